Context: an optimization exercise on an open-source flow, tuned for small area and a short achievable clock period. The choices shown serve that exercise and are no tape-out recipe. RTL that was checked went through simulation tests only; none was proved equivalent to the original. The runs stand in the order in which they began. Some may have run side by side, so a run need not build on the results above it, and the first need not be the original design. Not every run is shown, and edits may drop behaviour that the tests do not exercise. Function not checked in runs 2 to 9, 22 and 23: the RTL went through the layout flow alone. The clock port is modelled as an ideal driver; clocking choices that lean on that would not hold on a real chip.

===== flow/run.sh =====
#!/bin/bash
# synth_recipe.tcl (not shown) runs the flow's synth.tcl, then flattens the netlist and writes it again
# the make line also repeats each setting of config.mk as NAME=value (left out here)
make -C /OpenROAD-flow-scripts/flow DESIGN_CONFIG=/design/flow/config.mk WORK_HOME=/design/flow/orfs CLKGATE_MAP_FILE= SYNTH_SCRIPT=/design/flow/synth_recipe.tcl finish

===== flow/config.mk =====
export PLATFORM = sky130hd
export DESIGN_NAME = mole_lane_rx
export DESIGN_NICKNAME = mole_lane_rx
export VERILOG_FILES = /design/flow/design.v
export SDC_FILE = /design/flow/constraint.sdc
export NUM_CORES = 4
export LEC_CHECK = 0
export CAP_MARGIN = 20
export CORE_MARGIN = 2
export CORE_UTILIZATION = 40
export SLEW_MARGIN = 20

===== flow/constraint.sdc =====
create_clock -name core_clock -period 9.0 [get_ports {clk}]
set_input_delay 1.8000 -clock core_clock [delete_from_list [all_inputs] [get_ports {clk}]]
set_output_delay 1.8000 -clock core_clock [all_outputs]
set_load 0.01 [all_outputs]

===== flow/design.v =====
module mole_lane_rx (
    input  wire        clk,
    input  wire        rst,
    input  wire        in_valid,
    input  wire [1:0]  in_hdr,
    input  wire [63:0] in_data,
    output reg         out_valid,
    output reg  [1:0]  out_hdr,
    output reg  [63:0] out_data,
    output reg         sig_valid,
    output reg  [7:0]  sig_code,
    output reg  [39:0] sig_arg,
    output reg         frm_valid,
    output reg         frm_good,
    output reg  [1:0]  frm_class,
    output reg  [15:0] frm_seq,
    output reg  [6:0]  frm_dest,
    output reg  [6:0]  frm_words,
    output reg         aln_valid,
    output reg  [3:0]  aln_lane,
    output reg  [1:0]  aln_port,
    output reg  [15:0] aln_seq,
    output reg  [4:0]  aln_bip_errs,
    output reg  [15:0] cnt_block_err,
    output reg  [15:0] cnt_signal_bad,
    output reg  [15:0] cnt_crc_err,
    output reg  [15:0] cnt_bip_err,
    output reg         frozen,
    output reg         lane_drop
);
    localparam [7:0] T_IDLE  = 8'h1E;
    localparam [7:0] T_SIG   = 8'h2D;
    localparam [7:0] T_LINK  = 8'h33;
    localparam [7:0] T_ALIGN = 8'h4B;
    localparam [7:0] T_TRAIN = 8'h55;
    localparam [7:0] T_FSTA  = 8'h78;
    localparam [7:0] T_FEND  = 8'h87;
    function [31:0] crc32_step64;
        input [31:0] crc;
        input [63:0] d;
        input [6:0]  nbits;
        integer i;
        reg [31:0] c;
        begin
            c = crc;
            for (i = 0; i < 64; i = i + 1)
                if (i < nbits)
                    c = (c >> 1) ^ ((c[0] ^ d[i]) ? 32'hEDB88320 : 32'h0);
            crc32_step64 = c;
        end
    endfunction
    function [7:0] crc8_sig;
        input [63:0] p;
        integer b, i;
        reg [7:0] c;
        reg fb;
        begin
            c = 8'h00;
            for (b = 1; b <= 6; b = b + 1)
                for (i = 7; i >= 0; i = i - 1) begin
                    fb = c[7] ^ p[8*b + i];
                    c  = {c[6:0], 1'b0} ^ (fb ? 8'h07 : 8'h00);
                end
            crc8_sig = c;
        end
    endfunction
    reg  [57:0] hist;
    wire [121:0] ext = {in_data, hist};
    reg  [63:0] desc;
    integer k;
    always @(*) begin
        for (k = 0; k < 64; k = k + 1)
            desc[k] = ext[58 + k] ^ ext[58 + k - 39] ^ ext[k];
    end
    wire is_data  = (in_hdr == 2'b01);
    wire is_ctrl  = (in_hdr == 2'b10);
    wire hdr_bad  = !is_data && !is_ctrl;
    wire is_raw   = is_ctrl && (in_data[7:0] == T_ALIGN || in_data[7:0] == T_TRAIN);
    wire is_align = is_raw && (in_data[7:0] == T_ALIGN);
    wire [63:0] payload = is_raw ? in_data : desc;
    wire [7:0]  ctype   = payload[7:0];
    wire type_known = ctype == T_IDLE || ctype == T_SIG || ctype == T_LINK ||
                      ctype == T_FSTA || ctype == T_FEND;
    wire c_idle = is_ctrl && !is_raw && ctype == T_IDLE;
    wire c_sig  = is_ctrl && !is_raw && ctype == T_SIG;
    wire c_fsta = is_ctrl && !is_raw && ctype == T_FSTA;
    wire c_fend = is_ctrl && !is_raw && ctype == T_FEND;
    wire blk_err = hdr_bad || (is_ctrl && !is_raw && !type_known);
    reg  [47:0] last_msg;
    reg  [2:0]  sig_dist;     
    wire        sig_crc_ok = (crc8_sig(payload) == payload[63:56]);
    wire        sig_dup    = (sig_dist <= 3'd4) && (payload[55:8] == last_msg);
    wire        sig_take   = c_sig && sig_crc_ok && !sig_dup;
    reg         in_frame;
    reg  [31:0] fcrc;
    reg  [6:0]  fcount;
    reg  [1:0]  f_class;
    reg  [15:0] f_seq;
    reg  [6:0]  f_dest;
    reg  [6:0]  f_words;
    wire [31:0] crc_start = crc32_step64(32'hFFFFFFFF, {8'h00, payload[63:8]}, 7'd56);
    wire [31:0] crc_data  = crc32_step64(fcrc, payload, 7'd64);
    wire        fend_good = (~fcrc == payload[39:8]) && (fcount == f_words) &&
                            (f_words != 7'd0) && (f_words <= 7'd64);
    reg  [15:0] bip;
    wire [15:0] bip_blk  = in_data[15:0] ^ in_data[31:16] ^ in_data[47:32] ^
                           in_data[63:48] ^ {14'b0, in_hdr};
    wire [15:0] bip_diff = bip ^ in_data[47:32];
    reg  [4:0]  bip_pop;
    integer m;
    always @(*) begin
        bip_pop = 5'd0;
        for (m = 0; m < 16; m = m + 1)
            bip_pop = bip_pop + {4'b0, bip_diff[m]};
    end
    reg  [4:0]  bip_h1, bip_h2, bip_h3;    
    wire [6:0]  bip_sum4 = bip_pop + bip_h1 + bip_h2 + bip_h3;
    reg  [11:0] win_blocks;
    reg  [11:0] win_idles;
    wire [12:0] idles_now = win_idles + {11'b0, c_idle};
    always @(posedge clk) begin
        if (rst) begin
            hist          <= 58'b0;
            out_valid     <= 1'b0;
            out_hdr       <= 2'b0;
            out_data      <= 64'b0;
            sig_valid     <= 1'b0;
            sig_code      <= 8'b0;
            sig_arg       <= 40'b0;
            frm_valid     <= 1'b0;
            frm_good      <= 1'b0;
            frm_class     <= 2'b0;
            frm_seq       <= 16'b0;
            frm_dest      <= 7'b0;
            frm_words     <= 7'b0;
            aln_valid     <= 1'b0;
            aln_lane      <= 4'b0;
            aln_port      <= 2'b0;
            aln_seq       <= 16'b0;
            aln_bip_errs  <= 5'b0;
            cnt_block_err <= 16'b0;
            cnt_signal_bad<= 16'b0;
            cnt_crc_err   <= 16'b0;
            cnt_bip_err   <= 16'b0;
            frozen        <= 1'b0;
            lane_drop     <= 1'b0;
            last_msg      <= 48'b0;
            sig_dist      <= 3'd7;
            in_frame      <= 1'b0;
            fcrc          <= 32'b0;
            fcount        <= 7'b0;
            f_class       <= 2'b0;
            f_seq         <= 16'b0;
            f_dest        <= 7'b0;
            f_words       <= 7'b0;
            bip           <= 16'b0;
            bip_h1        <= 5'b0;
            bip_h2        <= 5'b0;
            bip_h3        <= 5'b0;
            win_blocks    <= 12'b0;
            win_idles     <= 12'b0;
        end else begin
            out_valid <= 1'b0;
            sig_valid <= 1'b0;
            frm_valid <= 1'b0;
            aln_valid <= 1'b0;
            if (in_valid) begin
                out_valid <= 1'b1;
                out_hdr   <= in_hdr;
                out_data  <= payload;
                if (!is_raw)
                    hist <= in_data[63:6];
                if (blk_err)
                    cnt_block_err <= cnt_block_err + 16'd1;
                if (sig_take) begin
                    sig_valid <= 1'b1;
                    sig_code  <= payload[15:8];
                    sig_arg   <= payload[55:16];
                    last_msg  <= payload[55:8];
                    sig_dist  <= 3'd1;
                end else if (sig_dist != 3'd7) begin
                    sig_dist  <= sig_dist + 3'd1;
                end
                if (c_sig && !sig_crc_ok)
                    cnt_signal_bad <= cnt_signal_bad + 16'd1;
                if (c_fsta) begin
                    if (in_frame) begin
                        frm_valid   <= 1'b1;
                        frm_good    <= 1'b0;
                        frm_class   <= f_class;
                        frm_seq     <= f_seq;
                        frm_dest    <= f_dest;
                        frm_words   <= f_words;
                        cnt_crc_err <= cnt_crc_err + 16'd1;
                    end
                    in_frame <= 1'b1;
                    fcrc     <= crc_start;
                    fcount   <= 7'd0;
                    f_class  <= payload[9:8];
                    f_seq    <= payload[31:16];
                    f_words  <= payload[38:32];
                    f_dest   <= payload[46:40];
                end else if (c_fend && in_frame) begin
                    frm_valid <= 1'b1;
                    frm_good  <= fend_good;
                    frm_class <= f_class;
                    frm_seq   <= f_seq;
                    frm_dest  <= f_dest;
                    frm_words <= f_words;
                    if (!fend_good)
                        cnt_crc_err <= cnt_crc_err + 16'd1;
                    in_frame  <= 1'b0;
                end else if (is_data && in_frame) begin
                    fcrc <= crc_data;
                    if (fcount != 7'd127)
                        fcount <= fcount + 7'd1;
                end
                if (is_align) begin
                    aln_valid    <= 1'b1;
                    aln_lane     <= in_data[11:8];
                    aln_port     <= in_data[13:12];
                    aln_seq      <= in_data[31:16];
                    aln_bip_errs <= bip_pop;
                    cnt_bip_err  <= cnt_bip_err + {11'b0, bip_pop};
                    if (bip_sum4 >= 7'd16)
                        lane_drop <= 1'b1;
                    bip_h3 <= bip_h2;
                    bip_h2 <= bip_h1;
                    bip_h1 <= bip_pop;
                    bip    <= 16'b0;
                end else begin
                    bip <= bip ^ bip_blk;
                end
                if (win_blocks == 12'd4095) begin
                    if (idles_now > 13'd3686)
                        frozen <= 1'b1;
                    else if (idles_now <= 13'd2048)
                        frozen <= 1'b0;
                    win_blocks <= 12'd0;
                    win_idles  <= 12'd0;
                end else begin
                    win_blocks <= win_blocks + 12'd1;
                    win_idles  <= idles_now[11:0];
                end
            end
        end
    end
endmodule

==> run summary, run 1 <==
* Status: complete, no violations
* GR Overflow Total at 0
* Syn Inst Count at 3,733
* Synth cell types at 70
* Worst path most repeated cell: xnor3_1
* Slew Limit Fails at 0
* Worst r2r src: hist[9]
* GPL Wtd Cong at 1.005
* First drt pass iteration count at 5
* Global-route wire length before repair at 188.9 mm
* Ys flop type: dfxtp_1
* Critical path's top delay family: XOR/XNOR gates
* H-tree levels at 2
* Total nets after synthesis at 3,851
* Synth-to-Final Area Change at 21.38%
* Die Y-Extent at 302.2 µm
* Synthesized area at 35,570 µm²
* Final core occ at 0.4893
* Seq cells post-synth at 427
* Worst EP arrival at 9.21 ns
* Core area at 88,240 µm²
* Crit path kind: primary input to register
* Clock buffer depth at 3
* Clock-pin slew on the worst setup and hold paths at 0.06 ns
* Final wirelength at 131.4 mm
* Post-DP HPWL at 103.6 mm
* Pin count of the biggest net entering global routing at 94
* Critical-path top delay cell: o211ai_1
* Initial DRC count at 2,558
* Final worst slack at 0.3111 ns
* Worst EP required at 9.52 ns
* Crit. Startpoint: in_data[4]
* All-layer global routing usage at 0.2821
* Starting Density at 0.4031
* Vias per inst at 5.188
* Die ar. at 91,330 µm²
* Worst-Margin Slew at 1.174 ns
* CTS tree: done
* Post-synth EDFFs at 0
* Clk root buf: clkbuf_16
* RSZ-0062 raised after global routing: false
* Crit path largest cell delay at 0.62 ns
* Crit path buffers/inverters at 3
* Final Hold Viols at 0
* Crit-path max FO at 22
* Max-Cap Viols at 0
* Sequential cell area at 8548 µm²
* Critical Path Sink Type: register
* Fraction of layout instances using a drive strength above 1 at 0.1170
* Fill count at 8,358
* WL/cell at 24.42 µm
* Startpoint Class: primary input
* Minimum clock period at 8.689 ns
* Commonest non-fill, non-tap cells in the layout: xnor2_1, nand2_1, dfxtp_1
* Final worst-path cycle share at 0.9654
* Area of the multi-input gates at 26,160 µm²
* IO Port Bufs at 312
* Post-Syn Area per Cell at 9.529 µm²
* Die X at 302.2 µm
* Pre-CTS WS at -0.1745 ns
* Rows at 109
* Via count at 27,910
* Fraction of registers with async set or reset after synthesis at 0
* Clock Latency Late Sink at 0.61 ns
* Crit path cell chain: clkdlybuf4s50_1 -> nor4bb_2 -> o211a_4 -> buf_4 -> buf_4 -> nor2_1 -> xnor2_1 -> xnor3_1 -> xor2_1 -> xnor3_1 -> xnor3_1 -> xnor3_1 -> xor2_1 -> xor3_1 -> and3_1 -> mux2i_1 -> nor2_1 -> o211ai_1 -> nand3_1 -> or3_1 -> or3_1 -> a21oi_1
* Max-Slew Margin vs Limit at 0.2137
* Worst hold path type: register to register
* Highest Clock Rate at 0.1151 GHz
* Min-delay src: f_seq[14]
* Clock skew at 0.02463 ns
* CTS buffer count at 47
* Antenna violations before repair at 9
* Nets@finish at 4,292
* Most common cell after layout, fill and taps aside: xnor2_1
* I/O pin count at 313
* Final setup fails at 0
* Antenna-violating nets left at 0
* Ys Warns at 1
* Hold-fix buffers, CTS at 0
* Vias in the first global route at 27,040
* Clk sink count at 427
* Seq/Total Area, Yosys at 0.2403
* Drc violations at 0
[layer usage]
metal / GRT usage / vias up / wire [µm]
li1: - / 13070 / -
met1: 0.3889 / 13480 / 56910
met2: 0.4397 / 1096 / 57800
met3: 0.04913 / 248 / 10870
met4: 0.1093 / 16 / 5693
met5: 0 / - / 103
[path summary, 6_finish.rpt]
kind                              to  slack, ns  depth (start not counted)
setup / recovery  cnt_signal_bad[15]       0.31                         22
hold / removal           frm_seq[14]       0.45                          2
setup reg to reg  cnt_signal_bad[15]       1.83                         19
hold reg to reg          frm_seq[14]       0.45                          2
[registers in the layout, summed over array words and instances, names as in the netlist, 7 cells and up]
signal / flops
aln_seq: 16
bip: 16
cnt_bip_err: 16
cnt_block_err: 16
cnt_crc_err: 16
cnt_signal_bad: 16
f_dest: 7
f_seq: 16
f_words: 7
fcount: 7
fcrc: 32
frm_dest: 7
frm_seq: 16
frm_words: 7
hist: 58
last_msg: 48
out_data: 64
win_blocks: 12
win_idles: 12
[cell usage after synthesis, types with 4 or more instances]
master    number  area share
or2_2         11      0.0019
xor3_2         5      0.0035
buf_1          9     0.00095
and3_1        18      0.0032
nand4_1       29      0.0051
a211oi_1     115       0.024
clkbuf_1     150       0.016
ha_1          28      0.0098
xor3_1        29       0.019
xnor2_2       55       0.025
xnor2_4       23       0.018
or3_1         13      0.0023
a22oi_1        6      0.0013
nand2b_1       8      0.0014
nand3_1       36      0.0051
xnor3_1      188        0.12
o211ai_1       4     0.00084
nand2_1      428       0.045
xnor2_1      882        0.22
inv_1         51      0.0054
xor2_2        16      0.0073
fa_1          21       0.012
nor4_1        21      0.0037
buf_2         16      0.0023
nor3_1        20      0.0028
o21ai_0       73       0.010
nor3b_1        4     0.00084
xnor3_2       15       0.010
buf_4          5      0.0011
mux2i_1       15      0.0042
nor2_1       344       0.036
and2_1         6      0.0011
o21ai_1        7     0.00098
a21oi_1      188       0.026
xor2_1       408        0.10
dfxtp_1      427        0.24
nor2b_1        5     0.00088
[stage by stage]
step                hold WS (ns)  cell area, µm²  TNS (ns)  std cells
detailed placement        0.4412           41480    -3.989       5289
floorplan                 0.4249           35570         0       3733
global route              0.4647           43170         0       5378
CTS                       0.4525           43150         0       5377
finish                    0.4464           43180         0       5380
global placement          0.4337           41470    -2.137       5289
[what timing repair did]
item | CTS | global route
endpoints found under the setup margin | 0 | 34
setup buffers | 0 | 0
gates resized for setup | 0 | 1
[worst register-to-register path, delay by kind of cell, from the launching register on]
kind	cells	cell delay (ns)
DFF	1	0.33
and+or+nand+nor	6	1.79
muxes	1	0.14
xor gates and xnor gates	10	4.07
AOI/OAI and AO/OA	2	0.76
[logic make-up after synthesis]
kind of cell / after synthesis / share of synthesized area
AOI/OAI and AO/OA: 421 / 0.07116
xor gates and xnor gates: 1622 / 0.5206
adders and majority gates: 49 / 0.02167
buffers and inverters: 234 / 0.02642
DFF: 427 / 0.2403
muxes: 15 / 0.004221
and+or+nand+nor: 965 / 0.1156
[area by class of cell]
class / count / share of cell area
Inverter: 51 / 0.004434
Clock buffer: 65 / 0.03069
Sequential cell: 427 / 0.1980
Timing Repair Buffer: 575 / 0.1193
Antenna cell: 2 / 0.0001159
Clock inverter: 23 / 0.007911
Tap cell: 1165 / 0.03376
Multi-Input combinational cell: 3072 / 0.6058
Power of run 1 is not shown: default switching activity piles up to over one toggle a cycle in this logic, so the estimate is an artifact.
==> run 2: changes to the inputs <==
==> flow/design.v (replaced) <==
module mole_lane_rx (
    input  wire        clk,
    input  wire        rst,
    input  wire        in_valid,
    input  wire [1:0]  in_hdr,
    input  wire [63:0] in_data,
    output reg         out_valid,
    output reg  [1:0]  out_hdr,
    output reg  [63:0] out_data,
    output reg         sig_valid,
    output wire [7:0]  sig_code,
    output wire [39:0] sig_arg,
    output reg         frm_valid,
    output reg         frm_good,
    output reg  [1:0]  frm_class,
    output reg  [15:0] frm_seq,
    output reg  [6:0]  frm_dest,
    output reg  [6:0]  frm_words,
    output reg         aln_valid,
    output wire [3:0]  aln_lane,
    output wire [1:0]  aln_port,
    output wire [15:0] aln_seq,
    output reg  [4:0]  aln_bip_errs,
    output reg  [15:0] cnt_block_err,
    output reg  [15:0] cnt_signal_bad,
    output reg  [15:0] cnt_crc_err,
    output reg  [15:0] cnt_bip_err,
    output reg         frozen,
    output reg         lane_drop
);
    localparam [7:0] T_IDLE  = 8'h1E;
    localparam [7:0] T_SIG   = 8'h2D;
    localparam [7:0] T_LINK  = 8'h33;
    localparam [7:0] T_ALIGN = 8'h4B;
    localparam [7:0] T_TRAIN = 8'h55;
    localparam [7:0] T_FSTA  = 8'h78;
    localparam [7:0] T_FEND  = 8'h87;
    localparam [31:0] FSTA_SEED = 32'hF0958FA1;
    function [31:0] crc32_step64;
        input [31:0] crc;
        input [63:0] d;
        integer i;
        reg [31:0] c;
        begin
            c = crc;
            for (i = 0; i < 64; i = i + 1)
                c = (c >> 1) ^ ((c[0] ^ d[i]) ? 32'hEDB88320 : 32'h0);
            crc32_step64 = c;
        end
    endfunction
    function [7:0] crc8_sig;
        input [63:0] p;
        integer b, i;
        reg [7:0] c;
        reg fb;
        begin
            c = 8'h00;
            for (b = 1; b <= 6; b = b + 1)
                for (i = 7; i >= 0; i = i - 1) begin
                    fb = c[7] ^ p[8*b + i];
                    c  = {c[6:0], 1'b0} ^ (fb ? 8'h07 : 8'h00);
                end
            crc8_sig = c;
        end
    endfunction
    reg  [57:0] hist;
    wire [121:0] ext = {in_data, hist};
    reg  [63:0] desc;
    integer k;
    always @(*) begin
        for (k = 0; k < 64; k = k + 1)
            desc[k] = ext[58 + k] ^ ext[58 + k - 39] ^ ext[k];
    end
    wire is_data  = (in_hdr == 2'b01);
    wire is_ctrl  = (in_hdr == 2'b10);
    wire hdr_bad  = !is_data && !is_ctrl;
    wire is_raw   = is_ctrl && (in_data[7:0] == T_ALIGN || in_data[7:0] == T_TRAIN);
    wire is_align = is_ctrl && (in_data[7:0] == T_ALIGN);
    wire [63:0] payload = is_raw ? in_data : desc;
    wire [7:0]  ctype   = desc[7:0];
    wire is_sctrl = is_ctrl && !is_raw;
    wire type_known = ctype == T_IDLE || ctype == T_SIG || ctype == T_LINK ||
                      ctype == T_FSTA || ctype == T_FEND;
    wire c_idle = is_sctrl && ctype == T_IDLE;
    wire c_sig  = is_sctrl && ctype == T_SIG;
    wire c_fsta = is_sctrl && ctype == T_FSTA;
    wire c_fend = is_sctrl && ctype == T_FEND;
    wire blk_err = hdr_bad || (is_sctrl && !type_known);
    reg  [15:0] bip;
    wire [15:0] bip_blk  = in_data[15:0] ^ in_data[31:16] ^ in_data[47:32] ^
                           in_data[63:48] ^ {14'b0, in_hdr};
    wire [15:0] bip_diff = bip ^ in_data[47:32];
    reg  [4:0]  bip_pop;
    integer m;
    always @(*) begin
        bip_pop = 5'd0;
        for (m = 0; m < 16; m = m + 1)
            bip_pop = bip_pop + {4'b0, bip_diff[m]};
    end
    reg s1_data, s1_idle, s1_sig, s1_fsta, s1_fend, s1_err;
    reg         in_frame;
    reg  [31:0] fcrc;
    reg  [6:0]  fcount;       
    reg  [47:0] last_msg;     
    reg  [2:0]  sig_dist;     
    reg  [4:0]  bip_h1, bip_h2, bip_h3;
    reg  [11:0] win_blocks;
    reg  [11:0] win_idles;
    assign sig_code = last_msg[7:0];
    assign sig_arg  = last_msg[47:8];
    assign aln_lane = out_data[11:8];
    assign aln_port = out_data[13:12];
    assign aln_seq  = out_data[31:16];
    wire [63:0] p1 = out_data;
    wire fend_close = s1_fend && in_frame;
    wire in_frame_nx = s1_fsta ? 1'b1 : (s1_fend ? 1'b0 : in_frame);
    wire        sig_crc_ok = (crc8_sig(p1) == p1[63:56]);
    wire        sig_dup    = (sig_dist <= 3'd4) && (p1[55:8] == last_msg);
    wire        sig_good   = s1_sig && sig_crc_ok;
    wire        sig_take   = sig_good && !sig_dup;
    wire [31:0] crc_in    = s1_fsta ? FSTA_SEED : fcrc;
    wire [31:0] crc_next  = crc32_step64(crc_in, p1);
    wire        fend_good = (~fcrc == p1[39:8]) && (fcount == frm_words) &&
                            (frm_words != 7'd0) && (frm_words <= 7'd64);
    wire [6:0]  bip_sum4 = aln_bip_errs + bip_h1 + bip_h2 + bip_h3;
    wire [12:0] idles_now = win_idles + {11'b0, s1_idle};
    wire        s1_valid = out_valid;
    always @(posedge clk) begin
        out_hdr      <= in_hdr;
        out_data     <= payload;
        aln_bip_errs <= bip_pop;
        if (s1_fsta) begin
            frm_class <= p1[9:8];
            frm_seq   <= p1[31:16];
            frm_words <= p1[38:32];
            frm_dest  <= p1[46:40];
        end
        if (s1_fsta || s1_data)
            fcrc <= crc_next;
        if (s1_fsta)
            fcount <= 7'd0;
        else if (s1_data && !(fcount[6] && fcount[0]))
            fcount <= fcount + 7'd1;
        if (sig_good)
            last_msg <= p1[55:8];
        if (rst) begin
            hist          <= 58'b0;
            bip           <= 16'b0;
            out_valid     <= 1'b0;
            aln_valid     <= 1'b0;
            s1_data       <= 1'b0;
            s1_idle       <= 1'b0;
            s1_sig        <= 1'b0;
            s1_fsta       <= 1'b0;
            s1_fend       <= 1'b0;
            s1_err        <= 1'b0;
            sig_valid     <= 1'b0;
            frm_valid     <= 1'b0;
            frm_good      <= 1'b0;
            cnt_block_err <= 16'b0;
            cnt_signal_bad<= 16'b0;
            cnt_crc_err   <= 16'b0;
            cnt_bip_err   <= 16'b0;
            frozen        <= 1'b0;
            lane_drop     <= 1'b0;
            sig_dist      <= 3'd7;
            in_frame      <= 1'b0;
            bip_h1        <= 5'b0;
            bip_h2        <= 5'b0;
            bip_h3        <= 5'b0;
            win_blocks    <= 12'b0;
            win_idles     <= 12'b0;
        end else begin
            out_valid <= in_valid;
            aln_valid <= in_valid && is_align;
            s1_data   <= in_valid && is_data;
            s1_idle   <= in_valid && c_idle;
            s1_sig    <= in_valid && c_sig;
            s1_fsta   <= in_valid && c_fsta;
            s1_fend   <= in_valid && c_fend;
            s1_err    <= in_valid && blk_err;
            if (in_valid) begin
                if (!is_raw)
                    hist <= in_data[63:6];
                if (is_align)
                    bip <= 16'b0;
                else
                    bip <= bip ^ bip_blk;
            end
            frm_valid <= (in_valid && c_fsta && in_frame_nx) || fend_close;
            frm_good  <= fend_close && fend_good;
            in_frame <= in_frame_nx;
            if (frm_valid && !frm_good)
                cnt_crc_err <= cnt_crc_err + 16'd1;
            if (s1_err)
                cnt_block_err <= cnt_block_err + 16'd1;
            sig_valid <= sig_take;
            if (sig_take)
                sig_dist <= 3'd1;
            else if (s1_valid && sig_dist != 3'd7)
                sig_dist <= sig_dist + 3'd1;
            if (s1_sig && !sig_crc_ok)
                cnt_signal_bad <= cnt_signal_bad + 16'd1;
            if (aln_valid) begin
                cnt_bip_err <= cnt_bip_err + {11'b0, aln_bip_errs};
                if (bip_sum4 >= 7'd16)
                    lane_drop <= 1'b1;
                bip_h3 <= bip_h2;
                bip_h2 <= bip_h1;
                bip_h1 <= aln_bip_errs;
            end
            if (s1_valid) begin
                if (win_blocks == 12'd4095) begin
                    if (idles_now > 13'd3686)
                        frozen <= 1'b1;
                    else if (idles_now <= 13'd2048)
                        frozen <= 1'b0;
                    win_blocks <= 12'd0;
                    win_idles  <= 12'd0;
                end else begin
                    win_blocks <= win_blocks + 12'd1;
                    win_idles  <= idles_now[11:0];
                end
            end
        end
    end
endmodule
--- a/flow/config.mk
+++ b/flow/config.mk
@@ -8,4 +8,5 @@
 export CAP_MARGIN = 20
 export CORE_MARGIN = 2
 export CORE_UTILIZATION = 40
+export SETUP_SLACK_MARGIN = 5
 export SLEW_MARGIN = 20
==> run 2 against run 1 <==
  * Worst setup slack better by 2.7 ns
  * Routed wire length is 30% lower
  * Register-to-register slack better by 1.2 ns
  * Non-clock buffer count is 130 higher
  * Largest cell class unchanged
==> run summary, run 2 <==
* Ys flop type: dfxtp_1 (unchanged)
* Biggest regs: out_data: 64 flops, hist: 58 flops, last_msg: 48 flops (unchanged)
* Max reg flops at 64 (unchanged)
* WL/cell at 23.41 µm (was 24.42 µm)
* Crit path largest cell delay at 0.50 ns (was 0.62 ns)
* Core area at 63,310 µm² (was 88,240 µm²)
* Max-Cap Viols at 0 (unchanged)
* Initial DRC count at 1,491 (was 2,558)
* Synthesized area at 25,720 µm² (was 35,570 µm²)
* I/O pin count at 313 (unchanged)
* Simple-gate share of the synthesized area at 0.1052 (was 0.1156)
* Clock-pin slew on the worst setup and hold paths at 0.06 ns (about the same)
* H-tree levels at 2 (unchanged)
* Clock buffer depth at 3 (unchanged)
* Nets@finish at 3,149 (was 4,292)
* Post-synth EDFFs at 112 (was 0)
* Mux cell area share after synthesis at 0.01090 (was 0.004221)
* CTS buffer count at 44 (was 47)
* All-layer global routing usage at 0.2665 (was 0.2821)
* Max-Slew Margin vs Limit at 0.3068 (was 0.2137)
* Die X at 257.6 µm (was 302.2 µm)
* First drt pass iteration count at 5 (unchanged)
* Synth cell types at 65 (was 70)
* Status: complete, no violations (unchanged)
* Setup tns final at 0 ns (unchanged)
* # diodes at 0 (was 2)
* Die Y-Extent at 257.6 µm (was 302.2 µm)
* Startpoint Class: register (was primary input)
* Worst EP arrival at 6.29 ns (was 9.21 ns)
* Post-DP HPWL at 64.07 mm (was 103.6 mm)
* Die ar. at 66,350 µm² (was 91,330 µm²)
* Critical Path Sink Type: register (unchanged)
* Hold-fix buffers, CTS at 0 (unchanged)
* Top cells by area, synth: dfxtp_1, xnor2_1, edfxtp_1, xnor3_1, xor2_1 (was dfxtp_1, xnor2_1, xnor3_1, xor2_1, nand2_1)
* Crit path cell chain: buf_6 -> nor2_2 -> xnor2_2 -> xnor3_2 -> xnor3_2 -> buf_12 -> xor2_4 -> xnor3_2 -> buf_6 -> buf_6 -> xnor2_4 -> xnor3_2 -> xnor3_2 -> xnor2_2 -> xor3_2 -> xnor2_4 -> xnor2_4 -> xnor2_2 -> xor3_1 (was clkdlybuf4s50_1 -> nor4bb_2 -> o211a_4 -> buf_4 -> buf_4 -> nor2_1 -> xnor2_1 -> xnor3_1 -> xor2_1 -> xnor3_1 -> xnor3_1 -> xnor3_1 -> xor2_1 -> xor3_1 -> and3_1 -> mux2i_1 -> nor2_1 -> o211ai_1 -> nand3_1 -> or3_1 -> or3_1 -> a21oi_1)
* Pin count of the biggest net entering global routing at 97 (was 94)
* Seq cells post-synth at 384 (was 427)
* Clk sink count at 384 (was 427)
* Count leader, synth: xnor2_1 (unchanged)
* Vias in the first global route at 19,460 (was 27,040)
* Worst hold path type: register to register (unchanged)
* CTS tree: done (unchanged)
* RSZ-0062 raised after global routing: true (was false)
* Clock skew at 0.02080 ns (was 0.02463 ns)
* Worst path most repeated cell: xnor3_2 (was xnor3_1)
* Crit path kind: register to register (was primary input to register)
* Post-synth top area share at 0.2117 (was 0.2403)
* Antenna-violating nets left at 0 (unchanged)
* Final Hold Viols at 0 (unchanged)
* Area leader, netlist: dfxtp_1 (unchanged)
* Rows at 92 (was 109)
* Crit-path max FO at 4 (was 22)
* XOR/XNOR share of the synthesized area at 0.4473 (was 0.5206)
* Synth-to-Final Area Change at 44.51% (was 21.38%)
* IO Port Bufs at 312 (unchanged)
* Hold slack at 0.4666 ns (was 0.4464 ns)
* Starting Density at 0.4063 (was 0.4031)
* Largest Register: out_data (unchanged)
* Minimum clock period at 5.981 ns (was 8.689 ns)
* Drc violations at 0 (unchanged)
* Clk root buf: clkbuf_16 (unchanged)
* Total nets after synthesis at 2,511 (was 3,851)
* Post-Syn Area per Cell at 10.75 µm² (was 9.529 µm²)
* Fraction of registers with async set or reset after synthesis at 0 (unchanged)
* Critical-path top delay cell: xnor3_2 (was o211ai_1)
* Vias per inst at 5.036 (was 5.188)
* R2R setup slack at 3.02 ns (was 1.83 ns)
* Highest Clock Rate at 0.1672 GHz (was 0.1151 GHz)
* Clock Latency Late Sink at 0.59 ns (was 0.61 ns)
* Adder-cell share of the synthesized area at 0.02996 (was 0.02167)
* Seq/Total Area, Yosys at 0.3424 (was 0.2403)
* Commonest cells post-synth: xnor2_1, xor2_1, dfxtp_1 (was xnor2_1, nand2_1, dfxtp_1)
* GR Overflow Total at 0 (unchanged)
* Worst EP required at 9.31 ns (was 9.52 ns)
* GPL Wtd Cong at 0.9662 (was 1.005)
* Global-route wire length before repair at 131.5 mm (was 188.9 mm)
* Most common cell after layout, fill and taps aside: xnor2_1 (unchanged)
* Slew Limit Fails at 0 (unchanged)
* Final worst-path cycle share at 0.6646 (was 0.9654)
* Fraction of layout instances using a drive strength above 1 at 0.2885 (was 0.1170)
* Final setup fails at 0 (unchanged)
* Antenna violations before repair at 3 (was 9)
* Syn Inst Count at 2,393 (was 3,733)
* Commonest non-fill, non-tap cells in the layout: xnor2_1, buf_4, clkdlybuf4s50_1 (was xnor2_1, nand2_1, dfxtp_1)
* Ys Warns at 1 (unchanged)
* Via count at 19,690 (was 27,910)
* Largest family of logic cells by synthesized area: XOR/XNOR gates (unchanged)
* Final wirelength at 91.54 mm (was 131.4 mm)
* Worst-Margin Slew at 1.030 ns (was 1.174 ns)
* Post-synthesis compound-gate area fraction at 0.03536 (was 0.07116)
==> run 2: kinds of logic (layout without fill, tap and decap cells) <==
kind of cell	after synthesis	in the layout
XOR/XNOR	1007	1008
flip-flops	384	384
AND/OR/NAND/NOR	603	609
multiplexers	28	28
buffers and inverters	162	826
AO/OA/AOI/OAI	160	160
adder cells (fa/ha/maj)	49	49
==> run 2: final timing paths <==
| check | from | end | depth (start not counted) |
|---|---|---|---|
| setup / recovery | fcrc[0] | fcrc[23] | 19 |
| hold reg to reg | hist[16] | hist[16] | 2 |
| setup reg to reg | fcrc[0] | fcrc[23] | 19 |
| hold / removal | hist[16] | hist[16] | 2 |
==> run 2: metal layers <==
metal / share of wire / up-vias / GRT usage / routed length (µm)
met5: 0.00037 / - / 0 / 34
met4: 0.043 / 6 / 0.09152 / 3930
met3: 0.064 / 162 / 0.05173 / 5877
met2: 0.47 / 687 / 0.4429 / 43360
met1: 0.42 / 9729 / 0.3480 / 38330
li1: - / 9105 / - / -
==> run 2: repair_timing <==
action	4_1_cts	5_1_grt
pin swaps	157	120
gates cloned	8	1
setup buffers	246	119
setup endpoints to repair	165	162
gates resized for setup	358	152
==> run 2: final cells by class <==
type / count / area (µm²)
Clock inverter: 16 / 121.4
Fill cell: 5115 / 26140
Tap cell: 846 / 1059
Timing Repair Buffer: 705 / 6760
Inverter: 42 / 157.7
Clock buffer: 63 / 1254
Multi-Input combinational cell: 1854 / 18960
Sequential cell: 384 / 8866
==> run 2: through the flow <==
step / utilization / std cells / setup slack, ns / area (µm²)
2_1_floorplan: - / 2393 / 3.228 / 26270
3_3_place_gp: 0.4742 / 3457 / 2.065 / 30020
3_5_place_dp: 0.4742 / 3457 / 1.942 / 30020
4_1_cts: 0.5577 / 3790 / 3.072 / 35310
5_1_grt: 0.5872 / 3910 / 2.927 / 37170
6_report: 0.5872 / 3910 / 3.019 / 37170
==> run 2: worst max-delay path: cells and delay by family, from the launching register on <==
| family | cells | cell delay (ns) |
|---|---|---|
| XOR/XNOR | 14 | 4.51 |
| buffers and inverters | 4 | 0.60 |
| flip-flops | 1 | 0.47 |
| AND/OR/NAND/NOR | 1 | 0.12 |
Power of run 2 is left out for the same reason.
==> run 3: changes to the inputs <==
--- a/flow/config.mk
+++ b/flow/config.mk
@@ -8,5 +8,4 @@
 export CAP_MARGIN = 20
 export CORE_MARGIN = 2
 export CORE_UTILIZATION = 40
-export SETUP_SLACK_MARGIN = 5
 export SLEW_MARGIN = 20
==> run 3 against run 2 <==
  * Still clean on timing, DRC and antenna
  * Die area unchanged
  * Via count down 9.6%
  * Clock-buffer cell count is 8 lower
  * Area after synthesis unchanged
  * Sequential share of layout area is 4.5 points higher
  * Largest cell class unchanged
  * Highest routed layer unchanged
==> run summary, run 3 <==
* Worst EP required at 9.32 ns (was 9.31 ns)
* Total nets after synthesis at 2,511 (unchanged)
* First drt pass iteration count at 5 (unchanged)
* Most common cell after layout, fill and taps aside: xnor2_1 (unchanged)
* Max-Cap Viols at 0 (unchanged)
* Synth cell types at 65 (unchanged)
* Worst path most repeated cell: xnor3_1 (was xnor3_2)
* Ys Warns at 1 (unchanged)
* Status: complete, no violations (unchanged)
* Critical-path top delay cell: dfxtp_4 (was xnor3_2)
* Final Hold Viols at 0 (unchanged)
* Worst EP arrival at 7.53 ns (was 6.29 ns)
* Rows at 92 (unchanged)
* Vias per inst at 5.025 (was 5.036)
* Drc violations at 0 (unchanged)
* Setup tns final at 0 ns (unchanged)
* Via count at 17,800 (was 19,690)
* Critical Path Sink Type: register (unchanged)
* Minimum clock period at 7.216 ns (was 5.981 ns)
* Antenna violations before repair at 4 (was 3)
* Slew Limit Fails at 0 (unchanged)
* Post-Syn Area per Cell at 10.75 µm² (unchanged)
* Clock-pin slew on the worst setup and hold paths at 0.07 ns (was 0.06 ns)
* Syn Inst Count at 2,393 (unchanged)
* Antenna-violating nets left at 0 (unchanged)
* I/O pin count at 313 (unchanged)
* Highest Clock Rate at 0.1386 GHz (was 0.1672 GHz)
* Resized cells post-CTS at 0 (was 358)
* Crit path kind: register to register (unchanged)
* H-tree levels at 2 (unchanged)
* Vias in the first global route at 17,900 (was 19,460)
* Clock skew at 0.02178 ns (was 0.02080 ns)
* Area leader, netlist: dfxtp_1 (unchanged)
* Core area at 63,310 µm² (unchanged)
* Fraction of layout instances using a drive strength above 1 at 0.07047 (was 0.2885)
* Seq/Total Area, Yosys at 0.3424 (unchanged)
* Top cells by area, synth: dfxtp_1, xnor2_1, edfxtp_1, xnor3_1, xor2_1 (unchanged)
* Clock buffer depth at 3 (unchanged)
* Commonest non-fill, non-tap cells in the layout: xnor2_1, clkdlybuf4s50_1, xor2_1 (was xnor2_1, buf_4, clkdlybuf4s50_1)
* Crit-path max FO at 54 (was 4)
* Clk sink count at 384 (unchanged)
* GPL Wtd Cong at 0.9500 (was 0.9662)
* Worst-Margin Slew at 1.173 ns (was 1.030 ns)
* Largest Register: out_data (unchanged)
* CTS tree: done (unchanged)
* Post-synth EDFFs at 112 (unchanged)
* Commonest cells post-synth: xnor2_1, xor2_1, dfxtp_1 (unchanged)
* Seq cells post-synth at 384 (unchanged)
* Die X at 257.6 µm (unchanged)
* Die ar. at 66,350 µm² (unchanged)
* IO Port Bufs at 312 (unchanged)
* Ys flop type: dfxtp_1 (unchanged)
* Clock Latency Late Sink at 0.58 ns (was 0.59 ns)
* CTS buffer count at 44 (unchanged)
* Post-synth top area share at 0.2117 (unchanged)
* Count leader, synth: xnor2_1 (unchanged)
* Max-Slew Margin vs Limit at 0.2181 (was 0.3068)
* # diodes at 0 (unchanged)
* Initial DRC count at 1,331 (was 1,491)
* Global-route wire length before repair at 121.1 mm (was 131.5 mm)
* Max reg flops at 64 (unchanged)
* Crit path buffers/inverters at 1 (was 4)
* Final wirelength at 83.69 mm (was 91.54 mm)
* Starting Density at 0.4063 (unchanged)
* Crit path cell chain: buf_4 -> nor2_1 -> xnor2_1 -> xnor3_1 -> xnor3_1 -> xnor2_2 -> xor3_2 -> xnor2_1 -> xor2_1 -> xor2_1 -> xnor2_1 -> xnor3_1 -> xnor3_1 -> xor3_1 (was buf_6 -> nor2_2 -> xnor2_2 -> xnor3_2 -> xnor3_2 -> buf_12 -> xor2_4 -> xnor3_2 -> buf_6 -> buf_6 -> xnor2_4 -> xnor3_2 -> xnor3_2 -> xnor2_2 -> xor3_2 -> xnor2_4 -> xnor2_4 -> xnor2_2 -> xor3_1)
* Final setup fails at 0 (unchanged)
* Post-DP HPWL at 64.54 mm (was 64.07 mm)
* Crit path largest cell delay at 0.82 ns (was 0.50 ns)
* GR Overflow Total at 0 (unchanged)
* Synthesized area at 25,720 µm² (unchanged)
* Fraction of registers with async set or reset after synthesis at 0 (unchanged)
* Postcts setup bufs at 0 (was 246)
* Startpoint Class: register (unchanged)
* Nets@finish at 2,780 (was 3,149)
* RSZ-0062 raised after global routing: false (was true)
* Synth-to-Final Area Change at 20.86% (was 44.51%)
* All-layer global routing usage at 0.2478 (was 0.2665)
* Clk root buf: clkbuf_16 (unchanged)
* Critical path's top delay family: XOR/XNOR gates (unchanged)
* WL/cell at 23.63 µm (was 23.41 µm)
* Die Y-Extent at 257.6 µm (unchanged)
* Biggest regs: out_data: 64 flops, hist: 58 flops, last_msg: 48 flops (unchanged)
* Pin count of the biggest net entering global routing at 67 (was 97)
* Hold-fix buffers, CTS at 0 (unchanged)
* Final worst-path cycle share at 0.8018 (was 0.6646)
* Worst hold path type: register to register (unchanged)
==> run 3: changes by cell type in the layout (fill, tap and decap cells not counted), sizes merged, moves of 4 or more <==
| cell | before | now |
|---|---|---|
| buf | 403 | 32 |
| clkdlybuf4s50 | 294 | 311 |
| clkbuf | 63 | 55 |
| and2 | 14 | 8 |
| bufinv | 0 | 6 |
| dlygate4sd2 | 5 | 0 |
| clkinv | 13 | 17 |
==> run 3: layer usage <==
layer | wire, µm | global-route usage
met3 | 6284 | 0.05349
met4 | 2956 | 0.08044
met2 | 38510 | 0.4026
met5 | 46 | 0
met1 | 35880 | 0.3293
==> run 3: worst min-delay path, stage by stage, from the launching register on <==
cell	delay, ns
dfxtp_1	0.32
nand2_1	0.05
a21oi_1	0.05
==> run 3: final cells by class <==
cell class | count | area (µm²)
inverter | 42 | 157.7
sequential | 384 | 8812
clock buffer | 55 | 1219
multi-input combinational | 1847 | 16180
tap | 846 | 1059
fill | 5803 | 32220
timing repair buffer | 343 | 3353
clock inverter | 25 | 311.5
==> run 3: cell families (layout without fill, tap and decap cells) <==
| logic type | count (synthesis) | in the layout | share of synthesized area |
|---|---|---|---|
| AND/OR/NAND/NOR | 603 | 603 | 0.1052 |
| XOR/XNOR | 1007 | 1007 | 0.4473 |
| AO/OA/AOI/OAI | 160 | 160 | 0.03536 |
| adder cells (fa/ha/maj) | 49 | 49 | 0.02996 |
| flip-flops | 384 | 384 | 0.3424 |
| multiplexers | 28 | 28 | 0.01090 |
| buffers and inverters | 162 | 465 | 0.02880 |
==> run 3: final timing paths <==
check                start       end  slack, ns  cells after the start
setup / recovery   s1_fsta  fcrc[23]       1.78                     14
hold / removal    hist[13]  hist[13]       0.47                      2
setup reg to reg   s1_fsta  fcrc[23]       1.78                     14
hold reg to reg   hist[13]  hist[13]       0.47                      2
==> run 3: through the flow <==
stage	hold WS (ns)	area [µm²]	setup slack, ns	std cells	util
finish	0.4663	31090	1.784	3542	0.4910
global route	0.4833	31090	1.431	3542	0.4910
CTS	0.4677	31090	1.777	3542	0.4910
detailed placement	0.4595	29560	1.823	3462	0.4669
global placement	0.4532	29560	1.938	3462	0.4669
floorplan	0.4481	25720	2.170	2393	-
Power of run 3 is left out for the same reason.
==> run 4: changes to the inputs <==
--- a/flow/design.v
+++ b/flow/design.v
@@ -17,9 +17,9 @@
     output reg  [6:0]  frm_dest,
     output reg  [6:0]  frm_words,
     output reg         aln_valid,
-    output wire [3:0]  aln_lane,
-    output wire [1:0]  aln_port,
-    output wire [15:0] aln_seq,
+    output reg  [3:0]  aln_lane,
+    output reg  [1:0]  aln_port,
+    output reg  [15:0] aln_seq,
     output reg  [4:0]  aln_bip_errs,
     output reg  [15:0] cnt_block_err,
     output reg  [15:0] cnt_signal_bad,
@@ -36,33 +36,6 @@
     localparam [7:0] T_FSTA  = 8'h78;
     localparam [7:0] T_FEND  = 8'h87;
     localparam [31:0] FSTA_SEED = 32'hF0958FA1;
-    function [31:0] crc32_step64;
-        input [31:0] crc;
-        input [63:0] d;
-        integer i;
-        reg [31:0] c;
-        begin
-            c = crc;
-            for (i = 0; i < 64; i = i + 1)
-                c = (c >> 1) ^ ((c[0] ^ d[i]) ? 32'hEDB88320 : 32'h0);
-            crc32_step64 = c;
-        end
-    endfunction
-    function [7:0] crc8_sig;
-        input [63:0] p;
-        integer b, i;
-        reg [7:0] c;
-        reg fb;
-        begin
-            c = 8'h00;
-            for (b = 1; b <= 6; b = b + 1)
-                for (i = 7; i >= 0; i = i - 1) begin
-                    fb = c[7] ^ p[8*b + i];
-                    c  = {c[6:0], 1'b0} ^ (fb ? 8'h07 : 8'h00);
-                end
-            crc8_sig = c;
-        end
-    endfunction
     reg  [57:0] hist;
     wire [121:0] ext = {in_data, hist};
     reg  [63:0] desc;
@@ -87,16 +60,21 @@
     wire c_fend = is_sctrl && ctype == T_FEND;
     wire blk_err = hdr_bad || (is_sctrl && !type_known);
     reg  [15:0] bip;
+    reg         bip_isdiff;
     wire [15:0] bip_blk  = in_data[15:0] ^ in_data[31:16] ^ in_data[47:32] ^
                            in_data[63:48] ^ {14'b0, in_hdr};
-    wire [15:0] bip_diff = bip ^ in_data[47:32];
-    reg  [4:0]  bip_pop;
-    integer m;
+    wire [15:0] bip_base = bip_isdiff ? 16'b0 : bip;
+    wire [15:0] bip_add  = is_align ? in_data[47:32] : bip_blk;
+    reg  [2:0]  bip_grp [0:3];
+    integer g;
     always @(*) begin
-        bip_pop = 5'd0;
-        for (m = 0; m < 16; m = m + 1)
-            bip_pop = bip_pop + {4'b0, bip_diff[m]};
+        for (g = 0; g < 4; g = g + 1)
+            bip_grp[g] = {2'b0, bip[4*g]} + {2'b0, bip[4*g+1]} +
+                         {2'b0, bip[4*g+2]} + {2'b0, bip[4*g+3]};
     end
+    wire [3:0]  bip_p01 = bip_grp[0] + bip_grp[1];
+    wire [3:0]  bip_p23 = bip_grp[2] + bip_grp[3];
+    wire [4:0]  bip_pop = bip_p01 + bip_p23;
     reg s1_data, s1_idle, s1_sig, s1_fsta, s1_fend, s1_err;
     reg         in_frame;
     reg  [31:0] fcrc;
@@ -108,18 +86,58 @@
     reg  [11:0] win_idles;
     assign sig_code = last_msg[7:0];
     assign sig_arg  = last_msg[47:8];
-    assign aln_lane = out_data[11:8];
-    assign aln_port = out_data[13:12];
-    assign aln_seq  = out_data[31:16];
+    reg         s1_align;
     wire [63:0] p1 = out_data;
     wire fend_close = s1_fend && in_frame;
     wire in_frame_nx = s1_fsta ? 1'b1 : (s1_fend ? 1'b0 : in_frame);
-    wire        sig_crc_ok = (crc8_sig(p1) == p1[63:56]);
+    wire [7:0]  sig_syn;
+    assign sig_syn[0] = ^{p1[8], p1[11], p1[13], p1[18], p1[19], p1[23], p1[28], p1[30], p1[31], p1[32], p1[34], p1[35], p1[37], p1[39], p1[40], p1[44], p1[46], p1[48], p1[54], p1[55], p1[56]};
+    assign sig_syn[1] = ^{p1[9], p1[11], p1[12], p1[13], p1[14], p1[16], p1[18], p1[20], p1[23], p1[24], p1[28], p1[29], p1[30], p1[32], p1[33], p1[34], p1[36], p1[37], p1[38], p1[39], p1[41], p1[44], p1[45], p1[46], p1[47], p1[48], p1[49], p1[54], p1[57]};
+    assign sig_syn[2] = ^{p1[10], p1[11], p1[12], p1[14], p1[15], p1[17], p1[18], p1[21], p1[23], p1[24], p1[25], p1[28], p1[29], p1[33], p1[38], p1[40], p1[42], p1[44], p1[45], p1[47], p1[48], p1[49], p1[50], p1[54], p1[58]};
+    assign sig_syn[3] = ^{p1[8], p1[11], p1[12], p1[13], p1[15], p1[18], p1[19], p1[22], p1[25], p1[26], p1[29], p1[30], p1[32], p1[34], p1[39], p1[41], p1[43], p1[45], p1[46], p1[49], p1[50], p1[51], p1[55], p1[59]};
+    assign sig_syn[4] = ^{p1[9], p1[12], p1[13], p1[14], p1[19], p1[20], p1[23], p1[24], p1[26], p1[27], p1[30], p1[31], p1[33], p1[35], p1[40], p1[42], p1[44], p1[46], p1[47], p1[50], p1[51], p1[52], p1[60]};
+    assign sig_syn[5] = ^{p1[8], p1[10], p1[13], p1[14], p1[15], p1[16], p1[20], p1[21], p1[25], p1[27], p1[28], p1[31], p1[32], p1[34], p1[36], p1[41], p1[43], p1[45], p1[47], p1[51], p1[52], p1[53], p1[61]};
+    assign sig_syn[6] = ^{p1[9], p1[11], p1[14], p1[15], p1[16], p1[17], p1[21], p1[22], p1[26], p1[28], p1[29], p1[32], p1[33], p1[35], p1[37], p1[42], p1[44], p1[46], p1[52], p1[53], p1[54], p1[62]};
+    assign sig_syn[7] = ^{p1[10], p1[12], p1[15], p1[17], p1[18], p1[22], p1[23], p1[27], p1[29], p1[30], p1[33], p1[34], p1[36], p1[38], p1[43], p1[45], p1[47], p1[53], p1[54], p1[55], p1[63]};
+    wire        sig_crc_ok = (sig_syn == 8'd0);
     wire        sig_dup    = (sig_dist <= 3'd4) && (p1[55:8] == last_msg);
     wire        sig_good   = s1_sig && sig_crc_ok;
     wire        sig_take   = sig_good && !sig_dup;
     wire [31:0] crc_in    = s1_fsta ? FSTA_SEED : fcrc;
-    wire [31:0] crc_next  = crc32_step64(crc_in, p1);
+    wire [31:0] crc_next;
+    wire [31:0] crc_t = crc_in ^ p1[31:0];
+    assign crc_next[0] = ^{crc_t[1], crc_t[3], crc_t[4], crc_t[6], crc_t[9], crc_t[10], crc_t[11], crc_t[14], crc_t[16], crc_t[17], crc_t[19], crc_t[20], crc_t[27], crc_t[30], p1[32], p1[33], p1[34], p1[35], p1[36], p1[38], p1[39], p1[40], p1[48], p1[52], p1[54], p1[55], p1[58]};
+    assign crc_next[1] = ^{crc_t[0], crc_t[2], crc_t[4], crc_t[5], crc_t[7], crc_t[10], crc_t[11], crc_t[12], crc_t[15], crc_t[17], crc_t[18], crc_t[20], crc_t[21], crc_t[28], crc_t[31], p1[33], p1[34], p1[35], p1[36], p1[37], p1[39], p1[40], p1[41], p1[49], p1[53], p1[55], p1[56], p1[59]};
+    assign crc_next[2] = ^{crc_t[0], crc_t[1], crc_t[3], crc_t[5], crc_t[6], crc_t[8], crc_t[11], crc_t[12], crc_t[13], crc_t[16], crc_t[18], crc_t[19], crc_t[21], crc_t[22], crc_t[29], p1[32], p1[34], p1[35], p1[36], p1[37], p1[38], p1[40], p1[41], p1[42], p1[50], p1[54], p1[56], p1[57], p1[60]};
+    assign crc_next[3] = ^{crc_t[0], crc_t[1], crc_t[2], crc_t[4], crc_t[6], crc_t[7], crc_t[9], crc_t[12], crc_t[13], crc_t[14], crc_t[17], crc_t[19], crc_t[20], crc_t[22], crc_t[23], crc_t[30], p1[33], p1[35], p1[36], p1[37], p1[38], p1[39], p1[41], p1[42], p1[43], p1[51], p1[55], p1[57], p1[58], p1[61]};
+    assign crc_next[4] = ^{crc_t[0], crc_t[1], crc_t[2], crc_t[3], crc_t[5], crc_t[7], crc_t[8], crc_t[10], crc_t[13], crc_t[14], crc_t[15], crc_t[18], crc_t[20], crc_t[21], crc_t[23], crc_t[24], crc_t[31], p1[34], p1[36], p1[37], p1[38], p1[39], p1[40], p1[42], p1[43], p1[44], p1[52], p1[56], p1[58], p1[59], p1[62]};
+    assign crc_next[5] = ^{crc_t[1], crc_t[2], crc_t[3], crc_t[4], crc_t[6], crc_t[8], crc_t[9], crc_t[11], crc_t[14], crc_t[15], crc_t[16], crc_t[19], crc_t[21], crc_t[22], crc_t[24], crc_t[25], p1[32], p1[35], p1[37], p1[38], p1[39], p1[40], p1[41], p1[43], p1[44], p1[45], p1[53], p1[57], p1[59], p1[60], p1[63]};
+    assign crc_next[6] = ^{crc_t[1], crc_t[2], crc_t[5], crc_t[6], crc_t[7], crc_t[11], crc_t[12], crc_t[14], crc_t[15], crc_t[19], crc_t[22], crc_t[23], crc_t[25], crc_t[26], crc_t[27], crc_t[30], p1[32], p1[34], p1[35], p1[41], p1[42], p1[44], p1[45], p1[46], p1[48], p1[52], p1[55], p1[60], p1[61]};
+    assign crc_next[7] = ^{crc_t[0], crc_t[2], crc_t[3], crc_t[6], crc_t[7], crc_t[8], crc_t[12], crc_t[13], crc_t[15], crc_t[16], crc_t[20], crc_t[23], crc_t[24], crc_t[26], crc_t[27], crc_t[28], crc_t[31], p1[33], p1[35], p1[36], p1[42], p1[43], p1[45], p1[46], p1[47], p1[49], p1[53], p1[56], p1[61], p1[62]};
+    assign crc_next[8] = ^{crc_t[1], crc_t[3], crc_t[4], crc_t[7], crc_t[8], crc_t[9], crc_t[13], crc_t[14], crc_t[16], crc_t[17], crc_t[21], crc_t[24], crc_t[25], crc_t[27], crc_t[28], crc_t[29], p1[32], p1[34], p1[36], p1[37], p1[43], p1[44], p1[46], p1[47], p1[48], p1[50], p1[54], p1[57], p1[62], p1[63]};
+    assign crc_next[9] = ^{crc_t[1], crc_t[2], crc_t[3], crc_t[5], crc_t[6], crc_t[8], crc_t[11], crc_t[15], crc_t[16], crc_t[18], crc_t[19], crc_t[20], crc_t[22], crc_t[25], crc_t[26], crc_t[27], crc_t[28], crc_t[29], p1[32], p1[34], p1[36], p1[37], p1[39], p1[40], p1[44], p1[45], p1[47], p1[49], p1[51], p1[52], p1[54], p1[63]};
+    assign crc_next[10] = ^{crc_t[1], crc_t[2], crc_t[7], crc_t[10], crc_t[11], crc_t[12], crc_t[14], crc_t[21], crc_t[23], crc_t[26], crc_t[28], crc_t[29], p1[32], p1[34], p1[36], p1[37], p1[39], p1[41], p1[45], p1[46], p1[50], p1[53], p1[54], p1[58]};
+    assign crc_next[11] = ^{crc_t[2], crc_t[3], crc_t[8], crc_t[11], crc_t[12], crc_t[13], crc_t[15], crc_t[22], crc_t[24], crc_t[27], crc_t[29], crc_t[30], p1[33], p1[35], p1[37], p1[38], p1[40], p1[42], p1[46], p1[47], p1[51], p1[54], p1[55], p1[59]};
+    assign crc_next[12] = ^{crc_t[3], crc_t[4], crc_t[9], crc_t[12], crc_t[13], crc_t[14], crc_t[16], crc_t[23], crc_t[25], crc_t[28], crc_t[30], crc_t[31], p1[34], p1[36], p1[38], p1[39], p1[41], p1[43], p1[47], p1[48], p1[52], p1[55], p1[56], p1[60]};
+    assign crc_next[13] = ^{crc_t[4], crc_t[5], crc_t[10], crc_t[13], crc_t[14], crc_t[15], crc_t[17], crc_t[24], crc_t[26], crc_t[29], crc_t[31], p1[32], p1[35], p1[37], p1[39], p1[40], p1[42], p1[44], p1[48], p1[49], p1[53], p1[56], p1[57], p1[61]};
+    assign crc_next[14] = ^{crc_t[5], crc_t[6], crc_t[11], crc_t[14], crc_t[15], crc_t[16], crc_t[18], crc_t[25], crc_t[27], crc_t[30], p1[32], p1[33], p1[36], p1[38], p1[40], p1[41], p1[43], p1[45], p1[49], p1[50], p1[54], p1[57], p1[58], p1[62]};
+    assign crc_next[15] = ^{crc_t[6], crc_t[7], crc_t[12], crc_t[15], crc_t[16], crc_t[17], crc_t[19], crc_t[26], crc_t[28], crc_t[31], p1[33], p1[34], p1[37], p1[39], p1[41], p1[42], p1[44], p1[46], p1[50], p1[51], p1[55], p1[58], p1[59], p1[63]};
+    assign crc_next[16] = ^{crc_t[1], crc_t[3], crc_t[4], crc_t[6], crc_t[7], crc_t[8], crc_t[9], crc_t[10], crc_t[11], crc_t[13], crc_t[14], crc_t[18], crc_t[19], crc_t[29], crc_t[30], p1[33], p1[36], p1[39], p1[42], p1[43], p1[45], p1[47], p1[48], p1[51], p1[54], p1[55], p1[56], p1[58], p1[59], p1[60]};
+    assign crc_next[17] = ^{crc_t[0], crc_t[2], crc_t[4], crc_t[5], crc_t[7], crc_t[8], crc_t[9], crc_t[10], crc_t[11], crc_t[12], crc_t[14], crc_t[15], crc_t[19], crc_t[20], crc_t[30], crc_t[31], p1[34], p1[37], p1[40], p1[43], p1[44], p1[46], p1[48], p1[49], p1[52], p1[55], p1[56], p1[57], p1[59], p1[60], p1[61]};
+    assign crc_next[18] = ^{crc_t[1], crc_t[3], crc_t[5], crc_t[6], crc_t[8], crc_t[9], crc_t[10], crc_t[11], crc_t[12], crc_t[13], crc_t[15], crc_t[16], crc_t[20], crc_t[21], crc_t[31], p1[32], p1[35], p1[38], p1[41], p1[44], p1[45], p1[47], p1[49], p1[50], p1[53], p1[56], p1[57], p1[58], p1[60], p1[61], p1[62]};
+    assign crc_next[19] = ^{crc_t[0], crc_t[2], crc_t[4], crc_t[6], crc_t[7], crc_t[9], crc_t[10], crc_t[11], crc_t[12], crc_t[13], crc_t[14], crc_t[16], crc_t[17], crc_t[21], crc_t[22], p1[32], p1[33], p1[36], p1[39], p1[42], p1[45], p1[46], p1[48], p1[50], p1[51], p1[54], p1[57], p1[58], p1[59], p1[61], p1[62], p1[63]};
+    assign crc_next[20] = ^{crc_t[4], crc_t[5], crc_t[6], crc_t[7], crc_t[8], crc_t[9], crc_t[12], crc_t[13], crc_t[15], crc_t[16], crc_t[18], crc_t[19], crc_t[20], crc_t[22], crc_t[23], crc_t[27], crc_t[30], p1[32], p1[35], p1[36], p1[37], p1[38], p1[39], p1[43], p1[46], p1[47], p1[48], p1[49], p1[51], p1[54], p1[59], p1[60], p1[62], p1[63]};
+    assign crc_next[21] = ^{crc_t[0], crc_t[1], crc_t[3], crc_t[4], crc_t[5], crc_t[7], crc_t[8], crc_t[11], crc_t[13], crc_t[21], crc_t[23], crc_t[24], crc_t[27], crc_t[28], crc_t[30], crc_t[31], p1[32], p1[34], p1[35], p1[37], p1[44], p1[47], p1[49], p1[50], p1[54], p1[58], p1[60], p1[61], p1[63]};
+    assign crc_next[22] = ^{crc_t[2], crc_t[3], crc_t[5], crc_t[8], crc_t[10], crc_t[11], crc_t[12], crc_t[16], crc_t[17], crc_t[19], crc_t[20], crc_t[22], crc_t[24], crc_t[25], crc_t[27], crc_t[28], crc_t[29], crc_t[30], crc_t[31], p1[34], p1[39], p1[40], p1[45], p1[50], p1[51], p1[52], p1[54], p1[58], p1[59], p1[61], p1[62]};
+    assign crc_next[23] = ^{crc_t[0], crc_t[3], crc_t[4], crc_t[6], crc_t[9], crc_t[11], crc_t[12], crc_t[13], crc_t[17], crc_t[18], crc_t[20], crc_t[21], crc_t[23], crc_t[25], crc_t[26], crc_t[28], crc_t[29], crc_t[30], crc_t[31], p1[32], p1[35], p1[40], p1[41], p1[46], p1[51], p1[52], p1[53], p1[55], p1[59], p1[60], p1[62], p1[63]};
+    assign crc_next[24] = ^{crc_t[3], crc_t[5], crc_t[6], crc_t[7], crc_t[9], crc_t[11], crc_t[12], crc_t[13], crc_t[16], crc_t[17], crc_t[18], crc_t[20], crc_t[21], crc_t[22], crc_t[24], crc_t[26], crc_t[29], crc_t[31], p1[34], p1[35], p1[38], p1[39], p1[40], p1[41], p1[42], p1[47], p1[48], p1[53], p1[55], p1[56], p1[58], p1[60], p1[61], p1[63]};
+    assign crc_next[25] = ^{crc_t[1], crc_t[3], crc_t[7], crc_t[8], crc_t[9], crc_t[11], crc_t[12], crc_t[13], crc_t[16], crc_t[18], crc_t[20], crc_t[21], crc_t[22], crc_t[23], crc_t[25], p1[33], p1[34], p1[38], p1[41], p1[42], p1[43], p1[49], p1[52], p1[55], p1[56], p1[57], p1[58], p1[59], p1[61], p1[62]};
+    assign crc_next[26] = ^{crc_t[0], crc_t[2], crc_t[4], crc_t[8], crc_t[9], crc_t[10], crc_t[12], crc_t[13], crc_t[14], crc_t[17], crc_t[19], crc_t[21], crc_t[22], crc_t[23], crc_t[24], crc_t[26], p1[34], p1[35], p1[39], p1[42], p1[43], p1[44], p1[50], p1[53], p1[56], p1[57], p1[58], p1[59], p1[60], p1[62], p1[63]};
+    assign crc_next[27] = ^{crc_t[0], crc_t[4], crc_t[5], crc_t[6], crc_t[13], crc_t[15], crc_t[16], crc_t[17], crc_t[18], crc_t[19], crc_t[22], crc_t[23], crc_t[24], crc_t[25], crc_t[30], p1[32], p1[33], p1[34], p1[38], p1[39], p1[43], p1[44], p1[45], p1[48], p1[51], p1[52], p1[55], p1[57], p1[59], p1[60], p1[61], p1[63]};
+    assign crc_next[28] = ^{crc_t[3], crc_t[4], crc_t[5], crc_t[7], crc_t[9], crc_t[10], crc_t[11], crc_t[18], crc_t[23], crc_t[24], crc_t[25], crc_t[26], crc_t[27], crc_t[30], crc_t[31], p1[32], p1[36], p1[38], p1[44], p1[45], p1[46], p1[48], p1[49], p1[53], p1[54], p1[55], p1[56], p1[60], p1[61], p1[62]};
+    assign crc_next[29] = ^{crc_t[4], crc_t[5], crc_t[6], crc_t[8], crc_t[10], crc_t[11], crc_t[12], crc_t[19], crc_t[24], crc_t[25], crc_t[26], crc_t[27], crc_t[28], crc_t[31], p1[32], p1[33], p1[37], p1[39], p1[45], p1[46], p1[47], p1[49], p1[50], p1[54], p1[55], p1[56], p1[57], p1[61], p1[62], p1[63]};
+    assign crc_next[30] = ^{crc_t[0], crc_t[1], crc_t[3], crc_t[4], crc_t[5], crc_t[7], crc_t[10], crc_t[12], crc_t[13], crc_t[14], crc_t[16], crc_t[17], crc_t[19], crc_t[25], crc_t[26], crc_t[28], crc_t[29], crc_t[30], p1[35], p1[36], p1[39], p1[46], p1[47], p1[50], p1[51], p1[52], p1[54], p1[56], p1[57], p1[62], p1[63]};
+    assign crc_next[31] = ^{crc_t[0], crc_t[2], crc_t[3], crc_t[5], crc_t[8], crc_t[9], crc_t[10], crc_t[13], crc_t[15], crc_t[16], crc_t[18], crc_t[19], crc_t[26], crc_t[29], crc_t[31], p1[32], p1[33], p1[34], p1[35], p1[37], p1[38], p1[39], p1[47], p1[51], p1[53], p1[54], p1[57], p1[63]};
     wire        fend_good = (~fcrc == p1[39:8]) && (fcount == frm_words) &&
                             (frm_words != 7'd0) && (frm_words <= 7'd64);
     wire [6:0]  bip_sum4 = aln_bip_errs + bip_h1 + bip_h2 + bip_h3;
@@ -129,6 +147,9 @@
         out_hdr      <= in_hdr;
         out_data     <= payload;
         aln_bip_errs <= bip_pop;
+        aln_lane     <= out_data[11:8];
+        aln_port     <= out_data[13:12];
+        aln_seq      <= out_data[31:16];
         if (s1_fsta) begin
             frm_class <= p1[9:8];
             frm_seq   <= p1[31:16];
@@ -146,6 +167,8 @@
         if (rst) begin
             hist          <= 58'b0;
             bip           <= 16'b0;
+            bip_isdiff    <= 1'b0;
+            s1_align      <= 1'b0;
             out_valid     <= 1'b0;
             aln_valid     <= 1'b0;
             s1_data       <= 1'b0;
@@ -172,7 +195,8 @@
             win_idles     <= 12'b0;
         end else begin
             out_valid <= in_valid;
-            aln_valid <= in_valid && is_align;
+            s1_align  <= in_valid && is_align;
+            aln_valid <= s1_align;
             s1_data   <= in_valid && is_data;
             s1_idle   <= in_valid && c_idle;
             s1_sig    <= in_valid && c_sig;
@@ -182,10 +206,8 @@
             if (in_valid) begin
                 if (!is_raw)
                     hist <= in_data[63:6];
-                if (is_align)
-                    bip <= 16'b0;
-                else
-                    bip <= bip ^ bip_blk;
+                bip        <= bip_base ^ bip_add;
+                bip_isdiff <= is_align;
             end
             frm_valid <= (in_valid && c_fsta && in_frame_nx) || fend_close;
             frm_good  <= fend_close && fend_good;
==> run 4 against run 3 <==
  * Critical endpoint is now hist[15]
  * Area after synthesis decreased by 8.7%
  * Non-clock buffer count up 10
  * Largest cell class unchanged
  * Via count grew 1.1%
  * Final area is 6.5% lower
  * Flip-flop and latch count is 24 higher
  * Die area is 8.6% lower
  * Core utilization grew 1.1 points
  * Final cell count fell by 2.0%
  * Synthesized cell count decreased by 0.17%
  * Routed wire length is 3.8% higher
==> run summary, run 4 <==
* Final worst-path cycle share at 0.5030 (was 0.8018)
* Post-Syn Area per Cell at 9.832 µm² (was 10.75 µm²)
* XOR/XNOR share of the synthesized area at 0.3556 (was 0.4473)
* Antenna-violating nets left at 0 (unchanged)
* Highest Clock Rate at 0.2209 GHz (was 0.1386 GHz)
* IO Port Bufs at 312 (unchanged)
* Crit path largest cell delay at 0.71 ns (was 0.82 ns)
* Clock Latency Late Sink at 0.61 ns (was 0.58 ns)
* WL/cell at 25.01 µm (was 23.63 µm)
* Resized cells post-CTS at 0 (unchanged)
* Worst EP arrival at 5.03 ns (was 7.53 ns)
* Final wirelength at 86.85 mm (was 83.69 mm)
* Mux cell area share after synthesis at 0.01332 (was 0.01090)
* Synthesized area at 23,490 µm² (was 25,720 µm²)
* Worst path most repeated cell: nand2_1 (was xnor3_1)
* Post-synthesis compound-gate area fraction at 0.05279 (was 0.03536)
* Fraction of layout instances using a drive strength above 1 at 0.05135 (was 0.07047)
* Max-Cap Viols at 0 (unchanged)
* Global-route wire length before repair at 124.6 mm (was 121.1 mm)
* Worst r2r src: s1_fsta (unchanged)
* Die Y-Extent at 246.3 µm (was 257.6 µm)
* Clock-pin slew on the worst setup and hold paths at 0.06 ns (was 0.07 ns)
* H-tree levels at 2 (unchanged)
* Cells on Worst Hold Path at 1 (was 2)
* Via count at 17,990 (was 17,800)
* GPL Wtd Cong at 1.016 (was 0.9500)
* Starting Density at 0.4056 (was 0.4063)
* Seq/Total Area, Yosys at 0.3955 (was 0.3424)
* Fill count at 5,407 (was 5,803)
* Worst EP required at 9.51 ns (was 9.32 ns)
* Worst Reg-to-Reg Cells at 9 (was 14)
* Ys flop type: dfxtp_1 (unchanged)
* RSZ-0062 raised after global routing: false (unchanged)
* Rows at 88 (was 92)
* Area leader, netlist: dfxtp_1 (unchanged)
* Syn Inst Count at 2,389 (was 2,393)
* Simple-gate share of the synthesized area at 0.1186 (was 0.1052)
* Drc violations at 0 (unchanged)
* Clock skew at 0.03093 ns (was 0.02178 ns)
* Worst-Margin Slew at 1.238 ns (was 1.173 ns)
* Slew Limit Fails at 0 (unchanged)
* Clock buffer depth at 3 (unchanged)
* Seq cells post-synth at 408 (was 384)
* Startpoint Class: primary input (was register)
* # diodes at 0 (unchanged)
* Critical-path top delay cell: nand2_1 (was dfxtp_4)
* R2R setup slack at 4.57 ns (was 1.78 ns)
* Post-DP HPWL at 64.95 mm (was 64.54 mm)
* Max-Slew Margin vs Limit at 0.1720 (was 0.2181)
* Core area at 57,920 µm² (was 63,310 µm²)
* Status: complete, no violations (unchanged)
* Clk root buf: clkbuf_16 (unchanged)
* All-layer global routing usage at 0.2846 (was 0.2478)
* Vias per inst at 5.182 (was 5.025)
* Die X at 246.3 µm (was 257.6 µm)
* Vias in the first global route at 17,600 (was 17,900)
* Most common cell after layout, fill and taps aside: xnor2_1 (unchanged)
* Commonest cells post-synth: xnor2_1, dfxtp_1, xor2_1 (was xnor2_1, xor2_1, dfxtp_1)
* Total nets after synthesis at 2,507 (was 2,511)
* CTS buffer count at 47 (was 44)
* I/O pin count at 313 (unchanged)
* Postcts setup bufs at 0 (unchanged)
* Antenna violations before repair at 1 (was 4)
* Biggest regs: out_data: 64 flops, hist: 58 flops, last_msg: 48 flops (unchanged)
* Final Hold Viols at 0 (unchanged)
* Critical Path Sink Type: register (unchanged)
* Die ar. at 60,680 µm² (was 66,350 µm²)
* Crit-path max FO at 31 (was 54)
* Reg-to-reg endpoint: fcrc[26] (was fcrc[23])
* Initial DRC count at 1,519 (was 1,331)
* Largest Register: out_data (unchanged)
* GR Overflow Total at 0 (unchanged)
* Hold-fix buffers, CTS at 0 (unchanged)
* Max reg flops at 64 (unchanged)
* CTS tree: done (unchanged)
* Synth-to-Final Area Change at 23.78% (was 20.86%)
* Pin count of the biggest net entering global routing at 101 (was 67)
* Crit path cell chain: clkdlybuf4s50_1 -> nor4bb_1 -> nand2_1 -> or2_2 -> nand2_1 -> buf_4 -> nand2_1 -> a21oi_1 (was buf_4 -> nor2_1 -> xnor2_1 -> xnor3_1 -> xnor3_1 -> xnor2_2 -> xor3_2 -> xnor2_1 -> xor2_1 -> xor2_1 -> xnor2_1 -> xnor3_1 -> xnor3_1 -> xor3_1)
* Post-synth top area share at 0.2523 (was 0.2117)
* Minimum clock period at 4.527 ns (was 7.216 ns)
* Post-synth EDFFs at 112 (unchanged)
* Final setup fails at 0 (unchanged)
* Crit path kind: primary input to register (was register to register)
* Synth cell types at 59 (was 65)
* Hold path endpoint: aln_valid (was hist[13])
* Largest family of logic cells by synthesized area: XOR/XNOR gates (unchanged)
* Ys Warns at 2 (was 1)
* Top cells by area, synth: dfxtp_1, xnor2_1, edfxtp_1, xor2_1, nand2_1 (was dfxtp_1, xnor2_1, edfxtp_1, xnor3_1, xor2_1)
* Count leader, synth: xnor2_1 (unchanged)
* Setup tns final at 0 ns (unchanged)
* Commonest non-fill, non-tap cells in the layout: xnor2_1, clkdlybuf4s50_1, dfxtp_1 (was xnor2_1, clkdlybuf4s50_1, xor2_1)
* Worst hold path type: register to register (unchanged)
* First drt pass iteration count at 5 (unchanged)
* Min-delay src: s1_align (was hist[13])
* Clk sink count at 408 (was 384)
* Fraction of registers with async set or reset after synthesis at 0 (unchanged)
* Nets@finish at 2,787 (was 2,780)
* Adder-cell share of the synthesized area at 0.03281 (was 0.02996)
run 4: cell count changes in the layout (fill, tap and decap cells not counted), moves of 13 or more:
cell / previous run / this run
nand2_1: 252 / 230
xnor2_1: 526 / 602
xnor3_2: 20 / 0
xnor3_1: 116 / 20
o21ai_0: 32 / 46
a32oi_1: 0 / 15
xor3_1: 18 / 1
nand2b_1: 8 / 24
inv_1: 41 / 54
xnor2_2: 24 / 6
dfxtp_1: 271 / 295
run 4: worst max-delay path by stage:
stage,start,end,depth (start not counted)
finish,in_data[0],hist[15],8
global route,in_data[0],hist[15],8
CTS,out_data[39],last_msg[36],8
detailed placement,in_data[0],hist[13],8
global placement,in_data[0],hist[8],8
floorplan,out_data[28],last_msg[0],9
run 4: metrics by stage:
stage	hold slack [ns]	worst slack (ns)	instances	instance area, µm²	util
final	0.4702	4.473	3472	29080	0.5020
after floorplan	0.3992	4.744	2389	23490	-
after global routing	0.4782	4.297	3472	29080	0.5020
after detailed placement	0.4275	3.980	3385	27370	0.4725
after CTS	0.4717	4.362	3472	29070	0.5020
after global placement	0.4322	4.053	3385	27360	0.4724
run 4: cell families after synthesis:
kind of cell,count (synthesis)
AO/OA/AOI/OAI,206
XOR/XNOR,911
adder cells (fa/ha/maj),49
buffers and inverters,177
flip-flops,408
multiplexers,31
AND/OR/NAND/NOR,607
run 4: layer usage:
layer  track usage  part of all wire
met1        0.3747              0.42
met2        0.4700              0.47
met3       0.04194             0.065
met4        0.1107             0.042
met5             0                 0
run 4: layout make-up:
class	count	area (µm²)	share of cell area
Multi-Input combinational cell	1804	13480	0.4636
Sequential cell	408	9293	0.3196
Clock inverter	24	400.4	0.01377
Inverter	55	206.4	0.007100
Tap cell	765	957.2	0.03292
Clock buffer	63	1308	0.04497
Timing Repair Buffer	353	3432	0.1180
run 4: worst max-delay path, delay by kind of cell:
| kind | cells | cell delay, ns |
|---|---|---|
| AND/OR/NAND/NOR | 5 | 1.93 |
| AO/OA/AOI/OAI | 1 | 0.17 |
| buffers and inverters | 2 | 1.09 |
Power of run 4 is not shown: the default activity estimate is doubtful for this run.
==> run 5: changes to the inputs <==
--- a/flow/config.mk
+++ b/flow/config.mk
@@ -8,4 +8,5 @@
 export CAP_MARGIN = 20
 export CORE_MARGIN = 2
 export CORE_UTILIZATION = 40
+export SETUP_SLACK_MARGIN = 5
 export SLEW_MARGIN = 20
==> run 5 against run 4 <==
  * Maximum frequency up 14%
  * Synthesized cell count stayed put
  * Global-route usage down 0.37 points
  * Core utilization hardly changed
  * Non-clock buffer count is 1 higher
  * First-iteration DRC count shrank 5.3%
  * Final cell count barely moved
  * Area after synthesis unchanged
  * Die area unchanged
  * Sequential share of layout area up 0.056 points
==> run summary, run 5 <==
* Simple-gate share of the synthesized area at 0.1186 (unchanged)
* Largest family of logic cells by synthesized area: XOR/XNOR gates (unchanged)
* Fraction of layout instances using a drive strength above 1 at 0.05908 (was 0.05135)
* Top cells by area, synth: dfxtp_1, xnor2_1, edfxtp_1, xor2_1, nand2_1 (unchanged)
* CTS buffer count at 47 (unchanged)
* Mux cell area share after synthesis at 0.01332 (unchanged)
* Largest Register: out_data (unchanged)
* Final worst-path cycle share at 0.4412 (was 0.5030)
* Hold-fix buffers, CTS at 0 (unchanged)
* Die ar. at 60,680 µm² (unchanged)
* Global-route wire length before repair at 123.3 mm (was 124.6 mm)
* Slew Limit Fails at 0 (unchanged)
* Adder-cell share of the synthesized area at 0.03281 (unchanged)
* Crit path largest cell delay at 0.89 ns (was 0.71 ns)
* Crit path cell chain: clkdlybuf4s50_1 (was clkdlybuf4s50_1 -> nor4bb_1 -> nand2_1 -> or2_2 -> nand2_1 -> buf_4 -> nand2_1 -> a21oi_1)
* Commonest non-fill, non-tap cells in the layout: xnor2_1, clkdlybuf4s50_1, dfxtp_1 (unchanged)
* Drc violations at 0 (unchanged)
* Synthesized area at 23,490 µm² (unchanged)
* Area leader, netlist: dfxtp_1 (unchanged)
* Minimum clock period at 3.971 ns (was 4.527 ns)
* Antenna-violating nets left at 0 (unchanged)
* Initial DRC count at 1,438 (was 1,519)
* IO Port Bufs at 312 (unchanged)
* First drt pass iteration count at 5 (unchanged)
* Seq cells post-synth at 408 (unchanged)
* Synth-to-Final Area Change at 23.70% (was 23.78%)
* Post-Syn Area per Cell at 9.832 µm² (unchanged)
* Vias per inst at 5.126 (was 5.182)
* Pin count of the biggest net entering global routing at 97 (was 101)
* Clock-pin slew on the worst setup and hold paths at 0.06 ns (about the same)
* Crit path buffers/inverters at 1 (was 2)
* Critical Path Sink Type: primary output (was register)
* Max-Cap Viols at 0 (unchanged)
* Clk root buf: clkbuf_16 (unchanged)
* Total nets after synthesis at 2,507 (unchanged)
* Die Y-Extent at 246.3 µm (unchanged)
* Antenna violations before repair at 4 (was 1)
* Count leader, synth: xnor2_1 (unchanged)
* Rows at 88 (unchanged)
* WL/cell at 24.71 µm (was 25.01 µm)
* Clock buffer depth at 3 (unchanged)
* RSZ-0062 raised after global routing: false (unchanged)
* Crit path kind: register to primary output (was primary input to register)
* Fraction of registers with async set or reset after synthesis at 0 (unchanged)
* Most common cell after layout, fill and taps aside: xnor2_1 (unchanged)
* Postcts setup bufs at 0 (unchanged)
* Vias in the first global route at 17,890 (was 17,600)
* Worst EP required at 7.20 ns (was 9.51 ns)
* Clock Latency Late Sink at 0.60 ns (was 0.61 ns)
* Commonest cells post-synth: xnor2_1, dfxtp_1, xor2_1 (unchanged)
* Die X at 246.3 µm (unchanged)
* GR Overflow Total at 0 (unchanged)
* Setup tns final at 0 ns (unchanged)
* Ys flop type: dfxtp_1 (unchanged)
* Via count at 17,810 (was 17,990)
* All-layer global routing usage at 0.2809 (was 0.2846)
* Ys Warns at 2 (unchanged)
* I/O pin count at 313 (unchanged)
* Synth cell types at 59 (unchanged)
* Starting Density at 0.4056 (unchanged)
* Critical path's top delay family: flip-flops (was simple AND/OR/NAND/NOR gates)
* CTS tree: done (unchanged)
* Final setup fails at 0 (unchanged)
* Clk sink count at 408 (unchanged)
* Status: complete, no violations (unchanged)
* Syn Inst Count at 2,389 (unchanged)
* Core area at 57,920 µm² (unchanged)
* Final Hold Viols at 0 (unchanged)
* Final wirelength at 85.84 mm (was 86.85 mm)
* Post-synthesis compound-gate area fraction at 0.05279 (unchanged)
* Clock skew at 0.01566 ns (was 0.03093 ns)
* Fill count at 5,432 (was 5,407)
* Highest Clock Rate at 0.2519 GHz (was 0.2209 GHz)
* Critical-path top delay cell: dfxtp_1 (was nand2_1)
* Biggest regs: out_data: 64 flops, hist: 58 flops, last_msg: 48 flops (unchanged)
* Nets@finish at 2,789 (was 2,787)
* Startpoint Class: register (was primary input)
* Worst-Margin Slew at 1.162 ns (was 1.238 ns)
* Max-Slew Margin vs Limit at 0.2199 (was 0.1720)
* Post-synth EDFFs at 112 (unchanged)
* Seq/Total Area, Yosys at 0.3955 (unchanged)
* Worst EP arrival at 2.17 ns (was 5.03 ns)
* GPL Wtd Cong at 1.029 (was 1.016)
* XOR/XNOR share of the synthesized area at 0.3556 (unchanged)
* Max reg flops at 64 (unchanged)
* Worst hold path type: register to register (unchanged)
* Post-DP HPWL at 64.67 mm (was 64.95 mm)
* Post-synth top area share at 0.2523 (unchanged)
* H-tree levels at 2 (unchanged)
* Crit-path max FO at 9 (was 31)
## run 5: cell counts after synthesis
No cell type changed its count.
## run 5: metal layers
layer | part of all wire | up-vias | wire [µm] | track usage
li1 | - | 8345 | - | -
met1 | 0.42 | 8674 | 35970 | 0.3586
met2 | 0.47 | 623 | 40400 | 0.4702
met3 | 0.070 | 158 | 5971 | 0.05490
met4 | 0.040 | 6 | 3457 | 0.1022
met5 | 0.00045 | - | 39 | 0
## run 5: worst paths after layout
path / startpoint / end / slack [ns] / cells after the start
max: out_data[13] / out_data[13] / 5.03 / 1
max reg2reg: out_data[48] / last_msg[18] / 5.08 / 8
min: s1_align / aln_valid / 0.46 / 1
min reg2reg: s1_align / aln_valid / 0.46 / 1
## run 5: kinds of logic after synthesis
kind of cell             count (synthesis)
multiplexers                            31
adder cells (fa/ha/maj)                 49
buffers and inverters                  177
AO/OA/AOI/OAI                          206
XOR/XNOR                               911
flip-flops                             408
AND/OR/NAND/NOR                        607
## run 5: per-stage QoR
step	worst slack [ns]	instance area [µm²]	util	instances	hold slack, ns
after floorplan	5.057	23490	-	2389	0.3992
after global placement	4.122	27370	0.4725	3386	0.4337
after detailed placement	4.062	27380	0.4728	3386	0.4511
after CTS	5.004	29010	0.5009	3473	0.4632
after global routing	5.004	29050	0.5016	3473	0.4713
final	5.029	29060	0.5017	3474	0.4592
## run 5: cell type report
class	count	area (µm²)	share of cell area
clock inverter	22	203.9	0.007019
multi-input combinational	1805	13570	0.4669
clock buffer	64	1363	0.04690
timing repair buffer	354	3455	0.1189
tap	765	957.2	0.03294
sequential	408	9303	0.3202
inverter	55	206.4	0.007105
antenna	1	2.502	0.00008613
## run 5: timing repair
action / CTS / global route
endpoints found under the setup margin: 135 / 129
resized for setup: 16 / 12
cloned: 1 / 0
Power of run 5 is not shown: the default activity estimate is doubtful for this run.
==> run 6: changes to the inputs <==
==> flow/design.v (replaced) <==
module mole_lane_rx (
    input  wire        clk,
    input  wire        rst,
    input  wire        in_valid,
    input  wire [1:0]  in_hdr,
    input  wire [63:0] in_data,
    output reg         out_valid,
    output reg  [1:0]  out_hdr,
    output reg  [63:0] out_data,
    output reg         sig_valid,
    output wire [7:0]  sig_code,
    output wire [39:0] sig_arg,
    output reg         frm_valid,
    output reg         frm_good,
    output reg  [1:0]  frm_class,
    output reg  [15:0] frm_seq,
    output reg  [6:0]  frm_dest,
    output reg  [6:0]  frm_words,
    output reg         aln_valid,
    output reg  [3:0]  aln_lane,
    output reg  [1:0]  aln_port,
    output reg  [15:0] aln_seq,
    output reg  [4:0]  aln_bip_errs,
    output reg  [15:0] cnt_block_err,
    output reg  [15:0] cnt_signal_bad,
    output reg  [15:0] cnt_crc_err,
    output reg  [15:0] cnt_bip_err,
    output reg         frozen,
    output reg         lane_drop
);
    localparam [7:0] T_IDLE  = 8'h1E;
    localparam [7:0] T_SIG   = 8'h2D;
    localparam [7:0] T_LINK  = 8'h33;
    localparam [7:0] T_ALIGN = 8'h4B;
    localparam [7:0] T_TRAIN = 8'h55;
    localparam [7:0] T_FSTA  = 8'h78;
    localparam [7:0] T_FEND  = 8'h87;
    localparam [31:0] FSTA_SEED = 32'hF0958FA1;
    reg  [57:0] hist;
    wire [121:0] ext = {in_data, hist};
    reg  [63:0] desc;
    integer k;
    always @(*) begin
        for (k = 0; k < 64; k = k + 1)
            desc[k] = ext[58 + k] ^ ext[58 + k - 39] ^ ext[k];
    end
    wire is_data  = (in_hdr == 2'b01);
    wire is_ctrl  = (in_hdr == 2'b10);
    wire hdr_bad  = !is_data && !is_ctrl;
    wire is_raw   = is_ctrl && (in_data[7:0] == T_ALIGN || in_data[7:0] == T_TRAIN);
    wire is_align = is_ctrl && (in_data[7:0] == T_ALIGN);
    wire [63:0] payload = is_raw ? in_data : desc;
    wire [7:0]  ctype   = desc[7:0];
    wire is_sctrl = is_ctrl && !is_raw;
    wire type_known = ctype == T_IDLE || ctype == T_SIG || ctype == T_LINK ||
                      ctype == T_FSTA || ctype == T_FEND;
    wire c_idle = is_sctrl && ctype == T_IDLE;
    wire c_sig  = is_sctrl && ctype == T_SIG;
    wire c_fsta = is_sctrl && ctype == T_FSTA;
    wire c_fend = is_sctrl && ctype == T_FEND;
    wire blk_err = hdr_bad || (is_sctrl && !type_known);
    reg  [15:0] bip;
    reg         bip_isdiff;
    wire [15:0] bip_blk  = in_data[15:0] ^ in_data[31:16] ^ in_data[47:32] ^
                           in_data[63:48] ^ {14'b0, in_hdr};
    wire [15:0] bip_base = bip_isdiff ? 16'b0 : bip;
    wire [15:0] bip_add  = is_align ? in_data[47:32] : bip_blk;
    reg  [2:0]  bip_grp [0:3];
    integer g;
    always @(*) begin
        for (g = 0; g < 4; g = g + 1)
            bip_grp[g] = {2'b0, bip[4*g]} + {2'b0, bip[4*g+1]} +
                         {2'b0, bip[4*g+2]} + {2'b0, bip[4*g+3]};
    end
    wire [3:0]  bip_p01 = bip_grp[0] + bip_grp[1];
    wire [3:0]  bip_p23 = bip_grp[2] + bip_grp[3];
    wire [4:0]  bip_pop = bip_p01 + bip_p23;
    reg s1_data, s1_idle, s1_sig, s1_fsta, s1_fend, s1_err;
    reg         in_frame;
    reg  [31:0] fcrc;
    reg  [6:0]  fcount;       
    reg  [47:0] last_msg;     
    reg  [2:0]  sig_dist;     
    reg  [4:0]  bip_h1, bip_h2, bip_h3;
    reg  [11:0] win_blocks;
    reg  [11:0] win_idles;
    assign sig_code = last_msg[7:0];
    assign sig_arg  = last_msg[47:8];
    reg         s1_align;
    wire [63:0] p1 = out_data;
    wire fend_close = s1_fend && in_frame;
    wire in_frame_nx = s1_fsta ? 1'b1 : (s1_fend ? 1'b0 : in_frame);
    wire [7:0]  sig_syn;
    mole_lane_rx_crc8 u_crc8 (.p1(p1), .sig_syn(sig_syn));
    wire        sig_crc_ok = (sig_syn == 8'd0);
    wire        sig_dup    = (sig_dist <= 3'd4) && (p1[55:8] == last_msg);
    wire        sig_good   = s1_sig && sig_crc_ok;
    wire        sig_take   = sig_good && !sig_dup;
    wire [31:0] crc_in    = s1_fsta ? FSTA_SEED : fcrc;
    wire [31:0] crc_next;
    mole_lane_rx_crc32 u_crc32 (.crc_in(crc_in), .p1(p1), .crc_next(crc_next));
    wire        fend_good = (~fcrc == p1[39:8]) && (fcount == frm_words) &&
                            (frm_words != 7'd0) && (frm_words <= 7'd64);
    wire [6:0]  bip_sum4 = aln_bip_errs + bip_h1 + bip_h2 + bip_h3;
    wire [12:0] idles_now = win_idles + {11'b0, s1_idle};
    wire        s1_valid = out_valid;
    always @(posedge clk) begin
        out_hdr      <= in_hdr;
        out_data     <= payload;
        aln_bip_errs <= bip_pop;
        aln_lane     <= out_data[11:8];
        aln_port     <= out_data[13:12];
        aln_seq      <= out_data[31:16];
        if (s1_fsta) begin
            frm_class <= p1[9:8];
            frm_seq   <= p1[31:16];
            frm_words <= p1[38:32];
            frm_dest  <= p1[46:40];
        end
        if (s1_fsta || s1_data)
            fcrc <= crc_next;
        if (s1_fsta)
            fcount <= 7'd0;
        else if (s1_data && !(fcount[6] && fcount[0]))
            fcount <= fcount + 7'd1;
        if (sig_good)
            last_msg <= p1[55:8];
        if (rst) begin
            hist          <= 58'b0;
            bip           <= 16'b0;
            bip_isdiff    <= 1'b0;
            s1_align      <= 1'b0;
            out_valid     <= 1'b0;
            aln_valid     <= 1'b0;
            s1_data       <= 1'b0;
            s1_idle       <= 1'b0;
            s1_sig        <= 1'b0;
            s1_fsta       <= 1'b0;
            s1_fend       <= 1'b0;
            s1_err        <= 1'b0;
            sig_valid     <= 1'b0;
            frm_valid     <= 1'b0;
            frm_good      <= 1'b0;
            cnt_block_err <= 16'b0;
            cnt_signal_bad<= 16'b0;
            cnt_crc_err   <= 16'b0;
            cnt_bip_err   <= 16'b0;
            frozen        <= 1'b0;
            lane_drop     <= 1'b0;
            sig_dist      <= 3'd7;
            in_frame      <= 1'b0;
            bip_h1        <= 5'b0;
            bip_h2        <= 5'b0;
            bip_h3        <= 5'b0;
            win_blocks    <= 12'b0;
            win_idles     <= 12'b0;
        end else begin
            out_valid <= in_valid;
            s1_align  <= in_valid && is_align;
            aln_valid <= s1_align;
            s1_data   <= in_valid && is_data;
            s1_idle   <= in_valid && c_idle;
            s1_sig    <= in_valid && c_sig;
            s1_fsta   <= in_valid && c_fsta;
            s1_fend   <= in_valid && c_fend;
            s1_err    <= in_valid && blk_err;
            if (in_valid) begin
                if (!is_raw)
                    hist <= in_data[63:6];
                bip        <= bip_base ^ bip_add;
                bip_isdiff <= is_align;
            end
            frm_valid <= (in_valid && c_fsta && in_frame_nx) || fend_close;
            frm_good  <= fend_close && fend_good;
            in_frame <= in_frame_nx;
            if (frm_valid && !frm_good)
                cnt_crc_err <= cnt_crc_err + 16'd1;
            if (s1_err)
                cnt_block_err <= cnt_block_err + 16'd1;
            sig_valid <= sig_take;
            if (sig_take)
                sig_dist <= 3'd1;
            else if (s1_valid && sig_dist != 3'd7)
                sig_dist <= sig_dist + 3'd1;
            if (s1_sig && !sig_crc_ok)
                cnt_signal_bad <= cnt_signal_bad + 16'd1;
            if (aln_valid) begin
                cnt_bip_err <= cnt_bip_err + {11'b0, aln_bip_errs};
                if (bip_sum4 >= 7'd16)
                    lane_drop <= 1'b1;
                bip_h3 <= bip_h2;
                bip_h2 <= bip_h1;
                bip_h1 <= aln_bip_errs;
            end
            if (s1_valid) begin
                if (win_blocks == 12'd4095) begin
                    if (idles_now > 13'd3686)
                        frozen <= 1'b1;
                    else if (idles_now <= 13'd2048)
                        frozen <= 1'b0;
                    win_blocks <= 12'd0;
                    win_idles  <= 12'd0;
                end else begin
                    win_blocks <= win_blocks + 12'd1;
                    win_idles  <= idles_now[11:0];
                end
            end
        end
    end
endmodule
module mole_lane_rx_crc32 (
    input  wire [31:0] crc_in,
    input  wire [63:0] p1,
    output wire [31:0] crc_next
);
    wire [31:0] crc_t = crc_in ^ p1[31:0];
    wire crcx0 = crc_t[13] ^ crc_t[3];
    wire crcx1 = p1[32] ^ crc_t[11];
    wire crcx2 = p1[39] ^ crc_t[19];
    wire crcx3 = crc_t[16] ^ crc_t[6];
    wire crcx4 = crc_t[4] ^ crc_t[9];
    wire crcx5 = p1[35] ^ crc_t[12];
    wire crcx6 = p1[36] ^ p1[54];
    wire crcx7 = p1[34] ^ crc_t[5];
    wire crcx8 = p1[37] ^ crc_t[8];
    wire crcx9 = p1[55] ^ crc_t[30];
    wire crcx10 = p1[56] ^ crc_t[10];
    wire crcx11 = p1[46] ^ crc_t[7];
    wire crcx12 = crcx0 ^ p1[47];
    wire crcx13 = crc_t[1] ^ crc_t[14];
    wire crcx14 = crc_t[15] ^ crc_t[2];
    wire crcx15 = p1[38] ^ crc_t[18];
    wire crcx16 = p1[61] ^ crc_t[31];
    wire crcx17 = crcx2 ^ p1[51];
    wire crcx18 = crcx1 ^ p1[45];
    wire crcx19 = p1[50] ^ p1[57];
    wire crcx20 = p1[42] ^ p1[58];
    wire crcx21 = p1[43] ^ p1[59];
    wire crcx22 = p1[44] ^ p1[60];
    wire crcx23 = p1[40] ^ crc_t[20];
    wire crcx24 = p1[41] ^ crc_t[21];
    wire crcx25 = p1[52] ^ crc_t[25];
    wire crcx26 = p1[53] ^ crc_t[26];
    wire crcx27 = p1[63] ^ crc_t[17];
    wire crcx28 = crcx4 ^ p1[48];
    wire crcx29 = p1[49] ^ p1[62];
    wire crcx30 = crc_t[0] ^ crc_t[23];
    wire crcx31 = crc_t[24] ^ crc_t[27];
    wire crcx32 = crcx6 ^ crc_t[29];
    wire crcx33 = crcx3 ^ p1[33];
    wire crcx34 = crcx14 ^ crcx7;
    wire crcx35 = crcx20 ^ crc_t[22];
    wire crcx36 = crc_t[12] ^ crc_t[28];
    wire crcx37 = crcx29 ^ crc_t[5];
    wire crcx38 = crcx24 ^ crcx5;
    wire crcx39 = crcx8 ^ crc_t[22];
    wire crcx40 = crcx16 ^ crcx31;
    wire crcx41 = crcx27 ^ p1[62];
    wire crcx42 = crcx28 ^ crcx9;
    wire crcx43 = p1[33] ^ crc_t[11];
    wire crcx44 = crcx21 ^ crc_t[24];
    wire crcx45 = crcx11 ^ crcx13;
    wire crcx46 = crcx10 ^ crcx22;
    wire crcx47 = p1[36] ^ p1[39];
    wire crcx48 = p1[40] ^ p1[42];
    wire crcx49 = p1[56] ^ p1[60];
    wire crcx50 = p1[41] ^ p1[43];
    wire crcx51 = p1[57] ^ p1[61];
    wire crcx52 = p1[35] ^ p1[57];
    wire crcx53 = p1[47] ^ p1[63];
    wire crcx54 = p1[50] ^ p1[58];
    wire crcx55 = p1[51] ^ p1[59];
    wire crcx56 = crcx6 ^ crc_t[27];
    wire crcx57 = crcx47 ^ crc_t[31];
    wire crcx58 = p1[37] ^ crc_t[17];
    wire crcx59 = p1[49] ^ crc_t[4];
    wire crcx60 = p1[55] ^ crc_t[7];
    wire crcx61 = crc_t[18] ^ crc_t[28];
    wire crcx62 = crcx19 ^ crc_t[0];
    wire crcx63 = crc_t[13] ^ crc_t[2];
    wire crcx64 = p1[45] ^ crc_t[8];
    wire crcx65 = crcx19 ^ crc_t[25];
    wire crcx66 = p1[34] ^ crc_t[16];
    wire crcx67 = p1[54] ^ crc_t[29];
    wire crcx68 = crc_t[13] ^ crc_t[15];
    wire crcx69 = crcx13 ^ p1[38];
    wire crcx70 = crcx23 ^ crcx61;
    wire crcx71 = crcx0 ^ crcx15;
    wire crcx72 = crcx30 ^ crcx4;
    wire crcx73 = crcx35 ^ crcx63;
    wire crcx74 = crcx5 ^ crcx9;
    wire crcx75 = crcx8 ^ crc_t[21];
    wire crcx76 = crcx25 ^ crc_t[22];
    wire crcx77 = crcx15 ^ crcx37;
    wire crcx78 = crcx12 ^ crcx17;
    wire crcx79 = p1[32] ^ p1[44];
    wire crcx80 = p1[34] ^ p1[37];
    wire crcx81 = p1[39] ^ p1[48];
    wire crcx82 = crc_t[10] ^ crc_t[17];
    wire crcx83 = crcx51 ^ crc_t[20];
    wire crcx84 = p1[33] ^ crc_t[6];
    wire crcx85 = crcx20 ^ p1[44];
    wire crcx86 = crcx22 ^ p1[63];
    wire crcx87 = crc_t[25] ^ crc_t[3];
    wire crcx88 = crcx22 ^ p1[48];
    wire crcx89 = p1[41] ^ crc_t[26];
    wire crcx90 = crcx29 ^ p1[56];
    wire crcx91 = p1[43] ^ crc_t[28];
    wire crcx92 = crcx53 ^ crc_t[26];
    wire crcx93 = crcx54 ^ crc_t[2];
    wire crcx94 = p1[39] ^ crc_t[10];
    wire crcx95 = crcx55 ^ p1[46];
    wire crcx96 = crcx50 ^ crc_t[14];
    wire crcx97 = crcx81 ^ crc_t[24];
    wire crcx98 = p1[58] ^ crc_t[15];
    wire crcx99 = p1[60] ^ crc_t[6];
    wire crcx100 = crcx21 ^ crc_t[12];
    wire crcx101 = crcx19 ^ crc_t[8];
    wire crcx102 = crc_t[1] ^ crc_t[9];
    wire crcx103 = crc_t[14] ^ crc_t[21];
    wire crcx104 = crc_t[28] ^ crc_t[30];
    wire crcx105 = crcx1 ^ p1[35];
    wire crcx106 = crcx2 ^ p1[34];
    wire crcx107 = crcx23 ^ crcx82;
    wire crcx108 = crcx10 ^ crcx43;
    wire crcx109 = crcx58 ^ crcx59;
    wire crcx110 = crcx3 ^ crcx32;
    wire crcx111 = crcx7 ^ crc_t[1];
    wire crcx112 = crcx30 ^ crcx44;
    wire crcx113 = crcx3 ^ p1[53];
    wire crcx114 = crcx11 ^ crcx26;
    wire crcx115 = crcx24 ^ crc_t[23];
    wire crcx116 = crcx36 ^ crcx80;
    wire crcx117 = crcx25 ^ crcx66;
    wire crcx118 = crcx16 ^ crcx26;
    wire crcx119 = crcx67 ^ crc_t[16];
    wire crcx120 = crcx15 ^ crcx27;
    wire crcx121 = crcx35 ^ crcx60;
    wire crcx122 = crcx34 ^ crcx57;
    wire crcx123 = crcx38 ^ crcx70;
    wire crcx124 = crcx110 ^ crcx39;
    wire crcx125 = crcx72 ^ crcx73;
    wire crcx126 = crcx113 ^ crcx18;
    wire crcx127 = crcx18 ^ crcx34;
    wire crcx128 = crcx114 ^ crcx40;
    wire crcx129 = crcx12 ^ crcx14;
    wire crcx130 = crcx12 ^ crcx75;
    wire crcx131 = crcx28 ^ crcx41;
    wire crcx132 = crcx18 ^ crcx33;
    wire crcx133 = crcx17 ^ crcx33;
    wire crcx134 = crcx12 ^ crcx38;
    assign crc_next[0] = ^{crcx105, crcx106, crcx107, crcx33, crcx42, crcx56, crcx69, p1[52], p1[58], crc_t[3]};
    assign crc_next[1] = ^{crcx108, crcx109, crcx122, crcx123, crcx60, p1[53], p1[59], crc_t[0]};
    assign crc_next[2] = ^{crcx1, crcx111, crcx124, crcx38, crcx48, crcx49, crcx62, crcx71, crc_t[19]};
    assign crc_next[3] = ^{crcx125, crcx17, crcx50, crcx58, crcx69, crcx74, crcx83, crcx84, p1[36], crc_t[7]};
    assign crc_next[4] = ^{crcx10, crcx112, crcx122, crcx13, crcx23, crcx71, crcx75, crcx85, p1[52], p1[62], crc_t[7]};
    assign crc_next[5] = ^{crcx126, crcx14, crcx2, crcx24, crcx39, crcx4, crcx44, crcx52, crcx69, crcx86, crcx87, p1[40]};
    assign crc_next[6] = ^{crcx127, crcx45, crcx74, crcx76, crcx88, crcx89, p1[42], p1[61], crc_t[19], crc_t[23], crc_t[27], crc_t[6]};
    assign crc_next[7] = ^{crcx128, crcx129, crcx30, crcx33, crcx5, crcx64, crcx90, crcx91, p1[36], p1[42], crc_t[20]};
    assign crc_next[8] = ^{crcx130, crcx131, crcx31, crcx32, crcx45, crcx65, crcx66, crcx79, crcx91};
    assign crc_next[9] = ^{crcx124, crcx127, crcx17, crcx25, crcx70, crcx92, p1[44], p1[49], crc_t[1], crc_t[27], crc_t[3]};
    assign crc_next[10] = ^{crcx115, crcx116, crcx18, crcx26, crcx32, crcx45, crcx93, crcx94};
    assign crc_next[11] = ^{crcx129, crcx31, crcx39, crcx43, crcx48, crcx67, crcx74, crcx95, p1[38]};
    assign crc_next[12] = ^{crcx117, crcx12, crcx36, crcx42, crcx49, crcx57, crcx96, p1[38], crc_t[23]};
    assign crc_next[13] = ^{crcx10, crcx109, crcx118, crcx48, crcx52, crcx68, crcx79, crcx97, crc_t[14], crc_t[29], crc_t[5]};
    assign crc_next[14] = ^{crcx132, crcx56, crcx65, crcx77, crcx96, crcx98, p1[40], crc_t[30]};
    assign crc_next[15] = ^{crcx11, crcx116, crcx133, crcx27, crcx85, crcx89, p1[50], p1[55], p1[59], crc_t[15], crc_t[31]};
    assign crc_next[16] = ^{crcx108, crcx13, crcx20, crcx21, crcx32, crcx42, crcx64, crcx78, crcx99, crc_t[18], crc_t[7]};
    assign crc_next[17] = ^{crcx100, crcx11, crcx16, crcx23, crcx34, crcx42, crcx46, crcx8, p1[49], p1[52], p1[57], crc_t[0], crc_t[11], crc_t[14], crc_t[19]};
    assign crc_next[18] = ^{crcx101, crcx102, crcx126, crcx134, crcx16, crcx37, crcx46, crcx98, p1[38], crc_t[20]};
    assign crc_next[19] = ^{crcx103, crcx11, crcx131, crcx132, crcx55, crcx6, crcx62, crcx73, crcx94, p1[61], crc_t[12]};
    assign crc_next[20] = ^{crcx11, crcx17, crcx21, crcx28, crcx3, crcx39, crcx5, crcx53, crcx56, crcx68, crcx77, p1[32], p1[60], crc_t[20], crc_t[23], crc_t[30]};
    assign crc_next[21] = ^{crcx104, crcx105, crcx111, crcx130, crcx30, crcx40, crcx54, crcx59, crcx86, p1[54], crc_t[7]};
    assign crc_next[22] = ^{crcx107, crcx119, crcx17, crcx36, crcx40, crcx64, crcx7, crcx76, crcx93, p1[59], p1[62], crc_t[11], crc_t[3], crc_t[30]};
    assign crc_next[23] = ^{crcx0, crcx1, crcx123, crcx25, crcx26, crcx41, crcx72, crcx9, crcx95, crcx99, crc_t[29], crc_t[31]};
    assign crc_next[24] = ^{crcx118, crcx120, crcx121, crcx134, crcx23, crcx3, crcx49, crcx7, crcx97, crc_t[11], crc_t[29], crc_t[9]};
    assign crc_next[25] = ^{crcx100, crcx102, crcx115, crcx117, crcx121, crcx43, crcx71, crcx83, crcx90, crc_t[8]};
    assign crc_next[26] = ^{crcx101, crcx103, crcx106, crcx125, crcx26, crcx41, crcx44, crcx46, crcx5};
    assign crc_next[27] = ^{crcx112, crcx120, crcx133, crcx51, crcx68, crcx7, crcx76, crcx88, crcx9, p1[32], p1[45], crc_t[4]};
    assign crc_next[28] = ^{crcx128, crcx18, crcx42, crcx46, crcx6, crcx77, crcx87, crc_t[23]};
    assign crc_next[29] = ^{crcx10, crcx18, crcx2, crcx36, crcx37, crcx40, crcx65, crcx8, crcx84, crcx92, p1[46], p1[54], p1[55], crc_t[4]};
    assign crc_next[30] = ^{crcx10, crcx104, crcx25, crcx32, crcx41, crcx45, crcx5, crcx62, crcx78, crc_t[16], crc_t[26], crc_t[4], crc_t[5]};
    assign crc_next[31] = ^{crcx119, crcx15, crcx26, crcx34, crcx52, crcx78, crcx8, p1[32], p1[33], p1[63], crc_t[0], crc_t[10], crc_t[31], crc_t[9]};
endmodule
module mole_lane_rx_crc8 (
    input  wire [63:0] p1,
    output wire [7:0]  sig_syn
);
    wire sigx0 = p1[11] ^ p1[18];
    wire sigx1 = p1[13] ^ p1[30];
    wire sigx2 = p1[23] ^ p1[44];
    wire sigx3 = p1[28] ^ p1[32];
    wire sigx4 = p1[12] ^ p1[29];
    wire sigx5 = p1[14] ^ p1[33];
    wire sigx6 = p1[34] ^ p1[45];
    wire sigx7 = p1[46] ^ sigx1;
    wire sigx8 = p1[37] ^ p1[54];
    wire sigx9 = p1[20] ^ p1[47];
    wire sigx10 = p1[10] ^ p1[15];
    wire sigx11 = p1[39] ^ sigx0;
    wire sigx12 = p1[40] ^ sigx2;
    wire sigx13 = sigx3 ^ sigx8;
    wire sigx14 = p1[24] ^ sigx5;
    wire sigx15 = sigx4 ^ sigx6;
    wire sigx16 = p1[19] ^ sigx7;
    wire sigx17 = p1[31] ^ p1[35];
    wire sigx18 = p1[55] ^ p1[8];
    wire sigx19 = p1[16] ^ p1[36];
    wire sigx20 = p1[38] ^ p1[48];
    wire sigx21 = p1[41] ^ p1[49];
    wire sigx22 = p1[17] ^ p1[21];
    wire sigx23 = p1[25] ^ p1[50];
    wire sigx24 = p1[47] ^ p1[54];
    wire sigx25 = p1[15] ^ p1[22];
    wire sigx26 = p1[26] ^ p1[51];
    wire sigx27 = p1[27] ^ p1[52];
    wire sigx28 = p1[42] ^ p1[9];
    wire sigx29 = p1[43] ^ p1[53];
    wire sigx30 = sigx19 ^ sigx9;
    wire sigx31 = sigx10 ^ sigx24;
    wire sigx32 = sigx11 ^ sigx13;
    wire sigx33 = sigx12 ^ sigx17;
    wire sigx34 = sigx16 ^ sigx33;
    assign sig_syn[0] = ^{p1[34], p1[48], p1[56], sigx18, sigx32, sigx34};
    assign sig_syn[1] = ^{p1[57], p1[9], sigx14, sigx15, sigx2, sigx20, sigx21, sigx30, sigx32, sigx7};
    assign sig_syn[2] = ^{p1[28], p1[42], p1[45], p1[49], p1[58], sigx0, sigx12, sigx14, sigx20, sigx22, sigx23, sigx31, sigx4};
    assign sig_syn[3] = ^{p1[32], p1[43], p1[59], sigx11, sigx15, sigx16, sigx18, sigx21, sigx23, sigx25, sigx26};
    assign sig_syn[4] = ^{p1[12], p1[50], p1[60], sigx14, sigx26, sigx27, sigx28, sigx34, sigx9};
    assign sig_syn[5] = ^{p1[13], p1[14], p1[21], p1[25], p1[31], p1[41], p1[51], p1[61], p1[8], sigx10, sigx27, sigx29, sigx3, sigx30, sigx6};
    assign sig_syn[6] = ^{p1[11], p1[16], p1[26], p1[29], p1[35], p1[44], p1[46], p1[52], p1[53], p1[62], sigx13, sigx22, sigx25, sigx28, sigx5};
    assign sig_syn[7] = ^{p1[17], p1[18], p1[22], p1[23], p1[27], p1[30], p1[33], p1[36], p1[38], p1[55], p1[63], sigx15, sigx29, sigx31};
endmodule
==> flow/flow/run.sh (new file) <==
#!/bin/bash
# Standard layout, with fast port buffers and a tighter setup target for
# timing repair. Each tool's output goes to the ORFS logs under orfs/logs;
# make's own output goes to flow_make.log.
set -euo pipefail
bash standard.sh "BUFFER_PORTS_ARGS=-buffer_cell sky130_fd_sc_hd__buf_2" SETUP_SLACK_MARGIN=6.0 finish > flow_make.log 2>&1
==> flow/standard.sh (new file) <==
#!/bin/bash
# synth_recipe.tcl (not shown) runs the flow's synth.tcl, then flattens the netlist and writes it again
# the make line also repeats each setting of config.mk as NAME=value (left out here)
make -C /OpenROAD-flow-scripts/flow DESIGN_CONFIG=/design/flow/config.mk WORK_HOME=/design/flow/orfs CLKGATE_MAP_FILE= SYNTH_SCRIPT=/design/flow/synth_recipe.tcl "${@:-finish}"
--- a/flow/config.mk
+++ b/flow/config.mk
@@ -8,5 +8,4 @@
 export CAP_MARGIN = 20
 export CORE_MARGIN = 2
 export CORE_UTILIZATION = 40
-export SETUP_SLACK_MARGIN = 5
 export SLEW_MARGIN = 20
removed: flow/run.sh
==> run 6 against run 5 <==
  * First-iteration DRC count up 52%
  * Clock skew up 0.0080 ns
  * Worst setup slack better by 0.59 ns
  * Flip-flop and latch count unchanged
  * Largest cell class unchanged
  * Critical path type is now register to register
  * Area after synthesis down 0.91%
  * Global-route usage up 2.4 points
  * Critical endpoint is now aln_bip_errs[1]
  * Core utilization up 5.8 points
  * Sequential share of layout area down 2.5 points
==> run summary, run 6 <==
* Status: complete, no violations (unchanged)
* Antenna violations before repair at 4 (unchanged)
* Max-Slew Margin vs Limit at 0.2662 (was 0.2199)
* Count leader, synth: xnor2_1 (unchanged)
* Post-synth top area share at 0.2546 (was 0.2523)
* Vias per inst at 5.406 (was 5.126)
* Sequential cell area at 9530 µm² (was 9303 µm²)
* Die X at 245.2 µm (was 246.3 µm)
* Rows at 88 (unchanged)
* Final wirelength at 95.28 mm (was 85.84 mm)
* Fraction of layout instances using a drive strength above 1 at 0.3316 (was 0.05908)
* Post-synth EDFFs at 112 (unchanged)
* Post-Syn Area per Cell at 9.694 µm² (was 9.832 µm²)
* Final worst-path cycle share at 0.3752 (was 0.4412)
* Post-DP HPWL at 62.02 mm (was 64.67 mm)
* Synth cell types at 58 (was 59)
* Minimum clock period at 3.377 ns (was 3.971 ns)
* Synthesized area at 23,270 µm² (was 23,490 µm²)
* Vias in the first global route at 19,460 (was 17,890)
* Antenna-violating nets left at 0 (unchanged)
* IO Port Bufs at 312 (unchanged)
* CTS buffer count at 47 (unchanged)
* Initial DRC count at 2,189 (was 1,438)
* Via count at 20,120 (was 17,810)
* Hold-fix buffers, CTS at 0 (unchanged)
* Critical-path top delay cell: fa_1 (was dfxtp_1)
* GPL Wtd Cong at 0.9607 (was 1.029)
* Starting Density at 0.4042 (was 0.4056)
* CTS tree: done (unchanged)
* Most common cell after layout, fill and taps aside: xnor2_1 (unchanged)
* Area of the multi-input gates at 15,010 µm² (was 13,570 µm²)
* Final setup fails at 0 (unchanged)
* Die Y-Extent at 245.2 µm (was 246.3 µm)
* Total nets after synthesis at 2,519 (was 2,507)
* Final Hold Viols at 0 (unchanged)
* Cells on Worst Hold Path at 1 (unchanged)
* Worst-Margin Slew at 1.099 ns (was 1.162 ns)
* Commonest cells post-synth: xnor2_1, xor2_1, dfxtp_1 (was xnor2_1, dfxtp_1, xor2_1)
* Highest Clock Rate at 0.2962 GHz (was 0.2519 GHz)
* Biggest regs: out_data: 64 flops, hist: 58 flops, last_msg: 48 flops (unchanged)
* Hold slack at 0.4480 ns (was 0.4592 ns)
* Worst EP required at 9.49 ns (was 7.20 ns)
* Clock buffer depth at 3 (unchanged)
* Fill count at 4,878 (was 5,432)
* Crit path kind: register to register (was register to primary output)
* All-layer global routing usage at 0.3047 (was 0.2809)
* Clk root buf: clkbuf_16 (unchanged)
* Setup tns final at 0 ns (unchanged)
* Drc violations at 0 (unchanged)
* Core area at 57,590 µm² (was 57,920 µm²)
* Worst EP arrival at 3.87 ns (was 2.17 ns)
* Die ar. at 60,130 µm² (was 60,680 µm²)
* Clock Latency Late Sink at 0.59 ns (was 0.60 ns)
* WL/cell at 25.60 µm (was 24.71 µm)
* H-tree levels at 2 (unchanged)
* Ys Warns at 2 (unchanged)
* Seq/Total Area, Yosys at 0.3991 (was 0.3955)
* Worst hold path type: register to register (unchanged)
* Crit path cell chain: inv_2 -> fa_1 -> inv_1 -> fa_1 -> inv_1 -> fa_2 -> fa_1 -> inv_2 -> ha_4 -> inv_2 -> fa_2 -> inv_2 (was clkdlybuf4s50_1)
* I/O pin count at 313 (unchanged)
* Synth-to-Final Area Change at 38.58% (was 23.70%)
* Worst Reg-to-Reg Cells at 12 (was 8)
* Max-Cap Viols at 0 (unchanged)
* Worst r2r src: bip[13] (was out_data[48])
* Nets@finish at 3,035 (was 2,789)
* Critical Path Sink Type: register (was primary output)
* Clock-pin slew on the worst setup and hold paths at 0.06 ns (about the same)
* Commonest non-fill, non-tap cells in the layout: xnor2_1, buf_2, xor2_1 (was xnor2_1, clkdlybuf4s50_1, dfxtp_1)
* Largest Register: out_data (unchanged)
* GR Overflow Total at 0 (unchanged)
* Slew Limit Fails at 0 (unchanged)
* Ys flop type: dfxtp_1 (unchanged)
* Crit. Startpoint: bip[13] (was out_data[13])
* Max reg flops at 64 (unchanged)
* Startpoint Class: register (unchanged)
* Clk sink count at 408 (unchanged)
* Fraction of registers with async set or reset after synthesis at 0 (unchanged)
* RSZ-0062 raised after global routing: true (was false)
* Area leader, netlist: dfxtp_1 (unchanged)
* Syn Inst Count at 2,401 (was 2,389)
* Seq cells post-synth at 408 (unchanged)
* First drt pass iteration count at 5 (unchanged)
* Crit path largest cell delay at 0.57 ns (was 0.89 ns)
* Global-route wire length before repair at 132.7 mm (was 123.3 mm)
* Clock skew at 0.02362 ns (was 0.01566 ns)
* Top cells by area, synth: dfxtp_1, xnor2_1, edfxtp_1, xor2_1, nand2_1 (unchanged)
* Worst path most repeated cell: inv_2
* Min-delay src: s1_align (unchanged)
* Crit-path max FO at 3 (was 9)
* Pin count of the biggest net entering global routing at 97 (unchanged)
## run 6: cell types whose count changed in the layout (fill, tap and decap cells not counted), moves of 27 or more
cell,previous run,this run
clkdlybuf4s50_1,308,0
buf_2,0,266
buf_4,38,188
dfxtp_1,287,205
xnor2_1,595,531
buf_6,5,55
dfxtp_4,1,51
buf_12,0,47
xor2_2,2,37
dfxtp_2,8,40
xnor2_2,13,45
a21oi_1,103,75
o21ai_0,46,19
## run 6: metrics by stage
stage	setup WS (ns)	instances	instance area (µm²)	util
6_report	5.623	3722	32250	0.5601
5_1_grt	5.502	3720	32250	0.5600
3_5_place_dp	4.313	3376	25650	0.4454
3_3_place_gp	4.388	3376	25650	0.4454
4_1_cts	5.619	3672	30930	0.5371
2_1_floorplan	5.402	2401	23740	-
## run 6: cell type report
type                    instances  share of cell area
diodes                          2           0.0001552
clock buffers                  57             0.03825
clock inverters                30             0.01276
inverters                      59            0.006944
multi-input cells            1820              0.4652
flip-flops and latches        408              0.2955
well taps                     765             0.02968
repair buffers                581              0.1515
## run 6: kinds of logic (layout without fill, tap and decap cells)
group	Yosys count	count (layout)	share of synthesized area
DFF	408	408	0.3991
xor gates and xnor gates	910	910	0.3527
other	0	2	0
and+or+nand+nor	617	637	0.1205
adders and majority gates	49	49	0.03311
AOI/OAI and AO/OA	199	199	0.05177
buffers and inverters	193	727	0.03209
muxes	25	25	0.01075
## run 6: worst paths after layout
kind                                         to  slack (ns)
worst max-delay path            aln_bip_errs[1]        5.62
worst min register to register        aln_valid        0.45
worst max register to register  aln_bip_errs[1]        5.62
worst min-delay path                  aln_valid        0.45
## run 6: metal layers
metal	share of wire	global-route usage
met1	0.39	0.3841
met2	0.46	0.5004
met3	0.086	0.05664
met4	0.062	0.1503
met5	0	0
## run 6: critical path, delay by kind of cell, from the launching register on
family / cells / cell delay [ns]
fa+ha+maj: 6 / 2.63
flops: 1 / 0.35
buf+inv: 6 / 0.30
## run 6: timing repair
| action | CTS | global route |
|---|---|---|
| resized for setup | 393 | 205 |
| gates cloned | 27 | 7 |
| setup buffers | 182 | 41 |
| hold endpoints to repair | 0 | 0 |
| setup endpoints to repair | 281 | 247 |
| pin swaps | 83 | 86 |
Power of run 6 is not shown: the default activity estimate is doubtful for this run.
==> run 7: changes to the inputs <==
==> flow/flow/run.sh (replaced) <==
#!/bin/bash
# Standard layout, with fast port buffers and a tighter setup target for
# timing repair. Each tool's output goes to the ORFS logs under orfs/logs;
# make's own output goes to flow_make.log.
set -euo pipefail
bash standard.sh "BUFFER_PORTS_ARGS=-buffer_cell sky130_fd_sc_hd__buf_2" SETUP_SLACK_MARGIN=5.5 finish > flow_make.log 2>&1
==> run 7 against run 6 <==
  * Clock-buffer cell count grew 1
  * Core utilization shrank 8.1 points
  * Synthesized cell count is the same
  * Critical endpoint is now last_msg[26]
  * Register-to-register slack lost 0.13 ns
  * Still clean on timing, DRC and antenna
==> run summary, run 7 <==
* Final wirelength at 84.20 mm (was 95.28 mm)
* Top cells by area, synth: dfxtp_1, xnor2_1, edfxtp_1, xor2_1, nand2_1 (unchanged)
* Seq/Total Area, Yosys at 0.3991 (unchanged)
* CTS buffer count at 47 (unchanged)
* Setup tns final at 0 ns (unchanged)
* Crit-path max FO at 40 (was 3)
* Antenna-violating nets left at 0 (unchanged)
* Clk root buf: clkbuf_16 (unchanged)
* First drt pass iteration count at 5 (unchanged)
* Hold-fix buffers, CTS at 0 (unchanged)
* Initial DRC count at 1,549 (was 2,189)
* H-tree levels at 2 (unchanged)
* Highest Clock Rate at 0.2855 GHz (was 0.2962 GHz)
* Post-Syn Area per Cell at 9.694 µm² (unchanged)
* Pin count of the biggest net entering global routing at 99 (was 97)
* Crit path cell chain: xnor3_1 -> xnor3_2 -> xor3_1 -> nand3_1 -> a211o_1 -> a2111oi_4 -> buf_12 -> and2_4 (was inv_2 -> fa_1 -> inv_1 -> fa_1 -> inv_1 -> fa_2 -> fa_1 -> inv_2 -> ha_4 -> inv_2 -> fa_2 -> inv_2)
* Seq cells post-synth at 408 (unchanged)
* Drc violations at 0 (unchanged)
* Max-Slew Margin vs Limit at 0.3058 (was 0.2662)
* Critical Path Sink Type: register (unchanged)
* Area leader, netlist: dfxtp_1 (unchanged)
* Reg-to-reg endpoint: last_msg[26] (was aln_bip_errs[1])
* Crit path depth at 8 (was 12)
* Vias in the first global route at 17,540 (was 19,460)
* Synthesized area at 23,270 µm² (unchanged)
* Die Y-Extent at 245.2 µm (unchanged)
* Largest Register: out_data (unchanged)
* Antenna violations before repair at 2 (was 4)
* Crit path buffers/inverters at 1 (was 6)
* Ys Warns at 2 (unchanged)
* Starting Density at 0.4042 (unchanged)
* Clock Latency Late Sink at 0.60 ns (was 0.59 ns)
* Fraction of layout instances using a drive strength above 1 at 0.1869 (was 0.3316)
* Commonest cells post-synth: xnor2_1, xor2_1, dfxtp_1 (unchanged)
* GR Overflow Total at 0 (unchanged)
* Status: complete, no violations (unchanged)
* Clock buffer depth at 3 (unchanged)
* Final worst-path cycle share at 0.3891 (was 0.3752)
* Minimum clock period at 3.502 ns (was 3.377 ns)
* WL/cell at 24.24 µm (was 25.60 µm)
* Clock-pin slew on the worst setup and hold paths at 0.06 ns (about the same)
* Rows at 88 (unchanged)
* Synth cell types at 58 (unchanged)
* Core area at 57,590 µm² (unchanged)
* Worst Reg-to-Reg Cells at 8 (was 12)
* Final Hold Viols at 0 (unchanged)
* All-layer global routing usage at 0.2745 (was 0.3047)
* Synth-to-Final Area Change at 18.49% (was 38.58%)
* Critical-path top delay cell: dfxtp_4 (was fa_1)
* Worst EP arrival at 3.77 ns (was 3.87 ns)
* Die ar. at 60,130 µm² (unchanged)
* Clock skew at 0.02650 ns (was 0.02362 ns)
* Worst hold path type: register to register (unchanged)
* Biggest regs: out_data: 64 flops, hist: 58 flops, last_msg: 48 flops (unchanged)
* IO Port Bufs at 312 (unchanged)
* Commonest non-fill, non-tap cells in the layout: xnor2_1, buf_2, xor2_1 (unchanged)
* Ys flop type: dfxtp_1 (unchanged)
* CTS tree: done (unchanged)
* Post-synth top area share at 0.2546 (unchanged)
* GPL Wtd Cong at 0.9919 (was 0.9607)
* Critical path's top delay family: XOR/XNOR gates (was adder cells)
* Nets@finish at 2,786 (was 3,035)
* Most common cell after layout, fill and taps aside: xnor2_1 (unchanged)
* Count leader, synth: xnor2_1 (unchanged)
* Syn Inst Count at 2,401 (unchanged)
* Crit. Startpoint: out_data[46] (was bip[13])
* Worst-Margin Slew at 1.041 ns (was 1.099 ns)
* Crit path kind: register to register (unchanged)
* Total nets after synthesis at 2,519 (unchanged)
* Fill count at 5,427 (was 4,878)
* Final core occ at 0.4789 (was 0.5601)
* Worst EP required at 9.27 ns (was 9.49 ns)
* Fraction of registers with async set or reset after synthesis at 0 (unchanged)
* Startpoint Class: register (unchanged)
* Via count at 18,180 (was 20,120)
* Die X at 245.2 µm (unchanged)
* Final setup fails at 0 (unchanged)
* Slew Limit Fails at 0 (unchanged)
* Worst r2r src: out_data[46] (was bip[13])
* Vias per inst at 5.233 (was 5.406)
* Clk sink count at 408 (unchanged)
* RSZ-0062 raised after global routing: true (unchanged)
* I/O pin count at 313 (unchanged)
* Crit path largest cell delay at 0.48 ns (was 0.57 ns)
* Post-DP HPWL at 61.83 mm (was 62.02 mm)
* Max reg flops at 64 (unchanged)
* Post-synth EDFFs at 112 (unchanged)
* Max-Cap Viols at 0 (unchanged)
* R2R setup slack at 5.50 ns (was 5.62 ns)
* Critical Path End: last_msg[26] (was aln_bip_errs[1])
* Global-route wire length before repair at 119.8 mm (was 132.7 mm)
[run 7: how the worst min path moves through the flow]
stage	from	end	slack, ns	cells after the start
finish	s1_align	aln_valid	0.45	1
global route	s1_align	aln_valid	0.47	1
CTS	s1_align	aln_valid	0.45	1
detailed placement	s1_align	aln_valid	0.44	1
global placement	s1_align	aln_valid	0.42	1
floorplan	out_data[13]	aln_port[1]	0.40	0
[run 7: cell families after synthesis]
kind of cell               Yosys count  share of synthesized area
and+or+nand+nor                    617                     0.1205
DFF                                408                     0.3991
buffers and inverters              193                    0.03209
muxes                               25                    0.01075
AOI/OAI and AO/OA                  199                    0.05177
adders and majority gates           49                    0.03311
xor gates and xnor gates           910                     0.3527
[run 7: per-layer routing]
metal,up-vias,share of wire,GRT usage
li1,8322,-,-
met1,8894,0.42,0.3627
met2,773,0.46,0.4463
met3,186,0.075,0.04483
met4,0,0.045,0.1107
met5,-,0,0
[run 7: metrics by stage]
step           instances  hold WS [ns]  worst slack (ns)  instance area [µm²]
2_1_floorplan       2401        0.3992             5.402                23450
4_1_cts             3465        0.4545             5.469                27370
6_report            3473        0.4523             5.498                27580
5_1_grt             3472        0.4709             5.488                27580
3_5_place_dp        3371        0.4431             4.606                25510
3_3_place_gp        3371        0.4216             4.663                25510
[run 7: cell type report]
type | count | area, µm² | share of cell area
Tap cell | 765 | 957.2 | 0.03471
Timing Repair Buffer | 344 | 1866 | 0.06764
Multi-Input combinational cell | 1808 | 13540 | 0.4908
Antenna cell | 1 | 2.502 | 0.00009074
Sequential cell | 408 | 9339 | 0.3386
Inverter | 59 | 221.5 | 0.008030
Clock buffer | 58 | 1299 | 0.04709
Clock inverter | 30 | 357.8 | 0.01298
[run 7: timing repair]
item,CTS,global route
resized for setup,45,32
endpoints found under the setup margin,166,139
cloned,6,2
pin swaps,2,4
setup buffers,0,5
Power of run 7 is not shown: the default activity estimate is doubtful for this run.
==> run 8: changes to the inputs <==
--- a/flow/config.mk
+++ b/flow/config.mk
@@ -7,5 +7,5 @@
 export LEC_CHECK = 0
 export CAP_MARGIN = 20
 export CORE_MARGIN = 2
-export CORE_UTILIZATION = 40
+export CORE_UTILIZATION = 65
 export SLEW_MARGIN = 20
==> run 8 against run 7 <==
  * Still clean
  * Critical path depth unchanged
  * Hold slack worse by 0.0055 ns
  * Final cell count shrank 9.1%
  * Synthesized cell count unchanged
  * Area after synthesis did not move
  * Routed wire length fell by 3.5%
  * Via count is 5.2% higher
  * Die area shrank 38%
  * Global-route usage up 15 points
  * Worst setup slack worse by 0.043 ns
  * First-iteration DRC count is 59% higher
  * Final area decreased by 2.3%
  * Critical endpoint is now last_msg[10]
==> run summary, run 8 <==
* H-tree levels at 2 (unchanged)
* RSZ-0062 raised after global routing: true (unchanged)
* Crit. Startpoint: out_data[40] (was out_data[46])
* Post-DP HPWL at 58.03 mm (was 61.83 mm)
* Slew Limit Fails at 0 (unchanged)
* Most Crowded Layer GR: met2 (unchanged)
* First drt pass iteration count at 7 (was 5)
* Die ar. at 37,340 µm² (was 60,130 µm²)
* Commonest cells post-synth: xnor2_1, xor2_1, dfxtp_1 (unchanged)
* Crit path depth at 8 (unchanged)
* Vias per inst at 6.059 (was 5.233)
* Synth-to-Final Area Change at 15.73% (was 18.49%)
* Seq/Total Area, Yosys at 0.3991 (unchanged)
* Ys Warns at 2 (unchanged)
* Post-synth EDFFs at 112 (unchanged)
* Worst path most repeated cell: xnor2_1
* GR Overflow Total at 0 (unchanged)
* Critical-path top delay cell: xnor2_1 (was dfxtp_4)
* Met2 GRT Util at 0.6852 (was 0.4463)
* Crit path buffers/inverters at 1 (unchanged)
* Setup tns final at 0 ns (unchanged)
* Fraction of layout instances using a drive strength above 1 at 0.1764 (was 0.1869)
* I/O pin count at 313 (unchanged)
* Biggest regs: out_data: 64 flops, hist: 58 flops, last_msg: 48 flops (unchanged)
* Clock buffer depth at 3 (unchanged)
* Critical Path Sink Type: register (unchanged)
* Final wirelength at 81.24 mm (was 84.20 mm)
* Startpoint Class: register (unchanged)
* Nets@finish at 2,780 (was 2,786)
* Clock-pin slew on the worst setup and hold paths at 0.07 ns (was 0.06 ns)
* Antenna violations before repair at 1 (was 2)
* Final worst-path cycle share at 0.3939 (was 0.3891)
* Fraction of registers with async set or reset after synthesis at 0 (unchanged)
* Final core occ at 0.7610 (was 0.4789)
* Clock skew at 0.02118 ns (was 0.02650 ns)
* Final setup fails at 0 (unchanged)
* Worst EP arrival at 3.83 ns (was 3.77 ns)
* Highest Clock Rate at 0.2821 GHz (was 0.2855 GHz)
* Hold slack at 0.4468 ns (was 0.4523 ns)
* Final Hold Viols at 0 (unchanged)
* Minimum clock period at 3.545 ns (was 3.502 ns)
* Vias in the first global route at 18,520 (was 17,540)
* Cells on Worst Hold Path at 1 (unchanged)
* Post-synth top area share at 0.2546 (unchanged)
* Top cells by area, synth: dfxtp_1, xnor2_1, edfxtp_1, xor2_1, nand2_1 (unchanged)
* Clk sink count at 408 (unchanged)
* Worst EP required at 9.28 ns (was 9.27 ns)
* Critical path's top delay family: XOR/XNOR gates (unchanged)
* Via count at 19,120 (was 18,180)
* Worst-Margin Slew at 1.007 ns (was 1.041 ns)
* Seq cells post-synth at 408 (unchanged)
* Die X at 193.2 µm (was 245.2 µm)
* Hold-fix buffers, CTS at 0 (unchanged)
* Count leader, synth: xnor2_1 (unchanged)
* Status: complete, no violations (unchanged)
* Met3 GRT Util at 0.08769 (was 0.04483)
* Total nets after synthesis at 2,519 (unchanged)
* Min-delay src: s1_align (unchanged)
* Crit path largest cell delay at 0.86 ns (was 0.48 ns)
* Max-Cap Viols at 0 (unchanged)
* IO Port Bufs at 312 (unchanged)
* Crit path cell chain: xnor2_1 -> xor2_1 -> xnor3_1 -> xnor2_1 -> nand2_1 -> a2111oi_4 -> buf_12 -> and2_4 (was xnor3_1 -> xnor3_2 -> xor3_1 -> nand3_1 -> a211o_1 -> a2111oi_4 -> buf_12 -> and2_4)
* Post-Layout Cell Count at 3,156 (was 3,473)
* Met1 usage at 0.5122 (was 0.3627)
* Worst Reg-to-Reg Cells at 8 (unchanged)
* Commonest non-fill, non-tap cells in the layout: xnor2_1, buf_2, xor2_1 (unchanged)
* Starting Density at 0.6575 (was 0.4042)
* Core area at 35,400 µm² (was 57,590 µm²)
* Largest Register: out_data (unchanged)
* CTS buffer count at 42 (was 47)
* All-layer global routing usage at 0.4198 (was 0.2745)
* Die Y-Extent at 193.2 µm (was 245.2 µm)
* Global-route wire length before repair at 117.6 mm (was 119.8 mm)
* Syn Inst Count at 2,401 (unchanged)
* Clk root buf: clkbuf_16 (unchanged)
* CTS tree: done (unchanged)
* Area leader, netlist: dfxtp_1 (unchanged)
* GPL Wtd Cong at 1.000 (was 0.9919)
* Synthesized area at 23,270 µm² (unchanged)
* Drc violations at 0 (unchanged)
* Worst hold path type: register to register (unchanged)
* Crit-path max FO at 41 (was 40)
* Max reg flops at 64 (unchanged)
* Initial DRC count at 2,469 (was 1,549)
* Placed cells at 3,063 (was 3,371)
* Ys flop type: dfxtp_1 (unchanged)
* Rows at 69 (was 88)
* Post-Syn Area per Cell at 9.694 µm² (unchanged)
* Crit path kind: register to register (unchanged)
* Synth cell types at 58 (unchanged)
* Most common cell after layout, fill and taps aside: xnor2_1 (unchanged)
* WL/cell at 25.74 µm (was 24.24 µm)
* Pin count of the biggest net entering global routing at 96 (was 99)
* Clock Latency Late Sink at 0.59 ns (was 0.60 ns)
* Worst r2r src: out_data[40] (was out_data[46])
* Antenna-violating nets left at 0 (unchanged)
* Max-Slew Margin vs Limit at 0.3237 (was 0.3058)
## run 8: path summary, 6_finish.rpt
path	slack, ns	to
max	5.45	last_msg[10]
min	0.45	aln_valid
max reg2reg	5.45	last_msg[10]
min reg2reg	0.45	aln_valid
## run 8: final cells by class
class                           count  area, µm²
Clock inverter                     13      150.1
Fill cell                        2334       8459
Sequential cell                   408       9324
Timing Repair Buffer              342       1849
Antenna cell                        2      5.005
Clock buffer                       62       1261
Multi-Input combinational cell   1809      13550
Inverter                           59      221.5
Tap cell                          461      576.8
## run 8: timing repair
item                                    in CTS  in global routing
endpoints found under the setup margin     166                143
cloned                                       4                  5
resized for setup                           44                 26
setup buffers                                3                  4
pin swaps                                    1                  4
## run 8: cells by family (layout without fill, tap and decap cells)
logic type | Yosys count | in the layout | synth area share
xor gates and xnor gates | 910 | 910 | 0.3527
and+or+nand+nor | 617 | 626 | 0.1205
DFF | 408 | 408 | 0.3991
AOI/OAI and AO/OA | 199 | 199 | 0.05177
buffers and inverters | 193 | 476 | 0.03209
adders and majority gates | 49 | 49 | 0.03311
muxes | 25 | 25 | 0.01075
other | 0 | 2 | 0
## run 8: through the flow
stage	instance area, µm²	setup slack, ns
2_1_floorplan	23450	5.402
3_3_place_gp	25110	4.421
3_5_place_dp	25110	4.280
4_1_cts	26780	5.502
5_1_grt	26930	5.441
6_report	26940	5.455
## run 8: layer usage
layer	up-vias	wire length, µm
met5	-	0
met4	0	5749
met3	345	8585
met2	1279	37700
met1	9198	29200
li1	8299	-
Power of run 8 is not shown: the default activity estimate is doubtful for this run.
==> run 9: changes to the inputs <==
--- a/flow/config.mk
+++ b/flow/config.mk
@@ -7,5 +7,6 @@
 export LEC_CHECK = 0
 export CAP_MARGIN = 20
 export CORE_MARGIN = 2
-export CORE_UTILIZATION = 65
+export CORE_UTILIZATION = 40
+export CTS_BUF_LIST = sky130_fd_sc_hd__clkbuf_8
 export SLEW_MARGIN = 20
==> run 9 against run 8 <==
  * Still clean on timing, DRC and antenna
  * Via count down 4.3%
  * Core utilization down 29 points
  * Non-clock buffer count up 3
  * Worst setup slack better by 0.037 ns
  * Sequential share of layout area down 0.50 points
  * Clock-buffer cell count up 27
  * Routed wire length up 3.9%
  * Global-route usage down 14 points
  * Die area up 61%
==> run summary, run 9 <==
* Post-synth EDFFs at 112 (unchanged)
* CTS buffer count at 75 (was 42)
* Max-Cap Viols at 0 (unchanged)
* Crit path cell chain: xnor3_1 -> xnor3_2 -> xor3_1 -> nand3_1 -> a211o_1 -> a2111oi_4 -> buf_12 -> and2_4 -> buf_12 (was xnor2_1 -> xor2_1 -> xnor3_1 -> xnor2_1 -> nand2_1 -> a2111oi_4 -> buf_12 -> and2_4)
* IO Port Bufs at 312 (unchanged)
* Crit path largest cell delay at 0.48 ns (was 0.86 ns)
* Post-DP HPWL at 61.83 mm (was 58.03 mm)
* Clk root buf: clkbuf_8 (was clkbuf_16)
* Area leader, netlist: dfxtp_1 (unchanged)
* Max-Slew Margin vs Limit at 0.3084 (was 0.3237)
* Post-Syn Area per Cell at 9.694 µm² (unchanged)
* Commonest non-fill, non-tap cells in the layout: xnor2_1, buf_2, xor2_1 (unchanged)
* GR Overflow Total at 0 (unchanged)
* Setup tns final at 0 ns (unchanged)
* Fraction of layout instances using a drive strength above 1 at 0.1948 (was 0.1764)
* Commonest cells post-synth: xnor2_1, xor2_1, dfxtp_1 (unchanged)
* Worst EP required at 9.36 ns (was 9.28 ns)
* Count leader, synth: xnor2_1 (unchanged)
* Max reg flops at 64 (unchanged)
* Critical Path Sink Type: register (unchanged)
* Seq cells post-synth at 408 (unchanged)
* Final Hold Viols at 0 (unchanged)
* Clock buffer depth at 3 (unchanged)
* Antenna-violating nets left at 0 (unchanged)
* Clock skew at 0.04444 ns (was 0.02118 ns)
* Rows at 88 (was 69)
* Critical-path top delay cell: dfxtp_4 (was xnor2_1)
* Ys Warns at 2 (unchanged)
* Critical Path End: last_msg[24] (was last_msg[10])
* H-tree levels at 3 (was 2)
* Initial DRC count at 1,668 (was 2,469)
* Crit-path max FO at 38 (was 41)
* Final worst-path cycle share at 0.3898 (was 0.3939)
* Fill count at 5,459 (was 2,334)
* Worst hold path type: register to register (unchanged)
* Die ar. at 60,130 µm² (was 37,340 µm²)
* Worst-Margin Slew at 1.037 ns (was 1.007 ns)
* Worst r2r src: out_data[46] (was out_data[40])
* Most common cell after layout, fill and taps aside: xnor2_1 (unchanged)
* Post-synth top area share at 0.2546 (unchanged)
* Core area at 57,590 µm² (was 35,400 µm²)
* Final wirelength at 84.44 mm (was 81.24 mm)
* Total nets after synthesis at 2,519 (unchanged)
* Highest Clock Rate at 0.2851 GHz (was 0.2821 GHz)
* Starting Density at 0.4042 (was 0.6575)
* Die Y-Extent at 245.2 µm (was 193.2 µm)
* Worst path most repeated cell: buf_12 (was xnor2_1)
* Syn Inst Count at 2,401 (unchanged)
* First drt pass iteration count at 7 (unchanged)
* Final setup fails at 0 (unchanged)
* Cells on Worst Hold Path at 1 (unchanged)
* Synthesized area at 23,270 µm² (unchanged)
* Global-route wire length before repair at 120.2 mm (was 117.6 mm)
* I/O pin count at 313 (unchanged)
* All-layer global routing usage at 0.2760 (was 0.4198)
* Via count at 18,290 (was 19,120)
* Vias in the first global route at 17,770 (was 18,520)
* Synth-to-Final Area Change at 17.76% (was 15.73%)
* Fraction of registers with async set or reset after synthesis at 0 (unchanged)
* Slew Limit Fails at 0 (unchanged)
* Clk sink count at 408 (unchanged)
* Worst Reg-to-Reg Cells at 9 (was 8)
* Synth cell types at 58 (unchanged)
* Drc violations at 0 (unchanged)
* Startpoint Class: register (unchanged)
* Crit path kind: register to register (unchanged)
* Status: complete, no violations (unchanged)
* Seq/Total Area, Yosys at 0.3991 (unchanged)
* WL/cell at 23.99 µm (was 25.74 µm)
* Minimum clock period at 3.508 ns (was 3.545 ns)
* Worst EP arrival at 3.87 ns (was 3.83 ns)
* Crit. Startpoint: out_data[46] (was out_data[40])
* Ys flop type: dfxtp_1 (unchanged)
* CTS tree: done (unchanged)
* Hold-fix buffers, CTS at 0 (unchanged)
* Clock Latency Late Sink at 0.68 ns (was 0.59 ns)
* Reg-to-reg endpoint: last_msg[24] (was last_msg[10])
* GPL Wtd Cong at 0.9919 (was 1.000)
* R2R setup slack at 5.49 ns (was 5.45 ns)
* Biggest regs: out_data: 64 flops, hist: 58 flops, last_msg: 48 flops (unchanged)
* Pin count of the biggest net entering global routing at 99 (was 96)
* RSZ-0062 raised after global routing: true (unchanged)
* Nets@finish at 2,813 (was 2,780)
* Antenna violations before repair at 2 (was 1)
* Die X at 245.2 µm (was 193.2 µm)
* Vias per inst at 5.197 (was 6.059)
* Top cells by area, synth: dfxtp_1, xnor2_1, edfxtp_1, xor2_1, nand2_1 (unchanged)
* Clock-pin slew on the worst setup and hold paths at 0.06 ns (was 0.07 ns)
* Min-delay src: s1_align (unchanged)
* Largest Register: out_data (unchanged)
-- run 9: kinds of logic after synthesis --
family          after synthesis  synth area share
compound gates              199           0.05177
mux                          25           0.01075
xor+xnor                    910            0.3527
fa+ha+maj                    49           0.03311
flops                       408            0.3991
simple gates                617            0.1205
buf+inv                     193           0.03209
-- run 9: worst min path at each step --
| stage | endpoint |
|---|---|
| 2_1_floorplan | aln_port[1] |
| 3_3_place_gp | aln_valid |
| 3_5_place_dp | aln_valid |
| 4_1_cts | aln_valid |
| 5_1_grt | aln_valid |
| 6_report | aln_valid |
-- run 9: what timing repair did --
| item | CTS | global route |
|---|---|---|
| hold endpoints to repair | 0 | 0 |
| resized for setup | 54 | 29 |
| cloned | 5 | 1 |
| setup endpoints to repair | 177 | 103 |
| pin swaps | 2 | 4 |
| setup buffers | 2 | 4 |
-- run 9: layout make-up --
type,count,area (µm²),share of cell area
timing repair buffer,345,1893,0.06907
inverter,59,221.5,0.008080
multi-input combinational,1806,13520,0.4932
antenna,3,7.507,0.0002739
clock buffer,89,1225,0.04469
clock inverter,45,236.5,0.008628
sequential,408,9349,0.3411
tap,765,957.2,0.03492
-- run 9: per-stage QoR --
stage                     hold WS, ns  area [µm²]  setup WS, ns  utilization  cells
after floorplan                0.3992       23450         5.402            -   2401
after global placement         0.4216       25510         4.663       0.4431   3371
after detailed placement       0.4431       25510         4.606       0.4431   3371
after CTS                      0.4537       27220         5.505       0.4727   3512
after global routing           0.4705       27400         5.482       0.4758   3517
final                          0.4464       27410         5.492       0.4760   3520
-- run 9: routing by layer --
layer,vias to the layer above,global-route usage,routed length [µm]
met5,-,0,0
met4,0,0.1347,3944
met3,184,0.05161,6682
met2,805,0.4416,38750
met1,8927,0.3575,35060
li1,8378,-,-
-- run 9: worst max-delay path, delay by kind of cell (launching register included) --
| family | cells | cell delay (ns) |
|---|---|---|
| XOR/XNOR | 3 | 1.18 |
| buffers and inverters | 2 | 0.40 |
| flip-flops | 1 | 0.48 |
| AND/OR/NAND/NOR | 2 | 0.30 |
| AO/OA/AOI/OAI | 2 | 0.82 |
Power of run 9 is not shown: the default activity estimate is doubtful for this run.
==> run 10: changes to the inputs <==
--- a/flow/design.v
+++ b/flow/design.v
@@ -60,20 +60,19 @@
     wire c_fend = is_sctrl && ctype == T_FEND;
     wire blk_err = hdr_bad || (is_sctrl && !type_known);
     reg  [15:0] bip;
-    reg         bip_isdiff;
     wire [15:0] bip_blk  = in_data[15:0] ^ in_data[31:16] ^ in_data[47:32] ^
                            in_data[63:48] ^ {14'b0, in_hdr};
-    wire [15:0] bip_base = bip_isdiff ? 16'b0 : bip;
-    wire [15:0] bip_add  = is_align ? in_data[47:32] : bip_blk;
+    wire [15:0] bip_diff = bip ^ in_data[47:32];
     reg  [2:0]  bip_grp [0:3];
+    reg  [2:0]  s1_bgrp [0:3];
     integer g;
     always @(*) begin
         for (g = 0; g < 4; g = g + 1)
-            bip_grp[g] = {2'b0, bip[4*g]} + {2'b0, bip[4*g+1]} +
-                         {2'b0, bip[4*g+2]} + {2'b0, bip[4*g+3]};
+            bip_grp[g] = {2'b0, bip_diff[4*g]} + {2'b0, bip_diff[4*g+1]} +
+                         {2'b0, bip_diff[4*g+2]} + {2'b0, bip_diff[4*g+3]};
     end
-    wire [3:0]  bip_p01 = bip_grp[0] + bip_grp[1];
-    wire [3:0]  bip_p23 = bip_grp[2] + bip_grp[3];
+    wire [3:0]  bip_p01 = s1_bgrp[0] + s1_bgrp[1];
+    wire [3:0]  bip_p23 = s1_bgrp[2] + s1_bgrp[3];
     wire [4:0]  bip_pop = bip_p01 + bip_p23;
     reg s1_data, s1_idle, s1_sig, s1_fsta, s1_fend, s1_err;
     reg         in_frame;
@@ -81,6 +80,7 @@
     reg  [6:0]  fcount;       
     reg  [47:0] last_msg;     
     reg  [2:0]  sig_dist;     
+    reg         s2_sig_bad;   
     reg  [4:0]  bip_h1, bip_h2, bip_h3;
     reg  [11:0] win_blocks;
     reg  [11:0] win_idles;
@@ -107,6 +107,10 @@
     always @(posedge clk) begin
         out_hdr      <= in_hdr;
         out_data     <= payload;
+        s1_bgrp[0]   <= bip_grp[0];
+        s1_bgrp[1]   <= bip_grp[1];
+        s1_bgrp[2]   <= bip_grp[2];
+        s1_bgrp[3]   <= bip_grp[3];
         aln_bip_errs <= bip_pop;
         aln_lane     <= out_data[11:8];
         aln_port     <= out_data[13:12];
@@ -128,7 +132,6 @@
         if (rst) begin
             hist          <= 58'b0;
             bip           <= 16'b0;
-            bip_isdiff    <= 1'b0;
             s1_align      <= 1'b0;
             out_valid     <= 1'b0;
             aln_valid     <= 1'b0;
@@ -148,6 +151,7 @@
             frozen        <= 1'b0;
             lane_drop     <= 1'b0;
             sig_dist      <= 3'd7;
+            s2_sig_bad    <= 1'b0;
             in_frame      <= 1'b0;
             bip_h1        <= 5'b0;
             bip_h2        <= 5'b0;
@@ -167,8 +171,10 @@
             if (in_valid) begin
                 if (!is_raw)
                     hist <= in_data[63:6];
-                bip        <= bip_base ^ bip_add;
-                bip_isdiff <= is_align;
+                if (is_align)
+                    bip <= 16'b0;
+                else
+                    bip <= bip ^ bip_blk;
             end
             frm_valid <= (in_valid && c_fsta && in_frame_nx) || fend_close;
             frm_good  <= fend_close && fend_good;
@@ -182,7 +188,8 @@
                 sig_dist <= 3'd1;
             else if (s1_valid && sig_dist != 3'd7)
                 sig_dist <= sig_dist + 3'd1;
-            if (s1_sig && !sig_crc_ok)
+            s2_sig_bad <= s1_sig && !sig_crc_ok;
+            if (s2_sig_bad)
                 cnt_signal_bad <= cnt_signal_bad + 16'd1;
             if (aln_valid) begin
                 cnt_bip_err <= cnt_bip_err + {11'b0, aln_bip_errs};
==> flow/flow/run.sh (replaced) <==
#!/bin/bash
# Standard layout, with fast port buffers and a tighter setup target for
# timing repair. Each tool's output goes to the ORFS logs under orfs/logs;
# make's own output goes to flow_make.log.
set -euo pipefail
bash standard.sh "BUFFER_PORTS_ARGS=-buffer_cell sky130_fd_sc_hd__buf_2" SETUP_SLACK_MARGIN=5.8 finish > flow_make.log 2>&1
--- a/flow/config.mk
+++ b/flow/config.mk
@@ -8,5 +8,4 @@
 export CAP_MARGIN = 20
 export CORE_MARGIN = 2
 export CORE_UTILIZATION = 40
-export CTS_BUF_LIST = sky130_fd_sc_hd__clkbuf_8
 export SLEW_MARGIN = 20
==> run 10 against run 9 <==
  * Still clean
  * Via count fell by 3.2%
  * Flip-flop and latch count rose by 12
  * Clock skew decreased by 0.027 ns
  * Hold slack got worse by 0.011 ns
  * Synthesized cell count fell by 2.2%
  * Critical path depth down 8
  * Core utilization grew 0.36 points
  * Final cell count shrank 2.4%
  * Critical endpoint is now out_data[60]
  * Largest cell class unchanged
==> run summary, run 10 <==
* Area leader, netlist: dfxtp_1 (unchanged)
* Nets@finish at 2,746 (was 2,813)
* Clk root buf: clkbuf_16 (was clkbuf_8)
* Clk sink count at 420 (was 408)
* Worst-Margin Slew at 0.9398 ns (was 1.037 ns)
* Area of the multi-input gates at 13,890 µm² (was 13,520 µm²)
* IO Port Bufs at 312 (unchanged)
* Critical path's top delay family: flip-flops (was XOR/XNOR gates)
* Drc violations at 0 (unchanged)
* Crit path cell chain: buf_2 (was xnor3_1 -> xnor3_2 -> xor3_1 -> nand3_1 -> a211o_1 -> a2111oi_4 -> buf_12 -> and2_4 -> buf_12)
* GR Overflow Total at 0 (unchanged)
* Max-Slew Margin vs Limit at 0.3735 (was 0.3084)
* CTS buffer count at 48 (was 75)
* Via count at 17,710 (was 18,290)
* Max reg flops at 64 (unchanged)
* Minimum clock period at 3.189 ns (was 3.508 ns)
* GPL Wtd Cong at 0.9679 (was 0.9919)
* Synth cell types at 57 (was 58)
* Clock skew at 0.01793 ns (was 0.04444 ns)
* Worst Reg-to-Reg Cells at 8 (was 9)
* Pin count of the biggest net entering global routing at 80 (was 99)
* Final setup fails at 0 (unchanged)
* Fill count at 5,541 (was 5,459)
* Global-route wire length before repair at 116.9 mm (was 120.2 mm)
* RSZ-0062 raised after global routing: false (was true)
* Synth-to-Final Area Change at 18.90% (was 17.76%)
* Seq cells post-synth at 420 (was 408)
* Fraction of registers with async set or reset after synthesis at 0 (unchanged)
* H-tree levels at 2 (was 3)
* Post-DP HPWL at 61.74 mm (was 61.83 mm)
* Crit path depth at 1 (was 9)
* Seq/Total Area, Yosys at 0.4018 (was 0.3991)
* Die X at 247.5 µm (was 245.2 µm)
* Synthesized area at 23,720 µm² (was 23,270 µm²)
* Startpoint Class: register (unchanged)
* Post-Syn Area per Cell at 10.10 µm² (was 9.694 µm²)
* Setup tns final at 0 ns (unchanged)
* Syn Inst Count at 2,348 (was 2,401)
* Largest Register: out_data (unchanged)
* Die ar. at 61,250 µm² (was 60,130 µm²)
* Final Hold Viols at 0 (unchanged)
* Crit-path max FO at 6 (was 38)
* Core area at 58,800 µm² (was 57,590 µm²)
* Highest Clock Rate at 0.3136 GHz (was 0.2851 GHz)
* Critical-path top delay cell: dfxtp_2 (was dfxtp_4)
* First drt pass iteration count at 5 (was 7)
* All-layer global routing usage at 0.2643 (was 0.2760)
* Starting Density at 0.4033 (was 0.4042)
* Clock-pin slew on the worst setup and hold paths at 0.06 ns (about the same)
* Biggest regs: out_data: 64 flops, hist: 58 flops, last_msg: 48 flops (unchanged)
* Ys Warns at 3 (was 2)
* Vias per inst at 5.154 (was 5.197)
* Crit path kind: register to primary output (was register to register)
* Fraction of layout instances using a drive strength above 1 at 0.2063 (was 0.1948)
* Worst hold path type: register to register (unchanged)
* Hold-fix buffers, CTS at 0 (unchanged)
* Antenna violations before repair at 3 (was 2)
* Commonest cells post-synth: xnor2_1, dfxtp_1, xor2_1 (was xnor2_1, xor2_1, dfxtp_1)
* Final wirelength at 82.16 mm (was 84.44 mm)
* Count leader, synth: xnor2_1 (unchanged)
* Post-synth EDFFs at 112 (unchanged)
* Commonest non-fill, non-tap cells in the layout: xnor2_1, buf_2, xor2_1 (unchanged)
* Die Y-Extent at 247.5 µm (was 245.2 µm)
* Total nets after synthesis at 2,473 (was 2,519)
* Clock buffer depth at 3 (unchanged)
* Top cells by area, synth: dfxtp_1, xnor2_1, edfxtp_1, xor2_1, nand2_1 (unchanged)
* Post-synth top area share at 0.2600 (was 0.2546)
* Final worst-path cycle share at 0.3543 (was 0.3898)
* Rows at 89 (was 88)
* I/O pin count at 313 (unchanged)
* Slew Limit Fails at 0 (unchanged)
* Clock Latency Late Sink at 0.61 ns (was 0.68 ns)
* Worst EP required at 7.20 ns (was 9.36 ns)
* WL/cell at 23.91 µm (was 23.99 µm)
* Worst EP arrival at 1.39 ns (was 3.87 ns)
* Vias in the first global route at 17,480 (was 17,770)
* Crit path largest cell delay at 0.57 ns (was 0.48 ns)
* Max-Cap Viols at 0 (unchanged)
* Ys flop type: dfxtp_1 (unchanged)
* Critical Path Sink Type: primary output (was register)
* Most common cell after layout, fill and taps aside: xnor2_1 (unchanged)
* Initial DRC count at 1,613 (was 1,668)
* Crit path buffers/inverters at 1 (was 2)
* Antenna-violating nets left at 0 (unchanged)
* Cells on Worst Hold Path at 1 (unchanged)
* Status: complete, no violations (unchanged)
* Sequential cell area at 9693 µm² (was 9349 µm²)
* CTS tree: done (unchanged)
[run 10: cell types whose count changed after synthesis, moves of 14 or more]
cell	delta
clkbuf_1	-49
nand2b_1	-14
a21oi_1	-21
xnor2_2	+21
o21ai_0	-28
xnor2_1	+20
inv_1	-25
a32oi_1	-16
xor2_2	+15
buf_2	+31
[run 10: repair_timing]
item | CTS | global route
pin swaps | 3 | 4
gates resized for setup | 90 | 25
gates cloned | 2 | 1
endpoints found under the setup margin | 197 | 133
setup buffers | 5 | 13
[run 10: worst register-to-register path, stage by stage (launching register included)]
cell and delay [ns]:
dfxtp_4 0.57, buf_12 0.32, nor2b_1 0.18, xnor2_2 0.31
xor2_4 0.35, xor2_4 0.31, xor2_1 0.34, xor2_1 0.29
xnor2_1 0.15
[run 10: cells by family after synthesis]
family	after synthesis	share of synthesized area
xor gates and xnor gates	963	0.3783
and+or+nand+nor	603	0.1137
DFF	420	0.4018
buffers and inverters	157	0.02918
AOI/OAI and AO/OA	120	0.02849
adders and majority gates	56	0.03619
muxes	29	0.01229
[run 10: layout make-up]
class                   instances  area share
diodes                          2   0.0001775
clock buffers                  72     0.04872
clock inverters                18    0.009008
inverters                      35    0.004659
multi-input cells            1774      0.4928
flip-flops and latches        420      0.3438
well taps                     773     0.03430
repair buffers                342     0.06660
[run 10: metal layers]
layer / track usage / vias to the layer above / part of all wire
li1: - / 8089 / -
met1: 0.3398 / 8662 / 0.40
met2: 0.4220 / 763 / 0.47
met3: 0.04996 / 193 / 0.078
met4: 0.1388 / 2 / 0.053
met5: 0 / - / 0.00016
[run 10: worst paths after layout]
kind	start	endpoint	slack [ns]
max	out_data[60]	out_data[60]	5.81
min	s1_align	aln_valid	0.44
max reg2reg	s1_fsta	fcrc[31]	5.91
min reg2reg	s1_align	aln_valid	0.44
[run 10: through the flow]
step                      worst slack [ns]    util  instance area (µm²)  cells  hold slack [ns]
after detailed placement             4.768  0.4413                25950   3323           0.4204
after CTS                            5.717  0.4746                27910   3420           0.4347
after global placement               4.797  0.4412                25940   3323           0.4199
after global routing                 5.798  0.4795                28190   3434           0.4580
after floorplan                      5.111       -                24120   2348           0.3886
final                                5.811  0.4796                28200   3436           0.4355
Power of run 10 is not shown: the default activity estimate is doubtful for this run.
==> run 11: changes to the inputs <==
==> flow/flow/run.sh (replaced) <==
#!/bin/bash
# Standard layout, with fast port buffers and a tighter setup target for
# timing repair. Each tool's output goes to the ORFS logs under orfs/logs;
# make's own output goes to flow_make.log.
set -euo pipefail
bash standard.sh "BUFFER_PORTS_ARGS=-buffer_cell sky130_fd_sc_hd__buf_2" SETUP_SLACK_MARGIN=5.5 finish > flow_make.log 2>&1
==> run 11 against run 10 <==
  * Critical path depth unchanged
  * Maximum frequency down 8.6%
  * Via count down 1.1%
  * Highest routed layer unchanged
  * Die area unchanged
  * Non-clock buffer count down 13
  * Critical path type unchanged
  * Global-route usage down 0.73 points
  * Largest cell class unchanged
  * Still clean
  * Clock-buffer cell count down 3
  * Routed wire length down 2.3%
  * Hold slack worse by 0.0013 ns
==> run summary, run 11 <==
* Crit-path max FO at 6 (unchanged)
* Status: complete, no violations (unchanged)
* Count leader, synth: xnor2_1 (unchanged)
* Final core occ at 0.4701 (was 0.4796)
* Max-Slew Margin vs Limit at 0.3376 (was 0.3735)
* Nets@finish at 2,729 (was 2,746)
* Met2 GRT Util at 0.4274 (was 0.4220)
* Synthesized area at 23,720 µm² (unchanged)
* Biggest regs: out_data: 64 flops, hist: 58 flops, last_msg: 48 flops (unchanged)
* Max reg flops at 64 (unchanged)
* Commonest non-fill, non-tap cells in the layout: xnor2_1, buf_2, xor2_1 (unchanged)
* Initial DRC count at 1,561 (was 1,613)
* Die ar. at 61,250 µm² (unchanged)
* Critical-path top delay cell: dfxtp_1 (was dfxtp_2)
* Most Crowded Layer GR: met2 (unchanged)
* Clk sink count at 420 (unchanged)
* Crit path buffers/inverters at 1 (unchanged)
* All-layer global routing usage at 0.2570 (was 0.2643)
* Vias per inst at 5.129 (was 5.154)
* Post-Syn Area per Cell at 10.10 µm² (unchanged)
* Met3 GRT Util at 0.03676 (was 0.04996)
* H-tree levels at 2 (unchanged)
* Max-Cap Viols at 0 (unchanged)
* Fraction of registers with async set or reset after synthesis at 0 (unchanged)
* Critical Path Sink Type: primary output (unchanged)
* CTS buffer count at 47 (was 48)
* Clock-pin slew on the worst setup and hold paths at 0.06 ns (about the same)
* Clk root buf: clkbuf_16 (unchanged)
* Worst EP arrival at 1.69 ns (was 1.39 ns)
* Synth-to-Final Area Change at 16.56% (was 18.90%)
* Syn Inst Count at 2,348 (unchanged)
* Critical path's top delay family: flip-flops (unchanged)
* Placed cells at 3,326 (was 3,323)
* Core area at 58,800 µm² (unchanged)
* Vias in the first global route at 17,160 (was 17,480)
* Fraction of layout instances using a drive strength above 1 at 0.1874 (was 0.2063)
* Met1 usage at 0.3304 (was 0.3398)
* Clock buffer depth at 3 (unchanged)
* First drt pass iteration count at 5 (unchanged)
* Highest Clock Rate at 0.2868 GHz (was 0.3136 GHz)
* RSZ-0062 raised after global routing: false (unchanged)
* R2R setup slack at 5.53 ns (was 5.91 ns)
* Crit path kind: register to primary output (unchanged)
* Post-synth EDFFs at 112 (unchanged)
* Drc violations at 0 (unchanged)
* Die Y-Extent at 247.5 µm (unchanged)
* GPL Wtd Cong at 1.000 (was 0.9679)
* Largest Register: out_data (unchanged)
* Via count at 17,520 (was 17,710)
* Post-DP HPWL at 59.89 mm (was 61.74 mm)
* Worst EP required at 7.20 ns (about the same)
* Commonest cells post-synth: xnor2_1, dfxtp_1, xor2_1 (unchanged)
* WL/cell at 23.50 µm (was 23.91 µm)
* Final Hold Viols at 0 (unchanged)
* I/O pin count at 313 (unchanged)
* Final setup fails at 0 (unchanged)
* Rows at 89 (unchanged)
* Startpoint Class: register (unchanged)
* Global-route wire length before repair at 114.8 mm (was 116.9 mm)
* Die X at 247.5 µm (unchanged)
* Antenna-violating nets left at 0 (unchanged)
* Top cells by area, synth: dfxtp_1, xnor2_1, edfxtp_1, xor2_1, nand2_1 (unchanged)
* Post-synth top area share at 0.2600 (unchanged)
* Antenna violations before repair at 3 (unchanged)
* Crit path cell chain: buf_2 (unchanged)
* Most common cell after layout, fill and taps aside: xnor2_1 (unchanged)
* Final worst slack at 5.513 ns (was 5.811 ns)
* Crit path largest cell delay at 0.83 ns (was 0.57 ns)
* Final wirelength at 80.25 mm (was 82.16 mm)
* Post-Layout Cell Count at 3,415 (was 3,436)
* Worst hold path type: register to register (unchanged)
* Area leader, netlist: dfxtp_1 (unchanged)
* Seq/Total Area, Yosys at 0.4018 (unchanged)
* Seq cells post-synth at 420 (unchanged)
* Pre-CTS WS at 4.644 ns (was 4.768 ns)
* Ys Warns at 3 (unchanged)
* GR Overflow Total at 0 (unchanged)
* Synth cell types at 57 (unchanged)
* CTS tree: done (unchanged)
* Worst-Margin Slew at 0.9936 ns (was 0.9398 ns)
* Total nets after synthesis at 2,473 (unchanged)
* IO Port Bufs at 312 (unchanged)
* Final worst-path cycle share at 0.3875 (was 0.3543)
* # diodes at 0 (was 2)
* Ys flop type: dfxtp_1 (unchanged)
* Pin count of the biggest net entering global routing at 91 (was 80)
* Clock skew at 0.02338 ns (was 0.01793 ns)
* Slew Limit Fails at 0 (unchanged)
* Starting Density at 0.4033 (unchanged)
* Clock Latency Late Sink at 0.59 ns (was 0.61 ns)
* Minimum clock period at 3.487 ns (was 3.189 ns)
* Setup tns final at 0 ns (unchanged)
run 11: changes by cell type in the layout (fill, tap and decap cells not counted), moves of 5 or more:
cell / before / now
xor2_4: 9 / 2
dfxtp_1: 251 / 274
buf_4: 21 / 12
xor2_1: 299 / 304
xnor2_1: 588 / 598
xnor2_2: 34 / 26
clkinv_2: 3 / 8
dfxtp_2: 20 / 29
dfxtp_4: 37 / 5
run 11: area by class of cell:
| class | instances | area, µm² |
|---|---|---|
| fill | 5540 | 31150 |
| multi-input combinational | 1771 | 13650 |
| sequential | 420 | 9584 |
| timing repair buffer | 329 | 1753 |
| clock buffer | 69 | 1361 |
| tap | 773 | 967.2 |
| clock inverter | 18 | 198.9 |
| inverter | 35 | 131.4 |
run 11: cells by family after synthesis:
family | Yosys count | share of synthesized area
muxes | 29 | 0.01229
buffers and inverters | 157 | 0.02918
DFF | 420 | 0.4018
and+or+nand+nor | 603 | 0.1137
AOI/OAI and AO/OA | 120 | 0.02849
adders and majority gates | 56 | 0.03619
xor gates and xnor gates | 963 | 0.3783
run 11: per-layer routing:
metal / vias to the layer above / share of wire
li1: 8024 / -
met1: 8648 / 0.42
met2: 681 / 0.47
met3: 162 / 0.063
met4: 2 / 0.046
met5: - / 0.00015
run 11: worst paths after layout:
| kind | endpoint | depth (start not counted) | start |
|---|---|---|---|
| setup / recovery | out_data[61] | 1 | out_data[61] |
| hold / removal | aln_valid | 1 | s1_align |
| setup reg to reg | last_msg[20] | 8 | out_data[17] |
| hold reg to reg | aln_valid | 1 | s1_align |
run 11: stage by stage:
stage,instance area [µm²],hold WS (ns)
6_report,27640,0.4342
5_1_grt,27640,0.4501
4_1_cts,27590,0.4387
3_5_place_dp,25940,0.4247
3_3_place_gp,25940,0.4275
2_1_floorplan,23980,0.3886
run 11: what timing repair did:
action,CTS,global route
gates resized for setup,24,11
setup endpoints to repair,140,109
hold buffers,0,0
gates cloned,0,1
setup buffers,1,0
Power of run 11 is not shown: the default activity estimate is doubtful for this run.
==> run 12: changes to the inputs <==
==> flow/flow/run.sh (replaced) <==
#!/bin/bash
# Standard layout, with fast port buffers and a tighter setup target for
# timing repair. Each tool's output goes to the ORFS logs under orfs/logs;
# make's own output goes to flow_make.log.
set -euo pipefail
bash standard.sh "BUFFER_PORTS_ARGS=-buffer_cell sky130_fd_sc_hd__buf_2" SETUP_SLACK_MARGIN=6.2 finish > flow_make.log 2>&1
==> run 12 against run 11 <==
  * Sequential share of layout area is 5.2 points lower
  * Global-route usage is 4.1 points higher
  * Routed wire length is 18% higher
  * Non-clock buffer count is 329 higher
  * Critical path depth stayed put
  * Via count is 11% higher
  * Register-to-register slack better by 0.48 ns
  * Synthesized cell count stayed put
  * Final cell count is 9.8% higher
  * Worst setup slack better by 0.36 ns
  * Largest cell class unchanged
==> run summary, run 12 <==
* Status: complete, no violations (unchanged)
* Startpoint Class: register (unchanged)
* Crit. Startpoint: last_msg[14] (was out_data[61])
* CTS tree: done (unchanged)
* Seq cells post-synth at 420 (unchanged)
* Worst EP required at 7.20 ns (about the same)
* Worst hold path type: register to register (unchanged)
* Antenna violations before repair at 1 (was 3)
* GR Overflow Total at 0 (unchanged)
* Global-route wire length before repair at 131.0 mm (was 114.8 mm)
* Final setup fails at 0 (unchanged)
* Ys flop type: dfxtp_1 (unchanged)
* Vias per inst at 5.192 (was 5.129)
* IO Port Bufs at 312 (unchanged)
* Total nets after synthesis at 2,473 (unchanged)
* Worst-Margin Slew at 0.9910 ns (was 0.9936 ns)
* Most common cell after layout, fill and taps aside: xnor2_1 (unchanged)
* Crit path largest cell delay at 0.52 ns (was 0.83 ns)
* Cells on Worst Hold Path at 1 (unchanged)
* Fraction of layout instances using a drive strength above 1 at 0.3794 (was 0.1874)
* Synthesized area at 23,720 µm² (unchanged)
* Via count at 19,470 (was 17,520)
* Nets@finish at 3,063 (was 2,729)
* Minimum clock period at 3.124 ns (was 3.487 ns)
* Post-Syn Area per Cell at 10.10 µm² (unchanged)
* Fraction of registers with async set or reset after synthesis at 0 (unchanged)
* Clock skew at 0.02390 ns (was 0.02338 ns)
* Critical-path top delay cell: edfxtp_1 (was dfxtp_1)
* Synth cell types at 57 (unchanged)
* Clk root buf: clkbuf_16 (unchanged)
* Crit path cell chain: buf_2 (unchanged)
* RSZ-0062 raised after global routing: true (was false)
* R2R setup slack at 6.01 ns (was 5.53 ns)
* Clk sink count at 420 (unchanged)
* Pre-CTS WS at 4.603 ns (was 4.644 ns)
* Critical Path Sink Type: primary output (unchanged)
* Clock Latency Late Sink at 0.61 ns (was 0.59 ns)
* GPL Wtd Cong at 0.9736 (was 1.000)
* Worst r2r src: out_data[30] (was out_data[17])
* All-layer global routing usage at 0.2979 (was 0.2570)
* Slew Limit Fails at 0 (unchanged)
* Clock buffer depth at 3 (unchanged)
* Vias in the first global route at 19,030 (was 17,160)
* Core area at 58,800 µm² (unchanged)
* # diodes at 0 (unchanged)
* Drc violations at 0 (unchanged)
* Reg-to-reg endpoint: last_msg[22] (was last_msg[20])
* Final worst-path cycle share at 0.3471 (was 0.3875)
* Clock-pin slew on the worst setup and hold paths at 0.06 ns (about the same)
* Critical Path End: sig_arg[6] (was out_data[61])
* Post-DP HPWL at 63.10 mm (was 59.89 mm)
* Critical path's top delay family: flip-flops (unchanged)
* Count leader, synth: xnor2_1 (unchanged)
* Final Hold Viols at 0 (unchanged)
* Die Y-Extent at 247.5 µm (unchanged)
* Highest Clock Rate at 0.3201 GHz (was 0.2868 GHz)
* Top cells by area, synth: dfxtp_1, xnor2_1, edfxtp_1, xor2_1, nand2_1 (unchanged)
* Crit path kind: register to primary output (unchanged)
* CTS buffer count at 46 (was 47)
* Max-Slew Margin vs Limit at 0.3393 (was 0.3376)
* Commonest non-fill, non-tap cells in the layout: xnor2_1, buf_4, xor2_1 (was xnor2_1, buf_2, xor2_1)
* Seq/Total Area, Yosys at 0.4018 (unchanged)
* Antenna-violating nets left at 0 (unchanged)
* Pin count of the biggest net entering global routing at 101 (was 91)
* Crit path buffers/inverters at 1 (unchanged)
* Max-Cap Viols at 0 (unchanged)
* Starting Density at 0.4033 (unchanged)
* H-tree levels at 2 (unchanged)
* Setup tns final at 0 ns (unchanged)
* Post-synth EDFFs at 112 (unchanged)
* Max reg flops at 64 (unchanged)
* Hold slack at 0.4386 ns (was 0.4342 ns)
* Die ar. at 61,250 µm² (unchanged)
* Final wirelength at 94.74 mm (was 80.25 mm)
* Rows at 89 (unchanged)
* First drt pass iteration count at 6 (was 5)
* Crit path depth at 1 (unchanged)
* Biggest regs: out_data: 64 flops, hist: 58 flops, last_msg: 48 flops (unchanged)
* Syn Inst Count at 2,348 (unchanged)
* Worst Reg-to-Reg Cells at 10 (was 8)
* Die X at 247.5 µm (unchanged)
* Ys Warns at 3 (unchanged)
* Final worst slack at 5.876 ns (was 5.513 ns)
* WL/cell at 25.27 µm (was 23.50 µm)
* Area leader, netlist: dfxtp_1 (unchanged)
* Worst EP arrival at 1.32 ns (was 1.69 ns)
* I/O pin count at 313 (unchanged)
* Hold-fix buffers, CTS at 0 (unchanged)
* Largest Register: out_data (unchanged)
* Synth-to-Final Area Change at 41.95% (was 16.56%)
* Initial DRC count at 1,692 (was 1,561)
* Crit-path max FO at 2 (was 6)
* Post-synth top area share at 0.2600 (unchanged)
* Commonest cells post-synth: xnor2_1, dfxtp_1, xor2_1 (unchanged)
-- run 12: cell type report --
cell class,instances,area (µm²)
Inverter,35,131.4
Tap cell,773,967.2
Multi-Input combinational cell,1777,15280
Timing Repair Buffer,658,5802
Clock buffer,59,1260
Sequential cell,420,9923
Fill cell,4932,25130
Clock inverter,27,304.0
-- run 12: routing by layer --
layer,global-route usage,up-vias,part of all wire
met5,0,-,0
met4,0.1633,0,0.062
met3,0.04877,261,0.087
met2,0.4788,949,0.47
met1,0.3826,9568,0.39
li1,-,8688,-
-- run 12: kinds of logic after synthesis --
logic type / Yosys count / share of synthesized area
xor gates and xnor gates: 963 / 0.3783
and+or+nand+nor: 603 / 0.1137
DFF: 420 / 0.4018
buffers and inverters: 157 / 0.02918
AOI/OAI and AO/OA: 120 / 0.02849
adders and majority gates: 56 / 0.03619
muxes: 29 / 0.01229
-- run 12: worst reg2reg max path: stages (launching register included) --
cell and delay (ns):
dfxtp_4 0.36, buf_6 0.13, xnor2_2 0.15, xnor2_2 0.23, xor3_2 0.40, xnor3_2 0.43, mux2i_4 0.24, nor4_4 0.30
buf_6 0.18, buf_4 0.13, buf_12 0.13
-- run 12: worst min-delay path by stage --
stage	start	endpoint	slack [ns]
finish	s1_align	aln_valid	0.44
CTS	s1_align	aln_valid	0.44
floorplan	out_data[19]	aln_seq[3]	0.39
detailed placement	s1_align	aln_valid	0.43
global placement	s1_align	aln_valid	0.43
global route	s1_align	aln_valid	0.46
-- run 12: through the flow --
step	cell area, µm²	std cells	utilization
2_1_floorplan	24820	2348	-
3_3_place_gp	26460	3320	0.4500
3_5_place_dp	26470	3320	0.4501
4_1_cts	32220	3667	0.5481
5_1_grt	33660	3749	0.5725
6_report	33660	3749	0.5725
-- run 12: what timing repair did --
| item | 4_1_cts | 5_1_grt |
|---|---|---|
| hold endpoints to repair | 0 | 0 |
| setup endpoints to repair | 550 | 450 |
| resized for setup | 487 | 138 |
| pin swaps | 18 | 36 |
| gates cloned | 7 | 10 |
| setup buffers | 254 | 72 |
Power of run 12 is not shown: the default activity estimate is doubtful for this run.
==> run 13: changes to the inputs <==
==> flow/flow/run.sh (replaced) <==
#!/bin/bash
# Standard layout, with fast port buffers and a tighter setup target for
# timing repair. Each tool's output goes to the ORFS logs under orfs/logs;
# make's own output goes to flow_make.log.
set -euo pipefail
bash standard.sh "BUFFER_PORTS_ARGS=-buffer_cell sky130_fd_sc_hd__buf_2" SETUP_SLACK_MARGIN=6.0 finish > flow_make.log 2>&1
==> run 13 against run 12 <==
  * Largest cell class unchanged
  * Register-to-register slack worse by 0.07 ns
  * Critical path depth unchanged
  * Final cell count down 3.7%
  * Sequential share of layout area up 2.4 points
==> run summary, run 13 <==
* Status: complete, no violations (unchanged)
* Synth-to-Final Area Change at 29.86% (was 41.95%)
* Pin count of the biggest net entering global routing at 95 (was 101)
* XOR/XNOR share of the synthesized area at 0.3783 (unchanged)
* GR Overflow Total at 0 (unchanged)
* Startpoint Class: register (unchanged)
* Clock Latency Late Sink at 0.61 ns (about the same)
* Max-Cap Viols at 0 (unchanged)
* Syn Inst Count at 2,348 (unchanged)
* Sequential cell area at 9808 µm² (was 9923 µm²)
* RSZ-0062 raised after global routing: true (unchanged)
* Die X at 247.5 µm (unchanged)
* Count leader, synth: xnor2_1 (unchanged)
* Fraction of registers with async set or reset after synthesis at 0 (unchanged)
* Ys Warns at 3 (unchanged)
* Commonest non-fill, non-tap cells in the layout: xnor2_1, xor2_1, buf_2 (was xnor2_1, buf_4, xor2_1)
* Reg-to-reg endpoint: last_msg[19] (was last_msg[22])
* Post-DP HPWL at 60.61 mm (was 63.10 mm)
* Adder-cell share of the synthesized area at 0.03619 (unchanged)
* GPL Wtd Cong at 0.9750 (was 0.9736)
* Max reg flops at 64 (unchanged)
* Clk root buf: clkbuf_16 (unchanged)
* Worst Reg-to-Reg Cells at 10 (unchanged)
* Slew Limit Fails at 0 (unchanged)
* Clk sink count at 420 (unchanged)
* Min-delay src: out_data[11] (was s1_align)
* Simple-gate share of the synthesized area at 0.1137 (unchanged)
* Worst-Margin Slew at 0.9803 ns (was 0.9910 ns)
* Cells on Worst Hold Path at 0 (was 1)
* Ys flop type: dfxtp_1 (unchanged)
* First drt pass iteration count at 7 (was 6)
* Clock skew at 0.04700 ns (was 0.02390 ns)
* Area leader, netlist: dfxtp_1 (unchanged)
* Critical-path top delay cell: edfxtp_1 (unchanged)
* Crit-path max FO at 2 (unchanged)
* Max-Slew Margin vs Limit at 0.3465 (was 0.3393)
* Worst EP arrival at 1.30 ns (was 1.32 ns)
* Global-route wire length before repair at 122.3 mm (was 131.0 mm)
* Highest Clock Rate at 0.3225 GHz (was 0.3201 GHz)
* Hold path endpoint: aln_lane[3] (was aln_valid)
* Seq/Total Area, Yosys at 0.4018 (unchanged)
* Final setup fails at 0 (unchanged)
* Commonest cells post-synth: xnor2_1, dfxtp_1, xor2_1 (unchanged)
* Worst hold path type: register to register (unchanged)
* Most common cell after layout, fill and taps aside: xnor2_1 (unchanged)
* Die Y-Extent at 247.5 µm (unchanged)
* Setup tns final at 0 ns (unchanged)
* Hold-fix buffers, CTS at 0 (unchanged)
* Worst r2r src: out_data[18] (was out_data[30])
* Largest Register: out_data (unchanged)
* Critical Path Sink Type: primary output (unchanged)
* All-layer global routing usage at 0.2766 (was 0.2979)
* Critical path's top delay family: flip-flops (unchanged)
* Drc violations at 0 (unchanged)
* Starting Density at 0.4033 (unchanged)
* Top cells by area, synth: dfxtp_1, xnor2_1, edfxtp_1, xor2_1, nand2_1 (unchanged)
* Post-synthesis compound-gate area fraction at 0.02849 (unchanged)
* Final worst-path cycle share at 0.3445 (was 0.3471)
* Synthesized area at 23,720 µm² (unchanged)
* Crit path cell chain: buf_2 (unchanged)
* Synth cell types at 57 (unchanged)
* Antenna-violating nets left at 0 (unchanged)
* CTS buffer count at 47 (was 46)
* Minimum clock period at 3.101 ns (was 3.124 ns)
* Die ar. at 61,250 µm² (unchanged)
* Vias in the first global route at 18,100 (was 19,030)
* Rows at 89 (unchanged)
* Post-synth top area share at 0.2600 (unchanged)
* Worst EP required at 7.20 ns (about the same)
* IO Port Bufs at 312 (unchanged)
* Final Hold Viols at 0 (unchanged)
* Total nets after synthesis at 2,473 (unchanged)
* Antenna violations before repair at 6 (was 1)
* H-tree levels at 2 (unchanged)
* Seq cells post-synth at 420 (unchanged)
* Final wirelength at 87.74 mm (was 94.74 mm)
* Crit path kind: register to primary output (unchanged)
* Mux cell area share after synthesis at 0.01229 (unchanged)
* Post-Syn Area per Cell at 10.10 µm² (unchanged)
* Biggest regs: out_data: 64 flops, hist: 58 flops, last_msg: 48 flops (unchanged)
* Crit path largest cell delay at 0.51 ns (was 0.52 ns)
* Vias per inst at 5.189 (was 5.192)
* Fraction of layout instances using a drive strength above 1 at 0.3012 (was 0.3794)
* Via count at 18,740 (was 19,470)
* R2R setup slack at 5.94 ns (was 6.01 ns)
* Fill count at 5,220 (was 4,932)
* Initial DRC count at 1,654 (was 1,692)
* Largest family of logic cells by synthesized area: XOR/XNOR gates (unchanged)
* Area of the multi-input gates at 14,460 µm² (was 15,280 µm²)
* Core area at 58,800 µm² (unchanged)
* WL/cell at 24.30 µm (was 25.27 µm)
* Post-synth EDFFs at 112 (unchanged)
* Clock-pin slew on the worst setup and hold paths at 0.06 ns (about the same)
* Clock buffer depth at 3 (unchanged)
* CTS tree: done (unchanged)
* I/O pin count at 313 (unchanged)
* Nets@finish at 2,921 (was 3,063)
* Crit path buffers/inverters at 1 (unchanged)
==> run 13: area by class of cell <==
cell class	instances	area share
tap	773	0.03140
timing repair buffer	519	0.1198
sequential	420	0.3185
multi-input combinational	1773	0.4694
antenna	3	0.0002438
inverter	35	0.004266
clock inverter	19	0.009101
clock buffer	69	0.04729
==> run 13: per-stage QoR <==
step	cells	setup slack, ns	instance area [µm²]	util	hold slack [ns]
6_report	3611	5.899	30800	0.5238	0.4065
5_1_grt	3609	5.862	30790	0.5237	0.4075
3_5_place_dp	3325	4.689	26350	0.4481	0.4255
2_1_floorplan	2348	5.111	24650	-	0.3886
3_3_place_gp	3325	4.755	26350	0.4481	0.4178
4_1_cts	3565	5.885	30030	0.5108	0.4085
==> run 13: layer usage <==
metal / GRT usage / wire, µm / up-vias
met2: 0.4479 / 40970 / 931
met4: 0.1425 / 5010 / 2
met1: 0.3587 / 34590 / 9145
met5: 0 / 12 / -
li1: - / - / 8434
met3: 0.04109 / 7147 / 225
==> run 13: worst max-delay path by stage <==
| stage | from | endpoint | slack, ns | depth (start not counted) |
|---|---|---|---|---|
| finish | last_msg[4] | sig_code[4] | 5.90 | 1 |
| global route | out_data[54] | last_msg[19] | 5.86 | 11 |
| CTS | last_msg[4] | sig_code[4] | 5.89 | 1 |
| detailed placement | in_data[4] | out_data[48] | 4.69 | 7 |
| global placement | in_data[4] | out_data[18] | 4.75 | 7 |
| floorplan | out_data[32] | last_msg[0] | 5.11 | 8 |
==> run 13: logic make-up after synthesis <==
kind of cell             count (synthesis)
AO/OA/AOI/OAI                          120
XOR/XNOR                               963
adder cells (fa/ha/maj)                 56
buffers and inverters                  157
flip-flops                             420
multiplexers                            29
AND/OR/NAND/NOR                        603
==> run 13: what timing repair did <==
item                       in CTS  in global routing
resized for setup             208                 70
setup endpoints to repair     388                159
setup buffers                 149                 36
pin swaps                       7                 15
gates cloned                    3                  7
Power of run 13 is not shown: the default activity estimate is doubtful for this run.
==> run 14: changes to the inputs <==
==> flow/flow/run.sh (replaced) <==
#!/bin/bash
# The standard layout (standard.sh, the standard flow's own ORFS flow and synthesis),
# with two changes: the port buffers are buf_2 cells, and timing repair aims
# for 5.8 ns of setup slack. The ORFS tools write their full logs under
# orfs/logs/; make's own output goes to flow_make.log in this folder.
set -euo pipefail
bash standard.sh "BUFFER_PORTS_ARGS=-buffer_cell sky130_fd_sc_hd__buf_2" SETUP_SLACK_MARGIN=5.8 finish > flow_make.log 2>&1
==> run 14 against run 13 <==
  * Hold slack improved by 0.029 ns
  * Still clean on timing, DRC and antenna
  * Global-route usage is 1.2 points lower
  * Final area decreased by 8.4%
  * Register-to-register slack worse by 0.03 ns
  * Area after synthesis is the same
  * Critical path depth did not move
==> run summary, run 14 <==
* Fraction of registers with async set or reset after synthesis at 0 (unchanged)
* GPL Wtd Cong at 0.9679 (was 0.9750)
* Max reg flops at 64 (unchanged)
* Worst EP arrival at 1.39 ns (was 1.30 ns)
* RSZ-0062 raised after global routing: false (was true)
* Commonest cells post-synth: xnor2_1, dfxtp_1, xor2_1 (unchanged)
* I/O pin count at 313 (unchanged)
* First drt pass iteration count at 5 (was 7)
* Die ar. at 61,250 µm² (unchanged)
* Critical Path Sink Type: primary output (unchanged)
* Starting Density at 0.4033 (unchanged)
* Worst r2r src: s1_fsta (was out_data[18])
* Via count at 17,710 (was 18,740)
* Minimum clock period at 3.189 ns (was 3.101 ns)
* Fill count at 5,541 (was 5,220)
* Commonest non-fill, non-tap cells in the layout: xnor2_1, buf_2, xor2_1 (was xnor2_1, xor2_1, buf_2)
* Vias per inst at 5.154 (was 5.189)
* Slew Limit Fails at 0 (unchanged)
* Area leader, netlist: dfxtp_1 (unchanged)
* Syn Inst Count at 2,348 (unchanged)
* Crit path largest cell delay at 0.57 ns (was 0.51 ns)
* Clk root buf: clkbuf_16 (unchanged)
* Global-route wire length before repair at 116.9 mm (was 122.3 mm)
* Antenna-violating nets left at 0 (unchanged)
* Post-synth EDFFs at 112 (unchanged)
* Crit. Startpoint: out_data[60] (was last_msg[4])
* Core area at 58,800 µm² (unchanged)
* Status: complete, no violations (unchanged)
* Post-synth top area share at 0.2600 (unchanged)
* Setup tns final at 0 ns (unchanged)
* Nets@finish at 2,746 (was 2,921)
* Biggest regs: out_data: 64 flops, hist: 58 flops, last_msg: 48 flops (unchanged)
* Largest Register: out_data (unchanged)
* Fraction of layout instances using a drive strength above 1 at 0.2063 (was 0.3012)
* Clock Latency Late Sink at 0.61 ns (about the same)
* Startpoint Class: register (unchanged)
* Crit path kind: register to primary output (unchanged)
* Synth-to-Final Area Change at 18.90% (was 29.86%)
* Hold-fix buffers, CTS at 0 (unchanged)
* Count leader, synth: xnor2_1 (unchanged)
* Worst hold path type: register to register (unchanged)
* Min-delay src: s1_align (was out_data[11])
* Final Hold Viols at 0 (unchanged)
* Total nets after synthesis at 2,473 (unchanged)
* CTS tree: done (unchanged)
* Synth cell types at 57 (unchanged)
* Vias in the first global route at 17,480 (was 18,100)
* Worst EP required at 7.20 ns (about the same)
* Crit path cell chain: buf_2 (unchanged)
* Final worst-path cycle share at 0.3543 (was 0.3445)
* Synthesized area at 23,720 µm² (unchanged)
* CTS buffer count at 48 (was 47)
* Top cells by area, synth: dfxtp_1, xnor2_1, edfxtp_1, xor2_1, nand2_1 (unchanged)
* Clock skew at 0.01793 ns (was 0.04700 ns)
* Ys flop type: dfxtp_1 (unchanged)
* Die Y-Extent at 247.5 µm (unchanged)
* Die X at 247.5 µm (unchanged)
* Seq cells post-synth at 420 (unchanged)
* Clock buffer depth at 3 (unchanged)
* Ys Warns at 3 (unchanged)
* Crit-path max FO at 6 (was 2)
* WL/cell at 23.91 µm (was 24.30 µm)
* Worst-Margin Slew at 0.9398 ns (was 0.9803 ns)
* All-layer global routing usage at 0.2643 (was 0.2766)
* Antenna violations before repair at 3 (was 6)
* Clock-pin slew on the worst setup and hold paths at 0.06 ns (about the same)
* Crit path buffers/inverters at 1 (unchanged)
* Drc violations at 0 (unchanged)
* IO Port Bufs at 312 (unchanged)
* Post-Syn Area per Cell at 10.10 µm² (unchanged)
* Final setup fails at 0 (unchanged)
* Post-DP HPWL at 61.74 mm (was 60.61 mm)
* Most common cell after layout, fill and taps aside: xnor2_1 (unchanged)
* Clk sink count at 420 (unchanged)
* Max-Slew Margin vs Limit at 0.3735 (was 0.3465)
* H-tree levels at 2 (unchanged)
* Rows at 89 (unchanged)
* Initial DRC count at 1,613 (was 1,654)
* Max-Cap Viols at 0 (unchanged)
* Seq/Total Area, Yosys at 0.4018 (unchanged)
* Highest Clock Rate at 0.3136 GHz (was 0.3225 GHz)
* Final wirelength at 82.16 mm (was 87.74 mm)
* Pin count of the biggest net entering global routing at 80 (was 95)
* Critical-path top delay cell: dfxtp_2 (was edfxtp_1)
* Critical path's top delay family: flip-flops (unchanged)
* GR Overflow Total at 0 (unchanged)
==> run 14: cell counts after synthesis <==
Identical to the previous run, type by type.
==> run 14: per-layer routing <==
| metal | share of wire | global-route usage | up-vias |
|---|---|---|---|
| met2 | 0.47 | 0.4220 | 763 |
| li1 | - | - | 8089 |
| met4 | 0.053 | 0.1388 | 2 |
| met1 | 0.40 | 0.3398 | 8662 |
| met3 | 0.078 | 0.04996 | 193 |
| met5 | 0.00016 | 0 | - |
==> run 14: final cells by class <==
type	count	area (µm²)	area share
clock buffers	72	1374	0.04872
flip-flops and latches	420	9693	0.3438
inverters	35	131.4	0.004659
well taps	773	967.2	0.03430
multi-input cells	1774	13890	0.4928
diodes	2	5.005	0.0001775
clock inverters	18	254.0	0.009008
repair buffers	342	1878	0.06660
==> run 14: worst reg2reg max path, cell delays in order (launching register included) <==
cell and delay [ns]:
dfxtp_4 0.57, buf_12 0.32, nor2b_1 0.18, xnor2_2 0.31, xor2_4 0.35, xor2_4 0.31, xor2_1 0.34, xor2_1 0.29
xnor2_1 0.15
==> run 14: through the flow <==
step                hold WS [ns]  worst slack, ns  cell area, µm²  utilization  instances
global placement          0.4199            4.797           25940       0.4412       3323
CTS                       0.4347            5.717           27910       0.4746       3420
detailed placement        0.4204            4.768           25950       0.4413       3323
floorplan                 0.3886            5.111           24120            -       2348
finish                    0.4355            5.811           28200       0.4796       3436
global route              0.4580            5.798           28190       0.4795       3434
==> run 14: cell families after synthesis <==
group,count (synthesis),share of synthesized area
AOI/OAI and AO/OA,120,0.02849
buffers and inverters,157,0.02918
muxes,29,0.01229
xor gates and xnor gates,963,0.3783
adders and majority gates,56,0.03619
and+or+nand+nor,603,0.1137
DFF,420,0.4018
==> run 14: what timing repair did <==
action,in CTS,in global routing
setup buffers,5,13
resized for setup,90,25
pin swaps,3,4
cloned,2,1
endpoints found under the setup margin,197,133
==> run 14: final timing paths <==
kind | to | slack, ns | depth (start not counted)
setup / recovery | out_data[60] | 5.81 | 1
setup reg to reg | fcrc[31] | 5.91 | 8
hold / removal | aln_valid | 0.44 | 1
hold reg to reg | aln_valid | 0.44 | 1
Power of run 14 is not shown: the default activity estimate is doubtful for this run.
==> run 15: changes to the inputs <==
==> flow/flow/run.sh (replaced) <==
#!/bin/bash
# Standard layout, with fast port buffers and a tighter setup target for
# timing repair. Each tool's output goes to the ORFS logs under orfs/logs;
# make's own output goes to flow_make.log.
set -euo pipefail
bash standard.sh "BUFFER_PORTS_ARGS=-buffer_cell sky130_fd_sc_hd__buf_2" SETUP_SLACK_MARGIN=5.8 finish > flow_make.log 2>&1
--- a/flow/config.mk
+++ b/flow/config.mk
@@ -8,4 +8,6 @@
 export CAP_MARGIN = 20
 export CORE_MARGIN = 2
 export CORE_UTILIZATION = 40
+export CTS_CLUSTER_DIAMETER = 150
+export CTS_CLUSTER_SIZE = 30
 export SLEW_MARGIN = 20
==> run 15 against run 14 <==
  * Still clean on timing, DRC and antenna
  * First-iteration DRC count rose by 1.8%
  * Hold slack improved by 0.013 ns
  * Register-to-register slack improved by 0.02 ns
  * Final cell count fell by 1.9%
  * Die area did not move
  * Global-route usage fell by 0.35 points
  * Clock-buffer cell count fell by 45
  * Synthesized cell count did not move
  * Worst setup slack got worse by 0.0041 ns
  * Maximum frequency fell by 0.13%
  * Non-clock buffer count fell by 7
  * Core utilization fell by 2.0 points
  * Critical path type unchanged
==> run summary, run 15 <==
* Max reg flops at 64 (unchanged)
* Worst Reg-to-Reg Cells at 7 (was 8)
* Worst EP required at 7.20 ns (about the same)
* Final worst-path cycle share at 0.3548 (was 0.3543)
* Global-route wire length before repair at 115.8 mm (was 116.9 mm)
* GR Overflow Total at 0 (unchanged)
* Core area at 58,800 µm² (unchanged)
* Most common cell after layout, fill and taps aside: xnor2_1 (unchanged)
* Clk sink count at 420 (unchanged)
* H-tree levels at 1 (was 2)
* Synthesized area at 23,720 µm² (unchanged)
* Drc violations at 0 (unchanged)
* Syn Inst Count at 2,348 (unchanged)
* Crit path kind: register to primary output (unchanged)
* Fill count at 5,659 (was 5,541)
* Max-Slew Margin vs Limit at 0.3688 (was 0.3735)
* Clock skew at 0.02228 ns (was 0.01793 ns)
* Starting Density at 0.4033 (unchanged)
* Critical path's top delay family: flip-flops (unchanged)
* Vias per inst at 5.143 (was 5.154)
* Ys Warns at 3 (unchanged)
* Commonest non-fill, non-tap cells in the layout: xnor2_1, buf_2, xor2_1 (unchanged)
* Clock buffer depth at 3 (unchanged)
* Status: complete, no violations (unchanged)
* Count leader, synth: xnor2_1 (unchanged)
* Worst hold path type: register to register (unchanged)
* Worst-Margin Slew at 0.9468 ns (was 0.9398 ns)
* Fraction of layout instances using a drive strength above 1 at 0.1870 (was 0.2063)
* IO Port Bufs at 312 (unchanged)
* Initial DRC count at 1,642 (was 1,613)
* Antenna violations before repair at 2 (was 3)
* Startpoint Class: register (unchanged)
* Die Y-Extent at 247.5 µm (unchanged)
* CTS buffer count at 18 (was 48)
* Via count at 17,330 (was 17,710)
* Die ar. at 61,250 µm² (unchanged)
* Cells on Worst Hold Path at 1 (unchanged)
* Final Hold Viols at 0 (unchanged)
* Critical Path Sink Type: primary output (unchanged)
* Crit path cell chain: buf_2 (unchanged)
* Biggest regs: out_data: 64 flops, hist: 58 flops, last_msg: 48 flops (unchanged)
* Ys flop type: dfxtp_1 (unchanged)
* Crit-path max FO at 8 (was 6)
* Post-synth EDFFs at 112 (unchanged)
* RSZ-0062 raised after global routing: false (unchanged)
* Max-Cap Viols at 0 (unchanged)
* Post-synth top area share at 0.2600 (unchanged)
* Vias in the first global route at 17,090 (was 17,480)
* Post-Syn Area per Cell at 10.10 µm² (unchanged)
* Final setup fails at 0 (unchanged)
* Nets@finish at 2,709 (was 2,746)
* Synth-to-Final Area Change at 13.90% (was 18.90%)
* WL/cell at 24.17 µm (was 23.91 µm)
* Antenna-violating nets left at 0 (unchanged)
* All-layer global routing usage at 0.2607 (was 0.2643)
* CTS tree: done (unchanged)
* Crit path largest cell delay at 0.62 ns (was 0.57 ns)
* Slew Limit Fails at 0 (unchanged)
* Rows at 89 (unchanged)
* Crit path depth at 1 (unchanged)
* Seq/Total Area, Yosys at 0.4018 (unchanged)
* Post-DP HPWL at 61.74 mm (unchanged)
* Largest Register: out_data (unchanged)
* Critical-path top delay cell: dfxtp_2 (unchanged)
* Top cells by area, synth: dfxtp_1, xnor2_1, edfxtp_1, xor2_1, nand2_1 (unchanged)
* Clk root buf: clkbuf_16 (unchanged)
* Clock Latency Late Sink at 0.57 ns (was 0.61 ns)
* Commonest cells post-synth: xnor2_1, dfxtp_1, xor2_1 (unchanged)
* Area leader, netlist: dfxtp_1 (unchanged)
* Highest Clock Rate at 0.3132 GHz (was 0.3136 GHz)
* GPL Wtd Cong at 0.9679 (unchanged)
* Fraction of registers with async set or reset after synthesis at 0 (unchanged)
* Die X at 247.5 µm (unchanged)
* Pin count of the biggest net entering global routing at 80 (unchanged)
* Seq cells post-synth at 420 (unchanged)
* Setup tns final at 0 ns (unchanged)
* First drt pass iteration count at 5 (unchanged)
* Total nets after synthesis at 2,473 (unchanged)
* Crit path buffers/inverters at 1 (unchanged)
* Minimum clock period at 3.193 ns (was 3.189 ns)
* Final wirelength at 81.43 mm (was 82.16 mm)
* Worst EP arrival at 1.39 ns (about the same)
* I/O pin count at 313 (unchanged)
* Clock-pin slew on the worst setup and hold paths at 0.11 ns (was 0.06 ns)
* Synth cell types at 57 (unchanged)
## run 15: cell counts after synthesis
No cell type changed its count.
## run 15: worst paths after layout
path | endpoint | start | slack (ns)
worst max register to register | last_msg[11] | out_data[34] | 5.93
worst max-delay path | out_data[56] | out_data[56] | 5.81
worst min-delay path | aln_valid | s1_align | 0.45
worst min register to register | aln_valid | s1_align | 0.45
## run 15: what timing repair did
action / in CTS / in global routing
setup buffers: 5 / 6
resized for setup: 85 / 20
hold buffers: 0 / 0
gates cloned: 2 / 1
setup endpoints to repair: 194 / 129
pin swaps: 3 / 1
## run 15: layout make-up
class | instances | area [µm²] | area share
Antenna cell | 2 | 5.005 | 0.0001853
Clock buffer | 27 | 505.5 | 0.01871
Clock inverter | 3 | 41.29 | 0.001529
Inverter | 35 | 131.4 | 0.004864
Multi-Input combinational cell | 1774 | 13850 | 0.5126
Sequential cell | 420 | 9684 | 0.3585
Tap cell | 773 | 967.2 | 0.03581
Timing Repair Buffer | 335 | 1829 | 0.06772
## run 15: per-stage QoR
step	utilization	hold WS (ns)	setup slack (ns)	instances	instance area, µm²
after floorplan	-	0.3886	5.111	2348	24120
after detailed placement	0.4413	0.4204	4.768	3323	25950
after CTS	0.4560	0.4493	5.765	3360	26810
final	0.4594	0.4488	5.807	3369	27010
after global routing	0.4593	0.4687	5.801	3367	27010
after global placement	0.4412	0.4199	4.797	3323	25940
## run 15: cell families (layout without fill, tap and decap cells)
kind of cell	Yosys count	in the layout	share of synthesized area
AOI/OAI and AO/OA	120	120	0.02849
xor gates and xnor gates	963	963	0.3783
adders and majority gates	56	56	0.03619
buffers and inverters	157	400	0.02918
DFF	420	420	0.4018
muxes	29	29	0.01229
other	0	2	0
and+or+nand+nor	603	606	0.1137
## run 15: layer usage
layer,wire length [µm],global-route usage,vias to the layer above
li1,-,-,7967
met1,33450,0.3409,8510
met2,37850,0.4196,686
met3,6003,0.04379,163
met4,4118,0.1243,0
met5,0,0,-
## run 15: worst reg2reg max path, delay by kind of cell (launching register included)
family	cells	cell delay (ns)
xor+xnor	4	1.31
buf+inv	1	0.28
flops	1	0.58
mux	1	0.22
simple gates	1	0.35
Power of run 15 is not shown: the default activity estimate is doubtful for this run.
==> run 16: changes to the inputs <==
--- a/flow/config.mk
+++ b/flow/config.mk
@@ -8,6 +8,6 @@
 export CAP_MARGIN = 20
 export CORE_MARGIN = 2
 export CORE_UTILIZATION = 40
-export CTS_CLUSTER_DIAMETER = 150
-export CTS_CLUSTER_SIZE = 30
+export CTS_CLUSTER_DIAMETER = 120
+export CTS_CLUSTER_SIZE = 24
 export SLEW_MARGIN = 20
==> run 16 against run 15 <==
  * Still clean
  * Global-route usage barely moved
  * Die area unchanged
  * Critical path depth rose by 7
  * Non-clock buffer count unchanged
  * First-iteration DRC count down 0.85%
  * Area after synthesis unchanged
  * Register-to-register slack got worse by 0.13 ns
  * Flip-flop and latch count unchanged
  * Clock-buffer cell count is 5 higher
  * Synthesized cell count did not move
==> run summary, run 16 <==
* Drc violations at 0 (unchanged)
* Core area at 58,800 µm² (unchanged)
* Highest Clock Rate at 0.3127 GHz (was 0.3132 GHz)
* Clk root buf: clkbuf_16 (unchanged)
* Vias per inst at 5.154 (was 5.143)
* Largest family of logic cells by synthesized area: XOR/XNOR gates (unchanged)
* Synth cell types at 57 (unchanged)
* Adder-cell share of the synthesized area at 0.03619 (unchanged)
* GR Overflow Total at 0 (unchanged)
* Commonest non-fill, non-tap cells in the layout: xnor2_1, buf_2, xor2_1 (unchanged)
* RSZ-0062 raised after global routing: true (was false)
* Status: complete, no violations (unchanged)
* Antenna-violating nets left at 0 (unchanged)
* Biggest regs: out_data: 64 flops, hist: 58 flops, last_msg: 48 flops (unchanged)
* Syn Inst Count at 2,348 (unchanged)
* Max reg flops at 64 (unchanged)
* # diodes at 0 (was 2)
* First drt pass iteration count at 5 (unchanged)
* All-layer global routing usage at 0.2605 (was 0.2607)
* Clock skew at 0.02244 ns (was 0.02228 ns)
* Post-synth EDFFs at 112 (unchanged)
* Count leader, synth: xnor2_1 (unchanged)
* Setup tns final at 0 ns (unchanged)
* Fill count at 5,634 (was 5,659)
* Slew Limit Fails at 0 (unchanged)
* Final worst slack at 5.803 ns (was 5.807 ns)
* Clock Latency Late Sink at 0.58 ns (was 0.57 ns)
* Hold slack at 0.4444 ns (was 0.4488 ns)
* Ys flop type: dfxtp_1 (unchanged)
* Critical Path Sink Type: register (was primary output)
* Antenna violations before repair at 1 (was 2)
* Worst EP arrival at 3.58 ns (was 1.39 ns)
* Synthesized area at 23,720 µm² (unchanged)
* Crit-path max FO at 52 (was 8)
* Pin count of the biggest net entering global routing at 80 (unchanged)
* Pre-CTS WS at 4.768 ns (unchanged)
* Worst-Margin Slew at 0.9476 ns (was 0.9468 ns)
* Seq cells post-synth at 420 (unchanged)
* CTS tree: done (unchanged)
* Worst EP required at 9.38 ns (was 7.20 ns)
* Clock-pin slew on the worst setup and hold paths at 0.10 ns (was 0.11 ns)
* Post-synth top area share at 0.2600 (unchanged)
* Die Y-Extent at 247.5 µm (unchanged)
* Crit path kind: register to register (was register to primary output)
* Largest Register: out_data (unchanged)
* Max-Cap Viols at 0 (unchanged)
* Simple-gate share of the synthesized area at 0.1137 (unchanged)
* Area leader, netlist: dfxtp_1 (unchanged)
* Initial DRC count at 1,628 (was 1,642)
* IO Port Bufs at 312 (unchanged)
* Final setup fails at 0 (unchanged)
* Nets@finish at 2,713 (was 2,709)
* Final Hold Viols at 0 (unchanged)
* Die ar. at 61,250 µm² (unchanged)
* CTS buffer count at 22 (was 18)
* Rows at 89 (unchanged)
* Final wirelength at 81.43 mm (about the same)
* Clk sink count at 420 (unchanged)
* Max-Slew Margin vs Limit at 0.3637 (was 0.3688)
* GPL Wtd Cong at 0.9679 (unchanged)
* Most common cell after layout, fill and taps aside: xnor2_1 (unchanged)
* Clock buffer depth at 3 (unchanged)
* Post-DP HPWL at 61.74 mm (unchanged)
* Startpoint Class: register (unchanged)
* Post-Syn Area per Cell at 10.10 µm² (unchanged)
* Commonest cells post-synth: xnor2_1, dfxtp_1, xor2_1 (unchanged)
* Mux cell area share after synthesis at 0.01229 (unchanged)
* Fraction of registers with async set or reset after synthesis at 0 (unchanged)
* Top cells by area, synth: dfxtp_1, xnor2_1, edfxtp_1, xor2_1, nand2_1 (unchanged)
* Total nets after synthesis at 2,473 (unchanged)
* XOR/XNOR share of the synthesized area at 0.3783 (unchanged)
* Synth-to-Final Area Change at 14.50% (was 13.90%)
* Worst hold path type: register to register (unchanged)
* WL/cell at 24.14 µm (was 24.17 µm)
* Seq/Total Area, Yosys at 0.4018 (unchanged)
* Minimum clock period at 3.197 ns (was 3.193 ns)
* Fraction of layout instances using a drive strength above 1 at 0.1904 (was 0.1870)
* Ys Warns at 3 (unchanged)
* Die X at 247.5 µm (unchanged)
* Starting Density at 0.4033 (unchanged)
* I/O pin count at 313 (unchanged)
* Via count at 17,380 (was 17,330)
* H-tree levels at 1 (unchanged)
* Vias in the first global route at 17,180 (was 17,090)
* Final worst-path cycle share at 0.3553 (was 0.3548)
* Post-synthesis compound-gate area fraction at 0.02849 (unchanged)
* Global-route wire length before repair at 116.2 mm (was 115.8 mm)
## run 16: worst max-delay path, stage by stage, from the launching register on
cell,delay (ns)
dfxtp_4,0.59
buf_12,0.33
nor2_1,0.17
xnor2_4,0.38
xor2_4,0.37
xor2_1,0.13
xnor2_1,0.34
xnor3_1,0.36
xnor2_1,0.28
## run 16: metal layers
layer | up-vias | share of wire | GRT usage
met4 | 0 | 0.042 | 0.1023
li1 | 7978 | - | -
met5 | - | 0 | 0
met2 | 677 | 0.47 | 0.4302
met3 | 156 | 0.069 | 0.03590
met1 | 8573 | 0.41 | 0.3450
## run 16: what timing repair did
item                                    CTS  global route
endpoints found under the setup margin  194           103
hold buffers                              0             0
gates cloned                              2             1
setup buffers                             5             6
resized for setup                        85            25
pin swaps                                 3             3
## run 16: worst paths after layout
check	slack (ns)	end	depth (start not counted)	startpoint
worst max register to register	5.80	fcrc[13]	8	s1_fsta
worst min register to register	0.44	aln_valid	1	s1_align
worst min-delay path	0.44	aln_valid	1	s1_align
worst max-delay path	5.80	fcrc[13]	8	s1_fsta
## run 16: stage by stage
step,std cells,area (µm²),utilization
6_report,3373,27150,0.4618
5_1_grt,3373,27150,0.4618
4_1_cts,3366,26910,0.4577
3_5_place_dp,3323,25950,0.4413
3_3_place_gp,3323,25940,0.4412
2_1_floorplan,2348,24120,-
## run 16: layout make-up
| cell class | count | area, µm² | share of cell area |
|---|---|---|---|
| clock buffer | 32 | 609.3 | 0.02244 |
| clock inverter | 4 | 43.79 | 0.001613 |
| timing repair buffer | 335 | 1822 | 0.06709 |
| sequential | 420 | 9682 | 0.3566 |
| inverter | 35 | 131.4 | 0.004838 |
| multi-input combinational | 1774 | 13900 | 0.5118 |
| tap | 773 | 967.2 | 0.03562 |
## run 16: cells by family after synthesis
family | count (synthesis)
multiplexers | 29
AND/OR/NAND/NOR | 603
buffers and inverters | 157
adder cells (fa/ha/maj) | 56
XOR/XNOR | 963
flip-flops | 420
AO/OA/AOI/OAI | 120
Power of run 16 is not shown: the default activity estimate is doubtful for this run.
==> run 17: changes to the inputs <==
--- a/flow/design.v
+++ b/flow/design.v
@@ -96,7 +96,7 @@
     wire        sig_dup    = (sig_dist <= 3'd4) && (p1[55:8] == last_msg);
     wire        sig_good   = s1_sig && sig_crc_ok;
     wire        sig_take   = sig_good && !sig_dup;
-    wire [31:0] crc_in    = s1_fsta ? FSTA_SEED : fcrc;
+    wire [31:0] crc_in    = fcrc;
     wire [31:0] crc_next;
     mole_lane_rx_crc32 u_crc32 (.crc_in(crc_in), .p1(p1), .crc_next(crc_next));
     wire        fend_good = (~fcrc == p1[39:8]) && (fcount == frm_words) &&
@@ -121,7 +121,9 @@
             frm_words <= p1[38:32];
             frm_dest  <= p1[46:40];
         end
-        if (s1_fsta || s1_data)
+        if (in_valid && c_fsta)
+            fcrc <= FSTA_SEED;
+        else if (s1_fsta || s1_data)
             fcrc <= crc_next;
         if (s1_fsta)
             fcount <= 7'd0;
--- a/flow/config.mk
+++ b/flow/config.mk
@@ -8,6 +8,6 @@
 export CAP_MARGIN = 20
 export CORE_MARGIN = 2
 export CORE_UTILIZATION = 40
-export CTS_CLUSTER_DIAMETER = 120
-export CTS_CLUSTER_SIZE = 24
+export CTS_CLUSTER_DIAMETER = 140
+export CTS_CLUSTER_SIZE = 27
 export SLEW_MARGIN = 20
==> run 17 against run 16 <==
  * Clock-buffer cell count is 3 lower
  * Register-to-register slack hardly changed
  * Still clean
  * Maximum frequency down 0.36%
  * Final cell count decreased by 1.1%
==> run summary, run 17 <==
* Status: complete, no violations (unchanged)
* Post-DP HPWL at 62.92 mm (was 61.74 mm)
* Min-delay src: s1_align (unchanged)
* Sequential cell area at 9324 µm² (was 9682 µm²)
* All-layer global routing usage at 0.2602 (was 0.2605)
* Clk root buf: clkbuf_16 (unchanged)
* Clock buffer depth at 3 (unchanged)
* Global-route wire length before repair at 118.5 mm (was 116.2 mm)
* Synth cell types at 69 (was 57)
* # diodes at 0 (unchanged)
* Crit path buffers/inverters at 0 (was 1)
* Largest Register: out_data (unchanged)
* Critical-path top delay cell: xnor2_1 (was dfxtp_4)
* Ys flop type: dfxtp_1 (unchanged)
* Nets@finish at 2,679 (was 2,713)
* Max-Slew Margin vs Limit at 0.2924 (was 0.3637)
* Crit path largest cell delay at 0.59 ns (about the same)
* Cells on Worst Hold Path at 1 (unchanged)
* Max reg flops at 64 (unchanged)
* Pin count of the biggest net entering global routing at 102 (was 80)
* Crit-path max FO at 9 (was 52)
* I/O pin count at 313 (unchanged)
* Clk sink count at 420 (unchanged)
* H-tree levels at 1 (unchanged)
* Final worst-path cycle share at 0.3566 (was 0.3553)
* Critical path's top delay family: XOR/XNOR gates (unchanged)
* Worst hold path type: register to register (unchanged)
* Slew Limit Fails at 0 (unchanged)
* Synthesized area at 24,030 µm² (was 23,720 µm²)
* Die ar. at 62,040 µm² (was 61,250 µm²)
* Rows at 89 (unchanged)
* Vias per inst at 5.252 (was 5.154)
* Biggest regs: out_data: 64 flops, hist: 58 flops, last_msg: 48 flops (unchanged)
* Vias in the first global route at 17,140 (was 17,180)
* R2R setup slack at 5.79 ns (was 5.80 ns)
* Total nets after synthesis at 2,429 (was 2,473)
* CTS buffer count at 19 (was 22)
* Die X at 249.1 µm (was 247.5 µm)
* Area of the multi-input gates at 14,410 µm² (was 13,900 µm²)
* Post-route design area at 27,240 µm² (was 27,150 µm²)
* Area leader, netlist: dfxtp_1 (unchanged)
* GR Overflow Total at 0 (unchanged)
* Crit path cell chain: xnor2_1 -> xnor2_2 -> xnor2_2 -> xnor3_1 -> xnor2_1 -> xnor2_1 -> a211oi_2 (was buf_12 -> nor2_1 -> xnor2_4 -> xor2_4 -> xor2_1 -> xnor2_1 -> xnor3_1 -> xnor2_1)
* Minimum clock period at 3.209 ns (was 3.197 ns)
* Post-synth top area share at 0.2833 (was 0.2600)
* Die Y-Extent at 249.1 µm (was 247.5 µm)
* Fraction of layout instances using a drive strength above 1 at 0.2024 (was 0.1904)
* WL/cell at 25.11 µm (was 24.14 µm)
* Reg-to-reg endpoint: fcrc[27] (was fcrc[13])
* Commonest cells post-synth: xnor2_1, dfxtp_1, xor2_1 (unchanged)
* Startpoint Class: register (unchanged)
* Worst r2r src: out_data[24] (was s1_fsta)
* Max-Cap Viols at 0 (unchanged)
* Critical Path Sink Type: register (unchanged)
* Post-Syn Area per Cell at 10.43 µm² (was 10.10 µm²)
* Ys Warns at 3 (unchanged)
* Antenna violations before repair at 3 (was 1)
* Hold-fix buffers, CTS at 0 (unchanged)
* Hold path endpoint: aln_valid (unchanged)
* Top cells by area, synth: dfxtp_1, xnor2_1, xor2_1, edfxtp_1, xnor3_1 (was dfxtp_1, xnor2_1, edfxtp_1, xor2_1, nand2_1)
* Syn Inst Count at 2,304 (was 2,348)
* First drt pass iteration count at 8 (was 5)
* Commonest non-fill, non-tap cells in the layout: xnor2_1, buf_2, dfxtp_1 (was xnor2_1, buf_2, xor2_1)
* Worst path most repeated cell: xnor2_1 (unchanged)
* Final wirelength at 83.79 mm (was 81.43 mm)
* Count leader, synth: xnor2_1 (unchanged)
* IO Port Bufs at 312 (unchanged)
* Crit path kind: register to register (unchanged)
* Initial DRC count at 1,598 (was 1,628)
* Fraction of registers with async set or reset after synthesis at 0 (unchanged)
* Clock skew at 0.04123 ns (was 0.02244 ns)
* Worst-Margin Slew at 1.054 ns (was 0.9476 ns)
* Clock-pin slew on the worst setup and hold paths at 0.11 ns (was 0.10 ns)
* Most common cell after layout, fill and taps aside: xnor2_1 (unchanged)
* Final Hold Viols at 0 (unchanged)
* Via count at 17,530 (was 17,380)
* Clock Latency Late Sink at 0.57 ns (was 0.58 ns)
* CTS tree: done (unchanged)
* Fill count at 5,642 (was 5,634)
* Worst EP arrival at 3.71 ns (was 3.58 ns)
* Synth-to-Final Area Change at 13.37% (was 14.50%)
* RSZ-0062 raised after global routing: true (unchanged)
* Area after DPL at 26,090 µm² (was 25,950 µm²)
* Worst EP required at 9.50 ns (was 9.38 ns)
* Drc violations at 0 (unchanged)
* Seq/Total Area, Yosys at 0.3833 (was 0.4018)
* Core area at 59,240 µm² (was 58,800 µm²)
* Setup tns final at 0 ns (unchanged)
* GPL Wtd Cong at 0.9701 (was 0.9679)
* Highest Clock Rate at 0.3116 GHz (was 0.3127 GHz)
* Starting Density at 0.4056 (was 0.4033)
* Worst Reg-to-Reg Cells at 7 (was 8)
* Seq cells post-synth at 420 (unchanged)
* Final setup fails at 0 (unchanged)
* Post-synth EDFFs at 80 (was 112)
* Antenna-violating nets left at 0 (unchanged)
[run 17: changes by cell type in the layout (fill, tap and decap cells not counted), moves of 12 or more]
cell,before,now
a21oi_1,76,98
dfxtp_1,252,290
dfxtp_4,33,21
edfxtp_1,112,80
nand2_1,235,264
nor2_1,191,155
nor2b_1,22,7
o21ai_0,12,28
or3_1,3,21
xnor2_1,589,428
xnor3_1,12,71
xor2_1,299,286
[run 17: area by class of cell]
cell class,count,area share
clock buffer,29,0.01883
multi-input combinational,1737,0.5290
inverter,31,0.004272
timing repair buffer,345,0.06914
tap,773,0.03551
sequential,420,0.3423
clock inverter,2,0.0009187
[run 17: metal layers]
| metal | part of all wire | vias up | GRT usage | wire [µm] |
|---|---|---|---|---|
| met5 | 0 | - | 0 | 0 |
| met4 | 0.032 | 0 | 0.07642 | 2641 |
| met3 | 0.080 | 122 | 0.05131 | 6736 |
| met2 | 0.47 | 688 | 0.4299 | 39070 |
| met1 | 0.42 | 8711 | 0.3452 | 35350 |
| li1 | - | 8006 | - | - |
[run 17: cells by family after synthesis]
logic type / after synthesis / share of synthesized area
xor gates and xnor gates: 855 / 0.3788
muxes: 27 / 0.01177
and+or+nand+nor: 607 / 0.1146
adders and majority gates: 56 / 0.03573
buffers and inverters: 158 / 0.03161
DFF: 420 / 0.3833
AOI/OAI and AO/OA: 181 / 0.04421
[run 17: worst max-delay path by stage]
stage	from	endpoint	slack [ns]	cells past startpoint
global route	in_data[1]	fcrc[3]	5.79	8
detailed placement	in_data[4]	hist[19]	4.61	7
CTS	out_data[32]	last_msg[27]	5.75	9
floorplan	in_data[0]	fcrc[17]	5.41	9
global placement	in_data[4]	hist[6]	4.65	7
finish	out_data[24]	fcrc[27]	5.79	7
[run 17: stage by stage]
| step | utilization | worst slack [ns] | hold slack [ns] | instances |
|---|---|---|---|---|
| finish | 0.4598 | 5.791 | 0.4491 | 3337 |
| global route | 0.4598 | 5.787 | 0.4765 | 3337 |
| CTS | 0.4555 | 5.750 | 0.4508 | 3321 |
| detailed placement | 0.4404 | 4.612 | 0.4247 | 3276 |
| global placement | 0.4404 | 4.652 | 0.4287 | 3276 |
| floorplan | - | 5.415 | 0.3992 | 2304 |
[run 17: repair_timing]
| item | in CTS | in global routing |
|---|---|---|
| gates cloned | 7 | 4 |
| pin swaps | 5 | 5 |
| gates resized for setup | 90 | 25 |
| setup endpoints to repair | 208 | 115 |
| setup buffers | 7 | 12 |
Power of run 17 is not shown: the default activity estimate is doubtful for this run.
==> run 18: changes to the inputs <==
--- a/flow/design.v
+++ b/flow/design.v
@@ -96,7 +96,7 @@
     wire        sig_dup    = (sig_dist <= 3'd4) && (p1[55:8] == last_msg);
     wire        sig_good   = s1_sig && sig_crc_ok;
     wire        sig_take   = sig_good && !sig_dup;
-    wire [31:0] crc_in    = fcrc;
+    wire [31:0] crc_in    = s1_fsta ? FSTA_SEED : fcrc;
     wire [31:0] crc_next;
     mole_lane_rx_crc32 u_crc32 (.crc_in(crc_in), .p1(p1), .crc_next(crc_next));
     wire        fend_good = (~fcrc == p1[39:8]) && (fcount == frm_words) &&
@@ -121,9 +121,7 @@
             frm_words <= p1[38:32];
             frm_dest  <= p1[46:40];
         end
-        if (in_valid && c_fsta)
-            fcrc <= FSTA_SEED;
-        else if (s1_fsta || s1_data)
+        if (s1_fsta || s1_data)
             fcrc <= crc_next;
         if (s1_fsta)
             fcount <= 7'd0;
--- a/flow/config.mk
+++ b/flow/config.mk
@@ -7,7 +7,7 @@
 export LEC_CHECK = 0
 export CAP_MARGIN = 20
 export CORE_MARGIN = 2
-export CORE_UTILIZATION = 40
+export CORE_UTILIZATION = 60
 export CTS_CLUSTER_DIAMETER = 140
 export CTS_CLUSTER_SIZE = 27
 export SLEW_MARGIN = 20
==> run 18 against run 17 <==
  * Maximum frequency is 0.81% higher
  * Synthesized cell count increased by 1.9%
  * Critical path depth stayed put
  * Core utilization grew 22 points
  * First-iteration DRC count decreased by 12%
  * Flip-flop and latch count unchanged
  * Via count fell by 0.95%
==> run summary, run 18 <==
* Status: complete, no violations (unchanged)
* Ys Warns at 3 (unchanged)
* Synth cell types at 57 (was 69)
* Post-synth EDFFs at 112 (was 80)
* Largest Register: out_data (unchanged)
* Synth-to-Final Area Change at 11.93% (was 13.37%)
* Post-synthesis compound-gate area fraction at 0.02849 (was 0.04421)
* Highest Clock Rate at 0.3141 GHz (was 0.3116 GHz)
* Biggest regs: out_data: 64 flops, hist: 58 flops, last_msg: 48 flops (unchanged)
* Die ar. at 41,130 µm² (was 62,040 µm²)
* Crit-path max FO at 29 (was 9)
* Clock-pin slew on the worst setup and hold paths at 0.10 ns (was 0.11 ns)
* Worst-Margin Slew at 0.9661 ns (was 1.054 ns)
* Crit path largest cell delay at 0.44 ns (was 0.59 ns)
* Nets@finish at 2,703 (was 2,679)
* Area leader, netlist: dfxtp_1 (unchanged)
* Clock Latency Late Sink at 0.55 ns (was 0.57 ns)
* Total nets after synthesis at 2,473 (was 2,429)
* Antenna-violating nets left at 0 (unchanged)
* Crit path buffers/inverters at 1 (was 0)
* Count leader, synth: xnor2_1 (unchanged)
* Initial DRC count at 1,410 (was 1,598)
* Commonest cells post-synth: xnor2_1, dfxtp_1, xor2_1 (unchanged)
* Fraction of registers with async set or reset after synthesis at 0 (unchanged)
* CTS buffer count at 19 (unchanged)
* GPL Wtd Cong at 1.073 (was 0.9701)
* Crit path kind: primary input to register (was register to register)
* Fill count at 3,163 (was 5,642)
* Max reg flops at 64 (unchanged)
* RSZ-0062 raised after global routing: true (unchanged)
* Drc violations at 0 (unchanged)
* Post-Syn Area per Cell at 10.10 µm² (was 10.43 µm²)
* Met2 wire len at 33.73 mm (was 39.07 mm)
* Top cells by area, synth: dfxtp_1, xnor2_1, edfxtp_1, xor2_1, nand2_1 (was dfxtp_1, xnor2_1, xor2_1, edfxtp_1, xnor3_1)
* First drt pass iteration count at 6 (was 8)
* Global-route wire length before repair at 106.7 mm (was 118.5 mm)
* H-tree levels at 1 (unchanged)
* Clk sink count at 420 (unchanged)
* XOR/XNOR share of the synthesized area at 0.3783 (was 0.3788)
* Worst hold path type: register to register (unchanged)
* Critical path's top delay family: simple AND/OR/NAND/NOR gates (was XOR/XNOR gates)
* Pin count of the biggest net entering global routing at 113 (was 102)
* Post-DP HPWL at 55.39 mm (was 62.92 mm)
* Final setup fails at 0 (unchanged)
* WL/cell at 23.72 µm (was 25.11 µm)
* Clock buffer depth at 3 (unchanged)
* Mux cell area share after synthesis at 0.01229 (was 0.01177)
* Wire length on met3 at 6.414 mm (was 6.736 mm)
* All-layer global routing usage at 0.3521 (was 0.2602)
* Fraction of layout instances using a drive strength above 1 at 0.1839 (was 0.2024)
* Largest family of logic cells by synthesized area: XOR/XNOR gates (unchanged)
* Post-synth top area share at 0.2600 (was 0.2833)
* Final wirelength at 73.71 mm (was 83.79 mm)
* Uppermost layer routed: met4 (unchanged)
* Vias per inst at 5.588 (was 5.252)
* Metal-1 WL at 29.02 mm (was 35.35 mm)
* GR Overflow Total at 0 (unchanged)
* Crit path cell chain: buf_2 -> nor4bb_1 -> o21ai_2 -> or2_4 -> nand2_4 -> nand2_1 -> a21oi_1 (was xnor2_1 -> xnor2_2 -> xnor2_2 -> xnor3_1 -> xnor2_1 -> xnor2_1 -> a211oi_2)
* Critical Path Sink Type: register (unchanged)
* Commonest non-fill, non-tap cells in the layout: xnor2_1, buf_2, xor2_1 (was xnor2_1, buf_2, dfxtp_1)
* IO Port Bufs at 312 (unchanged)
* Clk root buf: clkbuf_16 (unchanged)
* Startpoint Class: primary input (was register)
* Worst EP arrival at 3.58 ns (was 3.71 ns)
* CTS tree: done (unchanged)
* Simple-gate share of the synthesized area at 0.1137 (was 0.1146)
* Critical-path top delay cell: o21ai_2 (was xnor2_1)
* Die X at 202.8 µm (was 249.1 µm)
* Seq cells post-synth at 420 (unchanged)
* Max-Cap Viols at 0 (unchanged)
* # diodes at 0 (unchanged)
* Ys flop type: dfxtp_1 (unchanged)
* Die Y-Extent at 202.8 µm (was 249.1 µm)
* Worst EP required at 9.40 ns (was 9.50 ns)
* Most common cell after layout, fill and taps aside: xnor2_1 (unchanged)
* Final worst-path cycle share at 0.3537 (was 0.3566)
* Adder-cell share of the synthesized area at 0.03619 (was 0.03573)
* Hold-fix buffers, CTS at 0 (unchanged)
* Setup tns final at 0 ns (unchanged)
* Slew Limit Fails at 0 (unchanged)
* Max-Slew Margin vs Limit at 0.3500 (was 0.2924)
* Final Hold Viols at 0 (unchanged)
* Synthesized area at 23,720 µm² (was 24,030 µm²)
* Vias in the first global route at 16,880 (was 17,140)
* Clock skew at 0.02656 ns (was 0.04123 ns)
* Rows at 72 (was 89)
* Minimum clock period at 3.183 ns (was 3.209 ns)
* Starting Density at 0.6108 (was 0.4056)
* Antenna violations before repair at 0 (was 3)
* Core area at 38,830 µm² (was 59,240 µm²)
* I/O pin count at 313 (unchanged)
* Seq/Total Area, Yosys at 0.4018 (was 0.3833)
* Via count at 17,360 (was 17,530)
* Syn Inst Count at 2,348 (was 2,304)
## run 18: layer usage
metal	vias to the layer above	global-route usage
met3	196	0.05939
met4	0	0.1882
li1	7954	-
met5	-	0
met2	850	0.5645
met1	8361	0.4572
## run 18: kinds of logic (layout without fill, tap and decap cells)
group,Yosys count,count (layout)
compound gates,120,120
xor+xnor,963,963
fa+ha+maj,56,56
buf+inv,157,395
flops,420,420
mux,29,29
simple gates,603,606
## run 18: through the flow
step             util  setup slack, ns  std cells  hold slack [ns]  cell area, µm²
2_1_floorplan       -            5.111       2348           0.3886           24120
6_report       0.6836            5.817       3107           0.4524           26540
5_1_grt        0.6836            5.738       3107           0.4787           26540
4_1_cts        0.6787            5.778       3103           0.4560           26350
3_3_place_gp   0.6593            4.752       3065           0.4246           25600
3_5_place_dp   0.6594            4.634       3066           0.4318           25600
## run 18: worst paths after layout
kind | start | endpoint | slack (ns) | cells past startpoint
worst max-delay path | in_data[4] | hist[17] | 5.82 | 7
worst min-delay path | s1_align | aln_valid | 0.45 | 1
worst min register to register | s1_align | aln_valid | 0.45 | 1
worst max register to register | s1_fsta | fcrc[30] | 5.83 | 9
## run 18: repair_timing
action / CTS / global route
setup buffers: 3 / 3
endpoints found under the setup margin: 211 / 103
cloned: 2 / 1
gates resized for setup: 63 / 28
pin swaps: 2 / 3
## run 18: cell type report
type                            instances  area [µm²]  share of cell area
Sequential cell                       420        9663              0.3640
Multi-Input combinational cell       1774       13780              0.5193
Timing Repair Buffer                  328        1748             0.06585
Clock inverter                          3       35.03            0.001320
Tap cell                              518       648.1             0.02442
Inverter                               35       131.4            0.004949
Clock buffer                           29       534.3             0.02013
Power of run 18 is not shown: the default activity estimate is doubtful for this run.
==> run 19: changes to the inputs <==
--- a/flow/design.v
+++ b/flow/design.v
@@ -96,7 +96,7 @@
     wire        sig_dup    = (sig_dist <= 3'd4) && (p1[55:8] == last_msg);
     wire        sig_good   = s1_sig && sig_crc_ok;
     wire        sig_take   = sig_good && !sig_dup;
-    wire [31:0] crc_in    = s1_fsta ? FSTA_SEED : fcrc;
+    wire [31:0] crc_in    = fcrc;
     wire [31:0] crc_next;
     mole_lane_rx_crc32 u_crc32 (.crc_in(crc_in), .p1(p1), .crc_next(crc_next));
     wire        fend_good = (~fcrc == p1[39:8]) && (fcount == frm_words) &&
@@ -121,7 +121,9 @@
             frm_words <= p1[38:32];
             frm_dest  <= p1[46:40];
         end
-        if (s1_fsta || s1_data)
+        if (in_valid && c_fsta)
+            fcrc <= FSTA_SEED;
+        else if (s1_fsta || s1_data)
             fcrc <= crc_next;
         if (s1_fsta)
             fcount <= 7'd0;
==> run 19 against run 18 <==
  * Hold slack better by 0.0040 ns
  * Sequential share of layout area down 1.6 points
  * Die area up 1.3%
  * Register-to-register slack better by 0.06 ns
  * Maximum frequency down 0.69%
  * Flip-flop and latch count unchanged
  * Critical endpoint is now out_data[54]
  * Largest cell class unchanged
==> run summary, run 19 <==
* Setup tns final at 0 ns (unchanged)
* IO Port Bufs at 312 (unchanged)
* Ys Warns at 3 (unchanged)
* Drc violations at 0 (unchanged)
* Seq cells post-synth at 420 (unchanged)
* Core area at 39,640 µm² (was 38,830 µm²)
* Post-synth top area share at 0.2833 (was 0.2600)
* First drt pass iteration count at 6 (unchanged)
* GR Overflow Total at 0 (unchanged)
* Worst EP required at 7.20 ns (was 9.40 ns)
* Worst r2r src: out_data[32] (was s1_fsta)
* Clock-pin slew on the worst setup and hold paths at 0.10 ns (about the same)
* Commonest cells post-synth: xnor2_1, dfxtp_1, xor2_1 (unchanged)
* All-layer global routing usage at 0.3649 (was 0.3521)
* Critical Path Sink Type: primary output (was register)
* Seq/Total Area, Yosys at 0.3833 (was 0.4018)
* H-tree levels at 1 (unchanged)
* Top cells by area, synth: dfxtp_1, xnor2_1, xor2_1, edfxtp_1, xnor3_1 (was dfxtp_1, xnor2_1, edfxtp_1, xor2_1, nand2_1)
* Rows at 73 (was 72)
* Crit path kind: register to primary output (was primary input to register)
* R2R setup slack at 5.89 ns (was 5.83 ns)
* Die X at 204.1 µm (was 202.8 µm)
* Nets@finish at 2,666 (was 2,703)
* Clock skew at 0.03623 ns (was 0.02656 ns)
* Fraction of registers with async set or reset after synthesis at 0 (unchanged)
* Worst Reg-to-Reg Cells at 7 (was 9)
* Slew Limit Fails at 0 (unchanged)
* Clock Latency Late Sink at 0.58 ns (was 0.55 ns)
* Crit path largest cell delay at 0.62 ns (was 0.44 ns)
* Ys flop type: dfxtp_1 (unchanged)
* Commonest non-fill, non-tap cells in the layout: xnor2_1, buf_2, xor2_1, dfxtp_1, nand2_1 (was xnor2_1, buf_2, xor2_1)
* Post-DP HPWL at 57.57 mm (was 55.39 mm)
* Met2 wire len at 35.99 mm (was 33.73 mm)
* Synth cell types at 69 (was 57)
* Starting Density at 0.6061 (was 0.6108)
* Initial DRC count at 1,620 (was 1,410)
* Fill count at 3,120 (was 3,163)
* Final Hold Viols at 0 (unchanged)
* Vias in the first global route at 17,000 (was 16,880)
* Antenna violations before repair at 1 (was 0)
* Clock buffer depth at 3 (unchanged)
* Via count at 17,860 (was 17,360)
* RSZ-0062 raised after global routing: false (was true)
* WL/cell at 25.20 µm (was 23.72 µm)
* Status: complete, no violations (unchanged)
* Die Y-Extent at 204.1 µm (was 202.8 µm)
* Critical path's top delay family: flip-flops (was simple AND/OR/NAND/NOR gates)
* Global-route wire length before repair at 111.2 mm (was 106.7 mm)
* Crit path buffers/inverters at 1 (unchanged)
* Most common cell after layout, fill and taps aside: xnor2_1 (unchanged)
* Area leader, netlist: dfxtp_1 (unchanged)
* Crit path cell chain: buf_2 (was buf_2 -> nor4bb_1 -> o21ai_2 -> or2_4 -> nand2_4 -> nand2_1 -> a21oi_1)
* Final setup fails at 0 (unchanged)
* Worst-Margin Slew at 0.8288 ns (was 0.9661 ns)
* Synth-to-Final Area Change at 11.62% (was 11.93%)
* Crit-path max FO at 9 (was 29)
* Hold-fix buffers, CTS at 0 (unchanged)
* Fraction of layout instances using a drive strength above 1 at 0.1973 (was 0.1839)
* CTS tree: done (unchanged)
* Uppermost layer routed: met4 (unchanged)
* Clk root buf: clkbuf_16 (unchanged)
* Antenna-violating nets left at 0 (unchanged)
* Clk sink count at 420 (unchanged)
* Final wirelength at 77.49 mm (was 73.71 mm)
* Worst EP arrival at 1.41 ns (was 3.58 ns)
* Critical-path top delay cell: dfxtp_2 (was o21ai_2)
* Max reg flops at 64 (unchanged)
* Wire length on met3 at 6.880 mm (was 6.414 mm)
* I/O pin count at 313 (unchanged)
* Worst hold path type: register to register (unchanged)
* Count leader, synth: xnor2_1 (unchanged)
* Pin count of the biggest net entering global routing at 68 (was 113)
* Synthesized area at 24,030 µm² (was 23,720 µm²)
* CTS buffer count at 20 (was 19)
* Post-Syn Area per Cell at 10.43 µm² (was 10.10 µm²)
* GPL Wtd Cong at 1.006 (was 1.073)
* Minimum clock period at 3.206 ns (was 3.183 ns)
* Post-synth EDFFs at 80 (was 112)
* Reg-to-reg endpoint: last_msg[22] (was fcrc[30])
* Vias per inst at 5.807 (was 5.588)
* Cells on Worst Hold Path at 1 (unchanged)
* Syn Inst Count at 2,304 (was 2,348)
* Startpoint Class: register (was primary input)
* Die ar. at 41,660 µm² (was 41,130 µm²)
* Biggest regs: out_data: 64 flops, hist: 58 flops, last_msg: 48 flops (unchanged)
* Metal-1 WL at 30.31 mm (was 29.02 mm)
* Largest Register: out_data (unchanged)
* Max-Cap Viols at 0 (unchanged)
* Highest Clock Rate at 0.3119 GHz (was 0.3141 GHz)
* Total nets after synthesis at 2,429 (was 2,473)
* Max-Slew Margin vs Limit at 0.4403 (was 0.3500)
* Min-delay src: s1_align (unchanged)
* Final worst-path cycle share at 0.3562 (was 0.3537)
* Hold path endpoint: aln_valid (unchanged)
run 19: changes by cell type in the layout (fill, tap and decap cells not counted), moves of 29 or more:
cell      before  now
dfxtp_1      255  289
xnor2_1      590  429
edfxtp_1     112   80
nor2_1       191  155
xnor3_1       12   71
nand2_1      235  264
run 19: stage by stage:
stage          utilization  hold WS (ns)  cell area [µm²]  instances  worst slack (ns)
6_report            0.6765        0.4564            26820       3075             5.794
5_1_grt             0.6764        0.4755            26810       3074             5.766
4_1_cts             0.6725        0.4596            26660       3067             5.732
3_5_place_dp        0.6507        0.4501            25790       3029             4.667
3_3_place_gp        0.6506        0.4317            25790       3029             4.779
2_1_floorplan            -        0.3992            24270       2304             5.415
run 19: worst max-delay path by stage:
stage               slack, ns  depth (start not counted)            to    startpoint
finish                   5.79                          1  out_data[54]  out_data[54]
global route             5.77                          7      hist[22]    in_data[4]
CTS                      5.73                          7  last_msg[23]  out_data[36]
detailed placement       4.67                          7      hist[47]    in_data[4]
global placement         4.78                          7      hist[49]    in_data[4]
floorplan                5.41                          9      fcrc[17]    in_data[0]
run 19: layout make-up:
cell class / instances / area (µm²) / share of cell area
Antenna cell: 1 / 2.502 / 0.00009331
Tap cell: 525 / 656.9 / 0.02449
Timing Repair Buffer: 334 / 1772 / 0.06607
Multi-Input combinational cell: 1734 / 14340 / 0.5348
Sequential cell: 420 / 9335 / 0.3481
Clock buffer: 27 / 526.8 / 0.01964
Inverter: 31 / 116.4 / 0.004339
Clock inverter: 3 / 66.31 / 0.002473
run 19: what timing repair did:
item                       in CTS  in global routing
setup buffers                   3                  4
pin swaps                       4                  5
gates resized for setup        83                 24
gates cloned                    5                  3
setup endpoints to repair     198                140
run 19: logic make-up (layout without fill, tap and decap cells):
logic type      count (synthesis)  after routing  synth area share
buf+inv                       158            395           0.03161
mux                            27             27           0.01177
flops                         420            420            0.3833
xor+xnor                      855            855            0.3788
simple gates                  607            615            0.1146
other cells                     0              1                 0
fa+ha+maj                      56             56           0.03573
compound gates                181            181           0.04421
run 19: layer usage:
layer | global-route usage | vias to the layer above
met2 | 0.6005 | 968
met4 | 0.1721 | 0
li1 | - | 8010
met1 | 0.4690 | 8646
met5 | 0 | -
met3 | 0.06250 | 232
Power of run 19 is not shown: the default activity estimate is doubtful for this run.
==> run 20: changes to the inputs <==
==> flow/flow/run.sh (replaced) <==
#!/bin/bash
# Standard layout, with fast port buffers and a tighter setup target for
# timing repair. Each tool's output goes to the ORFS logs under orfs/logs;
# make's own output goes to flow_make.log.
set -euo pipefail
bash standard.sh "BUFFER_PORTS_ARGS=-buffer_cell sky130_fd_sc_hd__buf_2" SETUP_SLACK_MARGIN=5.7 finish > flow_make.log 2>&1
==> run 20 against run 19 <==
  * Routed wire length is 2.7% lower
  * Final cell count shrank 0.33%
  * Still clean on timing, DRC and antenna
  * Register-to-register slack got worse by 0.13 ns
==> run summary, run 20 <==
* Status: complete, no violations (unchanged)
* Count leader, synth: xnor2_1 (unchanged)
* Clk sink count at 420 (unchanged)
* Seq/Total Area, Yosys at 0.3833 (unchanged)
* Most common cell after layout, fill and taps aside: xnor2_1 (unchanged)
* Top cells by area, synth: dfxtp_1, xnor2_1, xor2_1, edfxtp_1, xnor3_1 (unchanged)
* Slew Limit Fails at 0 (unchanged)
* Rows at 73 (unchanged)
* Syn Inst Count at 2,304 (unchanged)
* CTS tree: done (unchanged)
* All-layer global routing usage at 0.3593 (was 0.3649)
* CTS buffer count at 19 (was 20)
* Clock skew at 0.03800 ns (was 0.03623 ns)
* IO Port Bufs at 312 (unchanged)
* Starting Density at 0.6061 (unchanged)
* Crit path largest cell delay at 0.69 ns (was 0.62 ns)
* Crit path buffers/inverters at 1 (unchanged)
* Fraction of layout instances using a drive strength above 1 at 0.1878 (was 0.1973)
* Biggest regs: out_data: 64 flops, hist: 58 flops, last_msg: 48 flops (unchanged)
* Via count at 17,590 (was 17,860)
* Die X at 204.1 µm (unchanged)
* Post-Syn Area per Cell at 10.43 µm² (unchanged)
* Largest Register: out_data (unchanged)
* Clock Latency Late Sink at 0.57 ns (was 0.58 ns)
* Worst EP arrival at 1.48 ns (was 1.41 ns)
* First drt pass iteration count at 7 (was 6)
* Vias per inst at 5.739 (was 5.807)
* Crit path kind: register to primary output (unchanged)
* Crit-path max FO at 5 (was 9)
* Worst hold path type: register to register (unchanged)
* Max-Cap Viols at 0 (unchanged)
* Die Y-Extent at 204.1 µm (unchanged)
* Nets@finish at 2,659 (was 2,666)
* Startpoint Class: register (unchanged)
* Global-route wire length before repair at 110.3 mm (was 111.2 mm)
* Die ar. at 41,660 µm² (unchanged)
* Synth cell types at 69 (unchanged)
* Ys Warns at 3 (unchanged)
* Highest Clock Rate at 0.3051 GHz (was 0.3119 GHz)
* Vias in the first global route at 17,170 (was 17,000)
* Synthesized area at 24,030 µm² (unchanged)
* Pin count of the biggest net entering global routing at 76 (was 68)
* WL/cell at 24.59 µm (was 25.20 µm)
* Commonest cells post-synth: xnor2_1, dfxtp_1, xor2_1 (unchanged)
* Ys flop type: dfxtp_1 (unchanged)
* RSZ-0062 raised after global routing: false (unchanged)
* Final Hold Viols at 0 (unchanged)
* Final wirelength at 75.37 mm (was 77.49 mm)
* Antenna violations before repair at 1 (unchanged)
* Final worst-path cycle share at 0.3641 (was 0.3562)
* Clk root buf: clkbuf_16 (unchanged)
* Crit path cell chain: buf_2 (unchanged)
* Clock-pin slew on the worst setup and hold paths at 0.10 ns (about the same)
* # diodes at 0 (was 1)
* I/O pin count at 313 (unchanged)
* Setup tns final at 0 ns (unchanged)
* Fraction of registers with async set or reset after synthesis at 0 (unchanged)
* GR Overflow Total at 0 (unchanged)
* Synth-to-Final Area Change at 10.45% (was 11.62%)
* Post-synth top area share at 0.2833 (unchanged)
* Max reg flops at 64 (unchanged)
* Post-DP HPWL at 56.55 mm (was 57.57 mm)
* Hold slack at 0.4642 ns (was 0.4564 ns)
* Post-route design area at 26,540 µm² (was 26,820 µm²)
* Post-synth EDFFs at 80 (unchanged)
* Commonest non-fill, non-tap cells in the layout: xnor2_1, buf_2, dfxtp_1 (was xnor2_1, buf_2, xor2_1, dfxtp_1, nand2_1)
* Critical Path Sink Type: primary output (unchanged)
* Max-Slew Margin vs Limit at 0.3610 (was 0.4403)
* Worst-Margin Slew at 0.9517 ns (was 0.8288 ns)
* Hold-fix buffers, CTS at 0 (unchanged)
* Antenna-violating nets left at 0 (unchanged)
* Initial DRC count at 1,577 (was 1,620)
* Critical-path top delay cell: dfxtp_1 (was dfxtp_2)
* Core area at 39,640 µm² (unchanged)
* Minimum clock period at 3.277 ns (was 3.206 ns)
* Drc violations at 0 (unchanged)
* Area leader, netlist: dfxtp_1 (unchanged)
* Final setup fails at 0 (unchanged)
* Area after DPL at 25,780 µm² (was 25,790 µm²)
* Critical path's top delay family: flip-flops (unchanged)
* Clock buffer depth at 3 (unchanged)
* Worst EP required at 7.20 ns (about the same)
* H-tree levels at 1 (unchanged)
* Total nets after synthesis at 2,429 (unchanged)
* GPL Wtd Cong at 1.001 (was 1.006)
* Seq cells post-synth at 420 (unchanged)
[run 20: cell counts after synthesis]
No cell type changed its count.
[run 20: per-stage QoR]
step                cells  setup WS (ns)    util
floorplan            2304          5.415       -
global placement     3027          4.636  0.6501
detailed placement   3027          4.525  0.6503
CTS                  3063          5.684  0.6682
global route         3065          5.695  0.6694
finish               3065          5.723  0.6694
[run 20: cell families after synthesis]
| kind of cell | count (synthesis) | synth area share |
|---|---|---|
| xor gates and xnor gates | 855 | 0.3788 |
| and+or+nand+nor | 607 | 0.1146 |
| DFF | 420 | 0.3833 |
| AOI/OAI and AO/OA | 181 | 0.04421 |
| buffers and inverters | 158 | 0.03161 |
| adders and majority gates | 56 | 0.03573 |
| muxes | 27 | 0.01177 |
[run 20: what timing repair did]
item,CTS,global route
setup buffers,5,0
cloned,4,2
pin swaps,3,1
endpoints found under the setup margin,163,93
gates resized for setup,53,11
[run 20: final cells by class]
class	count	area, µm²
Clock buffer	25	498.0
Clock inverter	2	25.02
Fill cell	3148	13100
Inverter	31	116.4
Multi-Input combinational cell	1732	14250
Sequential cell	420	9276
Tap cell	525	656.9
Timing Repair Buffer	330	1712
[run 20: worst paths after layout]
check                      end         start  slack, ns  depth (start not counted)
setup reg to reg  last_msg[39]  out_data[13]       5.76                          6
hold reg to reg      aln_valid      s1_align       0.46                          1
setup / recovery  out_data[59]  out_data[59]       5.72                          1
hold / removal       aln_valid      s1_align       0.46                          1
[run 20: per-layer routing]
layer | share of wire | GRT usage
met1 | 0.40 | 0.4754
met2 | 0.46 | 0.5833
met3 | 0.084 | 0.05182
met4 | 0.055 | 0.1680
met5 | 0.00013 | 0
Power of run 20 is not shown: the default activity estimate is doubtful for this run.
==> run 21: changes to the inputs <==
==> flow/flow/run.sh (replaced) <==
#!/bin/bash
# Standard layout, with fast port buffers and a tighter setup target for
# timing repair. Each tool's output goes to the ORFS logs under orfs/logs;
# make's own output goes to flow_make.log.
set -euo pipefail
bash standard.sh "BUFFER_PORTS_ARGS=-buffer_cell sky130_fd_sc_hd__buf_2" SETUP_SLACK_MARGIN=5.95 finish > flow_make.log 2>&1
==> run 21 against run 20 <==
  * Still clean on timing, DRC and antenna
  * Critical path depth increased by 8
  * Hold slack lost 0.033 ns
  * Final cell count increased by 4.1%
  * Clock-buffer cell count increased by 1
  * Critical endpoint is now fcrc[14]
  * Area after synthesis stayed put
  * Worst setup slack better by 0.20 ns
  * Final area rose by 6.9%
==> run summary, run 21 <==
* CTS tree: done (unchanged)
* Slew Limit Fails at 0 (unchanged)
* Final core occ at 0.7156 (was 0.6694)
* Post-Syn Area per Cell at 10.43 µm² (unchanged)
* Vias per inst at 5.705 (was 5.739)
* Synth cell types at 69 (unchanged)
* Global-route wire length before repair at 113.6 mm (was 110.3 mm)
* Max reg flops at 64 (unchanged)
* Worst EP required at 9.41 ns (was 7.20 ns)
* Final worst slack at 5.920 ns (was 5.723 ns)
* Hold-fix buffers, CTS at 0 (unchanged)
* Worst Reg-to-Reg Cells at 7 (was 6)
* Clock buffer depth at 3 (unchanged)
* Setup tns final at 0 ns (unchanged)
* Max-Slew Margin vs Limit at 0.4192 (was 0.3610)
* H-tree levels at 1 (unchanged)
* Antenna violations before repair at 0 (was 1)
* Hold slack at 0.4308 ns (was 0.4642 ns)
* Startpoint Class: primary input (was register)
* RSZ-0062 raised after global routing: true (was false)
* Clock skew at 0.02692 ns (was 0.03800 ns)
* Adder-cell share of the synthesized area at 0.03573 (unchanged)
* Vias in the first global route at 17,290 (was 17,170)
* Seq/Total Area, Yosys at 0.3833 (unchanged)
* Seq cells post-synth at 420 (unchanged)
* Critical-path top delay cell: or4b_4 (was dfxtp_1)
* Post-synth top area share at 0.2833 (unchanged)
* Worst EP arrival at 3.49 ns (was 1.48 ns)
* Minimum clock period at 3.080 ns (was 3.277 ns)
* Die ar. at 41,660 µm² (unchanged)
* Area leader, netlist: dfxtp_1 (unchanged)
* Clock Latency Late Sink at 0.57 ns (about the same)
* Max-Cap Viols at 0 (unchanged)
* Clk root buf: clkbuf_16 (unchanged)
* Nets@finish at 2,784 (was 2,659)
* Total nets after synthesis at 2,429 (unchanged)
* Commonest non-fill, non-tap cells in the layout: xnor2_1, buf_2, xor2_1 (was xnor2_1, buf_2, dfxtp_1)
* Synthesized area at 24,030 µm² (unchanged)
* Commonest cells post-synth: xnor2_1, dfxtp_1, xor2_1 (unchanged)
* Synth-to-Final Area Change at 18.08% (was 10.45%)
* Mux cell area share after synthesis at 0.01177 (unchanged)
* Largest family of logic cells by synthesized area: XOR/XNOR gates (unchanged)
* GPL Wtd Cong at 1.024 (was 1.001)
* Antenna-violating nets left at 0 (unchanged)
* Pre-CTS WS at 4.749 ns (was 4.525 ns)
* Post-synthesis compound-gate area fraction at 0.04421 (unchanged)
* Most common cell after layout, fill and taps aside: xnor2_1 (unchanged)
* Crit-path max FO at 5 (unchanged)
* Final setup fails at 0 (unchanged)
* Core area at 39,640 µm² (unchanged)
* Highest Clock Rate at 0.3247 GHz (was 0.3051 GHz)
* Worst hold path type: register to register (unchanged)
* Final worst-path cycle share at 0.3422 (was 0.3641)
* CTS buffer count at 19 (unchanged)
* Final Hold Viols at 0 (unchanged)
* Die Y-Extent at 204.1 µm (unchanged)
* IO Port Bufs at 312 (unchanged)
* Fraction of layout instances using a drive strength above 1 at 0.2607 (was 0.1878)
* Crit path cell chain: buf_12 -> xnor2_4 -> xnor2_2 -> or4b_4 -> nor2_4 -> buf_12 -> and3_4 -> buf_4 -> a211oi_1 (was buf_2)
* Starting Density at 0.6061 (unchanged)
* Worst path most repeated cell: buf_12
* WL/cell at 24.80 µm (was 24.59 µm)
* Clk sink count at 420 (unchanged)
* Rows at 73 (unchanged)
* GR Overflow Total at 0 (unchanged)
* Via count at 18,210 (was 17,590)
* Pin count of the biggest net entering global routing at 77 (was 76)
* # diodes at 0 (unchanged)
* Final wirelength at 79.14 mm (was 75.37 mm)
* XOR/XNOR share of the synthesized area at 0.3788 (unchanged)
* Ys flop type: dfxtp_1 (unchanged)
* Drc violations at 0 (unchanged)
* Biggest regs: out_data: 64 flops, hist: 58 flops, last_msg: 48 flops (unchanged)
* Status: complete, no violations (unchanged)
* Post-DP HPWL at 57.12 mm (was 56.55 mm)
* First drt pass iteration count at 5 (was 7)
* Largest Register: out_data (unchanged)
* Critical Path Sink Type: register (was primary output)
* Crit path largest cell delay at 0.58 ns (was 0.69 ns)
* Worst-Margin Slew at 0.8633 ns (was 0.9517 ns)
* All-layer global routing usage at 0.3738 (was 0.3593)
* Ys Warns at 3 (unchanged)
* Die X at 204.1 µm (unchanged)
* Post-synth EDFFs at 80 (unchanged)
* Simple-gate share of the synthesized area at 0.1146 (unchanged)
* Count leader, synth: xnor2_1 (unchanged)
* Syn Inst Count at 2,304 (unchanged)
* Crit path kind: primary input to register (was register to primary output)
* Initial DRC count at 1,737 (was 1,577)
* Top cells by area, synth: dfxtp_1, xnor2_1, xor2_1, edfxtp_1, xnor3_1 (unchanged)
* Cells on Worst Hold Path at 0 (was 1)
* I/O pin count at 313 (unchanged)
* Clock-pin slew on the worst setup and hold paths at 0.10 ns (about the same)
* Fraction of registers with async set or reset after synthesis at 0 (unchanged)
==> run 21: kinds of logic (layout without fill, tap and decap cells) <==
| kind of cell | count (synthesis) | in the layout |
|---|---|---|
| muxes | 27 | 27 |
| adders and majority gates | 56 | 56 |
| xor gates and xnor gates | 855 | 855 |
| and+or+nand+nor | 607 | 615 |
| AOI/OAI and AO/OA | 181 | 181 |
| DFF | 420 | 420 |
| buffers and inverters | 158 | 512 |
==> run 21: cell type report <==
type                       count  area (µm²)
clock buffer                  26       511.7
clock inverter                 2       20.02
fill                        2994       11270
inverter                      31       116.4
multi-input combinational   1734       14720
sequential                   420        9415
tap                          525       656.9
timing repair buffer         453        2928
==> run 21: through the flow <==
stage          instance area (µm²)  instances
3_3_place_gp                 26130       3032
5_1_grt                      28370       3191
2_1_floorplan                24730       2304
6_report                     28370       3191
4_1_cts                      27880       3150
3_5_place_dp                 26140       3033
==> run 21: critical path, delay by kind of cell <==
kind            cells  cell delay (ns)
simple gates        3             0.99
buf+inv             3             0.38
xor+xnor            2             0.29
compound gates      1             0.03
==> run 21: path summary, 6_finish.rpt <==
check / from / to / slack, ns
max: in_data[1] / fcrc[14] / 5.92
min: out_data[9] / aln_lane[1] / 0.43
max reg2reg: out_data[37] / fcrc[5] / 5.94
min reg2reg: out_data[9] / aln_lane[1] / 0.43
==> run 21: per-layer routing <==
layer | global-route usage | up-vias | part of all wire
met5 | 0 | - | 0
met4 | 0.1848 | 0 | 0.058
met3 | 0.06346 | 236 | 0.087
met2 | 0.6065 | 949 | 0.46
met1 | 0.4848 | 8787 | 0.39
li1 | - | 8233 | -
==> run 21: what timing repair did <==
action	CTS	global route
pin swaps	9	7
setup endpoints to repair	276	155
gates resized for setup	170	26
setup buffers	80	41
cloned	9	0
endpoints found under the hold margin	0	0
Power of run 21 is not shown: the default activity estimate is doubtful for this run.
==> run 22: changes to the inputs <==
--- a/flow/design.v
+++ b/flow/design.v
@@ -74,6 +74,9 @@
     wire [3:0]  bip_p01 = s1_bgrp[0] + s1_bgrp[1];
     wire [3:0]  bip_p23 = s1_bgrp[2] + s1_bgrp[3];
     wire [4:0]  bip_pop = bip_p01 + bip_p23;
+    wire [7:0]  sig_syn;
+    reg  [7:0]  s1_syn;
+    mole_lane_rx_crc8 u_crc8 (.p1(desc), .sig_syn(sig_syn));
     reg s1_data, s1_idle, s1_sig, s1_fsta, s1_fend, s1_err;
     reg         in_frame;
     reg  [31:0] fcrc;
@@ -90,9 +93,7 @@
     wire [63:0] p1 = out_data;
     wire fend_close = s1_fend && in_frame;
     wire in_frame_nx = s1_fsta ? 1'b1 : (s1_fend ? 1'b0 : in_frame);
-    wire [7:0]  sig_syn;
-    mole_lane_rx_crc8 u_crc8 (.p1(p1), .sig_syn(sig_syn));
-    wire        sig_crc_ok = (sig_syn == 8'd0);
+    wire        sig_crc_ok = (s1_syn == 8'd0);
     wire        sig_dup    = (sig_dist <= 3'd4) && (p1[55:8] == last_msg);
     wire        sig_good   = s1_sig && sig_crc_ok;
     wire        sig_take   = sig_good && !sig_dup;
@@ -112,6 +113,7 @@
         s1_bgrp[2]   <= bip_grp[2];
         s1_bgrp[3]   <= bip_grp[3];
         aln_bip_errs <= bip_pop;
+        s1_syn       <= sig_syn;
         aln_lane     <= out_data[11:8];
         aln_port     <= out_data[13:12];
         aln_seq      <= out_data[31:16];
==> flow/flow/run.sh (replaced) <==
#!/bin/bash
# Standard layout, with fast port buffers and a tighter setup target for
# timing repair. Each tool's output goes to the ORFS logs under orfs/logs;
# make's own output goes to flow_make.log.
set -euo pipefail
bash standard.sh "BUFFER_PORTS_ARGS=-buffer_cell sky130_fd_sc_hd__buf_2" SETUP_SLACK_MARGIN=5.8 finish > flow_make.log 2>&1
==> run 22 against run 21 <==
  * Register-to-register slack worse by 0.11 ns
  * Sequential share of layout area up 0.89 points
  * Maximum frequency fell by 3.5%
  * Critical endpoint is now bip[4]
==> run summary, run 22 <==
* Status: complete, no violations (unchanged)
* All-layer global routing usage at 0.3772 (was 0.3738)
* Antenna violations before repair at 1 (was 0)
* Sequential cell area at 9430 µm² (was 9415 µm²)
* IO Port Bufs at 312 (unchanged)
* H-tree levels at 1 (unchanged)
* Worst EP required at 9.39 ns (was 9.41 ns)
* Biggest regs: out_data: 64 flops, hist: 58 flops, last_msg: 48 flops (unchanged)
* Clock Latency Late Sink at 0.55 ns (was 0.57 ns)
* Area of the multi-input gates at 15,020 µm² (was 14,720 µm²)
* Antenna-violating nets left at 0 (unchanged)
* Max-Slew Margin vs Limit at 0.3412 (was 0.4192)
* Clk root buf: clkbuf_16 (unchanged)
* Top cells by area, synth: dfxtp_1, xnor2_1, edfxtp_1, xor2_1, xnor3_1 (was dfxtp_1, xnor2_1, xor2_1, edfxtp_1, xnor3_1)
* Clk sink count at 428 (was 420)
* Final Hold Viols at 0 (unchanged)
* Total nets after synthesis at 2,536 (was 2,429)
* First drt pass iteration count at 5 (unchanged)
* Setup tns final at 0 ns (unchanged)
* Post-synth EDFFs at 80 (unchanged)
* Clock skew at 0.01939 ns (was 0.02692 ns)
* Initial DRC count at 1,737 (unchanged)
* Pin count of the biggest net entering global routing at 95 (was 77)
* Post-DP HPWL at 62.18 mm (was 57.12 mm)
* I/O pin count at 313 (unchanged)
* Clock buffer depth at 3 (unchanged)
* GPL Wtd Cong at 1.035 (was 1.024)
* Fraction of layout instances using a drive strength above 1 at 0.1921 (was 0.2607)
* Synth-to-Final Area Change at 13.00% (was 18.08%)
* Startpoint Class: primary input (unchanged)
* Final worst-path cycle share at 0.3546 (was 0.3422)
* Most common cell after layout, fill and taps aside: xnor2_1 (unchanged)
* Largest Register: out_data (unchanged)
* Die ar. at 42,450 µm² (was 41,660 µm²)
* Ys flop type: dfxtp_1 (unchanged)
* Post-synth top area share at 0.2844 (was 0.2833)
* Final wirelength at 81.27 mm (was 79.14 mm)
* Reg-to-reg endpoint: fcrc[8] (was fcrc[5])
* Seq cells post-synth at 428 (was 420)
* # diodes at 0 (unchanged)
* Hold path endpoint: aln_valid (was aln_lane[1])
* Ys Warns at 3 (unchanged)
* Critical Path Sink Type: register (unchanged)
* Worst-Margin Slew at 0.9859 ns (was 0.8633 ns)
* Minimum clock period at 3.192 ns (was 3.080 ns)
* Cells on Worst Hold Path at 1 (was 0)
* Synth cell types at 53 (was 69)
* Count leader, synth: xnor2_1 (unchanged)
* Rows at 74 (was 73)
* Syn Inst Count at 2,411 (was 2,304)
* Highest Clock Rate at 0.3133 GHz (was 0.3247 GHz)
* Global-route wire length before repair at 115.3 mm (was 113.6 mm)
* Crit path kind: primary input to register (unchanged)
* Clock-pin slew on the worst setup and hold paths at 0.12 ns (was 0.10 ns)
* Starting Density at 0.6039 (was 0.6061)
* WL/cell at 25.59 µm (was 24.80 µm)
* Vias per inst at 5.688 (was 5.705)
* Max-Cap Viols at 0 (unchanged)
* Nets@finish at 2,763 (was 2,784)
* Via count at 18,070 (was 18,210)
* Final setup fails at 0 (unchanged)
* Max reg flops at 64 (unchanged)
* Post-Syn Area per Cell at 10.16 µm² (was 10.43 µm²)
* Worst r2r src: out_data[1] (was out_data[37])
* Vias in the first global route at 17,450 (was 17,290)
* Min-delay src: s1_align (was out_data[9])
* Worst Reg-to-Reg Cells at 7 (unchanged)
* Synthesized area at 24,490 µm² (was 24,030 µm²)
* Drc violations at 0 (unchanged)
* CTS tree: done (unchanged)
* RSZ-0062 raised after global routing: false (was true)
* Slew Limit Fails at 0 (unchanged)
* Fill count at 3,211 (was 2,994)
* Seq/Total Area, Yosys at 0.3825 (was 0.3833)
* Fraction of registers with async set or reset after synthesis at 0 (unchanged)
* Crit-path max FO at 7 (was 5)
* CTS buffer count at 19 (unchanged)
* Die Y-Extent at 206.0 µm (was 204.1 µm)
* Commonest cells post-synth: xnor2_1, dfxtp_1, xor2_1 (unchanged)
* Core area at 40,550 µm² (was 39,640 µm²)
* Die X at 206.0 µm (was 204.1 µm)
* Area leader, netlist: dfxtp_1 (unchanged)
* R2R setup slack at 5.83 ns (was 5.94 ns)
* Commonest non-fill, non-tap cells in the layout: xnor2_1, buf_2, dfxtp_1 (was xnor2_1, buf_2, xor2_1)
* Worst hold path type: register to register (unchanged)
* Worst EP arrival at 3.58 ns (was 3.49 ns)
* GR Overflow Total at 0 (unchanged)
## run 22: cell count changes in the layout (fill, tap and decap cells not counted), sizes merged, moves of 8 or more
cell	delta
or3	-15
nor2b	+22
xnor2	+140
xnor3	-10
nor4	-9
xor2	-35
buf	-108
dfxtp	+8
nand2	-25
## run 22: kinds of logic (layout without fill, tap and decap cells)
logic type	count (synthesis)	after routing	share of synthesized area
adder cells (fa/ha/maj)	56	56	0.03504
AO/OA/AOI/OAI	179	179	0.04143
buffers and inverters	173	405	0.02728
XOR/XNOR	954	954	0.3929
multiplexers	25	25	0.01027
AND/OR/NAND/NOR	596	597	0.1105
flip-flops	428	428	0.3825
## run 22: stage by stage
step | hold WS (ns) | util | std cells | worst slack (ns) | instance area, µm²
after detailed placement | 0.4247 | 0.6576 | 3134 | 4.503 | 26670
after CTS | 0.4489 | 0.6757 | 3164 | 5.635 | 27400
final | 0.4503 | 0.6824 | 3176 | 5.808 | 27680
after global placement | 0.4192 | 0.6576 | 3134 | 4.593 | 26670
after floorplan | 0.3992 | - | 2411 | 5.513 | 25120
after global routing | 0.4674 | 0.6824 | 3176 | 5.760 | 27680
## run 22: how the worst max path moves through the flow
stage,start,to,slack [ns]
after detailed placement,in_data[4],bip[4],4.50
after global placement,in_data[4],bip[4],4.59
after global routing,in_data[0],bip[4],5.76
final,in_data[3],bip[4],5.81
after floorplan,in_data[54],s1_syn[1],5.51
after CTS,in_data[2],bip[4],5.64
## run 22: routing by layer
metal  track usage  vias to the layer above  part of all wire
li1              -                     8242                 -
met1        0.4905                     8703              0.39
met2        0.6178                      898              0.46
met3       0.05960                      222             0.089
met4        0.1763                        0             0.056
met5             0                        -                 0
## run 22: final cells by class
class,count,area share
clock buffer,26,0.01813
clock inverter,1,0.0001808
inverter,31,0.004250
multi-input combinational,1811,0.5428
sequential,428,0.3407
tap,532,0.02405
timing repair buffer,347,0.06985
## run 22: critical path: stages
cell and delay, ns:
clkbuf_4 0.21, nor4bb_4 0.33, o211ai_1 0.21, clkbuf_16 0.21, or2_4 0.27, and2_4 0.16
nor2b_1 0.14, nor2_1 0.17, a311oi_1 0.09
## run 22: what timing repair did
item	in CTS	in global routing
setup buffers	2	10
gates resized for setup	67	31
endpoints found under the hold margin	0	0
gates cloned	1	2
endpoints found under the setup margin	166	60
pin swaps	1	6
hold buffers	0	0
Power of run 22 is not shown: the default activity estimate is doubtful for this run.
==> run 23: changes to the inputs <==
--- a/flow/design.v
+++ b/flow/design.v
@@ -74,9 +74,6 @@
     wire [3:0]  bip_p01 = s1_bgrp[0] + s1_bgrp[1];
     wire [3:0]  bip_p23 = s1_bgrp[2] + s1_bgrp[3];
     wire [4:0]  bip_pop = bip_p01 + bip_p23;
-    wire [7:0]  sig_syn;
-    reg  [7:0]  s1_syn;
-    mole_lane_rx_crc8 u_crc8 (.p1(desc), .sig_syn(sig_syn));
     reg s1_data, s1_idle, s1_sig, s1_fsta, s1_fend, s1_err;
     reg         in_frame;
     reg  [31:0] fcrc;
@@ -90,10 +87,12 @@
     assign sig_code = last_msg[7:0];
     assign sig_arg  = last_msg[47:8];
     reg         s1_align;
-    wire [63:0] p1 = out_data;
+    reg  [63:0] p1;
     wire fend_close = s1_fend && in_frame;
     wire in_frame_nx = s1_fsta ? 1'b1 : (s1_fend ? 1'b0 : in_frame);
-    wire        sig_crc_ok = (s1_syn == 8'd0);
+    wire [7:0]  sig_syn;
+    mole_lane_rx_crc8 u_crc8 (.p1(p1), .sig_syn(sig_syn));
+    wire        sig_crc_ok = (sig_syn == 8'd0);
     wire        sig_dup    = (sig_dist <= 3'd4) && (p1[55:8] == last_msg);
     wire        sig_good   = s1_sig && sig_crc_ok;
     wire        sig_take   = sig_good && !sig_dup;
@@ -108,15 +107,15 @@
     always @(posedge clk) begin
         out_hdr      <= in_hdr;
         out_data     <= payload;
+        p1           <= payload;
         s1_bgrp[0]   <= bip_grp[0];
         s1_bgrp[1]   <= bip_grp[1];
         s1_bgrp[2]   <= bip_grp[2];
         s1_bgrp[3]   <= bip_grp[3];
         aln_bip_errs <= bip_pop;
-        s1_syn       <= sig_syn;
-        aln_lane     <= out_data[11:8];
-        aln_port     <= out_data[13:12];
-        aln_seq      <= out_data[31:16];
+        aln_lane     <= p1[11:8];
+        aln_port     <= p1[13:12];
+        aln_seq      <= p1[31:16];
         if (s1_fsta) begin
             frm_class <= p1[9:8];
             frm_seq   <= p1[31:16];
==> run 23 against run 22 <==
  * Still clean on timing, DRC and antenna
  * Worst setup slack worse by 0.015 ns
  * Critical path depth down 7
  * Critical endpoint is now out_data[34]
  * Clock skew up 0.022 ns
  * Flip-flop and latch count down 8
==> run summary, run 23 <==
* Clock Latency Late Sink at 0.56 ns (was 0.55 ns)
* Largest Register: p1 (was out_data)
* Crit path largest cell delay at 0.33 ns (about the same)
* Largest family of logic cells by synthesized area: XOR/XNOR gates (unchanged)
* First drt pass iteration count at 5 (unchanged)
* Minimum clock period at 3.207 ns (was 3.192 ns)
* Commonest non-fill, non-tap cells in the layout: xnor2_1, buf_2, xor2_1 (was xnor2_1, buf_2, dfxtp_1)
* Final wirelength at 76.36 mm (was 81.27 mm)
* Post-synthesis compound-gate area fraction at 0.04421 (was 0.04143)
* Seq/Total Area, Yosys at 0.3833 (was 0.3825)
* Seq cells post-synth at 420 (was 428)
* XOR/XNOR share of the synthesized area at 0.3788 (was 0.3929)
* Critical-path top delay cell: dfxtp_1 (was nor4bb_4)
* Drc violations at 0 (unchanged)
* WL/cell at 24.87 µm (was 25.59 µm)
* Nets@finish at 2,664 (was 2,763)
* GR Overflow Total at 0 (unchanged)
* Global-route wire length before repair at 110.4 mm (was 115.3 mm)
* Post-synth EDFFs at 80 (unchanged)
* Worst EP required at 7.20 ns (was 9.39 ns)
* Max-Slew Margin vs Limit at 0.3187 (was 0.3412)
* Antenna-violating nets left at 0 (unchanged)
* Final worst-path cycle share at 0.3563 (was 0.3546)
* Mux cell area share after synthesis at 0.01177 (was 0.01027)
* Pin count of the biggest net entering global routing at 64 (was 95)
* Simple-gate share of the synthesized area at 0.1146 (was 0.1105)
* Vias per inst at 5.713 (was 5.688)
* Status: complete, no violations (unchanged)
* Synthesized area at 24,030 µm² (was 24,490 µm²)
* CTS buffer count at 19 (unchanged)
* Highest Clock Rate at 0.3119 GHz (was 0.3133 GHz)
* Worst-Margin Slew at 1.015 ns (was 0.9859 ns)
* All-layer global routing usage at 0.3620 (was 0.3772)
* Final Hold Viols at 0 (unchanged)
* Max-Cap Viols at 0 (unchanged)
* Top cells by area, synth: dfxtp_1, xnor2_1, xor2_1, edfxtp_1, xnor3_1 (was dfxtp_1, xnor2_1, edfxtp_1, xor2_1, xnor3_1)
* Commonest cells post-synth: xnor2_1, dfxtp_1, xor2_1 (unchanged)
* Fill count at 3,141 (was 3,211)
* Clk root buf: clkbuf_16 (unchanged)
* Antenna violations before repair at 2 (was 1)
* Critical path's top delay family: buffers and inverters (was simple AND/OR/NAND/NOR gates)
* Area leader, netlist: dfxtp_1 (unchanged)
* Initial DRC count at 1,673 (was 1,737)
* IO Port Bufs at 312 (unchanged)
* I/O pin count at 313 (unchanged)
* Startpoint Class: register (was primary input)
* Post-DP HPWL at 57.34 mm (was 62.18 mm)
* Final setup fails at 0 (unchanged)
* Vias in the first global route at 16,880 (was 17,450)
* Die X at 204.1 µm (was 206.0 µm)
* Crit-path max FO at 11 (was 7)
* RSZ-0062 raised after global routing: true (was false)
* Syn Inst Count at 2,304 (was 2,411)
* Crit path kind: register to primary output (was primary input to register)
* Fraction of registers with async set or reset after synthesis at 0 (unchanged)
* Die ar. at 41,660 µm² (was 42,450 µm²)
* Crit path cell chain: buf_4 -> buf_2 (was clkbuf_4 -> nor4bb_4 -> o211ai_1 -> clkbuf_16 -> or2_4 -> and2_4 -> nor2b_1 -> nor2_1 -> a311oi_1)
* Crit path buffers/inverters at 2 (unchanged)
* Clock-pin slew on the worst setup and hold paths at 0.10 ns (was 0.12 ns)
* Worst EP arrival at 1.41 ns (was 3.58 ns)
* # diodes at 0 (unchanged)
* Worst hold path type: register to register (unchanged)
* Slew Limit Fails at 0 (unchanged)
* Post-Syn Area per Cell at 10.43 µm² (was 10.16 µm²)
* Ys Warns at 3 (unchanged)
* Ys flop type: dfxtp_1 (unchanged)
* Count leader, synth: xnor2_1 (unchanged)
* Synth cell types at 69 (was 53)
* H-tree levels at 1 (unchanged)
* Post-synth top area share at 0.2833 (was 0.2844)
* Max reg flops at 64 (unchanged)
* Fraction of layout instances using a drive strength above 1 at 0.1976 (was 0.1921)
* Synth-to-Final Area Change at 11.21% (was 13.00%)
* Starting Density at 0.6061 (was 0.6039)
* Most common cell after layout, fill and taps aside: xnor2_1 (unchanged)
* Clock buffer depth at 3 (unchanged)
* Biggest regs: p1: 64 flops, hist: 58 flops, last_msg: 48 flops (was out_data: 64 flops, hist: 58 flops, last_msg: 48 flops)
* Adder-cell share of the synthesized area at 0.03573 (was 0.03504)
* Die Y-Extent at 204.1 µm (was 206.0 µm)
* Via count at 17,550 (was 18,070)
* CTS tree: done (unchanged)
* Hold-fix buffers, CTS at 0 (unchanged)
* Setup tns final at 0 ns (unchanged)
* Clock skew at 0.04166 ns (was 0.01939 ns)
* Core area at 39,640 µm² (was 40,550 µm²)
* Clk sink count at 420 (was 428)
* GPL Wtd Cong at 1.021 (was 1.035)
* Rows at 73 (was 74)
* Total nets after synthesis at 2,429 (was 2,536)
* Critical Path Sink Type: primary output (was register)
## run 23: cell count changes after synthesis, moves of 8 or more
cell	before	now
nand2_1	240	265
nor4_1	16	24
dfxtp_1	348	340
xor2_1	262	291
nor2b_1	29	7
xnor2_4	0	8
xnor2_1	597	439
xnor2_2	11	21
buf_2	9	39
or3_1	6	21
a21oi_1	106	98
clkbuf_1	122	68
clkbuf_8	0	8
## run 23: final timing paths
kind / start / to / slack (ns) / cells after the start
min reg2reg: s1_align / aln_valid / 0.46 / 1
min: s1_align / aln_valid / 0.46 / 1
max: p1[34] / out_data[34] / 5.79 / 2
max reg2reg: p1[32] / s2_sig_bad / 5.80 / 10
## run 23: what timing repair did
action / in CTS / in global routing
gates cloned: 6 / 2
endpoints found under the hold margin: 0 / 0
resized for setup: 83 / 16
endpoints found under the setup margin: 191 / 128
pin swaps: 6 / 7
setup buffers: 2 / 7
## run 23: layout make-up
type / instances / area (µm²) / area share
clock inverter: 2 / 25.02 / 0.0009366
sequential: 420 / 9321 / 0.3489
tap: 525 / 656.9 / 0.02459
timing repair buffer: 333 / 1763 / 0.06598
clock buffer: 26 / 501.7 / 0.01878
inverter: 31 / 116.4 / 0.004355
multi-input combinational: 1734 / 14330 / 0.5365
## run 23: metal layers
metal,share of wire,wire (µm),track usage
met2,0.47,35710,0.5947
met1,0.39,29610,0.4697
met5,0.00033,25,0
met4,0.056,4270,0.1729
met3,0.088,6743,0.05501
## run 23: logic make-up after synthesis
group	count (synthesis)
buffers and inverters	158
AND/OR/NAND/NOR	607
multiplexers	27
adder cells (fa/ha/maj)	56
flip-flops	420
AO/OA/AOI/OAI	181
XOR/XNOR	855
## run 23: per-stage QoR
step	hold slack, ns	std cells	setup WS (ns)	utilization	cell area (µm²)
after floorplan	0.3992	2304	5.415	-	24270
after global routing	0.4739	3071	5.726	0.6740	26720
after global placement	0.4252	3026	4.796	0.6500	25770
final	0.4589	3071	5.793	0.6740	26720
after CTS	0.4620	3062	5.783	0.6704	26580
after detailed placement	0.4409	3026	4.653	0.6500	25770
Power of run 23 is not shown: the default activity estimate is doubtful for this run.
==> run 24: changes to the inputs <==
--- a/flow/design.v
+++ b/flow/design.v
@@ -87,7 +87,7 @@
     assign sig_code = last_msg[7:0];
     assign sig_arg  = last_msg[47:8];
     reg         s1_align;
-    reg  [63:0] p1;
+    wire [63:0] p1 = out_data;
     wire fend_close = s1_fend && in_frame;
     wire in_frame_nx = s1_fsta ? 1'b1 : (s1_fend ? 1'b0 : in_frame);
     wire [7:0]  sig_syn;
@@ -107,15 +107,14 @@
     always @(posedge clk) begin
         out_hdr      <= in_hdr;
         out_data     <= payload;
-        p1           <= payload;
         s1_bgrp[0]   <= bip_grp[0];
         s1_bgrp[1]   <= bip_grp[1];
         s1_bgrp[2]   <= bip_grp[2];
         s1_bgrp[3]   <= bip_grp[3];
         aln_bip_errs <= bip_pop;
-        aln_lane     <= p1[11:8];
-        aln_port     <= p1[13:12];
-        aln_seq      <= p1[31:16];
+        aln_lane     <= out_data[11:8];
+        aln_port     <= out_data[13:12];
+        aln_seq      <= out_data[31:16];
         if (s1_fsta) begin
             frm_class <= p1[9:8];
             frm_seq   <= p1[31:16];
==> flow/flow/run.sh (replaced) <==
#!/bin/bash
# The standard layout (standard.sh, the standard flow's own ORFS flow and synthesis),
# with two changes: the port buffers are buf_2 cells, and timing repair aims
# for 5.8 ns of setup slack. The ORFS tools write their full logs under
# orfs/logs/; make's own output goes to flow_make.log in this folder.
set -euo pipefail
bash standard.sh "BUFFER_PORTS_ARGS=-buffer_cell sky130_fd_sc_hd__buf_2" SETUP_SLACK_MARGIN=5.8 finish > flow_make.log 2>&1
==> run 24 against run 23 <==
  * Area after synthesis unchanged
  * Final area up 0.37%
  * Still clean
  * Largest cell class unchanged
  * Die area unchanged
  * Via count up 1.8%
  * Routed wire length up 1.5%
  * Final cell count up 0.13%
  * Clock-buffer cell count up 1
  * First-iteration DRC count down 3.2%
==> run summary, run 24 <==
* CTS tree: done (unchanged)
* Fraction of layout instances using a drive strength above 1 at 0.1973 (was 0.1976)
* Core area at 39,640 µm² (unchanged)
* Hold-fix buffers, CTS at 0 (unchanged)
* H-tree levels at 1 (unchanged)
* Area leader, netlist: dfxtp_1 (unchanged)
* Count leader, synth: xnor2_1 (unchanged)
* Ys flop type: dfxtp_1 (unchanged)
* Crit path cell chain: buf_2 (was buf_4 -> buf_2)
* Rows at 73 (unchanged)
* Commonest cells post-synth: xnor2_1, dfxtp_1, xor2_1 (unchanged)
* Worst EP required at 7.20 ns (about the same)
* Antenna violations before repair at 1 (was 2)
* Fill count at 3,120 (was 3,141)
* Die ar. at 41,660 µm² (unchanged)
* Crit path kind: register to primary output (unchanged)
* Starting Density at 0.6061 (unchanged)
* Pin count of the biggest net entering global routing at 68 (was 64)
* Total nets after synthesis at 2,429 (unchanged)
* Area after DPL at 25,790 µm² (was 25,770 µm²)
* Crit path largest cell delay at 0.62 ns (was 0.33 ns)
* Clock Latency Late Sink at 0.58 ns (was 0.56 ns)
* GPL Wtd Cong at 1.006 (was 1.021)
* Post-synth EDFFs at 80 (unchanged)
* Minimum clock period at 3.206 ns (was 3.207 ns)
* Clk sink count at 420 (unchanged)
* Post-route design area at 26,820 µm² (was 26,720 µm²)
* Vias in the first global route at 17,000 (was 16,880)
* Seq/Total Area, Yosys at 0.3833 (unchanged)
* Max-Cap Viols at 0 (unchanged)
* Status: complete, no violations (unchanged)
* Largest Register: out_data (was p1)
* First drt pass iteration count at 6 (was 5)
* Syn Inst Count at 2,304 (unchanged)
* Final Hold Viols at 0 (unchanged)
* I/O pin count at 313 (unchanged)
* Crit path buffers/inverters at 1 (was 2)
* WL/cell at 25.20 µm (was 24.87 µm)
* Final wirelength at 77.49 mm (was 76.36 mm)
* Synth cell types at 69 (unchanged)
* Sequential cell area at 9335 µm² (was 9321 µm²)
* Ys Warns at 3 (unchanged)
* Clock buffer depth at 3 (unchanged)
* Max reg flops at 64 (unchanged)
* Worst-Margin Slew at 0.8288 ns (was 1.015 ns)
* Drc violations at 0 (unchanged)
* Highest Clock Rate at 0.3119 GHz (about the same)
* Seq cells post-synth at 420 (unchanged)
* Critical-path top delay cell: dfxtp_2 (was dfxtp_1)
* Clock-pin slew on the worst setup and hold paths at 0.10 ns (about the same)
* Worst hold path type: register to register (unchanged)
* Die Y-Extent at 204.1 µm (unchanged)
* Area of the multi-input gates at 14,340 µm² (was 14,330 µm²)
* CTS buffer count at 20 (was 19)
* Max-Slew Margin vs Limit at 0.4403 (was 0.3187)
* Synthesized area at 24,030 µm² (unchanged)
* Most common cell after layout, fill and taps aside: xnor2_1 (unchanged)
* Fraction of registers with async set or reset after synthesis at 0 (unchanged)
* Initial DRC count at 1,620 (was 1,673)
* All-layer global routing usage at 0.3649 (was 0.3620)
* Antenna-violating nets left at 0 (unchanged)
* Worst EP arrival at 1.41 ns (about the same)
* Post-Syn Area per Cell at 10.43 µm² (unchanged)
* Clk root buf: clkbuf_16 (unchanged)
* Via count at 17,860 (was 17,550)
* Nets@finish at 2,666 (was 2,664)
* Final worst-path cycle share at 0.3562 (was 0.3563)
* Synth-to-Final Area Change at 11.62% (was 11.21%)
* Critical Path Sink Type: primary output (unchanged)
* RSZ-0062 raised after global routing: false (was true)
* Post-DP HPWL at 57.57 mm (was 57.34 mm)
* GR Overflow Total at 0 (unchanged)
* IO Port Bufs at 312 (unchanged)
* Die X at 204.1 µm (unchanged)
* Post-synth top area share at 0.2833 (unchanged)
* Setup tns final at 0 ns (unchanged)
* Top cells by area, synth: dfxtp_1, xnor2_1, xor2_1, edfxtp_1, xnor3_1 (unchanged)
* Biggest regs: out_data: 64 flops, hist: 58 flops, last_msg: 48 flops (was p1: 64 flops, hist: 58 flops, last_msg: 48 flops)
* Startpoint Class: register (unchanged)
* Commonest non-fill, non-tap cells in the layout: xnor2_1, buf_2, xor2_1, dfxtp_1, nand2_1 (was xnor2_1, buf_2, xor2_1)
* Clock skew at 0.03623 ns (was 0.04166 ns)
* Critical path's top delay family: flip-flops (was buffers and inverters)
* Vias per inst at 5.807 (was 5.713)
* Crit-path max FO at 9 (was 11)
* Final setup fails at 0 (unchanged)
* Global-route wire length before repair at 111.2 mm (was 110.4 mm)
* Slew Limit Fails at 0 (unchanged)
run 24: cell counts after synthesis:
Identical to the previous run, type by type.
run 24: cell type report:
cell class                 count  share of cell area
inverter                      31            0.004339
timing repair buffer         334             0.06607
tap                          525             0.02449
clock buffer                  27             0.01964
antenna                        1          0.00009331
sequential                   420              0.3481
clock inverter                 3            0.002473
multi-input combinational   1734              0.5348
run 24: cells by family (layout without fill, tap and decap cells):
logic type,after synthesis,count (layout),synth area share
other cells,0,1,0
buf+inv,158,395,0.03161
simple gates,607,615,0.1146
xor+xnor,855,855,0.3788
flops,420,420,0.3833
compound gates,181,181,0.04421
fa+ha+maj,56,56,0.03573
mux,27,27,0.01177
run 24: worst paths after layout:
kind | to | from | slack [ns] | depth (start not counted)
setup / recovery | out_data[54] | out_data[54] | 5.79 | 1
hold / removal | aln_valid | s1_align | 0.46 | 1
setup reg to reg | last_msg[22] | out_data[32] | 5.89 | 7
hold reg to reg | aln_valid | s1_align | 0.46 | 1
run 24: stage by stage:
stage                     hold WS [ns]  utilization  worst slack (ns)  cells
after floorplan                 0.3992            -             5.415   2304
after global placement          0.4317       0.6506             4.779   3029
after detailed placement        0.4501       0.6507             4.667   3029
after CTS                       0.4596       0.6725             5.732   3067
after global routing            0.4755       0.6764             5.766   3074
final                           0.4564       0.6765             5.794   3075
run 24: layer usage:
metal  vias to the layer above  global-route usage  wire, µm
met1                      8646              0.4690     30310
met5                         -                   0         0
met3                       232             0.06250      6880
li1                       8010                   -         -
met2                       968              0.6005     35990
met4                         0              0.1721      4311
run 24: repair_timing:
item	in CTS	in global routing
resized for setup	83	24
cloned	5	3
pin swaps	4	5
setup buffers	3	4
endpoints found under the setup margin	198	140
Power of run 24 is not shown: the default activity estimate is doubtful for this run.
==> run 25: changes to the inputs <==
--- a/flow/design.v
+++ b/flow/design.v
@@ -111,7 +111,6 @@
         s1_bgrp[1]   <= bip_grp[1];
         s1_bgrp[2]   <= bip_grp[2];
         s1_bgrp[3]   <= bip_grp[3];
-        aln_bip_errs <= bip_pop;
         aln_lane     <= out_data[11:8];
         aln_port     <= out_data[13:12];
         aln_seq      <= out_data[31:16];
@@ -152,6 +151,7 @@
             cnt_bip_err   <= 16'b0;
             frozen        <= 1'b0;
             lane_drop     <= 1'b0;
+            aln_bip_errs  <= 5'b0;
             sig_dist      <= 3'd7;
             s2_sig_bad    <= 1'b0;
             in_frame      <= 1'b0;
@@ -193,10 +193,11 @@
             s2_sig_bad <= s1_sig && !sig_crc_ok;
             if (s2_sig_bad)
                 cnt_signal_bad <= cnt_signal_bad + 16'd1;
+            aln_bip_errs <= s1_align ? bip_pop : 5'd0;
+            cnt_bip_err  <= cnt_bip_err + {11'b0, aln_bip_errs};
+            if (bip_sum4 >= 7'd16)
+                lane_drop <= 1'b1;
             if (aln_valid) begin
-                cnt_bip_err <= cnt_bip_err + {11'b0, aln_bip_errs};
-                if (bip_sum4 >= 7'd16)
-                    lane_drop <= 1'b1;
                 bip_h3 <= bip_h2;
                 bip_h2 <= bip_h1;
                 bip_h1 <= aln_bip_errs;
==> flow/flow/run.sh (replaced) <==
#!/bin/bash
# Standard layout, with fast port buffers and a tighter setup target for
# timing repair. Each tool's output goes to the ORFS logs under orfs/logs;
# make's own output goes to flow_make.log.
set -euo pipefail
bash standard.sh "BUFFER_PORTS_ARGS=-buffer_cell sky130_fd_sc_hd__buf_2" SETUP_SLACK_MARGIN=5.8 finish > flow_make.log 2>&1
==> run 25 against run 24 <==
  * Flip-flop and latch count is the same
  * Critical path type unchanged
  * Register-to-register slack worse by 0.09 ns
  * Still clean on timing, DRC and antenna
  * Highest routed layer unchanged
  * Hold slack gained 0.016 ns
  * Global-route usage increased by 0.40 points
  * Routed wire length fell by 1.7%
  * Sequential share of layout area up 0.28 points
==> run summary, run 25 <==
* Rows at 72 (was 73)
* Worst hold path type: register to register (unchanged)
* Die X at 201.2 µm (was 204.1 µm)
* Status: complete, no violations (unchanged)
* Max-Slew Margin vs Limit at 0.2490 (was 0.4403)
* Drc violations at 0 (unchanged)
* GR Overflow Total at 0 (unchanged)
* Clk root buf: clkbuf_16 (unchanged)
* Clock skew at 0.03334 ns (was 0.03623 ns)
* Area leader, netlist: dfxtp_1 (unchanged)
* Count leader, synth: xnor2_1 (unchanged)
* Pin count of the biggest net entering global routing at 98 (was 68)
* Nets@finish at 2,664 (was 2,666)
* Commonest non-fill, non-tap cells in the layout: xnor2_1, buf_2, dfxtp_1 (was xnor2_1, buf_2, xor2_1, dfxtp_1, nand2_1)
* H-tree levels at 1 (unchanged)
* Crit path kind: register to primary output (unchanged)
* Top cells by area, synth: dfxtp_1, xnor2_1, xor2_1, edfxtp_1, xnor3_1 (unchanged)
* Final worst-path cycle share at 0.3585 (was 0.3562)
* Worst-Margin Slew at 1.119 ns (was 0.8288 ns)
* Max-Cap Viols at 0 (unchanged)
* Highest Clock Rate at 0.3099 GHz (was 0.3119 GHz)
* Critical-path top delay cell: dfxtp_2 (unchanged)
* Fraction of layout instances using a drive strength above 1 at 0.1949 (was 0.1973)
* WL/cell at 24.85 µm (was 25.20 µm)
* Post-DP HPWL at 56.01 mm (was 57.57 mm)
* Antenna-violating nets left at 0 (unchanged)
* Starting Density at 0.6064 (was 0.6061)
* Worst EP required at 7.20 ns (about the same)
* All-layer global routing usage at 0.3690 (was 0.3649)
* I/O pin count at 313 (unchanged)
* Seq/Total Area, Yosys at 0.3948 (was 0.3833)
* Final Hold Viols at 0 (unchanged)
* Fraction of registers with async set or reset after synthesis at 0 (unchanged)
* Minimum clock period at 3.227 ns (was 3.206 ns)
* Ys flop type: dfxtp_1 (unchanged)
* Slew Limit Fails at 0 (unchanged)
* Global-route wire length before repair at 110.7 mm (was 111.2 mm)
* Clock Latency Late Sink at 0.56 ns (was 0.58 ns)
* Die Y-Extent at 201.2 µm (was 204.1 µm)
* GPL Wtd Cong at 0.9900 (was 1.006)
* First drt pass iteration count at 5 (was 6)
* Vias in the first global route at 17,160 (was 17,000)
* Crit path buffers/inverters at 1 (unchanged)
* Startpoint Class: register (unchanged)
* Post-Syn Area per Cell at 10.23 µm² (was 10.43 µm²)
* Clk sink count at 420 (unchanged)
* Crit path largest cell delay at 0.66 ns (was 0.62 ns)
* Antenna violations before repair at 5 (was 1)
* Syn Inst Count at 2,281 (was 2,304)
* Core area at 38,470 µm² (was 39,640 µm²)
* Via count at 17,560 (was 17,860)
* Ys Warns at 3 (unchanged)
* Post-synth top area share at 0.2918 (was 0.2833)
* Seq cells post-synth at 420 (unchanged)
* Setup tns final at 0 ns (unchanged)
* Worst EP arrival at 1.43 ns (was 1.41 ns)
* Crit-path max FO at 10 (was 9)
* Clock-pin slew on the worst setup and hold paths at 0.10 ns (about the same)
* RSZ-0062 raised after global routing: true (was false)
* Final wirelength at 76.17 mm (was 77.49 mm)
* Total nets after synthesis at 2,406 (was 2,429)
* Die ar. at 40,470 µm² (was 41,660 µm²)
* Vias per inst at 5.729 (was 5.807)
* Final setup fails at 0 (unchanged)
* Largest Register: out_data (unchanged)
* Synthesized area at 23,330 µm² (was 24,030 µm²)
* Synth cell types at 56 (was 69)
* Biggest regs: out_data: 64 flops, hist: 58 flops, last_msg: 48 flops (unchanged)
* Critical Path Sink Type: primary output (unchanged)
* CTS tree: done (unchanged)
* Initial DRC count at 1,895 (was 1,620)
* Critical path's top delay family: flip-flops (unchanged)
* Synth-to-Final Area Change at 13.98% (was 11.62%)
* Post-synth EDFFs at 80 (unchanged)
* Fill count at 2,919 (was 3,120)
* Most common cell after layout, fill and taps aside: xnor2_1 (unchanged)
* Max reg flops at 64 (unchanged)
* IO Port Bufs at 312 (unchanged)
* CTS buffer count at 19 (was 20)
* Crit path cell chain: buf_2 (unchanged)
* Clock buffer depth at 3 (unchanged)
* Commonest cells post-synth: xnor2_1, dfxtp_1, xor2_1 (unchanged)
==> run 25: cell count changes in the layout (fill, tap and decap cells not counted), sizes merged, moves of 4 or more <==
| cell | delta |
|---|---|
| xor2 | -17 |
| buf | +20 |
| nor2 | -7 |
| xnor2 | +39 |
| a21oi | -14 |
| mux2i | -6 |
| o21ai | -10 |
| nor2b | +5 |
| or3 | -12 |
| xnor3 | -9 |
| and3 | +18 |
| clkbuf | -4 |
==> run 25: final timing paths <==
path / startpoint / endpoint / slack (ns) / depth (start not counted)
min reg2reg: hist[16] / hist[16] / 0.47 / 2
max: out_data[21] / out_data[21] / 5.77 / 1
max reg2reg: out_data[21] / last_msg[7] / 5.80 / 7
min: hist[16] / hist[16] / 0.47 / 2
==> run 25: final cells by class <==
type / instances / area (µm²) / area share
sequential: 420 / 9329 / 0.3509
clock buffer: 25 / 498.0 / 0.01873
multi-input combinational: 1714 / 14030 / 0.5278
inverter: 32 / 120.1 / 0.004518
antenna: 2 / 5.005 / 0.0001882
tap: 518 / 648.1 / 0.02438
clock inverter: 2 / 16.27 / 0.0006118
timing repair buffer: 352 / 1938 / 0.07290
==> run 25: what timing repair did <==
action                     in CTS  in global routing
pin swaps                       4                  4
gates resized for setup        96                 34
gates cloned                    8                  2
setup buffers                   9                 12
setup endpoints to repair     274                147
hold buffers                    0                  0
==> run 25: per-stage QoR <==
step	worst slack (ns)	std cells	hold slack [ns]	utilization	instance area, µm²
final	5.773	3065	0.4720	0.6912	26590
after floorplan	5.686	2281	0.3878	-	23660
after detailed placement	4.119	3005	0.4598	0.6582	25320
after CTS	5.785	3049	0.4736	0.6835	26290
after global placement	4.251	3005	0.4528	0.6582	25320
after global routing	5.766	3063	0.4839	0.6910	26580
==> run 25: metal layers <==
layer  global-route usage  routed length (µm)  vias to the layer above  share of wire
met1               0.4730               29480                     8478           0.39
met3              0.08682                8139                      185           0.11
li1                     -                   -                     7949              -
met4               0.1476                3477                        0          0.046
met5                    0                   0                        -              0
met2               0.6048               35080                      948           0.46
==> run 25: kinds of logic (layout without fill, tap and decap cells) <==
group / count (synthesis) / after routing / synth area share
DFF: 420 / 420 / 0.3948
AOI/OAI and AO/OA: 163 / 163 / 0.04125
xor gates and xnor gates: 869 / 869 / 0.3765
muxes: 21 / 21 / 0.009011
adders and majority gates: 56 / 56 / 0.03680
other: 0 / 2 / 0
and+or+nand+nor: 595 / 605 / 0.1151
buffers and inverters: 157 / 411 / 0.02660
Power of run 25 is not shown: the default activity estimate is doubtful for this run.
==> run 26: changes to the inputs <==
--- a/flow/config.mk
+++ b/flow/config.mk
@@ -5,9 +5,9 @@
 export SDC_FILE = /design/flow/constraint.sdc
 export NUM_CORES = 4
 export LEC_CHECK = 0
-export CAP_MARGIN = 20
+export CAP_MARGIN = 0
 export CORE_MARGIN = 2
 export CORE_UTILIZATION = 60
 export CTS_CLUSTER_DIAMETER = 140
 export CTS_CLUSTER_SIZE = 27
-export SLEW_MARGIN = 20
+export SLEW_MARGIN = 0
==> run 26 against run 25 <==
  * Routed wire length stayed put
  * Synthesized cell count stayed put
  * Die area stayed put
  * Critical endpoint unchanged
==> run summary, run 26 <==
* Sequential cell area at 9329 µm² (unchanged)
* Final setup fails at 0 (unchanged)
* Max-Cap Viols at 0 (unchanged)
* Crit path kind: register to primary output (unchanged)
* Post-synth EDFFs at 80 (unchanged)
* Clock skew at 0.03334 ns (unchanged)
* Critical-path top delay cell: dfxtp_2 (unchanged)
* Critical path's top delay family: flip-flops (unchanged)
* Minimum clock period at 3.227 ns (unchanged)
* Clk sink count at 420 (unchanged)
* CTS tree: done (unchanged)
* Die X at 201.2 µm (unchanged)
* IO Port Bufs at 312 (unchanged)
* Total nets after synthesis at 2,406 (unchanged)
* Fraction of registers with async set or reset after synthesis at 0 (unchanged)
* Crit path buffers/inverters at 1 (unchanged)
* Starting Density at 0.6064 (unchanged)
* Global-route wire length before repair at 110.7 mm (unchanged)
* Most common cell after layout, fill and taps aside: xnor2_1 (unchanged)
* Nets@finish at 2,664 (unchanged)
* Via count at 17,560 (unchanged)
* Fraction of layout instances using a drive strength above 1 at 0.1949 (unchanged)
* Core area at 38,470 µm² (unchanged)
* Vias in the first global route at 17,160 (unchanged)
* Clock-pin slew on the worst setup and hold paths at 0.10 ns (about the same)
* Ys flop type: dfxtp_1 (unchanged)
* Pin count of the biggest net entering global routing at 98 (unchanged)
* Antenna-violating nets left at 0 (unchanged)
* Post-DP HPWL at 56.01 mm (unchanged)
* Initial DRC count at 1,895 (unchanged)
* Worst hold path type: register to register (unchanged)
* Post-Syn Area per Cell at 10.23 µm² (unchanged)
* Ys Warns at 3 (unchanged)
* Synthesized area at 23,330 µm² (unchanged)
* Worst EP arrival at 1.43 ns (about the same)
* Max reg flops at 64 (unchanged)
* Worst EP required at 7.20 ns (about the same)
* Commonest non-fill, non-tap cells in the layout: xnor2_1, buf_2, dfxtp_1 (unchanged)
* H-tree levels at 1 (unchanged)
* GPL Wtd Cong at 0.9900 (unchanged)
* Die Y-Extent at 201.2 µm (unchanged)
* Biggest regs: out_data: 64 flops, hist: 58 flops, last_msg: 48 flops (unchanged)
* Area leader, netlist: dfxtp_1 (unchanged)
* Largest Register: out_data (unchanged)
* RSZ-0062 raised after global routing: true (unchanged)
* Final wirelength at 76.17 mm (unchanged)
* Top cells by area, synth: dfxtp_1, xnor2_1, xor2_1, edfxtp_1, xnor3_1 (unchanged)
* Syn Inst Count at 2,281 (unchanged)
* Startpoint Class: register (unchanged)
* Slew Limit Fails at 0 (unchanged)
* Clk root buf: clkbuf_16 (unchanged)
* All-layer global routing usage at 0.3690 (unchanged)
* Clock buffer depth at 3 (unchanged)
* Rows at 72 (unchanged)
* Final worst-path cycle share at 0.3585 (unchanged)
* CTS buffer count at 19 (unchanged)
* Crit path largest cell delay at 0.66 ns (about the same)
* Die ar. at 40,470 µm² (unchanged)
* Fill count at 2,919 (unchanged)
* Max-Slew Margin vs Limit at 0.2490 (unchanged)
* WL/cell at 24.85 µm (unchanged)
* Commonest cells post-synth: xnor2_1, dfxtp_1, xor2_1 (unchanged)
* Vias per inst at 5.729 (unchanged)
* Critical Path Sink Type: primary output (unchanged)
* Crit-path max FO at 10 (unchanged)
* Seq cells post-synth at 420 (unchanged)
* Post-synth top area share at 0.2918 (unchanged)
* Synth cell types at 56 (unchanged)
* First drt pass iteration count at 5 (unchanged)
* Final Hold Viols at 0 (unchanged)
* Setup tns final at 0 ns (unchanged)
* Clock Latency Late Sink at 0.56 ns (about the same)
* Crit path cell chain: buf_2 (unchanged)
* Antenna violations before repair at 5 (unchanged)
* GR Overflow Total at 0 (unchanged)
* Highest Clock Rate at 0.3099 GHz (unchanged)
* Drc violations at 0 (unchanged)
* Worst-Margin Slew at 1.119 ns (unchanged)
* I/O pin count at 313 (unchanged)
* Hold-fix buffers, CTS at 0 (unchanged)
* Status: complete, no violations (unchanged)
* Count leader, synth: xnor2_1 (unchanged)
* Seq/Total Area, Yosys at 0.3948 (unchanged)
* Synth-to-Final Area Change at 13.98% (unchanged)
* Area of the multi-input gates at 14,030 µm² (unchanged)
-- run 26: cell counts after synthesis --
No cell type changed its count.
-- run 26: worst paths after layout --
path	startpoint	end	slack, ns	cells past startpoint
setup / recovery	out_data[21]	out_data[21]	5.77	1
hold / removal	hist[16]	hist[16]	0.47	2
setup reg to reg	out_data[21]	last_msg[7]	5.80	7
hold reg to reg	hist[16]	hist[16]	0.47	2
-- run 26: area by class of cell --
cell class | instances | area share
inverter | 32 | 0.004518
clock inverter | 2 | 0.0006118
timing repair buffer | 352 | 0.07290
clock buffer | 25 | 0.01873
antenna | 2 | 0.0001882
multi-input combinational | 1714 | 0.5278
tap | 518 | 0.02438
sequential | 420 | 0.3509
-- run 26: timing repair --
| item | in CTS | in global routing |
|---|---|---|
| setup endpoints to repair | 274 | 147 |
| cloned | 8 | 2 |
| gates resized for setup | 96 | 34 |
| pin swaps | 4 | 4 |
| setup buffers | 9 | 12 |
-- run 26: metal layers --
layer / track usage / wire length [µm] / up-vias
met2: 0.6048 / 35080 / 948
met1: 0.4730 / 29480 / 8478
met3: 0.08682 / 8139 / 185
li1: - / - / 7949
met5: 0 / 0 / -
met4: 0.1476 / 3477 / 0
-- run 26: cell families after synthesis --
| kind of cell | Yosys count | share of synthesized area |
|---|---|---|
| and+or+nand+nor | 595 | 0.1151 |
| AOI/OAI and AO/OA | 163 | 0.04125 |
| muxes | 21 | 0.009011 |
| xor gates and xnor gates | 869 | 0.3765 |
| adders and majority gates | 56 | 0.03680 |
| DFF | 420 | 0.3948 |
| buffers and inverters | 157 | 0.02660 |
-- run 26: per-stage QoR --
stage          setup WS, ns    util  instances  instance area, µm²  hold slack [ns]
2_1_floorplan         5.686       -       2281               23660           0.3878
3_3_place_gp          4.251  0.6582       3005               25320           0.4528
3_5_place_dp          4.119  0.6582       3005               25320           0.4598
4_1_cts               5.785  0.6835       3049               26290           0.4736
5_1_grt               5.766  0.6910       3063               26580           0.4839
6_report              5.773  0.6912       3065               26590           0.4720
Power of run 26 is not shown: the default activity estimate is doubtful for this run.
==> run 27: changes to the inputs <==
==> flow/flow/run.sh (replaced) <==
#!/bin/bash
set -euo pipefail
bash standard.sh "BUFFER_PORTS_ARGS=-buffer_cell sky130_fd_sc_hd__buf_2" SETUP_SLACK_MARGIN=5.8 "POST_CTS_TCL=$PWD/flow/post_cts.tcl" finish > flow_make.log 2>&1
==> flow/flow/post_cts.tcl (new file) <==
# After CTS and its timing repair: downsize cells that have slack to spare,
# keeping the same setup target as the repair.
report_worst_slack -max
report_design_area
repair_timing -recover_power 100 -setup_margin $::env(SETUP_SLACK_MARGIN) -verbose
detailed_placement
check_placement -verbose
report_worst_slack -max
report_design_area
--- a/flow/config.mk
+++ b/flow/config.mk
@@ -5,9 +5,9 @@
 export SDC_FILE = /design/flow/constraint.sdc
 export NUM_CORES = 4
 export LEC_CHECK = 0
-export CAP_MARGIN = 0
+export CAP_MARGIN = 20
 export CORE_MARGIN = 2
 export CORE_UTILIZATION = 60
 export CTS_CLUSTER_DIAMETER = 140
 export CTS_CLUSTER_SIZE = 27
-export SLEW_MARGIN = 0
+export SLEW_MARGIN = 20
==> run 27 against run 26 <==
  * Sequential share of layout area rose by 0.16 points
  * Clock-buffer cell count unchanged
  * Still clean on timing, DRC and antenna
  * Hold slack worse by 0.043 ns
  * Critical path depth grew 7
  * Maximum frequency is 2.4% lower
  * Via count is 0.56% higher
  * Routed wire length rose by 0.22%
  * Clock skew grew 0.00083 ns
==> run summary, run 27 <==
* Status: complete, no violations (unchanged)
* GR Overflow Total at 0 (unchanged)
* Worst r2r src: out_data[51] (was out_data[21])
* Final worst-path cycle share at 0.3673 (was 0.3585)
* Max-Cap Viols at 0 (unchanged)
* Post-Syn Area per Cell at 10.23 µm² (unchanged)
* Reg-to-reg endpoint: sig_valid (was last_msg[7])
* Uppermost layer routed: met4 (unchanged)
* Wire length on met3 at 7.623 mm (was 8.139 mm)
* Commonest cells post-synth: xnor2_1, dfxtp_1, xor2_1 (unchanged)
* Clock-pin slew on the worst setup and hold paths at 0.10 ns (about the same)
* R2R setup slack at 5.69 ns (was 5.80 ns)
* Crit path buffers/inverters at 1 (unchanged)
* IO Port Bufs at 312 (unchanged)
* Fraction of layout instances using a drive strength above 1 at 0.1067 (was 0.1949)
* Ys flop type: dfxtp_1 (unchanged)
* Seq cells post-synth at 420 (unchanged)
* Synthesized area at 23,330 µm² (unchanged)
* Rows at 72 (unchanged)
* Antenna violations before repair at 4 (was 5)
* RSZ-0062 raised after global routing: true (unchanged)
* Minimum clock period at 3.306 ns (was 3.227 ns)
* Worst hold path type: register to register (unchanged)
* Min-delay src: out_data[9] (was hist[16])
* Post-synth EDFFs at 80 (unchanged)
* Area leader, netlist: dfxtp_1 (unchanged)
* Max-Slew Margin vs Limit at 0.2360 (was 0.2490)
* Highest Clock Rate at 0.3025 GHz (was 0.3099 GHz)
* First drt pass iteration count at 7 (was 5)
* Worst Reg-to-Reg Cells at 8 (was 7)
* Max reg flops at 64 (unchanged)
* GPL Wtd Cong at 0.9900 (unchanged)
* Critical Path Sink Type: register (was primary output)
* Slew Limit Fails at 0 (unchanged)
* Post-DP HPWL at 56.01 mm (unchanged)
* Nets@finish at 2,678 (was 2,664)
* Clock Latency Late Sink at 0.56 ns (about the same)
* Final wirelength at 76.34 mm (was 76.17 mm)
* Metal-1 WL at 29.98 mm (was 29.48 mm)
* Vias per inst at 5.735 (was 5.729)
* Commonest non-fill, non-tap cells in the layout: xnor2_1, dfxtp_1, xor2_1 (was xnor2_1, buf_2, dfxtp_1)
* Crit path largest cell delay at 0.60 ns (was 0.66 ns)
* Fill count at 3,051 (was 2,919)
* Crit path kind: register to register (was register to primary output)
* WL/cell at 24.79 µm (was 24.85 µm)
* Biggest regs: out_data: 64 flops, hist: 58 flops, last_msg: 48 flops (unchanged)
* Setup tns final at 0 ns (unchanged)
* Critical path's top delay family: simple AND/OR/NAND/NOR gates (was flip-flops)
* Core area at 38,470 µm² (unchanged)
* I/O pin count at 313 (unchanged)
* CTS tree: done (unchanged)
* Critical-path top delay cell: dfxtp_2 (unchanged)
* Hold path endpoint: aln_lane[1] (was hist[16])
* Die ar. at 40,470 µm² (unchanged)
* Count leader, synth: xnor2_1 (unchanged)
* Worst-Margin Slew at 1.138 ns (was 1.119 ns)
* Worst EP arrival at 3.71 ns (was 1.43 ns)
* Crit-path max FO at 8 (was 10)
* Pin count of the biggest net entering global routing at 98 (unchanged)
* Drc violations at 0 (unchanged)
* Synth-to-Final Area Change at 13.56% (was 13.98%)
* Fraction of registers with async set or reset after synthesis at 0 (unchanged)
* Clk sink count at 420 (unchanged)
* Final Hold Viols at 0 (unchanged)
* Global-route wire length before repair at 110.5 mm (was 110.7 mm)
* Initial DRC count at 1,821 (was 1,895)
* Met2 wire len at 35.37 mm (was 35.08 mm)
* Worst EP required at 9.41 ns (was 7.20 ns)
* Cells on Worst Hold Path at 0 (was 2)
* Startpoint Class: register (unchanged)
* Largest Register: out_data (unchanged)
* Die Y-Extent at 201.2 µm (unchanged)
* Final setup fails at 0 (unchanged)
* Top cells by area, synth: dfxtp_1, xnor2_1, xor2_1, edfxtp_1, xnor3_1 (unchanged)
* Synth cell types at 56 (unchanged)
* Via count at 17,660 (was 17,560)
* Clock skew at 0.03417 ns (was 0.03334 ns)
* Syn Inst Count at 2,281 (unchanged)
* All-layer global routing usage at 0.3683 (was 0.3690)
* Crit path cell chain: xor2_1 -> xnor2_1 -> xnor3_1 -> or3_1 -> a2111o_1 -> nor2b_4 -> buf_4 -> nor4b_4 (was buf_2)
* Most common cell after layout, fill and taps aside: xnor2_1 (unchanged)
* Antenna-violating nets left at 0 (unchanged)
* Starting Density at 0.6064 (unchanged)
* Total nets after synthesis at 2,406 (unchanged)
* Seq/Total Area, Yosys at 0.3948 (unchanged)
* Ys Warns at 3 (unchanged)
* Post-synth top area share at 0.2918 (unchanged)
* Die X at 201.2 µm (unchanged)
* Vias in the first global route at 17,180 (was 17,160)
run 27: changes by cell type in the layout (fill, tap and decap cells not counted), sizes merged:
cell,before,now
buf,351,114
nand3,32,31
clkbuf,26,277
nand2,263,264
run 27: area by class of cell:
type / instances / area [µm²] / area share
multi-input combinational: 1714 / 14110 / 0.5325
tap: 518 / 648.1 / 0.02447
timing repair buffer: 366 / 1759 / 0.06641
clock inverter: 2 / 16.27 / 0.0006140
inverter: 32 / 120.1 / 0.004534
antenna: 2 / 5.005 / 0.0001889
clock buffer: 25 / 498.0 / 0.01880
sequential: 420 / 9336 / 0.3525
run 27: worst reg2reg max path, cell delays in order, from the launching register on:
cell	delay, ns
dfxtp_2	0.60
xor2_1	0.23
xnor2_1	0.15
xnor3_1	0.44
or3_1	0.37
a2111o_1	0.55
nor2b_4	0.31
buf_4	0.17
nor4b_4	0.35
run 27: cell families after synthesis:
| family | after synthesis | synth area share |
|---|---|---|
| adder cells (fa/ha/maj) | 56 | 0.03680 |
| AO/OA/AOI/OAI | 163 | 0.04125 |
| multiplexers | 21 | 0.009011 |
| XOR/XNOR | 869 | 0.3765 |
| buffers and inverters | 157 | 0.02660 |
| flip-flops | 420 | 0.3948 |
| AND/OR/NAND/NOR | 595 | 0.1151 |
run 27: metrics by stage:
stage / utilization / hold WS [ns] / instance area (µm²) / cells / worst slack, ns
2_1_floorplan: - / 0.3878 / 23660 / 2281 / 5.686
3_3_place_gp: 0.6582 / 0.4528 / 25320 / 3005 / 4.251
3_5_place_dp: 0.6582 / 0.4598 / 25320 / 3005 / 4.119
5_1_grt: 0.6885 / 0.4505 / 26480 / 3077 / 5.695
6_report: 0.6886 / 0.4293 / 26490 / 3079 / 5.694
run 27: how the worst max path moves through the flow:
stage	startpoint	endpoint	slack, ns	depth (start not counted)
after floorplan	in_data[5]	fcrc[17]	5.69	9
after global placement	in_data[3]	hist[55]	4.25	8
after detailed placement	in_data[3]	hist[26]	4.12	8
after global routing	out_data[27]	sig_valid	5.69	8
final	out_data[51]	sig_valid	5.69	8
run 27: metal layers:
layer  GRT usage  up-vias
met5           0        -
met4      0.1434        0
met3     0.08860      188
met2      0.6065      938
met1      0.4700     8567
li1            -     7965
Power of run 27 is not shown: the default activity estimate is doubtful for this run.
==> run 28: changes to the inputs <==
==> flow/flow/run.sh (replaced) <==
#!/bin/bash
# Standard layout, with fast port buffers and a tighter setup target for
# timing repair. Each tool's output goes to the ORFS logs under orfs/logs;
# make's own output goes to flow_make.log.
set -euo pipefail
bash standard.sh "BUFFER_PORTS_ARGS=-buffer_cell sky130_fd_sc_hd__buf_2" SETUP_SLACK_MARGIN=5.8 finish > flow_make.log 2>&1
--- a/flow/config.mk
+++ b/flow/config.mk
@@ -10,4 +10,5 @@
 export CORE_UTILIZATION = 60
 export CTS_CLUSTER_DIAMETER = 140
 export CTS_CLUSTER_SIZE = 27
+export PLACE_DENSITY = 0.85
 export SLEW_MARGIN = 20
removed: flow/flow/post_cts.tcl
==> run 28 against run 27 <==
  * Routed wire length grew 2.4%
  * Non-clock buffer count shrank 11
  * Highest routed layer unchanged
  * Hold slack gained 0.053 ns
  * Critical path type is now register to primary output
==> run summary, run 28 <==
* Clock Latency Late Sink at 0.58 ns (was 0.56 ns)
* Antenna-violating nets left at 0 (unchanged)
* Commonest cells post-synth: xnor2_1, dfxtp_1, xor2_1 (unchanged)
* Crit path kind: register to primary output (was register to register)
* Minimum clock period at 3.197 ns (was 3.306 ns)
* Commonest non-fill, non-tap cells in the layout: xnor2_1, buf_2, dfxtp_1 (was xnor2_1, dfxtp_1, xor2_1)
* Crit path largest cell delay at 0.60 ns (about the same)
* Clock skew at 0.05264 ns (was 0.03417 ns)
* Biggest regs: out_data: 64 flops, hist: 58 flops, last_msg: 48 flops (unchanged)
* Synthesized area at 23,330 µm² (unchanged)
* Ys flop type: dfxtp_1 (unchanged)
* Largest Register: out_data (unchanged)
* Most common cell after layout, fill and taps aside: xnor2_1 (unchanged)
* Core area at 38,470 µm² (unchanged)
* Met3 GRT Util at 0.06463 (was 0.08860)
* Syn Inst Count at 2,281 (unchanged)
* H-tree levels at 1
* Clk sink count at 420 (unchanged)
* Clock buffer depth at 3
* Max reg flops at 64 (unchanged)
* Rows at 72 (unchanged)
* Max-Cap Viols at 0 (unchanged)
* Total nets after synthesis at 2,406 (unchanged)
* Status: complete, no violations (unchanged)
* Post-synth top area share at 0.2918 (unchanged)
* Startpoint Class: register (unchanged)
* Drc violations at 0 (unchanged)
* Post-synth EDFFs at 80 (unchanged)
* Min-delay src: hist[11] (was out_data[9])
* Largest family of logic cells by synthesized area: XOR/XNOR gates (unchanged)
* Ys Warns at 3 (unchanged)
* Synth-to-Final Area Change at 13.66% (was 13.56%)
* Highest Clock Rate at 0.3128 GHz (was 0.3025 GHz)
* Setup tns final at 0 ns (unchanged)
* I/O pin count at 313 (unchanged)
* GPL Wtd Cong at 1.021 (was 0.9900)
* CTS tree: done (unchanged)
* Seq/Total Area, Yosys at 0.3948 (unchanged)
* Starting Density at 0.6064 (unchanged)
* Worst EP arrival at 1.40 ns (was 3.71 ns)
* Pin count of the biggest net entering global routing at 98 (unchanged)
* Worst r2r src: out_data[13] (was out_data[51])
* Vias in the first global route at 17,490 (was 17,180)
* Critical Path Sink Type: primary output (was register)
* XOR/XNOR share of the synthesized area at 0.3765 (unchanged)
* Die ar. at 40,470 µm² (unchanged)
* Top cells by area, synth: dfxtp_1, xnor2_1, xor2_1, edfxtp_1, xnor3_1 (unchanged)
* Fill count at 2,936 (was 3,051)
* Post-synthesis compound-gate area fraction at 0.04125 (unchanged)
* Crit path cell chain: buf_2 (was xor2_1 -> xnor2_1 -> xnor3_1 -> or3_1 -> a2111o_1 -> nor2b_4 -> buf_4 -> nor4b_4)
* Nets@finish at 2,664 (was 2,678)
* Max-Slew Margin vs Limit at 0.2958 (was 0.2360)
* Most Crowded Layer GR: met2 (unchanged)
* Count leader, synth: xnor2_1 (unchanged)
* Final worst-path cycle share at 0.3552 (was 0.3673)
* Seq cells post-synth at 420 (unchanged)
* Crit. Startpoint: out_data[21] (was out_data[51])
* CTS buffer count at 19
* All-layer global routing usage at 0.3793 (was 0.3683)
* Fraction of layout instances using a drive strength above 1 at 0.1903 (was 0.1067)
* Die X at 201.2 µm (unchanged)
* Post-Syn Area per Cell at 10.23 µm² (unchanged)
* Final Hold Viols at 0 (unchanged)
* Met1 usage at 0.4826 (was 0.4700)
* Critical Path End: out_data[21] (was sig_valid)
* Worst hold path type: register to register (unchanged)
* Post-DP HPWL at 58.49 mm (was 56.01 mm)
* Worst Reg-to-Reg Cells at 8 (unchanged)
* Cells on Worst Hold Path at 2 (was 0)
* Initial DRC count at 1,799 (was 1,821)
* Critical path's top delay family: flip-flops (was simple AND/OR/NAND/NOR gates)
* Critical-path top delay cell: dfxtp_2 (unchanged)
* Final wirelength at 78.16 mm (was 76.34 mm)
* Fraction of registers with async set or reset after synthesis at 0 (unchanged)
* Adder-cell share of the synthesized area at 0.03680 (unchanged)
* IO Port Bufs at 312 (unchanged)
* # diodes at 0 (was 2)
* Synth cell types at 56 (unchanged)
* Global-route wire length before repair at 113.7 mm (was 110.5 mm)
* Simple-gate share of the synthesized area at 0.1151 (unchanged)
* Final core occ at 0.6892 (was 0.6886)
* Mux cell area share after synthesis at 0.009011 (unchanged)
* Met2 GRT Util at 0.6199 (was 0.6065)
* Vias per inst at 5.804 (was 5.735)
* Clock-pin slew on the worst setup and hold paths at 0.11 ns (was 0.10 ns)
* Crit path depth at 1 (was 8)
* Slew Limit Fails at 0 (unchanged)
* Worst-Margin Slew at 1.051 ns (was 1.138 ns)
* Worst EP required at 7.20 ns (was 9.41 ns)
* Clk root buf: clkbuf_16
* First drt pass iteration count at 5 (was 7)
* Via count at 17,790 (was 17,660)
* Crit path buffers/inverters at 1 (unchanged)
* Final setup fails at 0 (unchanged)
* R2R setup slack at 5.86 ns (was 5.69 ns)
* Die Y-Extent at 201.2 µm (unchanged)
* WL/cell at 25.49 µm (was 24.79 µm)
* RSZ-0062 raised after global routing: false (was true)
* Crit-path max FO at 10 (was 8)
* Reg-to-reg endpoint: sig_dist[2] (was sig_valid)
* Area leader, netlist: dfxtp_1 (unchanged)
* GR Overflow Total at 0 (unchanged)
* Antenna violations before repair at 0 (was 4)
-- run 28: cell count changes in the layout (fill, tap and decap cells not counted), moves of 4 or more --
cell,before,now
buf_12,7,3
clkbuf_1,251,9
buf_2,67,311
clkbuf_4,4,0
xnor2_4,8,3
xnor2_1,478,484
-- run 28: final cells by class --
type,count,area (µm²),area share
Clock inverter,2,25.02,0.0009439
Inverter,32,120.1,0.004531
Clock buffer,28,509.2,0.01921
Timing Repair Buffer,355,1986,0.07490
Tap cell,518,648.1,0.02445
Sequential cell,420,9328,0.3518
Multi-Input combinational cell,1711,13900,0.5241
-- run 28: routing by layer --
layer  part of all wire  vias up
met1               0.38     8626
met3              0.092      249
met5                  0        -
met2               0.47      984
li1                   -     7935
met4              0.060        0
-- run 28: timing repair --
| action | in CTS | in global routing |
|---|---|---|
| pin swaps | 5 | 1 |
| setup endpoints to repair | 207 | 127 |
| resized for setup | 87 | 33 |
| setup buffers | 9 | 9 |
| hold buffers | 0 | 0 |
| gates cloned | 6 | 1 |
-- run 28: worst min path at each step --
stage / end / slack [ns]
after detailed placement: hist[14] / 0.47
final: hist[11] / 0.48
after floorplan: aln_port[0] / 0.39
after CTS: hist[14] / 0.48
after global routing: hist[11] / 0.49
after global placement: hist[14] / 0.45
-- run 28: stage by stage --
step / instance area (µm²) / setup slack (ns) / std cells / hold slack, ns
floorplan: 23660 / 5.686 / 2281 / 0.3878
global placement: 25360 / 4.679 / 3011 / 0.4543
detailed placement: 25360 / 4.601 / 3011 / 0.4669
CTS: 26280 / 5.749 / 3056 / 0.4822
global route: 26510 / 5.797 / 3066 / 0.4880
finish: 26510 / 5.803 / 3066 / 0.4825
-- run 28: cell families (layout without fill, tap and decap cells) --
group,Yosys count,in the layout
AOI/OAI and AO/OA,163,163
xor gates and xnor gates,869,869
adders and majority gates,56,56
buffers and inverters,157,417
DFF,420,420
muxes,21,21
and+or+nand+nor,595,602
Power of run 28 is not shown: the default activity estimate is doubtful for this run.
==> run 29: changes to the inputs <==
--- a/flow/config.mk
+++ b/flow/config.mk
@@ -7,7 +7,7 @@
 export LEC_CHECK = 0
 export CAP_MARGIN = 20
 export CORE_MARGIN = 2
-export CORE_UTILIZATION = 60
+export CORE_UTILIZATION = 75
 export CTS_CLUSTER_DIAMETER = 140
 export CTS_CLUSTER_SIZE = 27
 export PLACE_DENSITY = 0.85
==> run 29 against run 28 <==
  * Still clean on timing, DRC and antenna
  * Synthesized cell count unchanged
  * Register-to-register slack got worse by 0.66 ns
  * Critical path depth is 8 higher
==> run summary, run 29 <==
* Final Hold Viols at 0 (unchanged)
* Commonest cells post-synth: xnor2_1, dfxtp_1, xor2_1 (unchanged)
* Seq/Total Area, Yosys at 0.3948 (unchanged)
* Fraction of layout instances using a drive strength above 1 at 0.1976 (was 0.1903)
* Crit-path max FO at 7 (was 10)
* Slew Limit Fails at 0 (unchanged)
* Max-Slew Margin vs Limit at 0.1902 (was 0.2958)
* Hold-fix buffers, CTS at 0 (unchanged)
* Drc violations at 0 (unchanged)
* Syn Inst Count at 2,281 (unchanged)
* Rows at 64 (was 72)
* Die X at 180.4 µm (was 201.2 µm)
* GR Overflow Total at 0 (unchanged)
* Vias in the first global route at 19,360 (was 17,490)
* GPL Wtd Cong at 1.095 (was 1.021)
* Clk sink count at 420 (unchanged)
* Pin count of the biggest net entering global routing at 94 (was 98)
* I/O pin count at 313 (unchanged)
* WL/cell at 29.57 µm (was 25.49 µm)
* Ys flop type: dfxtp_1 (unchanged)
* First drt pass iteration count at 8 (was 5)
* Global-route wire length before repair at 121.3 mm (was 113.7 mm)
* Final core occ at 0.8649 (was 0.6892)
* Synthesized area at 23,330 µm² (unchanged)
* Highest Clock Rate at 0.2632 GHz (was 0.3128 GHz)
* Crit path kind: register to register (was register to primary output)
* Commonest non-fill, non-tap cells in the layout: xnor2_1, buf_2, dfxtp_1 (unchanged)
* Setup tns final at 0 ns (unchanged)
* Post-synth top area share at 0.2918 (unchanged)
* Die Y-Extent at 180.4 µm (was 201.2 µm)
* CTS tree: done (unchanged)
* Count leader, synth: xnor2_1 (unchanged)
* Synth cell types at 56 (unchanged)
* Status: complete, no violations (unchanged)
* Clock-pin slew on the worst setup and hold paths at 0.12 ns (was 0.11 ns)
* All-layer global routing usage at 0.4982 (was 0.3793)
* Final wirelength at 87.24 mm (was 78.16 mm)
* Minimum clock period at 3.800 ns (was 3.197 ns)
* H-tree levels at 1 (unchanged)
* Hold slack at 0.4617 ns (was 0.4825 ns)
* Clk root buf: clkbuf_16 (unchanged)
* Nets@finish at 2,668 (was 2,664)
* Most common cell after layout, fill and taps aside: xnor2_1 (unchanged)
* Total nets after synthesis at 2,406 (unchanged)
* Seq cells post-synth at 420 (unchanged)
* Clock Latency Late Sink at 0.59 ns (was 0.58 ns)
* Worst-Margin Slew at 1.215 ns (was 1.051 ns)
* Fill count at 1,433 (was 2,936)
* Top cells by area, synth: dfxtp_1, xnor2_1, xor2_1, edfxtp_1, xnor3_1 (unchanged)
* Synth-to-Final Area Change at 13.42% (was 13.66%)
* Via count at 20,050 (was 17,790)
* Initial DRC count at 2,987 (was 1,799)
* Startpoint Class: register (unchanged)
* Worst hold path type: register to register (unchanged)
* Largest Register: out_data (unchanged)
* Antenna-violating nets left at 0 (unchanged)
* Worst EP required at 9.30 ns (was 7.20 ns)
* Die ar. at 32,530 µm² (was 40,470 µm²)
* Clock buffer depth at 3 (unchanged)
* Critical Path Sink Type: register (was primary output)
* CTS buffer count at 19 (unchanged)
* Vias per inst at 6.796 (was 5.804)
* Fraction of registers with async set or reset after synthesis at 0 (unchanged)
* Starting Density at 0.7626 (was 0.6064)
* RSZ-0062 raised after global routing: true (was false)
* Post-Syn Area per Cell at 10.23 µm² (unchanged)
* Antenna violations before repair at 11 (was 0)
* Final setup fails at 0 (unchanged)
* IO Port Bufs at 312 (unchanged)
* Post-synth EDFFs at 80 (unchanged)
* Ys Warns at 3 (unchanged)
* Max-Cap Viols at 0 (unchanged)
* Final worst-path cycle share at 0.4222 (was 0.3552)
* Clock skew at 0.05526 ns (was 0.05264 ns)
* Max reg flops at 64 (unchanged)
* Worst EP arrival at 4.10 ns (was 1.40 ns)
* Post-DP HPWL at 56.80 mm (was 58.49 mm)
* Core area at 30,590 µm² (was 38,470 µm²)
* Biggest regs: out_data: 64 flops, hist: 58 flops, last_msg: 48 flops (unchanged)
* Area leader, netlist: dfxtp_1 (unchanged)
run 29: cell counts after synthesis:
Identical to the previous run, type by type.
run 29: metal layers:
metal,vias to the layer above,global-route usage,share of wire
met3,812,0.1855,0.16
met4,14,0.3665,0.11
met1,9313,0.5682,0.31
li1,7962,-,-
met5,-,0.01333,0.0016
met2,1948,0.7673,0.42
run 29: layout make-up:
cell class | instances | area [µm²] | area share
Clock inverter | 2 | 25.02 | 0.0009459
Inverter | 32 | 120.1 | 0.004540
Tap cell | 396 | 495.5 | 0.01873
Antenna cell | 4 | 10.01 | 0.0003783
Multi-Input combinational cell | 1715 | 13990 | 0.5288
Sequential cell | 420 | 9328 | 0.3526
Timing Repair Buffer | 355 | 1987 | 0.07510
Clock buffer | 26 | 501.7 | 0.01896
run 29: kinds of logic after synthesis:
group	after synthesis	synth area share
AOI/OAI and AO/OA	163	0.04125
xor gates and xnor gates	869	0.3765
adders and majority gates	56	0.03680
buffers and inverters	157	0.02660
DFF	420	0.3948
muxes	21	0.009011
and+or+nand+nor	595	0.1151
run 29: stage by stage:
stage                     cell area [µm²]  cells  setup slack [ns]
after floorplan                     23660   2281             5.686
after global placement              25130   2878             4.218
after detailed placement            25150   2879             4.025
after CTS                           26050   2920             5.760
after global routing                26450   2946             5.286
final                               26460   2950             5.200
run 29: final timing paths:
path         cells after the start  slack [ns]           end          from
max                              9        5.20  last_msg[31]  out_data[12]
min                              0        0.46    aln_seq[8]  out_data[24]
min reg2reg                      0        0.46    aln_seq[8]  out_data[24]
max reg2reg                      9        5.20  last_msg[31]  out_data[12]
run 29: worst max-delay path, stage by stage (launching register included):
cell and delay [ns]:
dfxtp_4 0.49, buf_4 0.32, xnor2_1 0.14, xnor2_1 0.67, xnor3_1 0.58, xnor2_1 0.20
a2111o_1 0.45, nor2b_4 0.21, buf_12 0.15, and3_2 0.31
run 29: repair_timing:
item / in CTS / in global routing
setup buffers: 5 / 23
setup endpoints to repair: 249 / 121
cloned: 8 / 3
resized for setup: 89 / 37
pin swaps: 5 / 5
Power of run 29 is not shown: the default activity estimate is doubtful for this run.
==> run 30: changes to the inputs <==
==> flow/flow/run.sh (replaced) <==
#!/bin/bash
# The standard layout (standard.sh, the standard flow's own ORFS flow and synthesis),
# with two changes: the port buffers are buf_2 cells, and timing repair aims
# for 5.8 ns of setup slack. The ORFS tools write their full logs under
# orfs/logs/; make's own output goes to flow_make.log in this folder.
set -euo pipefail
bash standard.sh "BUFFER_PORTS_ARGS=-buffer_cell sky130_fd_sc_hd__buf_2" SETUP_SLACK_MARGIN=5.8 finish > flow_make.log 2>&1
--- a/flow/config.mk
+++ b/flow/config.mk
@@ -7,7 +7,7 @@
 export LEC_CHECK = 0
 export CAP_MARGIN = 20
 export CORE_MARGIN = 2
-export CORE_UTILIZATION = 75
+export CORE_UTILIZATION = 60
 export CTS_CLUSTER_DIAMETER = 140
 export CTS_CLUSTER_SIZE = 27
 export PLACE_DENSITY = 0.85
==> run 30 against run 29 <==
  * Routed wire length down 10%
  * Clock-buffer cell count up 2
  * First-iteration DRC count down 40%
  * Maximum frequency up 19%
  * Critical path type is now register to primary output
  * Critical endpoint is now out_data[21]
==> run summary, run 30 <==
* R2R setup slack at 5.86 ns (was 5.20 ns)
* Post-synth EDFFs at 80 (unchanged)
* Antenna-violating nets left at 0 (unchanged)
* Minimum clock period at 3.197 ns (was 3.800 ns)
* Final Hold Viols at 0 (unchanged)
* Synthesized area at 23,330 µm² (unchanged)
* Final wirelength at 78.16 mm (was 87.24 mm)
* Status: complete, no violations (unchanged)
* Biggest regs: out_data: 64 flops, hist: 58 flops, last_msg: 48 flops (unchanged)
* Crit path buffers/inverters at 1 (was 2)
* Clk sink count at 420 (unchanged)
* Fraction of layout instances using a drive strength above 1 at 0.1903 (was 0.1976)
* Hold slack at 0.4825 ns (was 0.4617 ns)
* Rows at 72 (was 64)
* Hold-fix buffers, CTS at 0 (unchanged)
* Clock buffer depth at 3 (unchanged)
* Initial DRC count at 1,799 (was 2,987)
* Total nets after synthesis at 2,406 (unchanged)
* Vias in the first global route at 17,490 (was 19,360)
* Post-synth top area share at 0.2918 (unchanged)
* Largest Register: out_data (unchanged)
* Worst r2r src: out_data[13] (was out_data[12])
* Antenna violations before repair at 0 (was 11)
* Die X at 201.2 µm (was 180.4 µm)
* Crit-path max FO at 10 (was 7)
* Crit. Startpoint: out_data[21] (was out_data[12])
* Ys Warns at 3 (unchanged)
* Pin count of the biggest net entering global routing at 98 (was 94)
* Min-delay src: hist[11] (was out_data[24])
* Clk root buf: clkbuf_16 (unchanged)
* Global-route wire length before repair at 113.7 mm (was 121.3 mm)
* All-layer global routing usage at 0.3793 (was 0.4982)
* CTS tree: done (unchanged)
* Clock Latency Late Sink at 0.58 ns (was 0.59 ns)
* Crit path kind: register to primary output (was register to register)
* Post-Syn Area per Cell at 10.23 µm² (unchanged)
* RSZ-0062 raised after global routing: false (was true)
* Die Y-Extent at 201.2 µm (was 180.4 µm)
* WL/cell at 25.49 µm (was 29.57 µm)
* IO Port Bufs at 312 (unchanged)
* Commonest cells post-synth: xnor2_1, dfxtp_1, xor2_1 (unchanged)
* First drt pass iteration count at 5 (was 8)
* Post-DP HPWL at 58.49 mm (was 56.80 mm)
* Max-Slew Margin vs Limit at 0.2958 (was 0.1902)
* Count leader, synth: xnor2_1 (unchanged)
* Core area at 38,470 µm² (was 30,590 µm²)
* Synth-to-Final Area Change at 13.66% (was 13.42%)
* Fraction of registers with async set or reset after synthesis at 0 (unchanged)
* Die ar. at 40,470 µm² (was 32,530 µm²)
* Ys flop type: dfxtp_1 (unchanged)
* Vias per inst at 5.804 (was 6.796)
* I/O pin count at 313 (unchanged)
* Area leader, netlist: dfxtp_1 (unchanged)
* H-tree levels at 1 (unchanged)
* Synth cell types at 56 (unchanged)
* Clock skew at 0.05264 ns (was 0.05526 ns)
* Seq/Total Area, Yosys at 0.3948 (unchanged)
* Worst EP arrival at 1.40 ns (was 4.10 ns)
* Starting Density at 0.6064 (was 0.7626)
* Most common cell after layout, fill and taps aside: xnor2_1 (unchanged)
* Crit path largest cell delay at 0.60 ns (was 0.67 ns)
* Top cells by area, synth: dfxtp_1, xnor2_1, xor2_1, edfxtp_1, xnor3_1 (unchanged)
* Max-Cap Viols at 0 (unchanged)
* Final setup fails at 0 (unchanged)
* Critical path's top delay family: flip-flops (was XOR/XNOR gates)
* Worst hold path type: register to register (unchanged)
* Startpoint Class: register (unchanged)
* Via count at 17,790 (was 20,050)
* Clock-pin slew on the worst setup and hold paths at 0.11 ns (was 0.12 ns)
* Fill count at 2,936 (was 1,433)
* Area of the multi-input gates at 13,900 µm² (was 13,990 µm²)
* Drc violations at 0 (unchanged)
* Syn Inst Count at 2,281 (unchanged)
* Worst-Margin Slew at 1.051 ns (was 1.215 ns)
* Worst EP required at 7.20 ns (was 9.30 ns)
* Commonest non-fill, non-tap cells in the layout: xnor2_1, buf_2, dfxtp_1 (unchanged)
* CTS buffer count at 19 (unchanged)
* # diodes at 0 (was 4)
* Seq cells post-synth at 420 (unchanged)
* GR Overflow Total at 0 (unchanged)
* Nets@finish at 2,664 (was 2,668)
* Sequential cell area at 9328 µm² (unchanged)
* Max reg flops at 64 (unchanged)
* Highest Clock Rate at 0.3128 GHz (was 0.2632 GHz)
* Critical-path top delay cell: dfxtp_2 (was xnor2_1)
* Setup tns final at 0 ns (unchanged)
* Crit path cell chain: buf_2 (was buf_4 -> xnor2_1 -> xnor2_1 -> xnor3_1 -> xnor2_1 -> a2111o_1 -> nor2b_4 -> buf_12 -> and3_2)
* Final worst-path cycle share at 0.3552 (was 0.4222)
* GPL Wtd Cong at 1.021 (was 1.095)
* Slew Limit Fails at 0 (unchanged)
* Critical Path Sink Type: primary output (was register)
[run 30: logic make-up (layout without fill, tap and decap cells)]
| logic type | Yosys count | after routing | synth area share |
|---|---|---|---|
| adders and majority gates | 56 | 56 | 0.03680 |
| DFF | 420 | 420 | 0.3948 |
| AOI/OAI and AO/OA | 163 | 163 | 0.04125 |
| muxes | 21 | 21 | 0.009011 |
| and+or+nand+nor | 595 | 602 | 0.1151 |
| buffers and inverters | 157 | 417 | 0.02660 |
| xor gates and xnor gates | 869 | 869 | 0.3765 |
[run 30: final timing paths]
path,to,cells past startpoint
worst max-delay path,out_data[21],1
worst min-delay path,hist[11],2
worst max register to register,sig_dist[2],8
worst min register to register,hist[11],2
[run 30: layout make-up]
| cell class | count | area share |
|---|---|---|
| flip-flops and latches | 420 | 0.3518 |
| well taps | 518 | 0.02445 |
| clock inverters | 2 | 0.0009439 |
| inverters | 32 | 0.004531 |
| multi-input cells | 1711 | 0.5241 |
| repair buffers | 355 | 0.07490 |
| clock buffers | 28 | 0.01921 |
[run 30: timing repair]
action	in CTS	in global routing
pin swaps	5	1
setup buffers	9	9
gates cloned	6	1
endpoints found under the setup margin	207	127
hold endpoints to repair	0	0
resized for setup	87	33
[run 30: metrics by stage]
step                      setup slack [ns]  instances  utilization  cell area, µm²
final                                5.803       3066       0.6892           26510
after CTS                            5.749       3056       0.6833           26280
after detailed placement             4.601       3011       0.6593           25360
after floorplan                      5.686       2281            -           23660
after global routing                 5.797       3066       0.6892           26510
after global placement               4.679       3011       0.6593           25360
[run 30: metal layers]
layer | up-vias | GRT usage | wire length, µm
met5 | - | 0 | 0
met4 | 0 | 0.2056 | 4689
met3 | 249 | 0.06463 | 7204
met2 | 984 | 0.6199 | 36900
met1 | 8626 | 0.4826 | 29360
li1 | 7935 | - | -
Power of run 30 is not shown: the default activity estimate is doubtful for this run.
==> run 31: changes to the inputs <==
==> flow/flow/run.sh (replaced) <==
#!/bin/bash
# Standard layout, with fast port buffers and a tighter setup target for
# timing repair. Each tool's output goes to the ORFS logs under orfs/logs;
# make's own output goes to flow_make.log.
set -euo pipefail
bash standard.sh "BUFFER_PORTS_ARGS=-buffer_cell sky130_fd_sc_hd__buf_2" SETUP_SLACK_MARGIN=6.05 finish > flow_make.log 2>&1
==> run 31 against run 30 <==
  * The layout now fails its checks (capacitance limit, slew limit)
  * Hold slack worse by 0.055 ns
  * Die area unchanged
  * Critical endpoint is now last_msg[31]
  * Area after synthesis unchanged
==> run summary, run 31 <==
* Drc violations at 0 (unchanged)
* Max reg flops at 64 (unchanged)
* Rows at 72 (unchanged)
* Worst hold path type: register to register (unchanged)
* Seq cells post-synth at 420 (unchanged)
* Critical Path Sink Type: register (was primary output)
* Synth-to-Final Area Change at 28.02% (was 13.66%)
* Ys Warns at 3 (unchanged)
* Crit-path max FO at 6 (was 10)
* Die X at 201.2 µm (unchanged)
* Ys flop type: dfxtp_1 (unchanged)
* Most common cell after layout, fill and taps aside: xnor2_1 (unchanged)
* Final worst-path cycle share at 0.4520 (was 0.3552)
* Clock-pin slew on the worst setup and hold paths at 0.12 ns (was 0.11 ns)
* Commonest cells post-synth: xnor2_1, dfxtp_1, xor2_1 (unchanged)
* Final Hold Viols at 0 (unchanged)
* GPL Wtd Cong at 1.045 (was 1.021)
* Largest family of logic cells by synthesized area: XOR/XNOR gates (unchanged)
* Highest Clock Rate at 0.2458 GHz (was 0.3128 GHz)
* Minimum clock period at 4.068 ns (was 3.197 ns)
* Crit path kind: register to register (was register to primary output)
* Clock skew at 0.05069 ns (was 0.05264 ns)
* All-layer global routing usage at 0.4345 (was 0.3793)
* Startpoint Class: register (unchanged)
* I/O pin count at 313 (unchanged)
* Commonest non-fill, non-tap cells in the layout: xnor2_1, xor2_1, buf_2 (was xnor2_1, buf_2, dfxtp_1)
* Vias per inst at 6.539 (was 5.804)
* CTS buffer count at 19 (unchanged)
* Top cells by area, synth: dfxtp_1, xnor2_1, xor2_1, edfxtp_1, xnor3_1 (unchanged)
* Biggest regs: out_data: 64 flops, hist: 58 flops, last_msg: 48 flops (unchanged)
* Post-synthesis compound-gate area fraction at 0.04125 (unchanged)
* Final setup fails at 0 (unchanged)
* Core area at 38,470 µm² (unchanged)
* Die Y-Extent at 201.2 µm (unchanged)
* Largest Register: out_data (unchanged)
* Seq/Total Area, Yosys at 0.3948 (unchanged)
* Fraction of registers with async set or reset after synthesis at 0 (unchanged)
* Adder-cell share of the synthesized area at 0.03680 (unchanged)
* Global-route wire length before repair at 129.7 mm (was 113.7 mm)
* Initial DRC count at 3,349 (was 1,799)
* Setup tns final at 0 ns (unchanged)
* Worst EP required at 9.28 ns (was 7.20 ns)
* Clock Latency Late Sink at 0.61 ns (was 0.58 ns)
* Synth cell types at 56 (unchanged)
* Max-Cap Viols at 1 (was 0)
* Status: failed layout checks (was complete, no violations)
* Die ar. at 40,470 µm² (unchanged)
* IO Port Bufs at 312 (unchanged)
* Post-synth top area share at 0.2918 (unchanged)
* Clock buffer depth at 3 (unchanged)
* WL/cell at 31.16 µm (was 25.49 µm)
* Antenna violations before repair at 15 (was 0)
* Synthesized area at 23,330 µm² (unchanged)
* Nets@finish at 2,884 (was 2,664)
* H-tree levels at 1 (unchanged)
* Pin count of the biggest net entering global routing at 76 (was 98)
* Clk sink count at 420 (unchanged)
* SO Faults: capacitance limit, slew limit
* Worst-Margin Slew at 1.839 ns (was 1.051 ns)
* RSZ-0062 raised after global routing: true (was false)
* Count leader, synth: xnor2_1 (unchanged)
* Antenna-violating nets left at 0 (unchanged)
* Final wirelength at 102.7 mm (was 78.16 mm)
* Fraction of layout instances using a drive strength above 1 at 0.3074 (was 0.1903)
* Starting Density at 0.6064 (unchanged)
* Slew Limit Fails at 2 (was 0)
* Worst EP arrival at 4.35 ns (was 1.40 ns)
* Post-DP HPWL at 56.39 mm (was 58.49 mm)
* Simple-gate share of the synthesized area at 0.1151 (unchanged)
* Mux cell area share after synthesis at 0.009011 (unchanged)
* GR Overflow Total at 0 (unchanged)
* Post-Syn Area per Cell at 10.23 µm² (unchanged)
* Clk root buf: clkbuf_16 (unchanged)
* Syn Inst Count at 2,281 (unchanged)
* CTS tree: done (unchanged)
* First drt pass iteration count at 14 (was 5)
* Total nets after synthesis at 2,406 (unchanged)
* Max-Slew Margin vs Limit at -0.2387 (was 0.2958)
* Via count at 21,550 (was 17,790)
* Post-synth EDFFs at 80 (unchanged)
* XOR/XNOR share of the synthesized area at 0.3765 (unchanged)
* Area leader, netlist: dfxtp_1 (unchanged)
* Vias in the first global route at 19,770 (was 17,490)
[run 31: kinds of logic after synthesis]
| logic type | count (synthesis) |
|---|---|
| xor gates and xnor gates | 869 |
| and+or+nand+nor | 595 |
| DFF | 420 |
| AOI/OAI and AO/OA | 163 |
| buffers and inverters | 157 |
| adders and majority gates | 56 |
| muxes | 21 |
[run 31: cell type report]
| class | count | area [µm²] |
|---|---|---|
| multi-input cells | 1719 | 14890 |
| repair buffers | 567 | 4170 |
| clock buffers | 28 | 519.2 |
| clock inverters | 2 | 20.02 |
| diodes | 10 | 25.02 |
| fillers | 2224 | 8605 |
| inverters | 32 | 122.6 |
| flip-flops and latches | 420 | 9463 |
| well taps | 518 | 648.1 |
[run 31: through the flow]
step | hold slack, ns | instance area (µm²) | worst slack (ns) | utilization | instances
2_1_floorplan | 0.3878 | 23910 | 5.686 | - | 2281
3_3_place_gp | 0.4538 | 25450 | 4.467 | 0.6617 | 3008
3_5_place_dp | 0.4586 | 25450 | 4.290 | 0.6617 | 3008
4_1_cts | 0.4433 | 28540 | 5.918 | 0.7419 | 3223
5_1_grt | 0.4253 | 29840 | 5.039 | 0.7758 | 3288
6_report | 0.4277 | 29860 | 4.932 | 0.7763 | 3296
[run 31: worst max-delay path, stage by stage (launching register included)]
cell and delay [ns]:
dfxtp_4 0.48, xor2_1 0.65, xnor3_1 0.72, xnor3_1 0.33
or3_1 0.39, a2111o_1 0.51, nor2b_4 0.18, buf_6 0.12
and3_4 0.37
[run 31: path summary, 6_finish.rpt]
kind | start | endpoint | slack [ns] | cells after the start
worst min-delay path | out_data[25] | aln_seq[9] | 0.43 | 0
worst max register to register | out_data[9] | last_msg[31] | 4.93 | 8
worst max-delay path | out_data[9] | last_msg[31] | 4.93 | 8
worst min register to register | out_data[25] | aln_seq[9] | 0.43 | 0
[run 31: per-layer routing]
metal | global-route usage | wire length [µm]
met2 | 0.6655 | 42280
met4 | 0.2996 | 11650
met1 | 0.5136 | 32260
met5 | 0.001190 | 191
met3 | 0.1529 | 16310
[run 31: what timing repair did]
action / in CTS / in global routing
setup buffers: 172 / 60
endpoints found under the setup margin: 326 / 314
pin swaps: 17 / 30
hold endpoints to repair: 0 / 0
cloned: 13 / 3
resized for setup: 265 / 157
hold buffers: 0 / 0
Power of run 31 is not shown: the default activity estimate is doubtful for this run.
==> run 32: changes to the inputs <==
==> flow/flow/run.sh (replaced) <==
#!/bin/bash
# The standard layout (standard.sh) with three changes:
#  - synthesis maps with ORFS's ABC speed script minus its final buffering
#    and sizing steps (timing repair in the layout sizes cells instead);
#    everything else in synthesis, and so every register, is unchanged;
#  - the port buffers are buf_2 cells;
#  - timing repair aims for 5.8 ns of setup slack.
# The ORFS tools write their full logs under orfs/logs/; make's own output
# goes to flow_synth.log and flow_make.log in this folder.
set -euo pipefail
mkdir -p scripts_abc
cp -r "$FLOW_HOME/scripts/." scripts_abc/
head -n 30 "$FLOW_HOME/scripts/abc_speed.script" > scripts_abc/abc_speed.script
ARGS=("BUFFER_PORTS_ARGS=-buffer_cell sky130_fd_sc_hd__buf_2" SETUP_SLACK_MARGIN=5.8)
bash standard.sh "${ARGS[@]}" "SCRIPTS_DIR=$PWD/scripts_abc" synth > flow_synth.log 2>&1
bash standard.sh "${ARGS[@]}" finish > flow_make.log 2>&1
==> run 32 against run 31 <==
  * The run now finishes clean
  * Critical path type is now register to primary output
  * Clock-buffer cell count fell by 1
  * Die area fell by 2.3%
  * Hold slack improved by 0.053 ns
  * Synthesized cell count fell by 5.5%
  * Clock skew fell by 0.029 ns
==> run summary, run 32 <==
* Status: complete, no violations (was failed layout checks)
* WL/cell at 25.31 µm (was 31.16 µm)
* Die X at 198.8 µm (was 201.2 µm)
* R2R setup slack at 5.80 ns (was 4.93 ns)
* Antenna-violating nets left at 0 (unchanged)
* Total nets after synthesis at 2,281 (was 2,406)
* Synth-to-Final Area Change at 16.03% (was 28.02%)
* Syn Inst Count at 2,156 (was 2,281)
* Crit path cell chain: buf_4 -> buf_2 (was xor2_1 -> xnor3_1 -> xnor3_1 -> or3_1 -> a2111o_1 -> nor2b_4 -> buf_6 -> and3_4)
* Fraction of registers with async set or reset after synthesis at 0 (unchanged)
* CTS tree: done (unchanged)
* Post-synth EDFFs at 80 (unchanged)
* Crit-path max FO at 7 (was 6)
* Seq/Total Area, Yosys at 0.4044 (was 0.3948)
* Core area at 37,490 µm² (was 38,470 µm²)
* Max reg flops at 64 (unchanged)
* Final worst-path cycle share at 0.3582 (was 0.4520)
* Slew Limit Fails at 0 (was 2)
* Ys Warns at 3 (unchanged)
* Area after DPL at 25,280 µm² (was 25,450 µm²)
* Clk root buf: clkbuf_16 (unchanged)
* Global-route wire length before repair at 109.1 mm (was 129.7 mm)
* Antenna violations before repair at 1 (was 15)
* Area leader, netlist: dfxtp_1 (unchanged)
* GPL Wtd Cong at 1.016 (was 1.045)
* Nets@finish at 2,673 (was 2,884)
* Clock skew at 0.02138 ns (was 0.05069 ns)
* Initial DRC count at 1,976 (was 3,349)
* Post-synth top area share at 0.2989 (was 0.2918)
* Ys flop type: dfxtp_1 (unchanged)
* Commonest non-fill, non-tap cells in the layout: xnor2_1, buf_2, dfxtp_1 (was xnor2_1, xor2_1, buf_2)
* Worst r2r src: out_data[37] (was out_data[9])
* Highest Clock Rate at 0.3102 GHz (was 0.2458 GHz)
* Die ar. at 39,520 µm² (was 40,470 µm²)
* Setup tns final at 0 ns (unchanged)
* Worst hold path type: register to register (unchanged)
* Max-Cap Viols at 0 (was 1)
* Fraction of layout instances using a drive strength above 1 at 0.1839 (was 0.3074)
* Crit path kind: register to primary output (was register to register)
* Critical Path Sink Type: primary output (was register)
* Biggest regs: out_data: 64 flops, hist: 58 flops, last_msg: 48 flops (unchanged)
* I/O pin count at 313 (unchanged)
* Final setup fails at 0 (unchanged)
* Synth cell types at 46 (was 56)
* Final wirelength at 77.63 mm (was 102.7 mm)
* Clk sink count at 420 (unchanged)
* Top cells by area, synth: dfxtp_1, xnor2_1, xor2_1, edfxtp_1, xnor3_1 (unchanged)
* Rows at 71 (was 72)
* Commonest cells post-synth: xnor2_1, dfxtp_1, xor2_1 (unchanged)
* # diodes at 0 (was 10)
* Hold path endpoint: hist[11] (was aln_seq[9])
* Drc violations at 0 (unchanged)
* Post-route design area at 26,420 µm² (was 29,860 µm²)
* First drt pass iteration count at 6 (was 14)
* Worst EP arrival at 1.42 ns (was 4.35 ns)
* Seq cells post-synth at 420 (unchanged)
* Minimum clock period at 3.224 ns (was 4.068 ns)
* Most common cell after layout, fill and taps aside: xnor2_1 (unchanged)
* Synthesized area at 22,770 µm² (was 23,330 µm²)
* Critical-path top delay cell: dfxtp_1 (was xnor3_1)
* Startpoint Class: register (unchanged)
* Via count at 18,120 (was 21,550)
* Max-Slew Margin vs Limit at 0.2341 (was -0.2387)
* Final Hold Viols at 0 (unchanged)
* Cells on Worst Hold Path at 2 (was 0)
* Worst EP required at 7.20 ns (was 9.28 ns)
* Clock Latency Late Sink at 0.56 ns (was 0.61 ns)
* CTS buffer count at 19 (unchanged)
* Clock buffer depth at 3 (unchanged)
* GR Overflow Total at 0 (unchanged)
* All-layer global routing usage at 0.3792 (was 0.4345)
* Die Y-Extent at 198.8 µm (was 201.2 µm)
* Hold slack at 0.4807 ns (was 0.4277 ns)
* Post-Syn Area per Cell at 10.56 µm² (was 10.23 µm²)
* Post-DP HPWL at 56.53 mm (was 56.39 mm)
* Reg-to-reg endpoint: fcrc[9] (was last_msg[31])
* Crit path largest cell delay at 0.45 ns (was 0.72 ns)
* RSZ-0062 raised after global routing: true (unchanged)
* IO Port Bufs at 312 (unchanged)
* H-tree levels at 1 (unchanged)
* Vias in the first global route at 17,090 (was 19,770)
* Largest Register: out_data (unchanged)
* Vias per inst at 5.907 (was 6.539)
* Clock-pin slew on the worst setup and hold paths at 0.12 ns (about the same)
* Starting Density at 0.6074 (was 0.6064)
* Worst Reg-to-Reg Cells at 7 (was 8)
* Worst-Margin Slew at 1.149 ns (was 1.839 ns)
* Count leader, synth: xnor2_1 (unchanged)
* Min-delay src: hist[11] (was out_data[25])
* Pin count of the biggest net entering global routing at 88 (was 76)
run 32: cell types whose count changed in the layout (fill, tap and decap cells not counted), moves of 16 or more:
cell      delta
xnor2_1     +42
buf_2       +50
xnor2_4     -18
dfxtp_1     +53
xnor2_2     -24
buf_6       -58
buf_4      -176
buf_12      -18
clkinv_1    +30
inv_1       -30
dfxtp_2     -16
dfxtp_4     -37
run 32: routing by layer:
metal	share of wire	track usage
met5	0	0
met4	0.054	0.1739
met3	0.11	0.05900
met2	0.46	0.6116
met1	0.38	0.5041
run 32: through the flow:
stage | setup slack (ns) | instances | util
5_1_grt | 5.742 | 3067 | 0.7047
6_report | 5.776 | 3067 | 0.7047
3_3_place_gp | 5.171 | 3005 | 0.6737
2_1_floorplan | 5.772 | 2156 | -
3_5_place_dp | 5.099 | 3006 | 0.6743
4_1_cts | 5.795 | 3043 | 0.6944
run 32: logic make-up after synthesis:
| logic type | count (synthesis) | synth area share |
|---|---|---|
| flops | 420 | 0.4044 |
| buf+inv | 32 | 0.005276 |
| mux | 21 | 0.009232 |
| fa+ha+maj | 56 | 0.03770 |
| xor+xnor | 869 | 0.3839 |
| compound gates | 163 | 0.04226 |
| simple gates | 595 | 0.1172 |
run 32: how the worst max path moves through the flow:
stage | startpoint | endpoint | slack, ns | cells after the start
after global placement | in_data[4] | hist[42] | 5.17 | 7
final | out_data[48] | out_data[48] | 5.78 | 2
after global routing | out_data[42] | last_msg[2] | 5.74 | 7
after CTS | out_data[33] | last_msg[0] | 5.80 | 7
after floorplan | in_hdr[0] | hist[0] | 5.77 | 7
after detailed placement | rst | s1_idle | 5.10 | 6
run 32: timing repair:
item | in CTS | in global routing
gates cloned | 4 | 9
setup endpoints to repair | 170 | 163
pin swaps | 1 | 8
hold buffers | 0 | 0
setup buffers | 4 | 15
resized for setup | 60 | 37
run 32: cell type report:
class                      count  area [µm²]
clock buffer                  27       505.5
clock inverter                 2       25.02
fill                        2757       11070
inverter                      32       120.1
multi-input combinational   1717       13860
sequential                   420        9304
tap                          511       639.4
timing repair buffer         358        1961
run 32: critical path: cells and delay by family, from the launching register on:
| kind | cells | cell delay [ns] |
|---|---|---|
| buffers and inverters | 2 | 0.42 |
| DFF | 1 | 0.45 |
Power of run 32 is not shown: the default activity estimate is doubtful for this run.
==> run 33: changes to the inputs <==
==> flow/flow/run.sh (replaced) <==
#!/bin/bash
# Standard layout, with fast port buffers and a tighter setup target for
# timing repair. Each tool's output goes to the ORFS logs under orfs/logs;
# make's own output goes to flow_make.log.
set -euo pipefail
bash standard.sh "BUFFER_PORTS_ARGS=-buffer_cell sky130_fd_sc_hd__buf_2" SETUP_SLACK_MARGIN=5.8 finish > flow_make.log 2>&1
--- a/flow/config.mk
+++ b/flow/config.mk
@@ -10,5 +10,5 @@
 export CORE_UTILIZATION = 60
 export CTS_CLUSTER_DIAMETER = 140
 export CTS_CLUSTER_SIZE = 27
-export PLACE_DENSITY = 0.85
+export PLACE_DENSITY = 0.75
 export SLEW_MARGIN = 20
==> run 33 against run 32 <==
  * Still clean
  * Critical path depth down 1
  * Synthesized cell count up 5.8%
  * Routed wire length up 0.31%
  * Maximum frequency up 0.50%
  * Critical path type unchanged
  * Critical endpoint is now out_data[59]
==> run summary, run 33 <==
* Met2 wire len at 36.47 mm (was 35.62 mm)
* Worst EP required at 7.20 ns (about the same)
* H-tree levels at 1 (unchanged)
* Core area at 38,470 µm² (was 37,490 µm²)
* Max-Slew Margin vs Limit at 0.2643 (was 0.2341)
* Hold slack at 0.4712 ns (was 0.4807 ns)
* Largest Register: out_data (unchanged)
* Commonest non-fill, non-tap cells in the layout: xnor2_1, buf_2, dfxtp_1 (unchanged)
* GPL Wtd Cong at 1.082 (was 1.016)
* Nets@finish at 2,652 (was 2,673)
* Fill count at 2,972 (was 2,757)
* Crit path cell chain: buf_2 (was buf_4 -> buf_2)
* Synthesized area at 23,330 µm² (was 22,770 µm²)
* Metal-1 WL at 29.99 mm (was 29.51 mm)
* Via count at 17,530 (was 18,120)
* WL/cell at 25.50 µm (was 25.31 µm)
* Final setup fails at 0 (unchanged)
* Crit path largest cell delay at 0.61 ns (was 0.45 ns)
* I/O pin count at 313 (unchanged)
* Slew Limit Fails at 0 (unchanged)
* Seq/Total Area, Yosys at 0.3948 (was 0.4044)
* Clock-pin slew on the worst setup and hold paths at 0.10 ns (was 0.12 ns)
* CTS tree: done (unchanged)
* Top cells by area, synth: dfxtp_1, xnor2_1, xor2_1, edfxtp_1, xnor3_1 (unchanged)
* Max reg flops at 64 (unchanged)
* Die Y-Extent at 201.2 µm (was 198.8 µm)
* Seq cells post-synth at 420 (unchanged)
* Fraction of registers with async set or reset after synthesis at 0 (unchanged)
* Uppermost layer routed: met5 (was met4)
* Crit-path max FO at 6 (was 7)
* Ys Warns at 3 (unchanged)
* Clk root buf: clkbuf_16 (unchanged)
* Area leader, netlist: dfxtp_1 (unchanged)
* Synth cell types at 56 (was 46)
* Final worst-path cycle share at 0.3564 (was 0.3582)
* Minimum clock period at 3.208 ns (was 3.224 ns)
* Commonest cells post-synth: xnor2_1, dfxtp_1, xor2_1 (unchanged)
* Setup tns final at 0 ns (unchanged)
* Drc violations at 0 (unchanged)
* First drt pass iteration count at 5 (was 6)
* Vias per inst at 5.739 (was 5.907)
* Vias in the first global route at 16,910 (was 17,090)
* Final Hold Viols at 0 (unchanged)
* Post-DP HPWL at 58.32 mm (was 56.53 mm)
* Startpoint Class: register (unchanged)
* All-layer global routing usage at 0.3763 (was 0.3792)
* Highest Clock Rate at 0.3118 GHz (was 0.3102 GHz)
* Fraction of layout instances using a drive strength above 1 at 0.1889 (was 0.1839)
* Post-synth EDFFs at 80 (unchanged)
* Global-route wire length before repair at 112.3 mm (was 109.1 mm)
* Clock Latency Late Sink at 0.59 ns (was 0.56 ns)
* Ys flop type: dfxtp_1 (unchanged)
* RSZ-0062 raised after global routing: true (unchanged)
* Clock buffer depth at 3 (unchanged)
* Pin count of the biggest net entering global routing at 67 (was 88)
* Worst EP arrival at 1.41 ns (was 1.42 ns)
* Antenna violations before repair at 1 (unchanged)
* Clk sink count at 420 (unchanged)
* Starting Density at 0.6064 (was 0.6074)
* Placed cells at 3,005 (was 3,006)
* Worst-Margin Slew at 1.098 ns (was 1.149 ns)
* Clock skew at 0.04947 ns (was 0.02138 ns)
* GR Overflow Total at 0 (unchanged)
* Final wirelength at 77.87 mm (was 77.63 mm)
* Count leader, synth: xnor2_1 (unchanged)
* Antenna-violating nets left at 0 (unchanged)
* Die ar. at 40,470 µm² (was 39,520 µm²)
* Critical path's top delay family: flip-flops (unchanged)
* Post-Syn Area per Cell at 10.23 µm² (was 10.56 µm²)
* Initial DRC count at 1,702 (was 1,976)
* Hold-fix buffers, CTS at 0 (unchanged)
* Crit path kind: register to primary output (unchanged)
* Pre-CTS WS at 4.739 ns (was 5.099 ns)
* Total nets after synthesis at 2,406 (was 2,281)
* IO Port Bufs at 312 (unchanged)
* CTS buffer count at 19 (unchanged)
* Critical-path top delay cell: dfxtp_2 (was dfxtp_1)
* Critical Path Sink Type: primary output (unchanged)
* Post-Layout Cell Count at 3,054 (was 3,067)
* Status: complete, no violations (unchanged)
* Post-synth top area share at 0.2918 (was 0.2989)
* Crit path buffers/inverters at 1 (was 2)
* Max-Cap Viols at 0 (unchanged)
* Synth-to-Final Area Change at 13.28% (was 16.03%)
* Wire length on met3 at 7.212 mm (was 8.330 mm)
* # diodes at 0 (unchanged)
* Biggest regs: out_data: 64 flops, hist: 58 flops, last_msg: 48 flops (unchanged)
* Final worst slack at 5.792 ns (was 5.776 ns)
* Most common cell after layout, fill and taps aside: xnor2_1 (unchanged)
* Syn Inst Count at 2,281 (was 2,156)
* Die X at 201.2 µm (was 198.8 µm)
* Worst hold path type: register to register (unchanged)
* Rows at 72 (was 71)
==> run 33: changes by cell type in the layout (fill, tap and decap cells not counted), sizes merged, moves of 2 or more <==
cell,delta
clkinv,-31
inv,+31
buf,-16
nand2,-2
==> run 33: per-layer routing <==
metal,track usage,up-vias
li1,-,7924
met1,0.4924,8428
met2,0.6227,954
met3,0.05863,220
met4,0.1628,2
met5,0,-
==> run 33: cell type report <==
type	count	area, µm²	area share
multi-input combinational	1712	13910	0.5265
inverter	32	120.1	0.004546
timing repair buffer	342	1863	0.07051
sequential	420	9349	0.3538
clock inverter	3	25.02	0.0009471
clock buffer	27	505.5	0.01913
tap	518	648.1	0.02453
==> run 33: what timing repair did <==
| action | 4_1_cts | 5_1_grt |
|---|---|---|
| pin swaps | 2 | 1 |
| cloned | 3 | 6 |
| endpoints found under the hold margin | 0 | 0 |
| endpoints found under the setup margin | 192 | 139 |
| resized for setup | 78 | 45 |
| setup buffers | 0 | 10 |
==> run 33: cell families (layout without fill, tap and decap cells) <==
family	after synthesis	count (layout)	synth area share
xor+xnor	869	869	0.3765
compound gates	163	163	0.04125
fa+ha+maj	56	56	0.03680
mux	21	21	0.009011
simple gates	595	603	0.1151
buf+inv	157	404	0.02660
flops	420	420	0.3948
==> run 33: final timing paths <==
check | from | end | slack [ns] | cells after the start
min | out_data[13] | aln_port[1] | 0.47 | 0
max | out_data[59] | out_data[59] | 5.79 | 1
max reg2reg | out_data[15] | last_msg[10] | 5.84 | 7
min reg2reg | out_data[13] | aln_port[1] | 0.47 | 0
==> run 33: stage by stage <==
step,util,area [µm²]
finish,0.6869,26420
global route,0.6869,26420
CTS,0.6775,26060
detailed placement,0.6581,25320
global placement,0.6581,25320
floorplan,-,23660
Power of run 33 is not shown: the default activity estimate is doubtful for this run.
==> run 34: changes to the inputs <==
--- a/flow/config.mk
+++ b/flow/config.mk
@@ -7,8 +7,8 @@
 export LEC_CHECK = 0
 export CAP_MARGIN = 20
 export CORE_MARGIN = 2
-export CORE_UTILIZATION = 60
+export CORE_UTILIZATION = 50
 export CTS_CLUSTER_DIAMETER = 140
 export CTS_CLUSTER_SIZE = 27
-export PLACE_DENSITY = 0.75
+export PLACE_DENSITY = 0.85
 export SLEW_MARGIN = 20
==> run 34 against run 33 <==
  * Still clean on timing, DRC and antenna
  * Flip-flop and latch count stayed put
  * Final cell count is 3.5% higher
  * Hold slack better by 0.0016 ns
  * Routed wire length grew 4.0%
  * Maximum frequency fell by 2.6%
  * Synthesized cell count unchanged
==> run summary, run 34 <==
* R2R setup slack at 5.71 ns (was 5.84 ns)
* Final worst slack at 5.706 ns (was 5.792 ns)
* Rows at 79 (was 72)
* Worst-Margin Slew at 1.131 ns (was 1.098 ns)
* Critical Path Sink Type: register (was primary output)
* GPL Wtd Cong at 1.026 (was 1.082)
* Die ar. at 48,400 µm² (was 40,470 µm²)
* Core area at 46,260 µm² (was 38,470 µm²)
* Top cells by area, synth: dfxtp_1, xnor2_1, xor2_1, edfxtp_1, xnor3_1 (unchanged)
* Status: complete, no violations (unchanged)
* Slew Limit Fails at 0 (unchanged)
* Commonest cells post-synth: xnor2_1, dfxtp_1, xor2_1 (unchanged)
* Clk root buf: clkbuf_16 (unchanged)
* Biggest regs: out_data: 64 flops, hist: 58 flops, last_msg: 48 flops (unchanged)
* Starting Density at 0.5042 (was 0.6064)
* Drc violations at 0 (unchanged)
* Nets@finish at 2,670 (was 2,652)
* Min-delay src: hist[9] (was out_data[13])
* Initial DRC count at 2,082 (was 1,702)
* # diodes at 0 (unchanged)
* Clock Latency Late Sink at 0.58 ns (was 0.59 ns)
* Ys flop type: dfxtp_1 (unchanged)
* Final Hold Viols at 0 (unchanged)
* Fraction of registers with async set or reset after synthesis at 0 (unchanged)
* Vias in the first global route at 17,290 (was 16,910)
* Synth-to-Final Area Change at 14.73% (was 13.28%)
* CTS buffer count at 19 (unchanged)
* Crit path kind: register to register (was register to primary output)
* Max reg flops at 64 (unchanged)
* Pin count of the biggest net entering global routing at 72 (was 67)
* Final setup fails at 0 (unchanged)
* Crit-path max FO at 9 (was 6)
* Clock-pin slew on the worst setup and hold paths at 0.10 ns (about the same)
* Post-Syn Area per Cell at 10.23 µm² (unchanged)
* GR Overflow Total at 0 (unchanged)
* Post-DP HPWL at 59.59 mm (was 58.32 mm)
* Die X at 220.0 µm (was 201.2 µm)
* Area after DPL at 25,480 µm² (was 25,320 µm²)
* Clk sink count at 420 (unchanged)
* WL/cell at 25.60 µm (was 25.50 µm)
* Synth cell types at 56 (unchanged)
* Synthesized area at 23,330 µm² (unchanged)
* All-layer global routing usage at 0.3264 (was 0.3763)
* Clock buffer depth at 3 (unchanged)
* RSZ-0062 raised after global routing: true (unchanged)
* Cells on Worst Hold Path at 2 (was 0)
* Area leader, netlist: dfxtp_1 (unchanged)
* Worst Reg-to-Reg Cells at 8 (was 7)
* Vias per inst at 5.709 (was 5.739)
* Seq cells post-synth at 420 (unchanged)
* Max-Slew Margin vs Limit at 0.2407 (was 0.2643)
* Highest Clock Rate at 0.3036 GHz (was 0.3118 GHz)
* Count leader, synth: xnor2_1 (unchanged)
* Global-route wire length before repair at 114.5 mm (was 112.3 mm)
* Largest Register: out_data (unchanged)
* Post-synth EDFFs at 80 (unchanged)
* Minimum clock period at 3.294 ns (was 3.208 ns)
* Die Y-Extent at 220.0 µm (was 201.2 µm)
* Antenna-violating nets left at 0 (unchanged)
* Syn Inst Count at 2,281 (unchanged)
* Crit path largest cell delay at 0.48 ns (was 0.61 ns)
* Critical-path top delay cell: a2111o_1 (was dfxtp_2)
* Hold slack at 0.4728 ns (was 0.4712 ns)
* Total nets after synthesis at 2,406 (unchanged)
* First drt pass iteration count at 5 (unchanged)
* Antenna violations before repair at 1 (unchanged)
* Post-synth top area share at 0.2918 (unchanged)
* Commonest non-fill, non-tap cells in the layout: xnor2_1, buf_2, dfxtp_1 (unchanged)
* Reg-to-reg endpoint: last_msg[0] (was last_msg[10])
* Seq/Total Area, Yosys at 0.3948 (unchanged)
* Final wirelength at 80.95 mm (was 77.87 mm)
* Worst EP required at 9.26 ns (was 7.20 ns)
* Final worst-path cycle share at 0.3660 (was 0.3564)
* Clock skew at 0.04596 ns (was 0.04947 ns)
* Via count at 18,050 (was 17,530)
* Fraction of layout instances using a drive strength above 1 at 0.1973 (was 0.1889)
* IO Port Bufs at 312 (unchanged)
* Max-Cap Viols at 0 (unchanged)
* Setup tns final at 0 ns (unchanged)
* Worst EP arrival at 3.55 ns (was 1.41 ns)
* Pre-CTS WS at 4.197 ns (was 4.739 ns)
* Hold path endpoint: hist[9] (was aln_port[1])
* H-tree levels at 1 (unchanged)
* Worst hold path type: register to register (unchanged)
* CTS tree: done (unchanged)
* Ys Warns at 3 (unchanged)
* Startpoint Class: register (unchanged)
* I/O pin count at 313 (unchanged)
* Worst r2r src: out_data[43] (was out_data[15])
* Crit path cell chain: xnor2_2 -> xor2_1 -> xnor3_1 -> xnor2_1 -> a2111o_1 -> nor2b_4 -> buf_12 -> and3_4 (was buf_2)
* Post-route design area at 26,760 µm² (was 26,420 µm²)
* Most common cell after layout, fill and taps aside: xnor2_1 (unchanged)
==> run 34: cell types whose count changed in the layout (fill, tap and decap cells not counted), sizes merged <==
| cell | delta |
|---|---|
| buf | +18 |
| clkbuf | +2 |
| clkinvlp | -1 |
| nand2 | +1 |
| nor2b | -1 |
==> run 34: stage by stage <==
step | util | std cells
finish | 0.5785 | 3162
global route | 0.5785 | 3162
CTS | 0.5715 | 3149
detailed placement | 0.5508 | 3101
global placement | 0.5505 | 3099
floorplan | - | 2281
==> run 34: kinds of logic (layout without fill, tap and decap cells) <==
kind of cell / count (synthesis) / after routing / synth area share
xor gates and xnor gates: 869 / 869 / 0.3765
and+or+nand+nor: 595 / 603 / 0.1151
DFF: 420 / 420 / 0.3948
AOI/OAI and AO/OA: 163 / 163 / 0.04125
buffers and inverters: 157 / 423 / 0.02660
adders and majority gates: 56 / 56 / 0.03680
muxes: 21 / 21 / 0.009011
==> run 34: timing repair <==
action / in CTS / in global routing
hold buffers: 0 / 0
resized for setup: 93 / 37
setup endpoints to repair: 303 / 199
hold endpoints to repair: 0 / 0
cloned: 6 / 3
setup buffers: 11 / 10
pin swaps: 5 / 4
==> run 34: worst max path at each step <==
stage	depth (start not counted)	endpoint	startpoint
2_1_floorplan	9	fcrc[17]	in_data[5]
3_3_place_gp	9	hist[37]	in_data[0]
3_5_place_dp	9	hist[17]	in_data[0]
4_1_cts	1	out_data[57]	out_data[57]
5_1_grt	8	last_msg[0]	out_data[42]
6_report	8	last_msg[0]	out_data[43]
==> run 34: critical path, delay by kind of cell, from the launching register on <==
family | cells | cell delay [ns]
buffers and inverters | 1 | 0.16
xor gates and xnor gates | 4 | 1.36
AOI/OAI and AO/OA | 1 | 0.48
DFF | 1 | 0.46
and+or+nand+nor | 2 | 0.49
==> run 34: routing by layer <==
| metal | share of wire | vias to the layer above | track usage | routed length, µm |
|---|---|---|---|---|
| met5 | 0.00016 | - | 0 | 13 |
| met4 | 0.048 | 2 | 0.1378 | 3925 |
| met3 | 0.097 | 219 | 0.05839 | 7879 |
| met2 | 0.47 | 1061 | 0.5323 | 38140 |
| met1 | 0.38 | 8821 | 0.4266 | 30990 |
| li1 | - | 7949 | - | - |
==> run 34: final cells by class <==
| cell class | count | area [µm²] |
|---|---|---|
| Multi-Input combinational cell | 1712 | 13990 |
| Clock inverter | 2 | 20.02 |
| Sequential cell | 420 | 9330 |
| Tap cell | 607 | 759.5 |
| Clock buffer | 29 | 523.0 |
| Inverter | 32 | 120.1 |
| Fill cell | 3858 | 19500 |
| Timing Repair Buffer | 360 | 2019 |
Power of run 34 is not shown: the default activity estimate is doubtful for this run.
==> run 35: changes to the inputs <==
--- a/flow/design.v
+++ b/flow/design.v
@@ -84,6 +84,7 @@
     reg  [4:0]  bip_h1, bip_h2, bip_h3;
     reg  [11:0] win_blocks;
     reg  [11:0] win_idles;
+    reg         s1_wend;      
     assign sig_code = last_msg[7:0];
     assign sig_arg  = last_msg[47:8];
     reg         s1_align;
@@ -114,6 +115,7 @@
         aln_lane     <= out_data[11:8];
         aln_port     <= out_data[13:12];
         aln_seq      <= out_data[31:16];
+        frm_good <= fend_close && fend_good;
         if (s1_fsta) begin
             frm_class <= p1[9:8];
             frm_seq   <= p1[31:16];
@@ -144,7 +146,6 @@
             s1_err        <= 1'b0;
             sig_valid     <= 1'b0;
             frm_valid     <= 1'b0;
-            frm_good      <= 1'b0;
             cnt_block_err <= 16'b0;
             cnt_signal_bad<= 16'b0;
             cnt_crc_err   <= 16'b0;
@@ -160,6 +161,7 @@
             bip_h3        <= 5'b0;
             win_blocks    <= 12'b0;
             win_idles     <= 12'b0;
+            s1_wend       <= 1'b0;
         end else begin
             out_valid <= in_valid;
             s1_align  <= in_valid && is_align;
@@ -170,7 +172,9 @@
             s1_fsta   <= in_valid && c_fsta;
             s1_fend   <= in_valid && c_fend;
             s1_err    <= in_valid && blk_err;
+            s1_wend   <= in_valid && (win_blocks == 12'd4095);
             if (in_valid) begin
+                win_blocks <= win_blocks + 12'd1;
                 if (!is_raw)
                     hist <= in_data[63:6];
                 if (is_align)
@@ -179,7 +183,6 @@
                     bip <= bip ^ bip_blk;
             end
             frm_valid <= (in_valid && c_fsta && in_frame_nx) || fend_close;
-            frm_good  <= fend_close && fend_good;
             in_frame <= in_frame_nx;
             if (frm_valid && !frm_good)
                 cnt_crc_err <= cnt_crc_err + 16'd1;
@@ -202,18 +205,14 @@
                 bip_h2 <= bip_h1;
                 bip_h1 <= aln_bip_errs;
             end
-            if (s1_valid) begin
-                if (win_blocks == 12'd4095) begin
-                    if (idles_now > 13'd3686)
-                        frozen <= 1'b1;
-                    else if (idles_now <= 13'd2048)
-                        frozen <= 1'b0;
-                    win_blocks <= 12'd0;
-                    win_idles  <= 12'd0;
-                end else begin
-                    win_blocks <= win_blocks + 12'd1;
-                    win_idles  <= idles_now[11:0];
-                end
+            if (s1_wend) begin
+                if (idles_now > 13'd3686)
+                    frozen <= 1'b1;
+                else if (idles_now <= 13'd2048)
+                    frozen <= 1'b0;
+                win_idles <= 12'd0;
+            end else begin
+                win_idles <= idles_now[11:0];
             end
         end
     end
--- a/flow/config.mk
+++ b/flow/config.mk
@@ -7,7 +7,7 @@
 export LEC_CHECK = 0
 export CAP_MARGIN = 20
 export CORE_MARGIN = 2
-export CORE_UTILIZATION = 50
+export CORE_UTILIZATION = 60
 export CTS_CLUSTER_DIAMETER = 140
 export CTS_CLUSTER_SIZE = 27
 export PLACE_DENSITY = 0.85
==> run 35 against run 34 <==
  * Worst setup slack improved by 0.095 ns
  * First-iteration DRC count decreased by 4.4%
  * Flip-flop and latch count increased by 1
  * Area after synthesis unchanged
  * Global-route usage increased by 3.8 points
  * Synthesized cell count increased by 1.4%
==> run summary, run 35 <==
* CTS tree: done (unchanged)
* Post-synth top area share at 0.2927 (was 0.2918)
* Synth cell types at 62 (was 56)
* Final setup fails at 0 (unchanged)
* Post-Syn Area per Cell at 10.08 µm² (was 10.23 µm²)
* Crit path buffers/inverters at 1 (unchanged)
* Biggest regs: out_data: 64 flops, hist: 58 flops, last_msg: 48 flops (unchanged)
* All-layer global routing usage at 0.3643 (was 0.3264)
* Placed cells at 3,044 (was 3,101)
* Crit path cell chain: buf_2 (was xnor2_2 -> xor2_1 -> xnor3_1 -> xnor2_1 -> a2111o_1 -> nor2b_4 -> buf_12 -> and3_4)
* Crit path kind: register to primary output (was register to register)
* Ys Warns at 3 (unchanged)
* Crit-path max FO at 6 (was 9)
* Clock skew at 0.04126 ns (was 0.04596 ns)
* Setup tns final at 0 ns (unchanged)
* First drt pass iteration count at 6 (was 5)
* Pre-CTS WS at 4.625 ns (was 4.197 ns)
* Count leader, synth: xnor2_1 (unchanged)
* Clock Latency Late Sink at 0.55 ns (was 0.58 ns)
* Global-route wire length before repair at 110.3 mm (was 114.5 mm)
* Initial DRC count at 1,991 (was 2,082)
* Clock-pin slew on the worst setup and hold paths at 0.10 ns (about the same)
* Antenna violations before repair at 1 (unchanged)
* Most common cell after layout, fill and taps aside: xnor2_1 (unchanged)
* GR Overflow Total at 0 (unchanged)
* Ys flop type: dfxtp_1 (unchanged)
* Vias per inst at 5.815 (was 5.709)
* Minimum clock period at 3.199 ns (was 3.294 ns)
* IO Port Bufs at 312 (unchanged)
* Post-synth EDFFs at 80 (unchanged)
* Via count at 17,940 (was 18,050)
* Nets@finish at 2,680 (was 2,670)
* Antenna-violating nets left at 0 (unchanged)
* Critical-path top delay cell: dfxtp_2 (was a2111o_1)
* H-tree levels at 1 (unchanged)
* Starting Density at 0.6064 (was 0.5042)
* Syn Inst Count at 2,314 (was 2,281)
* I/O pin count at 313 (unchanged)
* Vias in the first global route at 17,450 (was 17,290)
* Critical Path Sink Type: primary output (was register)
* Fraction of layout instances using a drive strength above 1 at 0.1823 (was 0.1973)
* Max-Cap Viols at 0 (unchanged)
* Highest Clock Rate at 0.3126 GHz (was 0.3036 GHz)
* Commonest non-fill, non-tap cells in the layout: xnor2_1, buf_2, dfxtp_1 (unchanged)
* Max reg flops at 64 (unchanged)
* Post-Layout Cell Count at 3,085 (was 3,162)
* CTS buffer count at 19 (unchanged)
* Fraction of registers with async set or reset after synthesis at 0 (unchanged)
* # diodes at 0 (unchanged)
* Worst-Margin Slew at 0.9828 ns (was 1.131 ns)
* Final Hold Viols at 0 (unchanged)
* Seq cells post-synth at 421 (was 420)
* Area leader, netlist: dfxtp_1 (unchanged)
* Top cells by area, synth: dfxtp_1, xnor2_1, edfxtp_1, xor2_1, xnor3_1 (was dfxtp_1, xnor2_1, xor2_1, edfxtp_1, xnor3_1)
* Critical path's top delay family: flip-flops (was XOR/XNOR gates)
* Die X at 201.2 µm (was 220.0 µm)
* WL/cell at 24.60 µm (was 25.60 µm)
* GPL Wtd Cong at 1.009 (was 1.026)
* Worst EP arrival at 1.40 ns (was 3.55 ns)
* Drc violations at 0 (unchanged)
* Synthesized area at 23,330 µm² (unchanged)
* Max-Slew Margin vs Limit at 0.3401 (was 0.2407)
* Worst hold path type: register to register (unchanged)
* Final wirelength at 75.89 mm (was 80.95 mm)
* Clock buffer depth at 3 (unchanged)
* Clk sink count at 421 (was 420)
* Pin count of the biggest net entering global routing at 82 (was 72)
* Die Y-Extent at 201.2 µm (was 220.0 µm)
* Post-DP HPWL at 56.28 mm (was 59.59 mm)
* Hold slack at 0.4758 ns (was 0.4728 ns)
* Slew Limit Fails at 0 (unchanged)
* Die ar. at 40,470 µm² (was 48,400 µm²)
* Synth-to-Final Area Change at 11.79% (was 14.73%)
* Largest Register: out_data (unchanged)
* Core area at 38,470 µm² (was 46,260 µm²)
* Seq/Total Area, Yosys at 0.3956 (was 0.3948)
* Crit path largest cell delay at 0.63 ns (was 0.48 ns)
* Startpoint Class: register (unchanged)
* Worst EP required at 7.20 ns (was 9.26 ns)
* RSZ-0062 raised after global routing: true (unchanged)
* Final worst-path cycle share at 0.3555 (was 0.3660)
* Final worst slack at 5.801 ns (was 5.706 ns)
* Status: complete, no violations (unchanged)
* Clk root buf: clkbuf_16 (unchanged)
* Commonest cells post-synth: xnor2_1, dfxtp_1, xor2_1 (unchanged)
* Total nets after synthesis at 2,439 (was 2,406)
* Rows at 72 (was 79)
* Hold-fix buffers, CTS at 0 (unchanged)
-- run 35: path summary, 6_finish.rpt --
check                                    end  cells past startpoint  slack (ns)    startpoint
worst max-delay path            out_data[62]                      1        5.80  out_data[62]
worst min-delay path                hist[12]                      2        0.48      hist[12]
worst max register to register  last_msg[44]                      9        5.82  out_data[34]
worst min register to register      hist[12]                      2        0.48      hist[12]
-- run 35: tightest hold or removal path: stages, from the launching register on --
cell	delay, ns
dfxtp_1	0.33
nand2_1	0.05
a21oi_1	0.05
-- run 35: area by class of cell --
type / instances / area (µm²)
multi-input cells: 1740 / 13680
fillers: 2967 / 12390
flip-flops and latches: 421 / 9301
repair buffers: 337 / 1775
well taps: 518 / 648.1
clock buffers: 31 / 520.5
inverters: 36 / 135.1
clock inverters: 2 / 20.02
-- run 35: timing repair --
item,4_1_cts,5_1_grt
endpoints found under the setup margin,186,120
gates resized for setup,61,16
pin swaps,4,0
cloned,4,2
setup buffers,1,1
-- run 35: cell families after synthesis --
logic type | after synthesis | share of synthesized area
AOI/OAI and AO/OA | 147 | 0.03594
xor gates and xnor gates | 885 | 0.3713
adders and majority gates | 56 | 0.03680
buffers and inverters | 159 | 0.02982
DFF | 421 | 0.3956
muxes | 29 | 0.01244
and+or+nand+nor | 617 | 0.1181
-- run 35: metal layers --
metal,track usage,part of all wire,vias to the layer above
met5,0,0,-
met4,0.2059,0.069,0
met3,0.06025,0.098,282
met2,0.5965,0.46,1099
met1,0.4599,0.37,8636
li1,-,-,7923
-- run 35: metrics by stage --
step           instance area (µm²)    util
2_1_floorplan                23630       -
3_3_place_gp                 25250  0.6563
3_5_place_dp                 25250  0.6563
4_1_cts                      25980  0.6753
5_1_grt                      26080  0.6779
6_report                     26080  0.6779
Power of run 35 is not shown: the default activity estimate is doubtful for this run.
==> run 36: changes to the inputs <==
==> flow/flow/run.sh (replaced) <==
#!/bin/bash
# The standard layout (standard.sh, the standard flow's own ORFS flow and synthesis),
# with two changes: the port buffers are buf_2 cells, and timing repair aims
# for 5.8 ns of setup slack. The ORFS tools write their full logs under
# orfs/logs/; make's own output goes to flow_make.log in this folder.
set -euo pipefail
bash standard.sh "BUFFER_PORTS_ARGS=-buffer_cell sky130_fd_sc_hd__buf_2" SETUP_SLACK_MARGIN=5.8 finish > flow_make.log 2>&1
==> run 36 against run 35 <==
  * Still clean
  * Routed wire length unchanged
  * Worst setup slack unchanged
  * Register-to-register slack about the same
  * Final cell count unchanged
  * Core utilization unchanged
  * Critical path type unchanged
==> run summary, run 36 <==
* Status: complete, no violations (unchanged)
* Syn Inst Count at 2,314 (unchanged)
* Synth-to-Final Area Change at 11.79% (unchanged)
* Critical-path top delay cell: dfxtp_2 (unchanged)
* Drc violations at 0 (unchanged)
* Crit path buffers/inverters at 1 (unchanged)
* Ys Warns at 3 (unchanged)
* Highest Clock Rate at 0.3126 GHz (unchanged)
* Initial DRC count at 1,991 (unchanged)
* WL/cell at 24.60 µm (unchanged)
* GR Overflow Total at 0 (unchanged)
* Core area at 38,470 µm² (unchanged)
* CTS tree: done (unchanged)
* Antenna violations before repair at 1 (unchanged)
* Antenna-violating nets left at 0 (unchanged)
* H-tree levels at 1 (unchanged)
* Area of the multi-input gates at 13,680 µm² (unchanged)
* Post-DP HPWL at 56.28 mm (unchanged)
* Worst EP required at 7.20 ns (about the same)
* Startpoint Class: register (unchanged)
* Crit path cell chain: buf_2 (unchanged)
* Synth cell types at 62 (unchanged)
* Crit path largest cell delay at 0.63 ns (about the same)
* Crit path kind: register to primary output (unchanged)
* Final setup fails at 0 (unchanged)
* Seq/Total Area, Yosys at 0.3956 (unchanged)
* Post-synth top area share at 0.2927 (unchanged)
* Setup tns final at 0 ns (unchanged)
* CTS buffer count at 19 (unchanged)
* Worst hold path type: register to register (unchanged)
* Rows at 72 (unchanged)
* Starting Density at 0.6064 (unchanged)
* Post-synth EDFFs at 80 (unchanged)
* Critical Path Sink Type: primary output (unchanged)
* All-layer global routing usage at 0.3643 (unchanged)
* Via count at 17,940 (unchanged)
* Clock-pin slew on the worst setup and hold paths at 0.10 ns (about the same)
* Die X at 201.2 µm (unchanged)
* Commonest cells post-synth: xnor2_1, dfxtp_1, xor2_1 (unchanged)
* Pin count of the biggest net entering global routing at 82 (unchanged)
* Die Y-Extent at 201.2 µm (unchanged)
* Area leader, netlist: dfxtp_1 (unchanged)
* Max-Cap Viols at 0 (unchanged)
* Die ar. at 40,470 µm² (unchanged)
* Minimum clock period at 3.199 ns (unchanged)
* Post-Syn Area per Cell at 10.08 µm² (unchanged)
* Top cells by area, synth: dfxtp_1, xnor2_1, edfxtp_1, xor2_1, xnor3_1 (unchanged)
* Clk root buf: clkbuf_16 (unchanged)
* Fill count at 2,967 (unchanged)
* Hold-fix buffers, CTS at 0 (unchanged)
* IO Port Bufs at 312 (unchanged)
* Sequential cell area at 9301 µm² (unchanged)
* Largest Register: out_data (unchanged)
* Total nets after synthesis at 2,439 (unchanged)
* Vias per inst at 5.815 (unchanged)
* Clk sink count at 421 (unchanged)
* Final worst-path cycle share at 0.3555 (unchanged)
* Max-Slew Margin vs Limit at 0.3401 (unchanged)
* Seq cells post-synth at 421 (unchanged)
* Clock skew at 0.04126 ns (unchanged)
* RSZ-0062 raised after global routing: true (unchanged)
* Vias in the first global route at 17,450 (unchanged)
* I/O pin count at 313 (unchanged)
* Ys flop type: dfxtp_1 (unchanged)
* Worst-Margin Slew at 0.9828 ns (unchanged)
* Synthesized area at 23,330 µm² (unchanged)
* GPL Wtd Cong at 1.009 (unchanged)
* Max reg flops at 64 (unchanged)
* Count leader, synth: xnor2_1 (unchanged)
* Critical path's top delay family: flip-flops (unchanged)
* Biggest regs: out_data: 64 flops, hist: 58 flops, last_msg: 48 flops (unchanged)
* Nets@finish at 2,680 (unchanged)
* Most common cell after layout, fill and taps aside: xnor2_1 (unchanged)
* Clock buffer depth at 3 (unchanged)
* Final Hold Viols at 0 (unchanged)
* Fraction of layout instances using a drive strength above 1 at 0.1823 (unchanged)
* Clock Latency Late Sink at 0.55 ns (about the same)
* Slew Limit Fails at 0 (unchanged)
* Worst EP arrival at 1.40 ns (about the same)
* Commonest non-fill, non-tap cells in the layout: xnor2_1, buf_2, dfxtp_1 (unchanged)
* Crit-path max FO at 6 (unchanged)
* Global-route wire length before repair at 110.3 mm (unchanged)
* Fraction of registers with async set or reset after synthesis at 0 (unchanged)
* First drt pass iteration count at 6 (unchanged)
* # diodes at 0 (unchanged)
* Final wirelength at 75.89 mm (unchanged)
==> run 36: cell counts after synthesis <==
Identical to the previous run, type by type.
==> run 36: layer usage <==
metal  global-route usage  vias to the layer above  share of wire
met3              0.06025                      282          0.098
met5                    0                        -              0
met4               0.2059                        0          0.069
met2               0.5965                     1099           0.46
met1               0.4599                     8636           0.37
li1                     -                     7923              -
==> run 36: stage by stage <==
| stage | hold slack, ns | util | std cells | instance area (µm²) | setup WS [ns] |
|---|---|---|---|---|---|
| after global routing | 0.4888 | 0.6779 | 3085 | 26080 | 5.767 |
| final | 0.4758 | 0.6779 | 3085 | 26080 | 5.801 |
| after floorplan | 0.3992 | - | 2314 | 23630 | 5.598 |
| after detailed placement | 0.4593 | 0.6563 | 3044 | 25250 | 4.625 |
| after CTS | 0.4722 | 0.6753 | 3082 | 25980 | 5.802 |
| after global placement | 0.4531 | 0.6563 | 3044 | 25250 | 4.775 |
==> run 36: tightest hold or removal path, stage by stage, from the launching register on <==
cell	delay, ns
dfxtp_1	0.33
nand2_1	0.05
a21oi_1	0.05
==> run 36: repair_timing <==
| action | CTS | global route |
|---|---|---|
| gates cloned | 4 | 2 |
| setup buffers | 1 | 1 |
| endpoints found under the setup margin | 186 | 120 |
| pin swaps | 4 | 0 |
| resized for setup | 61 | 16 |
==> run 36: worst paths after layout <==
kind	slack [ns]	start	endpoint	cells past startpoint
max	5.80	out_data[62]	out_data[62]	1
min	0.48	hist[12]	hist[12]	2
max reg2reg	5.82	out_data[34]	last_msg[44]	9
min reg2reg	0.48	hist[12]	hist[12]	2
==> run 36: kinds of logic after synthesis <==
| kind of cell | after synthesis | share of synthesized area |
|---|---|---|
| muxes | 29 | 0.01244 |
| AOI/OAI and AO/OA | 147 | 0.03594 |
| adders and majority gates | 56 | 0.03680 |
| DFF | 421 | 0.3956 |
| and+or+nand+nor | 617 | 0.1181 |
| xor gates and xnor gates | 885 | 0.3713 |
| buffers and inverters | 159 | 0.02982 |
==> run 36: cell type report <==
type | count | share of cell area
clock inverter | 2 | 0.0007677
clock buffer | 31 | 0.01996
timing repair buffer | 337 | 0.06809
sequential | 421 | 0.3567
tap | 518 | 0.02485
inverter | 36 | 0.005182
multi-input combinational | 1740 | 0.5244
Power of run 36 is not shown: the default activity estimate is doubtful for this run.
==> run 37: changes to the inputs <==
==> flow/flow/run.sh (replaced) <==
#!/bin/bash
# Standard layout, with fast port buffers and a tighter setup target for
# timing repair. Each tool's output goes to the ORFS logs under orfs/logs;
# make's own output goes to flow_make.log.
set -euo pipefail
bash standard.sh "BUFFER_PORTS_ARGS=-buffer_cell sky130_fd_sc_hd__buf_2" SETUP_SLACK_MARGIN=5.8 finish > flow_make.log 2>&1
--- a/flow/config.mk
+++ b/flow/config.mk
@@ -12,3 +12,4 @@
 export CTS_CLUSTER_SIZE = 27
 export PLACE_DENSITY = 0.85
 export SLEW_MARGIN = 20
+export TNS_END_PERCENT = 30
==> run 37 against run 36 <==
  * Still clean on timing, DRC and antenna
  * Via count about the same
  * Maximum frequency decreased by 3.5%
  * Clock skew decreased by 0.0060 ns
  * Worst setup slack got worse by 0.11 ns
  * First-iteration DRC count shrank 10%
  * Die area unchanged
  * Area after synthesis is the same
  * Non-clock buffer count rose by 6
  * Clock-buffer cell count fell by 1
  * Core utilization rose by 0.085 points
  * Global-route usage grew 0.85 points
  * Flip-flop and latch count unchanged
  * Critical endpoint is now out_data[24]
==> run summary, run 37 <==
* Antenna-violating nets left at 0 (unchanged)
* GPL Wtd Cong at 1.004 (was 1.009)
* Setup tns final at 0 ns (unchanged)
* Max reg flops at 64 (unchanged)
* Rows at 72 (unchanged)
* XOR/XNOR share of the synthesized area at 0.3713 (unchanged)
* Fill count at 2,924 (was 2,967)
* Seq cells post-synth at 421 (unchanged)
* Vias per inst at 5.801 (was 5.815)
* H-tree levels at 1 (unchanged)
* Fraction of layout instances using a drive strength above 1 at 0.1793 (was 0.1823)
* Crit path cell chain: buf_2 (unchanged)
* Pin count of the biggest net entering global routing at 60 (was 82)
* Clk root buf: clkbuf_16 (unchanged)
* Final worst-path cycle share at 0.3682 (was 0.3555)
* Most common cell after layout, fill and taps aside: xnor2_1 (unchanged)
* GR Overflow Total at 0 (unchanged)
* Worst Reg-to-Reg Cells at 6 (was 9)
* Drc violations at 0 (unchanged)
* Mux cell area share after synthesis at 0.01244 (unchanged)
* Global-route wire length before repair at 112.0 mm (was 110.3 mm)
* Post-DP HPWL at 57.35 mm (was 56.28 mm)
* Initial DRC count at 1,792 (was 1,991)
* Clock Latency Late Sink at 0.56 ns (was 0.55 ns)
* Simple-gate share of the synthesized area at 0.1181 (unchanged)
* Count leader, synth: xnor2_1 (unchanged)
* Biggest regs: out_data: 64 flops, hist: 58 flops, last_msg: 48 flops (unchanged)
* Largest Register: out_data (unchanged)
* Final core occ at 0.6787 (was 0.6779)
* Nets@finish at 2,685 (was 2,680)
* Ys flop type: dfxtp_1 (unchanged)
* Placed cells at 3,042 (was 3,044)
* Post-Layout Cell Count at 3,091 (was 3,085)
* First drt pass iteration count at 5 (was 6)
* Min-delay src: hist[0] (was hist[12])
* Top cells by area, synth: dfxtp_1, xnor2_1, edfxtp_1, xor2_1, xnor3_1 (unchanged)
* Minimum clock period at 3.314 ns (was 3.199 ns)
* Vias in the first global route at 17,570 (was 17,450)
* Antenna violations before repair at 2 (was 1)
* Crit. Startpoint: out_data[24] (was out_data[62])
* Adder-cell share of the synthesized area at 0.03680 (unchanged)
* Final Hold Viols at 0 (unchanged)
* Worst hold path type: register to register (unchanged)
* Post-Syn Area per Cell at 10.08 µm² (unchanged)
* Hold slack at 0.4806 ns (was 0.4758 ns)
* Crit path largest cell delay at 0.72 ns (was 0.63 ns)
* Ys Warns at 3 (unchanged)
* WL/cell at 25.04 µm (was 24.60 µm)
* Clock-pin slew on the worst setup and hold paths at 0.12 ns (was 0.10 ns)
* Status: complete, no violations (unchanged)
* Final wirelength at 77.41 mm (was 75.89 mm)
* Seq/Total Area, Yosys at 0.3956 (unchanged)
* CTS tree: done (unchanged)
* Crit-path max FO at 8 (was 6)
* Crit path buffers/inverters at 1 (unchanged)
* Crit path kind: register to primary output (unchanged)
* Clock buffer depth at 3 (unchanged)
* Clk sink count at 421 (unchanged)
* I/O pin count at 313 (unchanged)
* Hold path endpoint: hist[0] (was hist[12])
* Critical path's top delay family: flip-flops (unchanged)
* Reg-to-reg endpoint: fcrc[7] (was last_msg[44])
* IO Port Bufs at 312 (unchanged)
* Post-synth top area share at 0.2927 (unchanged)
* R2R setup slack at 5.83 ns (was 5.82 ns)
* Synth cell types at 62 (unchanged)
* All-layer global routing usage at 0.3728 (was 0.3643)
* Largest family of logic cells by synthesized area: XOR/XNOR gates (unchanged)
* Critical-path top delay cell: dfxtp_1 (was dfxtp_2)
* Critical Path Sink Type: primary output (unchanged)
* Post-synth EDFFs at 80 (unchanged)
* Cells on Worst Hold Path at 2 (unchanged)
* Highest Clock Rate at 0.3017 GHz (was 0.3126 GHz)
* Final setup fails at 0 (unchanged)
* Core area at 38,470 µm² (unchanged)
* RSZ-0062 raised after global routing: true (unchanged)
* Syn Inst Count at 2,314 (unchanged)
* Worst EP arrival at 1.51 ns (was 1.40 ns)
* Crit path depth at 1 (unchanged)
* Worst-Margin Slew at 1.043 ns (was 0.9828 ns)
* Slew Limit Fails at 0 (unchanged)
* Area of the multi-input gates at 13,680 µm² (unchanged)
* Commonest cells post-synth: xnor2_1, dfxtp_1, xor2_1 (unchanged)
* Synthesized area at 23,330 µm² (unchanged)
* Starting Density at 0.6064 (unchanged)
* CTS buffer count at 19 (unchanged)
* Startpoint Class: register (unchanged)
* Total nets after synthesis at 2,439 (unchanged)
* Via count at 17,930 (was 17,940)
* Fraction of registers with async set or reset after synthesis at 0 (unchanged)
* Worst EP required at 7.20 ns (about the same)
* Synth-to-Final Area Change at 11.93% (was 11.79%)
* Max-Slew Margin vs Limit at 0.2983 (was 0.3401)
* Die ar. at 40,470 µm² (unchanged)
* Die Y-Extent at 201.2 µm (unchanged)
* Commonest non-fill, non-tap cells in the layout: xnor2_1, buf_2, dfxtp_1 (unchanged)
* Area leader, netlist: dfxtp_1 (unchanged)
* Sequential cell area at 9283 µm² (was 9301 µm²)
* Max-Cap Viols at 0 (unchanged)
* Hold-fix buffers, CTS at 0 (unchanged)
* Worst r2r src: out_data[35] (was out_data[34])
* Post-synthesis compound-gate area fraction at 0.03594 (unchanged)
* Die X at 201.2 µm (unchanged)
* Clock skew at 0.03524 ns (was 0.04126 ns)
[run 37: cell counts after synthesis]
No cell type changed its count.
[run 37: worst max-delay path by stage]
stage / end / slack (ns)
finish: out_data[24] / 5.69
global route: out_data[25] / 5.65
CTS: fcrc[30] / 5.52
detailed placement: hist[15] / 4.38
global placement: hist[3] / 4.51
floorplan: frm_valid / 5.60
[run 37: per-stage QoR]
step                worst slack (ns)  area [µm²]
floorplan                      5.597       23520
global placement               4.514       25200
detailed placement             4.381       25200
CTS                            5.517       25870
global route                   5.653       26100
finish                         5.686       26110
[run 37: final cells by class]
cell class,instances,area share
clock buffer,30,0.02018
inverter,36,0.005176
clock inverter,2,0.0007668
sequential,421,0.3555
multi-input combinational,1739,0.5238
tap,518,0.02482
timing repair buffer,343,0.06954
antenna,2,0.0001917
[run 37: cells by family after synthesis]
family | count (synthesis)
fa+ha+maj | 56
simple gates | 617
buf+inv | 159
mux | 29
flops | 421
compound gates | 147
xor+xnor | 885
[run 37: routing by layer]
metal	part of all wire	GRT usage	routed length (µm)
met1	0.37	0.4670	28380
met3	0.095	0.05879	7390
met5	0	0	0
met2	0.46	0.6042	35880
met4	0.074	0.2369	5751
[run 37: timing repair]
item / CTS / global route
pin swaps: 4 / 1
setup buffers: 4 / 6
gates resized for setup: 33 / 39
endpoints found under the setup margin: 185 / 168
cloned: 3 / 2
Power of run 37 is not shown: the default activity estimate is doubtful for this run.
==> run 38: changes to the inputs <==
==> flow/flow/run.sh (replaced) <==
#!/bin/bash
# Standard layout, with fast port buffers and a tighter setup target for
# timing repair. Each tool's output goes to the ORFS logs under orfs/logs;
# make's own output goes to flow_make.log.
set -euo pipefail
bash standard.sh "BUFFER_PORTS_ARGS=-buffer_cell sky130_fd_sc_hd__buf_2" SETUP_SLACK_MARGIN=5.95 finish > flow_make.log 2>&1
==> run 38 against run 37 <==
  * Still clean on timing, DRC and antenna
  * Clock-buffer cell count down 1
  * Global-route usage decreased by 0.70 points
  * First-iteration DRC count is 23% higher
  * Non-clock buffer count is 21 higher
  * Worst setup slack gained 0.073 ns
  * Flip-flop and latch count unchanged
  * Routed wire length fell by 0.80%
  * Core utilization increased by 1.2 points
  * Clock skew is 0.0058 ns lower
  * Sequential share of layout area fell by 0.37 points
  * Via count up 0.76%
  * Final cell count rose by 0.55%
  * Critical endpoint is now out_data[10]
==> run summary, run 38 <==
* Vias per inst at 5.813 (was 5.801)
* Max reg flops at 64 (unchanged)
* First drt pass iteration count at 5 (unchanged)
* Core area at 38,470 µm² (unchanged)
* Final worst-path cycle share at 0.3602 (was 0.3682)
* Vias in the first global route at 17,510 (was 17,570)
* GPL Wtd Cong at 1.030 (was 1.004)
* Post-synth EDFFs at 80 (unchanged)
* Synth cell types at 62 (unchanged)
* RSZ-0062 raised after global routing: true (unchanged)
* Global-route wire length before repair at 110.5 mm (was 112.0 mm)
* Synthesized area at 23,330 µm² (unchanged)
* Slew Limit Fails at 0 (unchanged)
* GR Overflow Total at 0 (unchanged)
* Ys flop type: dfxtp_1 (unchanged)
* Worst EP required at 9.44 ns (was 7.20 ns)
* IO Port Bufs at 312 (unchanged)
* Final setup fails at 0 (unchanged)
* Clock skew at 0.02946 ns (was 0.03524 ns)
* Fraction of registers with async set or reset after synthesis at 0 (unchanged)
* Antenna violations before repair at 0 (was 2)
* Die ar. at 40,470 µm² (unchanged)
* Minimum clock period at 3.242 ns (was 3.314 ns)
* # diodes at 0 (was 2)
* Crit-path max FO at 31 (was 8)
* Final worst slack at 5.758 ns (was 5.686 ns)
* Syn Inst Count at 2,314 (unchanged)
* Count leader, synth: xnor2_1 (unchanged)
* Hold slack at 0.4638 ns (was 0.4806 ns)
* Worst EP arrival at 3.69 ns (was 1.51 ns)
* Via count at 18,070 (was 17,930)
* Top cells by area, synth: dfxtp_1, xnor2_1, edfxtp_1, xor2_1, xnor3_1 (unchanged)
* Highest Clock Rate at 0.3085 GHz (was 0.3017 GHz)
* Drc violations at 0 (unchanged)
* Clock buffer depth at 3 (unchanged)
* Fraction of layout instances using a drive strength above 1 at 0.2004 (was 0.1793)
* Max-Slew Margin vs Limit at 0.3271 (was 0.2983)
* Seq cells post-synth at 421 (unchanged)
* Commonest cells post-synth: xnor2_1, dfxtp_1, xor2_1 (unchanged)
* Clock-pin slew on the worst setup and hold paths at 0.11 ns (was 0.12 ns)
* Ys Warns at 3 (unchanged)
* Die X at 201.2 µm (unchanged)
* WL/cell at 24.71 µm (was 25.04 µm)
* Most common cell after layout, fill and taps aside: xnor2_1 (unchanged)
* Worst-Margin Slew at 1.000 ns (was 1.043 ns)
* H-tree levels at 1 (unchanged)
* Starting Density at 0.6064 (unchanged)
* Crit path kind: primary input to register (was register to primary output)
* Clock Latency Late Sink at 0.56 ns (about the same)
* Sequential cell area at 9344 µm² (was 9283 µm²)
* Critical Path Sink Type: register (was primary output)
* Post-DP HPWL at 56.49 mm (was 57.35 mm)
* Pre-CTS WS at 4.635 ns (was 4.381 ns)
* Final wirelength at 76.79 mm (was 77.41 mm)
* Setup tns final at 0 ns (unchanged)
* Nets@finish at 2,704 (was 2,685)
* Total nets after synthesis at 2,439 (unchanged)
* All-layer global routing usage at 0.3657 (was 0.3728)
* Largest Register: out_data (unchanged)
* Pin count of the biggest net entering global routing at 103 (was 60)
* CTS buffer count at 19 (unchanged)
* Clk sink count at 421 (unchanged)
* CTS tree: done (unchanged)
* Worst hold path type: register to register (unchanged)
* Status: complete, no violations (unchanged)
* Post-synth top area share at 0.2927 (unchanged)
* Rows at 72 (unchanged)
* Area leader, netlist: dfxtp_1 (unchanged)
* Startpoint Class: primary input (was register)
* Area of the multi-input gates at 13,860 µm² (was 13,680 µm²)
* Fill count at 2,914 (was 2,924)
* Biggest regs: out_data: 64 flops, hist: 58 flops, last_msg: 48 flops (unchanged)
* Clk root buf: clkbuf_16 (unchanged)
* Initial DRC count at 2,204 (was 1,792)
* Final Hold Viols at 0 (unchanged)
* Antenna-violating nets left at 0 (unchanged)
* Commonest non-fill, non-tap cells in the layout: xnor2_1, buf_2, dfxtp_1 (unchanged)
* Seq/Total Area, Yosys at 0.3956 (unchanged)
* Post-Syn Area per Cell at 10.08 µm² (unchanged)
* Die Y-Extent at 201.2 µm (unchanged)
* Synth-to-Final Area Change at 13.84% (was 11.93%)
* I/O pin count at 313 (unchanged)
* Max-Cap Viols at 0 (unchanged)
* Hold-fix buffers, CTS at 0 (unchanged)
-- run 38: final timing paths --
path	endpoint	start	slack, ns	depth (start not counted)
worst max-delay path	out_data[10]	in_data[3]	5.76	6
worst min-delay path	aln_seq[4]	out_data[20]	0.46	0
worst max register to register	fcrc[25]	out_data[25]	5.89	8
worst min register to register	aln_seq[4]	out_data[20]	0.46	0
-- run 38: final cells by class --
cell class	instances	share of cell area
Tap cell	518	0.02441
Clock inverter	3	0.001790
Clock buffer	29	0.01932
Inverter	36	0.005089
Multi-Input combinational cell	1737	0.5218
Timing Repair Buffer	364	0.07576
Sequential cell	421	0.3519
-- run 38: per-layer routing --
layer,up-vias,track usage,wire [µm]
met1,8688,0.4639,28170
met4,0,0.2172,5120
met3,283,0.06058,7608
met5,-,0,0
met2,1118,0.5913,35890
li1,7979,-,-
-- run 38: worst max-delay path: stages --
cell and delay [ns]:
buf_2 0.18, nor4bb_4 0.20, nor2_1 0.34, or2_2 0.65
nand2_1 0.23, xnor2_1 0.27
-- run 38: per-stage QoR --
step	cell area (µm²)	util	std cells
2_1_floorplan	23720	-	2314
3_3_place_gp	25250	0.6563	3037
3_5_place_dp	25250	0.6563	3037
4_1_cts	26030	0.6767	3076
5_1_grt	26560	0.6903	3108
6_report	26560	0.6903	3108
-- run 38: repair_timing --
item | 4_1_cts | 5_1_grt
cloned | 3 | 0
gates resized for setup | 65 | 52
endpoints found under the setup margin | 231 | 255
setup buffers | 4 | 32
pin swaps | 4 | 6
-- run 38: logic make-up (layout without fill, tap and decap cells) --
kind of cell               count (synthesis)  count (layout)  synth area share
adders and majority gates                 56              56           0.03680
xor gates and xnor gates                 885             885            0.3713
AOI/OAI and AO/OA                        147             147           0.03594
muxes                                     29              29           0.01244
and+or+nand+nor                          617             620            0.1181
DFF                                      421             421            0.3956
buffers and inverters                    159             432           0.02982
Power of run 38 is not shown: the default activity estimate is doubtful for this run.

[static timing again, ports no longer ideal]
The results above use ideal ports. As a check the final layouts listed here were re-extracted and re-timed, cells and wires unchanged.
Step 1, drivers: a clkbuf_16 drives clk and a buf_2 each remaining input, both assumed.
Step 2, shift: input delay + t, output delay - t, t = (earliest + latest rising clock arrival at the registers) / 2. This alone moves slack from input paths to output paths.
Three values: ideal, step 1, step 2; two values: the first two.
run | t, ns | slack for setup (ns) | worst hold slack (ns) | worst slew at a driven data input, ns
run 1 | 0.661 | 0.311 / 0.344 / -0.317 | 0.446 / 0.446 / 0.446 | 0.18
run 2 | 0.626 | 3.019 / 3.019 / 3.019 | 0.467 / 0.467 / 0.467 | 0.09
run 3 | 0.623 | 1.784 / 1.784 / 1.784 | 0.466 / 0.466 / 0.466 | 0.08
run 4 | 0.655 | 4.473 / 4.483 / 3.828 | 0.470 / 0.470 / 0.470 | 0.07
run 5 | 0.647 | 5.029 / 4.972 / 4.546 | 0.459 / 0.459 / 0.459 | 0.07
run 6 | 0.643 | 5.623 / 5.623 / 5.075 | 0.448 / 0.448 / 0.448 | 0.06
run 7 | 0.648 | 5.498 / 5.448 / 4.973 | 0.452 / 0.452 / 0.452 | 0.04
run 8 | 0.635 | 5.455 / 5.420 / 4.951 | 0.447 / 0.447 / 0.447 | 0.04
run 9 | 0.708 | 5.492 / 5.459 / 4.844 | 0.446 / 0.446 / 0.446 | 0.04
run 10 | 0.656 | 5.811 / 5.750 / 5.220 | 0.436 / 0.436 / 0.436 | 0.07
run 11 | 0.643 | 5.513 / 5.450 / 5.053 | 0.434 / 0.434 / 0.434 | 0.08
run 12 | 0.670 | 5.876 / 5.809 / 5.446 | 0.439 / 0.439 / 0.439 | 0.12
run 13 | 0.655 | 5.899 / 5.836 / 5.388 | 0.406 / 0.406 / 0.406 | 0.09
run 14 | 0.656 | 5.811 / 5.750 / 5.220 | 0.436 / 0.436 / 0.436 | 0.07
run 15 | 0.619 | 5.807 / 5.748 / 5.341 | 0.449 / 0.449 / 0.449 | 0.07
run 16 | 0.625 | 5.803 / 5.764 / 5.327 | 0.444 / 0.444 / 0.444 | 0.07
run 17 | 0.611 | 5.791 / 5.748 / 5.225 | 0.449 / 0.449 / 0.449 | 0.05
run 18 | 0.601 | 5.817 / 5.758 / 5.250 | 0.452 / 0.452 / 0.452 | 0.04
run 19 | 0.618 | 5.794 / 5.737 / 5.215 | 0.456 / 0.456 / 0.456 | 0.05
run 20 | 0.605 | 5.723 / 5.666 / 5.178 | 0.464 / 0.464 / 0.464 | 0.04
run 21 | 0.621 | 5.920 / 5.893 / 5.297 | 0.431 / 0.431 / 0.431 | 0.08
run 22 | 0.601 | 5.808 / 5.758 / 5.233 | 0.450 / 0.450 / 0.450 | 0.05
run 23 | 0.603 | 5.793 / 5.734 / 5.290 | 0.459 / 0.459 / 0.459 | 0.06
run 24 | 0.618 | 5.794 / 5.737 / 5.215 | 0.456 / 0.456 / 0.456 | 0.05
run 25 | 0.601 | 5.773 / 5.715 / 5.254 | 0.472 / 0.472 / 0.472 | 0.07
run 26 | 0.601 | 5.773 / 5.715 / 5.254 | 0.472 / 0.472 / 0.472 | 0.07
run 27 | 0.601 | 5.694 / 5.694 / 5.263 | 0.429 / 0.429 / 0.429 | 0.07
run 28 | 0.615 | 5.803 / 5.745 / 5.338 | 0.483 / 0.483 / 0.483 | 0.05
run 29 | 0.617 | 5.200 / 5.200 / 4.998 | 0.462 / 0.462 / 0.462 | 0.06
run 30 | 0.615 | 5.803 / 5.745 / 5.338 | 0.483 / 0.483 / 0.483 | 0.05
run 31 | 0.640 | 4.932 / 4.932 / 4.932 | 0.428 / 0.428 / 0.428 | 0.08
run 32 | 0.605 | 5.776 / 5.721 / 5.265 | 0.481 / 0.481 / 0.481 | 0.06
run 33 | 0.618 | 5.792 / 5.737 / 5.258 | 0.471 / 0.471 / 0.471 | 0.06
run 34 | 0.615 | 5.706 / 5.706 / 5.241 | 0.473 / 0.473 / 0.473 | 0.05
run 35 | 0.587 | 5.801 / 5.745 / 5.270 | 0.476 / 0.476 / 0.476 | 0.05
run 36 | 0.587 | 5.801 / 5.745 / 5.270 | 0.476 / 0.476 / 0.476 | 0.05
run 37 | 0.606 | 5.686 / 5.628 / 5.128 | 0.481 / 0.481 / 0.481 | 0.07
run 38 | 0.607 | 5.758 / 5.722 / 5.185 | 0.464 / 0.464 / 0.464 | 0.05
With both steps, setup timing fails in run 1, where it was met with ideal ports. For run 9, which loses most, drivers alone change the setup slack by -0.033 ns; drivers and shift together by -0.648 ns.
